What follows belongs to an exercise in optimizing a design on an open flow for small area, a short achievable clock period and few clock cycles per item; a production flow would make more cautious choices. Function was checked by simulation only, so behaviour that the tests miss may differ from the original. Order is by start time. A run may have started before the one above it ended, and the first run may already hold edits. Not every run is shown, and edits may drop behaviour that the tests do not exercise. Power figures rest on the tool's default switching activity, not on a simulated workload.

[config.mk]
export PLATFORM = sky130hd
export DESIGN_NAME = rs72_dec
export DESIGN_NICKNAME = rs72_dec
export VERILOG_FILES = /design/flow/design.v
export SDC_FILE = /design/flow/constraint.sdc
export NUM_CORES = 4
export LEC_CHECK = 0
export CAP_MARGIN = 20
export CORE_MARGIN = 2
export CORE_UTILIZATION = 40
export PLACE_DENSITY = 0.6
export SLEW_MARGIN = 20
[constraint.sdc]
create_clock -name core_clock -period 32.0 [get_ports {clk}]
set_input_delay 6.4000 -clock core_clock [delete_from_list [all_inputs] [get_ports {clk}]]
set_output_delay 6.4000 -clock core_clock [all_outputs]
set_load 0.01 [all_outputs]
[design.v]
module rs72_dec (
    input             clk,
    input             rst,
    input             in_valid,
    output            in_ready,
    input      [63:0] in_data,
    output            out_valid,
    output     [63:0] out_data,
    output            out_last,
    output            out_corrected,
    output            out_uncorrectable,
    output     [1:0]  out_nerr
);
    function automatic [7:0] gf_mul(input [7:0] a, input [7:0] b);
        integer i;
        reg [7:0] p, x;
        begin
            p = 8'd0;
            x = a;
            for (i = 0; i < 8; i = i + 1) begin
                if (b[i]) p = p ^ x;
                x = {x[6:0], 1'b0} ^ (x[7] ? 8'h1D : 8'h00);
            end
            gf_mul = p;
        end
    endfunction
    function automatic [8*255-1:0] gf_alpha_table(input integer unused);
        integer i;
        reg [7:0] x;
        begin
            x = 8'd1;
            for (i = 0; i < 255; i = i + 1) begin
                gf_alpha_table[8*i +: 8] = x;
                x = {x[6:0], 1'b0} ^ (x[7] ? 8'h1D : 8'h00);
            end
        end
    endfunction
    localparam [8*255-1:0] ALPHA = gf_alpha_table(0);
    function automatic [7:0] gf_inv(input [7:0] a);
        reg [7:0] a2, a3, a6, a7, a14, a15, a30, a31, a62, a63, a126, a127;
        begin
            a2   = gf_mul(a, a);
            a3   = gf_mul(a2, a);
            a6   = gf_mul(a3, a3);
            a7   = gf_mul(a6, a);
            a14  = gf_mul(a7, a7);
            a15  = gf_mul(a14, a);
            a30  = gf_mul(a15, a15);
            a31  = gf_mul(a30, a);
            a62  = gf_mul(a31, a31);
            a63  = gf_mul(a62, a);
            a126 = gf_mul(a63, a63);
            a127 = gf_mul(a126, a);
            gf_inv = gf_mul(a127, a127);
        end
    endfunction
    localparam [2:0] S_RECV  = 3'd0,
                     S_SOLVE = 3'd1,
                     S_CHIEN = 3'd2,
                     S_VALUE = 3'd3,
                     S_SEND  = 3'd4;
    localparam [1:0] M_NONE = 2'd0,
                     M_ONE  = 2'd1,
                     M_TWO  = 2'd2,
                     M_FAIL = 2'd3;
    reg [2:0]  state;
    reg [3:0]  beat;           
    reg [63:0] dbuf [0:7];     
    reg [7:0]  syn  [0:7];     
    reg [1:0]  mode;           
    reg [7:0]  sig1, sig2;     
    reg [1:0]  nroot;          
    reg [7:0]  xl1, xl2;       
    reg [6:0]  pos1, pos2;     
    reg [7:0]  yv1, yv2;       
    reg [1:0]  nerr;
    reg        uncorr;
    wire accept = in_valid && in_ready;
    assign in_ready = (state == S_RECV);
    reg [7:0] syn_next [0:7];
    integer j, k;
    always @* begin
        for (j = 0; j < 8; j = j + 1) begin
            syn_next[j] = (beat == 4'd0) ? 8'd0 : gf_mul(syn[j], ALPHA[8*((8*j) % 255) +: 8]);
            for (k = 0; k < 8; k = k + 1)
                syn_next[j] = syn_next[j] ^ gf_mul(in_data[8*k +: 8], ALPHA[8*((j*(7-k)) % 255) +: 8]);
        end
    end
    reg [7:0] det, inv_det, inv_s0, x_one, s1_num, s2_num, s_sig1, s_sig2;
    reg       all_zero, one_ok, two_ok;
    reg [1:0] s_mode;
    always @* begin
        all_zero = 1'b1;
        for (j = 0; j < 8; j = j + 1)
            if (syn[j] != 8'd0) all_zero = 1'b0;
        det     = gf_mul(syn[0], syn[2]) ^ gf_mul(syn[1], syn[1]);
        inv_det = gf_inv(det);
        inv_s0  = gf_inv(syn[0]);
        x_one  = gf_mul(syn[1], inv_s0);
        one_ok = (syn[0] != 8'd0) && (x_one != 8'd0);
        for (j = 1; j < 7; j = j + 1)
            if (syn[j+1] != gf_mul(x_one, syn[j])) one_ok = 1'b0;
        s1_num = gf_mul(syn[1], syn[2]) ^ gf_mul(syn[0], syn[3]);
        s2_num = gf_mul(syn[1], syn[3]) ^ gf_mul(syn[2], syn[2]);
        s_sig1 = gf_mul(s1_num, inv_det);
        s_sig2 = gf_mul(s2_num, inv_det);
        two_ok = 1'b1;
        for (j = 2; j < 6; j = j + 1)
            if ((syn[j+2] ^ gf_mul(s_sig1, syn[j+1]) ^ gf_mul(s_sig2, syn[j])) != 8'd0)
                two_ok = 1'b0;
        if (all_zero)
            s_mode = M_NONE;
        else if (det == 8'd0)
            s_mode = one_ok ? M_ONE : M_FAIL;
        else
            s_mode = two_ok ? M_TWO : M_FAIL;
    end
    reg [7:0] ch_a   [0:7];
    reg [6:0] ch_pos [0:7];
    reg [7:0] ch_root;
    always @* begin
        for (k = 0; k < 8; k = k + 1) begin
            ch_pos[k] = {beat[2:0] , 3'd0} + k;
            if (beat == 4'd8) ch_pos[k] = 7'd64 + k;
            ch_a[k] = 8'd0;
            for (j = 0; j < 9; j = j + 1)
                if (beat == j) ch_a[k] = ALPHA[8*(71 - (8*j + k)) +: 8];
            case (mode)
                M_ONE:   ch_root[k] = (ch_a[k] == sig1);
                M_TWO:   ch_root[k] = ((gf_mul(ch_a[k], ch_a[k]) ^ gf_mul(sig1, ch_a[k]) ^ sig2) == 8'd0);
                default: ch_root[k] = 1'b0;
            endcase
        end
    end
    reg [7:0] v_y1;
    always @* begin
        if (mode == M_TWO)
            v_y1 = gf_mul(syn[1] ^ gf_mul(syn[0], xl2), gf_inv(xl1 ^ xl2));
        else
            v_y1 = syn[0];
    end
    reg [1:0] c_nroot;
    reg [7:0] c_xl1, c_xl2;
    reg [6:0] c_pos1, c_pos2;
    always @* begin
        c_nroot = nroot;
        c_xl1   = xl1;
        c_xl2   = xl2;
        c_pos1  = pos1;
        c_pos2  = pos2;
        for (k = 0; k < 8; k = k + 1) begin
            if (ch_root[k]) begin
                if (c_nroot == 2'd0) begin
                    c_xl1  = ch_a[k];
                    c_pos1 = ch_pos[k];
                end else begin
                    c_xl2  = ch_a[k];
                    c_pos2 = ch_pos[k];
                end
                if (c_nroot != 2'd3) c_nroot = c_nroot + 2'd1;
            end
        end
    end
    always @(posedge clk) begin
        if (rst) begin
            state  <= S_RECV;
            beat   <= 4'd0;
            nerr   <= 2'd0;
            uncorr <= 1'b0;
        end else begin
            case (state)
                S_RECV: if (accept) begin
                    for (j = 0; j < 8; j = j + 1)
                        syn[j] <= syn_next[j];
                    if (beat != 4'd8)
                        dbuf[beat[2:0]] <= in_data;
                    if (beat == 4'd8) begin
                        beat  <= 4'd0;
                        state <= S_SOLVE;
                    end else begin
                        beat <= beat + 4'd1;
                    end
                end
                S_SOLVE: begin
                    mode  <= s_mode;
                    sig1  <= (s_mode == M_ONE) ? x_one : s_sig1;
                    sig2  <= s_sig2;
                    nroot <= 2'd0;
                    beat  <= 4'd0;
                    state <= S_CHIEN;
                end
                S_CHIEN: begin
                    nroot <= c_nroot;
                    xl1   <= c_xl1;
                    xl2   <= c_xl2;
                    pos1  <= c_pos1;
                    pos2  <= c_pos2;
                    if (beat == 4'd8) begin
                        beat  <= 4'd0;
                        state <= S_VALUE;
                    end else begin
                        beat <= beat + 4'd1;
                    end
                end
                S_VALUE: begin
                    yv1 <= v_y1;
                    yv2 <= v_y1 ^ syn[0];
                    case (mode)
                        M_NONE: begin nerr <= 2'd0; uncorr <= 1'b0; end
                        M_ONE:  begin
                            nerr   <= (nroot == 2'd1) ? 2'd1 : 2'd0;
                            uncorr <= (nroot != 2'd1);
                        end
                        M_TWO:  begin
                            nerr   <= (nroot == 2'd2) ? 2'd2 : 2'd0;
                            uncorr <= (nroot != 2'd2);
                        end
                        default: begin nerr <= 2'd0; uncorr <= 1'b1; end
                    endcase
                    beat  <= 4'd0;
                    state <= S_SEND;
                end
                S_SEND: begin
                    if (beat == 4'd7) begin
                        beat  <= 4'd0;
                        state <= S_RECV;
                    end else begin
                        beat <= beat + 4'd1;
                    end
                end
                default: state <= S_RECV;
            endcase
        end
    end
    reg [63:0] fix;
    reg [6:0]  opos;
    always @* begin
        for (k = 0; k < 8; k = k + 1) begin
            opos = {beat[2:0], 3'd0} + k;
            fix[8*k +: 8] = dbuf[beat[2:0]][8*k +: 8];
            if (nerr != 2'd0 && opos == pos1) fix[8*k +: 8] = fix[8*k +: 8] ^ yv1;
            if (nerr == 2'd2 && opos == pos2) fix[8*k +: 8] = fix[8*k +: 8] ^ yv2;
        end
    end
    assign out_valid         = (state == S_SEND);
    assign out_data          = fix;
    assign out_last          = (state == S_SEND) && (beat == 4'd7);
    assign out_corrected     = (nerr != 2'd0);
    assign out_uncorrectable = uncorr;
    assign out_nerr          = nerr;
endmodule
[run.sh]
#!/bin/bash
# synth_recipe.tcl (not shown) runs the flow's synth.tcl, then flattens the netlist and writes it again
# the make line also repeats each setting of config.mk as NAME=value (left out here)
make -C /OpenROAD-flow-scripts/flow DESIGN_CONFIG=/design/flow/config.mk WORK_HOME=/design/flow/orfs CLKGATE_MAP_FILE= SYNTH_SCRIPT=/design/flow/synth_recipe.tcl finish
==> out/metrics.cfg, run 1 <==
[hold_path]
hold_class = reg -> reg

[routing]
ant_nets = 0
routed_wl_um = 457100
routedWlPerCell_um = 25.56
drt-initial-drc-count = 13590
num_vias = 103900
drt_first_pass_iters = 8
via_per_inst = 5.810
drc_errors = 0

[sta]
maxSlewViolCount = 0
fin_ws_ns = 1.445
skew_ns = 0.03450
timing.final.crit_share_pct = 95.49
slew_headroom_pct = 7.376
worst_pin_slew_ns = 1.379
period_needed_ns = 30.56
hold_viol = 0
setup_violations = 0
fmax_mhz = 32.73

[global_route]
grt_pass1_vias = 95600
track_usage_pct = 29.22
antenna_found_initial = 9
grt-ovfl-total = 0
grt_max_degree = 72
grt_pass1_wl_um = 666000

[critical_path]
crit_top_cell = xnor3_1
crit_slowest_cell = xnor3_4
critPathCaptureType = register
start_kind = register
path_max_fanout = 28
cp.arrival_ns = 30.98
crit_type = reg -> reg
critPathMaxStageDelay_ns = 0.71
required_ns = 32.43

[clocking]
cts_made_buffers = 75
root_buffer = clkbuf_16
cts_buffer_depth = 3
path_clk_slew_ns = 0.08
holdBufCountCts = 0
htreeDepth = 3
cts_tree = built
clock_latency_ns = 0.71
clkSinkCount = 655

[synth]
ys_ff_latch = 655
seq_area_frac_synth_pct = 16.49
synth_edf_count = 642
synth_cell_types = 137
syn_area_um2 = 118500
synth_nets = 14310
syn_inst = 14110
yosys.area.top_type_share_pct = 25.52
syn_area_per_cell_um2 = 8.396
ys_async_sr_fraction_pct = 0
synthTopCellsByArea = xnor2_1 26%, edfxtp_1 16%, xnor3_1 8.9%, nand2_1 7.3%, xor2_1 6.8%
ys_warn_count = 5
synth_ff_type = edfxtp_1
yosysTopAreaCell = xnor2_1

[placement]
post-place-ws_ns = -0.1436
placed_area_um2 = 125300
dp_hpwl_um = 321700
dp_cells = 17720
port_buffers = 137
gp_congestion = 1.040

[floorplan]
core-area_um2 = 294300
pin_count = 138
initial_utilization_pct = 40.25
dieWidth_um = 548.2
rows = 199
die_h_um = 548.2
die_area_um2 = 300500

[cells_and_area]
layout_commonest_cell = xnor2_1
ff_latch_area_um2 = 19550
multiInputGateArea_um2 = 94690
final_core_util_pct = 43.65
stdcell_area_um2 = 128500
mostFrequentLayoutCells = 3415 x xnor2_1, 2295 x nand2_1, 1346 x nor2_1
n_fill_cell = 29130
syn_to_final_growth_pct = 8.441
drive_gt1_share_pct = 9.361
final_cells = 17880
nets = 14090

[job]
drv_cap = 0

[status]
outcome = complete, no violations

synth_stat cells, types with 73 or more instances:
master,count
o211ai_1,92
nand3_1,197
buf_2,139
xnor2_1,3452
xnor3_1,469
a22oi_1,97
nor3_1,205
nor2_1,1358
a211oi_1,73
buf_1,176
ha_1,129
inv_1,150
a21oi_1,532
mux2i_1,279
nand2b_1,87
nand2_1,2296
o21ai_0,415
xnor2_2,80
edfxtp_1,642
o22ai_1,140
xor2_1,921
clkbuf_1,647
mux4_2,129
cell families after synthesis:
family                     count (synthesis)  synth area share [%]
xor gates and xnor gates                5084                 45.46
and+or+nand+nor                         4650                 16.65
AOI/OAI and AO/OA                       1912                 10.44
buffers and inverters                   1221                 4.297
DFF                                      655                 16.49
muxes                                    454                 5.251
adders and majority gates                134                 1.405
worst max-delay path: cells and delay by family, from the launching register on:
family | cells | cell delay, ns
multiplexers | 2 | 0.55
buffers and inverters | 14 | 2.40
XOR/XNOR | 49 | 17.84
adder cells (fa/ha/maj) | 6 | 2.34
AND/OR/NAND/NOR | 16 | 3.18
AO/OA/AOI/OAI | 15 | 3.18
flip-flops | 1 | 0.68
sequential cells by signal, indices dropped and copies added, names as in the netlist, named ones only:
| name | cells |
|---|---|
| syn | 64 |
| yv1 | 8 |
| dbuf | 512 |
| yv2 | 8 |
| state | 3 |
| sig1 | 8 |
| nroot | 2 |
| nerr | 2 |
| pos1 | 7 |
| xl1 | 8 |
| sig2 | 8 |
| xl2 | 8 |
| uncorr | 1 |
| beat | 4 |
| mode | 2 |
| pos2 | 7 |
routing by layer:
metal	vias up	GRT usage [%]	part of all wire, %
met4	14	12.01	4.9
met2	5943	44.11	43
met5	-	0.4590	0.093
li1	47000	-	-
met3	1125	6.304	11
met1	49810	40.24	41
path summary, 6_finish.rpt:
| kind | from | depth (start not counted) | slack, ns | end |
|---|---|---|---|---|
| setup / recovery | syn[0][4] | 102 | 1.44 | sig1[5] |
| hold reg to reg | uncorr | 2 | 0.51 | uncorr |
| hold / removal | uncorr | 2 | 0.51 | uncorr |
| setup reg to reg | syn[0][4] | 102 | 1.44 | sig1[5] |
repair_timing:
| item | CTS | global route |
|---|---|---|
| setup buffers | 0 | 21 |
| resized for setup | 1 | 50 |
| pin swaps | 0 | 4 |
| setup endpoints to repair | 9 | 15 |
per-stage QoR:
step / hold WS, ns / TNS (ns)
6_report: 0.5074 / 0
4_1_cts: 0.5095 / 0
3_5_place_dp: 0.5007 / -0.6169
3_3_place_gp: 0.5013 / 0
2_1_floorplan: 0.5009 / 0
5_1_grt: 0.5541 / -0.04216
layout make-up:
class | instances | area share (%)
Antenna cell | 11 | 0.02143
Clock buffer | 83 | 1.484
Clock inverter | 51 | 0.5201
Inverter | 192 | 0.5688
Multi-Input combinational cell | 12230 | 73.71
Sequential cell | 655 | 15.22
Tap cell | 3919 | 3.817
Timing Repair Buffer | 737 | 4.655
Testbench counts, summed over its fixed seeds: cycles 44,800, units 1,600.
Power of run 1 is not shown: default switching activity piles up to over one toggle a cycle in this logic, so the estimate is an artifact.
==> run 2: changes to the inputs <==
==> design.v (replaced) <==
module rs72_dec (
    input             clk,
    input             rst,
    input             in_valid,
    output            in_ready,
    input      [63:0] in_data,
    output            out_valid,
    output     [63:0] out_data,
    output            out_last,
    output            out_corrected,
    output            out_uncorrectable,
    output     [1:0]  out_nerr
);
    localparam integer L = 11;
    function automatic [7:0] gf_xt(input [7:0] a);
        gf_xt = {a[6:0], 1'b0} ^ (a[7] ? 8'h1D : 8'h00);
    endfunction
    function automatic [7:0] gf_mul(input [7:0] a, input [7:0] b);
        integer i;
        reg [7:0] p, x;
        begin
            p = 8'd0;
            x = a;
            for (i = 0; i < 8; i = i + 1) begin
                if (b[i]) p = p ^ x;
                x = gf_xt(x);
            end
            gf_mul = p;
        end
    endfunction
    function automatic [7:0] gf_mulc(input [7:0] a, input integer e);
        integer i;
        reg [7:0] x;
        begin
            x = a;
            for (i = 0; i < e; i = i + 1) x = gf_xt(x);
            gf_mulc = x;
        end
    endfunction
    function automatic [7:0] gf_sq(input [7:0] a);
        integer i;
        reg [7:0] r;
        begin
            r = 8'd0;
            for (i = 0; i < 8; i = i + 1)
                if (a[i]) r = r ^ gf_mulc(8'd1, 2 * i);
            gf_sq = r;
        end
    endfunction
    function automatic [8*255-1:0] mk_alog(input integer unused);
        integer i;
        reg [7:0] x;
        begin
            x = 8'd1;
            for (i = 0; i < 255; i = i + 1) begin
                mk_alog[8*i +: 8] = x;
                x = gf_xt(x);
            end
        end
    endfunction
    localparam [8*255-1:0] ALOG = mk_alog(0);
    function automatic [8*256-1:0] mk_inv(input integer unused);
        integer i;
        begin
            mk_inv = {8*256{1'b0}};
            for (i = 0; i < 255; i = i + 1)
                mk_inv[8*ALOG[8*i +: 8] +: 8] = ALOG[8*((255 - i) % 255) +: 8];
        end
    endfunction
    function automatic [8*256-1:0] mk_pos(input integer unused);
        integer i;
        begin
            mk_pos = {8*256{1'b0}};
            for (i = 0; i < 72; i = i + 1)
                mk_pos[8*ALOG[8*i +: 8] +: 8] = {1'b1, 7'd71 - i[6:0]};
        end
    endfunction
    localparam [8*256-1:0] INV = mk_inv(0);
    localparam [8*256-1:0] POS = mk_pos(0);
    function automatic gf_tr(input [7:0] a);
        integer i;
        reg [7:0] s, r;
        begin
            s = a;
            r = a;
            for (i = 0; i < 7; i = i + 1) begin
                s = gf_mul(s, s);
                r = r ^ s;
            end
            gf_tr = r[0];
        end
    endfunction
    function automatic [63:0] mk_qcol(input integer unused);
        integer i, y, tau;
        reg [7:0] tgt, yy;
        begin
            mk_qcol = 64'd0;
            tau = 0;
            for (y = 255; y > 0; y = y - 1)
                if (gf_tr(y[7:0])) tau = y;
            for (i = 0; i < 8; i = i + 1) begin
                tgt = 8'd1 << i;
                if (gf_tr(tgt)) tgt = tgt ^ tau[7:0];
                for (y = 255; y >= 0; y = y - 1) begin
                    yy = y[7:0];
                    if ((gf_mul(yy, yy) ^ yy) == tgt) mk_qcol[8*i +: 8] = yy;
                end
            end
        end
    endfunction
    localparam [63:0] QCOL = mk_qcol(0);
    function automatic [7:0] gf_qsolve(input [7:0] t);
        integer i;
        reg [7:0] r;
        begin
            r = 8'd0;
            for (i = 0; i < 8; i = i + 1)
                if (t[i]) r = r ^ QCOL[8*i +: 8];
            gf_qsolve = r;
        end
    endfunction
    function automatic gf_tr_lin(input [7:0] a);
        integer i;
        reg r;
        begin
            r = 1'b0;
            for (i = 0; i < 8; i = i + 1)
                if (a[i] && gf_tr(8'd1 << i)) r = ~r;
            gf_tr_lin = r;
        end
    endfunction
    integer i, j, k;
    reg [63:0]  ring [0:L-1];
    reg [L-1:0] live;       
    reg [L-1:0] first;      
    reg [L-1:0] upar;       
    reg         in_rdy;
    reg [3:0]   inb;        
    reg         inpar;      
    reg [3:0]   ph;         
    reg         fire;       
    reg [2:0]   ob;         
    reg         hp;         
    reg         rdy;        
    reg         fresh;      
    reg         sfirst;     
    reg         ev0, ev1, ev2;
    wire accept = in_valid & in_rdy;
    assign in_ready = in_rdy;
    wire [2:0] ob_n   = fire ? ob + 3'd1 : ob;
    wire       hp_n   = (fire && ob == 3'd7) ? ~hp : hp;
    wire       rdy_n  = ev1 | (rdy & ~(fire && ob == 3'd7));
    wire       fire_n = live[L-2] & ((ob_n != 3'd0) | (first[L-2] & (upar[L-2] == hp_n) & rdy_n));
    wire       free_n = ~live[L-2] | fire_n;
    always @(posedge clk) begin
        for (i = 1; i < L; i = i + 1) ring[i] <= ring[i-1];
        ring[0] <= in_rdy ? in_data : ring[L-1];
        for (i = 1; i < L; i = i + 1) begin
            first[i] <= first[i-1];
            upar[i]  <= upar[i-1];
        end
        first[0] <= in_rdy ? (inb == 4'd0) : first[L-1];
        upar[0]  <= in_rdy ? inpar : upar[L-1];
        sfirst   <= (inb == 4'd0);
        if (rst) begin
            live   <= {L{1'b0}};
            in_rdy <= 1'b1;
            inb    <= 4'd0;
            inpar  <= 1'b0;
            ph     <= 4'd0;
            fire   <= 1'b0;
            ob     <= 3'd0;
            hp     <= 1'b0;
            rdy    <= 1'b0;
            fresh  <= 1'b0;
            ev0    <= 1'b0;
            ev1    <= 1'b0;
            ev2    <= 1'b0;
        end else begin
            for (i = 1; i < L; i = i + 1) live[i] <= live[i-1];
            live[0] <= (accept && inb != 4'd8) | (live[L-1] & ~fire);
            in_rdy  <= free_n & (accept | inb == 4'd0 | inb == 4'd8 | ph == 4'd0);
            if (accept) begin
                inb <= (inb == 4'd8) ? 4'd0 : inb + 4'd1;
                if (inb == 4'd8) inpar <= ~inpar;
            end
            ph    <= (accept && inb != 4'd8) ? 4'd1 : (ph == L - 1) ? 4'd0 : ph + 4'd1;
            fire  <= fire_n;
            ob    <= ob_n;
            hp    <= hp_n;
            rdy   <= rdy_n;
            fresh <= accept;
            ev0   <= accept && inb == 4'd8;
            ev1   <= ev0;
            ev2   <= ev1;
        end
    end
    reg [7:0] syn [0:7];
    reg [7:0] sacc;
    always @(posedge clk) begin
        if (fresh) begin
            for (j = 0; j < 8; j = j + 1) begin
                sacc = sfirst ? 8'd0 : syn[j];
                for (k = 0; k < 8; k = k + 1)
                    sacc = gf_mulc(sacc, j) ^ ring[0][8*k +: 8];
                syn[j] <= sacc;
            end
        end
    end
    reg [7:0] det, s1n, s2n, den, num, iden, inum;
    reg [7:0] c_sg1, c_sg2, c_isg1;
    reg       c_dz, c_zero;
    always @* begin
        det  = gf_mul(syn[0], syn[2]) ^ gf_sq(syn[1]);
        s1n  = gf_mul(syn[1], syn[2]) ^ gf_mul(syn[0], syn[3]);
        s2n  = gf_mul(syn[1], syn[3]) ^ gf_sq(syn[2]);
        c_dz = (det == 8'd0);
        den  = c_dz ? syn[0] : det;
        num  = c_dz ? syn[1] : s1n;
        iden = INV[8*den +: 8];
        inum = INV[8*num +: 8];
        c_sg1  = gf_mul(num, iden);
        c_sg2  = c_dz ? 8'd0 : gf_mul(s2n, iden);
        c_isg1 = gf_mul(den, inum);
        c_zero = 1'b1;
        for (j = 0; j < 8; j = j + 1)
            if (syn[j] != 8'd0) c_zero = 1'b0;
    end
    reg [7:0] r_sg1, r_sg2, r_isg1;
    reg [7:0] r_s [0:7];
    reg       r_dz, r_zero;
    always @(posedge clk) begin
        r_sg1  <= c_sg1;
        r_sg2  <= c_sg2;
        r_isg1 <= c_isg1;
        r_dz   <= c_dz;
        r_zero <= c_zero;
        for (j = 0; j < 8; j = j + 1) r_s[j] <= syn[j];
    end
    reg [7:0] t, y, x1, x2, yv1, yv2, cj;
    reg [7:0] p1, p2;
    reg       chk, ok1, ok2;
    reg       d_v1, d_v2, d_unc;
    reg [6:0] d_pos1, d_pos2;
    reg [1:0] d_nerr;
    always @* begin
        chk = 1'b1;
        for (j = 2; j < 6; j = j + 1) begin
            cj = r_s[j+2] ^ gf_mul(r_sg1, r_s[j+1]) ^ gf_mul(r_sg2, r_s[j]);
            if (cj != 8'd0) chk = 1'b0;
        end
        cj = r_s[3] ^ gf_mul(r_sg1, r_s[2]);
        if (r_dz && cj != 8'd0) chk = 1'b0;
        t   = gf_mul(r_sg2, gf_sq(r_isg1));
        y   = gf_qsolve(t);
        x1  = r_dz ? r_sg1 : gf_mul(r_sg1, y);
        x2  = x1 ^ r_sg1;
        yv2 = gf_mul(r_s[1], r_isg1) ^ gf_mul(r_s[0], y);
        yv1 = r_dz ? r_s[0] : (yv2 ^ r_s[0]);
        p1  = POS[8*x1 +: 8];
        p2  = POS[8*x2 +: 8];
        ok1 = chk && (r_s[0] != 8'd0) && p1[7];
        ok2 = chk && (r_sg1 != 8'd0) && (r_sg2 != 8'd0) && !gf_tr_lin(t) && p1[7] && p2[7];
        d_pos1 = p1[6:0];
        d_pos2 = p2[6:0];
        if (r_zero) begin
            d_nerr = 2'd0; d_unc = 1'b0; d_v1 = 1'b0; d_v2 = 1'b0;
        end else if (r_dz) begin
            d_nerr = ok1 ? 2'd1 : 2'd0; d_unc = ~ok1; d_v1 = ok1; d_v2 = 1'b0;
        end else begin
            d_nerr = ok2 ? 2'd2 : 2'd0; d_unc = ~ok2; d_v1 = ok2; d_v2 = ok2;
        end
    end
    reg       q_v1, q_v2, q_unc, q_corr;
    reg [6:0] q_pos1, q_pos2;
    reg [7:0] q_y1, q_y2;
    reg [1:0] q_nerr;
    always @(posedge clk) begin
        if (ev2) begin
            q_v1   <= d_v1;
            q_v2   <= d_v2;
            q_pos1 <= d_pos1;
            q_pos2 <= d_pos2;
            q_y1   <= yv1;
            q_y2   <= yv2;
            q_nerr <= d_nerr;
            q_unc  <= d_unc;
            q_corr <= (d_nerr != 2'd0);
        end
    end
    wire       e_v1   = ev2 ? d_v1   : q_v1;
    wire       e_v2   = ev2 ? d_v2   : q_v2;
    wire [6:0] e_pos1 = ev2 ? d_pos1 : q_pos1;
    wire [6:0] e_pos2 = ev2 ? d_pos2 : q_pos2;
    wire [7:0] e_y1   = ev2 ? yv1    : q_y1;
    wire [7:0] e_y2   = ev2 ? yv2    : q_y2;
    reg [63:0] fix;
    always @* begin
        for (k = 0; k < 8; k = k + 1) begin
            fix[8*k +: 8] = ring[L-1][8*k +: 8];
            if (e_v1 && e_pos1 == {ob, k[2:0]}) fix[8*k +: 8] = fix[8*k +: 8] ^ e_y1;
            if (e_v2 && e_pos2 == {ob, k[2:0]}) fix[8*k +: 8] = fix[8*k +: 8] ^ e_y2;
        end
    end
    reg [63:0] o_data;
    reg        o_valid, o_last;
    always @(posedge clk) begin
        o_data <= fix;
        if (rst) begin
            o_valid <= 1'b0;
            o_last  <= 1'b0;
        end else begin
            o_valid <= fire;
            o_last  <= fire && ob == 3'd7;
        end
    end
    assign out_valid         = o_valid;
    assign out_data          = o_data;
    assign out_last          = o_last;
    assign out_corrected     = q_corr;
    assign out_uncorrectable = q_unc;
    assign out_nerr          = q_nerr;
endmodule
==> run 2 against run 1 <==
Sequential share of layout area rose by 13 points. Synthesized cell count fell by 43%. Cell area fell by 42%. Hold slack got worse by 0.24 ns. Critical path depth fell by 75. First-iteration DRC count fell by 46%. Synthesized area fell by 43%. Critical path type unchanged. Global-route usage fell by 1.4 points. Still clean on timing, DRC and antenna. Routed wire length fell by 45%. Final cell count fell by 43%. Flip-flop and latch count rose by 359.
==> out/metrics.cfg, run 2 <==
[sta]
grt_setup_unrepaired = no
worst_pin_slew_ns = 1.213  ; -0.1667 ns
setup_violations = 0  ; unchanged
slew_headroom_pct = 19.04  ; +12 points
skew_ns = 0.08822  ; +0.05372 ns
timing.final.crit_share_pct = 32.33  ; -63 points
maxSlewViolCount = 0  ; unchanged
hold_viol = 0  ; unchanged
fmax_mhz = 96.67  ; +200%
tns_ns = 0  ; unchanged
period_needed_ns = 10.34  ; -20.21 ns

[synth]
synth_cell_types = 114  ; -17%
yosys.area.top_type_share_pct = 27.85  ; +2.3 points
syn_area_um2 = 67990  ; -43%
ys_top_cells_by_count = 1855 x xnor2_1, 1267 x nand2_1, 946 x dfxtp_1
ys_warn_count = 4  ; -1
ys_async_sr_fraction_pct = 0  ; unchanged
ys_ff_latch = 1014  ; +55%
seq_area_frac_synth_pct = 30.86  ; +14 points
synth_edf_count = 68  ; -89%
syn_inst = 8076  ; -43%
yosysTopAreaCell = dfxtp_1
synth_most_common_cell = xnor2_1
synth_ff_type = dfxtp_1
synth_nets = 8182  ; -43%
syn_area_per_cell_um2 = 8.419  ; +0.28%
synthTopCellsByArea = dfxtp_1 28%, xnor2_1 24%, nand2_1 7.0%, xor2_1 6.4%, edfxtp_1 3.0%

[routing]
via_per_inst = 5.716  ; -1.6%
routedWlPerCell_um = 24.43  ; -4.4%
ant_nets = 0  ; unchanged
drt-initial-drc-count = 7379  ; -46%
drc_errors = 0  ; unchanged
drt_first_pass_iters = 8  ; unchanged
routed_wl_um = 249600  ; -45%
num_vias = 58400  ; -44%

[clocking]
holdBufCountCts = 0  ; unchanged
clock_latency_ns = 0.72  ; about the same
post_cts_buffers = 0  ; unchanged
clkSinkCount = 1014  ; +55%
htreeDepth = 3  ; unchanged
ctsResizeCount = 0  ; -1
path_clk_slew_ns = 0.06  ; -0.02 ns
cts_buffer_depth = 3  ; unchanged
cts_made_buffers = 98  ; +31%
root_buffer = clkbuf_16
cts_tree = built

[floorplan]
dieWidth_um = 416.3  ; -24%
die_h_um = 416.3  ; -24%
rows = 151  ; -24%
die_area_um2 = 173300  ; -42%
pin_count = 138  ; unchanged
core-area_um2 = 169100  ; -43%
initial_utilization_pct = 40.21  ; -0.040 points

[global_route]
grt_pass1_wl_um = 368900  ; -45%
antenna_found_initial = 7  ; -2
grt_pass1_vias = 55340  ; -42%
grt-ovfl-total = 0  ; unchanged
track_usage_pct = 27.77  ; -1.4 points
grt_max_degree = 71  ; -1.4%

[critical_path]
r2r_setup_slack_ns = 21.66  ; +20.21 ns
required_ns = 32.58  ; +0.15 ns
r2r_end = o_data[34]
rr_startpoint = r_sg2[7]
crit_type = reg -> reg
critPathCaptureType = register
path_max_fanout = 34  ; +21%
reg2reg_depth = 27  ; -74%
start_kind = register
cp.arrival_ns = 10.93  ; -20.05 ns

[placement]
dp_hpwl_um = 174300  ; -46%
port_buffers = 137  ; unchanged
gp_congestion = 0.9624  ; -7.4%

[cells_and_area]
ff_latch_area_um2 = 20990  ; +7.4%
largest_reg_flops = 704  ; +38%
nets = 8016  ; -43%
multiInputGateArea_um2 = 44380  ; -53%
n_fill_cell = 16350  ; -44%
drive_gt1_share_pct = 7.655  ; -1.7 points
mostFrequentLayoutCells = 1847 x xnor2_1, 1267 x nand2_1, 937 x dfxtp_1
layout_commonest_cell = xnor2_1
syn_to_final_growth_pct = 10.52

[status]
outcome = complete, no violations

[hold_path]
hold_class = reg -> reg
holdCritStartpoint = ring[5][51]
hold_depth = 0  ; -2
min_to = ring[6][51]

[job]
drv_cap = 0  ; unchanged

-- run 2: cell types whose count changed after synthesis, moves of 92 or more --
cell,change
xor2_1,-424
buf_2,-93
edfxtp_1,-574
o21ai_0,-150
clkbuf_1,-177
nor2_1,-857
xnor2_1,-1597
mux2i_1,-186
xnor3_1,-412
a21oi_1,-252
dfxtp_1,+933
nand2_1,-1029
nand3_1,-92
mux4_2,-123
-- run 2: how the worst max path moves through the flow --
stage | startpoint | end | slack [ns] | cells past startpoint
final | r_sg2[7] | o_data[34] | 21.66 | 27
after global routing | r_isg1[7] | o_data[34] | 21.15 | 26
after CTS | r_sg2[7] | o_data[54] | 21.78 | 25
after detailed placement | r_sg2[7] | o_data[54] | 21.77 | 25
after global placement | r_sg2[7] | o_data[54] | 21.98 | 26
after floorplan | r_sg2[5] | o_data[52] | 24.59 | 30
-- run 2: layout make-up --
class	instances	share of cell area, %
multi-input cells	6315	59.05
flip-flops and latches	1014	27.94
repair buffers	370	4.157
well taps	2218	3.693
clock buffers	129	3.633
clock inverters	56	0.9623
inverters	111	0.5561
diodes	4	0.01332
-- run 2: per-stage QoR --
step           worst slack [ns]  hold slack (ns)  area, um^2  util [%]  cells
3_3_place_gp              21.98           0.3096       71650     42.37  10030
5_1_grt                   21.15           0.2604       75140     44.44  10220
4_1_cts                   21.78           0.2700       75110     44.42  10210
3_5_place_dp              21.77           0.3121       71650     42.37  10030
6_report                  21.66           0.2663       75150     44.44  10220
2_1_floorplan             24.59           0.3096       67990         -   8076
-- run 2: cell families (layout without fill, tap and decap cells) --
family,after synthesis,after routing,synth area share (%)
compound gates,1254,1254,12.44
xor+xnor,2442,2442,33.33
fa+ha+maj,39,39,0.7177
buf+inv,747,666,4.308
flops,1014,1014,30.86
mux,190,190,3.084
other cells,0,4,0
simple gates,2390,2390,15.26
-- run 2: routing by layer --
| metal | vias up | wire, um | track usage [%] | part of all wire [%] |
|---|---|---|---|---|
| met3 | 601 | 22380 | 4.210 | 9.0 |
| met2 | 3135 | 110700 | 43.41 | 44 |
| li1 | 26530 | - | - | - |
| met5 | - | 41 | 0 | 0.016 |
| met1 | 28130 | 104900 | 38.05 | 42 |
| met4 | 6 | 11590 | 11.60 | 4.6 |
-- run 2: worst max-delay path, cell delays in order, from the launching register on --
cell and delay [ns]:
dfxtp_1 0.30, buf_4 0.42, xor2_4 0.77, xnor2_1 0.35, mux2_2 0.36, a211oi_2 0.24
xor2_1 0.41, xnor3_2 0.59, xnor3_2 0.62, nor4_1 0.32, nor3_1 0.10, xnor2_1 0.35
xor2_1 0.16, o21ai_1 0.52, inv_1 0.23, ha_1 0.48, inv_1 0.41, a21oi_1 0.07
o21ai_0 0.24, a21oi_1 0.12, a211oi_1 0.31, o221ai_1 0.20, o221ai_1 0.57, xor2_1 0.45
nand4_2 0.47, or2_1 0.60, nor2_1 0.21, xnor3_1 0.31
Testbench counts for the RTL of run 2, summed over its fixed seeds: cycles 14,488, units 1,600.
Power of run 2 is left out for the same reason.
==> run 3: changes to the inputs <==
==> design.v (replaced) <==
module rs72_dec (
    input             clk,
    input             rst,
    input             in_valid,
    output            in_ready,
    input      [63:0] in_data,
    output            out_valid,
    output     [63:0] out_data,
    output            out_last,
    output            out_corrected,
    output            out_uncorrectable,
    output     [1:0]  out_nerr
);
    localparam integer L = 13;
    function automatic [7:0] gf_xt(input [7:0] a);
        gf_xt = {a[6:0], 1'b0} ^ (a[7] ? 8'h1D : 8'h00);
    endfunction
    function automatic [7:0] gf_mulc(input [7:0] a, input integer e);
        integer i;
        reg [7:0] x;
        begin
            x = a;
            for (i = 0; i < e; i = i + 1) x = gf_xt(x);
            gf_mulc = x;
        end
    endfunction
    localparam [63:0]   TCOLS  = 64'h1648c13221402b01;
    localparam [63:0]   TICOLS = 64'h2504095744994e01;
    localparam [63:0]   QCOLS  = 64'h0094a67814080a06;
    localparam [63:0]   SQCOLS = 64'hc832491f0c030401;
    localparam [7:0]    TRMASK = 8'h80;
    localparam [3:0]    LAM    = 4'hf;
    localparam [63:0]   INV16  = 64'h834a5c2f67bde910;
    localparam [2047:0] POS    = 2048'h00000000bdb2be0000000000aa0000008e000000980000000000000000000092000000000000000090889b0000009c00000000000000000000008b00008ac20000bc0000000000000000000000a0000086000000a6b88d000000b39d0000b50000000000000000000000b10000000000000000000082a985000000809f0000a300b000ba0091000096008400009300b499000000ad000000000000a10000ac009aa8af00000000000000000000bf000000000000000000c18c00a4a700a295c500bb0000000000000000000000c387810000009ec6aeb700008900009700c40000000000008f00b900c00000ab00000000000000009400000000b68300a5c700;
    function automatic [3:0] m4(input [3:0] p, input [3:0] q);
        integer i;
        reg [3:0] r, x;
        begin
            r = 4'd0;
            x = p;
            for (i = 0; i < 4; i = i + 1) begin
                if (q[i]) r = r ^ x;
                x = {x[2:0], 1'b0} ^ (x[3] ? 4'h3 : 4'h0);
            end
            m4 = r;
        end
    endfunction
    function automatic [7:0] cmul(input [7:0] a, input [7:0] b);
        reg [3:0] hh, ll, mm;
        begin
            hh = m4(a[7:4], b[7:4]);
            ll = m4(a[3:0], b[3:0]);
            mm = m4(a[7:4] ^ a[3:0], b[7:4] ^ b[3:0]);
            cmul = {mm ^ ll, ll ^ m4(hh, LAM)};
        end
    endfunction
    function automatic [7:0] clin(input [7:0] a, input [63:0] cols);
        integer i;
        reg [7:0] r;
        begin
            r = 8'd0;
            for (i = 0; i < 8; i = i + 1)
                if (a[i]) r = r ^ cols[8*i +: 8];
            clin = r;
        end
    endfunction
    function automatic [7:0] csq(input [7:0] a);
        csq = clin(a, SQCOLS);
    endfunction
    function automatic [7:0] cinv(input [7:0] a);
        reg [3:0] d, di;
        begin
            d  = m4(a[3:0], a[3:0]) ^ m4(a[3:0], a[7:4]) ^ m4(m4(a[7:4], a[7:4]), LAM);
            di = INV16[4*d +: 4];
            cinv = {m4(a[7:4], di), m4(a[7:4] ^ a[3:0], di)};
        end
    endfunction
    integer i, j, k;
    reg [63:0]  ring [0:L-1];
    reg [L-1:0] live;       
    reg [L-1:0] first;      
    reg [L-1:0] upar;       
    reg         in_rdy;
    reg [3:0]   inb;        
    reg         inpar;      
    reg [3:0]   ph;         
    reg         fire;       
    reg [2:0]   ob;         
    reg         hp;         
    reg         rdy;        
    reg         fresh;      
    reg         sfirst;     
    reg         ev0, ev1, ev2, ev3;
    wire accept = in_valid & in_rdy;
    assign in_ready = in_rdy;
    wire [2:0] ob_n   = fire ? ob + 3'd1 : ob;
    wire       hp_n   = (fire && ob == 3'd7) ? ~hp : hp;
    wire       rdy_n  = ev3 | (rdy & ~(fire && ob == 3'd7));
    wire       fire_n = live[L-2] & ((ob_n != 3'd0) | (first[L-2] & (upar[L-2] == hp_n) & rdy_n));
    wire       free_n = ~live[L-2] | fire_n;
    always @(posedge clk) begin
        for (i = 1; i < L; i = i + 1) ring[i] <= ring[i-1];
        ring[0] <= in_rdy ? in_data : ring[L-1];
        for (i = 1; i < L; i = i + 1) begin
            first[i] <= first[i-1];
            upar[i]  <= upar[i-1];
        end
        first[0] <= in_rdy ? (inb == 4'd0) : first[L-1];
        upar[0]  <= in_rdy ? inpar : upar[L-1];
        sfirst   <= (inb == 4'd0);
        if (rst) begin
            live   <= {L{1'b0}};
            in_rdy <= 1'b1;
            inb    <= 4'd0;
            inpar  <= 1'b0;
            ph     <= 4'd0;
            fire   <= 1'b0;
            ob     <= 3'd0;
            hp     <= 1'b0;
            rdy    <= 1'b0;
            fresh  <= 1'b0;
            ev0    <= 1'b0;
            ev1    <= 1'b0;
            ev2    <= 1'b0;
            ev3    <= 1'b0;
        end else begin
            for (i = 1; i < L; i = i + 1) live[i] <= live[i-1];
            live[0] <= (accept && inb != 4'd8) | (live[L-1] & ~fire);
            in_rdy  <= free_n & (accept | inb == 4'd0 | inb == 4'd8 | ph == 4'd0);
            if (accept) begin
                inb <= (inb == 4'd8) ? 4'd0 : inb + 4'd1;
                if (inb == 4'd8) inpar <= ~inpar;
            end
            ph    <= (accept && inb != 4'd8) ? 4'd1 : (ph == L - 1) ? 4'd0 : ph + 4'd1;
            fire  <= fire_n;
            ob    <= ob_n;
            hp    <= hp_n;
            rdy   <= rdy_n;
            fresh <= accept;
            ev0   <= accept && inb == 4'd8;
            ev1   <= ev0;
            ev2   <= ev1;
            ev3   <= ev2;
        end
    end
    reg [7:0] syn [0:7];
    reg [7:0] sacc;
    always @(posedge clk) begin
        if (fresh) begin
            for (j = 0; j < 8; j = j + 1) begin
                sacc = sfirst ? 8'd0 : syn[j];
                for (k = 0; k < 8; k = k + 1)
                    sacc = gf_mulc(sacc, j) ^ ring[0][8*k +: 8];
                syn[j] <= sacc;
            end
        end
    end
    reg [7:0] s [0:7];
    reg [7:0] det, s1n, s2n, den, num;
    reg       c_dz, c_zero;
    always @* begin
        for (j = 0; j < 8; j = j + 1) s[j] = clin(syn[j], TCOLS);
        det  = cmul(s[0], s[2]) ^ csq(s[1]);
        s1n  = cmul(s[1], s[2]) ^ cmul(s[0], s[3]);
        s2n  = cmul(s[1], s[3]) ^ csq(s[2]);
        c_dz = (det == 8'd0);
        den  = c_dz ? s[0] : det;
        num  = c_dz ? s[1] : s1n;
        c_zero = 1'b1;
        for (j = 0; j < 8; j = j + 1)
            if (syn[j] != 8'd0) c_zero = 1'b0;
    end
    reg [7:0] h_s [0:7];      
    reg [7:0] p_den, p_num, p_iden, p_inum, p_s2n;
    reg       p_dz, p_zero;
    always @(posedge clk) begin
        if (ev1)
            for (j = 0; j < 8; j = j + 1) h_s[j] <= s[j];
        p_den  <= den;
        p_num  <= num;
        p_iden <= cinv(den);
        p_inum <= cinv(num);
        p_s2n  <= s2n;
        p_dz   <= c_dz;
        p_zero <= c_zero;
    end
    reg [7:0] sg1, sg2, isg1;
    always @* begin
        sg1  = cmul(p_num, p_iden);
        sg2  = p_dz ? 8'd0 : cmul(p_s2n, p_iden);
        isg1 = cmul(p_den, p_inum);
    end
    reg [7:0] q_sg1, q_sg2, q_t, q_u;
    reg       q_dz, q_zero;
    always @(posedge clk) begin
        q_sg1  <= sg1;
        q_sg2  <= sg2;
        q_t    <= cmul(sg2, csq(isg1));
        q_u    <= cmul(h_s[1], isg1);
        q_dz   <= p_dz;
        q_zero <= p_zero;
    end
    reg [7:0] y, x1, x2, yc1, yc2, cj, p1, p2;
    reg       chk, ok1, ok2;
    reg       d_v1, d_v2, d_unc;
    reg [1:0] d_nerr;
    always @* begin
        chk = 1'b1;
        for (j = 2; j < 6; j = j + 1) begin
            cj = h_s[j+2] ^ cmul(q_sg1, h_s[j+1]) ^ cmul(q_sg2, h_s[j]);
            if (cj != 8'd0) chk = 1'b0;
        end
        cj = h_s[3] ^ cmul(q_sg1, h_s[2]);
        if (q_dz && cj != 8'd0) chk = 1'b0;
        y   = clin(q_t, QCOLS);
        x1  = q_dz ? q_sg1 : cmul(q_sg1, y);
        x2  = x1 ^ q_sg1;
        yc2 = q_u ^ cmul(h_s[0], y);
        yc1 = q_dz ? h_s[0] : (yc2 ^ h_s[0]);
        p1  = POS[8*x1 +: 8];
        p2  = POS[8*x2 +: 8];
        ok1 = chk && (h_s[0] != 8'd0) && p1[7];
        ok2 = chk && (q_sg1 != 8'd0) && (q_sg2 != 8'd0) && !(^(q_t & TRMASK)) && p1[7] && p2[7];
        if (q_zero) begin
            d_nerr = 2'd0; d_unc = 1'b0; d_v1 = 1'b0; d_v2 = 1'b0;
        end else if (q_dz) begin
            d_nerr = ok1 ? 2'd1 : 2'd0; d_unc = ~ok1; d_v1 = ok1; d_v2 = 1'b0;
        end else begin
            d_nerr = ok2 ? 2'd2 : 2'd0; d_unc = ~ok2; d_v1 = ok2; d_v2 = ok2;
        end
    end
    reg       f_v1, f_v2, f_unc;
    reg [6:0] f_pos1, f_pos2;
    reg [7:0] f_y1, f_y2;
    reg [1:0] f_nerr;
    always @(posedge clk) begin
        if (ev3) begin
            f_v1   <= d_v1;
            f_v2   <= d_v2;
            f_pos1 <= p1[6:0];
            f_pos2 <= p2[6:0];
            f_y1   <= clin(yc1, TICOLS);
            f_y2   <= clin(yc2, TICOLS);
            f_nerr <= d_nerr;
            f_unc  <= d_unc;
        end
    end
    reg [63:0] fix;
    always @* begin
        for (k = 0; k < 8; k = k + 1) begin
            fix[8*k +: 8] = ring[L-1][8*k +: 8];
            if (f_v1 && f_pos1 == {ob, k[2:0]}) fix[8*k +: 8] = fix[8*k +: 8] ^ f_y1;
            if (f_v2 && f_pos2 == {ob, k[2:0]}) fix[8*k +: 8] = fix[8*k +: 8] ^ f_y2;
        end
    end
    reg [63:0] o_data;
    reg        o_valid, o_last, o_corr, o_unc;
    reg [1:0]  o_nerr;
    always @(posedge clk) begin
        o_data <= fix;
        if (fire && ob == 3'd7) begin
            o_nerr <= f_nerr;
            o_unc  <= f_unc;
            o_corr <= (f_nerr != 2'd0);
        end
        if (rst) begin
            o_valid <= 1'b0;
            o_last  <= 1'b0;
        end else begin
            o_valid <= fire;
            o_last  <= fire && ob == 3'd7;
        end
    end
    assign out_valid         = o_valid;
    assign out_data          = o_data;
    assign out_last          = o_last;
    assign out_corrected     = o_corr;
    assign out_uncorrectable = o_unc;
    assign out_nerr          = o_nerr;
endmodule
==> run 3 against run 2 <==
Still clean. Setup slack improved by 1.6 ns. Final cell count is 13% lower. Non-clock buffer count shrank 108. Synthesized cell count down 16%. First-iteration DRC count down 39%. Die area decreased by 6.1%. Hold slack improved by 0.0089 ns. Cell area down 5.2%. Critical path depth unchanged. Flip-flop and latch count increased by 187. Global-route usage fell by 5.1 points. Routed wire length fell by 24%. Highest routed layer is now met4.
==> out/metrics.cfg, run 3 <==
[synth]
synth_edf_count = 166  ; +140%
seq_area_frac_synth_pct = 40.27  ; +9.4 points
yosysTopAreaCell = dfxtp_1
synth_ff_type = dfxtp_1
syn_inst = 6792  ; -16%
yosys.area.top_type_share_pct = 32.46  ; +4.6 points
synth_most_common_cell = xnor2_1
synth_nets = 6915  ; -15%
syn_area_per_cell_um2 = 9.397  ; +12%
ys_ff_latch = 1201  ; +18%
ys_warn_count = 5  ; +1
ys_async_sr_fraction_pct = 0  ; unchanged
synthTopCellsByArea = dfxtp_1 32%, xnor2_1 25%, edfxtp_1 7.8%, xor2_1 6.5%, nand2_1 4.3%
ys_top_cells_by_count = 1857 x xnor2_1, 1035 x dfxtp_1, 729 x nand2_1
syn_area_um2 = 63830  ; -6.1%
synth_cell_types = 101  ; -11%

[routing]
routed_wl_um = 189100  ; -24%
drt_first_pass_iters = 6  ; -2
routedWlPerCell_um = 21.16  ; -13%
drc_errors = 0  ; unchanged
ant_nets = 0  ; unchanged
via_per_inst = 5.175  ; -9.5%
drt-initial-drc-count = 4483  ; -39%
num_vias = 46250  ; -21%

[floorplan]
die_h_um = 403.5  ; -3.1%
core-area_um2 = 158400  ; -6.3%
dieWidth_um = 403.5  ; -3.1%
rows = 146  ; -3.3%
initial_utilization_pct = 40.30  ; +0.089 points
die_area_um2 = 162800  ; -6.1%
pin_count = 138  ; unchanged

[critical_path]
critPathCaptureType = register
path_max_fanout = 12  ; -65%
required_ns = 32.60  ; +0.02 ns
start_kind = register
cp.arrival_ns = 9.37  ; -1.56 ns
reg2reg_depth = 27  ; unchanged
crit_type = reg -> reg
rr_startpoint = syn[2][1]
r2r_setup_slack_ns = 23.23  ; +1.57 ns
r2r_end = p_inum[3]

[sta]
hold_viol = 0  ; unchanged
grt_setup_unrepaired = no
fmax_mhz = 114.0  ; +18%
slew_headroom_pct = 20.81  ; +1.8 points
tns_ns = 0  ; unchanged
setup_violations = 0  ; unchanged
skew_ns = 0.09680  ; +0.008578 ns
worst_pin_slew_ns = 1.188  ; -0.02494 ns
maxSlewViolCount = 0  ; unchanged
timing.final.crit_share_pct = 27.42  ; -4.9 points
period_needed_ns = 8.775  ; -1.570 ns

[hold_path]
holdCritStartpoint = ring[1][22]
min_to = ring[2][22]
hold_depth = 0  ; unchanged
hold_class = reg -> reg

[cells_and_area]
layout_commonest_cell = xnor2_1
drive_gt1_share_pct = 7.394  ; -0.26 points
final_core_util_pct = 44.99  ; +0.55 points
nets = 6878  ; -14%
largest_reg_flops = 832  ; +18%
syn_to_final_growth_pct = 11.63
mostFrequentLayoutCells = 1856 x xnor2_1, 1030 x dfxtp_1, 729 x nand2_1

[clocking]
ctsResizeCount = 0  ; unchanged
cts_buffer_depth = 3  ; unchanged
holdBufCountCts = 0  ; unchanged
htreeDepth = 3  ; unchanged
cts_tree = built
root_buffer = clkbuf_16
post_cts_buffers = 0  ; unchanged
clock_latency_ns = 0.79  ; +0.07 ns
path_clk_slew_ns = 0.07  ; about the same
clkSinkCount = 1201  ; +18%
cts_made_buffers = 116  ; +18%

[placement]
gp_congestion = 0.9319  ; -3.2%
port_buffers = 137  ; unchanged
dp_hpwl_um = 136500  ; -22%

[global_route]
grt_pass1_wl_um = 283100  ; -23%
track_usage_pct = 22.71  ; -5.1 points
grt_pass1_vias = 44140  ; -20%
antenna_found_initial = 11  ; +4
grt-ovfl-total = 0  ; unchanged
grt_max_degree = 65  ; -8.5%

[status]
outcome = complete, no violations

[job]
drv_cap = 0  ; unchanged

[run 3: cells by family after synthesis]
family	Yosys count	share of synthesized area, %
AO/OA/AOI/OAI	740	7.375
XOR/XNOR	2385	33.82
adder cells (fa/ha/maj)	56	1.098
buffers and inverters	532	3.309
flip-flops	1201	40.27
multiplexers	149	2.593
AND/OR/NAND/NOR	1729	11.53
[run 3: critical path: stages, from the launching register on]
cell and delay (ns):
edfxtp_1 0.53, inv_1 0.13, ha_1 0.32, xnor3_1 0.56, inv_2 0.24, xnor2_1 0.75
o32ai_1 0.21, a211oi_1 0.24, xnor3_1 0.49, nor3_2 0.58, nand2_2 0.26, inv_2 0.24
nor2_1 0.07, a21oi_1 0.30, ha_1 0.37, xnor2_1 0.22, xnor2_1 0.14, a21oi_1 0.10
xnor2_1 0.19, xor2_1 0.49, inv_1 0.21, ha_1 0.28, a211oi_1 0.18, a2bb2oi_1 0.84
nand2b_1 0.20, o21ai_0 0.20, a32oi_1 0.08, xnor2_1 0.15
[run 3: layout make-up]
class	count	area, um^2
Clock inverter	66	907.1
Inverter	115	439.2
Clock buffer	154	3209
Tap cell	2072	2592
Antenna cell	7	17.52
Fill cell	15040	87130
Multi-Input combinational cell	5059	36070
Sequential cell	1201	25710
Timing Repair Buffer	262	2305
[run 3: per-layer routing]
metal  share of wire (%)  global-route usage, %  wire (um)  vias up
met2                  46                  36.53      86830     1618
met5                   0                      0          0        -
met3                 6.2                  2.576      11700      283
li1                    -                      -          -    21880
met1                  45                  32.04      85590    22470
met4                 2.6                  6.446       4992        0
[run 3: through the flow]
stage | instances | setup slack [ns] | cell area [um^2] | hold slack, ns
6_report | 8936 | 23.23 | 71250 | 0.2752
4_1_cts | 8929 | 23.30 | 71240 | 0.2721
2_1_floorplan | 6792 | 24.86 | 63830 | 0.3096
5_1_grt | 8929 | 22.41 | 71240 | 0.2738
3_5_place_dp | 8709 | 23.40 | 67120 | 0.3121
3_3_place_gp | 8709 | 23.53 | 67110 | 0.3097
[run 3: how the worst max path moves through the flow]
stage	cells past startpoint	from	slack, ns	endpoint
2_1_floorplan	3	rst	24.86	fresh
3_3_place_gp	27	syn[2][1]	23.53	p_inum[3]
3_5_place_dp	27	syn[2][1]	23.40	p_inum[3]
4_1_cts	27	syn[2][1]	23.30	p_inum[3]
5_1_grt	27	syn[2][1]	22.41	p_inum[3]
6_report	27	syn[2][1]	23.23	p_inum[3]
Testbench counts for the RTL of run 3, summed over its fixed seeds: cycles 14,504, units 1,600.
Power of run 3 is left out for the same reason.
==> run 4: changes to the inputs <==
--- a/design.v
+++ b/design.v
@@ -11,7 +11,7 @@
     output            out_uncorrectable,
     output     [1:0]  out_nerr
 );
-    localparam integer L = 13;
+    localparam integer L = 14;
     function automatic [7:0] gf_xt(input [7:0] a);
         gf_xt = {a[6:0], 1'b0} ^ (a[7] ? 8'h1D : 8'h00);
     endfunction
@@ -81,6 +81,7 @@
     reg [L-1:0] first;      
     reg [L-1:0] upar;       
     reg         in_rdy;
+    reg         wsel;       
     reg [3:0]   inb;        
     reg         inpar;      
     reg [3:0]   ph;         
@@ -90,17 +91,17 @@
     reg         rdy;        
     reg         fresh;      
     reg         sfirst;     
-    reg         ev0, ev1, ev2, ev3;
+    reg         ev0, ev1, ev2, ev3, ev4;
     wire accept = in_valid & in_rdy;
     assign in_ready = in_rdy;
     wire [2:0] ob_n   = fire ? ob + 3'd1 : ob;
     wire       hp_n   = (fire && ob == 3'd7) ? ~hp : hp;
-    wire       rdy_n  = ev3 | (rdy & ~(fire && ob == 3'd7));
+    wire       rdy_n  = ev4 | (rdy & ~(fire && ob == 3'd7));
     wire       fire_n = live[L-2] & ((ob_n != 3'd0) | (first[L-2] & (upar[L-2] == hp_n) & rdy_n));
     wire       free_n = ~live[L-2] | fire_n;
     always @(posedge clk) begin
         for (i = 1; i < L; i = i + 1) ring[i] <= ring[i-1];
-        ring[0] <= in_rdy ? in_data : ring[L-1];
+        ring[0] <= wsel ? in_data : ring[L-1];
         for (i = 1; i < L; i = i + 1) begin
             first[i] <= first[i-1];
             upar[i]  <= upar[i-1];
@@ -111,6 +112,7 @@
         if (rst) begin
             live   <= {L{1'b0}};
             in_rdy <= 1'b1;
+            wsel   <= 1'b1;
             inb    <= 4'd0;
             inpar  <= 1'b0;
             ph     <= 4'd0;
@@ -123,10 +125,12 @@
             ev1    <= 1'b0;
             ev2    <= 1'b0;
             ev3    <= 1'b0;
+            ev4    <= 1'b0;
         end else begin
             for (i = 1; i < L; i = i + 1) live[i] <= live[i-1];
             live[0] <= (accept && inb != 4'd8) | (live[L-1] & ~fire);
             in_rdy  <= free_n & (accept | inb == 4'd0 | inb == 4'd8 | ph == 4'd0);
+            wsel    <= free_n;
             if (accept) begin
                 inb <= (inb == 4'd8) ? 4'd0 : inb + 4'd1;
                 if (inb == 4'd8) inpar <= ~inpar;
@@ -141,6 +145,7 @@
             ev1   <= ev0;
             ev2   <= ev1;
             ev3   <= ev2;
+            ev4   <= ev3;
         end
     end
     reg [7:0] syn [0:7];
@@ -156,13 +161,59 @@
         end
     end
     reg [7:0] s [0:7];
-    reg [7:0] det, s1n, s2n, den, num;
+    reg [7:0] det, s1n, s2n, den, num, iden, inum;
     reg       c_dz, c_zero;
+    reg [7:0] h_s [0:7];      
+    reg [7:0] p_den, p_num, p_s2n;
+    reg       p_dz, p_zero;
+    reg [7:0] q_sg1, q_sg2, q_isg1;
+    reg       q_dz, q_zero;
+    reg [7:0] r_sg1, r_sg2, r_t, r_u;
+    reg       r_dz, r_zero, r_ok123;
+    reg [7:0] ma [0:5];
+    reg [7:0] mb [0:5];
+    reg [7:0] mp [0:5];
+    reg [7:0] y;
     always @* begin
         for (j = 0; j < 8; j = j + 1) s[j] = clin(syn[j], TCOLS);
-        det  = cmul(s[0], s[2]) ^ csq(s[1]);
-        s1n  = cmul(s[1], s[2]) ^ cmul(s[0], s[3]);
-        s2n  = cmul(s[1], s[3]) ^ csq(s[2]);
+        iden = cinv(p_den);
+        inum = cinv(p_num);
+        y    = clin(r_t, QCOLS);
+        for (i = 0; i < 6; i = i + 1) begin
+            ma[i] = 8'd0;
+            mb[i] = 8'd0;
+        end
+        if (ev1) begin
+            ma[0] = s[0]; mb[0] = s[2];
+            ma[1] = s[1]; mb[1] = s[2];
+            ma[2] = s[0]; mb[2] = s[3];
+            ma[3] = s[1]; mb[3] = s[3];
+        end
+        if (ev2) begin
+            ma[0] = p_num; mb[0] = iden;
+            ma[1] = p_s2n; mb[1] = iden;
+            ma[2] = p_den; mb[2] = inum;
+        end
+        if (ev3) begin
+            ma[0] = q_sg2;  mb[0] = csq(q_isg1);
+            ma[1] = h_s[1]; mb[1] = q_isg1;
+            ma[2] = q_sg1;  mb[2] = h_s[3];
+            ma[3] = q_sg1;  mb[3] = h_s[4];
+            ma[4] = q_dz ? q_sg1 : q_sg2; mb[4] = h_s[2];
+            ma[5] = q_sg2;  mb[5] = h_s[3];
+        end
+        if (ev4) begin
+            ma[0] = r_sg1;  mb[0] = y;
+            ma[1] = h_s[0]; mb[1] = y;
+            ma[2] = r_sg1;  mb[2] = h_s[5];
+            ma[3] = r_sg1;  mb[3] = h_s[6];
+            ma[4] = r_sg2;  mb[4] = h_s[4];
+            ma[5] = r_sg2;  mb[5] = h_s[5];
+        end
+        for (i = 0; i < 6; i = i + 1) mp[i] = cmul(ma[i], mb[i]);
+        det  = mp[0] ^ csq(s[1]);
+        s1n  = mp[1] ^ mp[2];
+        s2n  = mp[3] ^ csq(s[2]);
         c_dz = (det == 8'd0);
         den  = c_dz ? s[0] : det;
         num  = c_dz ? s[1] : s1n;
@@ -170,60 +221,48 @@
         for (j = 0; j < 8; j = j + 1)
             if (syn[j] != 8'd0) c_zero = 1'b0;
     end
-    reg [7:0] h_s [0:7];      
-    reg [7:0] p_den, p_num, p_iden, p_inum, p_s2n;
-    reg       p_dz, p_zero;
     always @(posedge clk) begin
         if (ev1)
             for (j = 0; j < 8; j = j + 1) h_s[j] <= s[j];
         p_den  <= den;
         p_num  <= num;
-        p_iden <= cinv(den);
-        p_inum <= cinv(num);
         p_s2n  <= s2n;
         p_dz   <= c_dz;
         p_zero <= c_zero;
-    end
-    reg [7:0] sg1, sg2, isg1;
-    always @* begin
-        sg1  = cmul(p_num, p_iden);
-        sg2  = p_dz ? 8'd0 : cmul(p_s2n, p_iden);
-        isg1 = cmul(p_den, p_inum);
-    end
-    reg [7:0] q_sg1, q_sg2, q_t, q_u;
-    reg       q_dz, q_zero;
-    always @(posedge clk) begin
-        q_sg1  <= sg1;
-        q_sg2  <= sg2;
-        q_t    <= cmul(sg2, csq(isg1));
-        q_u    <= cmul(h_s[1], isg1);
+        q_sg1  <= mp[0];
+        q_sg2  <= p_dz ? 8'd0 : mp[1];
+        q_isg1 <= mp[2];
         q_dz   <= p_dz;
         q_zero <= p_zero;
-    end
-    reg [7:0] y, x1, x2, yc1, yc2, cj, p1, p2;
+        r_sg1  <= q_sg1;
+        r_sg2  <= q_sg2;
+        r_t    <= mp[0];
+        r_u    <= mp[1];
+        r_ok123 <= ((h_s[4] ^ mp[2] ^ (q_dz ? 8'd0 : mp[4])) == 8'd0) &&
+                   (!q_dz || (h_s[3] ^ mp[4]) == 8'd0) &&
+                   ((h_s[5] ^ mp[3] ^ mp[5]) == 8'd0);
+        r_dz   <= q_dz;
+        r_zero <= q_zero;
+    end
+    reg [7:0] x1, x2, yc1, yc2, p1, p2;
     reg       chk, ok1, ok2;
     reg       d_v1, d_v2, d_unc;
     reg [1:0] d_nerr;
     always @* begin
-        chk = 1'b1;
-        for (j = 2; j < 6; j = j + 1) begin
-            cj = h_s[j+2] ^ cmul(q_sg1, h_s[j+1]) ^ cmul(q_sg2, h_s[j]);
-            if (cj != 8'd0) chk = 1'b0;
-        end
-        cj = h_s[3] ^ cmul(q_sg1, h_s[2]);
-        if (q_dz && cj != 8'd0) chk = 1'b0;
-        y   = clin(q_t, QCOLS);
-        x1  = q_dz ? q_sg1 : cmul(q_sg1, y);
-        x2  = x1 ^ q_sg1;
-        yc2 = q_u ^ cmul(h_s[0], y);
-        yc1 = q_dz ? h_s[0] : (yc2 ^ h_s[0]);
+        chk = r_ok123 &&
+              ((h_s[6] ^ mp[2] ^ mp[4]) == 8'd0) &&
+              ((h_s[7] ^ mp[3] ^ mp[5]) == 8'd0);
+        x1  = r_dz ? r_sg1 : mp[0];
+        x2  = x1 ^ r_sg1;
+        yc2 = r_u ^ mp[1];
+        yc1 = r_dz ? h_s[0] : (yc2 ^ h_s[0]);
         p1  = POS[8*x1 +: 8];
         p2  = POS[8*x2 +: 8];
         ok1 = chk && (h_s[0] != 8'd0) && p1[7];
-        ok2 = chk && (q_sg1 != 8'd0) && (q_sg2 != 8'd0) && !(^(q_t & TRMASK)) && p1[7] && p2[7];
-        if (q_zero) begin
+        ok2 = chk && (r_sg1 != 8'd0) && (r_sg2 != 8'd0) && !(^(r_t & TRMASK)) && p1[7] && p2[7];
+        if (r_zero) begin
             d_nerr = 2'd0; d_unc = 1'b0; d_v1 = 1'b0; d_v2 = 1'b0;
-        end else if (q_dz) begin
+        end else if (r_dz) begin
             d_nerr = ok1 ? 2'd1 : 2'd0; d_unc = ~ok1; d_v1 = ok1; d_v2 = 1'b0;
         end else begin
             d_nerr = ok2 ? 2'd2 : 2'd0; d_unc = ~ok2; d_v1 = ok2; d_v2 = ok2;
@@ -234,7 +273,7 @@
     reg [7:0] f_y1, f_y2;
     reg [1:0] f_nerr;
     always @(posedge clk) begin
-        if (ev3) begin
+        if (ev4) begin
             f_v1   <= d_v1;
             f_v2   <= d_v2;
             f_pos1 <= p1[6:0];
==> run 4 against run 3 <==
Flip-flop and latch count rose by 72. First-iteration DRC count fell by 20%. Sequential share of layout area rose by 5.8 points. Non-clock buffer count fell by 35. Hold slack improved by 0.0095 ns. Critical path type unchanged.
==> out/metrics.cfg, run 4 <==
[synth]
ys_async_sr_fraction_pct = 0  ; unchanged
synthMuxAreaShare_pct = 2.897  ; +0.30 points
synthXorXnorAreaFrac_pct = 27.66  ; -6.2 points
synth-compound-area-share_pct = 8.795  ; +1.4 points
synth_ff_type = dfxtp_1
yosys.area_share.adder_pct = 1.157  ; +0.059 points
syn_inst = 5561  ; -18%
synth_most_common_cell = xnor2_1
ys_ff_latch = 1273  ; +6.0%
seq_area_frac_synth_pct = 47.36  ; +7.1 points
synth_edf_count = 166  ; unchanged
synthTopCellsByArea = dfxtp_1 39%, xnor2_1 20%, edfxtp_1 8.7%, xor2_1 6.1%, nand2_1 3.1%
syn_area_per_cell_um2 = 10.31  ; +9.7%
syn_area_um2 = 57320  ; -10%
ys_top_cells_by_count = 1330 x xnor2_1, 1107 x dfxtp_1, 479 x nand2_1
yosys.area.top_type_share_pct = 38.66  ; +6.2 points
synthSimpleGateAreaFrac_pct = 9.299  ; -2.2 points
synth_nets = 5681  ; -18%
yosysTopAreaCell = dfxtp_1
synth_comb_area_leader = XOR/XNOR gates
ys_warn_count = 8  ; +3
synth_cell_types = 114  ; +13%

[hold_path]
hold_class = reg -> reg
hold_depth = 0  ; unchanged
holdCritStartpoint = ring[10][45]
min_to = ring[11][45]

[sta]
grt_setup_unrepaired = no
maxSlewViolCount = 0  ; unchanged
slew_headroom_pct = 21.93  ; +1.1 points
tns_ns = 0  ; unchanged
fmax_mhz = 104.4  ; -8.4%
hold_viol = 0  ; unchanged
skew_ns = 0.05101  ; -0.04579 ns
worst_pin_slew_ns = 1.167  ; -0.02109 ns
period_needed_ns = 9.582  ; +0.8076 ns
setup_violations = 0  ; unchanged
timing.final.crit_share_pct = 29.94  ; +2.5 points

[clocking]
htreeDepth = 3  ; unchanged
cts_buffer_depth = 3  ; unchanged
post_cts_buffers = 0  ; unchanged
path_clk_slew_ns = 0.06  ; about the same
ctsResizeCount = 0  ; unchanged
holdBufCountCts = 0  ; unchanged
cts_tree = built
clock_latency_ns = 0.76  ; -0.03 ns
cts_made_buffers = 116  ; unchanged
root_buffer = clkbuf_16
clkSinkCount = 1273  ; +6.0%

[critical_path]
crit_slowest_cell = ha_1
crit_top_cell = ha_1
r2r_setup_slack_ns = 22.42  ; -0.81 ns
start_kind = register
rr_startpoint = p_den[3]
reg2reg_depth = 28  ; +3.7%
cp.arrival_ns = 10.04  ; +0.67 ns
crit_type = reg -> reg
critPathCaptureType = register
r2r_end = f_unc
path_max_fanout = 17  ; +5
required_ns = 32.46  ; -0.14 ns
critPathMaxStageDelay_ns = 0.63  ; -0.21 ns

[cells_and_area]
layout_commonest_cell = xnor2_1
drive_gt1_share_pct = 8.060  ; +0.67 points
nets = 5748  ; -16%
mostFrequentLayoutCells = 1330 x xnor2_1, 1101 x dfxtp_1, 479 x nand2_1
largest_reg_flops = 896  ; +7.7%
num_antenna_cells = 0  ; -7
syn_to_final_growth_pct = 13.17
stdcell_area_um2 = 64870  ; -9.0%

[placement]
dp_hpwl_um = 122200  ; -10%
port_buffers = 137  ; unchanged
gp_congestion = 0.9329  ; +0.11%
placed_area_um2 = 60560  ; -9.8%

[floorplan]
dieWidth_um = 382.6  ; -5.2%
die_h_um = 382.6  ; -5.2%
initial_utilization_pct = 40.39  ; +0.085 points
pin_count = 138  ; unchanged
core-area_um2 = 141900  ; -10%
rows = 138  ; -5.5%
die_area_um2 = 146300  ; -10%

[global_route]
antenna_found_initial = 5  ; -6
grt_pass1_wl_um = 251900  ; -11%
grt_pass1_vias = 37970  ; -14%
grt-ovfl-total = 0  ; unchanged
grt_max_degree = 65  ; unchanged
track_usage_pct = 22.81  ; +0.099 points

[routing]
routed_wl_um = 169500  ; -10%
routedWlPerCell_um = 22.24  ; +5.1%
num_vias = 39340  ; -15%
via_per_inst = 5.161  ; -0.28%
drt-initial-drc-count = 3602  ; -20%
drc_errors = 0  ; unchanged
ant_nets = 0  ; unchanged
drt_first_pass_iters = 6  ; unchanged

[job]
drv_cap = 0  ; unchanged

[status]
outcome = complete, no violations

run 4: area by class of cell:
class                   instances  area [um^2]
repair buffers                227         2051
fillers                     13320        77060
multi-input cells            3905        28590
flip-flops and latches       1273        27160
well taps                    1890         2365
clock inverters                66        884.6
clock buffers                 156         3420
inverters                     105        394.1
run 4: cells by family after synthesis:
group,Yosys count
adders and majority gates,53
AOI/OAI and AO/OA,752
muxes,150
and+or+nand+nor,1186
DFF,1273
xor gates and xnor gates,1764
buffers and inverters,383
run 4: worst max-delay path, delay by kind of cell, from the launching register on:
| family | cells | cell delay (ns) |
|---|---|---|
| AND/OR/NAND/NOR | 7 | 2.14 |
| XOR/XNOR | 4 | 1.64 |
| flip-flops | 1 | 0.60 |
| buffers and inverters | 2 | 0.38 |
| adder cells (fa/ha/maj) | 3 | 1.41 |
| AO/OA/AOI/OAI | 10 | 2.41 |
| multiplexers | 2 | 0.68 |
run 4: metrics by stage:
step	cells	util, %	setup slack (ns)	hold slack, ns
2_1_floorplan	5561	-	24.36	0.3096
3_3_place_gp	7398	42.65	22.69	0.3095
3_5_place_dp	7400	42.67	22.61	0.3121
4_1_cts	7622	45.70	22.54	0.2914
5_1_grt	7622	45.70	21.80	0.2908
6_report	7622	45.70	22.42	0.2847
run 4: how the worst max path moves through the flow:
stage	from	endpoint	slack, ns	depth (start not counted)
2_1_floorplan	p_den[0]	f_v1	24.36	33
3_3_place_gp	p_den[3]	f_unc	22.69	28
3_5_place_dp	p_den[3]	f_unc	22.61	28
4_1_cts	p_den[3]	f_unc	22.54	28
5_1_grt	p_den[3]	f_nerr[0]	21.80	29
6_report	p_den[3]	f_unc	22.42	28
run 4: layer usage:
layer | share of wire (%) | GRT usage (%)
met2 | 46 | 36.62
met1 | 45 | 31.55
met5 | 0.0065 | 0
met4 | 3.0 | 7.167
met3 | 6.6 | 3.302
Testbench counts for the RTL of run 4, summed over its fixed seeds: cycles 14,512, units 1,600.
Power of run 4 is left out for the same reason.
==> run 5: changes to the inputs <==
--- a/design.v
+++ b/design.v
@@ -148,18 +148,313 @@
             ev4   <= ev3;
         end
     end
-    reg [7:0] syn [0:7];
-    reg [7:0] sacc;
-    always @(posedge clk) begin
-        if (fresh) begin
-            for (j = 0; j < 8; j = j + 1) begin
-                sacc = sfirst ? 8'd0 : syn[j];
-                for (k = 0; k < 8; k = k + 1)
-                    sacc = gf_mulc(sacc, j) ^ ring[0][8*k +: 8];
-                syn[j] <= sacc;
-            end
-        end
-    end
+    reg  [63:0] synv;         
+    wire [63:0] sb = ring[0];
+    wire [63:0] sf = sfirst ? 64'd0 : synv;
+    wire [63:0] sn;
+    wire st0 = sb[4] ^ sb[38];
+    wire st1 = sb[12] ^ sb[23];
+    wire st2 = sb[14] ^ sb[35];
+    wire st3 = sb[7] ^ sb[28];
+    wire st4 = sb[0] ^ sb[10];
+    wire st5 = sb[8] ^ sb[22];
+    wire st6 = sb[20] ^ sb[44];
+    wire st7 = sb[19] ^ sb[46];
+    wire st8 = sb[1] ^ sb[55];
+    wire st9 = sb[5] ^ sb[15];
+    wire st10 = sb[13] ^ sb[34];
+    wire st11 = sb[24] ^ st0;
+    wire st12 = sb[21] ^ sb[45];
+    wire st13 = sb[18] ^ sb[54];
+    wire st14 = sb[3] ^ sb[37];
+    wire st15 = sb[2] ^ sb[36];
+    wire st16 = sb[9] ^ sb[33];
+    wire st17 = sb[30] ^ sb[53];
+    wire st18 = sb[11] ^ sb[29];
+    wire st19 = sb[32] ^ sb[43];
+    wire st20 = sb[31] ^ sb[39];
+    wire st21 = sb[42] ^ sb[47];
+    wire st22 = sb[6] ^ sb[27];
+    wire st23 = sb[26] ^ sb[52];
+    wire st24 = sb[25] ^ sb[41];
+    wire st25 = sb[40] ^ st6;
+    wire st26 = sb[16] ^ st3;
+    wire st27 = st5 ^ st7;
+    wire st28 = sb[17] ^ sb[29];
+    wire st29 = st2 ^ st17;
+    wire st30 = sb[51] ^ st1;
+    wire st31 = st4 ^ st10;
+    wire st32 = st11 ^ st13;
+    wire st33 = sb[20] ^ sb[47];
+    wire st34 = st9 ^ st15;
+    wire st35 = sb[3] ^ sb[24];
+    wire st36 = sb[25] ^ st14;
+    wire st37 = sb[11] ^ st8;
+    wire st38 = sb[32] ^ st23;
+    wire st39 = sb[12] ^ sb[52];
+    wire st40 = sb[16] ^ sb[61];
+    wire st41 = sb[18] ^ st12;
+    wire st42 = sb[49] ^ sb[55];
+    wire st43 = sb[33] ^ st4;
+    wire st44 = sb[1] ^ sb[48];
+    wire st45 = sb[37] ^ sb[53];
+    wire st46 = sb[38] ^ st21;
+    wire st47 = sb[17] ^ sb[45];
+    wire st48 = sb[39] ^ sb[40];
+    wire st49 = sb[46] ^ st24;
+    wire st50 = sb[35] ^ sb[54];
+    wire st51 = sb[36] ^ st25;
+    wire st52 = sb[10] ^ st8;
+    wire st53 = sb[19] ^ sb[30];
+    wire st54 = sb[6] ^ sb[23];
+    wire st55 = sb[31] ^ st19;
+    wire st56 = sb[35] ^ st20;
+    wire st57 = sb[21] ^ sf[10];
+    wire st58 = sf[61] ^ sf[62];
+    wire st59 = st19 ^ st20;
+    wire st60 = sb[8] ^ sb[56];
+    wire st61 = sb[63] ^ st22;
+    wire st62 = sb[10] ^ st16;
+    wire st63 = sb[51] ^ st18;
+    wire st64 = st7 ^ st52;
+    wire st65 = st27 ^ st29;
+    wire st66 = sb[4] ^ sb[13];
+    wire st67 = sb[14] ^ sf[12];
+    wire st68 = st16 ^ st25;
+    wire st69 = st1 ^ st10;
+    wire st70 = sb[2] ^ sb[59];
+    wire st71 = sf[42] ^ sf[43];
+    wire st72 = sb[50] ^ sf[57];
+    wire st73 = sb[50] ^ st31;
+    wire st74 = sf[40] ^ sf[44];
+    wire st75 = sf[8] ^ st64;
+    wire st76 = sf[32] ^ sf[35];
+    wire st77 = sb[5] ^ st38;
+    wire st78 = sb[9] ^ st3;
+    wire st79 = sb[14] ^ st32;
+    wire st80 = sb[7] ^ st2;
+    wire st81 = sb[19] ^ sb[43];
+    wire st82 = sb[7] ^ st51;
+    wire st83 = st13 ^ st28;
+    wire st84 = sb[34] ^ st17;
+    wire st85 = sb[6] ^ st44;
+    wire st86 = sb[26] ^ sb[54];
+    wire st87 = sb[8] ^ sb[18];
+    wire st88 = sb[5] ^ sb[28];
+    wire st89 = sb[25] ^ st35;
+    wire st90 = sf[22] ^ sf[23];
+    wire st91 = sb[14] ^ sb[62];
+    wire st92 = sb[17] ^ sb[31];
+    wire st93 = sb[12] ^ st34;
+    wire st94 = sf[34] ^ st22;
+    wire st95 = sb[15] ^ sb[55];
+    wire st96 = st0 ^ st33;
+    wire st97 = sb[44] ^ st43;
+    wire st98 = sf[60] ^ st72;
+    wire st99 = sf[9] ^ st18;
+    wire st100 = sf[13] ^ st67;
+    wire st101 = sb[47] ^ sb[53];
+    wire st102 = sb[9] ^ st26;
+    wire st103 = st26 ^ st76;
+    wire st104 = sb[41] ^ sb[55];
+    wire st105 = sb[16] ^ st1;
+    wire st106 = sb[23] ^ st61;
+    wire st107 = sb[27] ^ sb[59];
+    wire st108 = sb[33] ^ st21;
+    wire st109 = sb[39] ^ sb[57];
+    wire st110 = sf[20] ^ sf[21];
+    wire st111 = sf[41] ^ sf[46];
+    wire st112 = sb[22] ^ sf[11];
+    wire st113 = st12 ^ st15;
+    wire st114 = sb[30] ^ st57;
+    wire st115 = sb[26] ^ st110;
+    wire st116 = st4 ^ st6;
+    wire st117 = sf[56] ^ st58;
+    wire st118 = sf[36] ^ sf[39];
+    wire st119 = sb[27] ^ st5;
+    wire st120 = sb[0] ^ sb[24];
+    wire st121 = sb[9] ^ st9;
+    wire st122 = sb[28] ^ st47;
+    wire st123 = sb[15] ^ sb[52];
+    wire st124 = sf[38] ^ st103;
+    wire st125 = st11 ^ st71;
+    wire st126 = sb[42] ^ st48;
+    wire st127 = sb[46] ^ st30;
+    wire st128 = sf[37] ^ st94;
+    wire st129 = sb[21] ^ sb[58];
+    wire st130 = st36 ^ st55;
+    wire st131 = st41 ^ st84;
+    wire st132 = sb[39] ^ st14;
+    wire st133 = sb[4] ^ sb[60];
+    wire st134 = sf[33] ^ st118;
+    wire st135 = sb[47] ^ st49;
+    wire st136 = sb[32] ^ sb[50];
+    wire st137 = st2 ^ st63;
+    wire st138 = sf[58] ^ sf[63];
+    wire st139 = sb[13] ^ sb[37];
+    wire st140 = sf[17] ^ st90;
+    wire st141 = sb[24] ^ st132;
+    wire st142 = sb[42] ^ sb[44];
+    wire st143 = sf[59] ^ st62;
+    wire st144 = sb[26] ^ st21;
+    wire st145 = sb[26] ^ st29;
+    wire st146 = sb[38] ^ st16;
+    wire st147 = st9 ^ st100;
+    wire st148 = st2 ^ st9;
+    wire st149 = sb[8] ^ sb[20];
+    wire st150 = sb[2] ^ sb[41];
+    wire st151 = st14 ^ st92;
+    wire st152 = sb[31] ^ sb[34];
+    wire st153 = sb[11] ^ st24;
+    wire st154 = sf[24] ^ st15;
+    wire st155 = sb[57] ^ st121;
+    wire st156 = st18 ^ st51;
+    wire st157 = sb[40] ^ st42;
+    wire st158 = sb[47] ^ st68;
+    wire st159 = st111 ^ st125;
+    wire st160 = st12 ^ st53;
+    wire st161 = sf[47] ^ st74;
+    wire st162 = sb[6] ^ sb[58];
+    wire st163 = sf[16] ^ st119;
+    wire st164 = st32 ^ st136;
+    wire st165 = sb[5] ^ st5;
+    wire st166 = sb[31] ^ st112;
+    wire st167 = sb[54] ^ st28;
+    wire st168 = sb[20] ^ st8;
+    wire st169 = st46 ^ st88;
+    wire st170 = sb[62] ^ st93;
+    wire st171 = sb[25] ^ sb[43];
+    wire st172 = st19 ^ st40;
+    wire st173 = sb[2] ^ sf[15];
+    wire st174 = st44 ^ st45;
+    wire st175 = sb[11] ^ sb[51];
+    wire st176 = sb[46] ^ sf[19];
+    wire st177 = sb[63] ^ st95;
+    wire st178 = sb[36] ^ sf[24];
+    wire st179 = st59 ^ st83;
+    wire st180 = sb[15] ^ st117;
+    wire st181 = sb[51] ^ st54;
+    wire st182 = sb[55] ^ st89;
+    wire st183 = sb[21] ^ st42;
+    wire st184 = sb[42] ^ st29;
+    wire st185 = sb[17] ^ sb[49];
+    wire st186 = sb[26] ^ sb[42];
+    wire st187 = sb[28] ^ st123;
+    wire st188 = sf[50] ^ st37;
+    wire st189 = st12 ^ st80;
+    wire st190 = st22 ^ st129;
+    wire st191 = sf[58] ^ st131;
+    wire st192 = sb[34] ^ st79;
+    wire st193 = sb[49] ^ st14;
+    wire st194 = st39 ^ st133;
+    wire st195 = sf[61] ^ st138;
+    wire st196 = sf[46] ^ st23;
+    wire st197 = sb[44] ^ st122;
+    wire st198 = sb[6] ^ sb[38];
+    wire st199 = st75 ^ st147;
+    wire st200 = sf[30] ^ st37;
+    wire st201 = st49 ^ st126;
+    wire st202 = st30 ^ st34;
+    wire st203 = st69 ^ st70;
+    wire st204 = sf[14] ^ st3;
+    wire st205 = sb[1] ^ st41;
+    wire st206 = sb[22] ^ st21;
+    wire st207 = sf[59] ^ sf[62];
+    wire st208 = sb[34] ^ sb[50];
+    wire st209 = sb[16] ^ sb[30];
+    wire st210 = st15 ^ st85;
+    wire st211 = st99 ^ st173;
+    wire st212 = sb[45] ^ sb[60];
+    wire st213 = st60 ^ st78;
+    wire st214 = st3 ^ st127;
+    wire st215 = sb[29] ^ st2;
+    wire st216 = st13 ^ st104;
+    wire st217 = sb[44] ^ st20;
+    wire st218 = sf[18] ^ st192;
+    wire st219 = st16 ^ st24;
+    wire st220 = sf[45] ^ st86;
+    wire st221 = sb[19] ^ st82;
+    wire st222 = sb[1] ^ st65;
+    wire st223 = st50 ^ st105;
+    wire st224 = st27 ^ st188;
+    wire st225 = st27 ^ st207;
+    wire st226 = st30 ^ st102;
+    wire st227 = st50 ^ st54;
+    wire st228 = sb[11] ^ st65;
+    wire st229 = st77 ^ st134;
+    wire st230 = sb[10] ^ sb[58];
+    wire st231 = sb[4] ^ sb[51];
+    wire st232 = sf[26] ^ st178;
+    wire st233 = sf[49] ^ st113;
+    wire st234 = st35 ^ st179;
+    wire st235 = sf[52] ^ st73;
+    wire st236 = sb[43] ^ sb[49];
+    assign sn[0] = sb[16] ^ sb[32] ^ sb[40] ^ sb[48] ^ sf[0] ^ st60 ^ st120;
+    assign sn[1] = sb[1] ^ sb[57] ^ sf[1] ^ st185 ^ st219;
+    assign sn[2] = sb[2] ^ sb[18] ^ sf[2] ^ st186 ^ st208 ^ st230;
+    assign sn[3] = sb[3] ^ sb[35] ^ sf[3] ^ st81 ^ st107 ^ st175;
+    assign sn[4] = sb[28] ^ sb[36] ^ sf[4] ^ st6 ^ st194;
+    assign sn[5] = sb[5] ^ sb[13] ^ sb[29] ^ sb[61] ^ sf[5] ^ st12 ^ st45;
+    assign sn[6] = sb[22] ^ sb[30] ^ sb[46] ^ sb[54] ^ sf[6] ^ st91 ^ st198;
+    assign sn[7] = sb[7] ^ sb[23] ^ sb[47] ^ sf[7] ^ st20 ^ st177;
+    assign sn[8] = sb[37] ^ sb[56] ^ st54 ^ st199 ^ st204;
+    assign sn[9] = sb[7] ^ sb[15] ^ sb[48] ^ sb[57] ^ sf[13] ^ sf[14] ^ st33 ^ st198 ^ st211;
+    assign sn[10] = sb[28] ^ sf[15] ^ st1 ^ st48 ^ st114 ^ st162 ^ st193 ^ st199;
+    assign sn[11] = sb[23] ^ sb[41] ^ st67 ^ st70 ^ st75 ^ st88 ^ st96 ^ st99 ^ st136 ^ st139 ^ st166;
+    assign sn[12] = sb[2] ^ sb[12] ^ sb[20] ^ sb[33] ^ sb[60] ^ sf[9] ^ st46 ^ st63 ^ st75 ^ st114 ^ st141 ^ st204;
+    assign sn[13] = sb[3] ^ st10 ^ st20 ^ st39 ^ st40 ^ st96 ^ st112 ^ st114 ^ st171 ^ st211;
+    assign sn[14] = sb[3] ^ sb[17] ^ sb[62] ^ sf[11] ^ sf[12] ^ st1 ^ st57 ^ st66 ^ st145 ^ st165 ^ st217;
+    assign sn[15] = sb[0] ^ sb[36] ^ sb[45] ^ st13 ^ st66 ^ st100 ^ st106 ^ st121 ^ st166;
+    assign sn[16] = sb[29] ^ sb[39] ^ sf[21] ^ sf[23] ^ st53 ^ st116 ^ st213 ^ st218;
+    assign sn[17] = sb[25] ^ sf[19] ^ sf[22] ^ st4 ^ st18 ^ st56 ^ st155 ^ st160 ^ st168;
+    assign sn[18] = sb[12] ^ sf[16] ^ st18 ^ st27 ^ st102 ^ st115 ^ st129 ^ st210 ^ st217 ^ st218;
+    assign sn[19] = sb[47] ^ sf[18] ^ sf[19] ^ st32 ^ st36 ^ st42 ^ st140 ^ st148 ^ st163 ^ st197 ^ st203;
+    assign sn[20] = sf[17] ^ st9 ^ st73 ^ st82 ^ st115 ^ st176 ^ st182 ^ st209 ^ st212 ^ st227;
+    assign sn[21] = sb[36] ^ sb[37] ^ sf[18] ^ sf[22] ^ st22 ^ st37 ^ st40 ^ st92 ^ st115 ^ st135 ^ st189 ^ st231;
+    assign sn[22] = sb[17] ^ sb[18] ^ sb[37] ^ sf[21] ^ st26 ^ st38 ^ st46 ^ st90 ^ st163 ^ st170 ^ st176;
+    assign sn[23] = sb[13] ^ sb[28] ^ sf[20] ^ st28 ^ st81 ^ st87 ^ st101 ^ st106 ^ st132 ^ st140 ^ st146;
+    assign sn[24] = sb[15] ^ sb[56] ^ sf[25] ^ st36 ^ st66 ^ st120 ^ st144 ^ st154 ^ st228;
+    assign sn[25] = sb[1] ^ sb[14] ^ sb[27] ^ sf[25] ^ st86 ^ st96 ^ st105 ^ st130 ^ st155 ^ st232;
+    assign sn[26] = sb[16] ^ sb[17] ^ sb[39] ^ sf[27] ^ st97 ^ st169 ^ st182 ^ st190 ^ st228 ^ st232;
+    assign sn[27] = sb[45] ^ sf[24] ^ sf[27] ^ sf[28] ^ st7 ^ st78 ^ st85 ^ st149 ^ st184 ^ st203 ^ st234;
+    assign sn[28] = sb[7] ^ sb[22] ^ sb[60] ^ sf[28] ^ sf[29] ^ st13 ^ st16 ^ st18 ^ st45 ^ st55 ^ st116 ^ st183 ^ st186;
+    assign sn[29] = sb[38] ^ sb[54] ^ sf[29] ^ st1 ^ st97 ^ st119 ^ st160 ^ st172 ^ st200 ^ st208;
+    assign sn[30] = sb[2] ^ sb[22] ^ sb[62] ^ sf[31] ^ st10 ^ st56 ^ st68 ^ st120 ^ st122 ^ st127 ^ st200;
+    assign sn[31] = sb[10] ^ sb[52] ^ sb[63] ^ sf[31] ^ st35 ^ st69 ^ st135 ^ st154 ^ st205 ^ st215;
+    assign sn[32] = sf[32] ^ st0 ^ st7 ^ st12 ^ st28 ^ st60 ^ st68 ^ st152 ^ st229;
+    assign sn[33] = sb[35] ^ sb[41] ^ sb[46] ^ sf[33] ^ st33 ^ st62 ^ st109 ^ st128 ^ st131 ^ st165;
+    assign sn[34] = sf[34] ^ st5 ^ st11 ^ st47 ^ st108 ^ st124 ^ st156 ^ st227 ^ st229 ^ st230;
+    assign sn[35] = sb[0] ^ sb[37] ^ sb[55] ^ sb[59] ^ st1 ^ st11 ^ st17 ^ st23 ^ st59 ^ st76 ^ st87 ^ st128 ^ st153 ^ st221;
+    assign sn[36] = sb[0] ^ sb[27] ^ sf[39] ^ st10 ^ st124 ^ st167 ^ st174 ^ st194 ^ st201;
+    assign sn[37] = sb[13] ^ st8 ^ st40 ^ st83 ^ st134 ^ st145 ^ st150 ^ st169 ^ st236;
+    assign sn[38] = sb[50] ^ st15 ^ st53 ^ st91 ^ st95 ^ st128 ^ st142 ^ st234;
+    assign sn[39] = sb[33] ^ sb[45] ^ st6 ^ st53 ^ st87 ^ st124 ^ st130 ^ st177 ^ st231;
+    assign sn[40] = sb[23] ^ sb[27] ^ sb[56] ^ sf[45] ^ sf[46] ^ sf[47] ^ st0 ^ st26 ^ st52 ^ st71 ^ st137 ^ st142 ^ st171;
+    assign sn[41] = sf[43] ^ st18 ^ st19 ^ st93 ^ st109 ^ st161 ^ st196 ^ st197 ^ st209;
+    assign sn[42] = sb[13] ^ sb[18] ^ sb[40] ^ sf[44] ^ st37 ^ st43 ^ st47 ^ st130 ^ st159 ^ st162 ^ st184 ^ st214;
+    assign sn[43] = sb[28] ^ st7 ^ st31 ^ st56 ^ st74 ^ st107 ^ st108 ^ st196 ^ st202 ^ st216;
+    assign sn[44] = sb[52] ^ sb[60] ^ st31 ^ st36 ^ st101 ^ st159 ^ st181 ^ st221;
+    assign sn[45] = sb[54] ^ sb[61] ^ st48 ^ st77 ^ st125 ^ st149 ^ st153 ^ st161 ^ st174 ^ st189;
+    assign sn[46] = sb[53] ^ sf[41] ^ sf[43] ^ st5 ^ st22 ^ st74 ^ st146 ^ st170 ^ st183 ^ st201 ^ st220;
+    assign sn[47] = sb[43] ^ sf[42] ^ sf[44] ^ st73 ^ st78 ^ st104 ^ st106 ^ st111 ^ st141 ^ st206 ^ st220;
+    assign sn[48] = sb[0] ^ sb[56] ^ st14 ^ st24 ^ st126 ^ st148 ^ st164 ^ st224;
+    assign sn[49] = sb[6] ^ sf[48] ^ sf[51] ^ st11 ^ st81 ^ st109 ^ st144 ^ st168 ^ st202 ^ st219;
+    assign sn[50] = sb[15] ^ sf[48] ^ sf[49] ^ st19 ^ st23 ^ st25 ^ st32 ^ st80 ^ st150 ^ st190 ^ st224 ^ st235;
+    assign sn[51] = sf[51] ^ sf[53] ^ st45 ^ st107 ^ st158 ^ st164 ^ st214 ^ st233;
+    assign sn[52] = sf[54] ^ st108 ^ st133 ^ st137 ^ st187 ^ st205 ^ st235;
+    assign sn[53] = sb[0] ^ sb[34] ^ sf[53] ^ sf[55] ^ st34 ^ st39 ^ st63 ^ st172 ^ st222;
+    assign sn[54] = sb[13] ^ sb[62] ^ sf[48] ^ sf[54] ^ st17 ^ st123 ^ st151 ^ st158 ^ st210 ^ st223;
+    assign sn[55] = sb[7] ^ sb[41] ^ sb[53] ^ sb[63] ^ sf[55] ^ st31 ^ st79 ^ st151 ^ st157 ^ st233;
+    assign sn[56] = sb[32] ^ sf[56] ^ sf[60] ^ st8 ^ st50 ^ st69 ^ st101 ^ st156 ^ st185 ^ st195 ^ st213;
+    assign sn[57] = sb[12] ^ sb[30] ^ sb[40] ^ sb[57] ^ st58 ^ st72 ^ st113 ^ st139 ^ st143 ^ st215 ^ st216;
+    assign sn[58] = sb[31] ^ sb[32] ^ sb[41] ^ sb[58] ^ st46 ^ st116 ^ st167 ^ st180 ^ st193 ^ st222 ^ st226;
+    assign sn[59] = sb[42] ^ st11 ^ st26 ^ st39 ^ st56 ^ st70 ^ st97 ^ st98 ^ st180 ^ st191 ^ st236;
+    assign sn[60] = sb[5] ^ sf[56] ^ st33 ^ st59 ^ st89 ^ st98 ^ st157 ^ st212 ^ st225 ^ st226;
+    assign sn[61] = sb[8] ^ sb[21] ^ sb[61] ^ st6 ^ st28 ^ st38 ^ st62 ^ st66 ^ st98 ^ st135 ^ st181 ^ st195;
+    assign sn[62] = sb[7] ^ sb[27] ^ st77 ^ st91 ^ st117 ^ st143 ^ st175 ^ st191 ^ st206;
+    assign sn[63] = sb[11] ^ sb[43] ^ sb[48] ^ sb[53] ^ sf[57] ^ sf[60] ^ sf[63] ^ st43 ^ st61 ^ st152 ^ st187 ^ st223 ^ st225;
+    always @(posedge clk)
+        if (fresh) synv <= sn;
     reg [7:0] s [0:7];
     reg [7:0] det, s1n, s2n, den, num, iden, inum;
     reg       c_dz, c_zero;
@@ -175,7 +470,7 @@
     reg [7:0] mp [0:5];
     reg [7:0] y;
     always @* begin
-        for (j = 0; j < 8; j = j + 1) s[j] = clin(syn[j], TCOLS);
+        for (j = 0; j < 8; j = j + 1) s[j] = clin(synv[8*j +: 8], TCOLS);
         iden = cinv(p_den);
         inum = cinv(p_num);
         y    = clin(r_t, QCOLS);
@@ -219,7 +514,7 @@
         num  = c_dz ? s[1] : s1n;
         c_zero = 1'b1;
         for (j = 0; j < 8; j = j + 1)
-            if (syn[j] != 8'd0) c_zero = 1'b0;
+            if (synv[8*j +: 8] != 8'd0) c_zero = 1'b0;
     end
     always @(posedge clk) begin
         if (ev1)
==> run 5 against run 4 <==
Via count grew 0.13%. Flip-flop and latch count did not move. Register-to-register slack worse by 0.08 ns. Largest cell class unchanged. Non-clock buffer count grew 2. Critical path depth shrank 2. Cell area is 0.69% lower. Still clean. Hold slack got worse by 0.0045 ns. Routed wire length grew 2.1%.
==> out/metrics.cfg, run 5 <==
[global_route]
grt-ovfl-total = 0  ; unchanged
track_usage_pct = 23.40  ; +0.60 points
antenna_found_initial = 5  ; unchanged
grt.busiest_layer = met2
grt_pass1_vias = 38130  ; +0.41%
grtUsageMet2_pct = 36.37  ; -0.25 points
met3_usage_pct = 3.469  ; +0.17 points
grt_max_degree = 65  ; unchanged
use_met1_pct = 31.95  ; +0.40 points
grt_pass1_wl_um = 255200  ; +1.3%

[cells_and_area]
largest_reg_flops = 896  ; unchanged
layout_commonest_cell = xnor2_1
n_fill_cell = 13160  ; -1.2%
mostFrequentLayoutCells = 1194 x xnor2_1, 1099 x dfxtp_1, 480 x nand2_1
nets = 5665  ; -1.4%
drive_gt1_share_pct = 8.194  ; +0.13 points
ff_latch_area_um2 = 27160  ; about the same
multiInputGateArea_um2 = 28280  ; -1.1%
syn_to_final_growth_pct = 13.24  ; about the same
final_cells = 7530  ; -1.2%

[clocking]
path_clk_slew_ns = 0.07  ; about the same
root_buffer = clkbuf_16
cts_tree = built
cts_made_buffers = 115  ; -0.86%
clock_latency_ns = 0.75  ; about the same
htreeDepth = 3  ; unchanged
cts_buffer_depth = 3  ; unchanged
clkSinkCount = 1273  ; unchanged
holdBufCountCts = 0  ; unchanged
ctsResizeCount = 0  ; unchanged
post_cts_buffers = 0  ; unchanged

[floorplan]
core-area_um2 = 141400  ; -0.36%
die_area_um2 = 145200  ; -0.75%
dieWidth_um = 381.1  ; -0.38%
pin_count = 138  ; unchanged
die_h_um = 381.1  ; -0.38%
initial_utilization_pct = 40.23  ; -0.16 points
rows = 138  ; unchanged

[critical_path]
required_ns = 32.48  ; +0.02 ns
r2r_end = f_unc
path_delay_family = compound AO/OA/AOI/OAI gates
critPathMaxStageDelay_ns = 0.76  ; +0.13 ns
crit_type = reg -> reg
rr_startpoint = p_den[7]
crit_slowest_cell = dfxtp_1
path_max_fanout = 21  ; +4
path_buf_inv = 1  ; -1
reg2reg_depth = 26  ; -7.1%
crit_top_cell = xnor3_1
critPathCaptureType = register
cp.arrival_ns = 10.14  ; +0.10 ns
start_kind = register
r2r_setup_slack_ns = 22.34  ; -0.08 ns

[placement]
port_buffers = 137  ; unchanged
dp_cells = 7318  ; -1.1%
gp_congestion = 1.019  ; +9.2%
dp_hpwl_um = 127700  ; +4.5%

[hold_path]
holdCritStartpoint = ring[2][17]
hold_depth = 0  ; unchanged
hold_class = reg -> reg
min_to = ring[3][17]

[synth]
ys_async_sr_fraction_pct = 0  ; unchanged
yosys.area.top_type_share_pct = 38.96  ; +0.29 points
ys_warn_count = 7  ; -1
synth_ff_type = dfxtp_1
synth_edf_count = 166  ; unchanged
syn_inst = 5478  ; -1.5%
seq_area_frac_synth_pct = 47.72  ; +0.36 points
syn_area_um2 = 56890  ; -0.76%
synthTopCellsByArea = dfxtp_1 39%, xnor2_1 18%, edfxtp_1 8.8%, xor2_1 5.1%, nand2_1 3.2%
synth_nets = 5598  ; -1.5%
yosysTopAreaCell = dfxtp_1
ys_top_cells_by_count = 1195 x xnor2_1, 1107 x dfxtp_1, 480 x nand2_1
synth_most_common_cell = xnor2_1
syn_area_per_cell_um2 = 10.38  ; +0.75%
synth_cell_types = 116  ; +1.8%
ys_ff_latch = 1273  ; unchanged

[power_and_ir_drop]
power.density_nw_per_um2 = 92.70
power.leakage_nw = 23.73
ir_worst_vdd_uv = 217.1

[status]
outcome = complete, no violations

[sta]
worst_pin_slew_ns = 1.178  ; +0.01149 ns
timing.final.crit_share_pct = 30.19  ; +0.25 points
fmax_mhz = 103.5  ; -0.82%
tns_ns = 0  ; unchanged
slew_headroom_pct = 20.89  ; -1.0 points
period_needed_ns = 9.661  ; +0.07890 ns
grt_setup_unrepaired = no
hold_viol = 0  ; unchanged
skew_ns = 0.07487  ; +0.02387 ns
maxSlewViolCount = 0  ; unchanged
holdWs_ns = 0.2802  ; -0.004544 ns
setup_violations = 0  ; unchanged

[routing]
num_vias = 39390  ; +0.13%
drt_first_pass_iters = 5  ; -1
ant_nets = 0  ; unchanged
drt-initial-drc-count = 3850  ; +6.9%
via_per_inst = 5.231  ; +1.4%
routed_wl_um = 173000  ; +2.1%
routedWlPerCell_um = 22.98  ; +3.3%
drc_errors = 0  ; unchanged

[job]
drv_cap = 0  ; unchanged

-- run 5: routing by layer --
| metal | up-vias | routed length (um) |
|---|---|---|
| met3 | 360 | 11690 |
| met2 | 1568 | 76500 |
| met1 | 18990 | 76110 |
| met5 | - | 53 |
| met4 | 8 | 8647 |
| li1 | 18460 | - |
-- run 5: through the flow --
| stage | instance area [um^2] | setup WS [ns] | total power [mW] | util (%) |
|---|---|---|---|---|
| 2_1_floorplan | 56890 | 24.65 | 3.877 | - |
| 3_3_place_gp | 60230 | 22.58 | 4.457 | 42.59 |
| 3_5_place_dp | 60230 | 22.43 | 4.479 | 42.59 |
| 4_1_cts | 64400 | 22.41 | 5.957 | 45.54 |
| 5_1_grt | 64420 | 21.77 | 6.265 | 45.55 |
| 6_report | 64420 | 22.34 | 5.972 | 45.55 |
-- run 5: where the power goes --
| group | total, mW | internal, mW | switching, mW |
|---|---|---|---|
| Sequential | 1.95 | 1.81 | 0.145 |
| Clock | 1.46 | 0.840 | 0.624 |
| Combinational | 2.56 | 1.06 | 1.49 |
| Total | 5.97 | 3.71 | 2.26 |
-- run 5: kinds of logic (layout without fill, tap and decap cells) --
family | Yosys count | count (layout) | synth area share [%]
other cells | 0 | 2 | 0
simple gates | 1268 | 1268 | 10.35
buf+inv | 378 | 538 | 2.635
compound gates | 775 | 775 | 9.438
mux | 146 | 146 | 2.815
flops | 1273 | 1273 | 47.72
xor+xnor | 1585 | 1585 | 25.88
fa+ha+maj | 53 | 53 | 1.166
-- run 5: how the worst max path moves through the flow --
stage,start,to,depth (start not counted)
floorplan,p_den[7],f_unc,26
global placement,p_den[7],f_unc,26
detailed placement,p_den[7],f_unc,26
CTS,p_den[7],f_v1,26
global route,p_den[7],f_v1,26
finish,p_den[7],f_unc,26
-- run 5: area by class of cell --
class,instances,share of cell area [%]
Antenna cell,2,0.007769
Timing Repair Buffer,229,3.201
Multi-Input combinational cell,3827,43.89
Clock inverter,51,1.171
Inverter,99,0.5768
Sequential cell,1273,42.17
Clock buffer,159,5.312
Tap cell,1890,3.671
Testbench counts for the RTL of run 5, summed over its fixed seeds: cycles 14,512, units 1,600.
==> run 6: changes to the inputs <==
--- a/design.v
+++ b/design.v
@@ -465,24 +465,24 @@
     reg       q_dz, q_zero;
     reg [7:0] r_sg1, r_sg2, r_t, r_u;
     reg       r_dz, r_zero, r_ok123;
-    reg [7:0] ma [0:5];
-    reg [7:0] mb [0:5];
-    reg [7:0] mp [0:5];
+    reg [7:0] ma [0:6];
+    reg [7:0] mb [0:6];
+    reg [7:0] mp [0:6];
     reg [7:0] y;
     always @* begin
         for (j = 0; j < 8; j = j + 1) s[j] = clin(synv[8*j +: 8], TCOLS);
         iden = cinv(p_den);
         inum = cinv(p_num);
         y    = clin(r_t, QCOLS);
-        for (i = 0; i < 6; i = i + 1) begin
+        for (i = 0; i < 7; i = i + 1) begin
             ma[i] = 8'd0;
             mb[i] = 8'd0;
         end
         if (ev1) begin
-            ma[0] = s[0]; mb[0] = s[2];
-            ma[1] = s[1]; mb[1] = s[2];
-            ma[2] = s[0]; mb[2] = s[3];
-            ma[3] = s[1]; mb[3] = s[3];
+            ma[3] = s[0]; mb[3] = s[2];
+            ma[4] = s[1]; mb[4] = s[2];
+            ma[5] = s[0]; mb[5] = s[3];
+            ma[0] = s[1]; mb[0] = s[3];
         end
         if (ev2) begin
             ma[0] = p_num; mb[0] = iden;
@@ -492,23 +492,23 @@
         if (ev3) begin
             ma[0] = q_sg2;  mb[0] = csq(q_isg1);
             ma[1] = h_s[1]; mb[1] = q_isg1;
-            ma[2] = q_sg1;  mb[2] = h_s[3];
-            ma[3] = q_sg1;  mb[3] = h_s[4];
-            ma[4] = q_dz ? q_sg1 : q_sg2; mb[4] = h_s[2];
-            ma[5] = q_sg2;  mb[5] = h_s[3];
+            ma[3] = q_sg1;  mb[3] = h_s[3];
+            ma[4] = q_sg1;  mb[4] = h_s[4];
+            ma[5] = q_dz ? q_sg1 : q_sg2; mb[5] = h_s[2];
+            ma[6] = q_sg2;  mb[6] = h_s[3];
         end
         if (ev4) begin
             ma[0] = r_sg1;  mb[0] = y;
-            ma[1] = h_s[0]; mb[1] = y;
-            ma[2] = r_sg1;  mb[2] = h_s[5];
-            ma[3] = r_sg1;  mb[3] = h_s[6];
-            ma[4] = r_sg2;  mb[4] = h_s[4];
-            ma[5] = r_sg2;  mb[5] = h_s[5];
-        end
-        for (i = 0; i < 6; i = i + 1) mp[i] = cmul(ma[i], mb[i]);
-        det  = mp[0] ^ csq(s[1]);
-        s1n  = mp[1] ^ mp[2];
-        s2n  = mp[3] ^ csq(s[2]);
+            ma[2] = h_s[0]; mb[2] = y;
+            ma[3] = r_sg1;  mb[3] = h_s[5];
+            ma[4] = r_sg1;  mb[4] = h_s[6];
+            ma[5] = r_sg2;  mb[5] = h_s[4];
+            ma[6] = r_sg2;  mb[6] = h_s[5];
+        end
+        for (i = 0; i < 7; i = i + 1) mp[i] = cmul(ma[i], mb[i]);
+        det  = mp[3] ^ csq(s[1]);
+        s1n  = mp[4] ^ mp[5];
+        s2n  = mp[0] ^ csq(s[2]);
         c_dz = (det == 8'd0);
         den  = c_dz ? s[0] : det;
         num  = c_dz ? s[1] : s1n;
@@ -533,58 +533,51 @@
         r_sg2  <= q_sg2;
         r_t    <= mp[0];
         r_u    <= mp[1];
-        r_ok123 <= ((h_s[4] ^ mp[2] ^ (q_dz ? 8'd0 : mp[4])) == 8'd0) &&
-                   (!q_dz || (h_s[3] ^ mp[4]) == 8'd0) &&
-                   ((h_s[5] ^ mp[3] ^ mp[5]) == 8'd0);
+        r_ok123 <= ((h_s[4] ^ mp[3] ^ (q_dz ? 8'd0 : mp[5])) == 8'd0) &&
+                   (!q_dz || (h_s[3] ^ mp[5]) == 8'd0) &&
+                   ((h_s[5] ^ mp[4] ^ mp[6]) == 8'd0);
         r_dz   <= q_dz;
         r_zero <= q_zero;
     end
-    reg [7:0] x1, x2, yc1, yc2, p1, p2;
-    reg       chk, ok1, ok2;
-    reg       d_v1, d_v2, d_unc;
-    reg [1:0] d_nerr;
+    reg [7:0] x1, yc1, yc2;
     always @* begin
-        chk = r_ok123 &&
-              ((h_s[6] ^ mp[2] ^ mp[4]) == 8'd0) &&
-              ((h_s[7] ^ mp[3] ^ mp[5]) == 8'd0);
         x1  = r_dz ? r_sg1 : mp[0];
-        x2  = x1 ^ r_sg1;
-        yc2 = r_u ^ mp[1];
+        yc2 = r_u ^ mp[2];
         yc1 = r_dz ? h_s[0] : (yc2 ^ h_s[0]);
-        p1  = POS[8*x1 +: 8];
-        p2  = POS[8*x2 +: 8];
-        ok1 = chk && (h_s[0] != 8'd0) && p1[7];
-        ok2 = chk && (r_sg1 != 8'd0) && (r_sg2 != 8'd0) && !(^(r_t & TRMASK)) && p1[7] && p2[7];
-        if (r_zero) begin
-            d_nerr = 2'd0; d_unc = 1'b0; d_v1 = 1'b0; d_v2 = 1'b0;
-        end else if (r_dz) begin
-            d_nerr = ok1 ? 2'd1 : 2'd0; d_unc = ~ok1; d_v1 = ok1; d_v2 = 1'b0;
-        end else begin
-            d_nerr = ok2 ? 2'd2 : 2'd0; d_unc = ~ok2; d_v1 = ok2; d_v2 = ok2;
-        end
     end
-    reg       f_v1, f_v2, f_unc;
-    reg [6:0] f_pos1, f_pos2;
-    reg [7:0] f_y1, f_y2;
-    reg [1:0] f_nerr;
+    reg       f_chk, f_dz, f_zero, f_s0, f_two;
+    reg [7:0] f_x1, f_x2, f_y1, f_y2;
     always @(posedge clk) begin
         if (ev4) begin
-            f_v1   <= d_v1;
-            f_v2   <= d_v2;
-            f_pos1 <= p1[6:0];
-            f_pos2 <= p2[6:0];
+            f_chk  <= r_ok123 &&
+                      ((h_s[6] ^ mp[3] ^ mp[5]) == 8'd0) &&
+                      ((h_s[7] ^ mp[4] ^ mp[6]) == 8'd0);
+            f_dz   <= r_dz;
+            f_zero <= r_zero;
+            f_s0   <= (h_s[0] != 8'd0);
+            f_two  <= (r_sg1 != 8'd0) && (r_sg2 != 8'd0) && !(^(r_t & TRMASK));
+            f_x1   <= x1;
+            f_x2   <= x1 ^ r_sg1;
             f_y1   <= clin(yc1, TICOLS);
             f_y2   <= clin(yc2, TICOLS);
-            f_nerr <= d_nerr;
-            f_unc  <= d_unc;
         end
     end
+    reg [7:0]  p1, p2;
+    reg        ok1, ok2, e_v1, e_v2;
+    reg [1:0]  e_nerr;
     reg [63:0] fix;
     always @* begin
+        p1  = POS[8*f_x1 +: 8];
+        p2  = POS[8*f_x2 +: 8];
+        ok1 = f_chk && f_s0 && p1[7];
+        ok2 = f_chk && f_two && p1[7] && p2[7];
+        e_v1 = !f_zero && (f_dz ? ok1 : ok2);
+        e_v2 = !f_zero && !f_dz && ok2;
+        e_nerr = e_v2 ? 2'd2 : e_v1 ? 2'd1 : 2'd0;
         for (k = 0; k < 8; k = k + 1) begin
             fix[8*k +: 8] = ring[L-1][8*k +: 8];
-            if (f_v1 && f_pos1 == {ob, k[2:0]}) fix[8*k +: 8] = fix[8*k +: 8] ^ f_y1;
-            if (f_v2 && f_pos2 == {ob, k[2:0]}) fix[8*k +: 8] = fix[8*k +: 8] ^ f_y2;
+            if (e_v1 && p1[6:0] == {ob, k[2:0]}) fix[8*k +: 8] = fix[8*k +: 8] ^ f_y1;
+            if (e_v2 && p2[6:0] == {ob, k[2:0]}) fix[8*k +: 8] = fix[8*k +: 8] ^ f_y2;
         end
     end
     reg [63:0] o_data;
@@ -593,9 +586,9 @@
     always @(posedge clk) begin
         o_data <= fix;
         if (fire && ob == 3'd7) begin
-            o_nerr <= f_nerr;
-            o_unc  <= f_unc;
-            o_corr <= (f_nerr != 2'd0);
+            o_nerr <= e_nerr;
+            o_unc  <= !f_zero && !e_v1;
+            o_corr <= e_v1;
         end
         if (rst) begin
             o_valid <= 1'b0;
==> run 6 against run 5 <==
Still clean. Setup slack better by 1.5 ns. Clock skew is 0.026 ns higher. Routed wire length about the same. Clock power barely moved. Via count down 0.24%. Count of clock-buffer cells in the layout is 4 higher. Hold slack improved by 0.0050 ns. Critical path type is now reg -> out.
==> out/metrics.cfg, run 6 <==
[cells_and_area]
n_fill_cell = 13100  ; -0.47%
ff_latch_area_um2 = 27250  ; +0.32%
layout_commonest_cell = xnor2_1
syn_to_final_growth_pct = 13.38
largest_reg_flops = 896  ; unchanged
multiInputGateArea_um2 = 27790  ; -1.7%
final_cells = 7554  ; +0.32%
mostFrequentLayoutCells = 1172 x xnor2_1, 1100 x dfxtp_1, 465 x nand2_1
nets = 5696  ; +0.55%
drive_gt1_share_pct = 7.932  ; -0.26 points

[placement]
dp_hpwl_um = 129200  ; +1.1%
port_buffers = 137  ; unchanged
gp_congestion = 0.9894  ; -2.9%
dp_cells = 7329  ; +0.15%

[sta]
tns_ns = 0  ; unchanged
skew_ns = 0.1008  ; +0.02591 ns
worst_pin_slew_ns = 1.174  ; -0.004080 ns
setup_violations = 0  ; unchanged
fmax_mhz = 123.1  ; +19%
timing.final.crit_share_pct = 25.39  ; -4.8 points
grt_setup_unrepaired = no
holdWs_ns = 0.2852  ; +0.005042 ns
period_needed_ns = 8.124  ; -1.537 ns
hold_viol = 0  ; unchanged
maxSlewViolCount = 0  ; unchanged
slew_headroom_pct = 20.90  ; about the same

[routing]
drt-initial-drc-count = 4084  ; +6.1%
routedWlPerCell_um = 22.90  ; -0.33%
num_vias = 39300  ; -0.24%
ant_nets = 0  ; unchanged
routed_wl_um = 173000  ; about the same
drt_first_pass_iters = 7  ; +2
drc_errors = 0  ; unchanged
via_per_inst = 5.202  ; -0.56%

[critical_path]
r2r_setup_slack_ns = 24.20  ; +1.86 ns
critPathMaxStageDelay_ns = 0.58  ; -0.18 ns
path_cells = clkdlybuf4s50_1
crit_type = reg -> out
start_kind = register
crit_slowest_cell = clkdlybuf4s50_1
path_delay_family = buffers and inverters
path_buf_inv = 1  ; unchanged
critPathCaptureType = output pin
path_max_fanout = 5  ; -76%
cp.arrival_ns = 1.72  ; -8.42 ns
required_ns = 25.60  ; -6.88 ns

[power_and_ir_drop]
switching_share_pct = 37.51  ; -0.39 points
ir_worst_vdd_uv = 277.1  ; +28%
seqPwrFrac_pct = 31.9  ; -0.8 points
power.leakage_nw = 23.54  ; -0.81%
power.density_nw_per_um2 = 94.85  ; +2.3%
pwr-share-clk_pct = 24.5  ; about the same
combPwrFrac_pct = 43.6  ; +0.8 points
intPower_mw = 3.801  ; +2.5%
power.switching_mw = 2.282  ; +0.81%

[synth]
syn_area_um2 = 56570  ; -0.56%
yosys.area_share.adder_pct = 1.261  ; +0.095 points
ys_async_sr_fraction_pct = 0  ; unchanged
synth_ff_type = dfxtp_1
synth_nets = 5633  ; +0.63%
synthXorXnorAreaFrac_pct = 26.06  ; +0.18 points
seq_area_frac_synth_pct = 48.15  ; +0.43 points
synthSimpleGateAreaFrac_pct = 9.918  ; -0.43 points
synth_cell_types = 96  ; -17%
ys_top_cells_by_count = 1172 x xnor2_1, 1107 x dfxtp_1, 465 x nand2_1
syn_inst = 5509  ; +0.57%
yosys.area.top_type_share_pct = 39.18  ; +0.22 points
yosysTopAreaCell = dfxtp_1
ys_warn_count = 7  ; unchanged
synth_comb_area_leader = XOR/XNOR gates
synthTopCellsByArea = dfxtp_1 39%, xnor2_1 18%, edfxtp_1 9.0%, xor2_1 6.3%, nand2_1 3.1%
synth-compound-area-share_pct = 8.792  ; -0.65 points
ys_ff_latch = 1276  ; +0.24%
synth_most_common_cell = xnor2_1
syn_area_per_cell_um2 = 10.27  ; -1.1%
synth_edf_count = 169  ; +1.8%
synthMuxAreaShare_pct = 3.072  ; +0.26 points

[clocking]
cts_made_buffers = 117  ; +1.7%
ctsResizeCount = 0  ; unchanged
cts_buffer_depth = 3  ; unchanged
cts_tree = built
clock_latency_ns = 0.78  ; +0.03 ns
path_clk_slew_ns = 0.07  ; about the same
post_cts_buffers = 0  ; unchanged
root_buffer = clkbuf_16
htreeDepth = 3  ; unchanged
holdBufCountCts = 0  ; unchanged
clkSinkCount = 1276  ; +0.24%

[floorplan]
die_area_um2 = 144400  ; -0.56%
initial_utilization_pct = 40.44  ; +0.21 points
pin_count = 138  ; unchanged
rows = 137  ; -0.72%
dieWidth_um = 380.1  ; -0.28%
core-area_um2 = 139900  ; -1.1%
die_h_um = 380.1  ; -0.28%

[global_route]
track_usage_pct = 23.18  ; -0.23 points
antenna_found_initial = 12  ; +7
grt-ovfl-total = 0  ; unchanged
grt_max_degree = 132  ; +100%
grt_pass1_vias = 37220  ; -2.4%
grt_pass1_wl_um = 250500  ; -1.9%

[status]
outcome = complete, no violations

[hold_path]
hold_class = reg -> reg

[job]
drv_cap = 0  ; unchanged

-- run 6: changes by cell type in the layout (fill, tap and decap cells not counted), sizes merged, moves of 12 or more --
| cell | delta |
|---|---|
| a21oi | +56 |
| and3 | -12 |
| inv | +17 |
| nand2 | -16 |
| nor2 | +36 |
| nor2b | +15 |
| nor3 | -23 |
| o21ai | +12 |
| xnor2 | -18 |
| xnor3 | -12 |
| xor2 | +77 |
| xor3 | -12 |
-- run 6: path summary, 6_finish.rpt --
path,startpoint,to,cells past startpoint
min,ring[6][52],ring[7][52],0
max,in_rdy,in_ready,1
max reg2reg,p_num[4],f_y1[0],25
min reg2reg,ring[6][52],ring[7][52],0
-- run 6: cell families after synthesis --
family	count (synthesis)
AOI/OAI and AO/OA	769
xor gates and xnor gates	1620
adders and majority gates	57
buffers and inverters	396
DFF	1276
muxes	157
and+or+nand+nor	1234
-- run 6: through the flow --
stage / power, mW / setup slack, ns / util [%] / area [um^2]
floorplan: 3.977 / 24.95 / - / 56570
global placement: 4.538 / 23.70 / 42.79 / 59850
detailed placement: 4.581 / 24.27 / 42.79 / 59850
CTS: 6.085 / 23.82 / 45.84 / 64120
global route: 6.416 / 23.50 / 45.84 / 64120
finish: 6.083 / 23.88 / 45.85 / 64140
-- run 6: final cells by class --
class,instances,area share (%)
Antenna cell,5,0.01951
Inverter,113,0.6613
Sequential cell,1276,42.49
Clock buffer,163,5.326
Clock inverter,57,1.325
Tap cell,1876,3.660
Timing Repair Buffer,227,3.199
Multi-Input combinational cell,3837,43.32
-- run 6: power by group through the flow --
stage / Sequential (mW) / Combinational (mW) / Clock, mW
final: 1.94 / 2.65 / 1.49
after global routing: 1.95 / 2.88 / 1.58
after detailed placement: 1.98 / 2.61 / 0
after CTS: 1.94 / 2.63 / 1.52
after floorplan: 1.90 / 2.08 / 0
after global placement: 1.97 / 2.57 / 0
-- run 6: layer usage --
metal | GRT usage [%] | share of wire [%]
met1 | 31.48 | 44
met2 | 36.72 | 45
met3 | 4.259 | 7.3
met4 | 8.480 | 4.0
met5 | 0 | 0
Testbench counts for the RTL of run 6, summed over its fixed seeds: cycles 14,512, units 1,600.
==> run 7: changes to the inputs <==
==> flow/run.sh (new file) <==
#!/bin/bash
set -euo pipefail
export BUFFER_PORTS_ARGS="-buffer_cell sky130_fd_sc_hd__buf_2"
bash standard.sh finish > flow_standard.log 2>&1
==> standard.sh (new file) <==
#!/bin/bash
# synth_recipe.tcl (not shown) runs the flow's synth.tcl, then flattens the netlist and writes it again
# the make line also repeats each setting of config.mk as NAME=value (left out here)
make -C /OpenROAD-flow-scripts/flow DESIGN_CONFIG=/design/flow/config.mk WORK_HOME=/design/flow/orfs CLKGATE_MAP_FILE= SYNTH_SCRIPT=/design/flow/synth_recipe.tcl "${@:-finish}"
removed: run.sh
==> run 7 against run 6 <==
Critical endpoint is now out_data[58]. Still clean. Via count decreased by 0.88%. Power is 1.2% lower. Non-clock buffer count is 5 higher. Global-route usage grew 0.55 points. Final cell count is essentially flat. Hold slack worse by 0.0038 ns. Clock skew increased by 0.0012 ns. First-iteration DRC count shrank 6.5%. Register-to-register slack improved by 0.07 ns.
==> out/metrics.cfg, run 7 <==
[sta]
setup_violations = 0  ; unchanged
slew_headroom_pct = 16.18  ; -4.7 points
maxSlewViolCount = 0  ; unchanged
hold_viol = 0  ; unchanged
fmax_mhz = 129.2  ; +5.0%
skew_ns = 0.1020  ; +0.001231 ns
timing.final.crit_share_pct = 24.18  ; -1.2 points
worst_pin_slew_ns = 1.248  ; +0.07418 ns
grt_setup_unrepaired = no
tns_ns = 0  ; unchanged
holdWs_ns = 0.2814  ; -0.003825 ns
period_needed_ns = 7.738  ; -0.3865 ns

[status]
outcome = complete, no violations

[synth]
ys_top_cells_by_count = 1172 x xnor2_1, 1107 x dfxtp_1, 465 x nand2_1
seq_area_frac_synth_pct = 48.15  ; unchanged
syn_area_per_cell_um2 = 10.27  ; unchanged
yosysTopAreaCell = dfxtp_1
synth_ff_type = dfxtp_1
ys_warn_count = 7  ; unchanged
synth_cell_types = 96  ; unchanged
ys_ff_latch = 1276  ; unchanged
synthTopCellsByArea = dfxtp_1 39%, xnor2_1 18%, edfxtp_1 9.0%, xor2_1 6.3%, nand2_1 3.1%
syn_area_um2 = 56570  ; unchanged
syn_inst = 5509  ; unchanged
synth_edf_count = 169  ; unchanged
ys_async_sr_fraction_pct = 0  ; unchanged
yosys.area.top_type_share_pct = 39.18  ; unchanged
synth_most_common_cell = xnor2_1
synth_nets = 5633  ; unchanged

[floorplan]
core-area_um2 = 139900  ; unchanged
rows = 137  ; unchanged
die_area_um2 = 144400  ; unchanged
initial_utilization_pct = 40.44  ; unchanged
dieWidth_um = 380.1  ; unchanged
pin_count = 138  ; unchanged
die_h_um = 380.1  ; unchanged

[cells_and_area]
largest_reg_flops = 896  ; unchanged
nets = 5700  ; +0.070%
final_core_util_pct = 45.17  ; -0.68 points
n_fill_cell = 13230  ; +1.0%
layout_commonest_cell = xnor2_1
mostFrequentLayoutCells = 1172 x xnor2_1, 1101 x dfxtp_1, 465 x nand2_1
multiInputGateArea_um2 = 27790  ; about the same
ff_latch_area_um2 = 27250  ; about the same
drive_gt1_share_pct = 10.21  ; +2.3 points
syn_to_final_growth_pct = 11.69

[hold_path]
hold_depth = 0  ; unchanged
holdCritStartpoint = ring[8][54]
min_to = ring[9][54]
hold_class = reg -> reg

[critical_path]
path_buf_inv = 1  ; unchanged
start_kind = register
crit_type = reg -> out
reg2reg_depth = 23  ; -8.0%
path_max_fanout = 1  ; -4
crit_slowest_cell = dfxtp_1
path_cells = buf_2
r2r_end = f_x2[0]
rr_startpoint = p_den[7]
required_ns = 25.60  ; about the same
r2r_setup_slack_ns = 24.27  ; +0.07 ns
critPathCaptureType = output pin
cp.arrival_ns = 1.34  ; -0.38 ns
crit_cells = 1  ; unchanged
critPathMaxStageDelay_ns = 0.39  ; -0.19 ns
path_delay_family = flip-flops

[clocking]
cts_buffer_depth = 3  ; unchanged
post_cts_buffers = 0  ; unchanged
htreeDepth = 3  ; unchanged
cts_tree = built
holdBufCountCts = 0  ; unchanged
clkSinkCount = 1276  ; unchanged
clock_latency_ns = 0.80  ; +0.02 ns
cts_made_buffers = 116  ; -0.85%
ctsResizeCount = 0  ; unchanged
root_buffer = clkbuf_16
path_clk_slew_ns = 0.07  ; about the same

[power_and_ir_drop]
power.leakage_nw = 23.43  ; -0.45%
power.density_nw_per_um2 = 95.10  ; +0.26%
power_mw = 6.008  ; -1.2%
ir_worst_vdd_uv = 368.8  ; +33%

[routing]
ant_nets = 0  ; unchanged
drc_errors = 0  ; unchanged
drt_first_pass_iters = 5  ; -2
drt-initial-drc-count = 3820  ; -6.5%
routedWlPerCell_um = 23.37  ; +2.1%
routed_wl_um = 176400  ; +2.0%
num_vias = 38950  ; -0.88%
via_per_inst = 5.160  ; -0.81%

[job]
drv_cap = 0  ; unchanged

[placement]
dp_hpwl_um = 131800  ; +2.0%
gp_congestion = 0.9833  ; -0.62%
port_buffers = 137  ; unchanged

[global_route]
grt_max_degree = 87  ; -34%
track_usage_pct = 23.73  ; +0.55 points
antenna_found_initial = 13  ; +1
grt_pass1_vias = 37310  ; +0.23%
grt_pass1_wl_um = 256000  ; +2.2%
grt-ovfl-total = 0  ; unchanged

==> run 7: cell count changes in the layout (fill, tap and decap cells not counted), moves of 4 or more <==
| cell | change |
|---|---|
| buf_2 | +135 |
| buf_4 | +7 |
| bufinv_16 | -6 |
| clkbuf_8 | -4 |
| clkdlybuf4s50_1 | -136 |
| clkinv_2 | +4 |
==> run 7: power by group <==
part / internal [mW] / total, mW / switching [mW]
clock network: 0.786 / 1.41 / 0.621
registers: 1.81 / 1.95 / 0.139
logic: 1.13 / 2.65 / 1.53
==> run 7: metrics by stage <==
stage               instances  cell area [um^2]  setup WS, ns
global route             7545             63170         23.68
floorplan                5509             56570         24.95
detailed placement       7333             59200         24.37
CTS                      7544             63160         24.21
global placement         7333             59190         24.46
finish                   7549             63180         24.26
==> run 7: cell type report <==
| class | count | area share [%] |
|---|---|---|
| repair buffers | 232 | 2.214 |
| well taps | 1876 | 3.715 |
| clock buffers | 155 | 5.194 |
| diodes | 4 | 0.01584 |
| clock inverters | 56 | 1.079 |
| multi-input cells | 3837 | 43.98 |
| flip-flops and latches | 1276 | 43.13 |
| inverters | 113 | 0.6713 |
==> run 7: cell families (layout without fill, tap and decap cells) <==
family | after synthesis | after routing | share of synthesized area (%)
AO/OA/AOI/OAI | 769 | 769 | 8.792
XOR/XNOR | 1620 | 1620 | 26.06
adder cells (fa/ha/maj) | 57 | 57 | 1.261
buffers and inverters | 396 | 556 | 2.745
flip-flops | 1276 | 1276 | 48.15
multiplexers | 157 | 157 | 3.072
other | 0 | 4 | 0
AND/OR/NAND/NOR | 1234 | 1234 | 9.918
==> run 7: worst reg2reg max path, cell delays in order (launching register included) <==
cell and delay, ns:
dfxtp_1 0.92, ha_1 0.58, xnor2_1 0.21, a21oi_1 0.18, xnor3_1 0.42, xnor3_1 0.36
inv_1 0.14, ha_1 0.23, nor2_1 0.11, mux2i_1 0.09, mux2i_1 0.66, a211oi_1 0.16
or4_1 0.58, a31o_2 0.30, a21oi_2 0.48, nor2_1 0.11, xnor3_1 0.38, xor2_1 0.20
xnor2_1 0.32, xnor3_2 0.45, xor2_1 0.32, inv_2 0.08, xnor2_1 0.14, nor2_1 0.05
==> run 7: how the worst max path moves through the flow <==
stage	end	slack, ns	start
after floorplan	inpar	24.95	in_valid
after global placement	f_x2[0]	24.46	p_den[7]
after detailed placement	f_x2[0]	24.37	p_den[7]
after CTS	out_data[58]	24.21	o_data[58]
after global routing	f_x2[0]	23.68	p_den[7]
final	out_data[58]	24.26	o_data[58]
==> run 7: metal layers <==
layer	vias to the layer above	routed length, um	GRT usage (%)
met3	337	12520	4.357
met4	6	6960	8.686
li1	18380	-	-
met5	-	34	0
met2	1441	79610	37.58
met1	18790	77310	32.24
==> run 8: changes to the inputs <==
--- a/design.v
+++ b/design.v
@@ -539,14 +539,10 @@
         r_dz   <= q_dz;
         r_zero <= q_zero;
     end
-    reg [7:0] x1, yc1, yc2;
-    always @* begin
-        x1  = r_dz ? r_sg1 : mp[0];
-        yc2 = r_u ^ mp[2];
-        yc1 = r_dz ? h_s[0] : (yc2 ^ h_s[0]);
-    end
-    reg       f_chk, f_dz, f_zero, f_s0, f_two;
-    reg [7:0] f_x1, f_x2, f_y1, f_y2;
+    reg [7:0] x1;
+    always @* x1 = r_dz ? r_sg1 : mp[0];
+    reg       f_chk, f_dz, f_zero, f_two;
+    reg [7:0] f_x1, f_x2, f_s0, f_u, f_s0y;
     always @(posedge clk) begin
         if (ev4) begin
             f_chk  <= r_ok123 &&
@@ -554,22 +550,26 @@
                       ((h_s[7] ^ mp[4] ^ mp[6]) == 8'd0);
             f_dz   <= r_dz;
             f_zero <= r_zero;
-            f_s0   <= (h_s[0] != 8'd0);
             f_two  <= (r_sg1 != 8'd0) && (r_sg2 != 8'd0) && !(^(r_t & TRMASK));
             f_x1   <= x1;
             f_x2   <= x1 ^ r_sg1;
-            f_y1   <= clin(yc1, TICOLS);
-            f_y2   <= clin(yc2, TICOLS);
+            f_s0   <= h_s[0];
+            f_u    <= r_u;
+            f_s0y  <= mp[2];
         end
     end
-    reg [7:0]  p1, p2;
+    reg [7:0]  p1, p2, yc1, yc2, f_y1, f_y2;
     reg        ok1, ok2, e_v1, e_v2;
     reg [1:0]  e_nerr;
     reg [63:0] fix;
     always @* begin
         p1  = POS[8*f_x1 +: 8];
         p2  = POS[8*f_x2 +: 8];
-        ok1 = f_chk && f_s0 && p1[7];
+        yc2 = f_u ^ f_s0y;
+        yc1 = f_dz ? f_s0 : (yc2 ^ f_s0);
+        f_y1 = clin(yc1, TICOLS);
+        f_y2 = clin(yc2, TICOLS);
+        ok1 = f_chk && (f_s0 != 8'd0) && p1[7];
         ok2 = f_chk && f_two && p1[7] && p2[7];
         e_v1 = !f_zero && (f_dz ? ok1 : ok2);
         e_v2 = !f_zero && !f_dz && ok2;
==> run 8 against run 7 <==
Register-to-register slack improved by 0.55 ns. Core utilization increased by 0.16 points. Still clean on timing, DRC and antenna. First-iteration DRC count increased by 5.4%. Largest power group unchanged. Power increased by 6.4%. Synthesized area decreased by 0.55%. Global-route usage decreased by 0.12 points. Critical path type unchanged.
==> out/metrics.cfg, run 8 <==
[hold_path]
holdCritStartpoint = ring[12][53]
hold_class = reg -> reg

[critical_path]
path_buf_inv = 1  ; unchanged
rr_startpoint = p_den[7]
crit_slowest_cell = dfxtp_1
path_delay_family = flip-flops
r2r_end = f_x2[5]
cp.arrival_ns = 1.28  ; -0.06 ns
reg2reg_depth = 21  ; -8.7%
path_cells = buf_2
crit_path_end = in_ready
path_max_fanout = 5  ; +4
start_kind = register
required_ns = 25.60  ; about the same
crit_type = reg -> out
critPathMaxStageDelay_ns = 0.41  ; +0.02 ns
crit_cells = 1  ; unchanged
r2r_setup_slack_ns = 24.82  ; +0.55 ns
critPathCaptureType = output pin
crit_start = in_rdy

[sta]
timing.final.crit_share_pct = 24.00  ; -0.18 points
skew_ns = 0.08497  ; -0.01705 ns
tns_ns = 0  ; unchanged
worst_pin_slew_ns = 1.196  ; -0.05201 ns
setup_violations = 0  ; unchanged
holdWs_ns = 0.2752  ; -0.006227 ns
maxSlewViolCount = 0  ; unchanged
period_needed_ns = 7.680  ; -0.05790 ns
fmax_mhz = 130.2  ; +0.75%
grt_setup_unrepaired = no
slew_headroom_pct = 19.53  ; +3.3 points
hold_viol = 0  ; unchanged

[cells_and_area]
n_fill_cell = 13150  ; -0.65%
final_cells = 7576  ; +0.36%
drive_gt1_share_pct = 10.32  ; +0.11 points
mostFrequentLayoutCells = 1225 x xnor2_1, 1101 x dfxtp_1, 468 x nand2_1
multiInputGateArea_um2 = 27620  ; -0.61%
stdcell_area_um2 = 63250  ; +0.10%
ff_latch_area_um2 = 27460  ; +0.77%
syn_to_final_growth_pct = 12.43
layout_commonest_cell = xnor2_1
nets = 5715  ; +0.26%
largest_reg_flops = 896  ; unchanged

[job]
drv_cap = 0  ; unchanged

[clocking]
post_cts_buffers = 0  ; unchanged
path_clk_slew_ns = 0.06  ; about the same
root_buffer = clkbuf_16
ctsResizeCount = 0  ; unchanged
htreeDepth = 3  ; unchanged
clkSinkCount = 1283  ; +0.55%
cts_made_buffers = 116  ; unchanged
holdBufCountCts = 0  ; unchanged
cts_tree = built
cts_buffer_depth = 3  ; unchanged
clock_latency_ns = 0.77  ; -0.03 ns

[floorplan]
rows = 137  ; unchanged
initial_utilization_pct = 40.32  ; -0.12 points
dieWidth_um = 379.0  ; -0.27%
die_h_um = 379.0  ; -0.27%
die_area_um2 = 143700  ; -0.55%
pin_count = 138  ; unchanged
core-area_um2 = 139500  ; -0.25%

[placement]
gp_congestion = 0.9931  ; +1.0%
port_buffers = 137  ; unchanged
dp_hpwl_um = 129600  ; -1.7%
dp_cells = 7352  ; +0.26%
placed_area_um2 = 59180  ; about the same

[routing]
drt_first_pass_iters = 5  ; unchanged
routedWlPerCell_um = 22.84  ; -2.3%
num_vias = 39360  ; +1.1%
drc_errors = 0  ; unchanged
routed_wl_um = 173100  ; -1.9%
via_per_inst = 5.195  ; +0.70%
ant_nets = 0  ; unchanged
drt-initial-drc-count = 4028  ; +5.4%

[synth]
seq_area_frac_synth_pct = 48.79  ; +0.64 points
yosys.area.top_type_share_pct = 39.39  ; +0.22 points
synth_cell_types = 89  ; -7.3%
synth_nets = 5607  ; -0.46%
synth_most_common_cell = xnor2_1
syn_area_per_cell_um2 = 10.25  ; -0.15%
ys_warn_count = 7  ; unchanged
yosysTopAreaCell = dfxtp_1
synth_ff_type = dfxtp_1
syn_area_um2 = 56260  ; -0.55%
ys_ff_latch = 1283  ; +0.55%
synthTopCellsByArea = dfxtp_1 39%, xnor2_1 19%, edfxtp_1 9.4%, xor2_1 5.6%, nand2_1 3.1%
ys_async_sr_fraction_pct = 0  ; unchanged
ys_top_cells_by_count = 1233 x xnor2_1, 1107 x dfxtp_1, 468 x nand2_1
syn_inst = 5487  ; -0.40%
synth_edf_count = 176  ; +4.1%

[global_route]
track_usage_pct = 23.61  ; -0.12 points
grt_pass1_wl_um = 249700  ; -2.5%
grt_pass1_vias = 37150  ; -0.43%
antenna_found_initial = 13  ; unchanged
grt_max_degree = 73  ; -16%
grt-ovfl-total = 0  ; unchanged

[power_and_ir_drop]
ir_worst_vdd_uv = 237.4  ; -36%
power.leakage_nw = 23.20  ; -0.97%
power.density_nw_per_um2 = 101.1  ; +6.3%

[status]
outcome = complete, no violations

## run 8: cell types whose count changed in the layout (fill, tap and decap cells not counted), moves of 14 or more
cell and delta:
xnor2_1 +53, mux2i_1 -16, o21ai_0 +32, a22oi_1 +14, a21oi_1 -14, nor2_1 +28
xor2_1 -50, nor2b_1 +29, inv_1 -22
## run 8: worst min-delay path by stage
| stage | endpoint | slack, ns | depth (start not counted) |
|---|---|---|---|
| final | ring[13][53] | 0.28 | 0 |
| after global routing | ring[13][53] | 0.29 | 0 |
| after CTS | ring[13][53] | 0.28 | 0 |
| after detailed placement | first[9] | 0.31 | 0 |
| after global placement | ring[6][53] | 0.31 | 0 |
| after floorplan | first[10] | 0.31 | 0 |
## run 8: kinds of logic after synthesis
kind of cell               count (synthesis)  share of synthesized area (%)
AOI/OAI and AO/OA                        775                          8.712
xor gates and xnor gates                1626                          26.08
adders and majority gates                 53                          1.179
buffers and inverters                    336                          2.300
DFF                                     1283                          48.79
muxes                                    137                          2.656
and+or+nand+nor                         1277                          10.29
## run 8: routing by layer
layer | track usage (%) | routed length (um) | part of all wire (%)
met1 | 32.60 | 77210 | 45
met2 | 37.37 | 77800 | 45
met3 | 4.105 | 12310 | 7.1
met4 | 7.517 | 5718 | 3.3
met5 | 0 | 12 | 0.0069
## run 8: where the power goes
part / internal [mW] / switching, mW
Sequential: 1.82 / 0.134
Clock: 0.784 / 0.629
Combinational: 1.26 / 1.77
Total: 3.87 / 2.53
## run 8: area by class of cell
| type | instances | share of cell area, % |
|---|---|---|
| sequential | 1283 | 43.42 |
| clock inverter | 61 | 1.037 |
| timing repair buffer | 238 | 2.295 |
| antenna | 5 | 0.01978 |
| inverter | 88 | 0.5223 |
| multi-input combinational | 3868 | 43.67 |
| clock buffer | 157 | 5.330 |
| tap | 1876 | 3.711 |
## run 8: per-stage QoR
| stage | power, mW | util (%) | worst slack [ns] |
|---|---|---|---|
| 3_3_place_gp | 4.901 | 42.42 | 24.61 |
| 6_report | 6.393 | 45.33 | 24.32 |
| 2_1_floorplan | 4.186 | - | 24.83 |
| 3_5_place_dp | 4.952 | 42.42 | 24.64 |
| 4_1_cts | 6.381 | 45.30 | 24.27 |
| 5_1_grt | 6.720 | 45.32 | 24.22 |
Testbench counts for the RTL of run 8, summed over its fixed seeds: cycles 14,512, units 1,600.
==> run 9: changes to the inputs <==
--- a/config.mk
+++ b/config.mk
@@ -8,5 +8,6 @@
 export CAP_MARGIN = 20
 export CORE_MARGIN = 2
 export CORE_UTILIZATION = 40
+export CTS_BUF_LIST = sky130_fd_sc_hd__clkbuf_8
 export PLACE_DENSITY = 0.6
 export SLEW_MARGIN = 20
==> run 9 against run 8 <==
Power is 0.43% lower. Non-clock buffer count stayed put. Largest cell class unchanged. Critical endpoint unchanged. Largest power group unchanged. Global-route usage rose by 0.31 points. Cell area up 0.22%. Still clean. Register-to-register slack is essentially flat. Sequential power barely moved. Critical path depth is the same. Final cell count is 1.7% higher.
==> out/metrics.cfg, run 9 <==
[floorplan]
rows = 137  ; unchanged
initial_utilization_pct = 40.32  ; unchanged
pin_count = 138  ; unchanged
die_area_um2 = 143700  ; unchanged
die_h_um = 379.0  ; unchanged
core-area_um2 = 139500  ; unchanged
dieWidth_um = 379.0  ; unchanged

[power_and_ir_drop]
power.switching_mw = 2.546  ; +0.74%
power.density_nw_per_um2 = 100.4  ; -0.65%
power_mw = 6.366  ; -0.43%
combPwrFrac_pct = 47.4  ; about the same
pwr-share-clk_pct = 21.9  ; -0.2 points
power.leakage_nw = 23.53  ; +1.4%
ir_worst_vdd_uv = 237.8  ; +0.18%
intPower_mw = 3.819  ; -1.2%
switching_share_pct = 40.00  ; +0.46 points
seqPwrFrac_pct = 30.7  ; +0.2 points

[routing]
met1_length_um = 77120  ; -0.12%
routedWlPerCell_um = 22.63  ; -0.95%
drt_first_pass_iters = 6  ; +1
drt-initial-drc-count = 3982  ; -1.1%
via_per_inst = 5.159  ; -0.71%
ant_nets = 0  ; unchanged
highest_layer = met5
routed_wl_um = 174400  ; +0.77%
met3_length_um = 13280  ; +7.9%
num_vias = 39760  ; +1.0%
routed-wl-met2_um = 78300  ; +0.64%
drc_errors = 0  ; unchanged

[clocking]
ctsResizeCount = 0  ; unchanged
path_clk_slew_ns = 0.06  ; about the same
clock_latency_ns = 0.94  ; +0.17 ns
holdBufCountCts = 0  ; unchanged
cts_tree = built
htreeDepth = 4  ; +1
post_cts_buffers = 0  ; unchanged
cts_buffer_depth = 3  ; unchanged
clkSinkCount = 1283  ; unchanged
cts_made_buffers = 192  ; +66%
root_buffer = clkbuf_8

[synth]
synth_nets = 5607  ; unchanged
ys_ff_latch = 1283  ; unchanged
seq_area_frac_synth_pct = 48.79  ; unchanged
yosysTopAreaCell = dfxtp_1
ys_async_sr_fraction_pct = 0  ; unchanged
syn_inst = 5487  ; unchanged
ys_warn_count = 7  ; unchanged
syn_area_um2 = 56260  ; unchanged
syn_area_per_cell_um2 = 10.25  ; unchanged
synthTopCellsByArea = dfxtp_1 39%, xnor2_1 19%, edfxtp_1 9.4%, xor2_1 5.6%, nand2_1 3.1%
yosys.area.top_type_share_pct = 39.39  ; unchanged
synth_edf_count = 176  ; unchanged
synth_most_common_cell = xnor2_1
synth_ff_type = dfxtp_1
synth_cell_types = 89  ; unchanged
ys_top_cells_by_count = 1233 x xnor2_1, 1107 x dfxtp_1, 468 x nand2_1

[global_route]
grt_max_degree = 73  ; unchanged
grt_pass1_wl_um = 252500  ; +1.1%
grt_pass1_vias = 37940  ; +2.1%
grt-ovfl-total = 0  ; unchanged
antenna_found_initial = 13  ; unchanged
track_usage_pct = 23.92  ; +0.31 points

[hold_path]
holdCritStartpoint = ring[8][28]
hold_class = reg -> reg

[sta]
timing.final.crit_share_pct = 24.60  ; +0.60 points
slew_headroom_pct = 18.13  ; -1.4 points
period_needed_ns = 7.871  ; +0.1914 ns
fmax_mhz = 127.0  ; -2.4%
skew_ns = 0.05495  ; -0.03003 ns
hold_viol = 0  ; unchanged
setup_violations = 0  ; unchanged
worst_pin_slew_ns = 1.217  ; +0.02087 ns
maxSlewViolCount = 0  ; unchanged
grt_setup_unrepaired = no
tns_ns = 0  ; unchanged
fin_ws_ns = 24.13  ; -0.1914 ns

[cells_and_area]
layout_commonest_cell = xnor2_1
n_fill_cell = 13150  ; +0.046%
final_cells = 7707  ; +1.7%
mostFrequentLayoutCells = 1225 x xnor2_1, 1101 x dfxtp_1, 468 x nand2_1
largest_reg_flops = 896  ; unchanged
nets = 5791  ; +1.3%
drive_gt1_share_pct = 11.62  ; +1.3 points
syn_to_final_growth_pct = 12.68

[critical_path]
path_cells = buf_2
crit_type = reg -> out
path_max_fanout = 5  ; unchanged
crit_start = in_rdy
critPathCaptureType = output pin
critPathMaxStageDelay_ns = 0.41  ; about the same
rr_startpoint = p_den[7]
path_delay_family = flip-flops
required_ns = 25.60  ; about the same
start_kind = register
crit_slowest_cell = dfxtp_1
cp.arrival_ns = 1.47  ; +0.19 ns
path_buf_inv = 1  ; unchanged

[placement]
port_buffers = 137  ; unchanged
gp_congestion = 0.9931  ; unchanged
post-place-ws_ns = 24.64  ; unchanged
dp_hpwl_um = 129600  ; unchanged
dp_cells = 7352  ; unchanged

[job]
drv_cap = 0  ; unchanged

[status]
outcome = complete, no violations

[run 9: cell types whose count changed in the layout (fill, tap and decap cells not counted), moves of 3 or more]
| cell | change |
|---|---|
| clkbuf_8 | +213 |
| clkbuf_16 | -119 |
| inv_1 | +49 |
| clkbuf_1 | -13 |
| clkinv_4 | -7 |
| inv_16 | +5 |
| clkinv_1 | +4 |
| clkinv_2 | -4 |
| clkinv_16 | -3 |
[run 9: power groups by stage]
stage               sequential [mW]  combinational [mW]  clock (mW)
CTS                            1.95                2.99        1.43
floorplan                      1.91                2.28           0
finish                         1.95                3.02        1.39
global placement               1.98                2.92           0
global route                   1.96                3.26        1.50
detailed placement             1.99                2.97           0
[run 9: metal layers]
layer,global-route usage (%),vias to the layer above
met2,37.65,1631
met5,0,-
met1,32.52,19240
met4,8.685,2
met3,4.612,306
li1,-,18580
[run 9: logic make-up after synthesis]
logic type	share of synthesized area, %
buf+inv	2.300
flops	48.79
fa+ha+maj	1.179
compound gates	8.712
simple gates	10.29
xor+xnor	26.08
mux	2.656
[run 9: final timing paths]
path / end / slack, ns / cells after the start
worst max-delay path: in_ready / 24.13 / 1
worst min-delay path: ring[9][28] / 0.29 / 0
worst max register to register: f_x2[5] / 24.82 / 21
worst min register to register: ring[9][28] / 0.29 / 0
[run 9: through the flow]
step                      util [%]  cell area [um^2]  hold WS (ns)
final                        45.43             63390        0.2949
after global routing         45.42             63370        0.2888
after CTS                    45.40             63350        0.2983
after global placement       42.42             59180        0.3096
after detailed placement     42.42             59180        0.3121
after floorplan                  -             56260        0.3096
[run 9: layout make-up]
type / count / area [um^2] / area share [%]
multi-input cells: 3868 / 27620 / 43.57
clock buffers: 238 / 3276 / 5.168
repair buffers: 238 / 1451 / 2.290
flip-flops and latches: 1283 / 27460 / 43.32
inverters: 88 / 330.3 / 0.5211
clock inverters: 109 / 887.1 / 1.399
well taps: 1876 / 2347 / 3.703
diodes: 7 / 17.52 / 0.02763
==> run 10: changes to the inputs <==
--- a/design.v
+++ b/design.v
@@ -31,7 +31,9 @@
     localparam [7:0]    TRMASK = 8'h80;
     localparam [3:0]    LAM    = 4'hf;
     localparam [63:0]   INV16  = 64'h834a5c2f67bde910;
-    localparam [2047:0] POS    = 2048'h00000000bdb2be0000000000aa0000008e000000980000000000000000000092000000000000000090889b0000009c00000000000000000000008b00008ac20000bc0000000000000000000000a0000086000000a6b88d000000b39d0000b50000000000000000000000b10000000000000000000082a985000000809f0000a300b000ba0091000096008400009300b499000000ad000000000000a10000ac009aa8af00000000000000000000bf000000000000000000c18c00a4a700a295c500bb0000000000000000000000c387810000009ec6aeb700008900009700c40000000000008f00b900c00000ab00000000000000009400000000b68300a5c700;
+    localparam [255:0]  MEM    = 256'h0e08880100e2002640048e320020071954a58812e00401b740071e4a05480436;
+    localparam [63:0]   A8COLS = 64'hd5fbec76e378a452;
+    localparam [63:0]   LANE   = 64'h31af8875048a3084;
     function automatic [3:0] m4(input [3:0] p, input [3:0] q);
         integer i;
         reg [3:0] r, x;
@@ -465,16 +467,16 @@
     reg       q_dz, q_zero;
     reg [7:0] r_sg1, r_sg2, r_t, r_u;
     reg       r_dz, r_zero, r_ok123;
-    reg [7:0] ma [0:6];
-    reg [7:0] mb [0:6];
-    reg [7:0] mp [0:6];
+    reg [7:0] ma [0:5];
+    reg [7:0] mb [0:5];
+    reg [7:0] mp [0:5];
     reg [7:0] y;
     always @* begin
         for (j = 0; j < 8; j = j + 1) s[j] = clin(synv[8*j +: 8], TCOLS);
         iden = cinv(p_den);
         inum = cinv(p_num);
         y    = clin(r_t, QCOLS);
-        for (i = 0; i < 7; i = i + 1) begin
+        for (i = 0; i < 6; i = i + 1) begin
             ma[i] = 8'd0;
             mb[i] = 8'd0;
         end
@@ -495,7 +497,7 @@
             ma[3] = q_sg1;  mb[3] = h_s[3];
             ma[4] = q_sg1;  mb[4] = h_s[4];
             ma[5] = q_dz ? q_sg1 : q_sg2; mb[5] = h_s[2];
-            ma[6] = q_sg2;  mb[6] = h_s[3];
+            ma[2] = q_sg2;  mb[2] = h_s[3];
         end
         if (ev4) begin
             ma[0] = r_sg1;  mb[0] = y;
@@ -503,9 +505,9 @@
             ma[3] = r_sg1;  mb[3] = h_s[5];
             ma[4] = r_sg1;  mb[4] = h_s[6];
             ma[5] = r_sg2;  mb[5] = h_s[4];
-            ma[6] = r_sg2;  mb[6] = h_s[5];
+            ma[1] = r_sg2;  mb[1] = h_s[5];
         end
-        for (i = 0; i < 7; i = i + 1) mp[i] = cmul(ma[i], mb[i]);
+        for (i = 0; i < 6; i = i + 1) mp[i] = cmul(ma[i], mb[i]);
         det  = mp[3] ^ csq(s[1]);
         s1n  = mp[4] ^ mp[5];
         s2n  = mp[0] ^ csq(s[2]);
@@ -535,19 +537,25 @@
         r_u    <= mp[1];
         r_ok123 <= ((h_s[4] ^ mp[3] ^ (q_dz ? 8'd0 : mp[5])) == 8'd0) &&
                    (!q_dz || (h_s[3] ^ mp[5]) == 8'd0) &&
-                   ((h_s[5] ^ mp[4] ^ mp[6]) == 8'd0);
+                   ((h_s[5] ^ mp[4] ^ mp[2]) == 8'd0);
         r_dz   <= q_dz;
         r_zero <= q_zero;
     end
     reg [7:0] x1;
     always @* x1 = r_dz ? r_sg1 : mp[0];
-    reg       f_chk, f_dz, f_zero, f_two;
+    reg       f_chk, f_dz, f_zero, f_two, f_m1, f_m2;
     reg [7:0] f_x1, f_x2, f_s0, f_u, f_s0y;
     always @(posedge clk) begin
+        if (fire) begin
+            f_x1 <= clin(f_x1, A8COLS);
+            f_x2 <= clin(f_x2, A8COLS);
+        end
         if (ev4) begin
+            f_m1   <= MEM[x1];
+            f_m2   <= MEM[x1 ^ r_sg1];
             f_chk  <= r_ok123 &&
                       ((h_s[6] ^ mp[3] ^ mp[5]) == 8'd0) &&
-                      ((h_s[7] ^ mp[4] ^ mp[6]) == 8'd0);
+                      ((h_s[7] ^ mp[4] ^ mp[1]) == 8'd0);
             f_dz   <= r_dz;
             f_zero <= r_zero;
             f_two  <= (r_sg1 != 8'd0) && (r_sg2 != 8'd0) && !(^(r_t & TRMASK));
@@ -558,26 +566,24 @@
             f_s0y  <= mp[2];
         end
     end
-    reg [7:0]  p1, p2, yc1, yc2, f_y1, f_y2;
+    reg [7:0]  yc1, yc2, f_y1, f_y2;
     reg        ok1, ok2, e_v1, e_v2;
     reg [1:0]  e_nerr;
     reg [63:0] fix;
     always @* begin
-        p1  = POS[8*f_x1 +: 8];
-        p2  = POS[8*f_x2 +: 8];
         yc2 = f_u ^ f_s0y;
         yc1 = f_dz ? f_s0 : (yc2 ^ f_s0);
         f_y1 = clin(yc1, TICOLS);
         f_y2 = clin(yc2, TICOLS);
-        ok1 = f_chk && (f_s0 != 8'd0) && p1[7];
-        ok2 = f_chk && f_two && p1[7] && p2[7];
+        ok1 = f_chk && (f_s0 != 8'd0) && f_m1;
+        ok2 = f_chk && f_two && f_m1 && f_m2;
         e_v1 = !f_zero && (f_dz ? ok1 : ok2);
         e_v2 = !f_zero && !f_dz && ok2;
         e_nerr = e_v2 ? 2'd2 : e_v1 ? 2'd1 : 2'd0;
         for (k = 0; k < 8; k = k + 1) begin
             fix[8*k +: 8] = ring[L-1][8*k +: 8];
-            if (e_v1 && p1[6:0] == {ob, k[2:0]}) fix[8*k +: 8] = fix[8*k +: 8] ^ f_y1;
-            if (e_v2 && p2[6:0] == {ob, k[2:0]}) fix[8*k +: 8] = fix[8*k +: 8] ^ f_y2;
+            if (e_v1 && f_x1 == LANE[8*k +: 8]) fix[8*k +: 8] = fix[8*k +: 8] ^ f_y1;
+            if (e_v2 && f_x2 == LANE[8*k +: 8]) fix[8*k +: 8] = fix[8*k +: 8] ^ f_y2;
         end
     end
     reg [63:0] o_data;
--- a/config.mk
+++ b/config.mk
@@ -8,6 +8,5 @@
 export CAP_MARGIN = 20
 export CORE_MARGIN = 2
 export CORE_UTILIZATION = 40
-export CTS_BUF_LIST = sky130_fd_sc_hd__clkbuf_8
 export PLACE_DENSITY = 0.6
 export SLEW_MARGIN = 20
==> run 10 against run 9 <==
Still clean on timing, DRC and antenna. Die area down 4.4%. Core utilization is 0.13 points higher. Combinational power rose by 2%. Synthesized area shrank 4.4%. First-iteration DRC count down 13%. Setup slack got worse by 0.65 ns. Register-to-register slack lost 1.3 ns. Final cell count shrank 9.5%. Largest cell class is now flip-flops and latches.
==> out/metrics.cfg, run 10 <==
[status]
outcome = complete, no violations

[job]
drv_cap = 0  ; unchanged

[placement]
port_buffers = 137  ; unchanged
gp_congestion = 0.9867  ; -0.64%
placed_area_um2 = 56440  ; -4.6%
dp_hpwl_um = 122000  ; -5.8%

[power_and_ir_drop]
power.leakage_nw = 22.37  ; -4.9%
power.switching_mw = 2.563  ; +0.66%
pwr-share-clk_pct = 23.2  ; +1.3 points
intPower_mw = 3.979  ; +4.2%
switching_share_pct = 39.17  ; -0.82 points
power_mw = 6.542  ; +2.8%
combPwrFrac_pct = 46.9  ; -0.5 points
seqPwrFrac_pct = 30.0  ; -0.7 points
ir_worst_vdd_uv = 257.1  ; +8.1%
power.density_nw_per_um2 = 107.6  ; +7.1%

[synth]
synth_ff_type = dfxtp_1
ys_async_sr_fraction_pct = 0  ; unchanged
syn_area_per_cell_um2 = 10.85  ; +5.9%
synth_edf_count = 178  ; +1.1%
ys_top_cells_by_count = 1236 x xnor2_1, 1107 x dfxtp_1, 357 x nand2_1
yosys.area.top_type_share_pct = 41.22  ; +1.8 points
ys_ff_latch = 1285  ; +0.16%
syn_area_um2 = 53770  ; -4.4%
yosysTopAreaCell = dfxtp_1
synth_cell_types = 104  ; +17%
ys_warn_count = 7  ; unchanged
synthTopCellsByArea = dfxtp_1 41%, xnor2_1 20%, edfxtp_1 9.9%, xor2_1 5.5%, nand2_1 2.5%
synth_most_common_cell = xnor2_1
seq_area_frac_synth_pct = 51.16  ; +2.4 points
synth_nets = 5073  ; -9.5%
syn_inst = 4954  ; -9.7%

[sta]
skew_ns = 0.09783  ; +0.04288 ns
hold_viol = 0  ; unchanged
grt_setup_unrepaired = no
maxSlewViolCount = 0  ; unchanged
tns_ns = 0  ; unchanged
setup_violations = 0  ; unchanged
fmax_mhz = 117.4  ; -7.6%
slew_headroom_pct = 17.93  ; -0.20 points
timing.final.crit_share_pct = 26.62  ; +2.0 points
worst_pin_slew_ns = 1.227  ; +0.009710 ns
period_needed_ns = 8.517  ; +0.6459 ns

[global_route]
antenna_found_initial = 8  ; -5
grt_pass1_vias = 33400  ; -12%
grt-ovfl-total = 0  ; unchanged
grt_pass1_wl_um = 230100  ; -8.9%
track_usage_pct = 22.91  ; -1.0 points
grt_max_degree = 81  ; +11%

[clocking]
root_buffer = clkbuf_16
post_cts_buffers = 0  ; unchanged
cts_buffer_depth = 3  ; unchanged
path_clk_slew_ns = 0.06  ; about the same
ctsResizeCount = 0  ; unchanged
clock_latency_ns = 0.77  ; -0.17 ns
cts_tree = built
holdBufCountCts = 0  ; unchanged
clkSinkCount = 1285  ; +0.16%
cts_made_buffers = 120  ; -38%
htreeDepth = 3  ; -1

[routing]
routedWlPerCell_um = 22.98  ; +1.6%
num_vias = 35090  ; -12%
drc_errors = 0  ; unchanged
met1_length_um = 71060  ; -7.9%
routed_wl_um = 160200  ; -8.1%
via_per_inst = 5.034  ; -2.4%
highest_layer = met4
drt_first_pass_iters = 5  ; -1
routed-wl-met2_um = 71680  ; -8.5%
met3_length_um = 10300  ; -22%
drt-initial-drc-count = 3467  ; -13%
ant_nets = 0  ; unchanged

[cells_and_area]
drive_gt1_share_pct = 11.24  ; -0.39 points
largest_reg_flops = 896  ; unchanged
layout_commonest_cell = xnor2_1
syn_to_final_growth_pct = 13.08
mostFrequentLayoutCells = 1235 x xnor2_1, 1101 x dfxtp_1, 357 x nand2_1
nets = 5212  ; -10%
stdcell_area_um2 = 60800  ; -4.1%
n_fill_cell = 12580  ; -4.3%

[floorplan]
initial_utilization_pct = 40.29  ; about the same
pin_count = 138  ; unchanged
die_area_um2 = 137400  ; -4.4%
dieWidth_um = 370.6  ; -2.2%
die_h_um = 370.6  ; -2.2%
rows = 134  ; -2.2%
core-area_um2 = 133500  ; -4.4%

[critical_path]
crit_slowest_cell = dfxtp_1
required_ns = 32.49  ; +6.89 ns
path_max_fanout = 22  ; +17
crit_type = reg -> reg
critPathMaxStageDelay_ns = 0.88  ; +0.47 ns
start_kind = register
crit_top_cell = xnor2_1
critPathCaptureType = register
cp.arrival_ns = 9.01  ; +7.54 ns

[hold_path]
hold_class = reg -> reg

[run 10: cell count changes after synthesis, sizes merged, moves of 16 or more]
| cell | before | now |
|---|---|---|
| a22oi | 50 | 27 |
| nor2 | 380 | 349 |
| clkbuf | 206 | 146 |
| and3 | 20 | 3 |
| nor2b | 113 | 70 |
| nand2 | 469 | 358 |
| a22o | 17 | 1 |
| a21oi | 198 | 164 |
| buf | 42 | 61 |
| o21ai | 224 | 129 |
| a211oi | 35 | 12 |
| xor2 | 360 | 340 |
| o22ai | 33 | 17 |
| a31oi | 32 | 14 |
[run 10: kinds of logic after synthesis]
family          after synthesis  synth area share (%)
fa+ha+maj                    52                 1.210
mux                         145                 2.997
xor+xnor                   1614                 27.22
buf+inv                     302                 2.378
simple gates               1043                 8.822
compound gates              513                 6.218
flops                      1285                 51.16
[run 10: routing by layer]
layer | up-vias | track usage [%]
met5 | - | 0
met4 | 0 | 9.740
met3 | 319 | 3.023
met2 | 1333 | 35.93
met1 | 16970 | 31.66
li1 | 16470 | -
[run 10: final cells by class]
cell class	count	area [um^2]	area share, %
flip-flops and latches	1285	27520	45.26
multi-input cells	3367	25010	41.13
clock buffers	154	3353	5.515
well taps	1768	2212	3.638
repair buffers	224	1339	2.202
clock inverters	73	997.2	1.640
inverters	95	356.6	0.5865
diodes	6	15.01	0.02469
[run 10: path summary, 6_finish.rpt]
path | slack, ns | end | start | depth (start not counted)
worst max register to register | 23.48 | f_m2 | p_den[7] | 29
worst min-delay path | 0.27 | ring[13][33] | ring[12][33] | 0
worst max-delay path | 23.48 | f_m2 | p_den[7] | 29
worst min register to register | 0.27 | ring[13][33] | ring[12][33] | 0
[run 10: power groups by stage]
stage                     sequential (mW)  clock, mW  combinational (mW)
after floorplan                      1.91          0                2.47
after global placement               1.99          0                2.99
after detailed placement             1.99          0                3.03
after CTS                            1.96       1.54                3.06
after global routing                 1.97       1.61                3.30
final                                1.96       1.51                3.07
[run 10: critical path, delay by kind of cell (launching register included)]
family	cells	cell delay, ns
simple gates	3	1.01
mux	3	0.67
buf+inv	3	0.52
fa+ha+maj	3	0.97
xor+xnor	7	2.13
flops	1	0.88
compound gates	10	2.10
[run 10: metrics by stage]
step / util [%] / instances / hold slack, ns / setup slack, ns
final: 45.56 / 6972 / 0.2668 / 23.48
after global routing: 45.55 / 6966 / 0.2666 / 22.82
after CTS: 45.55 / 6966 / 0.2652 / 23.39
after detailed placement: 42.29 / 6739 / 0.3121 / 23.41
after global placement: 42.28 / 6738 / 0.3096 / 23.65
after floorplan: - / 4954 / 0.3096 / 24.72
Testbench counts for the RTL of run 10, summed over its fixed seeds: cycles 14,512, units 1,600.
==> run 11: changes to the inputs <==
--- a/design.v
+++ b/design.v
@@ -80,10 +80,12 @@
     integer i, j, k;
     reg [63:0]  ring [0:L-1];
     reg [L-1:0] live;       
-    reg [L-1:0] first;      
-    reg [L-1:0] upar;       
-    reg         in_rdy;
+    reg [3:0]   sid;        
+    reg [3:0]   start0;     
+    reg [3:0]   start1;     
+    reg         in_rdy;     
     reg         wsel;       
+    reg         cond;       
     reg [3:0]   inb;        
     reg         inpar;      
     reg [3:0]   ph;         
@@ -94,27 +96,29 @@
     reg         fresh;      
     reg         sfirst;     
     reg         ev0, ev1, ev2, ev3, ev4;
-    wire accept = in_valid & in_rdy;
+    wire accept = in_valid & wsel & cond;
     assign in_ready = in_rdy;
+    wire [3:0] sid_n  = (sid == L - 1) ? 4'd0 : sid + 4'd1;
     wire [2:0] ob_n   = fire ? ob + 3'd1 : ob;
     wire       hp_n   = (fire && ob == 3'd7) ? ~hp : hp;
     wire       rdy_n  = ev4 | (rdy & ~(fire && ob == 3'd7));
-    wire       fire_n = live[L-2] & ((ob_n != 3'd0) | (first[L-2] & (upar[L-2] == hp_n) & rdy_n));
+    wire       fire_n = live[L-2] & ((ob_n != 3'd0) | ((sid_n == (hp_n ? start1 : start0)) & rdy_n));
     wire       free_n = ~live[L-2] | fire_n;
+    wire       cond_n = accept | inb == 4'd0 | inb == 4'd8 | ph == 4'd0;
     always @(posedge clk) begin
         for (i = 1; i < L; i = i + 1) ring[i] <= ring[i-1];
         ring[0] <= wsel ? in_data : ring[L-1];
-        for (i = 1; i < L; i = i + 1) begin
-            first[i] <= first[i-1];
-            upar[i]  <= upar[i-1];
+        sfirst  <= (inb == 4'd0);
+        if (accept && inb == 4'd0) begin
+            if (inpar) start1 <= sid;
+            else       start0 <= sid;
         end
-        first[0] <= in_rdy ? (inb == 4'd0) : first[L-1];
-        upar[0]  <= in_rdy ? inpar : upar[L-1];
-        sfirst   <= (inb == 4'd0);
         if (rst) begin
             live   <= {L{1'b0}};
+            sid    <= 4'd0;
             in_rdy <= 1'b1;
             wsel   <= 1'b1;
+            cond   <= 1'b1;
             inb    <= 4'd0;
             inpar  <= 1'b0;
             ph     <= 4'd0;
@@ -131,8 +135,10 @@
         end else begin
             for (i = 1; i < L; i = i + 1) live[i] <= live[i-1];
             live[0] <= (accept && inb != 4'd8) | (live[L-1] & ~fire);
-            in_rdy  <= free_n & (accept | inb == 4'd0 | inb == 4'd8 | ph == 4'd0);
+            sid     <= sid_n;
+            in_rdy  <= free_n & cond_n;
             wsel    <= free_n;
+            cond    <= cond_n;
             if (accept) begin
                 inb <= (inb == 4'd8) ? 4'd0 : inb + 4'd1;
                 if (inb == 4'd8) inpar <= ~inpar;
@@ -467,16 +473,16 @@
     reg       q_dz, q_zero;
     reg [7:0] r_sg1, r_sg2, r_t, r_u;
     reg       r_dz, r_zero, r_ok123;
-    reg [7:0] ma [0:5];
-    reg [7:0] mb [0:5];
-    reg [7:0] mp [0:5];
+    reg [7:0] ma [0:6];
+    reg [7:0] mb [0:6];
+    reg [7:0] mp [0:6];
     reg [7:0] y;
     always @* begin
         for (j = 0; j < 8; j = j + 1) s[j] = clin(synv[8*j +: 8], TCOLS);
         iden = cinv(p_den);
         inum = cinv(p_num);
         y    = clin(r_t, QCOLS);
-        for (i = 0; i < 6; i = i + 1) begin
+        for (i = 0; i < 7; i = i + 1) begin
             ma[i] = 8'd0;
             mb[i] = 8'd0;
         end
@@ -497,7 +503,7 @@
             ma[3] = q_sg1;  mb[3] = h_s[3];
             ma[4] = q_sg1;  mb[4] = h_s[4];
             ma[5] = q_dz ? q_sg1 : q_sg2; mb[5] = h_s[2];
-            ma[2] = q_sg2;  mb[2] = h_s[3];
+            ma[6] = q_sg2;  mb[6] = h_s[3];
         end
         if (ev4) begin
             ma[0] = r_sg1;  mb[0] = y;
@@ -505,9 +511,9 @@
             ma[3] = r_sg1;  mb[3] = h_s[5];
             ma[4] = r_sg1;  mb[4] = h_s[6];
             ma[5] = r_sg2;  mb[5] = h_s[4];
-            ma[1] = r_sg2;  mb[1] = h_s[5];
+            ma[6] = r_sg2;  mb[6] = h_s[5];
         end
-        for (i = 0; i < 6; i = i + 1) mp[i] = cmul(ma[i], mb[i]);
+        for (i = 0; i < 7; i = i + 1) mp[i] = cmul(ma[i], mb[i]);
         det  = mp[3] ^ csq(s[1]);
         s1n  = mp[4] ^ mp[5];
         s2n  = mp[0] ^ csq(s[2]);
@@ -537,13 +543,13 @@
         r_u    <= mp[1];
         r_ok123 <= ((h_s[4] ^ mp[3] ^ (q_dz ? 8'd0 : mp[5])) == 8'd0) &&
                    (!q_dz || (h_s[3] ^ mp[5]) == 8'd0) &&
-                   ((h_s[5] ^ mp[4] ^ mp[2]) == 8'd0);
+                   ((h_s[5] ^ mp[4] ^ mp[6]) == 8'd0);
         r_dz   <= q_dz;
         r_zero <= q_zero;
     end
     reg [7:0] x1;
     always @* x1 = r_dz ? r_sg1 : mp[0];
-    reg       f_chk, f_dz, f_zero, f_two, f_m1, f_m2;
+    reg       f_chk, f_dz, f_zero, f_two;
     reg [7:0] f_x1, f_x2, f_s0, f_u, f_s0y;
     always @(posedge clk) begin
         if (fire) begin
@@ -551,11 +557,9 @@
             f_x2 <= clin(f_x2, A8COLS);
         end
         if (ev4) begin
-            f_m1   <= MEM[x1];
-            f_m2   <= MEM[x1 ^ r_sg1];
             f_chk  <= r_ok123 &&
                       ((h_s[6] ^ mp[3] ^ mp[5]) == 8'd0) &&
-                      ((h_s[7] ^ mp[4] ^ mp[1]) == 8'd0);
+                      ((h_s[7] ^ mp[4] ^ mp[6]) == 8'd0);
             f_dz   <= r_dz;
             f_zero <= r_zero;
             f_two  <= (r_sg1 != 8'd0) && (r_sg2 != 8'd0) && !(^(r_t & TRMASK));
@@ -566,8 +570,14 @@
             f_s0y  <= mp[2];
         end
     end
+    reg        l_m1, l_m2;
+    always @(posedge clk)
+        if (fire && ob == 3'd0) begin
+            l_m1 <= MEM[f_x1];
+            l_m2 <= MEM[f_x2];
+        end
     reg [7:0]  yc1, yc2, f_y1, f_y2;
-    reg        ok1, ok2, e_v1, e_v2;
+    reg        m1, m2, ok1, ok2, e_v1, e_v2;
     reg [1:0]  e_nerr;
     reg [63:0] fix;
     always @* begin
@@ -575,8 +585,10 @@
         yc1 = f_dz ? f_s0 : (yc2 ^ f_s0);
         f_y1 = clin(yc1, TICOLS);
         f_y2 = clin(yc2, TICOLS);
-        ok1 = f_chk && (f_s0 != 8'd0) && f_m1;
-        ok2 = f_chk && f_two && f_m1 && f_m2;
+        m1  = (ob == 3'd0) ? MEM[f_x1] : l_m1;
+        m2  = (ob == 3'd0) ? MEM[f_x2] : l_m2;
+        ok1 = f_chk && (f_s0 != 8'd0) && m1;
+        ok2 = f_chk && f_two && m1 && m2;
         e_v1 = !f_zero && (f_dz ? ok1 : ok2);
         e_v2 = !f_zero && !f_dz && ok2;
         e_nerr = e_v2 ? 2'd2 : e_v1 ? 2'd1 : 2'd0;
==> run 11 against run 10 <==
Still clean. Hold slack better by 0.032 ns. Non-clock buffer count is 2 higher. Final cell count is 2.3% higher. Core utilization is 0.16 points lower. Count of clock-buffer cells in the layout is 7 higher. Routed wire length is 1.1% lower. Via count is 3.0% higher.
==> out/metrics.cfg, run 11 <==
[global_route]
grt_max_degree = 86  ; +6.2%
antenna_found_initial = 12  ; +4
track_usage_pct = 22.25  ; -0.66 points
grt_pass1_vias = 34630  ; +3.7%
grt_pass1_wl_um = 231400  ; +0.52%
grt-ovfl-total = 0  ; unchanged

[clocking]
cts_buffer_depth = 3  ; unchanged
root_buffer = clkbuf_16
htreeDepth = 3  ; unchanged
cts_made_buffers = 118  ; -1.7%
post_cts_buffers = 0  ; unchanged
clkSinkCount = 1270  ; -1.2%
ctsResizeCount = 0  ; unchanged
cts_tree = built
path_clk_slew_ns = 0.07  ; about the same
clock_latency_ns = 0.78  ; about the same
holdBufCountCts = 0  ; unchanged

[hold_path]
holdCritStartpoint = ring[11][53]
min_to = ring[12][53]
hold_depth = 0  ; unchanged
hold_class = reg -> reg

[sta]
holdWs_ns = 0.2983  ; +0.03150 ns
setup_violations = 0  ; unchanged
slew_headroom_pct = 24.86  ; +6.9 points
timing.final.crit_share_pct = 23.89  ; -2.7 points
period_needed_ns = 7.644  ; -0.8734 ns
tns_ns = 0  ; unchanged
maxSlewViolCount = 0  ; unchanged
fmax_mhz = 130.8  ; +11%
grt_setup_unrepaired = no
skew_ns = 0.09196  ; -0.005864 ns
hold_viol = 0  ; unchanged
worst_pin_slew_ns = 1.120  ; -0.1073 ns

[synth]
ys_top_cells_by_count = 1297 x xnor2_1, 1084 x dfxtp_1, 377 x nor2_1
synth_most_common_cell = xnor2_1
synth_nets = 5240  ; +3.3%
ys_ff_latch = 1270  ; -1.2%
synth_edf_count = 186  ; +4.5%
yosys.area.top_type_share_pct = 39.86  ; -1.4 points
synth_cell_types = 103  ; -0.96%
syn_area_um2 = 54440  ; +1.2%
yosysTopAreaCell = dfxtp_1
ys_warn_count = 7  ; unchanged
syn_area_per_cell_um2 = 10.63  ; -2.1%
syn_inst = 5122  ; +3.4%
ys_async_sr_fraction_pct = 0  ; unchanged
synth_ff_type = dfxtp_1
synthTopCellsByArea = dfxtp_1 40%, xnor2_1 21%, edfxtp_1 10%, xor2_1 5.2%, nor2_1 2.6%
seq_area_frac_synth_pct = 50.12  ; -1.0 points

[floorplan]
pin_count = 138  ; unchanged
core-area_um2 = 135300  ; +1.4%
rows = 135  ; +0.75%
initial_utilization_pct = 40.24  ; -0.052 points
die_area_um2 = 139100  ; +1.2%
die_h_um = 372.9  ; +0.62%
dieWidth_um = 372.9  ; +0.62%

[cells_and_area]
final_core_util_pct = 45.39  ; -0.16 points
layout_commonest_cell = xnor2_1
nets = 5372  ; +3.1%
largest_reg_flops = 896  ; unchanged
final_cells = 7135  ; +2.3%
syn_to_final_growth_pct = 12.82
ff_latch_area_um2 = 27300  ; -0.80%
mostFrequentLayoutCells = 1293 x xnor2_1, 1078 x dfxtp_1, 377 x nor2_1
drive_gt1_share_pct = 10.97  ; -0.26 points
multiInputGateArea_um2 = 25990  ; +3.9%
n_fill_cell = 12600  ; +0.17%

[critical_path]
path_cells = buf_2
rr_startpoint = p_den[4]
r2r_end = f_x2[5]
start_kind = register
path_buf_inv = 1  ; -2
crit_slowest_cell = dfxtp_1
reg2reg_depth = 23  ; -21%
cp.arrival_ns = 1.24  ; -7.77 ns
path_delay_family = flip-flops
r2r_setup_slack_ns = 25.08  ; +1.60 ns
required_ns = 25.60  ; -6.89 ns
critPathMaxStageDelay_ns = 0.33  ; -0.55 ns
critPathCaptureType = output pin
crit_type = reg -> out
path_max_fanout = 1  ; -95%

[routing]
drt-initial-drc-count = 3040  ; -12%
routed_wl_um = 158500  ; -1.1%
ant_nets = 0  ; unchanged
drt_first_pass_iters = 8  ; +3
via_per_inst = 5.064  ; +0.61%
drc_errors = 0  ; unchanged
num_vias = 36130  ; +3.0%
routedWlPerCell_um = 22.21  ; -3.3%

[placement]
port_buffers = 137  ; unchanged
dp_cells = 6915  ; +2.6%
dp_hpwl_um = 119500  ; -2.0%
gp_congestion = 0.9486  ; -3.9%

[status]
outcome = complete, no violations

[job]
drv_cap = 0  ; unchanged

[power_and_ir_drop]
power.density_nw_per_um2 = 96.68  ; -10%
power.leakage_nw = 22.49  ; +0.54%
ir_worst_vdd_uv = 227.8  ; -11%

-- run 11: metrics by stage --
stage / setup slack [ns] / instance area (um^2) / total power [mW]
finish: 24.36 / 61420 / 5.938
CTS: 24.30 / 61400 / 5.941
global route: 24.28 / 61410 / 6.245
detailed placement: 24.24 / 57230 / 4.454
floorplan: 24.39 / 54440 / 3.824
global placement: 24.27 / 57220 / 4.446
-- run 11: report_power, final --
group	internal, mW	switching (mW)	total (mW)
clock	0.841	0.633	1.47
combinational	1.06	1.47	2.53
sequential	1.80	0.132	1.94
-- run 11: how the worst max path moves through the flow --
stage	start	end	cells after the start
2_1_floorplan	in_valid	start1[0]	4
3_3_place_gp	in_valid	start1[0]	4
3_5_place_dp	in_valid	start1[2]	4
4_1_cts	o_data[46]	out_data[46]	1
5_1_grt	o_nerr[0]	out_nerr[0]	1
6_report	o_data[58]	out_data[58]	1
-- run 11: final cells by class --
cell class / count / share of cell area [%]
antenna: 4 / 0.01630
clock buffer: 161 / 5.468
clock inverter: 55 / 1.328
inverter: 97 / 0.5928
multi-input combinational: 3541 / 42.31
sequential: 1270 / 44.45
tap: 1781 / 3.628
timing repair buffer: 226 / 2.204
-- run 11: kinds of logic (layout without fill, tap and decap cells) --
| group | Yosys count | in the layout | synth area share (%) |
|---|---|---|---|
| compound gates | 575 | 575 | 6.821 |
| xor+xnor | 1646 | 1646 | 27.05 |
| fa+ha+maj | 51 | 51 | 1.172 |
| buf+inv | 311 | 539 | 2.206 |
| flops | 1270 | 1270 | 50.12 |
| mux | 153 | 153 | 3.165 |
| other cells | 0 | 4 | 0 |
| simple gates | 1116 | 1116 | 9.462 |
-- run 11: routing by layer --
layer  part of all wire (%)  up-vias  track usage [%]
li1                       -    17080                -
met1                     44    17540            29.56
met2                     47     1194            36.49
met3                    5.9      329            3.382
met4                    3.9        0            8.268
met5                      0        -                0
Testbench counts for the RTL of run 11, summed over its fixed seeds: cycles 14,512, units 1,600.
==> run 12: changes to the inputs <==
--- a/config.mk
+++ b/config.mk
@@ -8,5 +8,7 @@
 export CAP_MARGIN = 20
 export CORE_MARGIN = 2
 export CORE_UTILIZATION = 40
+export CTS_CLUSTER_DIAMETER = 80
+export CTS_CLUSTER_SIZE = 24
 export PLACE_DENSITY = 0.6
 export SLEW_MARGIN = 20
==> run 12 against run 11 <==
Routed wire length shrank 1.1%. Synthesized area is the same. Critical path depth is the same. Clock power shrank 33%. Clock skew shrank 0.023 ns. Global-route usage shrank 0.26 points. Synthesized cell count is the same. Power shrank 8.3%. First-iteration DRC count grew 3.0%. Sequential share of layout area grew 1.5 points. Sequential power is essentially flat. Critical endpoint is now out_uncorrectable. Largest cell class unchanged. Largest power group unchanged.
==> out/metrics.cfg, run 12 <==
[clocking]
ctsResizeCount = 0  ; unchanged
clock_latency_ns = 0.74  ; -0.04 ns
path_clk_slew_ns = 0.09  ; +0.02 ns
root_buffer = clkbuf_16
clkSinkCount = 1270  ; unchanged
cts_buffer_depth = 3  ; unchanged
cts_made_buffers = 70  ; -41%
htreeDepth = 3  ; unchanged
holdBufCountCts = 0  ; unchanged
cts_tree = built
post_cts_buffers = 0  ; unchanged

[routing]
ant_nets = 0  ; unchanged
drt-initial-drc-count = 3130  ; +3.0%
num_vias = 35670  ; -1.3%
drt_first_pass_iters = 6  ; -2
routedWlPerCell_um = 22.33  ; +0.54%
routed_wl_um = 156700  ; -1.1%
drc_errors = 0  ; unchanged
via_per_inst = 5.083  ; +0.37%

[sta]
skew_ns = 0.06940  ; -0.02256 ns
maxSlewViolCount = 0  ; unchanged
timing.final.crit_share_pct = 23.72  ; -0.17 points
tns_ns = 0  ; unchanged
hold_viol = 0  ; unchanged
fmax_mhz = 131.8  ; +0.71%
period_needed_ns = 7.590  ; -0.05430 ns
grt_setup_unrepaired = no
setup_violations = 0  ; unchanged
slew_headroom_pct = 19.42  ; -5.4 points
worst_pin_slew_ns = 1.200  ; +0.08048 ns

[cells_and_area]
mostFrequentLayoutCells = 1293 x xnor2_1, 1078 x dfxtp_1, 377 x nor2_1
largest_reg_flops = 896  ; unchanged
nets = 5324  ; -0.89%
layout_commonest_cell = xnor2_1
drive_gt1_share_pct = 9.322  ; -1.7 points
final_core_util_pct = 43.96  ; -1.4 points
n_fill_cell = 12800  ; +1.6%
syn_to_final_growth_pct = 9.242

[power_and_ir_drop]
power.density_nw_per_um2 = 91.58  ; -5.3%
power.leakage_nw = 21.55  ; -4.2%
ir_worst_vdd_uv = 223.8  ; -1.8%

[synth]
syn_area_per_cell_um2 = 10.63  ; unchanged
seq_area_frac_synth_pct = 50.12  ; unchanged
yosysTopAreaCell = dfxtp_1
synth_nets = 5240  ; unchanged
synth_most_common_cell = xnor2_1
ys_top_cells_by_count = 1297 x xnor2_1, 1084 x dfxtp_1, 377 x nor2_1
ys_async_sr_fraction_pct = 0  ; unchanged
synth_edf_count = 186  ; unchanged
synthTopCellsByArea = dfxtp_1 40%, xnor2_1 21%, edfxtp_1 10%, xor2_1 5.2%, nor2_1 2.6%
syn_area_um2 = 54440  ; unchanged
ys_warn_count = 7  ; unchanged
ys_ff_latch = 1270  ; unchanged
syn_inst = 5122  ; unchanged
synth_ff_type = dfxtp_1
synth_cell_types = 103  ; unchanged
yosys.area.top_type_share_pct = 39.86  ; unchanged

[critical_path]
path_max_fanout = 1  ; unchanged
crit_cells = 1  ; unchanged
crit_start = o_unc
start_kind = register
cp.arrival_ns = 1.19  ; -0.05 ns
r2r_setup_slack_ns = 25.02  ; -0.06 ns
crit_path_end = out_uncorrectable
r2r_end = f_s0y[3]
rr_startpoint = p_num[7]
path_buf_inv = 1  ; unchanged
required_ns = 25.60  ; about the same
reg2reg_depth = 19  ; -17%
critPathCaptureType = output pin
path_cells = buf_2
path_delay_family = flip-flops
critPathMaxStageDelay_ns = 0.36  ; +0.03 ns
crit_slowest_cell = edfxtp_1
crit_type = reg -> out

[global_route]
grt-ovfl-total = 0  ; unchanged
grt_pass1_wl_um = 227900  ; -1.5%
track_usage_pct = 21.99  ; -0.26 points
antenna_found_initial = 10  ; -2
grt_max_degree = 86  ; unchanged
grt_pass1_vias = 33880  ; -2.2%

[placement]
port_buffers = 137  ; unchanged
gp_congestion = 0.9486  ; unchanged
dp_hpwl_um = 119500  ; unchanged

[floorplan]
die_area_um2 = 139100  ; unchanged
pin_count = 138  ; unchanged
dieWidth_um = 372.9  ; unchanged
core-area_um2 = 135300  ; unchanged
rows = 135  ; unchanged
initial_utilization_pct = 40.24  ; unchanged
die_h_um = 372.9  ; unchanged

[status]
outcome = complete, no violations

[hold_path]
hold_class = reg -> reg

[job]
drv_cap = 0  ; unchanged

## run 12: how the worst min path moves through the flow
stage / end / start / depth (start not counted) / slack (ns)
finish: ring[2][16] / ring[1][16] / 0 / 0.30
global placement: ring[5][9] / ring[4][9] / 0 / 0.31
CTS: ring[10][55] / ring[9][55] / 0 / 0.30
detailed placement: ring[10][13] / ring[9][13] / 0 / 0.31
global route: ring[10][29] / ring[9][29] / 0 / 0.31
floorplan: q_zero / p_zero / 0 / 0.31
## run 12: worst register-to-register path, stage by stage, from the launching register on
cell and delay (ns):
dfxtp_1 0.86, ha_1 0.54, nand2b_1 0.22, a31oi_1 0.22
xnor2_1 0.11, xnor2_1 0.49, ha_1 0.33, mux2_2 0.26
mux2i_1 0.80, nand2_1 0.16, xnor2_1 0.18, xnor2_1 0.27
a22o_1 0.44, nand2_1 0.12, xnor2_1 0.17, xnor2_1 0.27
xnor2_1 0.13, xnor2_1 0.36, xnor3_1 0.54, xor2_1 0.20
## run 12: metrics by stage
stage	hold slack, ns	std cells	worst slack, ns	cell area (um^2)	power (mW)
floorplan	0.3096	5122	24.39	54440	3.824
global placement	0.3098	6915	24.27	57220	4.446
detailed placement	0.3121	6915	24.24	57230	4.454
CTS	0.2979	7016	24.36	59460	5.446
global route	0.3147	7016	24.35	59470	5.741
finish	0.2980	7017	24.41	59470	5.446
## run 12: routing by layer
layer / GRT usage [%] / routed length (um) / share of wire (%)
met1: 29.44 / 68920 / 44
met2: 36.05 / 72550 / 46
met3: 2.899 / 8850 / 5.6
met4: 8.306 / 6392 / 4.1
met5: 0 / 0 / 0
## run 12: logic make-up (layout without fill, tap and decap cells)
logic type	Yosys count	count (layout)	share of synthesized area, %
XOR/XNOR	1646	1646	27.05
flip-flops	1270	1270	50.12
AND/OR/NAND/NOR	1116	1116	9.462
AO/OA/AOI/OAI	575	575	6.821
buffers and inverters	311	424	2.206
multiplexers	153	153	3.165
adder cells (fa/ha/maj)	51	51	1.172
other	0	1	0
## run 12: layout make-up
class	instances	area (um^2)	area share (%)
antenna	1	2.502	0.004208
clock buffer	79	1828	3.074
clock inverter	22	406.6	0.6838
inverter	97	364.1	0.6122
multi-input combinational	3541	25990	43.70
sequential	1270	27300	45.90
tap	1781	2228	3.747
timing repair buffer	226	1354	2.276
## run 12: power breakdown
part / total [mW] / internal [mW] / leakage (nW) / switching [mW]
sequential: 1.93 / 1.80 / 10.8 / 0.131
combinational: 2.53 / 1.06 / 9.66 / 1.47
clock: 0.983 / 0.433 / 1.07 / 0.550
==> run 13: changes to the inputs <==
--- a/design.v
+++ b/design.v
@@ -469,9 +469,10 @@
     reg [7:0] h_s [0:7];      
     reg [7:0] p_den, p_num, p_s2n;
     reg       p_dz, p_zero;
-    reg [7:0] q_sg1, q_sg2, q_isg1;
+    reg [7:0] k_sg1, k_sg2;   
+    reg [7:0] q_isg1;
     reg       q_dz, q_zero;
-    reg [7:0] r_sg1, r_sg2, r_t, r_u;
+    reg [7:0] r_t, r_u;
     reg       r_dz, r_zero, r_ok123;
     reg [7:0] ma [0:6];
     reg [7:0] mb [0:6];
@@ -498,20 +499,20 @@
             ma[2] = p_den; mb[2] = inum;
         end
         if (ev3) begin
-            ma[0] = q_sg2;  mb[0] = csq(q_isg1);
+            ma[0] = k_sg2;  mb[0] = csq(q_isg1);
             ma[1] = h_s[1]; mb[1] = q_isg1;
-            ma[3] = q_sg1;  mb[3] = h_s[3];
-            ma[4] = q_sg1;  mb[4] = h_s[4];
-            ma[5] = q_dz ? q_sg1 : q_sg2; mb[5] = h_s[2];
-            ma[6] = q_sg2;  mb[6] = h_s[3];
+            ma[3] = k_sg1;  mb[3] = h_s[3];
+            ma[4] = k_sg1;  mb[4] = h_s[4];
+            ma[5] = q_dz ? k_sg1 : k_sg2; mb[5] = h_s[2];
+            ma[6] = k_sg2;  mb[6] = h_s[3];
         end
         if (ev4) begin
-            ma[0] = r_sg1;  mb[0] = y;
+            ma[0] = k_sg1;  mb[0] = y;
             ma[2] = h_s[0]; mb[2] = y;
-            ma[3] = r_sg1;  mb[3] = h_s[5];
-            ma[4] = r_sg1;  mb[4] = h_s[6];
-            ma[5] = r_sg2;  mb[5] = h_s[4];
-            ma[6] = r_sg2;  mb[6] = h_s[5];
+            ma[3] = k_sg1;  mb[3] = h_s[5];
+            ma[4] = k_sg1;  mb[4] = h_s[6];
+            ma[5] = k_sg2;  mb[5] = h_s[4];
+            ma[6] = k_sg2;  mb[6] = h_s[5];
         end
         for (i = 0; i < 7; i = i + 1) mp[i] = cmul(ma[i], mb[i]);
         det  = mp[3] ^ csq(s[1]);
@@ -532,13 +533,13 @@
         p_s2n  <= s2n;
         p_dz   <= c_dz;
         p_zero <= c_zero;
-        q_sg1  <= mp[0];
-        q_sg2  <= p_dz ? 8'd0 : mp[1];
+        if (ev2) begin
+            k_sg1 <= mp[0];
+            k_sg2 <= p_dz ? 8'd0 : mp[1];
+        end
         q_isg1 <= mp[2];
         q_dz   <= p_dz;
         q_zero <= p_zero;
-        r_sg1  <= q_sg1;
-        r_sg2  <= q_sg2;
         r_t    <= mp[0];
         r_u    <= mp[1];
         r_ok123 <= ((h_s[4] ^ mp[3] ^ (q_dz ? 8'd0 : mp[5])) == 8'd0) &&
@@ -548,7 +549,7 @@
         r_zero <= q_zero;
     end
     reg [7:0] x1;
-    always @* x1 = r_dz ? r_sg1 : mp[0];
+    always @* x1 = r_dz ? k_sg1 : mp[0];
     reg       f_chk, f_dz, f_zero, f_two;
     reg [7:0] f_x1, f_x2, f_s0, f_u, f_s0y;
     always @(posedge clk) begin
@@ -562,9 +563,9 @@
                       ((h_s[7] ^ mp[4] ^ mp[6]) == 8'd0);
             f_dz   <= r_dz;
             f_zero <= r_zero;
-            f_two  <= (r_sg1 != 8'd0) && (r_sg2 != 8'd0) && !(^(r_t & TRMASK));
+            f_two  <= (k_sg1 != 8'd0) && (k_sg2 != 8'd0) && !(^(r_t & TRMASK));
             f_x1   <= x1;
-            f_x2   <= x1 ^ r_sg1;
+            f_x2   <= x1 ^ k_sg1;
             f_s0   <= h_s[0];
             f_u    <= r_u;
             f_s0y  <= mp[2];
==> run 13 against run 12 <==
Critical path depth is the same. Hold slack better by 0.0093 ns. Largest cell class unchanged. Still clean. Cell area barely moved. Synthesized area down 0.12%. Clock skew fell by 0.014 ns. Combinational power is 9.5% higher. Global-route usage up 0.61 points. Clock power rose by 0.6%.
==> out/metrics.cfg, run 13 <==
[status]
outcome = complete, no violations

[synth]
synth_cell_types = 95  ; -7.8%
synth-compound-area-share_pct = 6.675  ; -0.15 points
ys_async_sr_fraction_pct = 0  ; unchanged
ys_ff_latch = 1262  ; -0.63%
ys_top_cells_by_count = 1298 x xnor2_1, 1060 x dfxtp_1, 445 x nand2_1
yosysTopAreaCell = dfxtp_1
syn_inst = 5119  ; -0.059%
syn_area_per_cell_um2 = 10.62  ; about the same
synthSimpleGateAreaFrac_pct = 9.393  ; -0.069 points
synthXorXnorAreaFrac_pct = 27.69  ; +0.64 points
yosys.area.top_type_share_pct = 39.03  ; -0.84 points
synthTopCellsByArea = dfxtp_1 39%, xnor2_1 21%, edfxtp_1 11%, xor2_1 5.6%, nand2_1 3.1%
synth_comb_area_leader = XOR/XNOR gates
syn_area_um2 = 54380  ; -0.12%
synth_most_common_cell = xnor2_1
ys_warn_count = 7  ; unchanged
synth_edf_count = 202  ; +8.6%
synth_ff_type = dfxtp_1
yosys.area_share.adder_pct = 1.174  ; +0.0014 points
seq_area_frac_synth_pct = 50.18  ; +0.059 points
synth_nets = 5237  ; -0.057%
synthMuxAreaShare_pct = 2.720  ; -0.44 points

[sta]
timing.final.crit_share_pct = 23.81  ; +0.089 points
grt_setup_unrepaired = no
skew_ns = 0.05542  ; -0.01398 ns
hold_viol = 0  ; unchanged
slew_headroom_pct = 14.37  ; -5.0 points
period_needed_ns = 7.618  ; +0.02840 ns
setup_violations = 0  ; unchanged
maxSlewViolCount = 0  ; unchanged
fmax_mhz = 131.3  ; -0.37%
tns_ns = 0  ; unchanged
worst_pin_slew_ns = 1.280  ; +0.07999 ns

[power_and_ir_drop]
power.leakage_nw = 21.56  ; about the same
power.density_nw_per_um2 = 95.62  ; +4.4%
ir_worst_vdd_uv = 223.5  ; -0.10%

[placement]
dp_hpwl_um = 123500  ; +3.3%
dp_cells = 6920  ; +0.072%
gp_congestion = 0.9667  ; +1.9%
port_buffers = 137  ; unchanged
placed_area_um2 = 57250  ; about the same

[routing]
drt-initial-drc-count = 3594  ; +15%
ant_nets = 0  ; unchanged
via_per_inst = 5.095  ; +0.24%
num_vias = 35800  ; +0.38%
routed_wl_um = 162300  ; +3.5%
drc_errors = 0  ; unchanged
routedWlPerCell_um = 23.09  ; +3.4%
drt_first_pass_iters = 5  ; -1

[cells_and_area]
nets = 5329  ; +0.094%
layout_commonest_cell = xnor2_1
mostFrequentLayoutCells = 1297 x xnor2_1, 1054 x dfxtp_1, 445 x nand2_1
largest_reg_flops = 896  ; unchanged
n_fill_cell = 12770  ; -0.24%
syn_to_final_growth_pct = 9.439
final_cells = 7027  ; +0.14%
stdcell_area_um2 = 59510  ; about the same
drive_gt1_share_pct = 8.869  ; -0.45 points

[global_route]
grt-ovfl-total = 0  ; unchanged
track_usage_pct = 22.60  ; +0.61 points
grt_max_degree = 64  ; -26%
grt_pass1_vias = 33490  ; -1.2%
antenna_found_initial = 21  ; +11
grt_pass1_wl_um = 232000  ; +1.8%

[clocking]
htreeDepth = 3  ; unchanged
path_clk_slew_ns = 0.09  ; about the same
clkSinkCount = 1262  ; -0.63%
clock_latency_ns = 0.71  ; -0.03 ns
cts_tree = built
ctsResizeCount = 0  ; unchanged
holdBufCountCts = 0  ; unchanged
post_cts_buffers = 0  ; unchanged
cts_buffer_depth = 3  ; unchanged
root_buffer = clkbuf_16
cts_made_buffers = 70  ; unchanged

[critical_path]
crit_type = reg -> out
r2r_setup_slack_ns = 24.66  ; -0.36 ns
cp.arrival_ns = 1.22  ; +0.03 ns
critPathMaxStageDelay_ns = 0.38  ; +0.02 ns
path_buf_inv = 1  ; unchanged
crit_slowest_cell = edfxtp_1
rr_startpoint = p_den[3]
required_ns = 25.60  ; about the same
path_cells = buf_2
r2r_end = f_x2[3]
critPathCaptureType = output pin
path_max_fanout = 1  ; unchanged
start_kind = register
path_delay_family = flip-flops
reg2reg_depth = 22  ; +3

[hold_path]
min_to = ring[10][25]
hold_class = reg -> reg
holdCritStartpoint = ring[9][25]
hold_depth = 0  ; unchanged

[floorplan]
core-area_um2 = 135100  ; -0.12%
pin_count = 138  ; unchanged
rows = 135  ; unchanged
die_area_um2 = 138900  ; -0.12%
initial_utilization_pct = 40.24  ; about the same
die_h_um = 372.7  ; about the same
dieWidth_um = 372.7  ; about the same

[job]
drv_cap = 0  ; unchanged

[run 13: cell count changes after synthesis, moves of 12 or more]
cell      previous run  this run
xor2_1             321       348
dfxtp_1           1084      1060
o21ai_1             19        31
a221oi_1            15         3
nor2_1             377       321
edfxtp_1           186       202
nor2b_1            106        79
nand3_1             63        46
nand2_1            344       445
inv_1               94        76
[run 13: report_power, final]
group	leakage [nW]	switching [mW]	internal, mW
registers	10.8	0.141	1.79
clock network	1.08	0.553	0.436
logic	9.73	1.63	1.14
total	21.6	2.32	3.37
[run 13: layer usage]
metal  share of wire [%]  global-route usage, %  vias to the layer above  wire (um)
li1                    -                      -                    16930          -
met5              0.0055                      0                        -          9
met4                 5.0                  9.956                        2       8073
met1                  43                  30.01                    17270      69520
met2                  46                  36.56                     1276      74220
met3                 6.4                  3.244                      335      10430
[run 13: worst max path at each step]
| stage | end | cells after the start | start |
|---|---|---|---|
| 2_1_floorplan | start0[0] | 2 | in_valid |
| 3_3_place_gp | start0[0] | 3 | in_valid |
| 3_5_place_dp | start0[0] | 3 | in_valid |
| 4_1_cts | out_nerr[1] | 1 | o_nerr[1] |
| 5_1_grt | f_x2[3] | 22 | p_den[3] |
| 6_report | out_nerr[1] | 1 | o_nerr[1] |
[run 13: cells by family (layout without fill, tap and decap cells)]
group	count (synthesis)	in the layout
other	0	3
adder cells (fa/ha/maj)	51	51
buffers and inverters	304	428
AND/OR/NAND/NOR	1122	1122
multiplexers	132	132
XOR/XNOR	1675	1675
AO/OA/AOI/OAI	573	573
flip-flops	1262	1262
[run 13: per-stage QoR]
step | setup WS, ns | hold slack [ns] | power [mW] | util (%)
finish | 24.38 | 0.3073 | 5.690 | 44.04
global route | 24.31 | 0.3187 | 5.967 | 44.03
CTS | 24.34 | 0.3084 | 5.673 | 44.03
detailed placement | 24.30 | 0.3121 | 4.679 | 42.37
global placement | 24.35 | 0.3095 | 4.659 | 42.36
floorplan | 24.59 | 0.3096 | 3.930 | -
[run 13: cell type report]
class	count	area, um^2	area share (%)
flip-flops and latches	1262	27300	45.88
multi-input cells	3553	25940	43.59
well taps	1781	2228	3.745
clock buffers	81	1794	3.015
repair buffers	242	1474	2.477
clock inverters	23	454.2	0.7632
inverters	82	307.8	0.5172
diodes	3	7.507	0.01262
Testbench counts for the RTL of run 13, summed over its fixed seeds: cycles 14,512, units 1,600.
==> run 14: changes to the inputs <==
--- a/config.mk
+++ b/config.mk
@@ -8,7 +8,7 @@
 export CAP_MARGIN = 20
 export CORE_MARGIN = 2
 export CORE_UTILIZATION = 40
-export CTS_CLUSTER_DIAMETER = 80
-export CTS_CLUSTER_SIZE = 24
+export CTS_CLUSTER_DIAMETER = 60
+export CTS_CLUSTER_SIZE = 30
 export PLACE_DENSITY = 0.6
 export SLEW_MARGIN = 20
==> run 14 against run 13 <==
Register-to-register slack improved by 0.08 ns. Highest routed layer unchanged. Still clean on timing, DRC and antenna. Largest cell class unchanged. Global-route usage increased by 0.080 points. Critical endpoint unchanged. Synthesized cell count unchanged. Setup slack got worse by 0.028 ns. Via count increased by 0.45%. Power increased by 3.1%. Critical path type unchanged.
==> out/metrics.cfg, run 14 <==
[global_route]
grt_max_degree = 64  ; unchanged
track_usage_pct = 22.68  ; +0.080 points
grt_pass1_wl_um = 232200  ; about the same
grt_pass1_vias = 33590  ; +0.30%
antenna_found_initial = 22  ; +4.8%
grt-ovfl-total = 0  ; unchanged

[routing]
num_vias = 35970  ; +0.45%
routedWlPerCell_um = 22.98  ; -0.47%
via_per_inst = 5.091  ; about the same
ant_nets = 0  ; unchanged
drc_errors = 0  ; unchanged
drt_first_pass_iters = 6  ; +1
routed_wl_um = 162300  ; about the same
drt-initial-drc-count = 3487  ; -3.0%

[synth]
synth_nets = 5237  ; unchanged
seq_area_frac_synth_pct = 50.18  ; unchanged
synthTopCellsByArea = dfxtp_1 39%, xnor2_1 21%, edfxtp_1 11%, xor2_1 5.6%, nand2_1 3.1%
syn_area_per_cell_um2 = 10.62  ; unchanged
synth_cell_types = 95  ; unchanged
syn_inst = 5119  ; unchanged
synth_most_common_cell = xnor2_1
ys_ff_latch = 1262  ; unchanged
synth_edf_count = 202  ; unchanged
ys_top_cells_by_count = 1298 x xnor2_1, 1060 x dfxtp_1, 445 x nand2_1
yosysTopAreaCell = dfxtp_1
ys_async_sr_fraction_pct = 0  ; unchanged
synth_ff_type = dfxtp_1
ys_warn_count = 7  ; unchanged
syn_area_um2 = 54380  ; unchanged
yosys.area.top_type_share_pct = 39.03  ; unchanged

[critical_path]
required_ns = 25.60  ; about the same
crit_path_end = out_nerr[1]
cp.arrival_ns = 1.25  ; +0.03 ns
r2r_end = f_x2[3]
path_delay_family = flip-flops
crit_cells = 1  ; unchanged
critPathCaptureType = output pin
path_buf_inv = 1  ; unchanged
crit_slowest_cell = edfxtp_1
reg2reg_depth = 21  ; -4.5%
start_kind = register
path_max_fanout = 1  ; unchanged
crit_start = o_nerr[1]
crit_type = reg -> out
path_cells = buf_2
r2r_setup_slack_ns = 24.74  ; +0.08 ns
critPathMaxStageDelay_ns = 0.38  ; about the same
rr_startpoint = p_den[3]

[clocking]
cts_tree = built
clkSinkCount = 1262  ; unchanged
path_clk_slew_ns = 0.10  ; about the same
holdBufCountCts = 0  ; unchanged
clock_latency_ns = 0.76  ; +0.05 ns
htreeDepth = 3  ; unchanged
cts_made_buffers = 81  ; +16%
ctsResizeCount = 0  ; unchanged
root_buffer = clkbuf_16
cts_buffer_depth = 3  ; unchanged
post_cts_buffers = 0  ; unchanged

[power_and_ir_drop]
combPwrFrac_pct = 47.1  ; -1.5 points
power.density_nw_per_um2 = 97.34  ; +1.8%
pwr-share-clk_pct = 19.9  ; +2.5 points
seqPwrFrac_pct = 33.0  ; -1.0 points
intPower_mw = 3.468  ; +3.0%
switching_share_pct = 40.91  ; +0.076 points
power.switching_mw = 2.401  ; +3.3%
power.leakage_nw = 21.91  ; +1.6%
ir_worst_vdd_uv = 216.5  ; -3.2%
power_mw = 5.869  ; +3.1%

[sta]
worst_pin_slew_ns = 1.278  ; -0.002009 ns
slew_headroom_pct = 14.51  ; +0.13 points
fmax_mhz = 130.8  ; -0.37%
tns_ns = 0  ; unchanged
holdWs_ns = 0.2923  ; -0.01507 ns
skew_ns = 0.09820  ; +0.04278 ns
hold_viol = 0  ; unchanged
setup_violations = 0  ; unchanged
timing.final.crit_share_pct = 23.89  ; +0.088 points
period_needed_ns = 7.646  ; +0.02830 ns
grt_setup_unrepaired = no
maxSlewViolCount = 0  ; unchanged
fin_ws_ns = 24.35  ; -0.02830 ns

[cells_and_area]
drive_gt1_share_pct = 9.608  ; +0.74 points
layout_commonest_cell = xnor2_1
syn_to_final_growth_pct = 10.88
n_fill_cell = 12680  ; -0.70%
largest_reg_flops = 896  ; unchanged
final_core_util_pct = 44.62  ; +0.58 points
nets = 5340  ; +0.21%
mostFrequentLayoutCells = 1297 x xnor2_1, 1054 x dfxtp_1, 445 x nand2_1

[hold_path]
hold_depth = 0  ; unchanged
hold_class = reg -> reg

[floorplan]
rows = 135  ; unchanged
pin_count = 138  ; unchanged
core-area_um2 = 135100  ; unchanged
initial_utilization_pct = 40.24  ; unchanged
dieWidth_um = 372.7  ; unchanged
die_area_um2 = 138900  ; unchanged
die_h_um = 372.7  ; unchanged

[status]
outcome = complete, no violations

[placement]
port_buffers = 137  ; unchanged
post-place-ws_ns = 24.30  ; unchanged
gp_congestion = 0.9667  ; unchanged
dp_hpwl_um = 123500  ; unchanged

[job]
drv_cap = 0  ; unchanged

[run 14: through the flow]
step | instance area, um^2 | cells
after CTS | 60280 | 7058
after detailed placement | 57250 | 6920
after floorplan | 54380 | 5119
after global routing | 60280 | 7058
final | 60290 | 7064
after global placement | 57240 | 6920
[run 14: cell type report]
type	instances	area, um^2	area share [%]
diodes	6	15.01	0.02490
clock buffers	84	2048	3.397
clock inverters	54	974.7	1.617
inverters	82	307.8	0.5105
multi-input cells	3553	25940	43.03
flip-flops and latches	1262	27300	45.28
well taps	1781	2228	3.696
repair buffers	242	1474	2.445
[run 14: power groups by stage]
stage | registers (mW) | clock network [mW] | logic (mW)
finish | 1.94 | 1.17 | 2.76
global route | 1.95 | 1.25 | 2.95
global placement | 1.97 | 0 | 2.69
floorplan | 1.88 | 0 | 2.05
detailed placement | 1.97 | 0 | 2.71
CTS | 1.94 | 1.19 | 2.73
[run 14: worst min-delay path by stage]
stage	from	end	slack (ns)
global placement	ring[5][21]	ring[6][21]	0.31
detailed placement	ring[9][40]	ring[10][40]	0.31
floorplan	p_zero	q_zero	0.31
finish	ring[11][49]	ring[12][49]	0.29
CTS	ring[11][49]	ring[12][49]	0.30
global route	ring[8][9]	ring[9][9]	0.30
[run 14: kinds of logic (layout without fill, tap and decap cells)]
logic type,Yosys count,in the layout,share of synthesized area (%)
xor gates and xnor gates,1675,1675,27.69
DFF,1262,1262,50.18
and+or+nand+nor,1122,1122,9.393
AOI/OAI and AO/OA,573,573,6.675
buffers and inverters,304,462,2.165
muxes,132,132,2.720
adders and majority gates,51,51,1.174
other,0,6,0
[run 14: metal layers]
metal | GRT usage [%] | up-vias | wire, um
li1 | - | 16970 | -
met4 | 9.403 | 4 | 7283
met3 | 3.373 | 336 | 10520
met5 | 0 | - | 24
met2 | 36.84 | 1318 | 74780
met1 | 30.13 | 17340 | 69740
==> run 15: changes to the inputs <==
--- a/config.mk
+++ b/config.mk
@@ -5,10 +5,11 @@
 export SDC_FILE = /design/flow/constraint.sdc
 export NUM_CORES = 4
 export LEC_CHECK = 0
+export ABC_AREA = 1
 export CAP_MARGIN = 20
 export CORE_MARGIN = 2
 export CORE_UTILIZATION = 40
-export CTS_CLUSTER_DIAMETER = 60
-export CTS_CLUSTER_SIZE = 30
+export CTS_CLUSTER_DIAMETER = 80
+export CTS_CLUSTER_SIZE = 24
 export PLACE_DENSITY = 0.6
 export SLEW_MARGIN = 20
==> run 15 against run 14 <==
Clock skew fell by 0.036 ns. Critical path type unchanged. Synthesized cell count is 16% higher. Critical path depth stayed put. Register-to-register slack improved by 1.2 ns. Clock power down 9%. Combinational power decreased by 24%. Maximum frequency is 0.44% higher. Via count increased by 6.7%. Global-route usage increased by 0.98 points. Largest cell class unchanged. Flip-flop and latch count unchanged. Sequential share of layout area grew 0.11 points.
==> out/metrics.cfg, run 15 <==
[synth]
syn_inst = 5933  ; +16%
ys_top_cells_by_count = 1125 x nand2_1, 1060 x dfxtp_1, 941 x xor2_1
seq_area_frac_synth_pct = 49.85  ; -0.33 points
ys_warn_count = 7  ; unchanged
ys_async_sr_fraction_pct = 0  ; unchanged
synth_cell_types = 62  ; -35%
synth_ff_type = dfxtp_1
ys_ff_latch = 1262  ; unchanged
synth_most_common_cell = nand2_1
syn_area_um2 = 54740  ; +0.67%
synthTopCellsByArea = dfxtp_1 39%, xor2_1 15%, edfxtp_1 11%, xnor2_1 9.6%, nand2_1 7.7%
synth_nets = 6051  ; +16%
syn_area_per_cell_um2 = 9.226  ; -13%
yosys.area.top_type_share_pct = 38.77  ; -0.26 points
yosysTopAreaCell = dfxtp_1
synth_edf_count = 202  ; unchanged

[critical_path]
critPathCaptureType = output pin
path_delay_family = flip-flops
path_cells = buf_2
path_buf_inv = 1  ; unchanged
crit_type = reg -> out
required_ns = 25.60  ; about the same
critPathMaxStageDelay_ns = 0.37  ; about the same
path_max_fanout = 1  ; unchanged
crit_slowest_cell = edfxtp_1
start_kind = register
cp.arrival_ns = 1.21  ; -0.04 ns

[sta]
slew_headroom_pct = 18.32  ; +3.8 points
grt_setup_unrepaired = no
skew_ns = 0.06256  ; -0.03564 ns
timing.final.crit_share_pct = 23.79  ; -0.10 points
period_needed_ns = 7.613  ; -0.03320 ns
worst_pin_slew_ns = 1.222  ; -0.05605 ns
maxSlewViolCount = 0  ; unchanged
hold_viol = 0  ; unchanged
tns_ns = 0  ; unchanged
setup_violations = 0  ; unchanged
fmax_mhz = 131.4  ; +0.44%

[routing]
routed-wl-met2_um = 77060  ; +3.0%
routed_wl_um = 169000  ; +4.1%
drc_errors = 0  ; unchanged
via_per_inst = 4.863  ; -4.5%
routedWlPerCell_um = 21.42  ; -6.8%
ant_nets = 0  ; unchanged
drt-initial-drc-count = 3526  ; +1.1%
highest_layer = met5
num_vias = 38360  ; +6.7%
met1_length_um = 73370  ; +5.2%
drt_first_pass_iters = 8  ; +2
met3_length_um = 10790  ; +2.6%

[floorplan]
pin_count = 138  ; unchanged
rows = 135  ; unchanged
die_area_um2 = 139800  ; +0.66%
core-area_um2 = 135600  ; +0.37%
initial_utilization_pct = 40.36  ; +0.12 points
dieWidth_um = 373.9  ; +0.33%
die_h_um = 373.9  ; +0.33%

[status]
outcome = complete, no violations

[global_route]
grt_pass1_vias = 36340  ; +8.2%
track_usage_pct = 23.66  ; +0.98 points
grt_pass1_wl_um = 243200  ; +4.7%
grt-ovfl-total = 0  ; unchanged
antenna_found_initial = 17  ; -23%
grt_max_degree = 110  ; +72%

[hold_path]
hold_class = reg -> reg

[placement]
gp_congestion = 0.9939  ; +2.8%
dp_cells = 7768  ; +12%
dp_hpwl_um = 133100  ; +7.8%
port_buffers = 137  ; unchanged

[clocking]
cts_made_buffers = 77  ; -4.9%
path_clk_slew_ns = 0.09  ; about the same
clock_latency_ns = 0.72  ; -0.04 ns
post_cts_buffers = 0  ; unchanged
holdBufCountCts = 0  ; unchanged
root_buffer = clkbuf_16
cts_buffer_depth = 3  ; unchanged
ctsResizeCount = 0  ; unchanged
clkSinkCount = 1262  ; unchanged
htreeDepth = 3  ; unchanged
cts_tree = built

[cells_and_area]
drive_gt1_share_pct = 7.259  ; -2.3 points
nets = 6184  ; +16%
n_fill_cell = 13230  ; +4.3%
syn_to_final_growth_pct = 9.861
final_core_util_pct = 44.34  ; -0.28 points
largest_reg_flops = 896  ; unchanged
layout_commonest_cell = nand2_1
mostFrequentLayoutCells = 1125 x nand2_1, 1056 x dfxtp_1, 941 x xor2_1
final_cells = 7888  ; +12%

[job]
drv_cap = 0  ; unchanged

[power_and_ir_drop]
power_mw = 5.116  ; -13%
power.density_nw_per_um2 = 85.06  ; -13%
power.leakage_nw = 25.79  ; +18%
ir_worst_vdd_uv = 143.5  ; -34%

==> run 15: cell count changes after synthesis, sizes merged, moves of 70 or more <==
cell,delta
inv,+492
nand2,+706
a21oi,-71
nand3,+181
nor2b,-80
clkbuf,-70
nor2,+155
xor2,+596
mux2,-81
xnor2,-698
==> run 15: stage by stage <==
step           setup WS [ns]  hold WS [ns]  cell area (um^2)
2_1_floorplan          24.56        0.3096             54740
3_5_place_dp           24.24        0.3121             57510
4_1_cts                24.34        0.2902             60120
3_3_place_gp           24.33        0.3095             57510
5_1_grt                24.34        0.2880             60130
6_report               24.39        0.2911             60140
==> run 15: cell type report <==
class	instances	area (um^2)	area share, %
sequential	1262	27300	45.39
multi-input combinational	3946	24660	41.00
tap	1781	2228	3.705
inverter	579	2176	3.618
clock buffer	82	1987	3.304
timing repair buffer	200	1156	1.922
clock inverter	34	623.1	1.036
antenna	4	10.01	0.01664
==> run 15: worst paths after layout <==
path / startpoint / end / slack, ns / cells past startpoint
worst min-delay path: ring[7][43] / ring[8][43] / 0.29 / 0
worst min register to register: ring[7][43] / ring[8][43] / 0.29 / 0
worst max register to register: ev4 / f_chk / 25.90 / 17
worst max-delay path: o_nerr[0] / out_nerr[0] / 24.39 / 1
==> run 15: worst reg2reg max path, delay by kind of cell (launching register included) <==
kind                   cells  cell delay, ns
XOR/XNOR                   5            1.68
flip-flops                 1            0.39
buffers and inverters      4            1.75
AO/OA/AOI/OAI              2            0.63
AND/OR/NAND/NOR            6            1.40
==> run 15: report_power, final <==
group	total (mW)	internal, mW	switching [mW]
clock	1.07	0.486	0.588
sequential	1.94	1.81	0.128
combinational	2.11	0.743	1.36
==> run 15: logic make-up (layout without fill, tap and decap cells) <==
group                    count (synthesis)  after routing  share of synthesized area (%)
AO/OA/AOI/OAI                          351            351                          3.751
AND/OR/NAND/NOR                       1989           1989                          15.06
multiplexers                             6              6                         0.1143
flip-flops                            1262           1262                          49.85
XOR/XNOR                              1549           1549                          24.91
buffers and inverters                  725            895                          5.145
adder cells (fa/ha/maj)                 51             51                          1.166
other                                    0              4                              0
==> run 15: layer usage <==
metal,track usage [%],vias up
met1,31.45,18130
met5,0,-
met4,10.11,2
li1,-,18530
met3,3.420,353
met2,38.33,1344
==> run 16: changes to the inputs <==
==> config.mk (replaced) <==
export PLATFORM = sky130hd
export DESIGN_NAME = rs72_dec
export DESIGN_NICKNAME = rs72_dec
export VERILOG_FILES = /design/flow/design.v
export SDC_FILE = /design/flow/constraint.sdc
export NUM_CORES = 4
export LEC_CHECK = 0
export CAP_MARGIN = 20
export CORE_MARGIN = 2
export CORE_UTILIZATION = 55
export CTS_CLUSTER_DIAMETER = 80
export CTS_CLUSTER_SIZE = 24
export PLACE_DENSITY = 0.7
export SLEW_MARGIN = 20
==> run 16 against run 15 <==
Core utilization up 15 points. Register-to-register slack worse by 1.1 ns. Global-route usage up 7.1 points. Largest power group unchanged. Highest routed layer is now met4. Power rose by 8.4%. Setup slack improved by 0.037 ns. Clock skew decreased by 0.0014 ns. Largest cell class unchanged. Routed wire length down 5.7%. Count of clock-buffer cells in the layout decreased by 6.
==> out/metrics.cfg, run 16 <==
[synth]
ys_warn_count = 7  ; unchanged
synth_ff_type = dfxtp_1
syn_area_per_cell_um2 = 10.62  ; +15%
synth_nets = 5237  ; -13%
syn_inst = 5119  ; -14%
ys_top_cells_by_count = 1298 x xnor2_1, 1060 x dfxtp_1, 445 x nand2_1
syn_area_um2 = 54380  ; -0.67%
ys_ff_latch = 1262  ; unchanged
synth_cell_types = 95  ; +53%
yosysTopAreaCell = dfxtp_1
seq_area_frac_synth_pct = 50.18  ; +0.33 points
ys_async_sr_fraction_pct = 0  ; unchanged
synthTopCellsByArea = dfxtp_1 39%, xnor2_1 21%, edfxtp_1 11%, xor2_1 5.6%, nand2_1 3.1%
synth_most_common_cell = xnor2_1
yosys.area.top_type_share_pct = 39.03  ; +0.26 points
synth_edf_count = 202  ; unchanged

[critical_path]
critPathMaxStageDelay_ns = 0.36  ; about the same
crit_type = reg -> out
critPathCaptureType = output pin
cp.arrival_ns = 1.18  ; -0.03 ns
rr_startpoint = p_den[2]
r2r_end = f_x2[1]
required_ns = 25.60  ; about the same
path_buf_inv = 1  ; unchanged
path_cells = buf_2
r2r_setup_slack_ns = 24.79  ; -1.11 ns
crit_slowest_cell = edfxtp_1
start_kind = register
reg2reg_depth = 21  ; +4
path_delay_family = flip-flops
path_max_fanout = 1  ; unchanged

[clocking]
root_buffer = clkbuf_16
clock_latency_ns = 0.68  ; -0.04 ns
clkSinkCount = 1262  ; unchanged
post_cts_buffers = 0  ; unchanged
holdBufCountCts = 0  ; unchanged
path_clk_slew_ns = 0.10  ; about the same
cts_made_buffers = 67  ; -13%
ctsResizeCount = 0  ; unchanged
cts_tree = built
htreeDepth = 3  ; unchanged
cts_buffer_depth = 3  ; unchanged

[placement]
port_buffers = 137  ; unchanged
gp_congestion = 1.015  ; +2.1%
dp_hpwl_um = 120600  ; -9.4%

[sta]
fmax_mhz = 132.0  ; +0.48%
hold_viol = 0  ; unchanged
period_needed_ns = 7.576  ; -0.03670 ns
tns_ns = 0  ; unchanged
skew_ns = 0.06112  ; -0.001436 ns
grt_setup_unrepaired = no
maxSlewViolCount = 0  ; unchanged
timing.final.crit_share_pct = 23.68  ; -0.11 points
setup_violations = 0  ; unchanged
slew_headroom_pct = 12.92  ; -5.4 points
worst_pin_slew_ns = 1.297  ; +0.07481 ns

[routing]
ant_nets = 0  ; unchanged
drt-initial-drc-count = 3838  ; +8.8%
routed_wl_um = 159300  ; -5.7%
drt_first_pass_iters = 7  ; -1
drc_errors = 0  ; unchanged
num_vias = 35910  ; -6.4%
via_per_inst = 5.519  ; +13%
routedWlPerCell_um = 24.49  ; +14%

[floorplan]
rows = 115  ; -15%
die_h_um = 318.4  ; -15%
dieWidth_um = 318.4  ; -15%
die_area_um2 = 101400  ; -27%
core-area_um2 = 98130  ; -28%
initial_utilization_pct = 55.41  ; +15 points
pin_count = 138  ; unchanged

[hold_path]
holdCritStartpoint = ring[2][25]
min_to = ring[3][25]
hold_class = reg -> reg
hold_depth = 0  ; unchanged

[power_and_ir_drop]
pwr-share-clk_pct = 17.1  ; -3.9 points
power.switching_mw = 2.194  ; +5.5%
power.leakage_nw = 21.40  ; -17%
power.density_nw_per_um2 = 94.65  ; +11%
intPower_mw = 3.350  ; +10%
switching_share_pct = 39.58  ; -1.1 points
combPwrFrac_pct = 48.0  ; +6.8 points
seqPwrFrac_pct = 34.9  ; -2.9 points
ir_worst_vdd_uv = 258.0  ; +80%

[cells_and_area]
layout_commonest_cell = xnor2_1
mostFrequentLayoutCells = 1298 x xnor2_1, 1054 x dfxtp_1, 445 x nand2_1
largest_reg_flops = 896  ; unchanged
syn_to_final_growth_pct = 7.720
drive_gt1_share_pct = 8.418  ; +1.2 points
nets = 5305  ; -14%
final_core_util_pct = 59.69  ; +15 points

[global_route]
grt-ovfl-total = 0  ; unchanged
grt_max_degree = 76  ; -31%
grt_pass1_vias = 33910  ; -6.7%
grt_pass1_wl_um = 229200  ; -5.7%
antenna_found_initial = 9  ; -8
track_usage_pct = 30.73  ; +7.1 points

[job]
drv_cap = 0  ; unchanged

[status]
outcome = complete, no violations

-- run 16: cell count changes after synthesis, sizes merged, moves of 36 or more --
cell	delta
clkbuf	+70
mux2	+81
a21oi	+71
a22oi	+43
nor2	-155
xor2	-596
xnor2	+698
nand2	-706
nand2b	+46
nand3	-181
nor2b	+80
inv	-492
or2	-36
mux2i	+41
-- run 16: how the worst max path moves through the flow --
stage	slack [ns]	start	depth (start not counted)	to
floorplan	24.59	in_valid	2	start0[0]
global placement	24.37	in_valid	3	start0[0]
detailed placement	24.28	in_valid	3	start0[0]
CTS	24.38	o_nerr[0]	1	out_nerr[0]
global route	24.36	o_nerr[0]	1	out_nerr[0]
finish	24.42	o_nerr[0]	1	out_nerr[0]
-- run 16: kinds of logic (layout without fill, tap and decap cells) --
family | after synthesis | count (layout) | synth area share [%]
XOR/XNOR | 1675 | 1675 | 27.69
multiplexers | 132 | 132 | 2.720
adder cells (fa/ha/maj) | 51 | 51 | 1.174
flip-flops | 1262 | 1262 | 50.18
other | 0 | 4 | 0
AND/OR/NAND/NOR | 1122 | 1122 | 9.393
buffers and inverters | 304 | 400 | 2.165
AO/OA/AOI/OAI | 573 | 573 | 6.675
-- run 16: layer usage --
layer | vias up | part of all wire (%) | global-route usage, %
li1 | 16860 | - | -
met1 | 17220 | 42 | 40.85
met2 | 1456 | 46 | 49.43
met3 | 374 | 7.5 | 5.024
met4 | 0 | 4.9 | 13.68
met5 | - | 0 | 0
-- run 16: cell type report --
| cell class | instances | area [um^2] |
|---|---|---|
| fillers | 8317 | 39560 |
| flip-flops and latches | 1262 | 27300 |
| multi-input cells | 3553 | 25920 |
| clock buffers | 76 | 1742 |
| well taps | 1287 | 1610 |
| repair buffers | 221 | 1316 |
| clock inverters | 21 | 364.1 |
| inverters | 82 | 307.8 |
| diodes | 4 | 10.01 |
-- run 16: per-stage QoR --
step                total power [mW]  setup WS (ns)  std cells  cell area (um^2)  hold WS, ns
floorplan                      3.930          24.59       5119             54380       0.3096
global placement               4.545          24.37       6405             56450       0.3095
detailed placement             4.571          24.28       6405             56460       0.3121
CTS                            5.519          24.38       6502             58560       0.3045
global route                   5.818          24.36       6502             58560       0.3161
finish                         5.544          24.42       6506             58570       0.3119
-- run 16: power by group through the flow --
| stage | registers, mW | clock network [mW] | logic [mW] |
|---|---|---|---|
| floorplan | 1.88 | 0 | 2.05 |
| global placement | 1.96 | 0 | 2.58 |
| detailed placement | 1.97 | 0 | 2.60 |
| CTS | 1.93 | 0.966 | 2.62 |
| global route | 1.95 | 1.02 | 2.85 |
| finish | 1.94 | 0.948 | 2.66 |
==> run 17: changes to the inputs <==
--- a/design.v
+++ b/design.v
@@ -473,17 +473,18 @@
     reg [7:0] q_isg1;
     reg       q_dz, q_zero;
     reg [7:0] r_t, r_u;
-    reg       r_dz, r_zero, r_ok123;
-    reg [7:0] ma [0:6];
-    reg [7:0] mb [0:6];
-    reg [7:0] mp [0:6];
+    reg       r_dz, r_zero, r_ok12;
+    reg [7:0] r_e3;           
+    reg [7:0] ma [0:5];
+    reg [7:0] mb [0:5];
+    reg [7:0] mp [0:5];
     reg [7:0] y;
     always @* begin
         for (j = 0; j < 8; j = j + 1) s[j] = clin(synv[8*j +: 8], TCOLS);
         iden = cinv(p_den);
         inum = cinv(p_num);
         y    = clin(r_t, QCOLS);
-        for (i = 0; i < 7; i = i + 1) begin
+        for (i = 0; i < 6; i = i + 1) begin
             ma[i] = 8'd0;
             mb[i] = 8'd0;
         end
@@ -504,7 +505,7 @@
             ma[3] = k_sg1;  mb[3] = h_s[3];
             ma[4] = k_sg1;  mb[4] = h_s[4];
             ma[5] = q_dz ? k_sg1 : k_sg2; mb[5] = h_s[2];
-            ma[6] = k_sg2;  mb[6] = h_s[3];
+            ma[2] = k_sg2;  mb[2] = h_s[3];
         end
         if (ev4) begin
             ma[0] = k_sg1;  mb[0] = y;
@@ -512,9 +513,9 @@
             ma[3] = k_sg1;  mb[3] = h_s[5];
             ma[4] = k_sg1;  mb[4] = h_s[6];
             ma[5] = k_sg2;  mb[5] = h_s[4];
-            ma[6] = k_sg2;  mb[6] = h_s[5];
+            ma[1] = k_sg2;  mb[1] = h_s[5];
         end
-        for (i = 0; i < 7; i = i + 1) mp[i] = cmul(ma[i], mb[i]);
+        for (i = 0; i < 6; i = i + 1) mp[i] = cmul(ma[i], mb[i]);
         det  = mp[3] ^ csq(s[1]);
         s1n  = mp[4] ^ mp[5];
         s2n  = mp[0] ^ csq(s[2]);
@@ -542,15 +543,16 @@
         q_zero <= p_zero;
         r_t    <= mp[0];
         r_u    <= mp[1];
-        r_ok123 <= ((h_s[4] ^ mp[3] ^ (q_dz ? 8'd0 : mp[5])) == 8'd0) &&
-                   (!q_dz || (h_s[3] ^ mp[5]) == 8'd0) &&
-                   ((h_s[5] ^ mp[4] ^ mp[6]) == 8'd0);
+        r_ok12 <= ((h_s[4] ^ mp[3] ^ (q_dz ? 8'd0 : mp[5])) == 8'd0) &&
+                  (!q_dz || (h_s[3] ^ mp[5]) == 8'd0);
+        r_e3   <= h_s[5] ^ mp[4] ^ mp[2];
         r_dz   <= q_dz;
         r_zero <= q_zero;
     end
     reg [7:0] x1;
     always @* x1 = r_dz ? k_sg1 : mp[0];
     reg       f_chk, f_dz, f_zero, f_two;
+    reg [7:0] f_e5;           
     reg [7:0] f_x1, f_x2, f_s0, f_u, f_s0y;
     always @(posedge clk) begin
         if (fire) begin
@@ -558,9 +560,9 @@
             f_x2 <= clin(f_x2, A8COLS);
         end
         if (ev4) begin
-            f_chk  <= r_ok123 &&
-                      ((h_s[6] ^ mp[3] ^ mp[5]) == 8'd0) &&
-                      ((h_s[7] ^ mp[4] ^ mp[6]) == 8'd0);
+            f_chk  <= r_ok12 && (r_e3 == 8'd0) &&
+                      ((h_s[6] ^ mp[3] ^ mp[5]) == 8'd0);
+            f_e5   <= h_s[7] ^ mp[4] ^ mp[1];
             f_dz   <= r_dz;
             f_zero <= r_zero;
             f_two  <= (k_sg1 != 8'd0) && (k_sg2 != 8'd0) && !(^(r_t & TRMASK));
@@ -588,8 +590,8 @@
         f_y2 = clin(yc2, TICOLS);
         m1  = (ob == 3'd0) ? MEM[f_x1] : l_m1;
         m2  = (ob == 3'd0) ? MEM[f_x2] : l_m2;
-        ok1 = f_chk && (f_s0 != 8'd0) && m1;
-        ok2 = f_chk && f_two && m1 && m2;
+        ok1 = f_chk && (f_e5 == 8'd0) && (f_s0 != 8'd0) && m1;
+        ok2 = f_chk && (f_e5 == 8'd0) && f_two && m1 && m2;
         e_v1 = !f_zero && (f_dz ? ok1 : ok2);
         e_v2 = !f_zero && !f_dz && ok2;
         e_nerr = e_v2 ? 2'd2 : e_v1 ? 2'd1 : 2'd0;
@@ -604,11 +606,9 @@
     reg [1:0]  o_nerr;
     always @(posedge clk) begin
         o_data <= fix;
-        if (fire && ob == 3'd7) begin
-            o_nerr <= e_nerr;
-            o_unc  <= !f_zero && !e_v1;
-            o_corr <= e_v1;
-        end
+        o_nerr <= e_nerr;
+        o_unc  <= !f_zero && !e_v1;
+        o_corr <= e_v1;
         if (rst) begin
             o_valid <= 1'b0;
             o_last  <= 1'b0;
==> run 17 against run 16 <==
Critical path depth unchanged. Clock skew shrank 0.0086 ns. Routed wire length down 2.2%. Global-route usage is 0.72 points lower. Non-clock buffer count shrank 9. Combinational power up 3%. Synthesized area down 0.25%. Die area is 0.25% lower. Hold slack better by 0.0073 ns. Flip-flop and latch count rose by 16. Highest routed layer is now met5. Cell area about the same. Largest cell class unchanged.
==> out/metrics.cfg, run 17 <==
[placement]
dp_hpwl_um = 115700  ; -4.0%
port_buffers = 137  ; unchanged
post-place-ws_ns = 24.30  ; +0.02200 ns
gp_congestion = 0.9958  ; -1.9%

[synth]
synth_nets = 5144  ; -1.8%
ys_async_sr_fraction_pct = 0  ; unchanged
synth_edf_count = 206  ; +2.0%
yosysTopAreaCell = dfxtp_1
yosys.area.top_type_share_pct = 39.57  ; +0.54 points
synthTopCellsByArea = dfxtp_1 40%, xnor2_1 20%, edfxtp_1 11%, xor2_1 4.7%, nand2_1 3.1%
seq_area_frac_synth_pct = 50.97  ; +0.79 points
ys_ff_latch = 1278  ; +1.3%
syn_area_um2 = 54240  ; -0.25%
syn_area_per_cell_um2 = 10.79  ; +1.5%
ys_warn_count = 7  ; unchanged
synth_ff_type = dfxtp_1
synth_cell_types = 108  ; +14%
ys_top_cells_by_count = 1247 x xnor2_1, 1072 x dfxtp_1, 454 x nand2_1
syn_inst = 5029  ; -1.8%
synth_most_common_cell = xnor2_1

[critical_path]
rr_startpoint = p_num[4]
crit_type = reg -> out
r2r_end = f_s0y[5]
path_buf_inv = 1  ; unchanged
start_kind = register
path_cells = buf_2
r2r_setup_slack_ns = 24.69  ; -0.10 ns
required_ns = 25.60  ; about the same
reg2reg_depth = 17  ; -19%
critPathMaxStageDelay_ns = 0.36  ; about the same
path_delay_family = flip-flops
crit_slowest_cell = dfxtp_1
cp.arrival_ns = 1.15  ; -0.03 ns
critPathCaptureType = output pin
path_max_fanout = 1  ; unchanged

[clocking]
root_buffer = clkbuf_16
clock_latency_ns = 0.67  ; about the same
clkSinkCount = 1278  ; +1.3%
ctsResizeCount = 0  ; unchanged
cts_tree = built
cts_made_buffers = 68  ; +1.5%
holdBufCountCts = 0  ; unchanged
htreeDepth = 3  ; unchanged
post_cts_buffers = 0  ; unchanged
path_clk_slew_ns = 0.09  ; about the same
cts_buffer_depth = 3  ; unchanged

[cells_and_area]
drive_gt1_share_pct = 8.993  ; +0.58 points
layout_commonest_cell = xnor2_1
mostFrequentLayoutCells = 1239 x xnor2_1, 1066 x dfxtp_1, 454 x nand2_1
largest_reg_flops = 896  ; unchanged
nets = 5211  ; -1.8%
syn_to_final_growth_pct = 7.901

[global_route]
grt_max_degree = 71  ; -6.6%
antenna_found_initial = 9  ; unchanged
track_usage_pct = 30.01  ; -0.72 points
use_met1_pct = 39.79  ; -1.1 points
grt_pass1_wl_um = 225000  ; -1.8%
grt_pass1_vias = 33740  ; -0.48%
grt-ovfl-total = 0  ; unchanged
grt.busiest_layer = met2
met3_usage_pct = 4.566  ; -0.46 points
grtUsageMet2_pct = 47.86  ; -1.6 points

[sta]
fmax_mhz = 132.4  ; +0.31%
hold_viol = 0  ; unchanged
maxSlewViolCount = 0  ; unchanged
tns_ns = 0  ; unchanged
timing.final.crit_share_pct = 23.60  ; -0.073 points
grt_setup_unrepaired = no
fin_ws_ns = 24.45  ; +0.02350 ns
slew_headroom_pct = 21.60  ; +8.7 points
period_needed_ns = 7.553  ; -0.02350 ns
worst_pin_slew_ns = 1.172  ; -0.1248 ns
skew_ns = 0.05257  ; -0.008555 ns
setup_violations = 0  ; unchanged

[floorplan]
core-area_um2 = 98130  ; unchanged
initial_utilization_pct = 55.27  ; -0.14 points
dieWidth_um = 318.0  ; -0.13%
die_h_um = 318.0  ; -0.13%
rows = 115  ; unchanged
pin_count = 138  ; unchanged
die_area_um2 = 101100  ; -0.25%

[routing]
ant_nets = 0  ; unchanged
routed_wl_um = 155800  ; -2.2%
num_vias = 35950  ; +0.13%
drc_errors = 0  ; unchanged
routedWlPerCell_um = 24.28  ; -0.83%
via_per_inst = 5.606  ; +1.6%
drt_first_pass_iters = 5  ; -2
drt-initial-drc-count = 3981  ; +3.7%

[power_and_ir_drop]
pwr-share-clk_pct = 16.9  ; -0.2 points
power.leakage_nw = 21.39  ; about the same
seqPwrFrac_pct = 34.7  ; -0.2 points
power.switching_mw = 2.286  ; +4.2%
switching_share_pct = 40.49  ; +0.91 points
intPower_mw = 3.360  ; +0.30%
combPwrFrac_pct = 48.4  ; +0.4 points
ir_worst_vdd_uv = 227.0  ; -12%
power.density_nw_per_um2 = 96.48  ; +1.9%

[status]
outcome = complete, no violations

[hold_path]
hold_depth = 0  ; unchanged
holdCritStartpoint = ring[3][20]
min_to = ring[4][20]
hold_class = reg -> reg

[job]
drv_cap = 0  ; unchanged

[run 17: cell count changes after synthesis, sizes merged, moves of 10 or more]
cell	before	now
xor2	348	293
nor2	323	257
nor2b	81	67
o21ai	163	153
nand3	46	61
a22oi	53	28
nor3	36	49
nand2	445	457
xnor2	1303	1254
dfxtp	1060	1072
mux2	83	72
[run 17: worst max path at each step]
stage	cells past startpoint	from	slack, ns	endpoint
2_1_floorplan	4	in_valid	24.58	in_rdy
3_3_place_gp	3	in_valid	24.36	start0[0]
3_5_place_dp	3	in_valid	24.30	start0[1]
4_1_cts	1	o_data[21]	24.42	out_data[21]
5_1_grt	17	p_num[4]	24.28	f_s0y[5]
6_report	1	o_data[15]	24.45	out_data[15]
[run 17: area by class of cell]
class | instances | area, um^2
diodes | 1 | 2.502
inverters | 86 | 322.8
clock inverters | 18 | 375.4
clock buffers | 82 | 1764
fillers | 8218 | 39610
multi-input cells | 3450 | 25540
flip-flops and latches | 1278 | 27660
repair buffers | 212 | 1249
well taps | 1287 | 1610
[run 17: kinds of logic after synthesis]
group	Yosys count	synth area share, %
AND/OR/NAND/NOR	1112	9.500
XOR/XNOR	1576	26.37
flip-flops	1278	50.97
buffers and inverters	301	2.203
adder cells (fa/ha/maj)	49	1.126
AO/OA/AOI/OAI	585	7.114
multiplexers	128	2.713
[run 17: power by group through the flow]
stage	clock (mW)	sequential, mW	combinational, mW
floorplan	0	1.91	2.11
global placement	0	1.99	2.64
detailed placement	0	1.99	2.68
CTS	0.972	1.95	2.70
global route	1.02	1.97	2.93
finish	0.956	1.96	2.73
[run 17: per-layer routing]
layer,part of all wire (%),routed length [um]
met1,42,64780
met2,45,70230
met3,7.4,11600
met4,5.9,9127
met5,0.0083,13
[run 17: metrics by stage]
step                      instance area [um^2]  cells  utilization, %  hold slack (ns)  power (mW)
after global placement                   56340   6313           57.41           0.3096       4.629
after global routing                     58520   6413           59.64           0.3205       5.922
after CTS                                58520   6413           59.63           0.3119       5.628
after detailed placement                 56380   6313           57.45           0.3121       4.675
final                                    58520   6414           59.64           0.3193       5.646
after floorplan                          54240   5029               -           0.3096       4.017
Testbench counts for the RTL of run 17, summed over its fixed seeds: cycles 14,512, units 1,600.
==> run 18: changes to the inputs <==
--- a/config.mk
+++ b/config.mk
@@ -7,8 +7,8 @@
 export LEC_CHECK = 0
 export CAP_MARGIN = 20
 export CORE_MARGIN = 2
-export CORE_UTILIZATION = 55
+export CORE_UTILIZATION = 65
 export CTS_CLUSTER_DIAMETER = 80
 export CTS_CLUSTER_SIZE = 24
-export PLACE_DENSITY = 0.7
+export PLACE_DENSITY = 0.8
 export SLEW_MARGIN = 20
==> run 18 against run 17 <==
First-iteration DRC count up 2.6%. Power fell by 0.87%. Via count up 1.7%. Critical path type unchanged. Highest routed layer unchanged.
==> out/metrics.cfg, run 18 <==
[synth]
synth_ff_type = dfxtp_1
ys_async_sr_fraction_pct = 0  ; unchanged
synthMuxAreaShare_pct = 2.713  ; unchanged
ys_top_cells_by_count = 1247 x xnor2_1, 1072 x dfxtp_1, 454 x nand2_1
yosysTopAreaCell = dfxtp_1
synth_edf_count = 206  ; unchanged
syn_inst = 5029  ; unchanged
synth_most_common_cell = xnor2_1
yosys.area.top_type_share_pct = 39.57  ; unchanged
synthXorXnorAreaFrac_pct = 26.37  ; unchanged
seq_area_frac_synth_pct = 50.97  ; unchanged
ys_warn_count = 7  ; unchanged
synthSimpleGateAreaFrac_pct = 9.500  ; unchanged
synth_nets = 5144  ; unchanged
synth-compound-area-share_pct = 7.114  ; unchanged
syn_area_per_cell_um2 = 10.79  ; unchanged
ys_ff_latch = 1278  ; unchanged
synthTopCellsByArea = dfxtp_1 40%, xnor2_1 20%, edfxtp_1 11%, xor2_1 4.7%, nand2_1 3.1%
yosys.area_share.adder_pct = 1.126  ; unchanged
syn_area_um2 = 54240  ; unchanged
synth_comb_area_leader = XOR/XNOR gates
synth_cell_types = 108  ; unchanged

[global_route]
track_usage_pct = 36.81  ; +6.8 points
grt_pass1_vias = 34940  ; +3.5%
grt_pass1_wl_um = 231100  ; +2.7%
grt_max_degree = 70  ; -1.4%
antenna_found_initial = 8  ; -1
grt-ovfl-total = 0  ; unchanged

[sta]
setup_violations = 0  ; unchanged
skew_ns = 0.04837  ; -0.004200 ns
hold_viol = 0  ; unchanged
grt_setup_unrepaired = no
slew_headroom_pct = 14.21  ; -7.4 points
fmax_mhz = 130.6  ; -1.3%
period_needed_ns = 7.654  ; +0.1013 ns
timing.final.crit_share_pct = 23.92  ; +0.32 points
fin_ws_ns = 24.35  ; -0.1013 ns
tns_ns = 0  ; unchanged
maxSlewViolCount = 0  ; unchanged
worst_pin_slew_ns = 1.278  ; +0.1057 ns

[placement]
post-place-ws_ns = 24.34  ; +0.04250 ns
port_buffers = 137  ; unchanged
dp_hpwl_um = 117600  ; +1.6%
gp_congestion = 1.053  ; +5.7%

[critical_path]
path_buf_inv = 1  ; unchanged
crit_slowest_cell = dfxtp_1
path_delay_family = flip-flops
rr_startpoint = p_den[3]
path_max_fanout = 1  ; unchanged
r2r_setup_slack_ns = 24.61  ; -0.08 ns
reg2reg_depth = 21  ; +4
critPathMaxStageDelay_ns = 0.41  ; +0.05 ns
r2r_end = f_x2[1]
crit_type = reg -> out
required_ns = 25.60  ; about the same
cp.arrival_ns = 1.25  ; +0.10 ns
start_kind = register
path_cells = buf_2
critPathCaptureType = output pin

[routing]
via_per_inst = 5.905  ; +5.3%
drt_first_pass_iters = 9  ; +4
drc_errors = 0  ; unchanged
drt-initial-drc-count = 4086  ; +2.6%
ant_nets = 0  ; unchanged
num_vias = 36580  ; +1.7%
routedWlPerCell_um = 25.85  ; +6.5%
routed_wl_um = 160200  ; +2.8%

[job]
drv_cap = 0  ; unchanged

[cells_and_area]
layout_commonest_cell = xnor2_1
syn_to_final_growth_pct = 7.241
mostFrequentLayoutCells = 1241 x xnor2_1, 1066 x dfxtp_1, 454 x nand2_1
drive_gt1_share_pct = 8.727  ; -0.27 points
final_core_util_pct = 70.61  ; +11 points
n_fill_cell = 6004  ; -27%
nets = 5208  ; -0.058%
largest_reg_flops = 896  ; unchanged

[status]
outcome = complete, no violations

[clocking]
clock_latency_ns = 0.67  ; about the same
post_cts_buffers = 0  ; unchanged
clkSinkCount = 1278  ; unchanged
cts_tree = built
cts_buffer_depth = 3  ; unchanged
path_clk_slew_ns = 0.10  ; about the same
cts_made_buffers = 68  ; unchanged
htreeDepth = 3  ; unchanged
ctsResizeCount = 0  ; unchanged
holdBufCountCts = 0  ; unchanged
root_buffer = clkbuf_16

[hold_path]
min_to = ring[11][61]
hold_class = reg -> reg
hold_depth = 0  ; unchanged
holdCritStartpoint = ring[10][61]

[floorplan]
core-area_um2 = 82370  ; -16%
rows = 105  ; -8.7%
die_h_um = 292.9  ; -7.9%
pin_count = 138  ; unchanged
initial_utilization_pct = 65.84  ; +11 points
die_area_um2 = 85770  ; -15%
dieWidth_um = 292.9  ; -7.9%

[power_and_ir_drop]
ir_worst_vdd_uv = 249.5  ; +9.9%
power.density_nw_per_um2 = 96.23  ; -0.26%
power_mw = 5.597  ; -0.87%
power.leakage_nw = 21.35  ; -0.16%

## run 18: area by class of cell
class	instances	area [um^2]	area share [%]
Antenna cell	3	7.507	0.01291
Clock buffer	83	1800	3.095
Clock inverter	16	337.8	0.5808
Inverter	86	322.8	0.5550
Multi-Input combinational cell	3450	25470	43.79
Sequential cell	1278	27660	47.55
Tap cell	1070	1339	2.302
Timing Repair Buffer	209	1226	2.108
## run 18: stage by stage
step / cell area (um^2) / hold slack (ns) / cells
finish: 58170 / 0.3053 / 6195
global route: 58160 / 0.3098 / 6192
CTS: 58140 / 0.3016 / 6192
detailed placement: 56000 / 0.3121 / 6093
global placement: 56000 / 0.3095 / 6093
floorplan: 54240 / 0.3096 / 5029
## run 18: logic make-up (layout without fill, tap and decap cells)
kind of cell / count (synthesis) / count (layout)
AO/OA/AOI/OAI: 585 / 585
XOR/XNOR: 1576 / 1576
adder cells (fa/ha/maj): 49 / 49
buffers and inverters: 301 / 394
flip-flops: 1278 / 1278
multiplexers: 128 / 128
other: 0 / 3
AND/OR/NAND/NOR: 1112 / 1112
## run 18: report_power, final
| group | switching [mW] | internal (mW) |
|---|---|---|
| registers | 0.149 | 1.82 |
| clock network | 0.536 | 0.421 |
| logic | 1.56 | 1.12 |
| total | 2.24 | 3.35 |
## run 18: metal layers
layer | part of all wire [%] | global-route usage, %
met1 | 38 | 46.39
met2 | 46 | 59.02
met3 | 9.3 | 7.231
met4 | 7.0 | 21.54
met5 | 0.029 | 0
## run 18: how the worst max path moves through the flow
stage / to / startpoint / slack, ns / cells after the start
finish: out_data[51] / o_data[51] / 24.35 / 1
global route: out_data[51] / o_data[51] / 24.34 / 1
CTS: out_data[51] / o_data[51] / 24.33 / 1
detailed placement: start0[0] / in_valid / 24.34 / 3
global placement: start0[0] / in_valid / 24.36 / 3
floorplan: in_rdy / in_valid / 24.58 / 4
==> run 19: changes to the inputs <==
==> design.v (replaced) <==
module rs72_dec (
    input             clk,
    input             rst,
    input             in_valid,
    output            in_ready,
    input      [63:0] in_data,
    output            out_valid,
    output     [63:0] out_data,
    output            out_last,
    output            out_corrected,
    output            out_uncorrectable,
    output     [1:0]  out_nerr
);
    localparam integer L = 14;
    function automatic [7:0] gf_xt(input [7:0] a);
        gf_xt = {a[6:0], 1'b0} ^ (a[7] ? 8'h1D : 8'h00);
    endfunction
    function automatic [7:0] gf_mulc(input [7:0] a, input integer e);
        integer i;
        reg [7:0] x;
        begin
            x = a;
            for (i = 0; i < e; i = i + 1) x = gf_xt(x);
            gf_mulc = x;
        end
    endfunction
    localparam [63:0]   TCOLS  = 64'h183efb5248324001;
    localparam [63:0]   TICOLS = 64'h2d02168a0a4e9801;
    localparam [63:0]   QCOLS  = 64'h0094a67814080a06;
    localparam [63:0]   SQCOLS = 64'hc832491f0c030401;
    localparam [7:0]    TRMASK = 8'h80;
    localparam [3:0]    LAM    = 4'hf;
    localparam [63:0]   INV16  = 64'h834a5c2f67bde910;
    localparam [255:0]  MEM    = 256'h4900009c002029310608023204201b0d0506985520c45153405f02c80588011e;
    localparam [63:0]   A8COLS = 64'h72a159bd34824129;
    localparam [63:0]   LANE   = 64'h578bc46603c056cb;
    function automatic [3:0] m4(input [3:0] p, input [3:0] q);
        integer i;
        reg [3:0] r, x;
        begin
            r = 4'd0;
            x = p;
            for (i = 0; i < 4; i = i + 1) begin
                if (q[i]) r = r ^ x;
                x = {x[2:0], 1'b0} ^ (x[3] ? 4'h3 : 4'h0);
            end
            m4 = r;
        end
    endfunction
    function automatic [7:0] cmul(input [7:0] a, input [7:0] b);
        reg [3:0] hh, ll, mm;
        begin
            hh = m4(a[7:4], b[7:4]);
            ll = m4(a[3:0], b[3:0]);
            mm = m4(a[7:4] ^ a[3:0], b[7:4] ^ b[3:0]);
            cmul = {mm ^ ll, ll ^ m4(hh, LAM)};
        end
    endfunction
    function automatic [7:0] clin(input [7:0] a, input [63:0] cols);
        integer i;
        reg [7:0] r;
        begin
            r = 8'd0;
            for (i = 0; i < 8; i = i + 1)
                if (a[i]) r = r ^ cols[8*i +: 8];
            clin = r;
        end
    endfunction
    function automatic [7:0] csq(input [7:0] a);
        csq = clin(a, SQCOLS);
    endfunction
    function automatic [7:0] cinv(input [7:0] a);
        reg [3:0] d, di;
        begin
            d  = m4(a[3:0], a[3:0]) ^ m4(a[3:0], a[7:4]) ^ m4(m4(a[7:4], a[7:4]), LAM);
            di = INV16[4*d +: 4];
            cinv = {m4(a[7:4], di), m4(a[7:4] ^ a[3:0], di)};
        end
    endfunction
    integer i, j, k;
    reg [63:0]  ring [0:L-1];
    reg [L-1:0] live;       
    reg [3:0]   sid;        
    reg [3:0]   start0;     
    reg [3:0]   start1;     
    reg         in_rdy;     
    reg         wsel;       
    reg         cond;       
    reg [3:0]   inb;        
    reg         inpar;      
    reg [3:0]   ph;         
    reg         fire;       
    reg [2:0]   ob;         
    reg         hp;         
    reg         rdy;        
    reg         fresh;      
    reg         sfirst;     
    reg         ev0, ev1, ev2, ev3, ev4;
    wire accept = in_valid & wsel & cond;
    assign in_ready = in_rdy;
    wire [3:0] sid_n  = (sid == L - 1) ? 4'd0 : sid + 4'd1;
    wire [2:0] ob_n   = fire ? ob + 3'd1 : ob;
    wire       hp_n   = (fire && ob == 3'd7) ? ~hp : hp;
    wire       rdy_n  = ev4 | (rdy & ~(fire && ob == 3'd7));
    wire       fire_n = live[L-2] & ((ob_n != 3'd0) | ((sid_n == (hp_n ? start1 : start0)) & rdy_n));
    wire       free_n = ~live[L-2] | fire_n;
    wire       cond_n = accept | inb == 4'd0 | inb == 4'd8 | ph == 4'd0;
    always @(posedge clk) begin
        for (i = 1; i < L; i = i + 1) ring[i] <= ring[i-1];
        ring[0] <= wsel ? in_data : ring[L-1];
        sfirst  <= (inb == 4'd0);
        if (accept && inb == 4'd0) begin
            if (inpar) start1 <= sid;
            else       start0 <= sid;
        end
        if (rst) begin
            live   <= {L{1'b0}};
            sid    <= 4'd0;
            in_rdy <= 1'b1;
            wsel   <= 1'b1;
            cond   <= 1'b1;
            inb    <= 4'd0;
            inpar  <= 1'b0;
            ph     <= 4'd0;
            fire   <= 1'b0;
            ob     <= 3'd0;
            hp     <= 1'b0;
            rdy    <= 1'b0;
            fresh  <= 1'b0;
            ev0    <= 1'b0;
            ev1    <= 1'b0;
            ev2    <= 1'b0;
            ev3    <= 1'b0;
            ev4    <= 1'b0;
        end else begin
            for (i = 1; i < L; i = i + 1) live[i] <= live[i-1];
            live[0] <= (accept && inb != 4'd8) | (live[L-1] & ~fire);
            sid     <= sid_n;
            in_rdy  <= free_n & cond_n;
            wsel    <= free_n;
            cond    <= cond_n;
            if (accept) begin
                inb <= (inb == 4'd8) ? 4'd0 : inb + 4'd1;
                if (inb == 4'd8) inpar <= ~inpar;
            end
            ph    <= (accept && inb != 4'd8) ? 4'd1 : (ph == L - 1) ? 4'd0 : ph + 4'd1;
            fire  <= fire_n;
            ob    <= ob_n;
            hp    <= hp_n;
            rdy   <= rdy_n;
            fresh <= accept;
            ev0   <= accept && inb == 4'd8;
            ev1   <= ev0;
            ev2   <= ev1;
            ev3   <= ev2;
            ev4   <= ev3;
        end
    end
    reg  [63:0] synv;         
    wire [63:0] sb = ring[0];
    wire [63:0] sf = sfirst ? 64'd0 : synv;
    wire [63:0] sn;
    wire st0 = sb[61] ^ sb[62];
    wire st1 = sb[58] ^ st0;
    wire st2 = sb[53] ^ sb[54];
    wire st3 = sb[5] ^ sb[14];
    wire st4 = sb[1] ^ sb[35];
    wire st5 = sb[51] ^ sb[52];
    wire st6 = sb[2] ^ sb[13];
    wire st7 = sb[21] ^ sb[26];
    wire st8 = sb[37] ^ sb[38];
    wire st9 = sb[6] ^ sb[46];
    wire st10 = sb[10] ^ sb[50];
    wire st11 = sb[34] ^ sb[45];
    wire st12 = sb[43] ^ sb[55];
    wire st13 = sb[22] ^ sb[30];
    wire st14 = sb[29] ^ sb[39];
    wire st15 = sb[3] ^ sb[31];
    wire st16 = sb[18] ^ sb[27];
    wire st17 = sb[16] ^ sb[25];
    wire st18 = sb[60] ^ st1;
    wire st19 = sb[11] ^ sb[19];
    wire st20 = sb[42] ^ st2;
    wire st21 = sb[12] ^ sb[28];
    wire st22 = sb[40] ^ sb[49];
    wire st23 = sb[33] ^ sb[44];
    wire st24 = sb[15] ^ sb[23];
    wire st25 = sb[41] ^ sb[61];
    wire st26 = sb[4] ^ sb[7];
    wire st27 = sb[9] ^ sb[17];
    wire st28 = sb[24] ^ sb[48];
    wire st29 = sb[47] ^ st6;
    wire st30 = sb[36] ^ st7;
    wire st31 = sb[8] ^ sb[32];
    wire st32 = sb[20] ^ sb[52];
    wire st33 = sb[0] ^ st11;
    wire st34 = st3 ^ st8;
    wire st35 = sb[59] ^ sb[60];
    wire st36 = st10 ^ st18;
    wire st37 = sb[57] ^ st35;
    wire st38 = sb[41] ^ sb[63];
    wire st39 = sb[59] ^ st0;
    wire st40 = st4 ^ st9;
    wire st41 = sb[43] ^ st5;
    wire st42 = st15 ^ st24;
    wire st43 = sb[47] ^ st16;
    wire st44 = sb[2] ^ sb[15];
    wire st45 = sb[8] ^ st22;
    wire st46 = st12 ^ st14;
    wire st47 = sb[18] ^ st20;
    wire st48 = st4 ^ st23;
    wire st49 = sb[20] ^ sb[40];
    wire st50 = sb[36] ^ st27;
    wire st51 = sb[49] ^ st19;
    wire st52 = sb[13] ^ sb[45];
    wire st53 = sb[12] ^ st13;
    wire st54 = sb[9] ^ sb[32];
    wire st55 = sb[7] ^ sb[42];
    wire st56 = sb[17] ^ sb[30];
    wire st57 = sb[5] ^ sb[37];
    wire st58 = st9 ^ st13;
    wire st59 = sb[34] ^ st17;
    wire st60 = sb[55] ^ st26;
    wire st61 = sb[21] ^ sb[61];
    wire st62 = sb[16] ^ st31;
    wire st63 = st21 ^ st32;
    wire st64 = sb[53] ^ st41;
    wire st65 = sb[56] ^ st25;
    wire st66 = sb[19] ^ sb[44];
    wire st67 = sb[20] ^ sb[25];
    wire st68 = st8 ^ st43;
    wire st69 = sb[48] ^ st36;
    wire st70 = sb[22] ^ st45;
    wire st71 = st17 ^ st33;
    wire st72 = sf[58] ^ sf[60];
    wire st73 = st34 ^ st58;
    wire st74 = st38 ^ st39;
    wire st75 = sb[23] ^ st5;
    wire st76 = st10 ^ st12;
    wire st77 = sb[5] ^ st21;
    wire st78 = st1 ^ st10;
    wire st79 = st3 ^ st16;
    wire st80 = sb[29] ^ st57;
    wire st81 = sb[31] ^ sb[63];
    wire st82 = sb[38] ^ st14;
    wire st83 = sb[32] ^ sb[50];
    wire st84 = sb[27] ^ st17;
    wire st85 = sb[39] ^ st28;
    wire st86 = sb[26] ^ st55;
    wire st87 = sb[4] ^ st15;
    wire st88 = sb[6] ^ sb[15];
    wire st89 = sb[28] ^ sb[31];
    wire st90 = sb[33] ^ st30;
    wire st91 = st11 ^ st47;
    wire st92 = sf[61] ^ st72;
    wire st93 = sb[0] ^ st69;
    wire st94 = sb[10] ^ st16;
    wire st95 = sf[27] ^ st29;
    wire st96 = st25 ^ st37;
    wire st97 = sb[24] ^ st18;
    wire st98 = sb[42] ^ st56;
    wire st99 = sb[11] ^ sb[51];
    wire st100 = sb[27] ^ st19;
    wire st101 = st29 ^ st32;
    wire st102 = sb[41] ^ sb[55];
    wire st103 = sb[3] ^ sb[12];
    wire st104 = sf[32] ^ sf[39];
    wire st105 = sb[54] ^ st66;
    wire st106 = sb[29] ^ st7;
    wire st107 = sb[22] ^ sb[46];
    wire st108 = st52 ^ st80;
    wire st109 = sb[8] ^ sb[54];
    wire st110 = sb[23] ^ st33;
    wire st111 = sf[59] ^ st92;
    wire st112 = sb[36] ^ sb[50];
    wire st113 = sb[10] ^ st19;
    wire st114 = st73 ^ st91;
    wire st115 = sb[40] ^ sb[53];
    wire st116 = sf[12] ^ sf[13];
    wire st117 = sf[18] ^ st14;
    wire st118 = sf[51] ^ sf[54];
    wire st119 = sb[6] ^ st3;
    wire st120 = sb[36] ^ st44;
    wire st121 = st24 ^ st40;
    wire st122 = sf[50] ^ sf[53];
    wire st123 = sb[61] ^ st37;
    wire st124 = sb[34] ^ sb[49];
    wire st125 = sb[11] ^ sf[56];
    wire st126 = st50 ^ st67;
    wire st127 = sf[14] ^ st59;
    wire st128 = sf[49] ^ sf[52];
    wire st129 = sb[44] ^ st30;
    wire st130 = sf[40] ^ sf[47];
    wire st131 = sb[39] ^ sb[62];
    wire st132 = st5 ^ st28;
    wire st133 = sb[45] ^ sf[41];
    wire st134 = sb[30] ^ st65;
    wire st135 = sb[13] ^ sf[62];
    wire st136 = sb[4] ^ st48;
    wire st137 = sb[33] ^ st42;
    wire st138 = sb[44] ^ st7;
    wire st139 = sf[24] ^ st95;
    wire st140 = sb[1] ^ st23;
    wire st141 = st20 ^ st70;
    wire st142 = sf[35] ^ sf[38];
    wire st143 = st12 ^ st99;
    wire st144 = sb[24] ^ sf[28];
    wire st145 = sb[32] ^ sb[46];
    wire st146 = sb[37] ^ st2;
    wire st147 = sb[0] ^ st1;
    wire st148 = sb[22] ^ st49;
    wire st149 = sf[41] ^ st42;
    wire st150 = st26 ^ st116;
    wire st151 = sf[19] ^ st77;
    wire st152 = st61 ^ st62;
    wire st153 = st46 ^ st138;
    wire st154 = sf[8] ^ st63;
    wire st155 = sb[21] ^ st82;
    wire st156 = st49 ^ st75;
    wire st157 = sb[10] ^ st88;
    wire st158 = st26 ^ st104;
    wire st159 = st90 ^ st123;
    wire st160 = st5 ^ st111;
    wire st161 = st13 ^ st43;
    wire st162 = st18 ^ st27;
    wire st163 = st20 ^ st30;
    wire st164 = sb[21] ^ st136;
    wire st165 = st74 ^ st76;
    wire st166 = st28 ^ st124;
    wire st167 = sb[5] ^ st132;
    wire st168 = sb[20] ^ st71;
    wire st169 = sb[7] ^ sb[51];
    wire st170 = sb[24] ^ st134;
    wire st171 = sb[48] ^ st94;
    wire st172 = sb[18] ^ st93;
    wire st173 = sb[13] ^ sf[11];
    wire st174 = sb[38] ^ sf[26];
    wire st175 = st8 ^ st103;
    wire st176 = sb[6] ^ sb[30];
    wire st177 = sb[14] ^ sf[37];
    wire st178 = sb[0] ^ sb[34];
    wire st179 = st21 ^ st107;
    wire st180 = sb[26] ^ sb[28];
    wire st181 = st22 ^ st75;
    wire st182 = sb[23] ^ sb[35];
    wire st183 = sf[29] ^ st139;
    wire st184 = st64 ^ st126;
    wire st185 = sb[4] ^ st6;
    wire st186 = sb[17] ^ st3;
    wire st187 = sb[41] ^ st78;
    wire st188 = sf[57] ^ st54;
    wire st189 = sb[29] ^ st3;
    wire st190 = sb[54] ^ st100;
    wire st191 = sf[43] ^ st26;
    wire st192 = st4 ^ st25;
    wire st193 = st53 ^ st140;
    wire st194 = sb[27] ^ st28;
    wire st195 = sb[26] ^ st97;
    wire st196 = st74 ^ st155;
    wire st197 = st62 ^ st120;
    wire st198 = st98 ^ st105;
    wire st199 = sf[12] ^ st87;
    wire st200 = sb[36] ^ st54;
    wire st201 = sb[9] ^ st44;
    wire st202 = sb[23] ^ sb[63];
    wire st203 = sb[14] ^ st84;
    wire st204 = st60 ^ st118;
    wire st205 = sb[48] ^ sf[48];
    wire st206 = st86 ^ st102;
    wire st207 = sb[39] ^ st109;
    wire st208 = sf[63] ^ st60;
    wire st209 = st114 ^ st129;
    wire st210 = sb[28] ^ sf[45];
    wire st211 = st42 ^ st46;
    wire st212 = sb[1] ^ st79;
    wire st213 = sb[47] ^ st40;
    wire st214 = st63 ^ st209;
    wire st215 = sf[40] ^ sf[42];
    wire st216 = sb[31] ^ sf[25];
    wire st217 = st173 ^ st182;
    wire st218 = sb[9] ^ st22;
    wire st219 = sf[34] ^ st177;
    wire st220 = sb[25] ^ st90;
    wire st221 = st39 ^ st52;
    wire st222 = st130 ^ st133;
    wire st223 = sb[48] ^ st212;
    wire st224 = sf[46] ^ st9;
    wire st225 = sf[15] ^ st45;
    wire st226 = sb[29] ^ st36;
    wire st227 = sf[19] ^ st117;
    wire st228 = sb[47] ^ st221;
    wire st229 = st50 ^ st79;
    wire st230 = st53 ^ st199;
    wire st231 = st27 ^ st106;
    wire st232 = sf[20] ^ st89;
    wire st233 = sb[49] ^ st29;
    wire st234 = sb[40] ^ sf[55];
    wire st235 = sb[51] ^ st87;
    wire st236 = st51 ^ st235;
    wire st237 = sf[15] ^ st41;
    wire st238 = sb[42] ^ st83;
    wire st239 = sf[33] ^ st137;
    wire st240 = sf[36] ^ st239;
    wire st241 = sb[37] ^ st30;
    wire st242 = st125 ^ st160;
    wire st243 = sb[2] ^ st122;
    wire st244 = sb[5] ^ sb[12];
    wire st245 = sf[35] ^ st158;
    wire st246 = st113 ^ st127;
    wire st247 = sb[25] ^ st119;
    wire st248 = sb[18] ^ sb[19];
    wire st249 = st73 ^ st211;
    wire st250 = st15 ^ st46;
    wire st251 = sf[16] ^ st151;
    wire st252 = st6 ^ st110;
    wire st253 = sf[62] ^ st2;
    wire st254 = st4 ^ st68;
    wire st255 = sb[11] ^ sb[28];
    wire st256 = sb[31] ^ sb[45];
    wire st257 = sb[17] ^ st86;
    wire st258 = sb[55] ^ st27;
    wire st259 = st154 ^ st246;
    wire st260 = st71 ^ st229;
    assign sn[0] = sb[0] ^ sb[56] ^ sf[0] ^ st28 ^ st108 ^ st115 ^ st152;
    assign sn[1] = sf[1] ^ st185 ^ st214 ^ st226;
    assign sn[2] = sb[14] ^ sb[38] ^ sb[54] ^ sb[62] ^ sf[2] ^ st58;
    assign sn[3] = sb[21] ^ sb[35] ^ sb[63] ^ sf[3] ^ st2 ^ st100 ^ st169 ^ st228 ^ st249;
    assign sn[4] = sf[4] ^ st14 ^ st24 ^ st29 ^ st36 ^ st60 ^ st81 ^ st214;
    assign sn[5] = sf[5] ^ st6 ^ st78 ^ st106 ^ st114;
    assign sn[6] = sb[3] ^ sb[27] ^ sf[6] ^ st21 ^ st51 ^ st96 ^ st108 ^ st164 ^ st184;
    assign sn[7] = sb[53] ^ sf[7] ^ st61 ^ st108;
    assign sn[8] = sb[1] ^ sb[56] ^ sf[9] ^ st29 ^ st61 ^ st150 ^ st249 ^ st259;
    assign sn[9] = sb[35] ^ sf[10] ^ st23 ^ st59 ^ st64 ^ st88 ^ st97 ^ st225 ^ st257;
    assign sn[10] = sb[8] ^ sb[53] ^ st131 ^ st138 ^ st186 ^ st217 ^ st230;
    assign sn[11] = sb[52] ^ sf[8] ^ st31 ^ st66 ^ st116 ^ st121 ^ st146 ^ st165 ^ st180 ^ st260;
    assign sn[12] = st23 ^ st81 ^ st141 ^ st150 ^ st195 ^ st217 ^ st237 ^ st260;
    assign sn[13] = sb[3] ^ sb[53] ^ sf[11] ^ sf[12] ^ st1 ^ st8 ^ st44 ^ st56 ^ st153 ^ st213 ^ st225 ^ st259;
    assign sn[14] = sb[33] ^ sf[9] ^ sf[13] ^ st24 ^ st28 ^ st59 ^ st96 ^ st119 ^ st237 ^ st238;
    assign sn[15] = sb[11] ^ sb[43] ^ sf[10] ^ st61 ^ st82 ^ st101 ^ st127 ^ st230;
    assign sn[16] = sb[51] ^ sf[21] ^ st40 ^ st68 ^ st109 ^ st113 ^ st117 ^ st129 ^ st168 ^ st170 ^ st232 ^ st258;
    assign sn[17] = sb[3] ^ sb[13] ^ sb[19] ^ sb[41] ^ sb[42] ^ sf[22] ^ st54 ^ st93 ^ st156 ^ st176 ^ st227;
    assign sn[18] = sb[52] ^ sb[62] ^ sf[23] ^ st68 ^ st107 ^ st197 ^ st251 ^ st257;
    assign sn[19] = sb[9] ^ sb[24] ^ sb[34] ^ sf[17] ^ st31 ^ st41 ^ st47 ^ st51 ^ st140 ^ st196 ^ st232;
    assign sn[20] = sb[28] ^ sb[33] ^ sf[18] ^ st31 ^ st38 ^ st49 ^ st64 ^ st68 ^ st93 ^ st98;
    assign sn[21] = sb[15] ^ sb[35] ^ sb[46] ^ st1 ^ st11 ^ st17 ^ st105 ^ st167 ^ st200 ^ st206 ^ st227;
    assign sn[22] = sb[50] ^ sb[51] ^ st70 ^ st82 ^ st96 ^ st201 ^ st248 ^ st251;
    assign sn[23] = sb[17] ^ sf[17] ^ st25 ^ st60 ^ st99 ^ st203 ^ st213 ^ st241 ^ st256;
    assign sn[24] = sb[56] ^ sb[61] ^ sf[30] ^ st11 ^ st24 ^ st76 ^ st136 ^ st144 ^ st145 ^ st163 ^ st175 ^ st183 ^ st203;
    assign sn[25] = sb[3] ^ sb[18] ^ sf[25] ^ sf[31] ^ st22 ^ st139 ^ st169 ^ st226 ^ st241 ^ st247;
    assign sn[26] = sf[26] ^ st48 ^ st49 ^ st99 ^ st131 ^ st144 ^ st179 ^ st216 ^ st252 ^ st258;
    assign sn[27] = sb[35] ^ sf[28] ^ sf[29] ^ st9 ^ st55 ^ st74 ^ st84 ^ st95 ^ st112 ^ st115 ^ st132 ^ st174;
    assign sn[28] = sb[7] ^ sb[12] ^ sb[50] ^ sf[27] ^ sf[28] ^ st11 ^ st38 ^ st40 ^ st57 ^ st181 ^ st195;
    assign sn[29] = st15 ^ st20 ^ st23 ^ st54 ^ st112 ^ st143 ^ st147 ^ st148 ^ st183 ^ st247;
    assign sn[30] = sb[4] ^ sb[50] ^ sf[30] ^ st77 ^ st85 ^ st121 ^ st123 ^ st126 ^ st216 ^ st233;
    assign sn[31] = sf[31] ^ st76 ^ st110 ^ st152 ^ st174 ^ st190 ^ st193;
    assign sn[32] = sb[14] ^ sb[19] ^ sb[46] ^ st12 ^ st62 ^ st89 ^ st91 ^ st101 ^ st104 ^ st134 ^ st164 ^ st218;
    assign sn[33] = sb[8] ^ sb[37] ^ sf[39] ^ st51 ^ st69 ^ st168 ^ st179 ^ st240;
    assign sn[34] = sb[6] ^ sb[24] ^ sb[62] ^ st16 ^ st83 ^ st120 ^ st198 ^ st219 ^ st250;
    assign sn[35] = sb[0] ^ st19 ^ st48 ^ st81 ^ st83 ^ st142 ^ st181 ^ st228 ^ st244;
    assign sn[36] = sb[44] ^ st53 ^ st124 ^ st143 ^ st145 ^ st172 ^ st202 ^ st245;
    assign sn[37] = sb[1] ^ sb[17] ^ st14 ^ st32 ^ st52 ^ st100 ^ st141 ^ st187 ^ st240 ^ st245;
    assign sn[38] = sb[2] ^ sb[23] ^ sf[33] ^ st13 ^ st23 ^ st37 ^ st51 ^ st61 ^ st85 ^ st94 ^ st200 ^ st219 ^ st256;
    assign sn[39] = sb[16] ^ sb[38] ^ sf[34] ^ st12 ^ st47 ^ st56 ^ st142 ^ st180 ^ st189 ^ st192 ^ st233;
    assign sn[40] = sb[10] ^ st20 ^ st57 ^ st62 ^ st65 ^ st133 ^ st153 ^ st156 ^ st194 ^ st210 ^ st215;
    assign sn[41] = sb[6] ^ sb[37] ^ sb[43] ^ sf[45] ^ sf[46] ^ st44 ^ st66 ^ st89 ^ st161 ^ st162 ^ st166 ^ st191;
    assign sn[42] = sb[27] ^ sb[38] ^ st102 ^ st130 ^ st131 ^ st141 ^ st201 ^ st220 ^ st224 ^ st244;
    assign sn[43] = sb[20] ^ sb[63] ^ sf[44] ^ st12 ^ st39 ^ st222 ^ st223 ^ st236 ^ st238;
    assign sn[44] = sb[26] ^ sb[39] ^ sb[49] ^ sb[55] ^ sf[42] ^ sf[44] ^ st38 ^ st149 ^ st172 ^ st185 ^ st198;
    assign sn[45] = sb[38] ^ sf[43] ^ st6 ^ st13 ^ st22 ^ st147 ^ st149 ^ st171 ^ st184 ^ st210;
    assign sn[46] = sb[8] ^ sb[16] ^ st98 ^ st159 ^ st215 ^ st223 ^ st224 ^ st250;
    assign sn[47] = sb[11] ^ sb[25] ^ sb[40] ^ st2 ^ st7 ^ st31 ^ st32 ^ st34 ^ st85 ^ st191 ^ st192 ^ st222;
    assign sn[48] = sb[4] ^ sb[40] ^ st5 ^ st46 ^ st47 ^ st59 ^ st112 ^ st128 ^ st170 ^ st175 ^ st243;
    assign sn[49] = sf[49] ^ st15 ^ st34 ^ st118 ^ st162 ^ st194 ^ st206 ^ st252 ^ st255;
    assign sn[50] = sb[12] ^ sb[16] ^ sb[62] ^ sf[50] ^ st42 ^ st48 ^ st50 ^ st101 ^ st146 ^ st176 ^ st205 ^ st234;
    assign sn[51] = sb[6] ^ sf[51] ^ st21 ^ st70 ^ st80 ^ st128 ^ st165 ^ st190 ^ st205;
    assign sn[52] = sb[4] ^ sb[5] ^ st18 ^ st122 ^ st163 ^ st171 ^ st202 ^ st218 ^ st255;
    assign sn[53] = st137 ^ st167 ^ st187 ^ st204 ^ st231 ^ st243 ^ st254;
    assign sn[54] = sb[26] ^ sb[36] ^ sb[37] ^ sf[48] ^ st29 ^ st84 ^ st96 ^ st157 ^ st193 ^ st204 ^ st207 ^ st234;
    assign sn[55] = sb[46] ^ sb[61] ^ sf[55] ^ st4 ^ st19 ^ st53 ^ st64 ^ st128 ^ st178 ^ st189 ^ st197;
    assign sn[56] = sb[34] ^ st10 ^ st21 ^ st22 ^ st40 ^ st65 ^ st208 ^ st220 ^ st242 ^ st253;
    assign sn[57] = sb[13] ^ sf[57] ^ st8 ^ st12 ^ st26 ^ st72 ^ st94 ^ st97 ^ st121 ^ st125 ^ st148 ^ st178 ^ st207;
    assign sn[58] = sb[10] ^ sb[33] ^ sb[53] ^ sb[62] ^ st3 ^ st7 ^ st11 ^ st55 ^ st161 ^ st188 ^ st242;
    assign sn[59] = sb[19] ^ sf[57] ^ st6 ^ st67 ^ st111 ^ st166 ^ st186 ^ st196 ^ st253;
    assign sn[60] = sb[1] ^ sb[16] ^ sb[33] ^ sf[56] ^ st8 ^ st18 ^ st63 ^ st81 ^ st85 ^ st115 ^ st135 ^ st208 ^ st248;
    assign sn[61] = sb[54] ^ sf[60] ^ st71 ^ st77 ^ st78 ^ st88 ^ st135 ^ st188 ^ st236 ^ st254;
    assign sn[62] = sb[19] ^ sb[22] ^ sf[63] ^ st20 ^ st27 ^ st33 ^ st34 ^ st92 ^ st103 ^ st157 ^ st159;
    assign sn[63] = sb[4] ^ sb[47] ^ sf[59] ^ sf[61] ^ st9 ^ st10 ^ st23 ^ st25 ^ st31 ^ st67 ^ st75 ^ st135 ^ st231;
    always @(posedge clk)
        if (fresh) synv <= sn;
    reg [7:0] s [0:7];
    reg [7:0] det, s1n, s2n, den, num, iden, inum;
    reg       c_dz, c_zero;
    reg [7:0] h_s [0:7];      
    reg [7:0] p_den, p_num, p_s2n;
    reg       p_dz, p_zero;
    reg [7:0] k_sg1, k_sg2;   
    reg [7:0] q_isg1;
    reg       q_dz, q_zero;
    reg [7:0] r_t, r_u;
    reg       r_dz, r_zero, r_ok12;
    reg [7:0] r_e3;           
    reg [7:0] ma [0:5];
    reg [7:0] mb [0:5];
    reg [7:0] mp [0:5];
    reg [7:0] y;
    always @* begin
        for (j = 0; j < 8; j = j + 1) s[j] = synv[8*j +: 8];
        iden = cinv(p_den);
        inum = cinv(p_num);
        y    = clin(r_t, QCOLS);
        for (i = 0; i < 6; i = i + 1) begin
            ma[i] = 8'd0;
            mb[i] = 8'd0;
        end
        if (ev1) begin
            ma[3] = s[0]; mb[3] = s[2];
            ma[4] = s[1]; mb[4] = s[2];
            ma[5] = s[0]; mb[5] = s[3];
            ma[0] = s[1]; mb[0] = s[3];
        end
        if (ev2) begin
            ma[0] = p_num; mb[0] = iden;
            ma[1] = p_s2n; mb[1] = iden;
            ma[2] = p_den; mb[2] = inum;
        end
        if (ev3) begin
            ma[0] = k_sg2;  mb[0] = csq(q_isg1);
            ma[1] = h_s[1]; mb[1] = q_isg1;
            ma[3] = k_sg1;  mb[3] = h_s[3];
            ma[4] = k_sg1;  mb[4] = h_s[4];
            ma[5] = q_dz ? k_sg1 : k_sg2; mb[5] = h_s[2];
            ma[2] = k_sg2;  mb[2] = h_s[3];
        end
        if (ev4) begin
            ma[0] = k_sg1;  mb[0] = y;
            ma[2] = h_s[0]; mb[2] = y;
            ma[3] = k_sg1;  mb[3] = h_s[5];
            ma[4] = k_sg1;  mb[4] = h_s[6];
            ma[5] = k_sg2;  mb[5] = h_s[4];
            ma[1] = k_sg2;  mb[1] = h_s[5];
        end
        for (i = 0; i < 6; i = i + 1) mp[i] = cmul(ma[i], mb[i]);
        det  = mp[3] ^ csq(s[1]);
        s1n  = mp[4] ^ mp[5];
        s2n  = mp[0] ^ csq(s[2]);
        c_dz = (det == 8'd0);
        den  = c_dz ? s[0] : det;
        num  = c_dz ? s[1] : s1n;
        c_zero = 1'b1;
        for (j = 0; j < 8; j = j + 1)
            if (synv[8*j +: 8] != 8'd0) c_zero = 1'b0;
    end
    always @(posedge clk) begin
        if (ev1)
            for (j = 0; j < 8; j = j + 1) h_s[j] <= s[j];
        p_den  <= den;
        p_num  <= num;
        p_s2n  <= s2n;
        p_dz   <= c_dz;
        p_zero <= c_zero;
        if (ev2) begin
            k_sg1 <= mp[0];
            k_sg2 <= p_dz ? 8'd0 : mp[1];
        end
        q_isg1 <= mp[2];
        q_dz   <= p_dz;
        q_zero <= p_zero;
        r_t    <= mp[0];
        r_u    <= mp[1];
        r_ok12 <= ((h_s[4] ^ mp[3] ^ (q_dz ? 8'd0 : mp[5])) == 8'd0) &&
                  (!q_dz || (h_s[3] ^ mp[5]) == 8'd0);
        r_e3   <= h_s[5] ^ mp[4] ^ mp[2];
        r_dz   <= q_dz;
        r_zero <= q_zero;
    end
    reg [7:0] x1;
    always @* x1 = r_dz ? k_sg1 : mp[0];
    reg       f_chk, f_dz, f_zero, f_two;
    reg [7:0] f_e5;           
    reg [7:0] f_x1, f_x2, f_s0, f_u, f_s0y;
    always @(posedge clk) begin
        if (fire) begin
            f_x1 <= clin(f_x1, A8COLS);
            f_x2 <= clin(f_x2, A8COLS);
        end
        if (ev4) begin
            f_chk  <= r_ok12 && (r_e3 == 8'd0) &&
                      ((h_s[6] ^ mp[3] ^ mp[5]) == 8'd0);
            f_e5   <= h_s[7] ^ mp[4] ^ mp[1];
            f_dz   <= r_dz;
            f_zero <= r_zero;
            f_two  <= (k_sg1 != 8'd0) && (k_sg2 != 8'd0) && !(^(r_t & TRMASK));
            f_x1   <= x1;
            f_x2   <= x1 ^ k_sg1;
            f_s0   <= h_s[0];
            f_u    <= r_u;
            f_s0y  <= mp[2];
        end
    end
    reg        l_m1, l_m2;
    always @(posedge clk)
        if (fire && ob == 3'd0) begin
            l_m1 <= MEM[f_x1];
            l_m2 <= MEM[f_x2];
        end
    reg [7:0]  yc1, yc2, f_y1, f_y2;
    reg        m1, m2, ok1, ok2, e_v1, e_v2;
    reg [1:0]  e_nerr;
    reg [63:0] fix;
    always @* begin
        yc2 = f_u ^ f_s0y;
        yc1 = f_dz ? f_s0 : (yc2 ^ f_s0);
        f_y1 = clin(yc1, TICOLS);
        f_y2 = clin(yc2, TICOLS);
        m1  = (ob == 3'd0) ? MEM[f_x1] : l_m1;
        m2  = (ob == 3'd0) ? MEM[f_x2] : l_m2;
        ok1 = f_chk && (f_e5 == 8'd0) && (f_s0 != 8'd0) && m1;
        ok2 = f_chk && (f_e5 == 8'd0) && f_two && m1 && m2;
        e_v1 = !f_zero && (f_dz ? ok1 : ok2);
        e_v2 = !f_zero && !f_dz && ok2;
        e_nerr = e_v2 ? 2'd2 : e_v1 ? 2'd1 : 2'd0;
        for (k = 0; k < 8; k = k + 1) begin
            fix[8*k +: 8] = ring[L-1][8*k +: 8];
            if (e_v1 && f_x1 == LANE[8*k +: 8]) fix[8*k +: 8] = fix[8*k +: 8] ^ f_y1;
            if (e_v2 && f_x2 == LANE[8*k +: 8]) fix[8*k +: 8] = fix[8*k +: 8] ^ f_y2;
        end
    end
    reg [63:0] o_data;
    reg        o_valid, o_last, o_corr, o_unc;
    reg [1:0]  o_nerr;
    always @(posedge clk) begin
        o_data <= fix;
        o_nerr <= e_nerr;
        o_unc  <= !f_zero && !e_v1;
        o_corr <= e_v1;
        if (rst) begin
            o_valid <= 1'b0;
            o_last  <= 1'b0;
        end else begin
            o_valid <= fire;
            o_last  <= fire && ob == 3'd7;
        end
    end
    assign out_valid         = o_valid;
    assign out_data          = o_data;
    assign out_last          = o_last;
    assign out_corrected     = o_corr;
    assign out_uncorrectable = o_unc;
    assign out_nerr          = o_nerr;
endmodule
--- a/config.mk
+++ b/config.mk
@@ -7,8 +7,8 @@
 export LEC_CHECK = 0
 export CAP_MARGIN = 20
 export CORE_MARGIN = 2
-export CORE_UTILIZATION = 65
+export CORE_UTILIZATION = 55
 export CTS_CLUSTER_DIAMETER = 80
 export CTS_CLUSTER_SIZE = 24
-export PLACE_DENSITY = 0.8
+export PLACE_DENSITY = 0.7
 export SLEW_MARGIN = 20
==> run 19 against run 18 <==
Die area rose by 16%. First-iteration DRC count is 4.7% lower. Critical path depth stayed put. Clock skew down 0.014 ns. Maximum frequency rose by 1.3%. Hold slack better by 0.013 ns. Sequential power hardly changed. Via count fell by 3.2%. Sequential share of layout area up 0.44 points. Critical endpoint is now out_data[58]. Largest power group unchanged.
==> out/metrics.cfg, run 19 <==
[clocking]
root_buffer = clkbuf_16
post_cts_buffers = 0  ; unchanged
htreeDepth = 3  ; unchanged
cts_made_buffers = 67  ; -1.5%
clock_latency_ns = 0.67  ; about the same
clkSinkCount = 1278  ; unchanged
ctsResizeCount = 0  ; unchanged
path_clk_slew_ns = 0.09  ; about the same
holdBufCountCts = 0  ; unchanged
cts_tree = built
cts_buffer_depth = 3  ; unchanged

[cells_and_area]
nets = 5089  ; -2.3%
drive_gt1_share_pct = 9.272  ; +0.55 points
final_core_util_pct = 59.86  ; -11 points
syn_to_final_growth_pct = 8.340
mostFrequentLayoutCells = 1178 x xnor2_1, 1066 x dfxtp_1, 360 x xor2_1
layout_commonest_cell = xnor2_1
n_fill_cell = 8034  ; +34%
largest_reg_flops = 896  ; unchanged

[critical_path]
rr_startpoint = p_num[5]
crit_type = reg -> out
path_cells = buf_2
path_buf_inv = 1  ; unchanged
critPathMaxStageDelay_ns = 0.35  ; -0.06 ns
path_delay_family = flip-flops
critPathCaptureType = output pin
required_ns = 25.60  ; about the same
crit_slowest_cell = dfxtp_1
start_kind = register
cp.arrival_ns = 1.15  ; -0.10 ns
path_max_fanout = 1  ; unchanged
crit_start = o_data[58]

[sta]
tns_ns = 0  ; unchanged
skew_ns = 0.03409  ; -0.01428 ns
timing.final.crit_share_pct = 23.61  ; -0.31 points
setup_violations = 0  ; unchanged
maxSlewViolCount = 0  ; unchanged
worst_pin_slew_ns = 1.228  ; -0.04933 ns
slew_headroom_pct = 17.52  ; +3.3 points
fmax_mhz = 132.4  ; +1.3%
period_needed_ns = 7.554  ; -0.1002 ns
grt_setup_unrepaired = no
hold_viol = 0  ; unchanged

[synth]
synth_nets = 4987  ; -3.1%
ys_async_sr_fraction_pct = 0  ; unchanged
synth_most_common_cell = xnor2_1
synthTopCellsByArea = dfxtp_1 40%, xnor2_1 19%, edfxtp_1 12%, xor2_1 5.9%, nor2_1 2.4%
synth_edf_count = 206  ; unchanged
syn_inst = 4883  ; -2.9%
yosysTopAreaCell = dfxtp_1
synth_ff_type = dfxtp_1
ys_ff_latch = 1278  ; unchanged
yosys.area.top_type_share_pct = 40.34  ; +0.77 points
synth_cell_types = 93  ; -14%
syn_area_per_cell_um2 = 10.90  ; +1.0%
syn_area_um2 = 53200  ; -1.9%
seq_area_frac_synth_pct = 51.97  ; +0.99 points
ys_warn_count = 7  ; unchanged
ys_top_cells_by_count = 1181 x xnor2_1, 1072 x dfxtp_1, 361 x xor2_1

[floorplan]
rows = 114  ; +8.6%
die_area_um2 = 99230  ; +16%
dieWidth_um = 315.0  ; +7.6%
initial_utilization_pct = 55.26  ; -11 points
core-area_um2 = 96280  ; +17%
pin_count = 138  ; unchanged
die_h_um = 315.0  ; +7.6%

[routing]
routed_wl_um = 158600  ; -0.96%
drc_errors = 0  ; unchanged
routedWlPerCell_um = 25.20  ; -2.5%
drt_first_pass_iters = 8  ; -1
drt-initial-drc-count = 3896  ; -4.7%
num_vias = 35430  ; -3.2%
ant_nets = 0  ; unchanged
via_per_inst = 5.628  ; -4.7%

[global_route]
grt-ovfl-total = 0  ; unchanged
antenna_found_initial = 7  ; -1
grt_max_degree = 79  ; +13%
grt_pass1_vias = 33230  ; -4.9%
track_usage_pct = 31.43  ; -5.4 points
grt_pass1_wl_um = 226400  ; -2.0%

[placement]
gp_congestion = 1.049  ; -0.36%
port_buffers = 137  ; unchanged
dp_hpwl_um = 118000  ; +0.32%

[power_and_ir_drop]
power.leakage_nw = 20.95  ; -1.9%
ir_worst_vdd_uv = 301.8  ; +21%
power.density_nw_per_um2 = 98.69  ; +2.6%

[hold_path]
hold_class = reg -> reg
holdCritStartpoint = ring[6][35]

[status]
outcome = complete, no violations

[job]
drv_cap = 0  ; unchanged

[run 19: path summary, 6_finish.rpt]
| kind | endpoint | depth (start not counted) | slack [ns] |
|---|---|---|---|
| min | ring[7][35] | 0 | 0.32 |
| min reg2reg | ring[7][35] | 0 | 0.32 |
| max | out_data[58] | 1 | 24.45 |
| max reg2reg | f_s0y[0] | 17 | 24.66 |
[run 19: per-layer routing]
metal / vias to the layer above / wire [um] / part of all wire, % / GRT usage (%)
met4: 4 / 11200 / 7.1 / 18.91
met1: 16950 / 63890 / 40 / 41.37
li1: 16290 / - / - / -
met5: - / 26 / 0.016 / 0
met3: 485 / 13590 / 8.6 / 5.335
met2: 1694 / 69910 / 44 / 48.58
[run 19: layout make-up]
| type | count | area (um^2) | area share, % |
|---|---|---|---|
| clock buffers | 84 | 1814 | 3.148 |
| flip-flops and latches | 1278 | 27660 | 47.99 |
| inverters | 64 | 240.2 | 0.4168 |
| repair buffers | 247 | 1511 | 2.622 |
| multi-input cells | 3327 | 24500 | 42.51 |
| clock inverters | 15 | 302.8 | 0.5253 |
| well taps | 1276 | 1597 | 2.770 |
| diodes | 4 | 10.01 | 0.01737 |
[run 19: cells by family (layout without fill, tap and decap cells)]
group,Yosys count,in the layout,share of synthesized area (%)
compound gates,567,567,7.126
xor+xnor,1568,1568,26.42
fa+ha+maj,37,37,0.8702
buf+inv,278,410,2.046
flops,1278,1278,51.97
mux,113,113,2.345
other cells,0,4,0
simple gates,1042,1042,9.229
[run 19: stage by stage]
step / hold WS (ns) / power (mW) / cell area [um^2] / instances / setup slack, ns
after CTS: 0.3138 / 5.627 / 57610 / 6289 / 24.42
after floorplan: 0.3096 / 4.042 / 53200 / 4883 / 24.38
final: 0.3187 / 5.688 / 57640 / 6295 / 24.45
after global routing: 0.3250 / 5.934 / 57640 / 6294 / 24.30
after detailed placement: 0.3121 / 4.682 / 55490 / 6190 / 24.20
after global placement: 0.3095 / 4.626 / 55470 / 6189 / 24.24
[run 19: power breakdown]
part           leakage, nW  internal, mW  switching, mW  total, mW
logic                 9.03          1.15           1.62       2.77
clock network         1.01         0.421          0.529      0.950
registers             10.9          1.81          0.160       1.97
total                 21.0          3.38           2.31       5.69
Testbench counts for the RTL of run 19, summed over its fixed seeds: cycles 14,512, units 1,600.
==> run 20: changes to the inputs <==
--- a/config.mk
+++ b/config.mk
@@ -8,7 +8,7 @@
 export CAP_MARGIN = 20
 export CORE_MARGIN = 2
 export CORE_UTILIZATION = 55
-export CTS_CLUSTER_DIAMETER = 80
-export CTS_CLUSTER_SIZE = 24
+export CTS_CLUSTER_DIAMETER = 100
+export CTS_CLUSTER_SIZE = 28
 export PLACE_DENSITY = 0.7
 export SLEW_MARGIN = 20
==> run 20 against run 19 <==
Final cell count decreased by 0.29%. Hold slack worse by 0.028 ns. Core utilization fell by 0.53 points. Register-to-register slack better by 0.13 ns. Combinational power barely moved. Sequential share of layout area rose by 0.43 points. Die area is the same. Cell area down 0.89%. Power fell by 2.3%. Critical endpoint unchanged.
==> out/metrics.cfg, run 20 <==
[clocking]
htreeDepth = 2  ; -1
post_cts_buffers = 0  ; unchanged
holdBufCountCts = 0  ; unchanged
clkSinkCount = 1278  ; unchanged
path_clk_slew_ns = 0.10  ; about the same
cts_buffer_depth = 3  ; unchanged
clock_latency_ns = 0.71  ; +0.04 ns
cts_made_buffers = 54  ; -19%
root_buffer = clkbuf_16
cts_tree = built
ctsResizeCount = 0  ; unchanged

[synth]
synthTopCellsByArea = dfxtp_1 40%, xnor2_1 19%, edfxtp_1 12%, xor2_1 5.9%, nor2_1 2.4%
synth_edf_count = 206  ; unchanged
ys_warn_count = 7  ; unchanged
seq_area_frac_synth_pct = 51.97  ; unchanged
yosys.area.top_type_share_pct = 40.34  ; unchanged
ys_top_cells_by_count = 1181 x xnor2_1, 1072 x dfxtp_1, 361 x xor2_1
syn_inst = 4883  ; unchanged
yosysTopAreaCell = dfxtp_1
syn_area_um2 = 53200  ; unchanged
ys_async_sr_fraction_pct = 0  ; unchanged
synth_cell_types = 93  ; unchanged
synth_most_common_cell = xnor2_1
ys_ff_latch = 1278  ; unchanged
synth_ff_type = dfxtp_1
syn_area_per_cell_um2 = 10.90  ; unchanged
synth_nets = 4987  ; unchanged

[critical_path]
start_kind = register
path_max_fanout = 1  ; unchanged
required_ns = 25.60  ; about the same
crit_slowest_cell = dfxtp_1
critPathMaxStageDelay_ns = 0.36  ; about the same
cp.arrival_ns = 1.19  ; +0.04 ns
r2r_setup_slack_ns = 24.79  ; +0.13 ns
crit_type = reg -> out
path_buf_inv = 1  ; unchanged
critPathCaptureType = output pin
path_cells = buf_2
path_delay_family = flip-flops

[cells_and_area]
largest_reg_flops = 896  ; unchanged
n_fill_cell = 8100  ; +0.82%
drive_gt1_share_pct = 8.865  ; -0.41 points
layout_commonest_cell = xnor2_1
nets = 5076  ; -0.26%
mostFrequentLayoutCells = 1178 x xnor2_1, 1066 x dfxtp_1, 360 x xor2_1
syn_to_final_growth_pct = 7.378

[global_route]
grt_max_degree = 79  ; unchanged
grt-ovfl-total = 0  ; unchanged
grt_pass1_wl_um = 225000  ; -0.65%
grt_pass1_vias = 32990  ; -0.73%
antenna_found_initial = 9  ; +2
track_usage_pct = 31.26  ; -0.17 points

[placement]
dp_hpwl_um = 118000  ; unchanged
gp_congestion = 1.049  ; unchanged
port_buffers = 137  ; unchanged

[floorplan]
die_h_um = 315.0  ; unchanged
dieWidth_um = 315.0  ; unchanged
initial_utilization_pct = 55.26  ; unchanged
core-area_um2 = 96280  ; unchanged
die_area_um2 = 99230  ; unchanged
rows = 114  ; unchanged
pin_count = 138  ; unchanged

[sta]
worst_pin_slew_ns = 1.178  ; -0.05079 ns
fmax_mhz = 131.8  ; -0.43%
maxSlewViolCount = 0  ; unchanged
timing.final.crit_share_pct = 23.71  ; +0.10 points
hold_viol = 0  ; unchanged
period_needed_ns = 7.587  ; +0.03280 ns
tns_ns = 0  ; unchanged
slew_headroom_pct = 20.93  ; +3.4 points
skew_ns = 0.06197  ; +0.02788 ns
grt_setup_unrepaired = no
setup_violations = 0  ; unchanged

[power_and_ir_drop]
ir_worst_vdd_uv = 303.3  ; +0.49%
seqPwrFrac_pct = 35.4  ; +0.8 points
power.switching_mw = 2.277  ; -1.4%
pwr-share-clk_pct = 14.7  ; -2.0 points
combPwrFrac_pct = 49.9  ; +1.2 points
power.leakage_nw = 20.70  ; -1.2%
switching_share_pct = 40.96  ; +0.36 points
power.density_nw_per_um2 = 97.29  ; -1.4%
power_mw = 5.558  ; -2.3%
intPower_mw = 3.281  ; -2.9%

[routing]
routedWlPerCell_um = 25.15  ; -0.20%
drc_errors = 0  ; unchanged
drt-initial-drc-count = 4006  ; +2.8%
routed_wl_um = 157800  ; -0.49%
ant_nets = 0  ; unchanged
num_vias = 35140  ; -0.81%
via_per_inst = 5.598  ; -0.52%
drt_first_pass_iters = 6  ; -2

[hold_path]
hold_class = reg -> reg

[status]
outcome = complete, no violations

[job]
drv_cap = 0  ; unchanged

## run 20: cell type report
type,instances,area (um^2),area share (%)
Antenna cell,4,10.01,0.01752
Clock buffer,71,1415,2.477
Clock inverter,10,190.2,0.3329
Inverter,64,240.2,0.4205
Multi-Input combinational cell,3327,24500,42.89
Sequential cell,1278,27660,48.42
Tap cell,1276,1597,2.795
Timing Repair Buffer,247,1511,2.646
## run 20: final timing paths
| kind | startpoint | end | cells past startpoint |
|---|---|---|---|
| max | o_data[58] | out_data[58] | 1 |
| min | ring[8][48] | ring[9][48] | 0 |
| max reg2reg | p_num[5] | f_s0y[0] | 17 |
| min reg2reg | ring[8][48] | ring[9][48] | 0 |
## run 20: power groups by stage
stage | logic, mW | clock network (mW) | registers [mW]
finish | 2.77 | 0.817 | 1.97
global route | 2.94 | 0.886 | 1.97
floorplan | 2.14 | 0 | 1.90
CTS | 2.70 | 0.834 | 1.96
detailed placement | 2.69 | 0 | 2.00
global placement | 2.64 | 0 | 1.99
## run 20: metal layers
metal	vias up	global-route usage, %	share of wire, %
met5	-	0	0.022
met4	4	17.66	6.7
met3	448	4.309	8.1
met2	1585	48.75	45
met1	16840	41.87	41
li1	16260	-	-
## run 20: kinds of logic after synthesis
logic type                 count (synthesis)  share of synthesized area (%)
muxes                                    113                          2.345
xor gates and xnor gates                1568                          26.42
buffers and inverters                    278                          2.046
DFF                                     1278                          51.97
and+or+nand+nor                         1042                          9.229
AOI/OAI and AO/OA                        567                          7.126
adders and majority gates                 37                         0.8702
## run 20: per-stage QoR
step	setup WS, ns	utilization [%]	hold WS [ns]	std cells	area (um^2)
after global routing	24.32	59.33	0.2943	6275	57120
after global placement	24.24	57.61	0.3095	6189	55470
after floorplan	24.38	-	0.3096	4883	53200
final	24.41	59.33	0.2906	6277	57130
after CTS	24.37	59.30	0.2762	6271	57100
after detailed placement	24.20	57.64	0.3121	6190	55490
==> run 21: changes to the inputs <==
--- a/design.v
+++ b/design.v
@@ -508,37 +508,18 @@
         iden = cinv(p_den);
         inum = cinv(p_num);
         y    = clin(r_t, QCOLS);
-        for (i = 0; i < 6; i = i + 1) begin
-            ma[i] = 8'd0;
-            mb[i] = 8'd0;
-        end
-        if (ev1) begin
-            ma[3] = s[0]; mb[3] = s[2];
-            ma[4] = s[1]; mb[4] = s[2];
-            ma[5] = s[0]; mb[5] = s[3];
-            ma[0] = s[1]; mb[0] = s[3];
-        end
-        if (ev2) begin
-            ma[0] = p_num; mb[0] = iden;
-            ma[1] = p_s2n; mb[1] = iden;
-            ma[2] = p_den; mb[2] = inum;
-        end
-        if (ev3) begin
-            ma[0] = k_sg2;  mb[0] = csq(q_isg1);
-            ma[1] = h_s[1]; mb[1] = q_isg1;
-            ma[3] = k_sg1;  mb[3] = h_s[3];
-            ma[4] = k_sg1;  mb[4] = h_s[4];
-            ma[5] = q_dz ? k_sg1 : k_sg2; mb[5] = h_s[2];
-            ma[2] = k_sg2;  mb[2] = h_s[3];
-        end
-        if (ev4) begin
-            ma[0] = k_sg1;  mb[0] = y;
-            ma[2] = h_s[0]; mb[2] = y;
-            ma[3] = k_sg1;  mb[3] = h_s[5];
-            ma[4] = k_sg1;  mb[4] = h_s[6];
-            ma[5] = k_sg2;  mb[5] = h_s[4];
-            ma[1] = k_sg2;  mb[1] = h_s[5];
-        end
+        ma[0] = ({8{ev1}} & s[1]) | ({8{ev2}} & p_num) | ({8{ev3}} & k_sg2) | ({8{ev4}} & k_sg1);
+        mb[0] = ({8{ev1}} & s[3]) | ({8{ev2}} & iden) | ({8{ev3}} & csq(q_isg1)) | ({8{ev4}} & y);
+        ma[1] = ({8{ev2}} & p_s2n) | ({8{ev3}} & h_s[1]) | ({8{ev4}} & k_sg2);
+        mb[1] = ({8{ev2}} & iden) | ({8{ev3}} & q_isg1) | ({8{ev4}} & h_s[5]);
+        ma[2] = ({8{ev2}} & p_den) | ({8{ev3}} & k_sg2) | ({8{ev4}} & h_s[0]);
+        mb[2] = ({8{ev2}} & inum) | ({8{ev3}} & h_s[3]) | ({8{ev4}} & y);
+        ma[3] = ({8{ev1}} & s[0]) | ({8{ev3 | ev4}} & k_sg1);
+        mb[3] = ({8{ev1}} & s[2]) | ({8{ev3}} & h_s[3]) | ({8{ev4}} & h_s[5]);
+        ma[4] = ({8{ev1}} & s[1]) | ({8{ev3 | ev4}} & k_sg1);
+        mb[4] = ({8{ev1}} & s[2]) | ({8{ev3}} & h_s[4]) | ({8{ev4}} & h_s[6]);
+        ma[5] = ({8{ev1}} & s[0]) | ({8{ev3 & q_dz}} & k_sg1) | ({8{(ev3 & ~q_dz) | ev4}} & k_sg2);
+        mb[5] = ({8{ev1}} & s[3]) | ({8{ev3}} & h_s[2]) | ({8{ev4}} & h_s[4]);
         for (i = 0; i < 6; i = i + 1) mp[i] = cmul(ma[i], mb[i]);
         det  = mp[3] ^ csq(s[1]);
         s1n  = mp[4] ^ mp[5];
--- a/config.mk
+++ b/config.mk
@@ -8,7 +8,7 @@
 export CAP_MARGIN = 20
 export CORE_MARGIN = 2
 export CORE_UTILIZATION = 55
-export CTS_CLUSTER_DIAMETER = 100
-export CTS_CLUSTER_SIZE = 28
+export CTS_CLUSTER_DIAMETER = 80
+export CTS_CLUSTER_SIZE = 24
 export PLACE_DENSITY = 0.7
 export SLEW_MARGIN = 20
==> run 21 against run 20 <==
Power grew 2.0%. Maximum frequency grew 0.51%. Highest routed layer unchanged. Combinational power is essentially flat. Global-route usage shrank 0.92 points. Hold slack gained 0.033 ns. Setup slack gained 0.038 ns. Largest cell class unchanged. Flip-flop and latch count is the same.
==> out/metrics.cfg, run 21 <==
[floorplan]
die_h_um = 313.7  ; -0.42%
rows = 113  ; -0.88%
pin_count = 138  ; unchanged
initial_utilization_pct = 55.52  ; +0.26 points
core-area_um2 = 95010  ; -1.3%
dieWidth_um = 313.7  ; -0.42%
die_area_um2 = 98400  ; -0.84%

[critical_path]
path_buf_inv = 1  ; unchanged
crit_start = o_data[37]
crit_slowest_cell = dfxtp_1
r2r_setup_slack_ns = 24.88  ; +0.09 ns
path_delay_family = flip-flops
cp.arrival_ns = 1.15  ; -0.04 ns
rr_startpoint = p_den[7]
critPathMaxStageDelay_ns = 0.34  ; -0.02 ns
critPathCaptureType = output pin
path_cells = buf_2
start_kind = register
path_max_fanout = 1  ; unchanged
required_ns = 25.60  ; about the same
crit_type = reg -> out

[placement]
post-place-ws_ns = 24.21  ; +0.004300 ns
dp_hpwl_um = 113100  ; -4.2%
port_buffers = 137  ; unchanged
dp_cells = 6072  ; -1.9%
gp_congestion = 1.059  ; +0.92%

[cells_and_area]
mostFrequentLayoutCells = 1205 x xnor2_1, 1065 x dfxtp_1, 371 x nor2_1
drive_gt1_share_pct = 9.369  ; +0.50 points
layout_commonest_cell = xnor2_1
syn_to_final_growth_pct = 8.164
final_core_util_pct = 60.05  ; +0.72 points
final_cells = 6178  ; -1.6%
nets = 4987  ; -1.8%
largest_reg_flops = 896  ; unchanged

[clocking]
clkSinkCount = 1278  ; unchanged
path_clk_slew_ns = 0.09  ; about the same
root_buffer = clkbuf_16
htreeDepth = 3  ; +1
cts_buffer_depth = 3  ; unchanged
holdBufCountCts = 0  ; unchanged
ctsResizeCount = 0  ; unchanged
cts_tree = built
cts_made_buffers = 67  ; +24%
clock_latency_ns = 0.68  ; -0.03 ns
post_cts_buffers = 0  ; unchanged

[routing]
num_vias = 34490  ; -1.8%
routedWlPerCell_um = 24.68  ; -1.9%
via_per_inst = 5.583  ; -0.27%
routed_wl_um = 152500  ; -3.4%
drt_first_pass_iters = 11  ; +5
drt-initial-drc-count = 4033  ; +0.67%
drc_errors = 0  ; unchanged
ant_nets = 0  ; unchanged

[synth]
synth_ff_type = dfxtp_1
ys_warn_count = 7  ; unchanged
synth_edf_count = 206  ; unchanged
seq_area_frac_synth_pct = 52.41  ; +0.45 points
ys_top_cells_by_count = 1206 x xnor2_1, 1072 x dfxtp_1, 371 x nor2_1
yosysTopAreaCell = dfxtp_1
syn_area_um2 = 52750  ; -0.85%
synth_nets = 4897  ; -1.8%
yosys.area.top_type_share_pct = 40.69  ; +0.35 points
syn_inst = 4791  ; -1.9%
synthTopCellsByArea = dfxtp_1 41%, xnor2_1 20%, edfxtp_1 12%, xor2_1 5.7%, nor2_1 2.6%
ys_async_sr_fraction_pct = 0  ; unchanged
ys_ff_latch = 1278  ; unchanged
synth_most_common_cell = xnor2_1
synth_cell_types = 92  ; -1.1%
syn_area_per_cell_um2 = 11.01  ; +1.1%

[global_route]
grt_max_degree = 77  ; -2.5%
grt-ovfl-total = 0  ; unchanged
track_usage_pct = 30.33  ; -0.92 points
grt_pass1_vias = 32570  ; -1.3%
grt_pass1_wl_um = 218000  ; -3.1%
antenna_found_initial = 11  ; +2

[sta]
fmax_mhz = 132.5  ; +0.51%
tns_ns = 0  ; unchanged
period_needed_ns = 7.548  ; -0.03850 ns
skew_ns = 0.03832  ; -0.02366 ns
worst_pin_slew_ns = 1.239  ; +0.06165 ns
fin_ws_ns = 24.45  ; +0.03850 ns
timing.final.crit_share_pct = 23.59  ; -0.12 points
setup_violations = 0  ; unchanged
maxSlewViolCount = 0  ; unchanged
grt_setup_unrepaired = no
slew_headroom_pct = 17.38  ; -3.5 points
hold_viol = 0  ; unchanged
holdWs_ns = 0.3234  ; +0.03277 ns

[power_and_ir_drop]
power.leakage_nw = 21.08  ; +1.8%
power.density_nw_per_um2 = 99.36  ; +2.1%
ir_worst_vdd_uv = 270.6  ; -11%

[status]
outcome = complete, no violations

[job]
drv_cap = 0  ; unchanged

[hold_path]
holdCritStartpoint = ring[10][52]
hold_class = reg -> reg

run 21: cell types whose count changed in the layout (fill, tap and decap cells not counted), sizes merged, moves of 16 or more:
cell / previous run / this run
a211oi: 26 / 10
a21oi: 131 / 87
a222oi: 3 / 49
a22oi: 50 / 26
nand2: 312 / 295
nand3: 40 / 65
nor2: 341 / 372
nor2b: 108 / 77
o21ai: 125 / 90
xnor2: 1188 / 1210
xor2: 363 / 344
run 21: cell type report:
cell class | count | area (um^2)
fillers | 7944 | 37960
flip-flops and latches | 1278 | 27670
multi-input cells | 3219 | 23990
clock buffers | 81 | 1729
well taps | 1265 | 1583
repair buffers | 254 | 1554
clock inverters | 17 | 294.0
inverters | 61 | 229.0
diodes | 3 | 7.507
run 21: report_power, final:
part | total, mW | switching, mW | internal (mW)
clock network | 0.928 | 0.524 | 0.403
registers | 1.98 | 0.169 | 1.81
logic | 2.76 | 1.62 | 1.14
run 21: per-layer routing:
| layer | part of all wire (%) | global-route usage (%) | vias to the layer above |
|---|---|---|---|
| met2 | 46 | 48.98 | 1565 |
| met3 | 7.9 | 4.757 | 386 |
| met4 | 5.5 | 14.36 | 2 |
| li1 | - | - | 15930 |
| met1 | 41 | 40.01 | 16610 |
| met5 | 0.0085 | 0 | - |
run 21: worst paths after layout:
| check | end | depth (start not counted) |
|---|---|---|
| max reg2reg | f_x2[0] | 19 |
| min | ring[11][52] | 0 |
| max | out_data[37] | 1 |
| min reg2reg | ring[11][52] | 0 |
run 21: logic make-up (layout without fill, tap and decap cells):
kind of cell,count (synthesis),after routing,share of synthesized area [%]
buffers and inverters,294,413,2.173
adders and majority gates,39,39,0.9251
muxes,114,114,2.441
DFF,1278,1278,52.41
other,0,3,0
AOI/OAI and AO/OA,459,459,6.094
and+or+nand+nor,1027,1027,8.971
xor gates and xnor gates,1580,1580,26.98
run 21: metrics by stage:
step	total power, mW	cell area, um^2
final	5.669	57050
after global routing	5.923	57050
after CTS	5.643	57020
after detailed placement	4.717	55000
after global placement	4.695	54990
after floorplan	4.082	52750
Testbench counts for the RTL of run 21, summed over its fixed seeds: cycles 14,512, units 1,600.
==> run 22: changes to the inputs <==
--- a/config.mk
+++ b/config.mk
@@ -8,7 +8,7 @@
 export CAP_MARGIN = 20
 export CORE_MARGIN = 2
 export CORE_UTILIZATION = 55
-export CTS_CLUSTER_DIAMETER = 80
-export CTS_CLUSTER_SIZE = 24
+export CTS_CLUSTER_DIAMETER = 100
+export CTS_CLUSTER_SIZE = 28
 export PLACE_DENSITY = 0.7
 export SLEW_MARGIN = 20
==> run 22 against run 21 <==
Power decreased by 1.8%. Die area unchanged. Clock skew increased by 0.0038 ns. Core utilization decreased by 0.41 points. Sequential share of layout area increased by 0.33 points.
==> out/metrics.cfg, run 22 <==
[status]
outcome = complete, no violations

[sta]
period_needed_ns = 7.552  ; +0.003700 ns
slew_headroom_pct = 16.55  ; -0.83 points
grt_setup_unrepaired = no
tns_ns = 0  ; unchanged
fmax_mhz = 132.4  ; about the same
fin_ws_ns = 24.45  ; -0.003700 ns
maxSlewViolCount = 0  ; unchanged
timing.final.crit_share_pct = 23.60  ; about the same
worst_pin_slew_ns = 1.252  ; +0.01247 ns
skew_ns = 0.04215  ; +0.003834 ns
hold_viol = 0  ; unchanged
holdWs_ns = 0.3001  ; -0.02332 ns
setup_violations = 0  ; unchanged

[clocking]
post_cts_buffers = 0  ; unchanged
clkSinkCount = 1278  ; unchanged
root_buffer = clkbuf_16
ctsResizeCount = 0  ; unchanged
cts_tree = built
cts_buffer_depth = 3  ; unchanged
htreeDepth = 2  ; -1
holdBufCountCts = 0  ; unchanged
clock_latency_ns = 0.69  ; about the same
path_clk_slew_ns = 0.12  ; +0.03 ns
cts_made_buffers = 54  ; -19%

[floorplan]
rows = 113  ; unchanged
core-area_um2 = 95010  ; unchanged
dieWidth_um = 313.7  ; unchanged
die_h_um = 313.7  ; unchanged
initial_utilization_pct = 55.52  ; unchanged
pin_count = 138  ; unchanged
die_area_um2 = 98400  ; unchanged

[cells_and_area]
mostFrequentLayoutCells = 1205 x xnor2_1, 1065 x dfxtp_1, 371 x nor2_1
stdcell_area_um2 = 56660  ; -0.68%
largest_reg_flops = 896  ; unchanged
layout_commonest_cell = xnor2_1
syn_to_final_growth_pct = 7.424
drive_gt1_share_pct = 9.011  ; -0.36 points
final_core_util_pct = 59.64  ; -0.41 points
nets = 4974  ; -0.26%

[critical_path]
critPathCaptureType = output pin
crit_slowest_cell = dfxtp_1
path_max_fanout = 1  ; unchanged
path_cells = buf_2
path_delay_family = flip-flops
cp.arrival_ns = 1.15  ; about the same
required_ns = 25.60  ; about the same
crit_type = reg -> out
path_buf_inv = 1  ; unchanged
start_kind = register
critPathMaxStageDelay_ns = 0.35  ; about the same

[routing]
routedWlPerCell_um = 24.73  ; +0.21%
drt_first_pass_iters = 13  ; +2
ant_nets = 0  ; unchanged
num_vias = 34340  ; -0.43%
routed_wl_um = 152400  ; about the same
drt-initial-drc-count = 4054  ; +0.52%
drc_errors = 0  ; unchanged
via_per_inst = 5.573  ; -0.19%

[global_route]
grt-ovfl-total = 0  ; unchanged
grt_pass1_wl_um = 217700  ; -0.14%
antenna_found_initial = 8  ; -3
grt_pass1_vias = 32320  ; -0.76%
grt_max_degree = 77  ; unchanged
track_usage_pct = 30.19  ; -0.14 points

[synth]
synth_cell_types = 92  ; unchanged
synth_ff_type = dfxtp_1
yosys.area.top_type_share_pct = 40.69  ; unchanged
yosysTopAreaCell = dfxtp_1
syn_area_um2 = 52750  ; unchanged
ys_async_sr_fraction_pct = 0  ; unchanged
ys_ff_latch = 1278  ; unchanged
ys_top_cells_by_count = 1206 x xnor2_1, 1072 x dfxtp_1, 371 x nor2_1
seq_area_frac_synth_pct = 52.41  ; unchanged
ys_warn_count = 7  ; unchanged
synth_most_common_cell = xnor2_1
syn_inst = 4791  ; unchanged
synth_nets = 4897  ; unchanged
synthTopCellsByArea = dfxtp_1 41%, xnor2_1 20%, edfxtp_1 12%, xor2_1 5.7%, nor2_1 2.6%
synth_edf_count = 206  ; unchanged
syn_area_per_cell_um2 = 11.01  ; unchanged

[placement]
dp_hpwl_um = 113100  ; unchanged
placed_area_um2 = 55000  ; unchanged
gp_congestion = 1.059  ; unchanged
post-place-ws_ns = 24.21  ; unchanged
port_buffers = 137  ; unchanged

[job]
drv_cap = 0  ; unchanged

[hold_path]
hold_class = reg -> reg

[power_and_ir_drop]
power.density_nw_per_um2 = 98.25  ; -1.1%
ir_worst_vdd_uv = 266.6  ; -1.5%
power.leakage_nw = 20.90  ; -0.88%

[run 22: cell counts after synthesis]
No cell type changed its count.
[run 22: path summary, 6_finish.rpt]
path | depth (start not counted) | slack [ns] | end | from
worst max-delay path | 1 | 24.45 | out_data[0] | o_data[0]
worst min-delay path | 0 | 0.30 | ring[9][6] | ring[8][6]
worst max register to register | 19 | 24.80 | f_x2[0] | p_den[7]
worst min register to register | 0 | 0.30 | ring[9][6] | ring[8][6]
[run 22: report_power, final]
group / leakage (nW) / internal [mW] / total, mW / switching (mW)
clock: 0.787 / 0.332 / 0.825 / 0.492
sequential: 10.9 / 1.81 / 1.98 / 0.169
combinational: 9.20 / 1.14 / 2.76 / 1.62
[run 22: final cells by class]
cell class	count	area, um^2
multi-input combinational	3219	23990
clock inverter	10	190.2
tap	1265	1583
inverter	61	229.0
timing repair buffer	254	1554
sequential	1278	27670
clock buffer	72	1440
fill	7968	38350
antenna	4	10.01
[run 22: per-stage QoR]
stage | total power, mW | cells
after global placement | 4.695 | 6072
after global routing | 5.820 | 6159
final | 5.567 | 6163
after floorplan | 4.082 | 4791
after CTS | 5.538 | 6154
after detailed placement | 4.717 | 6072
[run 22: cell families (layout without fill, tap and decap cells)]
group                      after synthesis  count (layout)  synth area share, %
xor gates and xnor gates              1580            1580                26.98
buffers and inverters                  294             397                2.173
muxes                                  114             114                2.441
and+or+nand+nor                       1027            1027                8.971
AOI/OAI and AO/OA                      459             459                6.094
adders and majority gates               39              39               0.9251
DFF                                   1278            1278                52.41
other                                    0               4                    0
[run 22: per-layer routing]
metal / vias up / routed length [um] / track usage [%]
met1: 16520 / 62610 / 40.26
met3: 378 / 12010 / 4.394
li1: 15900 / - / -
met2: 1538 / 69550 / 48.54
met4: 2 / 8241 / 14.19
met5: - / 13 / 0
==> run 23: changes to the inputs <==
--- a/config.mk
+++ b/config.mk
@@ -10,5 +10,6 @@
 export CORE_UTILIZATION = 55
 export CTS_CLUSTER_DIAMETER = 100
 export CTS_CLUSTER_SIZE = 28
+export GPL_TIMING_DRIVEN = 0
 export PLACE_DENSITY = 0.7
 export SLEW_MARGIN = 20
==> run 23 against run 22 <==
Power grew 3.2%. Count of clock-buffer cells in the layout is 5 lower. Clock skew decreased by 0.0016 ns. Global-route usage rose by 2.8 points. Combinational power grew 7%. Cell area grew 0.76%. Critical path type unchanged. Largest power group unchanged. Hold slack improved by 0.015 ns. Setup slack got worse by 0.094 ns.
==> out/metrics.cfg, run 23 <==
[status]
outcome = complete, no violations

[critical_path]
path_max_fanout = 1  ; unchanged
start_kind = register
cp.arrival_ns = 1.25  ; +0.10 ns
path_cells = buf_2
rr_startpoint = p_num[4]
required_ns = 25.60  ; about the same
crit_type = reg -> out
r2r_end = f_s0y[7]
path_delay_family = flip-flops
reg2reg_depth = 21  ; +2
critPathCaptureType = output pin
r2r_setup_slack_ns = 24.78  ; -0.02 ns
crit_slowest_cell = dfxtp_1
critPathMaxStageDelay_ns = 0.39  ; +0.04 ns
path_buf_inv = 1  ; unchanged

[hold_path]
holdCritStartpoint = ring[2][20]
min_to = ring[3][20]
hold_depth = 0  ; unchanged
hold_class = reg -> reg

[synth]
synth_edf_count = 206  ; unchanged
synth_ff_type = dfxtp_1
synth_nets = 4897  ; unchanged
ys_ff_latch = 1278  ; unchanged
syn_area_um2 = 52750  ; unchanged
ys_top_cells_by_count = 1206 x xnor2_1, 1072 x dfxtp_1, 371 x nor2_1
yosysTopAreaCell = dfxtp_1
synth_cell_types = 92  ; unchanged
yosys.area.top_type_share_pct = 40.69  ; unchanged
syn_inst = 4791  ; unchanged
syn_area_per_cell_um2 = 11.01  ; unchanged
ys_warn_count = 7  ; unchanged
synth_most_common_cell = xnor2_1
synthTopCellsByArea = dfxtp_1 41%, xnor2_1 20%, edfxtp_1 12%, xor2_1 5.7%, nor2_1 2.6%
seq_area_frac_synth_pct = 52.41  ; unchanged
ys_async_sr_fraction_pct = 0  ; unchanged

[global_route]
grt_pass1_wl_um = 233800  ; +7.4%
track_usage_pct = 32.96  ; +2.8 points
grt_pass1_vias = 33340  ; +3.2%
grt-ovfl-total = 0  ; unchanged
grt_max_degree = 52  ; -32%
antenna_found_initial = 3  ; -5

[routing]
drc_errors = 0  ; unchanged
num_vias = 35010  ; +2.0%
via_per_inst = 5.560  ; -0.22%
ant_nets = 0  ; unchanged
drt-initial-drc-count = 3844  ; -5.2%
routedWlPerCell_um = 26.25  ; +6.1%
routed_wl_um = 165300  ; +8.4%
drt_first_pass_iters = 9  ; -4

[cells_and_area]
mostFrequentLayoutCells = 1189 x xnor2_1, 1069 x dfxtp_1, 371 x nor2_1
nets = 5115  ; +2.8%
largest_reg_flops = 896  ; unchanged
drive_gt1_share_pct = 7.851  ; -1.2 points
syn_to_final_growth_pct = 8.245
layout_commonest_cell = xnor2_1

[clocking]
htreeDepth = 2  ; unchanged
path_clk_slew_ns = 0.10  ; -0.02 ns
cts_made_buffers = 55  ; +1.9%
holdBufCountCts = 0  ; unchanged
clkSinkCount = 1278  ; unchanged
cts_tree = built
root_buffer = clkbuf_16
post_cts_buffers = 0  ; unchanged
clock_latency_ns = 0.71  ; +0.02 ns
ctsResizeCount = 0  ; unchanged
cts_buffer_depth = 3  ; unchanged

[sta]
setup_violations = 0  ; unchanged
skew_ns = 0.04056  ; -0.001589 ns
worst_pin_slew_ns = 1.233  ; -0.01893 ns
fmax_mhz = 130.8  ; -1.2%
grt_setup_unrepaired = no
fin_ws_ns = 24.35  ; -0.09410 ns
tns_ns = 0  ; unchanged
hold_viol = 0  ; unchanged
period_needed_ns = 7.646  ; +0.09410 ns
maxSlewViolCount = 0  ; unchanged
timing.final.crit_share_pct = 23.89  ; +0.29 points
slew_headroom_pct = 17.81  ; +1.3 points

[power_and_ir_drop]
power.leakage_nw = 20.94  ; +0.21%
power_mw = 5.744  ; +3.2%
power.density_nw_per_um2 = 100.6  ; +2.4%
ir_worst_vdd_uv = 277.7  ; +4.2%

[placement]
port_buffers = 137  ; unchanged
post-place-ws_ns = 23.98  ; -0.2279 ns
gp_congestion = 1.043  ; -1.4%
dp_hpwl_um = 126900  ; +12%

[floorplan]
core-area_um2 = 95010  ; unchanged
dieWidth_um = 313.7  ; unchanged
pin_count = 138  ; unchanged
die_h_um = 313.7  ; unchanged
rows = 113  ; unchanged
die_area_um2 = 98400  ; unchanged
initial_utilization_pct = 55.52  ; unchanged

[job]
drv_cap = 0  ; unchanged

-- run 23: per-layer routing --
metal / vias up / part of all wire, % / track usage [%]
met4: 2 / 6.2 / 17.25
met3: 391 / 7.6 / 4.770
met5: - / 0.0061 / 0
li1: 16180 / - / -
met1: 16970 / 41 / 44.14
met2: 1473 / 45 / 51.99
-- run 23: worst reg2reg max path, cell delays in order (launching register included) --
cell      delay (ns)
dfxtp_1         0.54
ha_1            0.33
buf_2           0.20
xnor2_1         0.14
a21oi_1         0.17
xnor3_1         0.24
xnor3_1         0.41
inv_1           0.14
ha_1            0.37
mux2_2          0.29
mux2i_1         0.65
nand2_1         0.11
a32oi_1         0.30
xnor2_1         0.21
a222oi_1        0.44
buf_2           0.32
xor2_1          0.34
clkbuf_1        0.35
nor2_1          0.11
xnor2_1         0.22
xnor2_1         0.12
xnor2_1         0.88
-- run 23: cells by family after synthesis --
group	count (synthesis)	share of synthesized area, %
compound gates	459	6.094
xor+xnor	1580	26.98
fa+ha+maj	39	0.9251
buf+inv	294	2.173
flops	1278	52.41
mux	114	2.441
simple gates	1027	8.971
-- run 23: worst max-delay path by stage --
stage	from	to	cells past startpoint
4_1_cts	o_data[63]	out_data[63]	1
3_5_place_dp	in_valid	start1[0]	5
2_1_floorplan	in_valid	start1[0]	4
5_1_grt	o_data[62]	out_data[62]	1
3_3_place_gp	ev1	f_e5[6]	15
6_report	o_data[61]	out_data[61]	1
-- run 23: layout make-up --
class / count / area (um^2)
clock buffers: 67 / 1453
multi-input cells: 3219 / 24140
flip-flops and latches: 1278 / 27660
repair buffers: 161 / 894.6
diodes: 1 / 2.502
clock inverters: 12 / 217.7
plain buffers: 233 / 919.6
well taps: 1265 / 1583
fillers: 8008 / 37910
inverters: 61 / 229.0
-- run 23: through the flow --
stage	hold slack, ns	util (%)	area [um^2]	std cells
6_report	0.3150	60.10	57100	6297
5_1_grt	0.3122	60.09	57090	6296
4_1_cts	0.3145	60.04	57050	6293
3_5_place_dp	0.3121	58.28	55380	6214
3_3_place_gp	0.3095	57.91	55020	6193
2_1_floorplan	0.3096	-	52750	4791
-- run 23: power by group --
group	total [mW]	internal, mW	switching [mW]
logic	2.95	1.19	1.76
registers	1.96	1.81	0.153
clock network	0.831	0.335	0.496
==> run 24: changes to the inputs <==
==> config.mk (replaced) <==
export PLATFORM = sky130hd
export DESIGN_NAME = rs72_dec
export DESIGN_NICKNAME = rs72_dec
export VERILOG_FILES = /design/flow/design.v
export SDC_FILE = /design/flow/constraint.sdc
export NUM_CORES = 4
export LEC_CHECK = 0
export CAP_MARGIN = 12
export CORE_MARGIN = 2
export CORE_UTILIZATION = 55
export CTS_CLUSTER_DIAMETER = 100
export CTS_CLUSTER_SIZE = 28
export PLACE_DENSITY = 0.7
export SLEW_MARGIN = 12
==> run 24 against run 23 <==
Cell area down 0.78%. Synthesized cell count unchanged. Sequential share of layout area up 0.40 points. Hold slack worse by 0.015 ns. Global-route usage down 2.6 points. Flip-flop and latch count unchanged. Critical path type unchanged. Largest cell class unchanged. Highest routed layer unchanged.
==> out/metrics.cfg, run 24 <==
[sta]
worst_pin_slew_ns = 1.263  ; +0.03036 ns
slew_headroom_pct = 15.18  ; -2.6 points
fmax_mhz = 132.1  ; +1.0%
grt_setup_unrepaired = no
timing.final.crit_share_pct = 23.65  ; -0.24 points
tns_ns = 0  ; unchanged
period_needed_ns = 7.568  ; -0.07790 ns
maxSlewViolCount = 0  ; unchanged
skew_ns = 0.05155  ; +0.01098 ns
hold_viol = 0  ; unchanged
setup_violations = 0  ; unchanged
holdWs_ns = 0.3003  ; -0.01477 ns

[floorplan]
core-area_um2 = 95010  ; unchanged
pin_count = 138  ; unchanged
initial_utilization_pct = 55.52  ; unchanged
die_h_um = 313.7  ; unchanged
die_area_um2 = 98400  ; unchanged
dieWidth_um = 313.7  ; unchanged
rows = 113  ; unchanged

[routing]
drt-initial-drc-count = 4060  ; +5.6%
drc_errors = 0  ; unchanged
routedWlPerCell_um = 24.79  ; -5.5%
ant_nets = 0  ; unchanged
routed_wl_um = 152600  ; -7.7%
drt_first_pass_iters = 10  ; +1
num_vias = 34240  ; -2.2%
via_per_inst = 5.563  ; about the same

[clocking]
path_clk_slew_ns = 0.10  ; about the same
cts_made_buffers = 55  ; unchanged
htreeDepth = 2  ; unchanged
cts_buffer_depth = 3  ; unchanged
clock_latency_ns = 0.72  ; about the same
ctsResizeCount = 0  ; unchanged
clkSinkCount = 1278  ; unchanged
root_buffer = clkbuf_16
holdBufCountCts = 0  ; unchanged
post_cts_buffers = 0  ; unchanged
cts_tree = built

[synth]
seq_area_frac_synth_pct = 52.41  ; unchanged
synth_cell_types = 92  ; unchanged
ys_warn_count = 7  ; unchanged
synth_edf_count = 206  ; unchanged
yosysTopAreaCell = dfxtp_1
syn_area_per_cell_um2 = 11.01  ; unchanged
synth_nets = 4897  ; unchanged
synth_most_common_cell = xnor2_1
synthTopCellsByArea = dfxtp_1 41%, xnor2_1 20%, edfxtp_1 12%, xor2_1 5.7%, nor2_1 2.6%
ys_top_cells_by_count = 1206 x xnor2_1, 1072 x dfxtp_1, 371 x nor2_1
syn_area_um2 = 52750  ; unchanged
ys_ff_latch = 1278  ; unchanged
ys_async_sr_fraction_pct = 0  ; unchanged
synth_ff_type = dfxtp_1
syn_inst = 4791  ; unchanged
yosys.area.top_type_share_pct = 40.69  ; unchanged

[cells_and_area]
nets = 4971  ; -2.8%
mostFrequentLayoutCells = 1205 x xnor2_1, 1065 x dfxtp_1, 371 x nor2_1
final_cells = 6156  ; -2.2%
syn_to_final_growth_pct = 7.396
stdcell_area_um2 = 56650  ; -0.78%
largest_reg_flops = 896  ; unchanged
layout_commonest_cell = xnor2_1
n_fill_cell = 7920  ; -1.1%
drive_gt1_share_pct = 8.979  ; +1.1 points

[critical_path]
required_ns = 25.60  ; about the same
cp.arrival_ns = 1.17  ; -0.08 ns
crit_type = reg -> out
path_delay_family = flip-flops
critPathCaptureType = output pin
crit_slowest_cell = dfxtp_1
critPathMaxStageDelay_ns = 0.34  ; -0.05 ns
path_cells = buf_2
path_buf_inv = 1  ; unchanged
start_kind = register
path_max_fanout = 1  ; unchanged

[status]
outcome = complete, no violations

[power_and_ir_drop]
pwr-share-clk_pct = 14.9  ; +0.4 points
seqPwrFrac_pct = 35.5  ; +1.3 points
ir_worst_vdd_uv = 275.4  ; -0.85%
switching_share_pct = 41.11  ; -0.75 points
power.switching_mw = 2.291  ; -4.7%
combPwrFrac_pct = 49.5  ; -1.9 points
power.density_nw_per_um2 = 98.37  ; -2.2%
power.leakage_nw = 20.89  ; -0.24%
intPower_mw = 3.282  ; -1.7%

[global_route]
grt_max_degree = 77  ; +48%
antenna_found_initial = 10  ; +7
grt-ovfl-total = 0  ; unchanged
grt_pass1_vias = 32230  ; -3.3%
grt_pass1_wl_um = 217800  ; -6.9%
track_usage_pct = 30.32  ; -2.6 points

[placement]
placed_area_um2 = 54990  ; -0.71%
port_buffers = 137  ; unchanged
dp_cells = 6072  ; -2.3%
dp_hpwl_um = 112900  ; -11%
gp_congestion = 1.059  ; +1.5%

[job]
drv_cap = 0  ; unchanged

[hold_path]
hold_class = reg -> reg

==> run 24: changes by cell type in the layout (fill, tap and decap cells not counted), sizes merged <==
cell,before,now
diode,1,2
clkdlybuf4s18,2,0
clkbuf,257,69
clkinv,7,8
buf,202,249
==> run 24: cell families (layout without fill, tap and decap cells) <==
family                     Yosys count  count (layout)  share of synthesized area [%]
adders and majority gates           39              39                         0.9251
muxes                              114             114                          2.441
xor gates and xnor gates          1580            1580                          26.98
AOI/OAI and AO/OA                  459             459                          6.094
and+or+nand+nor                   1027            1027                          8.971
other                                0               2                              0
buffers and inverters              294             392                          2.173
DFF                               1278            1278                          52.41
==> run 24: path summary, 6_finish.rpt <==
kind	start	slack (ns)	end	cells after the start
hold reg to reg	ring[12][49]	0.30	ring[13][49]	0
setup reg to reg	p_den[7]	24.85	f_x2[0]	19
hold / removal	ring[12][49]	0.30	ring[13][49]	0
setup / recovery	o_data[17]	24.43	out_data[17]	1
==> run 24: metal layers <==
metal / vias up / track usage [%] / share of wire (%)
li1: 15890 / - / -
met1: 16500 / 39.97 / 41
met2: 1472 / 48.52 / 45
met3: 386 / 4.512 / 8.1
met4: 2 / 15.75 / 5.9
met5: - / 0 / 0.0072
==> run 24: power groups by stage <==
stage / combinational, mW / sequential [mW] / clock, mW
after floorplan: 2.18 / 1.90 / 0
after global placement: 2.69 / 2.00 / 0
after detailed placement: 2.71 / 2.00 / 0
after CTS: 2.73 / 1.97 / 0.847
after global routing: 2.96 / 1.98 / 0.898
final: 2.76 / 1.98 / 0.833
==> run 24: layout make-up <==
class | count | area, um^2 | area share (%)
multi-input cells | 3219 | 23990 | 42.34
flip-flops and latches | 1278 | 27670 | 48.84
diodes | 2 | 5.005 | 0.008835
clock inverters | 13 | 222.7 | 0.3931
clock buffers | 68 | 1425 | 2.516
well taps | 1265 | 1583 | 2.794
repair buffers | 250 | 1534 | 2.708
inverters | 61 | 229.0 | 0.4042
==> run 24: through the flow <==
stage / total power, mW / util [%] / worst slack, ns
floorplan: 4.082 / - / 24.38
global placement: 4.695 / 57.87 / 24.23
detailed placement: 4.716 / 57.87 / 24.20
CTS: 5.545 / 59.61 / 24.38
global route: 5.836 / 59.62 / 24.22
finish: 5.572 / 59.62 / 24.43
==> run 25: changes to the inputs <==
==> config.mk (replaced) <==
export PLATFORM = sky130hd
export DESIGN_NAME = rs72_dec
export DESIGN_NICKNAME = rs72_dec
export VERILOG_FILES = /design/flow/design.v
export SDC_FILE = /design/flow/constraint.sdc
export NUM_CORES = 4
export LEC_CHECK = 0
export CAP_MARGIN = 20
export CORE_MARGIN = 2
export CORE_UTILIZATION = 50
export CTS_CLUSTER_DIAMETER = 100
export CTS_CLUSTER_SIZE = 28
export PLACE_DENSITY = 0.65
export SLEW_MARGIN = 20
==> run 25 against run 24 <==
Flip-flop and latch count is the same. Power rose by 0.48%. Register-to-register slack lost 0.05 ns. Maximum frequency is 0.25% lower. Global-route usage shrank 2.6 points. Synthesized cell count did not move. Largest power group unchanged. Clock power about the same. Core utilization shrank 5.5 points. Hold slack worse by 0.0040 ns. Via count hardly changed. Die area increased by 9.9%.
==> out/metrics.cfg, run 25 <==
[status]
outcome = complete, no violations

[synth]
synth_cell_types = 92  ; unchanged
syn_area_per_cell_um2 = 11.01  ; unchanged
synth_nets = 4897  ; unchanged
ys_async_sr_fraction_pct = 0  ; unchanged
yosys.area.top_type_share_pct = 40.69  ; unchanged
ys_warn_count = 7  ; unchanged
synth_ff_type = dfxtp_1
yosysTopAreaCell = dfxtp_1
seq_area_frac_synth_pct = 52.41  ; unchanged
ys_top_cells_by_count = 1206 x xnor2_1, 1072 x dfxtp_1, 371 x nor2_1
synthTopCellsByArea = dfxtp_1 41%, xnor2_1 20%, edfxtp_1 12%, xor2_1 5.7%, nor2_1 2.6%
synth_most_common_cell = xnor2_1
syn_area_um2 = 52750  ; unchanged
syn_inst = 4791  ; unchanged
ys_ff_latch = 1278  ; unchanged
synth_edf_count = 206  ; unchanged

[routing]
drt_first_pass_iters = 11  ; +1
drc_errors = 0  ; unchanged
highest_layer = met5
routedWlPerCell_um = 24.45  ; -1.4%
drt-initial-drc-count = 3896  ; -4.0%
via_per_inst = 5.442  ; -2.2%
ant_nets = 0  ; unchanged
num_vias = 34230  ; -0.044%
met1_length_um = 65320  ; +5.6%
routed_wl_um = 153800  ; +0.74%
met3_length_um = 11350  ; -8.5%
routed-wl-met2_um = 68920  ; -0.60%

[floorplan]
pin_count = 138  ; unchanged
die_h_um = 328.8  ; +4.8%
core-area_um2 = 105000  ; +10%
dieWidth_um = 328.8  ; +4.8%
rows = 119  ; +5.3%
initial_utilization_pct = 50.25  ; -5.3 points
die_area_um2 = 108100  ; +9.9%

[cells_and_area]
nets = 4980  ; +0.18%
drive_gt1_share_pct = 9.108  ; +0.13 points
syn_to_final_growth_pct = 7.802
mostFrequentLayoutCells = 1204 x xnor2_1, 1065 x dfxtp_1, 371 x nor2_1
n_fill_cell = 9239  ; +17%
layout_commonest_cell = xnor2_1
stdcell_area_um2 = 56860  ; +0.38%
largest_reg_flops = 896  ; unchanged

[hold_path]
hold_depth = 0  ; unchanged
holdCritStartpoint = ring[5][43]
hold_class = reg -> reg
min_to = ring[6][43]

[sta]
slew_headroom_pct = 21.69  ; +6.5 points
grt_setup_unrepaired = no
tns_ns = 0  ; unchanged
hold_viol = 0  ; unchanged
timing.final.crit_share_pct = 23.71  ; +0.059 points
setup_violations = 0  ; unchanged
worst_pin_slew_ns = 1.166  ; -0.09695 ns
maxSlewViolCount = 0  ; unchanged
period_needed_ns = 7.587  ; +0.01890 ns
fmax_mhz = 131.8  ; -0.25%
skew_ns = 0.04828  ; -0.003267 ns

[critical_path]
path_buf_inv = 1  ; unchanged
crit_slowest_cell = dfxtp_1
cp.arrival_ns = 1.19  ; +0.02 ns
r2r_setup_slack_ns = 24.80  ; -0.05 ns
r2r_end = f_s0y[4]
required_ns = 25.60  ; about the same
crit_start = o_data[59]
path_delay_family = flip-flops
crit_type = reg -> out
reg2reg_depth = 17  ; -2
path_cells = buf_2
critPathCaptureType = output pin
start_kind = register
critPathMaxStageDelay_ns = 0.36  ; +0.02 ns
path_max_fanout = 1  ; unchanged
rr_startpoint = p_num[7]

[clocking]
post_cts_buffers = 0  ; unchanged
ctsResizeCount = 0  ; unchanged
holdBufCountCts = 0  ; unchanged
clock_latency_ns = 0.72  ; about the same
clkSinkCount = 1278  ; unchanged
cts_tree = built
cts_made_buffers = 55  ; unchanged
root_buffer = clkbuf_16
path_clk_slew_ns = 0.11  ; about the same
htreeDepth = 2  ; unchanged
cts_buffer_depth = 3  ; unchanged

[placement]
gp_congestion = 1.048  ; -1.1%
dp_hpwl_um = 115100  ; +1.9%
placed_area_um2 = 55200  ; +0.38%
port_buffers = 137  ; unchanged

[job]
drv_cap = 0  ; unchanged

[power_and_ir_drop]
power.density_nw_per_um2 = 98.47  ; +0.10%
ir_worst_vdd_uv = 239.5  ; -13%
power.leakage_nw = 20.93  ; +0.21%

[global_route]
antenna_found_initial = 13  ; +3
track_usage_pct = 27.76  ; -2.6 points
grt-ovfl-total = 0  ; unchanged
grt_pass1_wl_um = 218500  ; +0.35%
grt_max_degree = 75  ; -2.6%
grt_pass1_vias = 32090  ; -0.42%

run 25: per-stage QoR:
| step | util [%] | total power [mW] | worst slack (ns) | std cells | hold slack (ns) |
|---|---|---|---|---|---|
| after floorplan | - | 4.082 | 24.38 | 4791 | 0.3096 |
| after global placement | 52.57 | 4.685 | 24.22 | 6204 | 0.3096 |
| after detailed placement | 52.58 | 4.721 | 24.21 | 6206 | 0.3121 |
| after CTS | 54.16 | 5.554 | 24.37 | 6286 | 0.3011 |
| after global routing | 54.17 | 5.840 | 24.24 | 6288 | 0.3135 |
| final | 54.17 | 5.599 | 24.41 | 6290 | 0.2963 |
run 25: worst max path at each step:
stage / cells past startpoint / endpoint
2_1_floorplan: 4 / start1[0]
3_3_place_gp: 4 / start1[0]
3_5_place_dp: 4 / start1[0]
4_1_cts: 1 / out_data[59]
5_1_grt: 17 / f_s0y[4]
6_report: 1 / out_data[59]
run 25: layer usage:
| metal | GRT usage [%] | vias up |
|---|---|---|
| met3 | 4.294 | 347 |
| met1 | 37.62 | 16550 |
| met4 | 13.08 | 2 |
| met2 | 43.54 | 1414 |
| met5 | 0 | - |
| li1 | - | 15920 |
run 25: cells by family (layout without fill, tap and decap cells):
family	count (synthesis)	count (layout)	synth area share [%]
mux	114	114	2.441
flops	1278	1278	52.41
other cells	0	2	0
xor+xnor	1580	1580	26.98
buf+inv	294	400	2.173
simple gates	1027	1027	8.971
fa+ha+maj	39	39	0.9251
compound gates	459	459	6.094
run 25: area by class of cell:
| type | count | area [um^2] | area share [%] |
|---|---|---|---|
| antenna | 2 | 5.005 | 0.008801 |
| clock buffer | 68 | 1435 | 2.524 |
| clock inverter | 12 | 217.7 | 0.3829 |
| inverter | 61 | 229.0 | 0.4027 |
| multi-input combinational | 3219 | 23980 | 42.17 |
| sequential | 1278 | 27660 | 48.65 |
| tap | 1391 | 1740 | 3.061 |
| timing repair buffer | 259 | 1597 | 2.808 |
run 25: where the power goes:
part / leakage (nW) / switching [mW] / internal (mW)
clock network: 0.792 / 0.503 / 0.332
registers: 10.9 / 0.160 / 1.81
logic: 9.24 / 1.65 / 1.14
total: 20.9 / 2.32 / 3.28
==> run 26: changes to the inputs <==
--- a/config.mk
+++ b/config.mk
@@ -7,8 +7,8 @@
 export LEC_CHECK = 0
 export CAP_MARGIN = 20
 export CORE_MARGIN = 2
-export CORE_UTILIZATION = 50
-export CTS_CLUSTER_DIAMETER = 100
-export CTS_CLUSTER_SIZE = 28
-export PLACE_DENSITY = 0.65
+export CORE_UTILIZATION = 55
+export CTS_CLUSTER_DIAMETER = 90
+export CTS_CLUSTER_SIZE = 32
+export PLACE_DENSITY = 0.7
 export SLEW_MARGIN = 20
==> run 26 against run 25 <==
Cell area fell by 0.46%. Setup slack improved by 0.0081 ns. Clock power fell by 3.1%. Synthesized area did not move. Critical path type unchanged. Highest routed layer unchanged.
==> out/metrics.cfg, run 26 <==
[sta]
fin_ws_ns = 24.42  ; +0.008100 ns
maxSlewViolCount = 0  ; unchanged
setup_violations = 0  ; unchanged
fmax_mhz = 131.9  ; +0.11%
tns_ns = 0  ; unchanged
timing.final.crit_share_pct = 23.68  ; -0.025 points
grt_setup_unrepaired = no
skew_ns = 0.07812  ; +0.02984 ns
slew_headroom_pct = 14.48  ; -7.2 points
hold_viol = 0  ; unchanged
period_needed_ns = 7.579  ; -0.008100 ns
worst_pin_slew_ns = 1.283  ; +0.1167 ns

[clocking]
ctsResizeCount = 0  ; unchanged
cts_tree = built
clkSinkCount = 1278  ; unchanged
path_clk_slew_ns = 0.12  ; about the same
htreeDepth = 2  ; unchanged
post_cts_buffers = 0  ; unchanged
root_buffer = clkbuf_16
cts_made_buffers = 50  ; -9.1%
cts_buffer_depth = 3  ; unchanged
clock_latency_ns = 0.71  ; about the same
holdBufCountCts = 0  ; unchanged

[synth]
syn_area_um2 = 52750  ; unchanged
synth_nets = 4897  ; unchanged
yosysTopAreaCell = dfxtp_1
synth_ff_type = dfxtp_1
syn_area_per_cell_um2 = 11.01  ; unchanged
ys_async_sr_fraction_pct = 0  ; unchanged
ys_ff_latch = 1278  ; unchanged
synthTopCellsByArea = dfxtp_1 41%, xnor2_1 20%, edfxtp_1 12%, xor2_1 5.7%, nor2_1 2.6%
yosys.area.top_type_share_pct = 40.69  ; unchanged
syn_inst = 4791  ; unchanged
synth_most_common_cell = xnor2_1
ys_top_cells_by_count = 1206 x xnor2_1, 1072 x dfxtp_1, 371 x nor2_1
synth_edf_count = 206  ; unchanged
seq_area_frac_synth_pct = 52.41  ; unchanged
synth_cell_types = 92  ; unchanged
ys_warn_count = 7  ; unchanged

[critical_path]
critPathMaxStageDelay_ns = 0.35  ; about the same
crit_slowest_cell = dfxtp_1
crit_type = reg -> out
cp.arrival_ns = 1.18  ; about the same
path_buf_inv = 1  ; unchanged
path_delay_family = flip-flops
critPathCaptureType = output pin
path_max_fanout = 1  ; unchanged
required_ns = 25.60  ; about the same
path_cells = buf_2
start_kind = register

[cells_and_area]
mostFrequentLayoutCells = 1204 x xnor2_1, 1065 x dfxtp_1, 371 x nor2_1
syn_to_final_growth_pct = 7.311
final_core_util_pct = 59.58  ; +5.4 points
largest_reg_flops = 896  ; unchanged
nets = 4971  ; -0.18%
drive_gt1_share_pct = 9.083  ; -0.024 points
layout_commonest_cell = xnor2_1
stdcell_area_um2 = 56600  ; -0.46%

[routing]
ant_nets = 0  ; unchanged
num_vias = 34290  ; +0.19%
drt_first_pass_iters = 10  ; -1
drc_errors = 0  ; unchanged
routedWlPerCell_um = 24.72  ; +1.1%
via_per_inst = 5.570  ; +2.4%
routed_wl_um = 152200  ; -1.0%
drt-initial-drc-count = 4242  ; +8.9%

[power_and_ir_drop]
power.leakage_nw = 20.87  ; -0.32%
ir_worst_vdd_uv = 262.1  ; +9.5%
power_mw = 5.542  ; -1.0%
power.density_nw_per_um2 = 97.90  ; -0.58%

[hold_path]
hold_class = reg -> reg

[global_route]
grt_max_degree = 77  ; +2.7%
antenna_found_initial = 7  ; -6
grt_pass1_vias = 32100  ; +0.012%
grt-ovfl-total = 0  ; unchanged
track_usage_pct = 30.17  ; +2.4 points
grt_pass1_wl_um = 217100  ; -0.68%

[placement]
placed_area_um2 = 55000  ; -0.36%
post-place-ws_ns = 24.21  ; -0.005000 ns
gp_congestion = 1.059  ; +1.1%
dp_hpwl_um = 113100  ; -1.7%
port_buffers = 137  ; unchanged

[status]
outcome = complete, no violations

[floorplan]
pin_count = 138  ; unchanged
dieWidth_um = 313.7  ; -4.6%
die_h_um = 313.7  ; -4.6%
core-area_um2 = 95010  ; -9.5%
initial_utilization_pct = 55.52  ; +5.3 points
die_area_um2 = 98400  ; -9.0%
rows = 113  ; -5.0%

[job]
drv_cap = 0  ; unchanged

## run 26: cell type report
type,instances,area (um^2)
Clock buffer,60,1300
Multi-Input combinational cell,3219,24000
Fill cell,7974,38410
Tap cell,1265,1583
Sequential cell,1278,27670
Clock inverter,15,257.7
Antenna cell,4,10.01
Timing Repair Buffer,255,1559
Inverter,61,229.0
## run 26: logic make-up (layout without fill, tap and decap cells)
logic type	Yosys count	count (layout)	synth area share, %
other	0	4	0
muxes	114	114	2.441
xor gates and xnor gates	1580	1580	26.98
buffers and inverters	294	391	2.173
AOI/OAI and AO/OA	459	459	6.094
adders and majority gates	39	39	0.9251
DFF	1278	1278	52.41
and+or+nand+nor	1027	1027	8.971
## run 26: power by group
| group | switching (mW) | internal (mW) | leakage (nW) |
|---|---|---|---|
| sequential | 0.170 | 1.81 | 10.9 |
| clock | 0.501 | 0.308 | 0.748 |
| combinational | 1.61 | 1.14 | 9.21 |
| total | 2.28 | 3.26 | 20.9 |
## run 26: worst paths after layout
kind / from / to / slack, ns / depth (start not counted)
max: o_data[0] / out_data[0] / 24.42 / 1
min: ring[10][4] / ring[11][4] / 0.30 / 0
max reg2reg: p_num[7] / f_s0y[0] / 24.82 / 20
min reg2reg: ring[10][4] / ring[11][4] / 0.30 / 0
## run 26: metrics by stage
stage | hold WS (ns) | instances
6_report | 0.2972 | 6157
5_1_grt | 0.3030 | 6153
2_1_floorplan | 0.3096 | 4791
3_5_place_dp | 0.3121 | 6072
4_1_cts | 0.2827 | 6147
3_3_place_gp | 0.3095 | 6072
## run 26: worst register-to-register path, cell delays in order, from the launching register on
cell and delay, ns:
dfxtp_1 0.82, ha_1 0.51, xnor2_1 0.19, a21oi_1 0.18, xnor3_1 0.25, xnor3_1 0.42, inv_1 0.14, ha_1 0.36
mux2_2 0.28, mux2i_1 0.68, nand2_1 0.15, xnor2_1 0.19, xnor3_1 0.25, a21boi_0 0.19, buf_4 0.22, nor3_1 0.07
a221oi_1 0.26, nand3_1 0.14, xnor3_1 0.41, xnor3_1 0.40, xnor2_1 0.73
## run 26: per-layer routing
metal	vias to the layer above	GRT usage, %	wire length, um
met5	-	0	13
met4	2	13.54	7885
met3	386	4.611	11910
met2	1495	48.65	69690
met1	16510	40.24	62690
li1	15900	-	-

-- port drivers added, routing unchanged --
No port has a modelled driver above. Below, the same layouts with a new extraction and two added sets of constraints. Step 1: set_driving_cell puts a clkbuf_16 on clk and a buf_2 on each other input, an assumption about the parent block. Step 2 moves the port delays by t, midway between the first and last clock arrival at a register: inputs arrive t later, outputs are due t later. That takes back most of the time a late clock gives input paths. Three values: ideal, step 1, step 2; two values: the first two.
run	t (ns)	setup WS [ns]	worst setup path at the end
run 1	0.752	1.445 / 1.445 / 1.445	register to register
run 2	0.752	21.655 / 21.655 / 21.655	register to register
run 3	0.824	23.225 / 23.225 / 23.225	register to register
run 4	0.814	22.418 / 22.418 / 22.418	register to register
run 5	0.784	22.339 / 22.339 / 22.339	register to register
run 6	0.806	23.876 / 23.803 / 24.197	register to register
run 7	0.825	24.262 / 24.185 / 24.275	register to register
run 8	0.816	24.320 / 24.237 / 24.586	input to register
run 9	0.990	24.129 / 24.051 / 24.602	input to register
run 10	0.789	23.483 / 23.483 / 23.483	register to register
run 11	0.816	24.356 / 24.279 / 24.209	input to register
run 12	0.780	24.410 / 24.334 / 24.202	input to register
run 13	0.748	24.382 / 24.311 / 24.309	input to register
run 14	0.783	24.354 / 24.280 / 24.304	input to register
run 15	0.766	24.387 / 24.311 / 24.283	input to register
run 16	0.724	24.424 / 24.353 / 24.309	input to register
run 17	0.719	24.447 / 24.376 / 24.309	input to register
run 18	0.722	24.346 / 24.274 / 24.350	input to register
run 19	0.730	24.446 / 24.374 / 24.212	input to register
run 20	0.746	24.413 / 24.346 / 24.238	input to register
run 21	0.734	24.452 / 24.379 / 24.191	input to register
run 22	0.737	24.448 / 24.375 / 24.209	input to register
run 23	0.762	24.354 / 24.284 / 24.023	input to register
run 24	0.765	24.432 / 24.359 / 24.157	input to register
run 25	0.765	24.413 / 24.344 / 24.195	input to register
run 26	0.744	24.421 / 24.348 / 24.207	input to register
After both steps setup and hold are still met in every run listed. The setup slack of run 23, which loses most, moves by -0.070 ns with the drivers and by -0.331 ns with both steps.
